This is an optimization exercise on Yosys and OpenROAD, whose aim is small area, not a production implementation.
In this exercise RTL edits were held to simulation tests only and were not proved equivalent to the original.
Runs are listed by start time; runs that overlapped did not see each other's results, and the first one shown may already differ from the original design.
Some runs may be left out. An edit can pass the tests and still lose a function that they never use.
No activity file was given, so power comes from the tool's default toggle rates.

$ cat flow/config.mk
export PLATFORM = sky130hd
export DESIGN_NAME = rerok_rx
export DESIGN_NICKNAME = rerok_rx
export VERILOG_FILES = /design/flow/design.v
export SDC_FILE = /design/flow/constraint.sdc
export NUM_CORES = 4
export LEC_CHECK = 0
export CAP_MARGIN = 20
export CORE_MARGIN = 2
export CORE_UTILIZATION = 40
export SLEW_MARGIN = 20
$ cat flow/constraint.sdc
create_clock -name core_clock -period 10.0 [get_ports {clk}]
set_input_delay 2.0000 -clock core_clock [delete_from_list [all_inputs] [get_ports {clk}]]
set_output_delay 2.0000 -clock core_clock [all_outputs]
set_load 0.01 [all_outputs]
$ cat flow/design.v
module rerok_rx (
    input  wire        clk,
    input  wire        rst,           
    input  wire        from_board,    
    input  wire        sym_valid,
    input  wire [9:0]  sym,
    output reg         word_valid,
    output reg  [5:0]  word_index,
    output reg  [31:0] word_data,
    output reg         frame_done,
    output reg  [2:0]  frame_reason,
    output reg  [7:0]  frame_type,
    output reg  [15:0] frame_seq,
    output reg  [7:0]  frame_len
);
    localparam [2:0] R_OK    = 3'd0;
    localparam [2:0] R_CODE  = 3'd1;
    localparam [2:0] R_TYPE  = 3'd2;
    localparam [2:0] R_LEN   = 3'd3;
    localparam [2:0] R_CRC   = 3'd4;
    localparam [2:0] R_FIELD = 3'd5;
    localparam [7:0] T_BEAM = 8'h01;
    localparam [7:0] T_EVT  = 8'h02;
    localparam [7:0] T_ACK  = 8'h03;
    localparam [7:0] T_CRD  = 8'h04;
    localparam [7:0] T_STS  = 8'h05;
    localparam [7:0] T_HB   = 8'h06;
    localparam [7:0] T_CHG  = 8'h07;
    localparam [7:0] T_AUD  = 8'h08;
    localparam [7:0] T_MGT  = 8'h09;
    localparam [2:0] S_HUNT  = 3'd0;    
    localparam [2:0] S_COMMA = 3'd1;    
    localparam [2:0] S_SEQ0  = 3'd2;
    localparam [2:0] S_SEQ1  = 3'd3;
    localparam [2:0] S_LEN   = 3'd4;
    localparam [2:0] S_PAY   = 3'd5;
    localparam [2:0] S_CRC   = 3'd6;
    localparam [9:0] K28_5_NEG = 10'b001111_1010;
    localparam [9:0] K28_5_POS = 10'b110000_0101;
    function [5:0] enc6;
        input [4:0] x;
        input       rd;
        reg   [5:0] n;
        begin
            case (x)
                5'd0:  n = 6'b100111;
                5'd1:  n = 6'b011101;
                5'd2:  n = 6'b101101;
                5'd3:  n = 6'b110001;
                5'd4:  n = 6'b110101;
                5'd5:  n = 6'b101001;
                5'd6:  n = 6'b011001;
                5'd7:  n = 6'b111000;
                5'd8:  n = 6'b111001;
                5'd9:  n = 6'b100101;
                5'd10: n = 6'b010101;
                5'd11: n = 6'b110100;
                5'd12: n = 6'b001101;
                5'd13: n = 6'b101100;
                5'd14: n = 6'b011100;
                5'd15: n = 6'b010111;
                5'd16: n = 6'b011011;
                5'd17: n = 6'b100011;
                5'd18: n = 6'b010011;
                5'd19: n = 6'b110010;
                5'd20: n = 6'b001011;
                5'd21: n = 6'b101010;
                5'd22: n = 6'b011010;
                5'd23: n = 6'b111010;
                5'd24: n = 6'b110011;
                5'd25: n = 6'b100110;
                5'd26: n = 6'b010110;
                5'd27: n = 6'b110110;
                5'd28: n = 6'b001110;
                5'd29: n = 6'b101110;
                5'd30: n = 6'b011110;
                default: n = 6'b101011;
            endcase
            if (rd && (ones6(n) != 3'd3 || x == 5'd7))
                enc6 = ~n;
            else
                enc6 = n;
        end
    endfunction
    function [3:0] enc4;
        input [2:0] y;
        input       rd;
        input [4:0] x;
        reg   [3:0] n;
        begin
            case (y)
                3'd0: n = 4'b1011;
                3'd1: n = 4'b1001;
                3'd2: n = 4'b0101;
                3'd3: n = 4'b1100;
                3'd4: n = 4'b1101;
                3'd5: n = 4'b1010;
                3'd6: n = 4'b0110;
                default: begin
                    if ((!rd && (x == 5'd17 || x == 5'd18 || x == 5'd20)) ||
                        ( rd && (x == 5'd11 || x == 5'd13 || x == 5'd14)))
                        n = 4'b0111;
                    else
                        n = 4'b1110;
                end
            endcase
            if (rd && (ones4(n) != 3'd2 || y == 3'd3))
                enc4 = ~n;
            else
                enc4 = n;
        end
    endfunction
    function [2:0] ones6;
        input [5:0] v;
        begin
            ones6 = {2'b00, v[0]} + {2'b00, v[1]} + {2'b00, v[2]} +
                    {2'b00, v[3]} + {2'b00, v[4]} + {2'b00, v[5]};
        end
    endfunction
    function [2:0] ones4;
        input [3:0] v;
        begin
            ones4 = {2'b00, v[0]} + {2'b00, v[1]} + {2'b00, v[2]} + {2'b00, v[3]};
        end
    endfunction
    function rd_after6;
        input [5:0] c;
        input       rd;
        begin
            if (ones6(c) > 3'd3)      rd_after6 = 1'b1;
            else if (ones6(c) < 3'd3) rd_after6 = 1'b0;
            else if (c == 6'b000111)  rd_after6 = 1'b1;
            else if (c == 6'b111000)  rd_after6 = 1'b0;
            else                      rd_after6 = rd;
        end
    endfunction
    function rd_after4;
        input [3:0] c;
        input       rd;
        begin
            if (ones4(c) > 3'd2)     rd_after4 = 1'b1;
            else if (ones4(c) < 3'd2) rd_after4 = 1'b0;
            else if (c == 4'b0011)   rd_after4 = 1'b1;
            else if (c == 4'b1100)   rd_after4 = 1'b0;
            else                     rd_after4 = rd;
        end
    endfunction
    function [31:0] crc_byte;
        input [31:0] crc;
        input [7:0]  d;
        integer      k;
        reg   [31:0] c;
        begin
            c = crc;
            for (k = 0; k < 8; k = k + 1) begin
                if (c[0] ^ d[k])
                    c = (c >> 1) ^ 32'hEDB88320;
                else
                    c = c >> 1;
            end
            crc_byte = c;
        end
    endfunction
    reg       in_valid;
    reg [9:0] in_sym;
    always @(posedge clk) begin
        if (rst) begin
            in_valid <= 1'b0;
            in_sym   <= 10'd0;
        end else begin
            in_valid <= sym_valid;
            in_sym   <= sym;
        end
    end
    reg        rd;             
    wire [5:0] c6 = in_sym[9:4];
    wire [3:0] c4 = in_sym[3:0];
    reg [4:0] dec_x;
    always @(*) begin
        case (c6)
            6'b100111, 6'b011000: dec_x = 5'd0;
            6'b011101, 6'b100010: dec_x = 5'd1;
            6'b101101, 6'b010010: dec_x = 5'd2;
            6'b110001:            dec_x = 5'd3;
            6'b110101, 6'b001010: dec_x = 5'd4;
            6'b101001:            dec_x = 5'd5;
            6'b011001:            dec_x = 5'd6;
            6'b111000, 6'b000111: dec_x = 5'd7;
            6'b111001, 6'b000110: dec_x = 5'd8;
            6'b100101:            dec_x = 5'd9;
            6'b010101:            dec_x = 5'd10;
            6'b110100:            dec_x = 5'd11;
            6'b001101:            dec_x = 5'd12;
            6'b101100:            dec_x = 5'd13;
            6'b011100:            dec_x = 5'd14;
            6'b010111, 6'b101000: dec_x = 5'd15;
            6'b011011, 6'b100100: dec_x = 5'd16;
            6'b100011:            dec_x = 5'd17;
            6'b010011:            dec_x = 5'd18;
            6'b110010:            dec_x = 5'd19;
            6'b001011:            dec_x = 5'd20;
            6'b101010:            dec_x = 5'd21;
            6'b011010:            dec_x = 5'd22;
            6'b111010, 6'b000101: dec_x = 5'd23;
            6'b110011, 6'b001100: dec_x = 5'd24;
            6'b100110:            dec_x = 5'd25;
            6'b010110:            dec_x = 5'd26;
            6'b110110, 6'b001001: dec_x = 5'd27;
            6'b001110:            dec_x = 5'd28;
            6'b101110, 6'b010001: dec_x = 5'd29;
            6'b011110, 6'b100001: dec_x = 5'd30;
            6'b101011, 6'b010100: dec_x = 5'd31;
            default:              dec_x = 5'd0;
        endcase
    end
    reg [2:0] dec_y;
    always @(*) begin
        case (c4)
            4'b1011, 4'b0100: dec_y = 3'd0;
            4'b1001:          dec_y = 3'd1;
            4'b0101:          dec_y = 3'd2;
            4'b1100, 4'b0011: dec_y = 3'd3;
            4'b1101, 4'b0010: dec_y = 3'd4;
            4'b1010:          dec_y = 3'd5;
            4'b0110:          dec_y = 3'd6;
            4'b1110, 4'b0001,
            4'b0111, 4'b1000: dec_y = 3'd7;
            default:          dec_y = 3'd0;
        endcase
    end
    wire [7:0] dec_byte = {dec_y, dec_x};
    wire       rd_mid_exp = rd_after6(enc6(dec_byte[4:0], rd), rd);
    wire [9:0] reenc = {enc6(dec_byte[4:0], rd), enc4(dec_byte[7:5], rd_mid_exp, dec_byte[4:0])};
    wire rd_next  = rd_after4(c4, rd_after6(c6, rd));
    always @(posedge clk) begin
        if (rst)
            rd <= 1'b0;
        else if (in_valid)
            rd <= rd_next;
    end
    reg       d_valid;
    reg [7:0] dbyte;         
    reg       is_data;       
    reg       is_comma;      
    always @(posedge clk) begin
        if (rst) begin
            d_valid  <= 1'b0;
            dbyte    <= 8'd0;
            is_data  <= 1'b0;
            is_comma <= 1'b0;
        end else begin
            d_valid  <= in_valid;
            dbyte    <= dec_byte;
            is_data  <= (reenc == in_sym);
            is_comma <= rd ? (in_sym == K28_5_POS) : (in_sym == K28_5_NEG);
        end
    end
    reg  [2:0]  state;
    reg  [7:0]  f_type;
    reg  [15:0] f_seq;
    reg  [7:0]  f_len;
    reg  [7:0]  byte_cnt;      
    reg  [1:0]  crc_cnt;       
    reg  [31:0] crc;
    reg  [31:0] rx_crc;
    reg  [23:0] word_sr;       
    reg  [31:0] word1;         
    wire type_ok = from_board ?
        (f_type == T_ACK || f_type == T_CRD || f_type == T_STS ||
         f_type == T_HB  || f_type == T_MGT) :
        (f_type == T_BEAM || f_type == T_EVT || f_type == T_ACK || f_type == T_HB ||
         f_type == T_CHG  || f_type == T_AUD || f_type == T_MGT);
    reg len_ok;
    always @(*) begin
        case (f_type)
            T_BEAM: len_ok = (dbyte == 8'd7);
            T_EVT:  len_ok = (dbyte >= 8'd3) && (dbyte <= 8'd33) && dbyte[0];
            T_ACK:  len_ok = (dbyte == 8'd2);
            T_CRD:  len_ok = (dbyte == 8'd2);
            T_STS:  len_ok = (dbyte >= 8'd3) && (dbyte <= 8'd35);
            T_HB:   len_ok = (dbyte == 8'd3) || (dbyte == 8'd4);
            T_CHG:  len_ok = (dbyte == 8'd3);
            T_AUD:  len_ok = (dbyte == 8'd4);
            T_MGT:  len_ok = (dbyte >= 8'd3) && (dbyte <= 8'd19);
            default: len_ok = 1'b0;
        endcase
    end
    wire [5:0] nrep     = word1[21:16];
    wire [1:0] mgt_op   = word1[9:8];
    wire [3:0] mgt_cnt  = word1[15:12];
    wire [7:0] mgt_stat = word1[23:16];
    reg field_ok;
    always @(*) begin
        field_ok = 1'b1;
        if (from_board) begin
            if (f_type == T_STS)
                field_ok = (f_len == {2'b00, nrep} + 8'd3);
            else if (f_type == T_HB)
                field_ok = (f_len == 8'd4);
            else if (f_type == T_MGT) begin
                if (mgt_stat != 8'd0 || mgt_op == 2'd1)
                    field_ok = (f_len == 8'd3);
                else if (mgt_op == 2'd0)
                    field_ok = (f_len == {4'd0, mgt_cnt} + 8'd4);
            end
        end else begin
            if (f_type == T_HB)
                field_ok = (f_len == 8'd3);
            else if (f_type == T_MGT) begin
                if (mgt_op == 2'd1)
                    field_ok = (f_len == {4'd0, mgt_cnt} + 8'd4);
                else if (mgt_op == 2'd0)
                    field_ok = (f_len == 8'd3);
            end
        end
    end
    wire        in_frame  = (state != S_HUNT) && (state != S_COMMA);
    wire [31:0] crc_final = ~crc;
    wire [31:0] rx_crc_full = {dbyte, rx_crc[31:8]};
    wire [9:0]  pay_bytes = {f_len, 2'b00};
    always @(posedge clk) begin
        if (rst) begin
            state        <= S_HUNT;
            f_type       <= 8'd0;
            f_seq        <= 16'd0;
            f_len        <= 8'd0;
            byte_cnt     <= 8'd0;
            crc_cnt      <= 2'd0;
            crc          <= 32'hFFFFFFFF;
            rx_crc       <= 32'd0;
            word_sr      <= 24'd0;
            word1        <= 32'd0;
            word_valid   <= 1'b0;
            word_index   <= 6'd0;
            word_data    <= 32'd0;
            frame_done   <= 1'b0;
            frame_reason <= R_OK;
            frame_type   <= 8'd0;
            frame_seq    <= 16'd0;
            frame_len    <= 8'd0;
        end else begin
            word_valid <= 1'b0;
            frame_done <= 1'b0;
            if (d_valid) begin
                if (in_frame && !is_data) begin
                    frame_done   <= 1'b1;
                    frame_reason <= R_CODE;
                    frame_type   <= f_type;
                    frame_seq    <= f_seq;
                    frame_len    <= f_len;
                    state        <= is_comma ? S_COMMA : S_HUNT;
                end else begin
                    case (state)
                        S_HUNT: begin
                            if (is_comma)
                                state <= S_COMMA;
                        end
                        S_COMMA: begin
                            if (is_comma)
                                state <= S_COMMA;
                            else if (!is_data || dbyte == 8'hC5 || dbyte == 8'h50)
                                state <= S_HUNT;       
                            else begin
                                f_type   <= dbyte;
                                f_seq    <= 16'd0;
                                f_len    <= 8'd0;
                                crc      <= crc_byte(32'hFFFFFFFF, dbyte);
                                byte_cnt <= 8'd0;
                                crc_cnt  <= 2'd0;
                                state    <= S_SEQ0;
                            end
                        end
                        S_SEQ0: begin
                            f_seq[7:0] <= dbyte;
                            crc        <= crc_byte(crc, dbyte);
                            state      <= S_SEQ1;
                        end
                        S_SEQ1: begin
                            f_seq[15:8] <= dbyte;
                            crc         <= crc_byte(crc, dbyte);
                            state       <= S_LEN;
                        end
                        S_LEN: begin
                            f_len <= dbyte;
                            crc   <= crc_byte(crc, dbyte);
                            if (!type_ok || !len_ok) begin
                                frame_done   <= 1'b1;
                                frame_reason <= !type_ok ? R_TYPE : R_LEN;
                                frame_type   <= f_type;
                                frame_seq    <= f_seq;
                                frame_len    <= dbyte;
                                state        <= S_HUNT;
                            end else begin
                                state <= S_PAY;
                            end
                        end
                        S_PAY: begin
                            crc      <= crc_byte(crc, dbyte);
                            byte_cnt <= byte_cnt + 8'd1;
                            word_sr  <= {dbyte, word_sr[23:8]};
                            if (byte_cnt[1:0] == 2'd3) begin
                                word_valid <= 1'b1;
                                word_index <= byte_cnt[7:2];
                                word_data  <= {dbyte, word_sr};
                                if (byte_cnt[7:2] == 6'd1)
                                    word1 <= {dbyte, word_sr};
                            end
                            if ({2'b00, byte_cnt} == pay_bytes - 10'd1)
                                state <= S_CRC;
                        end
                        S_CRC: begin
                            rx_crc  <= rx_crc_full;
                            crc_cnt <= crc_cnt + 2'd1;
                            if (crc_cnt == 2'd3) begin
                                frame_done   <= 1'b1;
                                frame_reason <= (rx_crc_full != crc_final) ? R_CRC :
                                                !field_ok ? R_FIELD : R_OK;
                                frame_type   <= f_type;
                                frame_seq    <= f_seq;
                                frame_len    <= f_len;
                                state        <= S_HUNT;
                            end
                        end
                        default: state <= S_HUNT;
                    endcase
                end
            end
        end
    end
endmodule
$ cat flow/run.sh
#!/bin/bash
# synth_recipe.tcl (not shown) runs the flow's synth.tcl, then flattens the netlist and writes it again
# the make line also repeats each setting of config.mk as NAME=value (left out here)
make -C /OpenROAD-flow-scripts/flow DESIGN_CONFIG=/design/flow/config.mk WORK_HOME=/design/flow/orfs CLKGATE_MAP_FILE= SYNTH_SCRIPT=/design/flow/synth_recipe.tcl finish
==> results of run 1 <==
final cells by class:
| cell class | count | area (um2) |
|---|---|---|
| Fill cell | 3365 | 17800 |
| Multi-Input combinational cell | 1256 | 7990 |
| Sequential cell | 245 | 4900 |
| Timing Repair Buffer | 107 | 1020 |
| Clock buffer | 33 | 759 |
| Tap cell | 448 | 561 |
| Clock inverter | 19 | 249 |
| Inverter | 60 | 230 |
logic make-up (layout without fill, tap and decap cells):
family | Yosys count | after routing
flops | 245 | 245
fa+ha+maj | 58 | 58
xor+xnor | 200 | 200
compound gates | 343 | 343
simple gates | 597 | 597
buf+inv | 184 | 219
mux | 58 | 58
Yosys cell counts (all sizes together) (7+ instances only):
cell type | count | area [um2]
a211oi | 19 | 148
buf | 35 | 175
nand3 | 34 | 170
nor3 | 27 | 135
a311oi | 10 | 87.6
dfxtp | 245 | 4900
or3 | 7 | 43.8
nor4 | 14 | 93.8
nand2 | 237 | 890
clkbuf | 89 | 334
ha | 48 | 601
mux2i | 57 | 571
a211o | 34 | 298
a21oi | 163 | 820
o21ai | 42 | 214
fa | 10 | 200
xor2 | 60 | 533
nor2b | 19 | 119
a31oi | 8 | 50.1
xnor2 | 140 | 1230
nand4 | 11 | 68.8
o211ai | 8 | 60.1
nor2 | 202 | 758
nand2b | 13 | 83.8
a22oi | 12 | 90.1
inv | 57 | 214
worst max-delay path, delay by kind of cell (launching register included):
kind	cells	cell delay, ns
DFF	1	0.47
adders and majority gates	12	4.22
xor gates and xnor gates	1	0.12
buffers and inverters	7	0.67
and+or+nand+nor	12	1.58
AOI/OAI and AO/OA	7	1.79
power by group:
| part | switching, uW | internal [uW] | total [uW] |
|---|---|---|---|
| logic | 253 | 175 | 428 |
| clock network | 441 | 655 | 1100 |
| registers | 21.1 | 986 | 1010 |
| total | 715 | 1820 | 2530 |
final timing paths:
check / start / slack, ns / end
worst max-delay path: dec_x[0] / 1.10 / is_data
worst min-delay path: word_data[22] / 0.45 / word_data[22]
worst max register to register: dec_x[0] / 1.10 / is_data
worst min register to register: word_data[22] / 0.45 / word_data[22]
routing by layer:
layer | global-route usage (%) | wire (um) | vias up
met1 | 29.5 | 17700 | 5431
met3 | 2.63 | 1840 | 42
li1 | - | - | 5713
met5 | 0 | 0 | -
met4 | 4.45 | 578 | 0
met2 | 32.2 | 16100 | 254
metrics by stage:
step                      worst slack, ns  cell area, um2
after global routing                0.450           15700
after CTS                            1.10           15700
after floorplan                      1.65           13600
after detailed placement             1.16           14700
after global placement               1.38           14700
final                                1.10           15700
==> impl_results.md, run 1 <==
* Outcome: complete, no violations
* IO Pins at 89
* Compound-Gate Fraction of Synth Area at 16.0%
* Avg WL per Cell at 16.7 um
* Main combinational cell family by area after synthesis: simple AND/OR/NAND/NOR gates
* Slowest stage cell, crit path: fa_1
* Worst-path fanout max at 12
* Placed Instances at 2115
* Max Root-Sink Buffers at 3
* Max Cap Violations at 0
* Ant. Diodes at 0
* Cts repair resizes at 0
* Overall routing resource usage at 20.3%
* Slew @ Worst Pin at 1.11 ns
* Arrival time worst endpoint at 9.37 ns
* Most frequent cells in the layout: dfxtp_1, nand2_1, nor2_1, a21oi_1, xnor2_1
* Worst setup path category: reg2reg
* Die Y at 188 um
* Synth Flop Type: dfxtp_1
* CTS tree: built
* R2R depth at 39
* Die area at 0.0355 mm2
* Antenna violations before repair at 0
* Final hold violations at 0
* Path category of the worst min-delay check: reg2reg
* Worst path max stage delay at 0.55 ns
* Req. time, crit path at 10.48 ns
* Relative slew margins at 26.2%
* WL final at 36.2 mm
* Syn Area/Cell at 8.07 um2
* Nets at 1770
* VDD IR max at 0.165 mV
* Htree depth at 1
* XOR/XNOR share of the synthesized area at 12.9%
* Hold-critical path depth at 2
* Cell Count, Final, Fillers Out at 2168
* Share of layout cells above drive strength 1 at 5.41%
* Adder-cell share of the synthesized area at 5.89%
* Number of synthesized register bits at 245
* Reg clk slew, reported paths at 0.06 ns
* Synth Net Count at 1757
* Final Setup Violations at 0
* Leak at 0.00549 uW
* EDFF count, synth at 0
* Hold_ws at 0.452 ns
* Final GP Congestion at 0.885
* DRT Pass-1 Iters at 5
* Post-detail-place hpwl at 24.1 mm
* CP Capture Type: flop
* Syn Inst Count at 1685
* Max Clk Rate at 112 MHz
* # DRC at 0
* Final design utilization at 46.9%
* Startpoint Class: flop
* Period utilization at 89.0%
* Area Overhead vs Synth at 15.6%
* DR iter-0 viols at 917
* Setup TNS Final at 0 ns
* Antenna-violating nets left at 0
* Minimum clock period at 8.90 ns
* Slew Viols, Final at 0
* Clk sinks at 245
* CTS Hold Bufs at 0
* CTS Buf Count at 28
* Die W at 188 um
* RSZ-0062 raised after global routing: no
* Vias per cell at 5.28
* First-pass GRT wire length at 59.5 mm
* Area of the core at 0.0335 mm2
* Most common cell after layout, fill and taps aside: dfxtp_1
* Post-CTS Setup Bufs at 0
* Ys Warns at 1
* PwrDens at 161 mW/mm2
* Mux cell area share after synthesis at 4.28%
* Seq/Total Area, Yosys at 36.1%
* Post-synthesis cell area at 0.0136 mm2
* Latest clock arrival within the worst-skew pair at 0.57 ns
* Post-Route Skew at 0.0312 ns
* Number of global-route vias before repair at 11000
* Overall Power at 2530 uW
* Simple-Gate Fraction of Synth Area at 19.3%
* Clock root cell: clkbuf_16
* Initial Utilization at 40.5%
* Ys async rst share at 0%
* Distinct cell type count after synthesis at 78
* Largest net degree at the start of global routing at 101
* Core Rows at 67
* Via Count at 11400
* Port bufs at 88
* Grt total ovfl at 0
==> inputs of run 2 (changes only) <==
==> flow/design.v (replaced) <==
module rerok_rx (
    input  wire        clk,
    input  wire        rst,           
    input  wire        from_board,    
    input  wire        sym_valid,
    input  wire [9:0]  sym,
    output wire        word_valid,
    output wire [5:0]  word_index,
    output wire [31:0] word_data,
    output wire        frame_done,
    output reg  [2:0]  frame_reason,
    output wire [7:0]  frame_type,
    output wire [15:0] frame_seq,
    output wire [7:0]  frame_len
);
    localparam [2:0] R_OK    = 3'd0;
    localparam [2:0] R_CODE  = 3'd1;
    localparam [2:0] R_TYPE  = 3'd2;
    localparam [2:0] R_LEN   = 3'd3;
    localparam [2:0] R_CRC   = 3'd4;
    localparam [2:0] R_FIELD = 3'd5;
    localparam [1:0] S_HUNT  = 2'd0;    
    localparam [1:0] S_COMMA = 2'd1;    
    localparam [1:0] S_BODY  = 2'd2;    
    localparam [1:0] S_CRC   = 2'd3;    
    localparam [31:0] CRC_RESIDUE = 32'hDEBB20E3;
    function [31:0] crc_byte;
        input [31:0] crc;
        input [7:0]  d;
        integer      k;
        reg   [31:0] c;
        begin
            c = crc;
            for (k = 0; k < 8; k = k + 1) begin
                if (c[0] ^ d[k])
                    c = (c >> 1) ^ 32'hEDB88320;
                else
                    c = c >> 1;
            end
            crc_byte = c;
        end
    endfunction
    reg         rd;          
    reg  [1:0]  state;
    reg  [7:0]  pos;         
    reg  [7:0]  f_type;
    reg  [15:0] f_seq;
    reg  [5:0]  f_len;       
    reg  [31:0] crc;
    reg  [23:0] word_sr;     
    reg         field_ok;
    wire take = sym_valid & ~rst;
    wire [5:0] c6 = sym[9:4];
    wire [3:0] c4 = sym[3:0];
    function [2:0] ones6;
        input [5:0] v;
        begin
            ones6 = {2'b00, v[0]} + {2'b00, v[1]} + {2'b00, v[2]} +
                    {2'b00, v[3]} + {2'b00, v[4]} + {2'b00, v[5]};
        end
    endfunction
    function [2:0] ones4;
        input [3:0] v;
        begin
            ones4 = {2'b00, v[0]} + {2'b00, v[1]} + {2'b00, v[2]} + {2'b00, v[3]};
        end
    endfunction
    wire [2:0] n6 = ones6(c6);
    wire [2:0] n4 = ones4(c4);
    wire rd6 = (n6 > 3'd3) | (c6 == 6'b000111) ? 1'b1 :
               (n6 < 3'd3) | (c6 == 6'b111000) ? 1'b0 : rd;
    wire rd4 = (n4 > 3'd2) | (c4 == 4'b0011) ? 1'b1 :
               (n4 < 3'd2) | (c4 == 4'b1100) ? 1'b0 : rd6;
    wire [5:0] u  = c6 ^ {6{rd}};
    wire [3:0] v  = c4 ^ {4{rd6}};
    wire [2:0] nu = ones6(u);
    wire [2:0] nv = ones4(v);
    wire ok6 = (nu == 3'd3 && u != 6'b000111) ||
               (nu == 3'd4 && u != 6'b111100 && u != 6'b001111);
    wire alt7 = (u == 6'b100011) || (u == 6'b010011) || (u == 6'b001011);
    wire ok4 = (nv == 3'd2 && v != 4'b0011) || v == 4'b1011 || v == 4'b1101 ||
               (v == 4'b1110 && !alt7) || (v == 4'b0111 && alt7);
    wire is_data  = ok6 & ok4;
    wire is_comma = ((sym ^ {10{rd}}) == 10'b0011111010);
    reg [4:0] dx;
    always @(*) begin
        case (c6)
            6'b100111, 6'b011000: dx = 5'd0;
            6'b011101, 6'b100010: dx = 5'd1;
            6'b101101, 6'b010010: dx = 5'd2;
            6'b110001:            dx = 5'd3;
            6'b110101, 6'b001010: dx = 5'd4;
            6'b101001:            dx = 5'd5;
            6'b011001:            dx = 5'd6;
            6'b111000, 6'b000111: dx = 5'd7;
            6'b111001, 6'b000110: dx = 5'd8;
            6'b100101:            dx = 5'd9;
            6'b010101:            dx = 5'd10;
            6'b110100:            dx = 5'd11;
            6'b001101:            dx = 5'd12;
            6'b101100:            dx = 5'd13;
            6'b011100:            dx = 5'd14;
            6'b010111, 6'b101000: dx = 5'd15;
            6'b011011, 6'b100100: dx = 5'd16;
            6'b100011:            dx = 5'd17;
            6'b010011:            dx = 5'd18;
            6'b110010:            dx = 5'd19;
            6'b001011:            dx = 5'd20;
            6'b101010:            dx = 5'd21;
            6'b011010:            dx = 5'd22;
            6'b111010, 6'b000101: dx = 5'd23;
            6'b110011, 6'b001100: dx = 5'd24;
            6'b100110:            dx = 5'd25;
            6'b010110:            dx = 5'd26;
            6'b110110, 6'b001001: dx = 5'd27;
            6'b001110:            dx = 5'd28;
            6'b101110, 6'b010001: dx = 5'd29;
            6'b011110, 6'b100001: dx = 5'd30;
            6'b101011, 6'b010100: dx = 5'd31;
            default:              dx = 5'bxxxxx;
        endcase
    end
    reg [2:0] dy;
    always @(*) begin
        case (c4)
            4'b1011, 4'b0100: dy = 3'd0;
            4'b1001:          dy = 3'd1;
            4'b0101:          dy = 3'd2;
            4'b1100, 4'b0011: dy = 3'd3;
            4'b1101, 4'b0010: dy = 3'd4;
            4'b1010:          dy = 3'd5;
            4'b0110:          dy = 3'd6;
            4'b1110, 4'b0001,
            4'b0111, 4'b1000: dy = 3'd7;
            default:          dy = 3'bxxx;
        endcase
    end
    wire [7:0] db = {dy, dx};
    wire in_frame = state[1];
    wire hdr      = (state == S_BODY) & pos[7] & pos[6];
    wire pay      = (state == S_BODY) & ~(pos[7] & pos[6]);
    wire last_b   = (pos[1:0] == 2'd3);        
    wire [7:0] pos_inc = pos + 8'd1;
    wire t_beam = (f_type == 8'h01);
    wire t_evt  = (f_type == 8'h02);
    wire t_ack  = (f_type == 8'h03);
    wire t_crd  = (f_type == 8'h04);
    wire t_sts  = (f_type == 8'h05);
    wire t_hb   = (f_type == 8'h06);
    wire t_chg  = (f_type == 8'h07);
    wire t_aud  = (f_type == 8'h08);
    wire t_mgt  = (f_type == 8'h09);
    wire type_ok = from_board ? (t_ack | t_crd | t_sts | t_hb | t_mgt) :
                                (t_beam | t_evt | t_ack | t_hb | t_chg | t_aud | t_mgt);
    reg len_ok;
    always @(*) begin
        case (f_type)
            8'h01:   len_ok = (db == 8'd7);
            8'h02:   len_ok = (db >= 8'd3) && (db <= 8'd33) && db[0];
            8'h03:   len_ok = (db == 8'd2);
            8'h04:   len_ok = (db == 8'd2);
            8'h05:   len_ok = (db >= 8'd3) && (db <= 8'd35);
            8'h06:   len_ok = (db == 8'd3) || (db == 8'd4);
            8'h07:   len_ok = (db == 8'd3);
            8'h08:   len_ok = (db == 8'd4);
            8'h09:   len_ok = (db >= 8'd3) && (db <= 8'd19);
            default: len_ok = 1'b0;
        endcase
    end
    wire [1:0] mgt_op   = word_sr[17:16];
    wire [3:0] mgt_cnt  = word_sr[23:20];
    wire [7:0] mgt_stat = db;
    wire [5:0] nrep     = db[5:0];
    reg fld_now;
    always @(*) begin
        fld_now = 1'b1;
        if (from_board) begin
            if (t_sts)
                fld_now = ({1'b0, f_len} == {1'b0, nrep} + 7'd3);
            else if (t_hb)
                fld_now = (f_len == 6'd4);
            else if (t_mgt) begin
                if (mgt_stat != 8'd0 || mgt_op == 2'd1)
                    fld_now = (f_len == 6'd3);
                else if (mgt_op == 2'd0)
                    fld_now = (f_len == {2'd0, mgt_cnt} + 6'd4);
            end
        end else begin
            if (t_hb)
                fld_now = (f_len == 6'd3);
            else if (t_mgt) begin
                if (mgt_op == 2'd1)
                    fld_now = (f_len == {2'd0, mgt_cnt} + 6'd4);
                else if (mgt_op == 2'd0)
                    fld_now = (f_len == 6'd3);
            end
        end
    end
    wire crc_good = (crc_byte(crc, db) == CRC_RESIDUE);
    wire start    = take & (state == S_COMMA) & is_data & (db != 8'hC5) & (db != 8'h50);
    wire code_end = take & in_frame & ~is_data;
    wire len_end  = take & hdr & last_b & is_data & ~(type_ok & len_ok);
    wire crc_end  = take & (state == S_CRC) & last_b & is_data;
    assign word_valid = take & pay & last_b & is_data;
    assign word_index = pos[7:2];
    assign word_data  = {db, word_sr};
    assign frame_done = code_end | len_end | crc_end;
    always @(*) begin
        if (!is_data)       frame_reason = R_CODE;
        else if (hdr)       frame_reason = type_ok ? R_LEN : R_TYPE;
        else if (!crc_good) frame_reason = R_CRC;
        else if (!field_ok) frame_reason = R_FIELD;
        else                frame_reason = R_OK;
    end
    assign frame_type = f_type;
    assign frame_seq  = f_seq;
    assign frame_len  = hdr ? db : {2'b00, f_len};
    always @(posedge clk) begin
        if (rst) begin
            rd    <= 1'b0;
            state <= S_HUNT;
        end else if (sym_valid) begin
            rd <= rd4;
            if (in_frame && !is_data)
                state <= is_comma ? S_COMMA : S_HUNT;
            else begin
                case (state)
                    S_HUNT:  if (is_comma) state <= S_COMMA;
                    S_COMMA: if (is_comma) state <= S_COMMA;
                             else if (start) state <= S_BODY;
                             else state <= S_HUNT;
                    S_BODY:  if (hdr && last_b && !(type_ok && len_ok)) state <= S_HUNT;
                             else if (pay && last_b && pos_inc[7:2] == f_len) state <= S_CRC;
                    default: if (last_b) state <= S_HUNT;
                endcase
            end
        end
    end
    always @(posedge clk) begin
        if (take) begin
            pos     <= start ? 8'hFD : pos_inc;
            word_sr <= {db, word_sr[23:8]};
            if (start)
                f_type <= db;
            if (hdr && !last_b)
                f_seq <= {db, f_seq[15:8]};
            if (hdr)
                f_len <= db[5:0];
            if (pay && pos == 8'd6)
                field_ok <= fld_now;
        end
    end
    always @(posedge clk) begin
        if (take)
            crc <= crc_byte(crc | {32{~in_frame}}, db);
    end
endmodule
==> run 2 against run 1 <==
Still clean. Final cell count down 48%. Sequential share of layout area rose by 0.38 points. First-iteration DRC count is 48% lower. Global-route usage shrank 0.27 points. Synthesized cell count down 54%. Setup slack worse by 0.56 ns. Sequential cell count is 147 lower. Critical path depth fell by 14. Total power fell by 42%. Critical path type is now in2out. Critical endpoint is now frame_done. Highest routed layer unchanged.
==> impl_results.md, run 2 <==
* Outcome: complete, no violations
* CTS Hold Bufs at 0 (unchanged)
* Max Clk Rate at 106 MHz (-6.0%)
* Cell mode on critical path: ha_1
* Max Cap Violations at 0 (unchanged)
* CTS tree: built
* Setup slack after layout at 0.539 ns (-0.564 ns)
* PwrDens at 158 mW/mm2 (-1.7%)
* Latest clock arrival within the worst-skew pair at 0.35 ns (-0.22 ns)
* Relative slew margins at 36.5% (+10 points)
* Largest area contributor in the netlist: edfxtp_1
* Final Setup Violations at 0 (unchanged)
* Distinct cell type count after synthesis at 82 (+5.1%)
* Dominant cell by count in the synthesized netlist: xnor2_1
* Slowest stage cell, crit path: fa_1
* Via Count at 6062 (-47%)
* Worst path max stage delay at 0.55 ns (about the same)
* Area Overhead vs Synth at 18.3%
* DR iter-0 viols at 475 (-48%)
* Largest net degree at the start of global routing at 65 (-36%)
* Worst setup path category: in2out
* Post-synthesis cell area at 0.00779 mm2 (-43%)
* XOR/XNOR share of the synthesized area at 20.6% (+7.7 points)
* Post-detail-place hpwl at 14.9 mm (-38%)
* Slew Viols, Final at 0 (unchanged)
* Worst-path fanout max at 12 (unchanged)
* Number of flip-flops in the largest register at 32
* R2R depth at 13 (-67%)
* Seq/Total Area, Yosys at 37.4% (+1.3 points)
* Clock root cell: clkbuf_16
* Main combinational cell family by area after synthesis: XOR/XNOR gates
* Simple-Gate Fraction of Synth Area at 16.1% (-3.2 points)
* Syn Area/Cell at 10.0 um2 (+24%)
* R2r setup slk at 5.65 ns (+4.55 ns)
* Avg WL per Cell at 18.1 um (+8.6%)
* Arrival time worst endpoint at 7.46 ns (-1.91 ns)
* Most frequent cells in the layout: xnor2_1, edfxtp_1, clkdlybuf4s50_1, xor2_1, nand2_1
* First-pass GRT wire length at 31.8 mm (-47%)
* Post-Route Skew at 0.0103 ns (-0.0209 ns)
* Startpoint Class: primary input
* Period utilization at 94.6% (+5.6 points)
* Vias per cell at 5.43 (+2.8%)
* CTS Buf Count at 9 (-68%)
* RSZ-0062 raised after global routing: no
* Yosys top cell area share at 36.6% (+0.52 points)
* Core Rows at 51 (-24%)
* Initial Utilization at 40.4% (-0.099 points)
* FF-to-FF Start: rd
* Req. time, crit path at 8.00 ns (-2.48 ns)
* Area of the core at 0.0193 mm2 (-43%)
* Ys async rst share at 0% (unchanged)
* Ys Warns at 1 (unchanged)
* Post-CTS Setup Bufs at 0 (unchanged)
* Ant. Diodes at 0 (unchanged)
* DRT Pass-1 Iters at 5 (unchanged)
* Max Root-Sink Buffers at 2 (-1)
* Number of global-route vias before repair at 5843 (-47%)
* Grt total ovfl at 0 (unchanged)
* Commonest cells in the netlist: xnor2_1, edfxtp_1, xor2_1, nand2_1, nor2_1
* Path category of the worst min-delay check: reg2reg
* Number of synthesized register bits at 98 (-60%)
* WL final at 20.3 mm (-44%)
* Most area-consuming cells after synthesis: edfxtp_1, xnor2_1, xor2_1, ha_1, nand2_1
* Compound-Gate Fraction of Synth Area at 13.3% (-2.8 points)
* Htree depth at 3 (+2)
* Share of layout cells above drive strength 1 at 7.28% (+1.9 points)
* Synth Flop Type: edfxtp_1
* Antenna violations before repair at 0 (unchanged)
* Reg clk slew, reported paths at 0.07 ns (about the same)
* IO Pins at 89 (unchanged)
* Critical Path Start: sym[4]
* Leak at 0.00323 uW (-41%)
* EDFF count, synth at 95 (+95)
* Slew @ Worst Pin at 0.944 ns (-0.162 ns)
* Minimum clock period at 9.46 ns (+0.564 ns)
* Die W at 144 um (-24%)
* Overall Power at 1460 uW (-42%)
* Final GP Congestion at 0.857 (-3.1%)
* Syn Inst Count at 779 (-54%)
* Clk sinks at 98 (-60%)
* Mux cell area share after synthesis at 2.07% (-2.2 points)
* # DRC at 0 (unchanged)
* Nets at 891 (-50%)
* Die area at 0.0206 mm2 (-42%)
* Synth Net Count at 823 (-53%)
* Overall routing resource usage at 20.1% (-0.27 points)
* Adder-cell share of the synthesized area at 5.39% (-0.50 points)
* Port bufs at 88 (unchanged)
* Setup TNS Final at 0 ns (unchanged)
* Antenna-violating nets left at 0 (unchanged)
* Pre-CTS WS at 0.396 ns (-0.767 ns)
* Final hold violations at 0 (unchanged)
* Hold-critical path depth at 0 (-2)
* Hold Path Origin: f_seq[10]
* CP Capture Type: primary output
* Most common cell after layout, fill and taps aside: xnor2_1
* Cts repair resizes at 0 (unchanged)
* VDD IR max at 0.0904 mV (-45%)
* Reg with most FFs: crc
* Die Y at 144 um (-24%)
==> run 2: changes by cell type after synthesis, sizes merged, moves of 51 or more <==
cell    change
nor2      -158
clkbuf     -66
edfxtp     +95
mux2i      -51
nand2     -175
a21oi     -139
dfxtp     -242
==> run 2: cells by family (layout without fill, tap and decap cells) <==
| logic type | after synthesis | count (layout) |
|---|---|---|
| AND/OR/NAND/NOR | 238 | 238 |
| AO/OA/AOI/OAI | 138 | 138 |
| flip-flops | 98 | 98 |
| multiplexers | 12 | 12 |
| XOR/XNOR | 172 | 172 |
| adder cells (fa/ha/maj) | 30 | 30 |
| buffers and inverters | 91 | 164 |
==> run 2: critical path, delay by kind of cell <==
kind            cells  cell delay, ns
buf+inv             5            1.13
simple gates        4            0.48
xor+xnor            1            0.18
fa+ha+maj           7            2.24
compound gates      8            1.41
==> run 2: final timing paths <==
check | endpoint
worst max-delay path | frame_done
worst min-delay path | f_seq[2]
worst max register to register | f_type[2]
worst min register to register | f_seq[2]
==> run 2: per-layer routing <==
| layer | vias to the layer above | global-route usage, % | part of all wire, % |
|---|---|---|---|
| li1 | 2928 | - | - |
| met1 | 2906 | 27.2 | 45 |
| met2 | 198 | 32.8 | 47 |
| met3 | 30 | 2.50 | 5.4 |
| met4 | 0 | 7.59 | 2.8 |
| met5 | - | 0 | 0 |
==> run 2: where the power goes <==
group	switching (uW)	internal, uW
Combinational	302	248
Clock	157	221
Sequential	32.1	500
Total	490	969
==> run 2: cell type report <==
cell class                 count  area (um2)
fill                        1844       10000
tap                          265         332
timing repair buffer         106        1020
clock buffer                  11         233
sequential                    98        2910
multi-input combinational    590        4480
clock inverter                 5        86.3
inverter                      42         158
==> run 2: metrics by stage <==
stage          hold WS [ns]  cell area [um2]  util [%]  cells
2_1_floorplan         0.499             7790         -    779
3_3_place_gp          0.430             8900      46.2   1101
3_5_place_dp          0.434             8900      46.2   1101
4_1_cts               0.449             9220      47.8   1117
5_1_grt               0.453             9220      47.9   1117
6_report              0.446             9220      47.9   1117
==> inputs of run 3 (changes only) <==
--- a/flow/design.v
+++ b/flow/design.v
@@ -52,89 +52,132 @@
     wire take = sym_valid & ~rst;
     wire [5:0] c6 = sym[9:4];
     wire [3:0] c4 = sym[3:0];
-    function [2:0] ones6;
-        input [5:0] v;
-        begin
-            ones6 = {2'b00, v[0]} + {2'b00, v[1]} + {2'b00, v[2]} +
-                    {2'b00, v[3]} + {2'b00, v[4]} + {2'b00, v[5]};
-        end
-    endfunction
-    function [2:0] ones4;
-        input [3:0] v;
-        begin
-            ones4 = {2'b00, v[0]} + {2'b00, v[1]} + {2'b00, v[2]} + {2'b00, v[3]};
-        end
-    endfunction
-    wire [2:0] n6 = ones6(c6);
-    wire [2:0] n4 = ones4(c4);
-    wire rd6 = (n6 > 3'd3) | (c6 == 6'b000111) ? 1'b1 :
-               (n6 < 3'd3) | (c6 == 6'b111000) ? 1'b0 : rd;
-    wire rd4 = (n4 > 3'd2) | (c4 == 4'b0011) ? 1'b1 :
-               (n4 < 3'd2) | (c4 == 4'b1100) ? 1'b0 : rd6;
-    wire [5:0] u  = c6 ^ {6{rd}};
-    wire [3:0] v  = c4 ^ {4{rd6}};
-    wire [2:0] nu = ones6(u);
-    wire [2:0] nv = ones4(v);
-    wire ok6 = (nu == 3'd3 && u != 6'b000111) ||
-               (nu == 3'd4 && u != 6'b111100 && u != 6'b001111);
+    wire [5:0] u;
+    reg p6, m6, p4, m4;
+    always @(*) begin
+        case (c6)
+            6'b000000: {p6, m6} = 2'b01;
+            6'b000001: {p6, m6} = 2'b01;
+            6'b000010: {p6, m6} = 2'b01;
+            6'b000011: {p6, m6} = 2'b01;
+            6'b000100: {p6, m6} = 2'b01;
+            6'b000101: {p6, m6} = 2'b01;
+            6'b000110: {p6, m6} = 2'b01;
+            6'b000111: {p6, m6} = 2'b10;
+            6'b001000: {p6, m6} = 2'b01;
+            6'b001001: {p6, m6} = 2'b01;
+            6'b001010: {p6, m6} = 2'b01;
+            6'b001100: {p6, m6} = 2'b01;
+            6'b001111: {p6, m6} = 2'b10;
+            6'b010000: {p6, m6} = 2'b01;
+            6'b010001: {p6, m6} = 2'b01;
+            6'b010010: {p6, m6} = 2'b01;
+            6'b010100: {p6, m6} = 2'b01;
+            6'b010111: {p6, m6} = 2'b10;
+            6'b011000: {p6, m6} = 2'b01;
+            6'b011011: {p6, m6} = 2'b10;
+            6'b011101: {p6, m6} = 2'b10;
+            6'b011110: {p6, m6} = 2'b10;
+            6'b011111: {p6, m6} = 2'b10;
+            6'b100000: {p6, m6} = 2'b01;
+            6'b100001: {p6, m6} = 2'b01;
+            6'b100010: {p6, m6} = 2'b01;
+            6'b100100: {p6, m6} = 2'b01;
+            6'b100111: {p6, m6} = 2'b10;
+            6'b101000: {p6, m6} = 2'b01;
+            6'b101011: {p6, m6} = 2'b10;
+            6'b101101: {p6, m6} = 2'b10;
+            6'b101110: {p6, m6} = 2'b10;
+            6'b101111: {p6, m6} = 2'b10;
+            6'b110000: {p6, m6} = 2'b01;
+            6'b110011: {p6, m6} = 2'b10;
+            6'b110101: {p6, m6} = 2'b10;
+            6'b110110: {p6, m6} = 2'b10;
+            6'b110111: {p6, m6} = 2'b10;
+            6'b111000: {p6, m6} = 2'b01;
+            6'b111001: {p6, m6} = 2'b10;
+            6'b111010: {p6, m6} = 2'b10;
+            6'b111011: {p6, m6} = 2'b10;
+            6'b111100: {p6, m6} = 2'b10;
+            6'b111101: {p6, m6} = 2'b10;
+            6'b111110: {p6, m6} = 2'b10;
+            6'b111111: {p6, m6} = 2'b10;
+            default: {p6, m6} = 2'b00;
+        endcase
+        case (c4)
+            4'b0000: {p4, m4} = 2'b01;
+            4'b0001: {p4, m4} = 2'b01;
+            4'b0010: {p4, m4} = 2'b01;
+            4'b0011: {p4, m4} = 2'b10;
+            4'b0100: {p4, m4} = 2'b01;
+            4'b0111: {p4, m4} = 2'b10;
+            4'b1000: {p4, m4} = 2'b01;
+            4'b1011: {p4, m4} = 2'b10;
+            4'b1100: {p4, m4} = 2'b01;
+            4'b1101: {p4, m4} = 2'b10;
+            4'b1110: {p4, m4} = 2'b10;
+            4'b1111: {p4, m4} = 2'b10;
+            default: {p4, m4} = 2'b00;
+        endcase
+    end
+    reg ok6;
+    always @(*) begin
+        case (u)
+            6'b001011: ok6 = 1'b1;
+            6'b001101: ok6 = 1'b1;
+            6'b001110: ok6 = 1'b1;
+            6'b010011: ok6 = 1'b1;
+            6'b010101: ok6 = 1'b1;
+            6'b010110: ok6 = 1'b1;
+            6'b010111: ok6 = 1'b1;
+            6'b011001: ok6 = 1'b1;
+            6'b011010: ok6 = 1'b1;
+            6'b011011: ok6 = 1'b1;
+            6'b011100: ok6 = 1'b1;
+            6'b011101: ok6 = 1'b1;
+            6'b011110: ok6 = 1'b1;
+            6'b100011: ok6 = 1'b1;
+            6'b100101: ok6 = 1'b1;
+            6'b100110: ok6 = 1'b1;
+            6'b100111: ok6 = 1'b1;
+            6'b101001: ok6 = 1'b1;
+            6'b101010: ok6 = 1'b1;
+            6'b101011: ok6 = 1'b1;
+            6'b101100: ok6 = 1'b1;
+            6'b101101: ok6 = 1'b1;
+            6'b101110: ok6 = 1'b1;
+            6'b110001: ok6 = 1'b1;
+            6'b110010: ok6 = 1'b1;
+            6'b110011: ok6 = 1'b1;
+            6'b110100: ok6 = 1'b1;
+            6'b110101: ok6 = 1'b1;
+            6'b110110: ok6 = 1'b1;
+            6'b111000: ok6 = 1'b1;
+            6'b111001: ok6 = 1'b1;
+            6'b111010: ok6 = 1'b1;
+            default: ok6 = 1'b0;
+        endcase
+    end
+    wire [4:0] dx;
+    wire [2:0] dy;
+    assign dx[0] = (c6[5] & c6[1] & ~c6[0]) | (c6[5] & c6[3] & ~c6[0]) | (c6[4] & ~c6[3] & ~c6[2] & ~c6[1]) | (~c6[5] & c6[2] & c6[1] & c6[0]) | (c6[4] & ~c6[3] & ~c6[1] & ~c6[0]) | (c6[5] & ~c6[4] & ~c6[2] & c6[1]) | (~c6[4] & c6[3] & ~c6[2] & ~c6[1]) | (~c6[4] & ~c6[3] & c6[2] & ~c6[1] & c6[0]) | (c6[4] & c6[3] & c6[2] & c6[0]);
+    assign dx[1] = (c6[4] & c6[1] & ~c6[0]) | (~c6[5] & ~c6[3] & c6[2] & c6[0]) | (c6[4] & c6[2] & ~c6[0]) | (c6[5] & ~c6[3] & ~c6[2] & ~c6[1]) | (c6[5] & ~c6[2] & ~c6[1] & ~c6[0]) | (~c6[5] & c6[3] & ~c6[2] & ~c6[1] & c6[0]) | (c6[5] & c6[3] & c6[1] & c6[0]) | (~c6[5] & ~c6[3] & c6[1] & c6[0]) | (c6[5] & c6[3] & c6[2] & c6[0]);
+    assign dx[2] = (c6[3] & c6[1] & ~c6[0]) | (c6[5] & c6[3] & ~c6[0]) | (~c6[5] & ~c6[4] & c6[2] & c6[0]) | (~c6[4] & c6[3] & c6[1]) | (c6[5] & ~c6[4] & ~c6[2] & ~c6[1]) | (~c6[5] & c6[4] & ~c6[2] & ~c6[1] & c6[0]) | (~c6[5] & c6[4] & c6[2] & ~c6[1] & ~c6[0]) | (c6[4] & c6[2] & c6[1] & c6[0]) | (c6[5] & c6[4] & c6[2] & c6[0]);
+    assign dx[3] = (~c6[5] & c6[2] & ~c6[0]) | (c6[2] & c6[1] & ~c6[0]) | (~c6[5] & c6[4] & ~c6[3] & ~c6[1]) | (~c6[4] & c6[3] & ~c6[1] & ~c6[0]) | (~c6[5] & ~c6[4] & c6[3] & ~c6[1]) | (c6[5] & ~c6[4] & ~c6[3] & ~c6[1] & c6[0]) | (c6[4] & c6[2] & ~c6[0]) | (c6[4] & c6[2] & c6[1]) | (c6[5] & c6[3] & c6[1] & c6[0]) | (c6[5] & c6[4] & c6[1] & c6[0]) | (c6[5] & c6[4] & c6[3] & c6[0]);
+    assign dx[4] = (~c6[2] & c6[1] & c6[0]) | (c6[4] & c6[3] & c6[1]) | (c6[5] & c6[2] & c6[1] & ~c6[0]) | (~c6[5] & c6[4] & ~c6[3] & c6[2] & ~c6[0]) | (~c6[5] & ~c6[4] & c6[3] & c6[2] & ~c6[0]) | (c6[5] & c6[3] & c6[1]) | (c6[5] & c6[4] & c6[1]) | (~c6[4] & ~c6[3] & ~c6[2] & c6[0]) | (~c6[5] & ~c6[3] & ~c6[2] & ~c6[1]) | (~c6[5] & ~c6[4] & ~c6[2] & ~c6[1]) | (~c6[4] & ~c6[3] & ~c6[1] & ~c6[0]) | (~c6[5] & ~c6[4] & ~c6[3] & ~c6[1]);
+    assign dy[0] = (c4[3] & ~c4[0]) | (~c4[2] & ~c4[1]) | (~c4[3] & c4[1] & c4[0]);
+    assign dy[1] = (~c4[3] & c4[0]) | (c4[2] & c4[1]) | (c4[3] & ~c4[1] & ~c4[0]);
+    assign dy[2] = (c4[1] & ~c4[0]) | (~c4[2] & ~c4[0]) | (c4[2] & c4[1]) | (~c4[3] & ~c4[2] & ~c4[1]) | (c4[3] & c4[2] & c4[0]);
+    wire rd6 = p6 | (~m6 & rd);
+    wire rd4 = p4 | (~m4 & rd6);
+    assign u = c6 ^ {6{rd}};
+    wire [3:0] v = c4 ^ {4{rd6}};
     wire alt7 = (u == 6'b100011) || (u == 6'b010011) || (u == 6'b001011);
-    wire ok4 = (nv == 3'd2 && v != 4'b0011) || v == 4'b1011 || v == 4'b1101 ||
-               (v == 4'b1110 && !alt7) || (v == 4'b0111 && alt7);
+    wire ok4  = (v == 4'b1011) || (v == 4'b1001) || (v == 4'b0101) || (v == 4'b1100) ||
+                (v == 4'b1101) || (v == 4'b1010) || (v == 4'b0110) ||
+                (v == 4'b1110 && !alt7) || (v == 4'b0111 && alt7);
     wire is_data  = ok6 & ok4;
     wire is_comma = ((sym ^ {10{rd}}) == 10'b0011111010);
-    reg [4:0] dx;
-    always @(*) begin
-        case (c6)
-            6'b100111, 6'b011000: dx = 5'd0;
-            6'b011101, 6'b100010: dx = 5'd1;
-            6'b101101, 6'b010010: dx = 5'd2;
-            6'b110001:            dx = 5'd3;
-            6'b110101, 6'b001010: dx = 5'd4;
-            6'b101001:            dx = 5'd5;
-            6'b011001:            dx = 5'd6;
-            6'b111000, 6'b000111: dx = 5'd7;
-            6'b111001, 6'b000110: dx = 5'd8;
-            6'b100101:            dx = 5'd9;
-            6'b010101:            dx = 5'd10;
-            6'b110100:            dx = 5'd11;
-            6'b001101:            dx = 5'd12;
-            6'b101100:            dx = 5'd13;
-            6'b011100:            dx = 5'd14;
-            6'b010111, 6'b101000: dx = 5'd15;
-            6'b011011, 6'b100100: dx = 5'd16;
-            6'b100011:            dx = 5'd17;
-            6'b010011:            dx = 5'd18;
-            6'b110010:            dx = 5'd19;
-            6'b001011:            dx = 5'd20;
-            6'b101010:            dx = 5'd21;
-            6'b011010:            dx = 5'd22;
-            6'b111010, 6'b000101: dx = 5'd23;
-            6'b110011, 6'b001100: dx = 5'd24;
-            6'b100110:            dx = 5'd25;
-            6'b010110:            dx = 5'd26;
-            6'b110110, 6'b001001: dx = 5'd27;
-            6'b001110:            dx = 5'd28;
-            6'b101110, 6'b010001: dx = 5'd29;
-            6'b011110, 6'b100001: dx = 5'd30;
-            6'b101011, 6'b010100: dx = 5'd31;
-            default:              dx = 5'bxxxxx;
-        endcase
-    end
-    reg [2:0] dy;
-    always @(*) begin
-        case (c4)
-            4'b1011, 4'b0100: dy = 3'd0;
-            4'b1001:          dy = 3'd1;
-            4'b0101:          dy = 3'd2;
-            4'b1100, 4'b0011: dy = 3'd3;
-            4'b1101, 4'b0010: dy = 3'd4;
-            4'b1010:          dy = 3'd5;
-            4'b0110:          dy = 3'd6;
-            4'b1110, 4'b0001,
-            4'b0111, 4'b1000: dy = 3'd7;
-            default:          dy = 3'bxxx;
-        endcase
-    end
     wire [7:0] db = {dy, dx};
     wire in_frame = state[1];
     wire hdr      = (state == S_BODY) & pos[7] & pos[6];
==> run 3 against run 2 <==
Clock power shrank 9.3%. Sequential power grew 2%. Global-route usage shrank 0.13 points. Combinational power shrank 9.1%. Largest cell class unchanged. Largest power group is now registers. Utilization grew 0.059 points. Highest routed layer unchanged. Final area shrank 7.0%. Non-clock buffer count shrank 6.
==> impl_results.md, run 3 <==
* First-pass GRT wire length at 30.3 mm (-4.6%)
* Die area at 0.0193 mm2 (-6.3%)
* Final design utilization at 47.9% (+0.059 points)
* CTS Buf Count at 9 (unchanged)
* Setup slack after layout at 1.11 ns (+0.574 ns)
* Area of the multi-input gates at 0.00404 mm2 (-9.9%)
* Clock root cell: clkbuf_16
* # DRC at 0 (unchanged)
* Antenna violations before repair at 0 (unchanged)
* Final Setup Violations at 0 (unchanged)
* Req. time, crit path at 8.00 ns (about the same)
* Setup TNS Final at 0 ns (unchanged)
* Synth Net Count at 770 (-6.4%)
* Internal Power at 919 uW (-5.2%)
* Final-layout fill cell count at 1697 (-8.0%)
* Overall routing resource usage at 19.9% (-0.13 points)
* Max Root-Sink Buffers at 2 (unchanged)
* Number of global-route vias before repair at 5408 (-7.4%)
* Minimum clock period at 8.89 ns (-0.574 ns)
* Vias per cell at 5.53 (+2.0%)
* Core Rows at 49 (-3.9%)
* Via Count at 5699 (-6.0%)
* Ys Warns at 1 (unchanged)
* WL final at 19.4 mm (-4.3%)
* Seq/Total Area, Yosys at 40.0% (+2.6 points)
* Number of flip-flops in the largest register at 32 (unchanged)
* Latest clock arrival within the worst-skew pair at 0.35 ns (about the same)
* Worst-path fanout max at 28 (+16)
* Post-synthesis cell area at 0.00729 mm2 (-6.5%)
* Ys async rst share at 0% (unchanged)
* Distinct cell type count after synthesis at 79 (-3.7%)
* Die Y at 139 um (-3.2%)
* Critical Path Start: sym[6]
* Max Cap Violations at 0 (unchanged)
* Largest area contributor in the netlist: edfxtp_1
* Slew @ Worst Pin at 1.00 ns (+0.0595 ns)
* Post-CTS Setup Bufs at 0 (unchanged)
* Hold-critical path depth at 0 (unchanged)
* Worst Hold End: f_seq[7]
* Comb pwr share at 36.0% (-1.7 points)
* Switch Pwr at 468 uW (-4.5%)
* Port bufs at 88 (unchanged)
* Path category of the worst min-delay check: reg2reg
* CP Capture Type: primary output
* Hold_ws at 0.447 ns (+0.000633 ns)
* Sequential Power Share at 39.2% (+2.8 points)
* Share of layout cells above drive strength 1 at 6.87% (-0.41 points)
* R2r setup slk at 6.03 ns (+0.38 ns)
* Syn Area/Cell at 9.76 um2 (-2.5%)
* VDD IR max at 0.0905 mV (+0.10%)
* Worst setup path category: in2out
* Final GP Congestion at 0.890 (+3.8%)
* Initial Utilization at 40.7% (+0.28 points)
* Clk sinks at 98 (unchanged)
* Reg clk slew, reported paths at 0.06 ns (about the same)
* Synth Flop Type: edfxtp_1
* CTS Hold Bufs at 0 (unchanged)
* Syn Inst Count at 747 (-4.1%)
* Clock network power share at 24.7% (-1.2 points)
* Area of the core at 0.0179 mm2 (-7.1%)
* Period utilization at 88.9% (-5.7 points)
* Largest net degree at the start of global routing at 69 (+6.2%)
* Relative slew margins at 32.6% (-3.9 points)
* Avg WL per Cell at 18.8 um (+3.8%)
* Most frequent cells in the layout: xnor2_1, edfxtp_1, clkdlybuf4s50_1, xor2_1, nand2_1
* Most area-consuming cells after synthesis: edfxtp_1, xnor2_1, xor2_1, nand2_1, nor2_1
* Area Overhead vs Synth at 17.6%
* CTS tree: built
* Outcome: complete, no violations
* Ant. Diodes at 0 (unchanged)
* Post-detail-place hpwl at 13.9 mm (-6.6%)
* Startpoint Class: primary input
* Commonest cells in the netlist: xnor2_1, edfxtp_1, xor2_1, nand2_1, nor2_1
* Net Sw Frac at 33.7% (+0.15 points)
* Cts repair resizes at 0 (unchanged)
* RSZ-0062 raised after global routing: no
* Arrival time worst endpoint at 6.89 ns (-0.57 ns)
* Final hold violations at 0 (unchanged)
* FF-to-FF Start: rd
* Hold Path Origin: f_seq[15]
* PwrDens at 162 mW/mm2 (+2.2%)
* Most common cell after layout, fill and taps aside: xnor2_1
* Nets at 821 (-7.9%)
* Yosys top cell area share at 39.1% (+2.5 points)
* Leak at 0.00291 uW (-9.8%)
* IO Pins at 89 (unchanged)
* EDFF count, synth at 95 (unchanged)
* Sequential cell area at 0.00291 mm2 (unchanged)
* DR iter-0 viols at 362 (-24%)
* Max Clk Rate at 113 MHz (+6.5%)
* R2R depth at 12 (-1)
* Post-Route Skew at 0.00872 ns (-0.00157 ns)
* Dominant cell by count in the synthesized netlist: xnor2_1
* Antenna-violating nets left at 0 (unchanged)
* Htree depth at 3 (unchanged)
* Reg2reg end: f_type[5]
* Slew Viols, Final at 0 (unchanged)
* DRT Pass-1 Iters at 5 (unchanged)
* Grt total ovfl at 0 (unchanged)
* Number of synthesized register bits at 98 (unchanged)
* Reg with most FFs: crc
* Pre-CTS WS at 1.12 ns (+0.725 ns)
* Die W at 139 um (-3.2%)
==> run 3: cells by family after synthesis <==
family	synth area share (%)
AO/OA/AOI/OAI	11.6
XOR/XNOR	22.1
adder cells (fa/ha/maj)	2.09
buffers and inverters	4.87
flip-flops	40.0
multiplexers	2.01
AND/OR/NAND/NOR	17.3
==> run 3: area by class of cell <==
class / instances / area share (%)
clock buffers: 9 / 2.63
clock inverters: 5 / 0.671
inverters: 22 / 0.963
multi-input cells: 567 / 47.1
flip-flops and latches: 98 / 34.0
well taps: 229 / 3.34
repair buffers: 100 / 11.3
==> run 3: metal layers <==
layer / GRT usage, % / up-vias / routed length [um]
met3: 4.32 / 20 / 1230
li1: - / 2727 / -
met1: 28.5 / 2753 / 9010
met5: 0 / - / 0
met4: 4.36 / 0 / 225
met2: 31.2 / 199 / 8930
==> run 3: worst max-delay path, stage by stage <==
cell and delay [ns]:
clkdlybuf4s50_1 1.12, nand2b_1 0.26, o22ai_1 0.27, nor4b_2 0.10, xnor2_1 0.79, xor2_2 0.24
xnor2_1 0.20, or3_1 0.40, a2111oi_2 0.40, nand4_1 0.25, o41ai_2 0.26, clkdlybuf4s50_1 0.59
==> run 3: power groups by stage <==
stage	Sequential (uW)	Combinational (uW)	Clock, uW
after floorplan	531	388	0
after global placement	552	488	0
after detailed placement	552	498	0
after CTS	543	500	353
after global routing	547	544	366
final	544	500	343
==> run 3: worst max path at each step <==
stage | endpoint | slack [ns] | cells past startpoint
detailed placement | frame_reason[0] | 1.12 | 12
global route | frame_reason[0] | 0.72 | 12
global placement | frame_reason[0] | 1.33 | 11
floorplan | frame_done | 2.69 | 13
CTS | frame_reason[0] | 1.11 | 12
finish | frame_reason[0] | 1.11 | 12
==> run 3: stage by stage <==
stage	std cells	total power, uW	cell area [um2]
2_1_floorplan	747	919	7290
4_1_cts	1030	1400	8570
3_5_place_dp	1016	1050	8290
6_report	1030	1390	8580
3_3_place_gp	1016	1040	8290
5_1_grt	1030	1460	8580
==> inputs of run 4 (changes only) <==
==> flow/flow/run.sh (new file) <==
#!/bin/bash
# The standard layout, with the port buffers made from buf_1 cells and a clock tree
# without dummy loads. Each tool's full output goes to a log file in this folder.
set -euo pipefail
bash standard.sh \
  "BUFFER_PORTS_ARGS=-buffer_cell sky130_fd_sc_hd__buf_1" \
  "CTS_ARGS=-sink_clustering_enable -repair_clock_nets -dont_use_dummy_load" \
  finish > flow_make.log 2>&1
==> flow/standard.sh (new file) <==
#!/bin/bash
# synth_recipe.tcl (not shown) runs the flow's synth.tcl, then flattens the netlist and writes it again
# the make line also repeats each setting of config.mk as NAME=value (left out here)
make -C /OpenROAD-flow-scripts/flow DESIGN_CONFIG=/design/flow/config.mk WORK_HOME=/design/flow/orfs CLKGATE_MAP_FILE= SYNTH_SCRIPT=/design/flow/synth_recipe.tcl "${@:-finish}"
removed: flow/run.sh
==> run 4 against run 3 <==
Still clean. Global-route usage fell by 1.5 points. Utilization fell by 3.4 points. Final area fell by 7.0%. Non-clock buffer count rose by 2. Die area did not move. Count of clock-buffer cells in the layout did not move. Final cell count fell by 0.29%. Clock skew rose by 0.0043 ns. Hold slack got worse by 0.0065 ns. Setup slack improved by 0.70 ns. Area after synthesis did not move. Sequential share of layout area rose by 2.6 points. Largest cell class unchanged.
==> impl_results.md, run 4 <==
* Seq/Total Area, Yosys at 40.0% (unchanged)
* First-pass GRT wire length at 28.4 mm (-6.4%)
* Most frequent cells in the layout: xnor2_1, edfxtp_1, buf_1, xor2_1, nand2_1
* Initial Utilization at 40.7% (unchanged)
* Sequential Power Share at 41.3% (+2.1 points)
* Worst path max stage delay at 0.78 ns (-0.34 ns)
* FF-to-FF Start: rd
* VDD IR max at 0.112 mV (+23%)
* Grt total ovfl at 0 (unchanged)
* Switch Pwr at 438 uW (-6.5%)
* Final design utilization at 44.6% (-3.4 points)
* Vias per cell at 5.41 (-2.2%)
* Die Y at 139 um (unchanged)
* Pre-CTS WS at 1.79 ns (+0.672 ns)
* CP Capture Type: primary output
* # DRC at 0 (unchanged)
* CTS Hold Bufs at 0 (unchanged)
* Ys async rst share at 0% (unchanged)
* Syn Inst Count at 747 (unchanged)
* Area Overhead vs Synth at 9.40%
* EDFF count, synth at 95 (unchanged)
* Cts repair resizes at 0 (unchanged)
* Setup slack after layout at 1.81 ns (+0.702 ns)
* Post-synthesis cell area at 0.00729 mm2 (unchanged)
* Share of layout cells above drive strength 1 at 6.39% (-0.48 points)
* Worst setup path category: in2out
* Avg WL per Cell at 17.4 um (-7.8%)
* Slowest stage cell, crit path: xnor2_1
* Most area-consuming cells after synthesis: edfxtp_1, xnor2_1, xor2_1, nand2_1, nor2_1
* R2R depth at 12 (unchanged)
* Slew @ Worst Pin at 1.01 ns (+0.0109 ns)
* Final Setup Violations at 0 (unchanged)
* Dominant cell by count in the synthesized netlist: xnor2_1
* Clk sinks at 98 (unchanged)
* Number of synthesized register bits at 98 (unchanged)
* Final hold violations at 0 (unchanged)
* Latest clock arrival within the worst-skew pair at 0.35 ns (about the same)
* Antenna-violating nets left at 0 (unchanged)
* CTS tree: built
* Nets at 823 (+0.24%)
* Ys Warns at 1 (unchanged)
* CP Depth at 13 (+1)
* Syn Area/Cell at 9.76 um2 (unchanged)
* Reg with most FFs: crc
* Final GP Congestion at 0.859 (-3.4%)
* Minimum clock period at 8.19 ns (-0.702 ns)
* Core Rows at 49 (unchanged)
* Via Count at 5557 (-2.5%)
* Critical Path Start: sym[7]
* Relative slew margins at 32.3% (-0.25 points)
* Period utilization at 81.9% (-7.0 points)
* Worst-path fanout max at 26 (-7.1%)
* Antenna violations before repair at 0 (unchanged)
* RSZ-0062 raised after global routing: no
* Synth Net Count at 770 (unchanged)
* Port bufs at 88 (unchanged)
* DRT Pass-1 Iters at 5 (unchanged)
* Area of the core at 0.0179 mm2 (unchanged)
* Arrival time worst endpoint at 6.19 ns (-0.70 ns)
* Synth Flop Type: edfxtp_1
* Slew Viols, Final at 0 (unchanged)
* Req. time, crit path at 8.00 ns (about the same)
* Critical path's top delay family: XOR/XNOR gates
* Max Cap Violations at 0 (unchanged)
* R2r setup slk at 6.12 ns (+0.09 ns)
* Clock root cell: clkbuf_16
* CTS Buf Count at 9 (unchanged)
* Largest area contributor in the netlist: edfxtp_1
* Die W at 139 um (unchanged)
* Leak at 0.00265 uW (-8.9%)
* Clock network power share at 22.8% (-1.9 points)
* IO Pins at 89 (unchanged)
* Reg clk slew, reported paths at 0.07 ns (about the same)
* Number of global-route vias before repair at 5042 (-6.8%)
* Commonest cells in the netlist: xnor2_1, edfxtp_1, xor2_1, nand2_1, nor2_1
* Internal Power at 871 uW (-5.3%)
* Post-Route Skew at 0.0131 ns (+0.00434 ns)
* Startpoint Class: primary input
* WL final at 17.8 mm (-8.0%)
* Setup TNS Final at 0 ns (unchanged)
* Post-detail-place hpwl at 12.9 mm (-7.3%)
* Ant. Diodes at 0 (unchanged)
* Comb pwr share at 35.9% (about the same)
* Distinct cell type count after synthesis at 79 (unchanged)
* Reg2reg end: f_type[2]
* Htree depth at 3 (unchanged)
* Max Clk Rate at 122 MHz (+8.6%)
* Most common cell after layout, fill and taps aside: xnor2_1
* Post-CTS Setup Bufs at 0 (unchanged)
* Path category of the worst min-delay check: reg2reg
* Number of flip-flops in the largest register at 32 (unchanged)
* Yosys top cell area share at 39.1% (unchanged)
* WP buf/inv at 3 (+1)
* Setup crit end: frame_reason[2]
* Outcome: complete, no violations
* PwrDens at 164 mW/mm2 (+1.4%)
* Max Root-Sink Buffers at 2 (unchanged)
* Die area at 0.0193 mm2 (unchanged)
* Overall routing resource usage at 18.5% (-1.5 points)
* DR iter-0 viols at 463 (+28%)
* Net Sw Frac at 33.5% (-0.29 points)
* CP Cell Sequence: buf_1 > nor2b_1 > o21ai_0 > nor4b_2 > buf_4 > xnor2_1 > xor2_2 > xnor2_1 > or3_1 > a2111oi_2 > nand4_1 > o31a_1 > buf_1
* Largest net degree at the start of global routing at 45 (-35%)
-- run 4: kinds of logic after synthesis --
logic type	count (synthesis)	share of synthesized area [%]
XOR/XNOR	176	22.1
AO/OA/AOI/OAI	118	11.6
AND/OR/NAND/NOR	246	17.3
adder cells (fa/ha/maj)	13	2.09
multiplexers	14	2.01
buffers and inverters	82	4.87
flip-flops	98	40.0
-- run 4: metal layers --
metal	vias up	GRT usage [%]	wire length (um)
met2	180	26.8	7780
met5	-	0	0
met3	16	2.73	950
met1	2627	28.3	8840
met4	0	5.69	267
li1	2734	-	-
-- run 4: layout make-up --
cell class	instances	area [um2]
Clock buffer	9	225
Fill cell	1738	9930
Inverter	22	82.6
Multi-Input combinational cell	567	4030
Sequential cell	98	2910
Tap cell	229	287
Timing Repair Buffer	102	435
-- run 4: power groups by stage --
stage / registers (uW) / clock network [uW] / logic [uW]
finish: 541 / 298 / 470
detailed placement: 549 / 0 / 470
CTS: 541 / 304 / 472
global route: 544 / 318 / 520
floorplan: 531 / 0 / 388
global placement: 548 / 0 / 468
-- run 4: worst min path at each step --
stage | start | end | slack, ns | cells past startpoint
after global placement | word_sr[19] | word_sr[11] | 0.43 | 0
after floorplan | f_seq[8] | f_seq[0] | 0.50 | 0
final | f_seq[11] | f_seq[3] | 0.44 | 0
after detailed placement | f_seq[13] | f_seq[5] | 0.43 | 0
after CTS | f_seq[11] | f_seq[3] | 0.45 | 0
after global routing | f_seq[15] | f_seq[7] | 0.46 | 0
-- run 4: per-stage QoR --
stage,instance area [um2],hold slack [ns],instances,total power (uW)
after floorplan,7290,0.499,747,919
after global placement,7740,0.429,1017,1020
after detailed placement,7750,0.434,1018,1020
after CTS,7980,0.446,1027,1320
after global routing,7980,0.456,1027,1380
final,7980,0.440,1027,1310
==> inputs of run 5 (changes only) <==
--- a/flow/design.v
+++ b/flow/design.v
@@ -23,7 +23,10 @@
     localparam [1:0] S_COMMA = 2'd1;    
     localparam [1:0] S_BODY  = 2'd2;    
     localparam [1:0] S_CRC   = 2'd3;    
-    localparam [31:0] CRC_RESIDUE = 32'hDEBB20E3;
+    localparam [7:0] CRC_K0 = 8'hFF;
+    localparam [7:0] CRC_K1 = 8'h72;
+    localparam [7:0] CRC_K2 = 8'h00;
+    localparam [7:0] CRC_K3 = 8'hED;
     function [31:0] crc_byte;
         input [31:0] crc;
         input [7:0]  d;
@@ -49,6 +52,7 @@
     reg  [31:0] crc;
     reg  [23:0] word_sr;     
     reg         field_ok;
+    reg         crc_ok;      
     wire take = sym_valid & ~rst;
     wire [5:0] c6 = sym[9:4];
     wire [3:0] c4 = sym[3:0];
@@ -239,7 +243,17 @@
             end
         end
     end
-    wire crc_good = (crc_byte(crc, db) == CRC_RESIDUE);
+    reg [7:0] crc_k;
+    always @(*) begin
+        case (pos[1:0])
+            2'd0:    crc_k = CRC_K0;
+            2'd1:    crc_k = CRC_K1;
+            2'd2:    crc_k = CRC_K2;
+            default: crc_k = CRC_K3;
+        endcase
+    end
+    wire crc_byte_ok = ((crc[7:0] ^ db) == crc_k);
+    wire crc_good    = crc_byte_ok & crc_ok;
     wire start    = take & (state == S_COMMA) & is_data & (db != 8'hC5) & (db != 8'h50);
     wire code_end = take & in_frame & ~is_data;
     wire len_end  = take & hdr & last_b & is_data & ~(type_ok & len_ok);
@@ -295,6 +309,8 @@
     end
     always @(posedge clk) begin
         if (take)
-            crc <= crc_byte(crc | {32{~in_frame}}, db);
+            crc <= crc_byte(crc, db) | {32{~(is_data & (in_frame | (state == S_COMMA)))}};
+        if (take)
+            crc_ok <= crc_byte_ok & (crc_ok | (pos[1:0] == 2'd0));
     end
 endmodule
==> run 5 against run 4 <==
Critical path depth did not move. Fmax rose by 9.7%. Hold slack improved by 0.0085 ns. Die area fell by 6.9%. Count of clock-buffer cells in the layout did not move. Wire length fell by 3.6%. Final cell count fell by 9.4%. Utilization rose by 0.20 points. Highest routed layer unchanged. Final area fell by 6.9%. Clock power barely moved. First-iteration DRC count rose by 21%.
==> impl_results.md, run 5 <==
* Outcome: complete, no violations
* Distinct cell type count after synthesis at 92 (+16%)
* DRT Pass-1 Iters at 5 (unchanged)
* Commonest cells in the netlist: edfxtp_1, nand2_1, xnor2_1, nor2_1, xor2_1
* Latest clock arrival within the worst-skew pair at 0.35 ns (about the same)
* Clk sinks at 99 (+1.0%)
* Adder-cell share of the synthesized area at 2.99% (+0.90 points)
* WL final at 17.2 mm (-3.6%)
* Syn Area/Cell at 10.4 um2 (+6.4%)
* First-pass GRT wire length at 27.3 mm (-3.6%)
* IO Pins at 89 (unchanged)
* Post-Route Skew at 0.0182 ns (+0.00518 ns)
* Yosys top cell area share at 42.6% (+3.5 points)
* Vias per cell at 5.66 (+4.6%)
* Simple-Gate Fraction of Synth Area at 18.2% (+0.87 points)
* Cts repair resizes at 0 (unchanged)
* XOR/XNOR share of the synthesized area at 15.8% (-6.3 points)
* Avg WL per Cell at 18.5 um (+6.4%)
* Final Setup Violations at 0 (unchanged)
* CP Cell Sequence: buf_1 > nand2_1 > a211oi_1 > o211ai_4 > inv_4 > ha_1 > o2111ai_1 > a311oi_1 > o211ai_1 > nand3_2 > o21ba_1 > o32ai_2 > buf_1
* Largest area contributor in the netlist: edfxtp_1
* PwrDens at 142 mW/mm2 (-13%)
* Post-CTS Setup Bufs at 0 (unchanged)
* RSZ-0062 raised after global routing: no
* Htree depth at 3 (unchanged)
* Minimum clock period at 7.46 ns (-0.725 ns)
* Arrival time worst endpoint at 5.46 ns (-0.73 ns)
* Dominant cell by count in the synthesized netlist: edfxtp_1
* Worst path max stage delay at 0.71 ns (-0.07 ns)
* Reg with most FFs: crc
* Slowest stage cell, crit path: buf_1
* Startpoint Class: primary input
* Final GP Congestion at 0.898 (+4.5%)
* Slew Viols, Final at 0 (unchanged)
* EDFF count, synth at 96 (+1.1%)
* Die area at 0.0180 mm2 (-6.9%)
* Req. time, crit path at 8.00 ns (about the same)
* Die Y at 134 um (-3.5%)
* FF-to-FF Start: rd
* Number of flip-flops in the largest register at 32 (unchanged)
* Core Rows at 47 (-4.1%)
* Max Cap Violations at 0 (unchanged)
* Reg2reg end: f_type[7]
* Max Clk Rate at 134 MHz (+9.7%)
* Most frequent cells in the layout: edfxtp_1, buf_1, nand2_1, xnor2_1, nor2_1
* Antenna violations before repair at 0 (unchanged)
* Period utilization at 74.6% (-7.2 points)
* Synth Flop Type: edfxtp_1
* Path category of the worst min-delay check: reg2reg
* Post-synthesis cell area at 0.00677 mm2 (-7.1%)
* # DRC at 0 (unchanged)
* Ys async rst share at 0% (unchanged)
* CTS tree: built
* Ant. Diodes at 0 (unchanged)
* Relative slew margins at 33.3% (+0.95 points)
* Slew @ Worst Pin at 1.00 ns (-0.0143 ns)
* Via Count at 5264 (-5.3%)
* Main combinational cell family by area after synthesis: simple AND/OR/NAND/NOR gates
* CTS Buf Count at 9 (unchanged)
* Antenna-violating nets left at 0 (unchanged)
* Hold Path Origin: f_seq[13]
* Compound-Gate Fraction of Synth Area at 13.8% (+2.2 points)
* Most area-consuming cells after synthesis: edfxtp_1, xnor2_1, nand2_1, xor2_1, ha_1
* Post-detail-place hpwl at 12.2 mm (-6.0%)
* Ys Warns at 1 (unchanged)
* Port bufs at 88 (unchanged)
* Seq/Total Area, Yosys at 43.5% (+3.5 points)
* Reg clk slew, reported paths at 0.05 ns (-0.02 ns)
* Hold-critical path depth at 0 (unchanged)
* CP Capture Type: primary output
* DR iter-0 viols at 558 (+21%)
* Share of layout cells above drive strength 1 at 7.46% (+1.1 points)
* Grt total ovfl at 0 (unchanged)
* Initial Utilization at 40.8% (+0.10 points)
* Leak at 0.00238 uW (-10%)
* Mux cell area share after synthesis at 0.739% (-1.3 points)
* Clock root cell: clkbuf_16
* Number of synthesized register bits at 99 (+1.0%)
* Area Overhead vs Synth at 9.63%
* Final design utilization at 44.8% (+0.20 points)
* Synth Net Count at 679 (-12%)
* Worst Hold End: f_seq[5]
* Number of global-route vias before repair at 4909 (-2.6%)
* Overall routing resource usage at 19.4% (+0.95 points)
* R2R depth at 11 (-1)
* Area of the core at 0.0166 mm2 (-7.4%)
* Largest net degree at the start of global routing at 69 (+53%)
* CTS Hold Bufs at 0 (unchanged)
* Setup TNS Final at 0 ns (unchanged)
* Final hold violations at 0 (unchanged)
* Most common cell after layout, fill and taps aside: edfxtp_1
* Die W at 134 um (-3.5%)
* Syn Inst Count at 652 (-13%)
* Worst setup path category: in2out
* R2r setup slk at 6.00 ns (-0.12 ns)
* VDD IR max at 0.0811 mV (-27%)
* Max Root-Sink Buffers at 2 (unchanged)
* Nets at 739 (-10%)
* Worst-path fanout max at 24 (-7.7%)
* Cell mode on critical path: buf_1
## run 5: changes by cell type after synthesis, moves of 9 or more
cell,before,now
clkbuf_1,39,21
nand2_1,62,71
nor2_1,46,35
nand2b_1,17,8
xor2_1,65,26
nor2b_1,15,6
xnor2_1,103,64
## run 5: worst max-delay path, delay by kind of cell
kind	cells	cell delay (ns)
and+or+nand+nor	2	0.41
AOI/OAI and AO/OA	7	1.63
adders and majority gates	1	0.32
buffers and inverters	3	1.08
## run 5: routing by layer
metal  GRT usage [%]  up-vias  routed length [um]
met2            32.6      213                8380
met5               0        -                   0
met3            3.74       24                1100
met4            5.85        0                 333
li1                -     2488                   -
met1            25.5     2539                7380
## run 5: layout make-up
class	instances	area [um2]
Fill cell	1574	9160
Sequential cell	99	2940
Inverter	25	98.8
Multi-Input combinational cell	482	3500
Clock buffer	9	225
Timing Repair Buffer	95	384
Tap cell	220	275
## run 5: kinds of logic (layout without fill, tap and decap cells)
family,after synthesis,after routing
simple gates,233,233
compound gates,123,123
xor+xnor,104,104
flops,99,99
buf+inv,71,129
fa+ha+maj,17,17
mux,5,5
## run 5: how the worst max path moves through the flow
stage	from	end	cells past startpoint
2_1_floorplan	sym[5]	frame_done	13
3_3_place_gp	sym[8]	frame_done	13
3_5_place_dp	sym[8]	frame_done	13
4_1_cts	sym[8]	frame_done	13
5_1_grt	sym[4]	frame_done	13
6_report	sym[4]	frame_done	13
## run 5: power breakdown
group          switching [uW]  internal, uW
registers                11.7           469
logic                     171           110
clock network             137           159
total                     320           738
## run 5: through the flow
step / total power [uW] / hold slack (ns) / instance area (um2) / setup slack, ns / std cells
floorplan: 707 / 0.499 / 6770 / 3.68 / 652
global placement: 765 / 0.430 / 7200 / 2.64 / 921
detailed placement: 769 / 0.440 / 7200 / 2.44 / 921
CTS: 1070 / 0.453 / 7420 / 2.42 / 930
global route: 1110 / 0.462 / 7420 / 2.24 / 930
finish: 1060 / 0.449 / 7420 / 2.54 / 930
==> inputs of run 6 (changes only) <==
==> flow/flow/run.sh (replaced) <==
#!/bin/bash
# The standard layout, with the port buffers made from buf_1 cells and a smaller clock
# tree without dummy loads. Each tool's full output goes to a log file in this folder.
set -euo pipefail
bash standard.sh \
  "BUFFER_PORTS_ARGS=-buffer_cell sky130_fd_sc_hd__buf_1" \
  "CTS_ARGS=-sink_clustering_enable -repair_clock_nets -dont_use_dummy_load -sink_clustering_size 50 -sink_clustering_max_diameter 300 -buf_list sky130_fd_sc_hd__clkbuf_16" \
  finish > flow_make.log 2>&1
==> run 6 against run 5 <==
Largest power group unchanged. Via count unchanged. Non-clock buffer count unchanged. Utilization unchanged. Sequential share of layout area unchanged. Sequential cell count unchanged. First-iteration DRC count unchanged. Final area unchanged. Synthesized cell count unchanged.
==> impl_results.md, run 6 <==
* Outcome: complete, no violations
* Number of global-route vias before repair at 4909 (unchanged)
* Htree depth at 3 (unchanged)
* Max Cap Violations at 0 (unchanged)
* Die area at 0.0180 mm2 (unchanged)
* Clock root cell: clkbuf_16
* Ys async rst share at 0% (unchanged)
* Minimum clock period at 7.46 ns (unchanged)
* Latest clock arrival within the worst-skew pair at 0.35 ns (about the same)
* Nets at 739 (unchanged)
* Synth Net Count at 679 (unchanged)
* Worst setup path category: in2out
* Share of layout cells above drive strength 1 at 7.46% (unchanged)
* Syn Inst Count at 652 (unchanged)
* Startpoint Class: primary input
* Most area-consuming cells after synthesis: edfxtp_1, xnor2_1, nand2_1, xor2_1, ha_1
* Reg with most FFs: crc
* Ys Warns at 1 (unchanged)
* Largest net degree at the start of global routing at 69 (unchanged)
* Final Setup Violations at 0 (unchanged)
* First-pass GRT wire length at 27.3 mm (unchanged)
* WL final at 17.2 mm (unchanged)
* Antenna-violating nets left at 0 (unchanged)
* Most used routing layer: met2
* Yosys top cell area share at 42.6% (unchanged)
* Period utilization at 74.6% (unchanged)
* Reg2reg end: f_type[7]
* Placed Instances at 921 (unchanged)
* Pre-CTS WS at 2.44 ns (unchanged)
* Max Clk Rate at 134 MHz (unchanged)
* Post-detail-place hpwl at 12.2 mm (unchanged)
* PwrDens at 142 mW/mm2 (unchanged)
* CTS Hold Bufs at 0 (unchanged)
* Vias per cell at 5.66 (unchanged)
* Dpl cell area at 0.00720 mm2 (unchanged)
* Slew Viols, Final at 0 (unchanged)
* Antenna violations before repair at 0 (unchanged)
* Largest area contributor in the netlist: edfxtp_1
* Number of synthesized register bits at 99 (unchanged)
* DR iter-0 viols at 558 (unchanged)
* Max Root-Sink Buffers at 2 (unchanged)
* Path category of the worst min-delay check: reg2reg
* Dominant cell by count in the synthesized netlist: edfxtp_1
* Req. time, crit path at 8.00 ns (about the same)
* Cell Count, Final, Fillers Out at 930 (unchanged)
* EDFF count, synth at 96 (unchanged)
* Clk sinks at 99 (unchanged)
* CTS Buf Count at 9 (unchanged)
* Synth Flop Type: edfxtp_1
* Post-synthesis cell area at 0.00677 mm2 (unchanged)
* Grt met1 use at 25.5% (unchanged)
* FF-to-FF Start: rd
* Arrival time worst endpoint at 5.46 ns (about the same)
* CP Capture Type: primary output
* Clock network power share at 28.0% (about the same)
* Syn Area/Cell at 10.4 um2 (unchanged)
* Die W at 134 um (unchanged)
* Die Y at 134 um (unchanged)
* Port bufs at 88 (unchanged)
* Setup slack after layout at 2.54 ns (unchanged)
* Slew @ Worst Pin at 1.00 ns (unchanged)
* Hold-critical path depth at 0 (unchanged)
* Sequential Power Share at 45.5% (about the same)
* Core Rows at 47 (unchanged)
* Most frequent cells in the layout: edfxtp_1, buf_1, nand2_1, xnor2_1, nor2_1
* Number of flip-flops in the largest register at 32 (unchanged)
* R2R depth at 11 (unchanged)
* Overall routing resource usage at 19.4% (unchanged)
* Met3 usage at 3.74% (unchanged)
* Final hold violations at 0 (unchanged)
* RSZ-0062 raised after global routing: no
* Leak at 0.00238 uW (unchanged)
* Relative slew margins at 33.3% (unchanged)
* Most common cell after layout, fill and taps aside: edfxtp_1
* Ant. Diodes at 0 (unchanged)
* Area of the core at 0.0166 mm2 (unchanged)
* Seq/Total Area, Yosys at 43.5% (unchanged)
* Final Cell Area at 0.00742 mm2 (unchanged)
* R2r setup slk at 6.00 ns (about the same)
* VDD IR max at 0.0811 mV (unchanged)
* Cts repair resizes at 0 (unchanged)
* Post-Route Skew at 0.0182 ns (unchanged)
* Grt total ovfl at 0 (unchanged)
* Grt met2 use at 32.6% (unchanged)
* Avg WL per Cell at 18.5 um (unchanged)
* Worst-path fanout max at 24 (unchanged)
* Comb pwr share at 26.6% (about the same)
* Net Sw Frac at 30.2% (unchanged)
* DRT Pass-1 Iters at 5 (unchanged)
* Hold Path Origin: f_seq[13]
* Area Overhead vs Synth at 9.63% (unchanged)
* Overall Power at 1060 uW (unchanged)
* Initial Utilization at 40.8% (unchanged)
* Setup TNS Final at 0 ns (unchanged)
* IO Pins at 89 (unchanged)
* Worst Hold End: f_seq[5]
* # DRC at 0 (unchanged)
* Internal Power at 738 uW (unchanged)
* Final GP Congestion at 0.898 (unchanged)
* Reg clk slew, reported paths at 0.05 ns (about the same)
* Post-CTS Setup Bufs at 0 (unchanged)
* Distinct cell type count after synthesis at 92 (unchanged)
* Switch Pwr at 320 uW (unchanged)
* Via Count at 5264 (unchanged)
* CTS tree: built
* Commonest cells in the netlist: edfxtp_1, nand2_1, xnor2_1, nor2_1, xor2_1
run 6: critical path, stage by stage:
cell and delay, ns:
buf_1 0.71, nand2_1 0.29, a211oi_1 0.43, o211ai_4 0.24
inv_4 0.22, ha_1 0.32, o2111ai_1 0.16, a311oi_1 0.37
o211ai_1 0.15, nand3_2 0.12, o21ba_1 0.17, o32ai_2 0.11
buf_1 0.15
run 6: cell type report:
type / instances / area, um2
Clock buffer: 9 / 225
Fill cell: 1574 / 9160
Inverter: 25 / 98.8
Multi-Input combinational cell: 482 / 3500
Sequential cell: 99 / 2940
Tap cell: 220 / 275
Timing Repair Buffer: 95 / 384
run 6: cell families (layout without fill, tap and decap cells):
group           after synthesis  after routing  synth area share, %
compound gates              123            123                 13.8
flops                        99             99                 43.5
fa+ha+maj                    17             17                 2.99
simple gates                233            233                 18.2
xor+xnor                    104            104                 15.8
mux                           5              5                0.739
buf+inv                      71            129                 4.97
run 6: stage by stage:
step	hold slack (ns)	utilization (%)
floorplan	0.499	-
global placement	0.430	43.4
detailed placement	0.440	43.4
CTS	0.453	44.7
global route	0.462	44.8
finish	0.449	44.8
run 6: power by group through the flow:
stage	logic [uW]	registers, uW	clock network (uW)
6_report	281	481	296
5_1_grt	309	482	315
4_1_cts	282	481	303
3_5_place_dp	280	490	0
3_3_place_gp	276	489	0
2_1_floorplan	220	487	0
run 6: worst max path at each step:
stage / slack [ns] / end / cells past startpoint / from
global route: 2.24 / frame_done / 13 / sym[4]
CTS: 2.42 / frame_done / 13 / sym[8]
global placement: 2.64 / frame_done / 13 / sym[8]
floorplan: 3.68 / frame_done / 13 / sym[5]
finish: 2.54 / frame_done / 13 / sym[4]
detailed placement: 2.44 / frame_done / 13 / sym[8]
run 6: routing by layer:
layer  up-vias  share of wire, %  wire length, um
met5         -                 0                0
met1      2539                43             7380
met2       213                49             8380
met4         0               1.9              333
li1       2488                 -                -
met3        24               6.4             1100
==> inputs of run 7 (changes only) <==
--- a/flow/design.v
+++ b/flow/design.v
@@ -23,37 +23,103 @@
     localparam [1:0] S_COMMA = 2'd1;    
     localparam [1:0] S_BODY  = 2'd2;    
     localparam [1:0] S_CRC   = 2'd3;    
-    localparam [7:0] CRC_K0 = 8'hFF;
-    localparam [7:0] CRC_K1 = 8'h72;
-    localparam [7:0] CRC_K2 = 8'h00;
-    localparam [7:0] CRC_K3 = 8'hED;
-    function [31:0] crc_byte;
-        input [31:0] crc;
-        input [7:0]  d;
-        integer      k;
-        reg   [31:0] c;
-        begin
-            c = crc;
-            for (k = 0; k < 8; k = k + 1) begin
-                if (c[0] ^ d[k])
-                    c = (c >> 1) ^ 32'hEDB88320;
-                else
-                    c = c >> 1;
-            end
-            crc_byte = c;
-        end
-    endfunction
     reg         rd;          
     reg  [1:0]  state;
     reg  [7:0]  pos;         
     reg  [7:0]  f_type;
     reg  [15:0] f_seq;
     reg  [5:0]  f_len;       
-    reg  [31:0] crc;
+    reg  [31:0] crc;         
     reg  [23:0] word_sr;     
-    reg         field_ok;
+    reg         field_ok;    
     reg         crc_ok;      
     wire take = sym_valid & ~rst;
+    wire [7:0] db;
+    wire       is_data, is_comma, rd_next;
+    rerok_rx_dec u_dec (
+        .sym(sym), .rd(rd),
+        .db(db), .is_data(is_data), .is_comma(is_comma), .rd_next(rd_next));
+    wire in_frame = state[1];
+    wire hdr      = (state == S_BODY) & pos[7] & pos[6];
+    wire pay      = (state == S_BODY) & ~(pos[7] & pos[6]);
+    wire last_b   = (pos[1:0] == 2'd3);        
+    wire [7:0] pos_inc = pos + 8'd1;
+    wire type_ok, len_ok, fld_now;
+    rerok_rx_chk u_chk (
+        .from_board(from_board), .f_type(f_type), .db(db), .f_len(f_len),
+        .w1_b1(word_sr[23:16]),
+        .type_ok(type_ok), .len_ok(len_ok), .fld_ok(fld_now));
+    wire        crc_keep = is_data & (in_frame | (state == S_COMMA));
+    wire [31:0] crc_nx;
+    wire        crc_byte_ok;
+    rerok_rx_crc u_crc (
+        .crc(crc), .db(db), .keep(crc_keep), .k(pos[1:0]),
+        .crc_nx(crc_nx), .byte_ok(crc_byte_ok));
+    wire crc_good = crc_byte_ok & crc_ok;
+    wire start    = take & (state == S_COMMA) & is_data & (db != 8'hC5) & (db != 8'h50);
+    wire code_end = take & in_frame & ~is_data;
+    wire len_end  = take & hdr & last_b & is_data & ~(type_ok & len_ok);
+    wire crc_end  = take & (state == S_CRC) & last_b & is_data;
+    assign word_valid = take & pay & last_b & is_data;
+    assign word_index = pos[7:2];
+    assign word_data  = {db, word_sr};
+    assign frame_done = code_end | len_end | crc_end;
+    always @(*) begin
+        if (!is_data)       frame_reason = R_CODE;
+        else if (hdr)       frame_reason = type_ok ? R_LEN : R_TYPE;
+        else if (!crc_good) frame_reason = R_CRC;
+        else if (!field_ok) frame_reason = R_FIELD;
+        else                frame_reason = R_OK;
+    end
+    assign frame_type = f_type;
+    assign frame_seq  = f_seq;
+    assign frame_len  = hdr ? db : {2'b00, f_len};
+    always @(posedge clk) begin
+        if (rst) begin
+            rd    <= 1'b0;
+            state <= S_HUNT;
+        end else if (sym_valid) begin
+            rd <= rd_next;
+            if (in_frame && !is_data)
+                state <= is_comma ? S_COMMA : S_HUNT;
+            else begin
+                case (state)
+                    S_HUNT:  if (is_comma) state <= S_COMMA;
+                    S_COMMA: if (is_comma) state <= S_COMMA;
+                             else if (start) state <= S_BODY;
+                             else state <= S_HUNT;
+                    S_BODY:  if (hdr && last_b && !(type_ok && len_ok)) state <= S_HUNT;
+                             else if (pay && last_b && pos_inc[7:2] == f_len) state <= S_CRC;
+                    default: if (last_b) state <= S_HUNT;
+                endcase
+            end
+        end
+    end
+    always @(posedge clk) begin
+        if (take) begin
+            pos     <= start ? 8'hFD : pos_inc;
+            word_sr <= {db, word_sr[23:8]};
+            crc     <= crc_nx;
+            crc_ok  <= crc_byte_ok & (crc_ok | (pos[1:0] == 2'd0));
+            if (start)
+                f_type <= db;
+            if (hdr && !last_b)
+                f_seq <= {db, f_seq[15:8]};
+            if (hdr)
+                f_len <= db[5:0];
+            if (pay && pos == 8'd6)
+                field_ok <= fld_now;
+        end
+    end
+endmodule
+module rerok_rx_dec (
+    input  wire [9:0] sym,
+    input  wire       rd,
+    output wire [7:0] db,          
+    output wire       is_data,     
+    output wire       is_comma,    
+    output wire       rd_next      
+);
     wire [5:0] c6 = sym[9:4];
     wire [3:0] c4 = sym[3:0];
     wire [5:0] u;
@@ -173,144 +239,231 @@
     assign dy[1] = (~c4[3] & c4[0]) | (c4[2] & c4[1]) | (c4[3] & ~c4[1] & ~c4[0]);
     assign dy[2] = (c4[1] & ~c4[0]) | (~c4[2] & ~c4[0]) | (c4[2] & c4[1]) | (~c4[3] & ~c4[2] & ~c4[1]) | (c4[3] & c4[2] & c4[0]);
     wire rd6 = p6 | (~m6 & rd);
-    wire rd4 = p4 | (~m4 & rd6);
+    assign rd_next = p4 | (~m4 & rd6);
     assign u = c6 ^ {6{rd}};
     wire [3:0] v = c4 ^ {4{rd6}};
     wire alt7 = (u == 6'b100011) || (u == 6'b010011) || (u == 6'b001011);
     wire ok4  = (v == 4'b1011) || (v == 4'b1001) || (v == 4'b0101) || (v == 4'b1100) ||
                 (v == 4'b1101) || (v == 4'b1010) || (v == 4'b0110) ||
                 (v == 4'b1110 && !alt7) || (v == 4'b0111 && alt7);
-    wire is_data  = ok6 & ok4;
-    wire is_comma = ((sym ^ {10{rd}}) == 10'b0011111010);
-    wire [7:0] db = {dy, dx};
-    wire in_frame = state[1];
-    wire hdr      = (state == S_BODY) & pos[7] & pos[6];
-    wire pay      = (state == S_BODY) & ~(pos[7] & pos[6]);
-    wire last_b   = (pos[1:0] == 2'd3);        
-    wire [7:0] pos_inc = pos + 8'd1;
-    wire t_beam = (f_type == 8'h01);
-    wire t_evt  = (f_type == 8'h02);
-    wire t_ack  = (f_type == 8'h03);
-    wire t_crd  = (f_type == 8'h04);
-    wire t_sts  = (f_type == 8'h05);
-    wire t_hb   = (f_type == 8'h06);
-    wire t_chg  = (f_type == 8'h07);
-    wire t_aud  = (f_type == 8'h08);
-    wire t_mgt  = (f_type == 8'h09);
-    wire type_ok = from_board ? (t_ack | t_crd | t_sts | t_hb | t_mgt) :
-                                (t_beam | t_evt | t_ack | t_hb | t_chg | t_aud | t_mgt);
-    reg len_ok;
+    assign is_data  = ok6 & ok4;
+    assign is_comma = ((sym ^ {10{rd}}) == 10'b0011111010);
+    assign db = {dy, dx};
+endmodule
+module rerok_rx_chk (
+    input  wire       from_board,
+    input  wire [7:0] f_type,
+    input  wire [7:0] db,           
+    input  wire [5:0] f_len,        
+    input  wire [7:0] w1_b1,        
+    output wire       type_ok,      
+    output reg        len_ok,       
+    output reg        fld_ok        
+);
+    wire [3:0] tl = f_type[3:0];
+    reg tdef;
     always @(*) begin
-        case (f_type)
-            8'h01:   len_ok = (db == 8'd7);
-            8'h02:   len_ok = (db >= 8'd3) && (db <= 8'd33) && db[0];
-            8'h03:   len_ok = (db == 8'd2);
-            8'h04:   len_ok = (db == 8'd2);
-            8'h05:   len_ok = (db >= 8'd3) && (db <= 8'd35);
-            8'h06:   len_ok = (db == 8'd3) || (db == 8'd4);
-            8'h07:   len_ok = (db == 8'd3);
-            8'h08:   len_ok = (db == 8'd4);
-            8'h09:   len_ok = (db >= 8'd3) && (db <= 8'd19);
-            default: len_ok = 1'b0;
+        case (tl)
+            4'd1, 4'd2, 4'd7, 4'd8: tdef = ~from_board;
+            4'd3, 4'd6, 4'd9:       tdef = 1'b1;
+            4'd4, 4'd5:             tdef = from_board;
+            default:                tdef = 1'b0;
         endcase
     end
-    wire [1:0] mgt_op   = word_sr[17:16];
-    wire [3:0] mgt_cnt  = word_sr[23:20];
-    wire [7:0] mgt_stat = db;
-    wire [5:0] nrep     = db[5:0];
-    reg fld_now;
+    assign type_ok = tdef & (f_type[7:4] == 4'd0);
+    wire [5:0] l  = db[5:0];
+    wire       hz = (db[7:6] == 2'd0);
     always @(*) begin
-        fld_now = 1'b1;
-        if (from_board) begin
-            if (t_sts)
-                fld_now = ({1'b0, f_len} == {1'b0, nrep} + 7'd3);
-            else if (t_hb)
-                fld_now = (f_len == 6'd4);
-            else if (t_mgt) begin
-                if (mgt_stat != 8'd0 || mgt_op == 2'd1)
-                    fld_now = (f_len == 6'd3);
-                else if (mgt_op == 2'd0)
-                    fld_now = (f_len == {2'd0, mgt_cnt} + 6'd4);
-            end
-        end else begin
-            if (t_hb)
-                fld_now = (f_len == 6'd3);
-            else if (t_mgt) begin
-                if (mgt_op == 2'd1)
-                    fld_now = (f_len == {2'd0, mgt_cnt} + 6'd4);
-                else if (mgt_op == 2'd0)
-                    fld_now = (f_len == 6'd3);
-            end
-        end
+        case (tl)
+            4'd1:       len_ok = hz & (l == 6'd7);
+            4'd2:       len_ok = hz & (l >= 6'd3) & (l <= 6'd33) & l[0];
+            4'd3, 4'd4: len_ok = hz & (l == 6'd2);
+            4'd5:       len_ok = hz & (l >= 6'd3) & (l <= 6'd35);
+            4'd6:       len_ok = hz & ((l == 6'd3) | (l == 6'd4));
+            4'd7:       len_ok = hz & (l == 6'd3);
+            4'd8:       len_ok = hz & (l == 6'd4);
+            default:    len_ok = hz & (l >= 6'd3) & (l <= 6'd19);
+        endcase
     end
-    reg [7:0] crc_k;
+    wire [1:0] op   = w1_b1[1:0];
+    wire [3:0] cnt  = w1_b1[7:4];
+    wire [7:0] stat = db;
+    wire [5:0] nrep = db[5:0];
+    wire len3   = (f_len[5:2] == 4'd0);                  
+    wire lencnt = (f_len == {2'd0, cnt} + 6'd4);
     always @(*) begin
-        case (pos[1:0])
-            2'd0:    crc_k = CRC_K0;
-            2'd1:    crc_k = CRC_K1;
-            2'd2:    crc_k = CRC_K2;
-            default: crc_k = CRC_K3;
+        case (tl)
+            4'd5:    fld_ok = ~from_board | ({1'b0, f_len} == {1'b0, nrep} + 7'd3);
+            4'd6:    fld_ok = f_len[2] ~^ from_board;    
+            4'd9:    fld_ok = from_board ?
+                              ((stat != 8'd0 || op == 2'd1) ? len3 : (op == 2'd0) ? lencnt : 1'b1) :
+                              ((op == 2'd1) ? lencnt : (op == 2'd0) ? len3 : 1'b1);
+            default: fld_ok = 1'b1;
         endcase
     end
-    wire crc_byte_ok = ((crc[7:0] ^ db) == crc_k);
-    wire crc_good    = crc_byte_ok & crc_ok;
-    wire start    = take & (state == S_COMMA) & is_data & (db != 8'hC5) & (db != 8'h50);
-    wire code_end = take & in_frame & ~is_data;
-    wire len_end  = take & hdr & last_b & is_data & ~(type_ok & len_ok);
-    wire crc_end  = take & (state == S_CRC) & last_b & is_data;
-    assign word_valid = take & pay & last_b & is_data;
-    assign word_index = pos[7:2];
-    assign word_data  = {db, word_sr};
-    assign frame_done = code_end | len_end | crc_end;
+endmodule
+module rerok_rx_crc (
+    input  wire [31:0] crc,
+    input  wire [7:0]  db,
+    input  wire        keep,
+    input  wire [1:0]  k,           
+    output wire [31:0] crc_nx,
+    output wire        byte_ok      
+);
+    wire [7:0]  s;
+    wire [31:0] un;
+    rerok_rx_xor2 x0 (.a(crc[0]), .b(db[0]), .y(s[0]));
+    rerok_rx_xor2 x1 (.a(crc[1]), .b(db[1]), .y(s[1]));
+    rerok_rx_xor2 x2 (.a(crc[2]), .b(db[2]), .y(s[2]));
+    rerok_rx_xor2 x3 (.a(crc[3]), .b(db[3]), .y(s[3]));
+    rerok_rx_xor2 x4 (.a(crc[4]), .b(db[4]), .y(s[4]));
+    rerok_rx_xor2 x5 (.a(crc[5]), .b(db[5]), .y(s[5]));
+    rerok_rx_xor2 x6 (.a(crc[6]), .b(db[6]), .y(s[6]));
+    rerok_rx_xor2 x7 (.a(crc[7]), .b(db[7]), .y(s[7]));
+    wire t0;
+    rerok_rx_xor2 x8 (.a(s[0]), .b(s[1]), .y(t0));
+    wire t1;
+    rerok_rx_xor2 x9 (.a(s[2]), .b(s[3]), .y(t1));
+    wire t2;
+    rerok_rx_xor2 x10 (.a(s[4]), .b(s[5]), .y(t2));
+    wire t3;
+    rerok_rx_xor2 x11 (.a(s[6]), .b(s[7]), .y(t3));
+    wire t4;
+    rerok_rx_xor2 x12 (.a(s[0]), .b(s[6]), .y(t4));
+    wire t5;
+    rerok_rx_xor2 x13 (.a(s[1]), .b(s[7]), .y(t5));
+    wire t6;
+    rerok_rx_xor2 x14 (.a(s[2]), .b(t2), .y(t6));
+    wire t7;
+    rerok_rx_xor2 x15 (.a(s[3]), .b(s[4]), .y(t7));
+    wire t8;
+    rerok_rx_xor2 x16 (.a(s[5]), .b(t0), .y(t8));
+    wire t9;
+    rerok_rx_xor2 x17 (.a(s[0]), .b(s[4]), .y(t9));
+    wire t10;
+    rerok_rx_xor2 x18 (.a(s[1]), .b(s[2]), .y(t10));
+    wire t11;
+    rerok_rx_xor2 x19 (.a(s[1]), .b(t3), .y(t11));
+    wire t12;
+    rerok_rx_xor2 x20 (.a(s[3]), .b(t2), .y(t12));
+    wire t13;
+    rerok_rx_xor2 x21 (.a(s[4]), .b(t0), .y(t13));
+    wire t14;
+    rerok_rx_xor2 x22 (.a(s[5]), .b(t1), .y(t14));
+    wire t15;
+    rerok_rx_xor2 x23 (.a(s[7]), .b(t6), .y(t15));
+    wire t16;
+    rerok_rx_xor2 x24 (.a(t3), .b(t7), .y(t16));
+    rerok_rx_xnor2 x25 (.a(crc[8]), .b(s[2]), .y(un[0]));
+    rerok_rx_nand2 x26 (.a(un[0]), .b(keep), .y(crc_nx[0]));
+    wire o1_0;
+    rerok_rx_xor2 x27 (.a(crc[9]), .b(s[0]), .y(o1_0));
+    rerok_rx_xnor2 x28 (.a(o1_0), .b(s[3]), .y(un[1]));
+    rerok_rx_nand2 x29 (.a(un[1]), .b(keep), .y(crc_nx[1]));
+    rerok_rx_xnor2 x30 (.a(crc[10]), .b(t13), .y(un[2]));
+    rerok_rx_nand2 x31 (.a(un[2]), .b(keep), .y(crc_nx[2]));
+    wire o3_0;
+    rerok_rx_xor2 x32 (.a(crc[11]), .b(s[5]), .y(o3_0));
+    rerok_rx_xnor2 x33 (.a(o3_0), .b(t10), .y(un[3]));
+    rerok_rx_nand2 x34 (.a(un[3]), .b(keep), .y(crc_nx[3]));
+    wire o4_0;
+    rerok_rx_xor2 x35 (.a(crc[12]), .b(t1), .y(o4_0));
+    rerok_rx_xnor2 x36 (.a(o4_0), .b(t4), .y(un[4]));
+    rerok_rx_nand2 x37 (.a(un[4]), .b(keep), .y(crc_nx[4]));
+    wire o5_0;
+    rerok_rx_xor2 x38 (.a(crc[13]), .b(t5), .y(o5_0));
+    rerok_rx_xnor2 x39 (.a(o5_0), .b(t7), .y(un[5]));
+    rerok_rx_nand2 x40 (.a(un[5]), .b(keep), .y(crc_nx[5]));
+    rerok_rx_xnor2 x41 (.a(crc[14]), .b(t2), .y(un[6]));
+    rerok_rx_nand2 x42 (.a(un[6]), .b(keep), .y(crc_nx[6]));
+    wire o7_0;
+    rerok_rx_xor2 x43 (.a(crc[15]), .b(s[5]), .y(o7_0));
+    rerok_rx_xnor2 x44 (.a(o7_0), .b(t4), .y(un[7]));
+    rerok_rx_nand2 x45 (.a(un[7]), .b(keep), .y(crc_nx[7]));
+    rerok_rx_xnor2 x46 (.a(crc[16]), .b(t11), .y(un[8]));
+    rerok_rx_nand2 x47 (.a(un[8]), .b(keep), .y(crc_nx[8]));
+    rerok_rx_xnor2 x48 (.a(crc[17]), .b(s[7]), .y(un[9]));
+    rerok_rx_nand2 x49 (.a(un[9]), .b(keep), .y(crc_nx[9]));
+    rerok_rx_xnor2 x50 (.a(crc[18]), .b(s[2]), .y(un[10]));
+    rerok_rx_nand2 x51 (.a(un[10]), .b(keep), .y(crc_nx[10]));
+    rerok_rx_xnor2 x52 (.a(crc[19]), .b(s[3]), .y(un[11]));
+    rerok_rx_nand2 x53 (.a(un[11]), .b(keep), .y(crc_nx[11]));
+    rerok_rx_xnor2 x54 (.a(crc[20]), .b(t9), .y(un[12]));
+    rerok_rx_nand2 x55 (.a(un[12]), .b(keep), .y(crc_nx[12]));
+    rerok_rx_xnor2 x56 (.a(crc[21]), .b(t8), .y(un[13]));
+    rerok_rx_nand2 x57 (.a(un[13]), .b(keep), .y(crc_nx[13]));
+    wire o14_0;
+    rerok_rx_xor2 x58 (.a(crc[22]), .b(s[6]), .y(o14_0));
+    rerok_rx_xnor2 x59 (.a(o14_0), .b(t10), .y(un[14]));
+    rerok_rx_nand2 x60 (.a(un[14]), .b(keep), .y(crc_nx[14]));
+    wire o15_0;
+    rerok_rx_xor2 x61 (.a(crc[23]), .b(s[7]), .y(o15_0));
+    rerok_rx_xnor2 x62 (.a(o15_0), .b(t1), .y(un[15]));
+    rerok_rx_nand2 x63 (.a(un[15]), .b(keep), .y(crc_nx[15]));
+    wire o16_0;
+    rerok_rx_xor2 x64 (.a(crc[24]), .b(t1), .y(o16_0));
+    rerok_rx_xnor2 x65 (.a(o16_0), .b(t9), .y(un[16]));
+    rerok_rx_nand2 x66 (.a(un[16]), .b(keep), .y(crc_nx[16]));
+    wire o17_0;
+    rerok_rx_xor2 x67 (.a(crc[25]), .b(t0), .y(o17_0));
+    rerok_rx_xnor2 x68 (.a(o17_0), .b(t12), .y(un[17]));
+    rerok_rx_nand2 x69 (.a(un[17]), .b(keep), .y(crc_nx[17]));
+    wire o18_0;
+    rerok_rx_xor2 x70 (.a(crc[26]), .b(s[6]), .y(o18_0));
+    wire o18_1;
+    rerok_rx_xor2 x71 (.a(o18_0), .b(t0), .y(o18_1));
+    rerok_rx_xnor2 x72 (.a(o18_1), .b(t6), .y(un[18]));
+    rerok_rx_nand2 x73 (.a(un[18]), .b(keep), .y(crc_nx[18]));
+    wire o19_0;
+    rerok_rx_xor2 x74 (.a(crc[27]), .b(t11), .y(o19_0));
+    rerok_rx_xnor2 x75 (.a(o19_0), .b(t14), .y(un[19]));
+    rerok_rx_nand2 x76 (.a(un[19]), .b(keep), .y(crc_nx[19]));
+    rerok_rx_xnor2 x77 (.a(crc[28]), .b(t16), .y(un[20]));
+    rerok_rx_nand2 x78 (.a(un[20]), .b(keep), .y(crc_nx[20]));
+    rerok_rx_xnor2 x79 (.a(crc[29]), .b(t15), .y(un[21]));
+    rerok_rx_nand2 x80 (.a(un[21]), .b(keep), .y(crc_nx[21]));
+    wire o22_0;
+    rerok_rx_xor2 x81 (.a(crc[30]), .b(s[6]), .y(o22_0));
+    rerok_rx_xnor2 x82 (.a(o22_0), .b(t14), .y(un[22]));
+    rerok_rx_nand2 x83 (.a(un[22]), .b(keep), .y(crc_nx[22]));
+    rerok_rx_xnor2 x84 (.a(crc[31]), .b(t16), .y(un[23]));
+    rerok_rx_nand2 x85 (.a(un[23]), .b(keep), .y(crc_nx[23]));
+    rerok_rx_xnor2 x86 (.a(s[0]), .b(t15), .y(un[24]));
+    rerok_rx_nand2 x87 (.a(un[24]), .b(keep), .y(crc_nx[24]));
+    wire o25_0;
+    rerok_rx_xor2 x88 (.a(s[6]), .b(t1), .y(o25_0));
+    rerok_rx_xnor2 x89 (.a(o25_0), .b(t8), .y(un[25]));
+    rerok_rx_nand2 x90 (.a(un[25]), .b(keep), .y(crc_nx[25]));
+    wire o26_0;
+    rerok_rx_xor2 x91 (.a(t1), .b(t3), .y(o26_0));
+    rerok_rx_xnor2 x92 (.a(o26_0), .b(t13), .y(un[26]));
+    rerok_rx_nand2 x93 (.a(un[26]), .b(keep), .y(crc_nx[26]));
+    rerok_rx_xnor2 x94 (.a(t5), .b(t12), .y(un[27]));
+    rerok_rx_nand2 x95 (.a(un[27]), .b(keep), .y(crc_nx[27]));
+    rerok_rx_xnor2 x96 (.a(t2), .b(t4), .y(un[28]));
+    rerok_rx_nand2 x97 (.a(un[28]), .b(keep), .y(crc_nx[28]));
+    rerok_rx_xnor2 x98 (.a(t3), .b(t8), .y(un[29]));
+    rerok_rx_nand2 x99 (.a(un[29]), .b(keep), .y(crc_nx[29]));
+    rerok_rx_xnor2 x100 (.a(t0), .b(t3), .y(un[30]));
+    rerok_rx_nand2 x101 (.a(un[30]), .b(keep), .y(crc_nx[30]));
+    assign crc_nx[31] = t5 | ~keep;
+    reg [7:0] kc;
     always @(*) begin
-        if (!is_data)       frame_reason = R_CODE;
-        else if (hdr)       frame_reason = type_ok ? R_LEN : R_TYPE;
-        else if (!crc_good) frame_reason = R_CRC;
-        else if (!field_ok) frame_reason = R_FIELD;
-        else                frame_reason = R_OK;
-    end
-    assign frame_type = f_type;
-    assign frame_seq  = f_seq;
-    assign frame_len  = hdr ? db : {2'b00, f_len};
-    always @(posedge clk) begin
-        if (rst) begin
-            rd    <= 1'b0;
-            state <= S_HUNT;
-        end else if (sym_valid) begin
-            rd <= rd4;
-            if (in_frame && !is_data)
-                state <= is_comma ? S_COMMA : S_HUNT;
-            else begin
-                case (state)
-                    S_HUNT:  if (is_comma) state <= S_COMMA;
-                    S_COMMA: if (is_comma) state <= S_COMMA;
-                             else if (start) state <= S_BODY;
-                             else state <= S_HUNT;
-                    S_BODY:  if (hdr && last_b && !(type_ok && len_ok)) state <= S_HUNT;
-                             else if (pay && last_b && pos_inc[7:2] == f_len) state <= S_CRC;
-                    default: if (last_b) state <= S_HUNT;
-                endcase
-            end
-        end
-    end
-    always @(posedge clk) begin
-        if (take) begin
-            pos     <= start ? 8'hFD : pos_inc;
-            word_sr <= {db, word_sr[23:8]};
-            if (start)
-                f_type <= db;
-            if (hdr && !last_b)
-                f_seq <= {db, f_seq[15:8]};
-            if (hdr)
-                f_len <= db[5:0];
-            if (pay && pos == 8'd6)
-                field_ok <= fld_now;
-        end
-    end
-    always @(posedge clk) begin
-        if (take)
-            crc <= crc_byte(crc, db) | {32{~(is_data & (in_frame | (state == S_COMMA)))}};
-        if (take)
-            crc_ok <= crc_byte_ok & (crc_ok | (pos[1:0] == 2'd0));
+        case (k)
+            2'd0:    kc = 8'hFF;
+            2'd1:    kc = 8'h72;
+            2'd2:    kc = 8'h00;
+            default: kc = 8'hED;
+        endcase
     end
+    assign byte_ok = (s == kc);
+endmodule
+module rerok_rx_xor2 (input wire a, input wire b, output wire y);
+    assign y = a ^ b;
+endmodule
+module rerok_rx_xnor2 (input wire a, input wire b, output wire y);
+    assign y = ~(a ^ b);
+endmodule
+module rerok_rx_nand2 (input wire a, input wire b, output wire y);
+    assign y = ~(a & b);
 endmodule
==> flow/flow/run.sh (replaced) <==
#!/bin/bash
# The standard layout, with the port buffers made from buf_1 cells and a clock tree
# without dummy loads. Each tool's full output goes to a log file in this folder.
set -euo pipefail
bash standard.sh \
  "BUFFER_PORTS_ARGS=-buffer_cell sky130_fd_sc_hd__buf_1" \
  "CTS_ARGS=-sink_clustering_enable -repair_clock_nets -dont_use_dummy_load" \
  finish > flow_make.log 2>&1
--- a/flow/config.mk
+++ b/flow/config.mk
@@ -9,3 +9,4 @@
 export CORE_MARGIN = 2
 export CORE_UTILIZATION = 40
 export SLEW_MARGIN = 20
+export SYNTH_HIERARCHICAL = 1
==> run 7 against run 6 <==
Still clean on timing, DRC and antenna. Sequential cell count did not move. Register-to-register slack improved by 0.07 ns. Final area fell by 6.6%. Die area fell by 7.4%. Hold slack got worse by 0.013 ns. Final cell count fell by 4.1%. Critical path depth rose by 3. Critical path type unchanged.
==> impl_results.md, run 7 <==
* Outcome: complete, no violations
* Port bufs at 88 (unchanged)
* Initial Utilization at 41.0% (+0.18 points)
* Number of flip-flops in the largest register at 32 (unchanged)
* Synth Flop Type: edfxtp_1
* Minimum clock period at 8.23 ns (+0.775 ns)
* Final GP Congestion at 0.887 (-1.2%)
* Overall Power at 998 uW (-5.6%)
* Cell Count, Final, Fillers Out at 892 (-4.1%)
* Die W at 129 um (-3.8%)
* Area of the multi-input gates at 0.00301 mm2 (-14%)
* Htree depth at 3 (unchanged)
* Area Overhead vs Synth at 10.8%
* Die Y at 129 um (-3.8%)
* WL final at 15.1 mm (-12%)
* Setup slack after layout at 1.77 ns (-0.775 ns)
* Switch Pwr at 286 uW (-10%)
* RSZ-0062 raised after global routing: no
* Synth Net Count at 642 (-5.4%)
* Most frequent cells in the layout: nand2_1, edfxtp_1, buf_1, xor2_1, xnor2_1
* Antenna-violating nets left at 0 (unchanged)
* Req. time, crit path at 8.00 ns (about the same)
* DRT Pass-1 Iters at 5 (unchanged)
* Worst-path fanout max at 24 (unchanged)
* Nets at 711 (-3.8%)
* CTS tree: built
* Ant. Diodes at 0 (unchanged)
* Most common cell after layout, fill and taps aside: nand2_1
* Relative slew margins at 33.7% (+0.37 points)
* Reg clk slew, reported paths at 0.06 ns (about the same)
* EDFF count, synth at 96 (unchanged)
* Final-layout fill cell count at 1460 (-7.2%)
* Path category of the worst min-delay check: reg2reg
* Largest area contributor in the netlist: edfxtp_1
* Distinct cell type count after synthesis at 77 (-16%)
* Net Sw Frac at 28.7% (-1.6 points)
* Post-detail-place hpwl at 10.5 mm (-14%)
* Core Rows at 45 (-4.3%)
* Max Cap Violations at 0 (unchanged)
* Sequential cell area at 0.00294 mm2 (unchanged)
* Most area-consuming cells after synthesis: edfxtp_1, xor2_1, xnor2_1, nand2_1, ha_1
* CP Cell Sequence: buf_1 > o21ai_0 > nand3_1 > o21ai_0 > a21oi_1 > inv_1 > ha_1 > nand2b_1 > o21ai_0 > a211oi_1 > a311o_1 > a32o_1 > nand2_1 > nand4_1 > a21oi_1 > buf_1
* Number of synthesized register bits at 99 (unchanged)
* Final hold violations at 0 (unchanged)
* Overall routing resource usage at 18.2% (-1.2 points)
* Sequential Power Share at 47.4% (+1.9 points)
* Comb pwr share at 23.0% (-3.6 points)
* Largest net degree at the start of global routing at 67 (-2.9%)
* Clk sinks at 99 (unchanged)
* Syn Inst Count at 614 (-5.8%)
* Avg WL per Cell at 17.0 um (-8.2%)
* Syn Area/Cell at 10.2 um2 (-1.9%)
* Internal Power at 712 uW (-3.5%)
* Cell mode on critical path: o21ai_0
* Placed Instances at 883 (-4.1%)
* Clock network power share at 29.6% (+1.6 points)
* Post-Route Skew at 0.0143 ns (-0.00395 ns)
* Reg with most FFs: crc
* Dominant cell by count in the synthesized netlist: nand2_1
* Leak at 0.00223 uW (-6.0%)
* Clock root cell: clkbuf_16
* Max Root-Sink Buffers at 2 (unchanged)
* Grt total ovfl at 0 (unchanged)
* DR iter-0 viols at 474 (-15%)
* # DRC at 0 (unchanged)
* Max Clk Rate at 121 MHz (-9.4%)
* Post-synthesis cell area at 0.00626 mm2 (-7.6%)
* Ys Warns at 10 (+9)
* First-pass GRT wire length at 23.4 mm (-15%)
* Antenna violations before repair at 0 (unchanged)
* VDD IR max at 0.0765 mV (-5.7%)
* Slew Viols, Final at 0 (unchanged)
* Final Setup Violations at 0 (unchanged)
* Startpoint Class: primary input
* Vias per cell at 5.36 (-5.2%)
* CTS Hold Bufs at 0 (unchanged)
* Setup TNS Final at 0 ns (unchanged)
* Via Count at 4785 (-9.1%)
* Slowest stage cell, crit path: a21oi_1
* Number of global-route vias before repair at 4396 (-10%)
* Pre-CTS WS at 1.85 ns (-0.588 ns)
* IO Pins at 89 (unchanged)
* CTS Buf Count at 9 (unchanged)
* Arrival time worst endpoint at 6.23 ns (+0.77 ns)
* Ys async rst share at 0% (unchanged)
* Commonest cells in the netlist: nand2_1, edfxtp_1, xor2_1, xnor2_1, nor2_1
* Slew @ Worst Pin at 0.995 ns (-0.00561 ns)
* Critical path's top delay family: compound AO/OA/AOI/OAI gates
* Worst path max stage delay at 0.80 ns (+0.09 ns)
* Latest clock arrival within the worst-skew pair at 0.35 ns (about the same)
* WP buf/inv at 3 (unchanged)
* CP Capture Type: primary output
* Die area at 0.0167 mm2 (-7.4%)
* Share of layout cells above drive strength 1 at 5.43% (-2.0 points)
* PwrDens at 144 mW/mm2 (+1.0%)
* Period utilization at 82.3% (+7.7 points)
* Yosys top cell area share at 46.1% (+3.5 points)
* Seq/Total Area, Yosys at 47.0% (+3.6 points)
* Cts repair resizes at 0 (unchanged)
* Area of the core at 0.0153 mm2 (-8.0%)
* Worst setup path category: in2out
* Post-CTS Setup Bufs at 0 (unchanged)
==> run 7: cell count changes in the layout (fill, tap and decap cells not counted), moves of 5 or more <==
cell,before,now
nand3b_1,11,4
nor2b_1,6,11
a211oi_1,7,2
or3_1,10,3
xnor2_1,64,45
a21oi_1,14,19
o211ai_1,8,2
nand2_1,71,97
xor2_2,6,0
xor2_1,26,57
nand3_1,25,15
nor3_1,13,8
==> run 7: logic make-up (layout without fill, tap and decap cells) <==
logic type / count (synthesis) / after routing / synth area share [%]
buffers and inverters: 62 / 129 / 5.04
flip-flops: 99 / 99 / 47.0
XOR/XNOR: 102 / 102 / 14.3
adder cells (fa/ha/maj): 21 / 21 / 4.00
multiplexers: 4 / 4 / 0.660
AO/OA/AOI/OAI: 101 / 101 / 11.4
AND/OR/NAND/NOR: 225 / 225 / 17.6
==> run 7: path summary, 6_finish.rpt <==
| check | startpoint | end | slack [ns] | cells after the start |
|---|---|---|---|---|
| setup / recovery | sym[6] | frame_done | 1.77 | 16 |
| hold / removal | f_seq[12] | f_seq[4] | 0.44 | 0 |
| setup reg to reg | rd | state[0] | 6.07 | 15 |
| hold reg to reg | f_seq[12] | f_seq[4] | 0.44 | 0 |
==> run 7: layout make-up <==
type	count	share of cell area, %
inverter	21	1.14
multi-input combinational	453	43.4
sequential	99	42.4
clock buffer	9	3.25
tap	211	3.81
timing repair buffer	99	5.95
==> run 7: power by group through the flow <==
stage	sequential, uW	clock, uW	combinational [uW]
final	473	296	229
after global routing	474	318	251
after CTS	473	306	228
after detailed placement	482	0	226
after global placement	482	0	223
after floorplan	481	0	175
==> run 7: through the flow <==
step	cell area [um2]	utilization [%]	hold slack [ns]
final	6930	45.4	0.436
after global routing	6930	45.4	0.444
after CTS	6930	45.4	0.439
after detailed placement	6710	44.0	0.433
after global placement	6710	44.0	0.427
after floorplan	6260	-	0.484
==> run 7: metal layers <==
| metal | part of all wire, % | vias up | GRT usage, % |
|---|---|---|---|
| li1 | - | 2315 | - |
| met1 | 47 | 2263 | 24.9 |
| met2 | 44 | 175 | 26.7 |
| met3 | 5.9 | 32 | 3.76 |
| met4 | 3.0 | 0 | 10.4 |
| met5 | 0 | - | 0 |
==> run 7: Yosys stat by module, one instance, submodules excluded <==
| module | cells inside | cell area [um2] |
|---|---|---|
| rerok_rx | 240 | 3780 |
| rerok_rx_chk | 102 | 711 |
| rerok_rx_crc | 21 | 136 |
| rerok_rx_dec | 149 | 886 |
| rerok_rx_nand2 | 1 | 3.75 |
| rerok_rx_xnor2 | 1 | 8.76 |
| rerok_rx_xor2 | 1 | 8.76 |
==> inputs of run 8 (changes only) <==
==> flow/design.v: back to that of run 5 <==
--- a/flow/flow/run.sh
+++ b/flow/flow/run.sh
@@ -4,5 +4,5 @@
 set -euo pipefail
 bash standard.sh \
   "BUFFER_PORTS_ARGS=-buffer_cell sky130_fd_sc_hd__buf_1" \
-  "CTS_ARGS=-sink_clustering_enable -repair_clock_nets -dont_use_dummy_load" \
+  "CTS_ARGS=-sink_clustering_enable -repair_clock_nets -dont_use_dummy_load -buf_list sky130_fd_sc_hd__clkbuf_8" \
   finish > flow_make.log 2>&1
--- a/flow/config.mk
+++ b/flow/config.mk
@@ -9,4 +9,3 @@
 export CORE_MARGIN = 2
 export CORE_UTILIZATION = 40
 export SLEW_MARGIN = 20
-export SYNTH_HIERARCHICAL = 1
==> run 8 against run 7 <==
Non-clock buffer count is 4 lower. Still clean. Largest cell class unchanged. Combinational power is 23% higher. Highest routed layer unchanged. Synthesized cell count is 6.2% higher.
==> impl_results.md, run 8 <==
* Outcome: complete, no violations
* Most frequent cells in the layout: edfxtp_1, buf_1, nand2_1, xnor2_1, nor2_1
* Slowest stage cell, crit path: buf_1
* Max Root-Sink Buffers at 2 (unchanged)
* Die Y at 134 um (+3.9%)
* Setup slack after layout at 2.53 ns (+0.770 ns)
* Die area at 0.0180 mm2 (+8.0%)
* Minimum clock period at 7.47 ns (-0.770 ns)
* Post-CTS Setup Bufs at 0 (unchanged)
* Most area-consuming cells after synthesis: edfxtp_1, xnor2_1, nand2_1, xor2_1, ha_1
* Syn Inst Count at 652 (+6.2%)
* Antenna-violating nets left at 0 (unchanged)
* Placed Instances at 921 (+4.3%)
* # DRC at 0 (unchanged)
* WL final at 17.2 mm (+14%)
* Final-layout fill cell count at 1584 (+8.5%)
* Startpoint Class: primary input
* Core Rows at 47 (+4.4%)
* Overall routing resource usage at 19.4% (+1.2 points)
* Worst-path fanout max at 24 (unchanged)
* Worst path max stage delay at 0.70 ns (-0.10 ns)
* PwrDens at 132 mW/mm2 (-8.0%)
* CTS tree: built
* Ant. Diodes at 0 (unchanged)
* RSZ-0062 raised after global routing: no
* Largest area contributor in the netlist: edfxtp_1
* Clock root cell: clkbuf_8
* Max Clk Rate at 134 MHz (+10%)
* Seq/Total Area, Yosys at 43.5% (-3.6 points)
* Share of layout cells above drive strength 1 at 7.46% (+2.0 points)
* Number of flip-flops in the largest register at 32 (unchanged)
* Number of global-route vias before repair at 4901 (+11%)
* CTS Hold Bufs at 0 (unchanged)
* Post-Route Skew at 0.0298 ns (+0.0156 ns)
* Avg WL per Cell at 18.5 um (+8.9%)
* Cell Count, Final, Fillers Out at 930 (+4.3%)
* Post-synthesis cell area at 0.00677 mm2 (+8.2%)
* Port bufs at 88 (unchanged)
* Syn Area/Cell at 10.4 um2 (+1.9%)
* Number of synthesized register bits at 99 (unchanged)
* Cts repair resizes at 0 (unchanged)
* Worst setup path category: in2out
* Largest net degree at the start of global routing at 69 (+3.0%)
* Nets at 739 (+3.9%)
* Max Cap Violations at 0 (unchanged)
* Dominant cell by count in the synthesized netlist: edfxtp_1
* Yosys top cell area share at 42.6% (-3.5 points)
* Slew @ Worst Pin at 1.02 ns (+0.0245 ns)
* Relative slew margins at 32.0% (-1.6 points)
* Post-detail-place hpwl at 12.2 mm (+16%)
* VDD IR max at 0.0560 mV (-27%)
* Ys async rst share at 0% (unchanged)
* Final GP Congestion at 0.898 (+1.2%)
* Htree depth at 3 (unchanged)
* Die W at 134 um (+3.9%)
* Path category of the worst min-delay check: reg2reg
* DRT Pass-1 Iters at 5 (unchanged)
* EDFF count, synth at 96 (unchanged)
* Initial Utilization at 40.8% (-0.18 points)
* CP Capture Type: primary output
* Slew Viols, Final at 0 (unchanged)
* Synth Net Count at 679 (+5.8%)
* Area Overhead vs Synth at 8.13%
* Antenna violations before repair at 0 (unchanged)
* Req. time, crit path at 8.00 ns (about the same)
* Final Cell Area at 0.00732 mm2 (+5.6%)
* Reg clk slew, reported paths at 0.06 ns (about the same)
* DR iter-0 viols at 557 (+18%)
* Clk sinks at 99 (unchanged)
* Synth Flop Type: edfxtp_1
* Reg with most FFs: crc
* Leak at 0.00233 uW (+4.3%)
* Vias per cell at 5.63 (+5.0%)
* Area of the core at 0.0166 mm2 (+8.7%)
* Dpl cell area at 0.00720 mm2 (+7.3%)
* Setup TNS Final at 0 ns (unchanged)
* Grt total ovfl at 0 (unchanged)
* Via Count at 5238 (+9.5%)
* Final Setup Violations at 0 (unchanged)
* First-pass GRT wire length at 27.3 mm (+17%)
* IO Pins at 89 (unchanged)
* Arrival time worst endpoint at 5.47 ns (-0.76 ns)
* Latest clock arrival within the worst-skew pair at 0.38 ns (+0.03 ns)
* Most common cell after layout, fill and taps aside: edfxtp_1
* CP Cell Sequence: buf_1 > nand2_1 > a211oi_1 > o211ai_4 > ha_1 > nor4b_1 > o211ai_1 > a311oi_1 > o211ai_1 > nand3_2 > o21ba_1 > o32ai_2 > buf_1
* Period utilization at 74.7% (-7.7 points)
* CTS Buf Count at 9 (unchanged)
* Pre-CTS WS at 2.44 ns (+0.588 ns)
* Commonest cells in the netlist: edfxtp_1, nand2_1, xnor2_1, nor2_1, xor2_1
* Final hold violations at 0 (unchanged)
* Distinct cell type count after synthesis at 92 (+19%)
* Ys Warns at 1 (-9)
==> run 8: worst max-delay path, delay by kind of cell <==
kind                       cells  cell delay [ns]
adders and majority gates      1             0.29
and+or+nand+nor                3             0.56
buffers and inverters          2             0.89
AOI/OAI and AO/OA              7             1.71
==> run 8: kinds of logic (layout without fill, tap and decap cells) <==
kind of cell	Yosys count	after routing	synth area share (%)
compound gates	123	123	13.8
fa+ha+maj	17	17	2.99
buf+inv	71	129	4.97
mux	5	5	0.739
xor+xnor	104	104	15.8
flops	99	99	43.5
simple gates	233	233	18.2
==> run 8: layout make-up <==
class	instances	area, um2	area share (%)
tap	220	275	3.76
sequential	99	2940	40.2
inverter	25	98.8	1.35
timing repair buffer	95	384	5.25
clock buffer	9	124	1.69
multi-input combinational	482	3500	47.8
==> run 8: stage by stage <==
stage | util, % | total power [uW] | hold slack [ns]
4_1_cts | 44.1 | 977 | 0.457
3_5_place_dp | 43.4 | 769 | 0.440
5_1_grt | 44.1 | 1020 | 0.466
2_1_floorplan | - | 707 | 0.499
6_report | 44.1 | 970 | 0.452
3_3_place_gp | 43.4 | 765 | 0.430
==> run 8: routing by layer <==
layer | global-route usage [%] | share of wire (%)
met1 | 25.5 | 44
met2 | 32.3 | 49
met3 | 3.67 | 5.6
met4 | 6.32 | 2.1
met5 | 0 | 0
==> run 8: power breakdown <==
group / total [uW] / internal (uW) / switching [uW]
clock network: 209 / 81.1 / 127
registers: 480 / 469 / 11.7
logic: 281 / 110 / 171
total: 970 / 660 / 310
==> run 8: final timing paths <==
| check | from | end | slack (ns) | cells past startpoint |
|---|---|---|---|---|
| worst min-delay path | f_seq[13] | f_seq[5] | 0.45 | 0 |
| worst min register to register | f_seq[13] | f_seq[5] | 0.45 | 0 |
| worst max-delay path | sym[4] | frame_done | 2.53 | 13 |
| worst max register to register | rd | f_type[1] | 6.00 | 11 |
==> run 9: too many edits to list; what changed since run 8 <==
flow/design.v: 316 -> 2935 lines; modules unchanged: 0
  rerok_rx: edited, 316 -> 2668 lines, shown in part
  rerok_rx_crc: new, 144 lines
  rerok_rx_xor2: new, 3 lines
  rerok_rx_xnor2: new, 3 lines
  rerok_rx_nand2: new, 3 lines
  rerok_rx_a2111o_1: new, 3 lines
  rerok_rx_a2111oi_0: new, 3 lines
  rerok_rx_a211oi_1: new, 3 lines
  rerok_rx_a21boi_0: new, 3 lines
  rerok_rx_a21oi_1: new, 3 lines
  rerok_rx_a221o_1: new, 3 lines
  rerok_rx_a221oi_1: new, 3 lines
  rerok_rx_a22oi_1: new, 3 lines
  rerok_rx_a311oi_1: new, 3 lines
  rerok_rx_a31o_1: new, 3 lines
  rerok_rx_a31oi_1: new, 3 lines
  rerok_rx_a41oi_1: new, 3 lines
  rerok_rx_and2_0: new, 3 lines
  rerok_rx_clkinv_1: new, 3 lines
  rerok_rx_nand2_1: new, 3 lines
  rerok_rx_nand3_1: new, 3 lines
  rerok_rx_nand4_1: new, 3 lines
  rerok_rx_nor2_1: new, 3 lines
  rerok_rx_nor2b_1: new, 3 lines
  rerok_rx_nor3_1: new, 3 lines
  rerok_rx_nor4_1: new, 3 lines
  rerok_rx_o2111a_1: new, 3 lines
  rerok_rx_o2111ai_1: new, 3 lines
  rerok_rx_o211ai_1: new, 3 lines
  rerok_rx_o21a_1: new, 3 lines
  and 13 more new or edited modules, 13 of them shown
==> module rerok_rx as of run 9, first 105 of 2668 lines <==
module rerok_rx(clk, rst, from_board, sym_valid, sym, word_valid, word_index, word_data, frame_done, frame_reason, frame_type, frame_seq, frame_len);
  input clk;
  wire clk;
  input rst;
  wire rst;
  input from_board;
  wire from_board;
  input sym_valid;
  wire sym_valid;
  input [9:0] sym;
  wire [9:0] sym;
  output word_valid;
  wire word_valid;
  output [5:0] word_index;
  reg [5:0] word_index;
  output [31:0] word_data;
  wire [31:0] word_data;
  output frame_done;
  wire frame_done;
  output [2:0] frame_reason;
  wire [2:0] frame_reason;
  output [7:0] frame_type;
  reg [7:0] frame_type;
  output [15:0] frame_seq;
  reg [15:0] frame_seq;
  output [7:0] frame_len;
  wire [7:0] frame_len;
  wire _000_;
  wire _001_;
  wire _002_;
  wire _003_;
  wire _004_;
  wire _005_;
  wire _006_;
  wire _007_;
  wire _008_;
  wire _009_;
  wire _010_;
  wire _011_;
  wire _012_;
  wire _013_;
  wire _014_;
  wire _015_;
  wire _016_;
  wire _017_;
  wire _018_;
  wire _019_;
  wire _020_;
  wire _021_;
  wire _022_;
  wire _023_;
  wire _024_;
  wire _025_;
  wire _026_;
  wire _027_;
  wire _028_;
  wire _029_;
  wire _030_;
  wire _031_;
  wire _032_;
  wire _033_;
  wire _034_;
  wire _035_;
  wire _036_;
  wire _037_;
  wire _038_;
  wire _039_;
  wire _040_;
  wire _041_;
  wire _042_;
  wire _043_;
  wire _044_;
  wire _045_;
  wire _046_;
  wire _047_;
  wire _048_;
  wire _049_;
  wire _050_;
  wire _051_;
  wire _052_;
  wire _053_;
  wire _054_;
  wire _055_;
  wire _056_;
  wire _057_;
  wire _058_;
  wire _059_;
  wire _060_;
  wire _061_;
  wire _062_;
  wire _063_;
  wire _064_;
  wire _065_;
  wire _066_;
  wire _067_;
  wire _068_;
  wire _069_;
  wire _070_;
  wire _071_;
  wire _072_;
  wire _073_;
  wire _074_;
  wire _075_;
  wire _076_;
  wire _077_;
==> module rerok_rx_crc as of run 9 <==
module rerok_rx_crc (
    input  wire [31:0] crc,
    input  wire [7:0]  db,
    input  wire        keep,
    output wire [7:0]  s,           
    output wire [31:0] crc_nx
);
    wire [31:0] un;
    rerok_rx_xor2 x0 (.a(crc[0]), .b(db[0]), .y(s[0]));
    rerok_rx_xor2 x1 (.a(crc[1]), .b(db[1]), .y(s[1]));
    rerok_rx_xor2 x2 (.a(crc[2]), .b(db[2]), .y(s[2]));
    rerok_rx_xor2 x3 (.a(crc[3]), .b(db[3]), .y(s[3]));
    rerok_rx_xor2 x4 (.a(crc[4]), .b(db[4]), .y(s[4]));
    rerok_rx_xor2 x5 (.a(crc[5]), .b(db[5]), .y(s[5]));
    rerok_rx_xor2 x6 (.a(crc[6]), .b(db[6]), .y(s[6]));
    rerok_rx_xor2 x7 (.a(crc[7]), .b(db[7]), .y(s[7]));
    wire t0;
    rerok_rx_xor2 x8 (.a(s[0]), .b(s[1]), .y(t0));
    wire t1;
    rerok_rx_xor2 x9 (.a(s[2]), .b(s[3]), .y(t1));
    wire t2;
    rerok_rx_xor2 x10 (.a(s[4]), .b(s[5]), .y(t2));
    wire t3;
    rerok_rx_xor2 x11 (.a(s[6]), .b(s[7]), .y(t3));
    wire t4;
    rerok_rx_xor2 x12 (.a(s[0]), .b(s[6]), .y(t4));
    wire t5;
    rerok_rx_xor2 x13 (.a(s[1]), .b(s[7]), .y(t5));
    wire t6;
    rerok_rx_xor2 x14 (.a(s[2]), .b(t2), .y(t6));
    wire t7;
    rerok_rx_xor2 x15 (.a(s[3]), .b(s[4]), .y(t7));
    wire t8;
    rerok_rx_xor2 x16 (.a(s[5]), .b(t0), .y(t8));
    wire t9;
    rerok_rx_xor2 x17 (.a(s[0]), .b(s[4]), .y(t9));
    wire t10;
    rerok_rx_xor2 x18 (.a(s[1]), .b(s[2]), .y(t10));
    wire t11;
    rerok_rx_xor2 x19 (.a(s[1]), .b(t3), .y(t11));
    wire t12;
    rerok_rx_xor2 x20 (.a(s[3]), .b(t2), .y(t12));
    wire t13;
    rerok_rx_xor2 x21 (.a(s[4]), .b(t0), .y(t13));
    wire t14;
    rerok_rx_xor2 x22 (.a(s[5]), .b(t1), .y(t14));
    wire t15;
    rerok_rx_xor2 x23 (.a(s[7]), .b(t6), .y(t15));
    wire t16;
    rerok_rx_xor2 x24 (.a(t3), .b(t7), .y(t16));
    rerok_rx_xnor2 x25 (.a(crc[8]), .b(s[2]), .y(un[0]));
    rerok_rx_nand2 x26 (.a(un[0]), .b(keep), .y(crc_nx[0]));
    wire o1_0;
    rerok_rx_xor2 x27 (.a(crc[9]), .b(s[0]), .y(o1_0));
    rerok_rx_xnor2 x28 (.a(o1_0), .b(s[3]), .y(un[1]));
    rerok_rx_nand2 x29 (.a(un[1]), .b(keep), .y(crc_nx[1]));
    rerok_rx_xnor2 x30 (.a(crc[10]), .b(t13), .y(un[2]));
    rerok_rx_nand2 x31 (.a(un[2]), .b(keep), .y(crc_nx[2]));
    wire o3_0;
    rerok_rx_xor2 x32 (.a(crc[11]), .b(s[5]), .y(o3_0));
    rerok_rx_xnor2 x33 (.a(o3_0), .b(t10), .y(un[3]));
    rerok_rx_nand2 x34 (.a(un[3]), .b(keep), .y(crc_nx[3]));
    wire o4_0;
    rerok_rx_xor2 x35 (.a(crc[12]), .b(t1), .y(o4_0));
    rerok_rx_xnor2 x36 (.a(o4_0), .b(t4), .y(un[4]));
    rerok_rx_nand2 x37 (.a(un[4]), .b(keep), .y(crc_nx[4]));
    wire o5_0;
    rerok_rx_xor2 x38 (.a(crc[13]), .b(t5), .y(o5_0));
    rerok_rx_xnor2 x39 (.a(o5_0), .b(t7), .y(un[5]));
    rerok_rx_nand2 x40 (.a(un[5]), .b(keep), .y(crc_nx[5]));
    rerok_rx_xnor2 x41 (.a(crc[14]), .b(t2), .y(un[6]));
    rerok_rx_nand2 x42 (.a(un[6]), .b(keep), .y(crc_nx[6]));
    wire o7_0;
    rerok_rx_xor2 x43 (.a(crc[15]), .b(s[5]), .y(o7_0));
    rerok_rx_xnor2 x44 (.a(o7_0), .b(t4), .y(un[7]));
    rerok_rx_nand2 x45 (.a(un[7]), .b(keep), .y(crc_nx[7]));
    rerok_rx_xnor2 x46 (.a(crc[16]), .b(t11), .y(un[8]));
    rerok_rx_nand2 x47 (.a(un[8]), .b(keep), .y(crc_nx[8]));
    rerok_rx_xnor2 x48 (.a(crc[17]), .b(s[7]), .y(un[9]));
    rerok_rx_nand2 x49 (.a(un[9]), .b(keep), .y(crc_nx[9]));
    rerok_rx_xnor2 x50 (.a(crc[18]), .b(s[2]), .y(un[10]));
    rerok_rx_nand2 x51 (.a(un[10]), .b(keep), .y(crc_nx[10]));
    rerok_rx_xnor2 x52 (.a(crc[19]), .b(s[3]), .y(un[11]));
    rerok_rx_nand2 x53 (.a(un[11]), .b(keep), .y(crc_nx[11]));
    rerok_rx_xnor2 x54 (.a(crc[20]), .b(t9), .y(un[12]));
    rerok_rx_nand2 x55 (.a(un[12]), .b(keep), .y(crc_nx[12]));
    rerok_rx_xnor2 x56 (.a(crc[21]), .b(t8), .y(un[13]));
    rerok_rx_nand2 x57 (.a(un[13]), .b(keep), .y(crc_nx[13]));
    wire o14_0;
    rerok_rx_xor2 x58 (.a(crc[22]), .b(s[6]), .y(o14_0));
    rerok_rx_xnor2 x59 (.a(o14_0), .b(t10), .y(un[14]));
    rerok_rx_nand2 x60 (.a(un[14]), .b(keep), .y(crc_nx[14]));
    wire o15_0;
    rerok_rx_xor2 x61 (.a(crc[23]), .b(s[7]), .y(o15_0));
    rerok_rx_xnor2 x62 (.a(o15_0), .b(t1), .y(un[15]));
    rerok_rx_nand2 x63 (.a(un[15]), .b(keep), .y(crc_nx[15]));
    wire o16_0;
    rerok_rx_xor2 x64 (.a(crc[24]), .b(t1), .y(o16_0));
    rerok_rx_xnor2 x65 (.a(o16_0), .b(t9), .y(un[16]));
    rerok_rx_nand2 x66 (.a(un[16]), .b(keep), .y(crc_nx[16]));
    wire o17_0;
    rerok_rx_xor2 x67 (.a(crc[25]), .b(t0), .y(o17_0));
    rerok_rx_xnor2 x68 (.a(o17_0), .b(t12), .y(un[17]));
    rerok_rx_nand2 x69 (.a(un[17]), .b(keep), .y(crc_nx[17]));
    wire o18_0;
    rerok_rx_xor2 x70 (.a(crc[26]), .b(s[6]), .y(o18_0));
    wire o18_1;
    rerok_rx_xor2 x71 (.a(o18_0), .b(t0), .y(o18_1));
    rerok_rx_xnor2 x72 (.a(o18_1), .b(t6), .y(un[18]));
    rerok_rx_nand2 x73 (.a(un[18]), .b(keep), .y(crc_nx[18]));
    wire o19_0;
    rerok_rx_xor2 x74 (.a(crc[27]), .b(t11), .y(o19_0));
    rerok_rx_xnor2 x75 (.a(o19_0), .b(t14), .y(un[19]));
    rerok_rx_nand2 x76 (.a(un[19]), .b(keep), .y(crc_nx[19]));
    rerok_rx_xnor2 x77 (.a(crc[28]), .b(t16), .y(un[20]));
    rerok_rx_nand2 x78 (.a(un[20]), .b(keep), .y(crc_nx[20]));
    rerok_rx_xnor2 x79 (.a(crc[29]), .b(t15), .y(un[21]));
    rerok_rx_nand2 x80 (.a(un[21]), .b(keep), .y(crc_nx[21]));
    wire o22_0;
    rerok_rx_xor2 x81 (.a(crc[30]), .b(s[6]), .y(o22_0));
    rerok_rx_xnor2 x82 (.a(o22_0), .b(t14), .y(un[22]));
    rerok_rx_nand2 x83 (.a(un[22]), .b(keep), .y(crc_nx[22]));
    rerok_rx_xnor2 x84 (.a(crc[31]), .b(t16), .y(un[23]));
    rerok_rx_nand2 x85 (.a(un[23]), .b(keep), .y(crc_nx[23]));
    rerok_rx_xnor2 x86 (.a(s[0]), .b(t15), .y(un[24]));
    rerok_rx_nand2 x87 (.a(un[24]), .b(keep), .y(crc_nx[24]));
    wire o25_0;
    rerok_rx_xor2 x88 (.a(s[6]), .b(t1), .y(o25_0));
    rerok_rx_xnor2 x89 (.a(o25_0), .b(t8), .y(un[25]));
    rerok_rx_nand2 x90 (.a(un[25]), .b(keep), .y(crc_nx[25]));
    wire o26_0;
    rerok_rx_xor2 x91 (.a(t1), .b(t3), .y(o26_0));
    rerok_rx_xnor2 x92 (.a(o26_0), .b(t13), .y(un[26]));
    rerok_rx_nand2 x93 (.a(un[26]), .b(keep), .y(crc_nx[26]));
    rerok_rx_xnor2 x94 (.a(t5), .b(t12), .y(un[27]));
    rerok_rx_nand2 x95 (.a(un[27]), .b(keep), .y(crc_nx[27]));
    rerok_rx_xnor2 x96 (.a(t2), .b(t4), .y(un[28]));
    rerok_rx_nand2 x97 (.a(un[28]), .b(keep), .y(crc_nx[28]));
    rerok_rx_xnor2 x98 (.a(t3), .b(t8), .y(un[29]));
    rerok_rx_nand2 x99 (.a(un[29]), .b(keep), .y(crc_nx[29]));
    rerok_rx_xnor2 x100 (.a(t0), .b(t3), .y(un[30]));
    rerok_rx_nand2 x101 (.a(un[30]), .b(keep), .y(crc_nx[30]));
    assign crc_nx[31] = t5 | ~keep;
endmodule
==> module rerok_rx_xor2 as of run 9 <==
module rerok_rx_xor2 (input wire a, input wire b, output wire y);
    assign y = a ^ b;
endmodule
==> module rerok_rx_xnor2 as of run 9 <==
module rerok_rx_xnor2 (input wire a, input wire b, output wire y);
    assign y = ~(a ^ b);
endmodule
==> module rerok_rx_nand2 as of run 9 <==
module rerok_rx_nand2 (input wire a, input wire b, output wire y);
    assign y = ~(a & b);
endmodule
==> module rerok_rx_a2111o_1 as of run 9 <==
module rerok_rx_a2111o_1 (input wire A1, input wire A2, input wire B1, input wire C1, input wire D1, output wire X);
    assign X = (A1&A2) | (B1) | (C1) | (D1);
endmodule
==> module rerok_rx_a2111oi_0 as of run 9 <==
module rerok_rx_a2111oi_0 (input wire A1, input wire A2, input wire B1, input wire C1, input wire D1, output wire Y);
    assign Y = (~A1&~B1&~C1&~D1) | (~A2&~B1&~C1&~D1);
endmodule
==> module rerok_rx_a211oi_1 as of run 9 <==
module rerok_rx_a211oi_1 (input wire A1, input wire A2, input wire B1, input wire C1, output wire Y);
    assign Y = (~A1&~B1&~C1) | (~A2&~B1&~C1);
endmodule
==> module rerok_rx_a21boi_0 as of run 9 <==
module rerok_rx_a21boi_0 (input wire A1, input wire A2, input wire B1_N, output wire Y);
    assign Y = (~A1&B1_N) | (~A2&B1_N);
endmodule
==> module rerok_rx_a21oi_1 as of run 9 <==
module rerok_rx_a21oi_1 (input wire A1, input wire A2, input wire B1, output wire Y);
    assign Y = (~A1&~B1) | (~A2&~B1);
endmodule
==> module rerok_rx_a221o_1 as of run 9 <==
module rerok_rx_a221o_1 (input wire A1, input wire A2, input wire B1, input wire B2, input wire C1, output wire X);
    assign X = (B1&B2) | (A1&A2) | (C1);
endmodule
==> module rerok_rx_a221oi_1 as of run 9 <==
module rerok_rx_a221oi_1 (input wire A1, input wire A2, input wire B1, input wire B2, input wire C1, output wire Y);
    assign Y = (~A1&~B1&~C1) | (~A1&~B2&~C1) | (~A2&~B1&~C1) | (~A2&~B2&~C1);
endmodule
==> module rerok_rx_a22oi_1 as of run 9 <==
module rerok_rx_a22oi_1 (input wire A1, input wire A2, input wire B1, input wire B2, output wire Y);
    assign Y = (~A1&~B1) | (~A1&~B2) | (~A2&~B1) | (~A2&~B2);
endmodule
==> module rerok_rx_a311oi_1 as of run 9 <==
module rerok_rx_a311oi_1 (input wire A1, input wire A2, input wire A3, input wire B1, input wire C1, output wire Y);
    assign Y = (~A1&~B1&~C1) | (~A2&~B1&~C1) | (~A3&~B1&~C1);
endmodule
==> module rerok_rx_a31o_1 as of run 9 <==
module rerok_rx_a31o_1 (input wire A1, input wire A2, input wire A3, input wire B1, output wire X);
    assign X = (A1&A2&A3) | (B1);
endmodule
==> module rerok_rx_a31oi_1 as of run 9 <==
module rerok_rx_a31oi_1 (input wire A1, input wire A2, input wire A3, input wire B1, output wire Y);
    assign Y = (~A1&~B1) | (~A2&~B1) | (~A3&~B1);
endmodule
==> module rerok_rx_a41oi_1 as of run 9 <==
module rerok_rx_a41oi_1 (input wire A1, input wire A2, input wire A3, input wire A4, input wire B1, output wire Y);
    assign Y = (~A1&~B1) | (~A2&~B1) | (~A3&~B1) | (~A4&~B1);
endmodule
==> module rerok_rx_and2_0 as of run 9 <==
module rerok_rx_and2_0 (input wire A, input wire B, output wire X);
    assign X = (A&B);
endmodule
==> module rerok_rx_clkinv_1 as of run 9 <==
module rerok_rx_clkinv_1 (input wire A, output wire Y);
    assign Y = (~A);
endmodule
==> module rerok_rx_nand2_1 as of run 9 <==
module rerok_rx_nand2_1 (input wire A, input wire B, output wire Y);
    assign Y = (~A) | (~B);
endmodule
==> module rerok_rx_nand3_1 as of run 9 <==
module rerok_rx_nand3_1 (input wire A, input wire B, input wire C, output wire Y);
    assign Y = (~A) | (~B) | (~C);
endmodule
==> module rerok_rx_nand4_1 as of run 9 <==
module rerok_rx_nand4_1 (input wire A, input wire B, input wire C, input wire D, output wire Y);
    assign Y = (~A) | (~B) | (~C) | (~D);
endmodule
==> module rerok_rx_nor2_1 as of run 9 <==
module rerok_rx_nor2_1 (input wire A, input wire B, output wire Y);
    assign Y = (~A&~B);
endmodule
==> module rerok_rx_nor2b_1 as of run 9 <==
module rerok_rx_nor2b_1 (input wire A, input wire B_N, output wire Y);
    assign Y = (~A&B_N);
endmodule
==> module rerok_rx_nor3_1 as of run 9 <==
module rerok_rx_nor3_1 (input wire A, input wire B, input wire C, output wire Y);
    assign Y = (~A&~B&~C);
endmodule
==> module rerok_rx_nor4_1 as of run 9 <==
module rerok_rx_nor4_1 (input wire A, input wire B, input wire C, input wire D, output wire Y);
    assign Y = (~A&~B&~C&~D);
endmodule
==> module rerok_rx_o2111a_1 as of run 9 <==
module rerok_rx_o2111a_1 (input wire A1, input wire A2, input wire B1, input wire C1, input wire D1, output wire X);
    assign X = (A1&B1&C1&D1) | (A2&B1&C1&D1);
endmodule
==> module rerok_rx_o2111ai_1 as of run 9 <==
module rerok_rx_o2111ai_1 (input wire A1, input wire A2, input wire B1, input wire C1, input wire D1, output wire Y);
    assign Y = (~A1&~A2) | (~B1) | (~C1) | (~D1);
endmodule
==> module rerok_rx_o211ai_1 as of run 9 <==
module rerok_rx_o211ai_1 (input wire A1, input wire A2, input wire B1, input wire C1, output wire Y);
    assign Y = (~A1&~A2) | (~B1) | (~C1);
endmodule
==> module rerok_rx_o21a_1 as of run 9 <==
module rerok_rx_o21a_1 (input wire A1, input wire A2, input wire B1, output wire X);
    assign X = (A1&B1) | (A2&B1);
endmodule
==> module rerok_rx_o21ai_0 as of run 9 <==
module rerok_rx_o21ai_0 (input wire A1, input wire A2, input wire B1, output wire Y);
    assign Y = (~A1&~A2) | (~B1);
endmodule
==> module rerok_rx_o221ai_1 as of run 9 <==
module rerok_rx_o221ai_1 (input wire A1, input wire A2, input wire B1, input wire B2, input wire C1, output wire Y);
    assign Y = (~B1&~B2) | (~A1&~A2) | (~C1);
endmodule
==> module rerok_rx_o22ai_1 as of run 9 <==
module rerok_rx_o22ai_1 (input wire A1, input wire A2, input wire B1, input wire B2, output wire Y);
    assign Y = (~B1&~B2) | (~A1&~A2);
endmodule
==> module rerok_rx_o311a_1 as of run 9 <==
module rerok_rx_o311a_1 (input wire A1, input wire A2, input wire A3, input wire B1, input wire C1, output wire X);
    assign X = (A1&B1&C1) | (A2&B1&C1) | (A3&B1&C1);
endmodule
==> module rerok_rx_o311ai_0 as of run 9 <==
module rerok_rx_o311ai_0 (input wire A1, input wire A2, input wire A3, input wire B1, input wire C1, output wire Y);
    assign Y = (~A1&~A2&~A3) | (~B1) | (~C1);
endmodule
==> module rerok_rx_o31ai_1 as of run 9 <==
module rerok_rx_o31ai_1 (input wire A1, input wire A2, input wire A3, input wire B1, output wire Y);
    assign Y = (~A1&~A2&~A3) | (~B1);
endmodule
==> module rerok_rx_o32a_1 as of run 9 <==
module rerok_rx_o32a_1 (input wire A1, input wire A2, input wire A3, input wire B1, input wire B2, output wire X);
    assign X = (A1&B1) | (A1&B2) | (A2&B1) | (A3&B1) | (A2&B2) | (A3&B2);
endmodule
==> module rerok_rx_o32ai_1 as of run 9 <==
module rerok_rx_o32ai_1 (input wire A1, input wire A2, input wire A3, input wire B1, input wire B2, output wire Y);
    assign Y = (~A1&~A2&~A3) | (~B1&~B2);
endmodule
==> module rerok_rx_o41ai_1 as of run 9 <==
module rerok_rx_o41ai_1 (input wire A1, input wire A2, input wire A3, input wire A4, input wire B1, output wire Y);
    assign Y = (~A1&~A2&~A3&~A4) | (~B1);
endmodule
==> module rerok_rx_or2_0 as of run 9 <==
module rerok_rx_or2_0 (input wire A, input wire B, output wire X);
    assign X = (A) | (B);
endmodule
==> module rerok_rx_or3_1 as of run 9 <==
module rerok_rx_or3_1 (input wire A, input wire B, input wire C, output wire X);
    assign X = (A) | (B) | (C);
endmodule
==> module rerok_rx_or4_1 as of run 9 <==
module rerok_rx_or4_1 (input wire A, input wire B, input wire C, input wire D, output wire X);
    assign X = (A) | (B) | (C) | (D);
endmodule
==> module rerok_rx_or4b_1 as of run 9 <==
module rerok_rx_or4b_1 (input wire A, input wire B, input wire C, input wire D_N, output wire X);
    assign X = (A) | (B) | (C) | (~D_N);
endmodule
==> flow/flow/run.sh (replaced) <==
#!/bin/bash
# Layout flow: the standard flow (standard.sh), with three changes:
#  - after the standard synthesis, every combinational cell gets the smallest drive
#    strength of its function (flow/downsize.tcl); placement and CTS repair size cells
#    up again where timing or slew needs it;
#  - the port buffers are buf_1 cells;
#  - the clock tree uses clkbuf_8 cells and no dummy loads.
# Each tool's full output goes to a log file of its own in this (the work) folder.
set -euo pipefail
bash standard.sh synth > synth_make.log 2>&1
DONT_USE=$(grep -A80 "DONT_USE_CELLS" "$FLOW_HOME/platforms/sky130hd/config.mk" | grep -o "sky130_fd_sc_hd__[a-z0-9_]*" | tr '\n' ' ')
ODB=orfs/results/sky130hd/rerok_rx/base/1_synth.odb DONT_USE="$DONT_USE" \
  openroad -no_init -exit flow/downsize.tcl > downsize.log 2>&1
bash standard.sh \
  "BUFFER_PORTS_ARGS=-buffer_cell sky130_fd_sc_hd__buf_1" \
  "CTS_ARGS=-sink_clustering_enable -repair_clock_nets -dont_use_dummy_load -buf_list sky130_fd_sc_hd__clkbuf_8" \
  finish > flow_make.log 2>&1
==> flow/flow/downsize.tcl (new file) <==
# Gives every combinational cell of the synthesised netlist the smallest drive strength
# of its function (same cell name, other size suffix); flip-flops are left as they are.
# The layout's own repair steps size cells up again where timing or slew needs it.
# usage: ODB=... DONT_USE="..." openroad -no_init -exit downsize.tcl
read_db $::env(ODB)
set db [ord::get_db]
set block [[$db getChip] getBlock]
set dont_use [split $::env(DONT_USE)]
set total_before 0
set total_after 0
set n 0
foreach inst [$block getInsts] {
  set m [$inst getMaster]
  set name [$m getName]
  set a [expr {[$m getWidth] * [$m getHeight]}]
  set total_before [expr {$total_before + $a}]
  if {![regexp {^(sky130_fd_sc_hd__[a-z0-9]+)_([0-9]+)$} $name -> base size]} {
    set total_after [expr {$total_after + $a}]
    continue
  }
  if {[regexp {df|dl|sdf|edf|tap|fill|decap|conb|clkbuf|clkinv|probe|lpflow} $base]} {
    set total_after [expr {$total_after + $a}]
    continue
  }
  set best $m
  set besta $a
  foreach s {0 1 2 4 6 8 12 16} {
    set cand "${base}_$s"
    if {[lsearch -exact $dont_use $cand] >= 0} { continue }
    set cm [$db findMaster $cand]
    if {$cm == "NULL" || $cm == ""} { continue }
    set ca [expr {[$cm getWidth] * [$cm getHeight]}]
    if {$ca < $besta} { set best $cm; set besta $ca }
  }
  if {$best != $m} {
    $inst swapMaster $best
    incr n
  }
  set total_after [expr {$total_after + $besta}]
}
puts "downsize: $n cells swapped, area [expr {$total_before/1e6}] -> [expr {$total_after/1e6}] um2"
write_db $::env(ODB)
--- a/flow/config.mk
+++ b/flow/config.mk
@@ -9,3 +9,4 @@
 export CORE_MARGIN = 2
 export CORE_UTILIZATION = 40
 export SLEW_MARGIN = 20
+export SYNTH_HIERARCHICAL = 1
==> run 9 against run 8 <==
Still clean. Wire length is 16% lower. Non-clock buffer count is 4 higher. Clock power is 2% lower. Count of clock-buffer cells in the layout stayed put. Sequential share of layout area is 5.9 points higher. Global-route usage is 0.15 points lower. Final area is 15% lower. Sequential cell count stayed put. Synthesized cell count is 9.8% lower. Utilization is 1.1 points higher. Critical endpoint is now frame_reason[0].
==> impl_results.md, run 9 <==
* Outcome: complete, no violations
* Max Root-Sink Buffers at 2 (unchanged)
* Worst-path fanout max at 9 (-63%)
* Die area at 0.0148 mm2 (-18%)
* Arrival time worst endpoint at 5.85 ns (+0.38 ns)
* Post-CTS Setup Bufs at 0 (unchanged)
* DR iter-0 viols at 334 (-40%)
* IO Pins at 89 (unchanged)
* Max Cap Violations at 0 (unchanged)
* Antenna violations before repair at 0 (unchanged)
* Slew @ Worst Pin at 0.896 ns (-0.124 ns)
* Post-synthesis cell area at 0.00554 mm2 (-18%)
* Ant. Diodes at 0 (unchanged)
* Latest clock arrival within the worst-skew pair at 0.37 ns (about the same)
* Post-Route Skew at 0.0285 ns (-0.00134 ns)
* Syn Area/Cell at 9.43 um2 (-9.2%)
* Overall routing resource usage at 19.2% (-0.15 points)
* Avg WL per Cell at 16.9 um (-8.5%)
* Hold_ws at 0.447 ns (-0.00535 ns)
* First-pass GRT wire length at 21.8 mm (-20%)
* Req. time, crit path at 8.00 ns (about the same)
* RSZ-0062 raised after global routing: no
* Placed Instances at 843 (-8.5%)
* Nets at 688 (-6.9%)
* CTS Hold Bufs at 0 (unchanged)
* Setup slack after layout at 2.15 ns (-0.383 ns)
* PwrDens at 170 mW/mm2 (+29%)
* Ys Warns at 7 (+6)
* CTS Buf Count at 9 (unchanged)
* Htree depth at 3 (unchanged)
* Cts repair resizes at 0 (unchanged)
* Final hold violations at 0 (unchanged)
* Post-detail-place hpwl at 10.7 mm (-12%)
* Number of global-route vias before repair at 4114 (-16%)
* Pre-CTS WS at 2.21 ns (-0.229 ns)
* Cell Count, Final, Fillers Out at 852 (-8.4%)
* Core Rows at 43 (-8.5%)
* Most frequent cells in the layout: nor2_1, edfxtp_1, buf_1, inv_1, nand2_1
* Period utilization at 78.5% (+3.8 points)
* Number of flip-flops in the largest register at 32 (unchanged)
* Port bufs at 88 (unchanged)
* # DRC at 0 (unchanged)
* Initial Utilization at 40.4% (-0.42 points)
* Most common cell after layout, fill and taps aside: nor2_1
* CP Cell Sequence: buf_1 > inv_1 > a21oi_1 > or3_1 > o221ai_1 > a211oi_1 > inv_1 > xor2_1 > nor2_1 > nor4_1 > nand2_1 > nor2_1 > nor3_1 > a21oi_1 > buf_1
* Setup TNS Final at 0 ns (unchanged)
* Final Setup Violations at 0 (unchanged)
* CP Capture Type: primary output
* Worst path max stage delay at 0.65 ns (-0.05 ns)
* Largest net degree at the start of global routing at 62 (-10%)
* Die Y at 122 um (-9.2%)
* WL final at 14.4 mm (-16%)
* Antenna-violating nets left at 0 (unchanged)
* Area Overhead vs Synth at 12.1%
* Area of the multi-input gates at 0.00235 mm2 (-33%)
* Share of layout cells above drive strength 1 at 3.72% (-3.7 points)
* Syn Inst Count at 588 (-9.8%)
* VDD IR max at 0.100 mV (+79%)
* Clk sinks at 99 (unchanged)
* Synth Net Count at 602 (-11%)
* Max Clk Rate at 127 MHz (-4.9%)
* Relative slew margins at 40.1% (+8.0 points)
* Path category of the worst min-delay check: reg2reg
* Slowest stage cell, crit path: xor2_1
* Final-layout fill cell count at 1328 (-16%)
* Minimum clock period at 7.85 ns (+0.383 ns)
* Leak at 0.00204 uW (-12%)
* Reg clk slew, reported paths at 0.07 ns (about the same)
* Grt total ovfl at 0 (unchanged)
* Startpoint Class: primary input
* CTS tree: built
* Clock root cell: clkbuf_8
* Die W at 122 um (-9.2%)
* Sequential cell area at 0.00286 mm2 (-2.7%)
* Worst setup path category: in2out
* Area of the core at 0.0137 mm2 (-17%)
* Final GP Congestion at 0.942 (+4.9%)
* Slew Viols, Final at 0 (unchanged)
* Via Count at 4694 (-10%)
* DRT Pass-1 Iters at 7 (+2)
* Vias per cell at 5.51 (-2.2%)
[run 9: metrics by stage]
step           instance area (um2)  util [%]  total power (uW)
4_1_cts                       6210      45.2              1060
3_5_place_dp                  6080      44.3               856
5_1_grt                       6210      45.3              1110
6_report                      6210      45.3              1060
3_3_place_gp                  6080      44.3               856
2_1_floorplan                 5540         -               763
[run 9: final timing paths]
kind	from	end	slack [ns]	depth (start not counted)
hold reg to reg	frame_seq[14]	frame_seq[6]	0.45	0
setup / recovery	sym[4]	frame_reason[0]	2.15	15
hold / removal	frame_seq[14]	frame_seq[6]	0.45	0
setup reg to reg	rd	frame_type[2]	6.43	14
[run 9: critical path, delay by kind of cell]
kind	cells	cell delay (ns)
compound gates	4	1.20
buf+inv	4	1.03
xor+xnor	1	0.65
simple gates	6	0.97
[run 9: layout make-up]
cell class	count	area share (%)
sequential	99	46.1
multi-input combinational	401	37.8
timing repair buffer	99	6.65
inverter	64	3.87
tap	180	3.63
clock buffer	9	1.99
[run 9: power breakdown]
part	switching [uW]	internal, uW
clock network	124	81.0
registers	26.5	482
logic	221	124
total	372	686
[run 9: layer usage]
layer / routed length (um) / global-route usage, % / up-vias
met1: 6750 / 27.6 / 2220
met4: 451 / 8.84 / 0
met3: 999 / 3.23 / 25
li1: - / - / 2238
met2: 6220 / 28.4 / 211
met5: 0 / 0 / -
==> inputs of run 10 (changes only) <==
==> flow/design.v (replaced) <==
module rerok_rx(clk, rst, from_board, sym_valid, sym, word_valid, word_index, word_data, frame_done, frame_reason, frame_type, frame_seq, frame_len);
  input clk;
  wire clk;
  input rst;
  wire rst;
  input from_board;
  wire from_board;
  input sym_valid;
  wire sym_valid;
  input [9:0] sym;
  wire [9:0] sym;
  output word_valid;
  wire word_valid;
  output [5:0] word_index;
  reg [5:0] word_index;
  output [31:0] word_data;
  wire [31:0] word_data;
  output frame_done;
  wire frame_done;
  output [2:0] frame_reason;
  wire [2:0] frame_reason;
  output [7:0] frame_type;
  reg [7:0] frame_type;
  output [15:0] frame_seq;
  reg [15:0] frame_seq;
  output [7:0] frame_len;
  wire [7:0] frame_len;
  wire _000_;
  wire _001_;
  wire _002_;
  wire _003_;
  wire _004_;
  wire _005_;
  wire _006_;
  wire _007_;
  wire _008_;
  wire _009_;
  wire _010_;
  wire _011_;
  wire _012_;
  wire _013_;
  wire _014_;
  wire _015_;
  wire _016_;
  wire _017_;
  wire _018_;
  wire _019_;
  wire _020_;
  wire _021_;
  wire _022_;
  wire _023_;
  wire _024_;
  wire _025_;
  wire _026_;
  wire _027_;
  wire _028_;
  wire _029_;
  wire _030_;
  wire _031_;
  wire _032_;
  wire _033_;
  wire _034_;
  wire _035_;
  wire _036_;
  wire _037_;
  wire _038_;
  wire _039_;
  wire _040_;
  wire _041_;
  wire _042_;
  wire _043_;
  wire _044_;
  wire _045_;
  wire _046_;
  wire _047_;
  wire _048_;
  wire _049_;
  wire _050_;
  wire _051_;
  wire _052_;
  wire _053_;
  wire _054_;
  wire _055_;
  wire _056_;
  wire _057_;
  wire _058_;
  wire _059_;
  wire _060_;
  wire _061_;
  wire _062_;
  wire _063_;
  wire _064_;
  wire _065_;
  wire _066_;
  wire _067_;
  wire _068_;
  wire _069_;
  wire _070_;
  wire _071_;
  wire _072_;
  wire _073_;
  wire _074_;
  wire _075_;
  wire _076_;
  wire _077_;
  wire _078_;
  wire _079_;
  wire _080_;
  wire _081_;
  wire _082_;
  wire _083_;
  wire _084_;
  wire _085_;
  wire _086_;
  wire _087_;
  wire _088_;
  wire _089_;
  wire _090_;
  wire _091_;
  wire _092_;
  wire _093_;
  wire _094_;
  wire _095_;
  wire _096_;
  wire _097_;
  wire _098_;
  wire _099_;
  wire _100_;
  wire _101_;
  wire _102_;
  wire _103_;
  wire _104_;
  wire _105_;
  wire _106_;
  wire _107_;
  wire _108_;
  wire _109_;
  wire _110_;
  wire _111_;
  wire _112_;
  wire _113_;
  wire _114_;
  wire _115_;
  wire _116_;
  wire _117_;
  wire _118_;
  wire _119_;
  wire _120_;
  wire _121_;
  wire _122_;
  wire _123_;
  wire _124_;
  wire _125_;
  wire _126_;
  wire _127_;
  wire _128_;
  wire _129_;
  wire _130_;
  wire _131_;
  wire _132_;
  wire _133_;
  wire _134_;
  wire _135_;
  wire _136_;
  wire _137_;
  wire _138_;
  wire _139_;
  wire _140_;
  wire _141_;
  wire _142_;
  wire _143_;
  wire _144_;
  wire _145_;
  wire _146_;
  wire _147_;
  wire _148_;
  wire _149_;
  wire _150_;
  wire _151_;
  wire _152_;
  wire _153_;
  wire _154_;
  wire _155_;
  wire _156_;
  wire _157_;
  wire _158_;
  wire _159_;
  wire _160_;
  wire _161_;
  wire _162_;
  wire _163_;
  wire _164_;
  wire _165_;
  wire _166_;
  wire _167_;
  wire _168_;
  wire _169_;
  wire _170_;
  wire _171_;
  wire _172_;
  wire _173_;
  wire _174_;
  wire _175_;
  wire _176_;
  wire _177_;
  wire _178_;
  wire _179_;
  wire _180_;
  wire _181_;
  wire _182_;
  wire _183_;
  wire _184_;
  wire _185_;
  wire _186_;
  wire _187_;
  wire _188_;
  wire _189_;
  wire _190_;
  wire _191_;
  wire _192_;
  wire _193_;
  wire _194_;
  wire _195_;
  wire _196_;
  wire _197_;
  wire _198_;
  wire _199_;
  wire _200_;
  wire _201_;
  wire _202_;
  wire _203_;
  wire _204_;
  wire _205_;
  wire _206_;
  wire _207_;
  wire _208_;
  wire _209_;
  wire _210_;
  wire _211_;
  wire _212_;
  wire _213_;
  wire _214_;
  wire _215_;
  wire _216_;
  wire _217_;
  wire _218_;
  wire _219_;
  wire _220_;
  wire _221_;
  wire _222_;
  wire _223_;
  wire _224_;
  wire _225_;
  wire _226_;
  wire _227_;
  wire _228_;
  wire _229_;
  wire _230_;
  wire _231_;
  wire _232_;
  wire _233_;
  wire _234_;
  wire _235_;
  wire _236_;
  wire _237_;
  wire _238_;
  wire _239_;
  wire _240_;
  wire _241_;
  wire _242_;
  wire _243_;
  wire _244_;
  wire _245_;
  wire _246_;
  wire _247_;
  wire _248_;
  wire _249_;
  wire _250_;
  wire _251_;
  wire _252_;
  wire _253_;
  wire _254_;
  wire _255_;
  wire _256_;
  wire _257_;
  wire _258_;
  wire _259_;
  wire _260_;
  wire _261_;
  wire _262_;
  wire _263_;
  wire _264_;
  wire _265_;
  wire _266_;
  wire _267_;
  wire _268_;
  wire _269_;
  wire _270_;
  wire _271_;
  wire _272_;
  wire _273_;
  wire _274_;
  wire _275_;
  wire _276_;
  wire _277_;
  wire _278_;
  wire _279_;
  wire _280_;
  wire _281_;
  wire _282_;
  wire _283_;
  wire _284_;
  wire _285_;
  wire _286_;
  wire _287_;
  wire _288_;
  wire _289_;
  wire _290_;
  wire _291_;
  wire _292_;
  wire _293_;
  wire _294_;
  wire _295_;
  wire _296_;
  reg [31:0] crc;
  wire crc_keep;
  wire [31:0] crc_nx;
  reg crc_ok;
  wire [7:0] crc_s;
  reg [5:0] f_len;
  reg field_ok;
  wire fld_now;
  reg in_frame;
  wire [7:0] pos;
  reg rd;
  wire [1:0] state;
  wire take;
  rerok_rx_clkinv_1 _297_ (
    .A(rd),
    .Y(_292_)
  );
  rerok_rx_clkinv_1 _298_ (
    .A(sym_valid),
    .Y(_293_)
  );
  rerok_rx_clkinv_1 _299_ (
    .A(in_frame),
    .Y(_294_)
  );
  rerok_rx_clkinv_1 _300_ (
    .A(sym[8]),
    .Y(_295_)
  );
  rerok_rx_clkinv_1 _301_ (
    .A(sym[9]),
    .Y(_296_)
  );
  rerok_rx_clkinv_1 _302_ (
    .A(sym[4]),
    .Y(_016_)
  );
  rerok_rx_clkinv_1 _303_ (
    .A(sym[7]),
    .Y(_017_)
  );
  rerok_rx_clkinv_1 _304_ (
    .A(sym[5]),
    .Y(_018_)
  );
  rerok_rx_clkinv_1 _305_ (
    .A(sym[6]),
    .Y(_019_)
  );
  rerok_rx_clkinv_1 _306_ (
    .A(word_index[4]),
    .Y(_020_)
  );
  rerok_rx_clkinv_1 _307_ (
    .A(word_index[3]),
    .Y(_021_)
  );
  rerok_rx_clkinv_1 _308_ (
    .A(word_index[2]),
    .Y(_022_)
  );
  rerok_rx_clkinv_1 _309_ (
    .A(word_index[0]),
    .Y(_023_)
  );
  rerok_rx_clkinv_1 _310_ (
    .A(word_index[1]),
    .Y(_024_)
  );
  rerok_rx_clkinv_1 _311_ (
    .A(word_index[5]),
    .Y(_025_)
  );
  rerok_rx_clkinv_1 _312_ (
    .A(sym[3]),
    .Y(_026_)
  );
  rerok_rx_clkinv_1 _313_ (
    .A(sym[0]),
    .Y(_027_)
  );
  rerok_rx_clkinv_1 _314_ (
    .A(sym[1]),
    .Y(_028_)
  );
  rerok_rx_clkinv_1 _315_ (
    .A(sym[2]),
    .Y(_029_)
  );
  rerok_rx_clkinv_1 _316_ (
    .A(frame_type[1]),
    .Y(_030_)
  );
  rerok_rx_clkinv_1 _317_ (
    .A(frame_type[2]),
    .Y(_031_)
  );
  rerok_rx_clkinv_1 _318_ (
    .A(frame_type[3]),
    .Y(_032_)
  );
  rerok_rx_clkinv_1 _319_ (
    .A(from_board),
    .Y(_033_)
  );
  rerok_rx_clkinv_1 _320_ (
    .A(f_len[1]),
    .Y(_034_)
  );
  rerok_rx_clkinv_1 _321_ (
    .A(f_len[2]),
    .Y(_035_)
  );
  rerok_rx_clkinv_1 _322_ (
    .A(f_len[3]),
    .Y(_036_)
  );
  rerok_rx_clkinv_1 _323_ (
    .A(f_len[4]),
    .Y(_037_)
  );
  rerok_rx_clkinv_1 _324_ (
    .A(f_len[5]),
    .Y(_038_)
  );
  rerok_rx_clkinv_1 _325_ (
    .A(word_data[16]),
    .Y(_039_)
  );
  rerok_rx_clkinv_1 _326_ (
    .A(pos[0]),
    .Y(_040_)
  );
  rerok_rx_clkinv_1 _327_ (
    .A(pos[1]),
    .Y(_041_)
  );
  rerok_rx_clkinv_1 _328_ (
    .A(crc_s[3]),
    .Y(_042_)
  );
  rerok_rx_clkinv_1 _329_ (
    .A(crc_s[4]),
    .Y(_043_)
  );
  rerok_rx_clkinv_1 _330_ (
    .A(crc_s[5]),
    .Y(_044_)
  );
  rerok_rx_clkinv_1 _331_ (
    .A(crc_s[7]),
    .Y(_045_)
  );
  rerok_rx_clkinv_1 _332_ (
    .A(field_ok),
    .Y(_046_)
  );
  rerok_rx_nand2_1 _333_ (
    .A(_296_),
    .B(_018_),
    .Y(_047_)
  );
  rerok_rx_nor2_1 _334_ (
    .A(_016_),
    .B(_019_),
    .Y(_048_)
  );
  rerok_rx_clkinv_1 _335_ (
    .A(_048_),
    .Y(_049_)
  );
  rerok_rx_nor2_1 _336_ (
    .A(_018_),
    .B(_049_),
    .Y(_050_)
  );
  rerok_rx_clkinv_1 _337_ (
    .A(_050_),
    .Y(_051_)
  );
  rerok_rx_a21oi_1 _338_ (
    .A1(_295_),
    .A2(_019_),
    .B1(_016_),
    .Y(_052_)
  );
  rerok_rx_a21oi_1 _339_ (
    .A1(_051_),
    .A2(_052_),
    .B1(_017_),
    .Y(_053_)
  );
  rerok_rx_nor2_1 _340_ (
    .A(sym[5]),
    .B(sym[6]),
    .Y(_054_)
  );
  rerok_rx_nand2_1 _341_ (
    .A(_295_),
    .B(_054_),
    .Y(_055_)
  );
  rerok_rx_o21ai_0 _342_ (
    .A1(_295_),
    .A2(_049_),
    .B1(_055_),
    .Y(_056_)
  );
  rerok_rx_o21a_1 _343_ (
    .A1(_053_),
    .A2(_056_),
    .B1(_047_),
    .X(_057_)
  );
  rerok_rx_nand2_1 _344_ (
    .A(_295_),
    .B(_296_),
    .Y(_058_)
  );
  rerok_rx_nor2_1 _345_ (
    .A(sym[4]),
    .B(sym[6]),
    .Y(_059_)
  );
  rerok_rx_nor2_1 _346_ (
    .A(_048_),
    .B(_059_),
    .Y(_060_)
  );
  rerok_rx_nor2_1 _347_ (
    .A(_295_),
    .B(_047_),
    .Y(_061_)
  );
  rerok_rx_a21oi_1 _348_ (
    .A1(_060_),
    .A2(_061_),
    .B1(_057_),
    .Y(_062_)
  );
  rerok_rx_o21ai_0 _349_ (
    .A1(_049_),
    .A2(_058_),
    .B1(_062_),
    .Y(word_data[26])
  );
  rerok_rx_clkinv_1 _350_ (
    .A(word_data[26]),
    .Y(_063_)
  );
  rerok_rx_nor2_1 _351_ (
    .A(_296_),
    .B(_017_),
    .Y(_064_)
  );
  rerok_rx_nor2_1 _352_ (
    .A(_016_),
    .B(_064_),
    .Y(_065_)
  );
  rerok_rx_nand2_1 _353_ (
    .A(_296_),
    .B(_017_),
    .Y(_066_)
  );
  rerok_rx_nand2_1 _354_ (
    .A(_065_),
    .B(_066_),
    .Y(_067_)
  );
  rerok_rx_nor2_1 _355_ (
    .A(sym[8]),
    .B(sym[4]),
    .Y(_068_)
  );
  rerok_rx_clkinv_1 _356_ (
    .A(_068_),
    .Y(_069_)
  );
  rerok_rx_a21oi_1 _357_ (
    .A1(_067_),
    .A2(_069_),
    .B1(_054_),
    .Y(_070_)
  );
  rerok_rx_o21ai_0 _358_ (
    .A1(_016_),
    .A2(sym[5]),
    .B1(sym[9]),
    .Y(_071_)
  );
  rerok_rx_a31oi_1 _359_ (
    .A1(_054_),
    .A2(_071_),
    .A3(_067_),
    .B1(_070_),
    .Y(word_data[25])
  );
  rerok_rx_clkinv_1 _360_ (
    .A(word_data[25]),
    .Y(_072_)
  );
  rerok_rx_o21ai_0 _361_ (
    .A1(sym[8]),
    .A2(_064_),
    .B1(_066_),
    .Y(_073_)
  );
  rerok_rx_clkinv_1 _362_ (
    .A(_073_),
    .Y(_074_)
  );
  rerok_rx_nand2_1 _363_ (
    .A(sym[9]),
    .B(sym[4]),
    .Y(_075_)
  );
  rerok_rx_a31oi_1 _364_ (
    .A1(_295_),
    .A2(_017_),
    .A3(_075_),
    .B1(sym[5]),
    .Y(_076_)
  );
  rerok_rx_o21a_1 _365_ (
    .A1(_048_),
    .A2(_074_),
    .B1(_076_),
    .X(_077_)
  );
  rerok_rx_nor2_1 _366_ (
    .A(sym[7]),
    .B(_058_),
    .Y(_078_)
  );
  rerok_rx_o21ai_0 _367_ (
    .A1(_066_),
    .A2(_069_),
    .B1(_060_),
    .Y(_079_)
  );
  rerok_rx_a31oi_1 _368_ (
    .A1(sym[5]),
    .A2(_073_),
    .A3(_079_),
    .B1(_077_),
    .Y(word_data[28])
  );
  rerok_rx_clkinv_1 _369_ (
    .A(word_data[28]),
    .Y(_080_)
  );
  rerok_rx_o21a_1 _370_ (
    .A1(_068_),
    .A2(_073_),
    .B1(_076_),
    .X(_081_)
  );
  rerok_rx_nand2_1 _371_ (
    .A(_019_),
    .B(_075_),
    .Y(_082_)
  );
  rerok_rx_nand3_1 _372_ (
    .A(_295_),
    .B(sym[9]),
    .C(_018_),
    .Y(_083_)
  );
  rerok_rx_o21ai_0 _373_ (
    .A1(_295_),
    .A2(_018_),
    .B1(_065_),
    .Y(_084_)
  );
  rerok_rx_a31oi_1 _374_ (
    .A1(_082_),
    .A2(_084_),
    .A3(_083_),
    .B1(_081_),
    .Y(_085_)
  );
  rerok_rx_clkinv_1 _375_ (
    .A(_085_),
    .Y(word_data[27])
  );
  rerok_rx_nand2_1 _376_ (
    .A(_026_),
    .B(sym[0]),
    .Y(_086_)
  );
  rerok_rx_nand2_1 _377_ (
    .A(sym[3]),
    .B(_027_),
    .Y(_087_)
  );
  rerok_rx_nand2_1 _378_ (
    .A(_028_),
    .B(_029_),
    .Y(_088_)
  );
  rerok_rx_o211ai_1 _379_ (
    .A1(_028_),
    .A2(_086_),
    .B1(_087_),
    .C1(_088_),
    .Y(word_data[29])
  );
  rerok_rx_clkinv_1 _380_ (
    .A(word_data[29]),
    .Y(_089_)
  );
  rerok_rx_nand2_1 _381_ (
    .A(sym[1]),
    .B(sym[2]),
    .Y(_090_)
  );
  rerok_rx_o211ai_1 _382_ (
    .A1(sym[1]),
    .A2(_087_),
    .B1(_086_),
    .C1(_090_),
    .Y(word_data[30])
  );
  rerok_rx_clkinv_1 _383_ (
    .A(word_data[30]),
    .Y(_091_)
  );
  rerok_rx_nor2_1 _384_ (
    .A(_026_),
    .B(_029_),
    .Y(_092_)
  );
  rerok_rx_o21ai_0 _385_ (
    .A1(sym[0]),
    .A2(sym[2]),
    .B1(_090_),
    .Y(_093_)
  );
  rerok_rx_a21oi_1 _386_ (
    .A1(sym[0]),
    .A2(_092_),
    .B1(_093_),
    .Y(_094_)
  );
  rerok_rx_nand2_1 _387_ (
    .A(_026_),
    .B(_029_),
    .Y(_095_)
  );
  rerok_rx_o21ai_0 _388_ (
    .A1(sym[1]),
    .A2(_095_),
    .B1(_094_),
    .Y(word_data[31])
  );
  rerok_rx_nor2_1 _389_ (
    .A(sym[9]),
    .B(_051_),
    .Y(_096_)
  );
  rerok_rx_nor2_1 _390_ (
    .A(sym[7]),
    .B(sym[5]),
    .Y(_097_)
  );
  rerok_rx_nor3_1 _391_ (
    .A(_071_),
    .B(_097_),
    .C(_052_),
    .Y(_098_)
  );
  rerok_rx_nor4_1 _392_ (
    .A(sym[7]),
    .B(sym[5]),
    .C(_068_),
    .D(_056_),
    .Y(_099_)
  );
  rerok_rx_a2111oi_0 _393_ (
    .A1(sym[7]),
    .A2(_056_),
    .B1(_099_),
    .C1(_096_),
    .D1(_098_),
    .Y(_100_)
  );
  rerok_rx_clkinv_1 _394_ (
    .A(_100_),
    .Y(word_data[24])
  );
  rerok_rx_nor2_1 _395_ (
    .A(from_board),
    .B(word_data[16]),
    .Y(_101_)
  );
  rerok_rx_nor2_1 _396_ (
    .A(word_data[26]),
    .B(word_data[27]),
    .Y(_102_)
  );
  rerok_rx_nor2_1 _397_ (
    .A(word_data[25]),
    .B(word_data[24]),
    .Y(_103_)
  );
  rerok_rx_nand2_1 _398_ (
    .A(_091_),
    .B(_094_),
    .Y(_104_)
  );
  rerok_rx_o21ai_0 _399_ (
    .A1(_039_),
    .A2(word_data[17]),
    .B1(_088_),
    .Y(_105_)
  );
  rerok_rx_nor2_1 _400_ (
    .A(_104_),
    .B(_105_),
    .Y(_106_)
  );
  rerok_rx_a41oi_1 _401_ (
    .A1(_080_),
    .A2(_102_),
    .A3(_103_),
    .A4(_106_),
    .B1(_033_),
    .Y(_107_)
  );
  rerok_rx_nor4_1 _402_ (
    .A(f_len[3]),
    .B(f_len[4]),
    .C(f_len[2]),
    .D(f_len[5]),
    .Y(_108_)
  );
  rerok_rx_o21ai_0 _403_ (
    .A1(_101_),
    .A2(_107_),
    .B1(_108_),
    .Y(_109_)
  );
  rerok_rx_nor2_1 _404_ (
    .A(_036_),
    .B(word_data[23]),
    .Y(_110_)
  );
  rerok_rx_nand2_1 _405_ (
    .A(_036_),
    .B(word_data[23]),
    .Y(_111_)
  );
  rerok_rx_nor3_1 _406_ (
    .A(word_data[22]),
    .B(_035_),
    .C(_110_),
    .Y(_112_)
  );
  rerok_rx_o211a_1 _407_ (
    .A1(f_len[4]),
    .A2(_110_),
    .B1(word_data[22]),
    .C1(_035_),
    .X(_113_)
  );
  rerok_rx_a21oi_1 _408_ (
    .A1(_111_),
    .A2(_112_),
    .B1(_113_),
    .Y(_114_)
  );
  rerok_rx_xor2_1 _409_ (
    .A(word_data[20]),
    .B(f_len[0]),
    .X(_115_)
  );
  rerok_rx_nand2_1 _410_ (
    .A(word_data[21]),
    .B(_034_),
    .Y(_116_)
  );
  rerok_rx_o21ai_0 _411_ (
    .A1(word_data[21]),
    .A2(_034_),
    .B1(_116_),
    .Y(_117_)
  );
  rerok_rx_a211o_1 _412_ (
    .A1(f_len[4]),
    .A2(_111_),
    .B1(f_len[5]),
    .C1(_101_),
    .X(_118_)
  );
  rerok_rx_nor4_1 _413_ (
    .A(_115_),
    .B(_117_),
    .C(_118_),
    .D(_114_),
    .Y(_119_)
  );
  rerok_rx_o21bai_1 _414_ (
    .A1(word_data[17]),
    .A2(_119_),
    .B1_N(_107_),
    .Y(_120_)
  );
  rerok_rx_a31oi_1 _415_ (
    .A1(_031_),
    .A2(_120_),
    .A3(_109_),
    .B1(_032_),
    .Y(_121_)
  );
  rerok_rx_nand2_1 _416_ (
    .A(frame_type[0]),
    .B(_030_),
    .Y(_122_)
  );
  rerok_rx_clkinv_1 _417_ (
    .A(_122_),
    .Y(_123_)
  );
  rerok_rx_o21ai_0 _418_ (
    .A1(frame_type[2]),
    .A2(frame_type[3]),
    .B1(_123_),
    .Y(_124_)
  );
  rerok_rx_nand2_1 _419_ (
    .A(_030_),
    .B(_032_),
    .Y(_125_)
  );
  rerok_rx_nor2_1 _420_ (
    .A(from_board),
    .B(_125_),
    .Y(_126_)
  );
  rerok_rx_nor2_1 _421_ (
    .A(_030_),
    .B(_031_),
    .Y(_127_)
  );
  rerok_rx_clkinv_1 _422_ (
    .A(_127_),
    .Y(_128_)
  );
  rerok_rx_o22ai_1 _423_ (
    .A1(from_board),
    .A2(f_len[2]),
    .B1(_033_),
    .B2(_035_),
    .Y(_129_)
  );
  rerok_rx_o32a_1 _424_ (
    .A1(frame_type[0]),
    .A2(_128_),
    .A3(_129_),
    .B1(_124_),
    .B2(_126_),
    .X(_130_)
  );
  rerok_rx_nor2_1 _425_ (
    .A(_034_),
    .B(word_data[25]),
    .Y(_131_)
  );
  rerok_rx_a2111oi_0 _426_ (
    .A1(_034_),
    .A2(word_data[25]),
    .B1(f_len[0]),
    .C1(_100_),
    .D1(_131_),
    .Y(_132_)
  );
  rerok_rx_o22ai_1 _427_ (
    .A1(f_len[2]),
    .A2(_063_),
    .B1(_035_),
    .B2(word_data[26]),
    .Y(_133_)
  );
  rerok_rx_o21ai_0 _428_ (
    .A1(f_len[1]),
    .A2(_072_),
    .B1(_133_),
    .Y(_134_)
  );
  rerok_rx_a31oi_1 _429_ (
    .A1(f_len[0]),
    .A2(_100_),
    .A3(_134_),
    .B1(_132_),
    .Y(_135_)
  );
  rerok_rx_nor2_1 _430_ (
    .A(f_len[3]),
    .B(_085_),
    .Y(_136_)
  );
  rerok_rx_o22ai_1 _431_ (
    .A1(_038_),
    .A2(word_data[29]),
    .B1(_037_),
    .B2(word_data[28]),
    .Y(_137_)
  );
  rerok_rx_nor2_1 _432_ (
    .A(_063_),
    .B(_103_),
    .Y(_138_)
  );
  rerok_rx_o21ai_0 _433_ (
    .A1(_036_),
    .A2(word_data[27]),
    .B1(_138_),
    .Y(_139_)
  );
  rerok_rx_nor2_1 _434_ (
    .A(f_len[4]),
    .B(_080_),
    .Y(_140_)
  );
  rerok_rx_a21oi_1 _435_ (
    .A1(f_len[4]),
    .A2(_080_),
    .B1(_140_),
    .Y(_141_)
  );
  rerok_rx_a22oi_1 _436_ (
    .A1(_136_),
    .A2(_137_),
    .B1(_139_),
    .B2(_141_),
    .Y(_142_)
  );
  rerok_rx_nor2_1 _437_ (
    .A(_131_),
    .B(_133_),
    .Y(_143_)
  );
  rerok_rx_a21oi_1 _438_ (
    .A1(f_len[3]),
    .A2(_085_),
    .B1(_136_),
    .Y(_144_)
  );
  rerok_rx_nor3_1 _439_ (
    .A(_038_),
    .B(word_data[29]),
    .C(_140_),
    .Y(_145_)
  );
  rerok_rx_a211oi_1 _440_ (
    .A1(_038_),
    .A2(word_data[29]),
    .B1(_125_),
    .C1(_145_),
    .Y(_146_)
  );
  rerok_rx_o21ai_0 _441_ (
    .A1(_138_),
    .A2(_144_),
    .B1(_146_),
    .Y(_147_)
  );
  rerok_rx_nor4_1 _442_ (
    .A(_143_),
    .B(_147_),
    .C(_142_),
    .D(_135_),
    .Y(_148_)
  );
  rerok_rx_or3_1 _443_ (
    .A(_121_),
    .B(_148_),
    .C(_130_),
    .X(fld_now)
  );
  rerok_rx_nor2_1 _444_ (
    .A(_293_),
    .B(rst),
    .Y(take)
  );
  rerok_rx_clkinv_1 _445_ (
    .A(take),
    .Y(_149_)
  );
  rerok_rx_or2_0 _446_ (
    .A(_294_),
    .B(state[0]),
    .X(_150_)
  );
  rerok_rx_nor3_1 _447_ (
    .A(_020_),
    .B(_025_),
    .C(_150_),
    .Y(_151_)
  );
  rerok_rx_clkinv_1 _448_ (
    .A(_151_),
    .Y(_152_)
  );
  rerok_rx_nor2_1 _449_ (
    .A(_295_),
    .B(_296_),
    .Y(_153_)
  );
  rerok_rx_o221ai_1 _450_ (
    .A1(rd),
    .A2(_153_),
    .B1(sym[7]),
    .B2(_050_),
    .C1(_058_),
    .Y(_154_)
  );
  rerok_rx_nor3_1 _451_ (
    .A(_295_),
    .B(_296_),
    .C(_292_),
    .Y(_155_)
  );
  rerok_rx_o21ai_0 _452_ (
    .A1(_018_),
    .A2(_059_),
    .B1(_049_),
    .Y(_156_)
  );
  rerok_rx_nand2_1 _453_ (
    .A(_155_),
    .B(_156_),
    .Y(_157_)
  );
  rerok_rx_nor2_1 _454_ (
    .A(rd),
    .B(_074_),
    .Y(_158_)
  );
  rerok_rx_a211oi_1 _455_ (
    .A1(_018_),
    .A2(_059_),
    .B1(_078_),
    .C1(_158_),
    .Y(_159_)
  );
  rerok_rx_o21ai_0 _456_ (
    .A1(_156_),
    .A2(_159_),
    .B1(_157_),
    .Y(_160_)
  );
  rerok_rx_nor2_1 _457_ (
    .A(_155_),
    .B(_156_),
    .Y(_161_)
  );
  rerok_rx_nand2_1 _458_ (
    .A(_154_),
    .B(_161_),
    .Y(_162_)
  );
  rerok_rx_a21oi_1 _459_ (
    .A1(_159_),
    .A2(_162_),
    .B1(_050_),
    .Y(_163_)
  );
  rerok_rx_nor2_1 _460_ (
    .A(_027_),
    .B(_028_),
    .Y(_164_)
  );
  rerok_rx_o21ai_0 _461_ (
    .A1(_092_),
    .A2(_164_),
    .B1(_095_),
    .Y(_165_)
  );
  rerok_rx_nor2_1 _462_ (
    .A(_292_),
    .B(_019_),
    .Y(_166_)
  );
  rerok_rx_clkinv_1 _463_ (
    .A(_166_),
    .Y(_167_)
  );
  rerok_rx_nor2_1 _464_ (
    .A(_050_),
    .B(_153_),
    .Y(_168_)
  );
  rerok_rx_nor3_1 _465_ (
    .A(_017_),
    .B(_019_),
    .C(_168_),
    .Y(_169_)
  );
  rerok_rx_a21oi_1 _466_ (
    .A1(_078_),
    .A2(_167_),
    .B1(_169_),
    .Y(_170_)
  );
  rerok_rx_o221ai_1 _467_ (
    .A1(_154_),
    .A2(_161_),
    .B1(_163_),
    .B2(_165_),
    .C1(_170_),
    .Y(_171_)
  );
  rerok_rx_a21oi_1 _468_ (
    .A1(_154_),
    .A2(_160_),
    .B1(_171_),
    .Y(_172_)
  );
  rerok_rx_o21ai_0 _469_ (
    .A1(sym[0]),
    .A2(sym[1]),
    .B1(_095_),
    .Y(_173_)
  );
  rerok_rx_nor2b_1 _470_ (
    .A(_092_),
    .B_N(_163_),
    .Y(_174_)
  );
  rerok_rx_o22ai_1 _471_ (
    .A1(_019_),
    .A2(_074_),
    .B1(_158_),
    .B2(_166_),
    .Y(_175_)
  );
  rerok_rx_nor2_1 _472_ (
    .A(_026_),
    .B(_175_),
    .Y(_176_)
  );
  rerok_rx_a21oi_1 _473_ (
    .A1(sym[0]),
    .A2(_175_),
    .B1(_176_),
    .Y(_177_)
  );
  rerok_rx_clkinv_1 _474_ (
    .A(_177_),
    .Y(_178_)
  );
  rerok_rx_o221ai_1 _475_ (
    .A1(_088_),
    .A2(_178_),
    .B1(_090_),
    .B2(_177_),
    .C1(_172_),
    .Y(_179_)
  );
  rerok_rx_a21oi_1 _476_ (
    .A1(_173_),
    .A2(_174_),
    .B1(_179_),
    .Y(_180_)
  );
  rerok_rx_clkinv_1 _477_ (
    .A(_180_),
    .Y(_181_)
  );
  rerok_rx_nor2_1 _478_ (
    .A(_152_),
    .B(_181_),
    .Y(frame_reason[1])
  );
  rerok_rx_nor2_1 _479_ (
    .A(frame_type[1]),
    .B(frame_type[2]),
    .Y(_182_)
  );
  rerok_rx_nor2_1 _480_ (
    .A(_127_),
    .B(_182_),
    .Y(_183_)
  );
  rerok_rx_nor2_1 _481_ (
    .A(frame_type[0]),
    .B(frame_type[2]),
    .Y(_184_)
  );
  rerok_rx_nor4_1 _482_ (
    .A(_127_),
    .B(_182_),
    .C(_123_),
    .D(_184_),
    .Y(_185_)
  );
  rerok_rx_o21ai_0 _483_ (
    .A1(frame_type[0]),
    .A2(_128_),
    .B1(_124_),
    .Y(_186_)
  );
  rerok_rx_nor2_1 _484_ (
    .A(_032_),
    .B(_182_),
    .Y(_187_)
  );
  rerok_rx_nor2_1 _485_ (
    .A(_126_),
    .B(_187_),
    .Y(_188_)
  );
  rerok_rx_a31oi_1 _486_ (
    .A1(_031_),
    .A2(_032_),
    .A3(frame_type[0]),
    .B1(_188_),
    .Y(_189_)
  );
  rerok_rx_nor3_1 _487_ (
    .A(frame_type[4]),
    .B(frame_type[7]),
    .C(_189_),
    .Y(_190_)
  );
  rerok_rx_nor2_1 _488_ (
    .A(frame_type[5]),
    .B(frame_type[6]),
    .Y(_191_)
  );
  rerok_rx_o311ai_0 _489_ (
    .A1(_033_),
    .A2(_186_),
    .A3(_185_),
    .B1(_191_),
    .C1(_190_),
    .Y(_192_)
  );
  rerok_rx_nand2_1 _490_ (
    .A(_041_),
    .B(crc_s[1]),
    .Y(_193_)
  );
  rerok_rx_a21oi_1 _491_ (
    .A1(_040_),
    .A2(_042_),
    .B1(_193_),
    .Y(_194_)
  );
  rerok_rx_or3_1 _492_ (
    .A(crc_s[2]),
    .B(crc_s[3]),
    .C(crc_s[0]),
    .X(_195_)
  );
  rerok_rx_nor2_1 _493_ (
    .A(_044_),
    .B(crc_s[6]),
    .Y(_196_)
  );
  rerok_rx_nand2_1 _494_ (
    .A(_040_),
    .B(pos[1]),
    .Y(_197_)
  );
  rerok_rx_a221oi_1 _495_ (
    .A1(_044_),
    .A2(_197_),
    .B1(_045_),
    .B2(_195_),
    .C1(_196_),
    .Y(_198_)
  );
  rerok_rx_o21ai_0 _496_ (
    .A1(_043_),
    .A2(_194_),
    .B1(_198_),
    .Y(_199_)
  );
  rerok_rx_nor2_1 _497_ (
    .A(_040_),
    .B(_041_),
    .Y(_200_)
  );
  rerok_rx_clkinv_1 _498_ (
    .A(_200_),
    .Y(_201_)
  );
  rerok_rx_nor2_1 _499_ (
    .A(pos[0]),
    .B(pos[1]),
    .Y(_202_)
  );
  rerok_rx_o21ai_0 _500_ (
    .A1(pos[0]),
    .A2(pos[1]),
    .B1(_201_),
    .Y(_203_)
  );
  rerok_rx_a31oi_1 _501_ (
    .A1(crc_s[0]),
    .A2(crc_s[2]),
    .A3(_203_),
    .B1(_045_),
    .Y(_204_)
  );
  rerok_rx_o21a_1 _502_ (
    .A1(_041_),
    .A2(_042_),
    .B1(crc_s[6]),
    .X(_205_)
  );
  rerok_rx_nor2_1 _503_ (
    .A(crc_s[1]),
    .B(_205_),
    .Y(_206_)
  );
  rerok_rx_nor2_1 _504_ (
    .A(crc_s[4]),
    .B(_206_),
    .Y(_207_)
  );
  rerok_rx_nor3_1 _505_ (
    .A(_199_),
    .B(_207_),
    .C(_204_),
    .Y(_208_)
  );
  rerok_rx_nand2_1 _506_ (
    .A(crc_ok),
    .B(_208_),
    .Y(_209_)
  );
  rerok_rx_o21ai_0 _507_ (
    .A1(_046_),
    .A2(_209_),
    .B1(_152_),
    .Y(_210_)
  );
  rerok_rx_o221ai_1 _508_ (
    .A1(_152_),
    .A2(_192_),
    .B1(_209_),
    .B2(_210_),
    .C1(_180_),
    .Y(frame_reason[0])
  );
  rerok_rx_nor2_1 _509_ (
    .A(_091_),
    .B(_152_),
    .Y(frame_len[6])
  );
  rerok_rx_o22ai_1 _510_ (
    .A1(_089_),
    .A2(_152_),
    .B1(_038_),
    .B2(_151_),
    .Y(frame_len[5])
  );
  rerok_rx_o22ai_1 _511_ (
    .A1(_037_),
    .A2(_151_),
    .B1(_080_),
    .B2(_152_),
    .Y(frame_len[4])
  );
  rerok_rx_o22ai_1 _512_ (
    .A1(_085_),
    .A2(_152_),
    .B1(_036_),
    .B2(_151_),
    .Y(frame_len[3])
  );
  rerok_rx_o22ai_1 _513_ (
    .A1(_063_),
    .A2(_152_),
    .B1(_035_),
    .B2(_151_),
    .Y(frame_len[2])
  );
  rerok_rx_o22ai_1 _514_ (
    .A1(_034_),
    .A2(_151_),
    .B1(_072_),
    .B2(_152_),
    .Y(frame_len[1])
  );
  rerok_rx_nor2_1 _515_ (
    .A(f_len[0]),
    .B(_151_),
    .Y(_211_)
  );
  rerok_rx_a21oi_1 _516_ (
    .A1(_100_),
    .A2(_151_),
    .B1(_211_),
    .Y(frame_len[0])
  );
  rerok_rx_nor2_1 _517_ (
    .A(_181_),
    .B(_210_),
    .Y(frame_reason[2])
  );
  rerok_rx_o21ai_0 _518_ (
    .A1(in_frame),
    .A2(state[0]),
    .B1(_180_),
    .Y(_212_)
  );
  rerok_rx_clkinv_1 _519_ (
    .A(_212_),
    .Y(crc_keep)
  );
  rerok_rx_nor3_1 _520_ (
    .A(word_data[28]),
    .B(word_data[27]),
    .C(word_data[29]),
    .Y(_213_)
  );
  rerok_rx_nand2_1 _521_ (
    .A(word_data[26]),
    .B(_213_),
    .Y(_214_)
  );
  rerok_rx_nor4_1 _522_ (
    .A(word_data[25]),
    .B(_090_),
    .C(_100_),
    .D(_214_),
    .Y(_215_)
  );
  rerok_rx_nor3_1 _523_ (
    .A(_016_),
    .B(_018_),
    .C(_017_),
    .Y(_216_)
  );
  rerok_rx_a21oi_1 _524_ (
    .A1(_016_),
    .A2(_097_),
    .B1(_216_),
    .Y(_217_)
  );
  rerok_rx_or3_1 _525_ (
    .A(_029_),
    .B(_217_),
    .C(_086_),
    .X(_218_)
  );
  rerok_rx_o311ai_0 _526_ (
    .A1(word_data[26]),
    .A2(word_data[27]),
    .A3(_218_),
    .B1(_294_),
    .C1(take),
    .Y(_219_)
  );
  rerok_rx_nor3_1 _527_ (
    .A(_215_),
    .B(_219_),
    .C(_212_),
    .Y(_002_)
  );
  rerok_rx_clkinv_1 _528_ (
    .A(_002_),
    .Y(_220_)
  );
  rerok_rx_nor2_1 _529_ (
    .A(_149_),
    .B(_152_),
    .Y(_000_)
  );
  rerok_rx_nor3_1 _530_ (
    .A(_149_),
    .B(_152_),
    .C(_200_),
    .Y(_003_)
  );
  rerok_rx_nand4_1 _531_ (
    .A(_022_),
    .B(_024_),
    .C(word_index[0]),
    .D(_025_),
    .Y(_221_)
  );
  rerok_rx_nand3_1 _532_ (
    .A(_020_),
    .B(_021_),
    .C(take),
    .Y(_222_)
  );
  rerok_rx_nor4_1 _533_ (
    .A(_150_),
    .B(_197_),
    .C(_222_),
    .D(_221_),
    .Y(_004_)
  );
  rerok_rx_o21a_1 _534_ (
    .A1(crc_ok),
    .A2(_202_),
    .B1(_208_),
    .X(_001_)
  );
  rerok_rx_nor2b_1 _535_ (
    .A(_152_),
    .B_N(word_data[31]),
    .Y(frame_len[7])
  );
  rerok_rx_nor2_1 _536_ (
    .A(state[0]),
    .B(_181_),
    .Y(_223_)
  );
  rerok_rx_nor3_1 _537_ (
    .A(_072_),
    .B(_122_),
    .C(_214_),
    .Y(_224_)
  );
  rerok_rx_a21oi_1 _538_ (
    .A1(frame_type[1]),
    .A2(_184_),
    .B1(_224_),
    .Y(_225_)
  );
  rerok_rx_or2_0 _539_ (
    .A(_100_),
    .B(_225_),
    .X(_226_)
  );
  rerok_rx_nand2_1 _540_ (
    .A(_063_),
    .B(_213_),
    .Y(_227_)
  );
  rerok_rx_a21oi_1 _541_ (
    .A1(word_data[24]),
    .A2(_128_),
    .B1(_227_),
    .Y(_228_)
  );
  rerok_rx_nor2_1 _542_ (
    .A(frame_type[0]),
    .B(_183_),
    .Y(_229_)
  );
  rerok_rx_a31oi_1 _543_ (
    .A1(_213_),
    .A2(_229_),
    .A3(_103_),
    .B1(_228_),
    .Y(_230_)
  );
  rerok_rx_a21oi_1 _544_ (
    .A1(frame_type[1]),
    .A2(_072_),
    .B1(frame_type[2]),
    .Y(_231_)
  );
  rerok_rx_nor4_1 _545_ (
    .A(word_data[26]),
    .B(word_data[27]),
    .C(word_data[28]),
    .D(_231_),
    .Y(_232_)
  );
  rerok_rx_nor2_1 _546_ (
    .A(word_data[24]),
    .B(_185_),
    .Y(_233_)
  );
  rerok_rx_nor2_1 _547_ (
    .A(_072_),
    .B(_233_),
    .Y(_234_)
  );
  rerok_rx_nor3_1 _548_ (
    .A(_032_),
    .B(_080_),
    .C(_102_),
    .Y(_235_)
  );
  rerok_rx_nor3_1 _549_ (
    .A(_104_),
    .B(_192_),
    .C(_235_),
    .Y(_236_)
  );
  rerok_rx_o221ai_1 _550_ (
    .A1(_227_),
    .A2(_234_),
    .B1(_089_),
    .B2(_232_),
    .C1(_236_),
    .Y(_237_)
  );
  rerok_rx_a31oi_1 _551_ (
    .A1(_124_),
    .A2(_230_),
    .A3(_226_),
    .B1(_237_),
    .Y(_238_)
  );
  rerok_rx_o21ai_0 _552_ (
    .A1(_152_),
    .A2(_238_),
    .B1(_223_),
    .Y(_239_)
  );
  rerok_rx_nor2_1 _553_ (
    .A(_181_),
    .B(_200_),
    .Y(_240_)
  );
  rerok_rx_nand2_1 _554_ (
    .A(in_frame),
    .B(_240_),
    .Y(_241_)
  );
  rerok_rx_nand3_1 _555_ (
    .A(sym_valid),
    .B(_241_),
    .C(_239_),
    .Y(_242_)
  );
  rerok_rx_clkinv_1 _556_ (
    .A(_242_),
    .Y(_243_)
  );
  rerok_rx_nor3_1 _557_ (
    .A(_294_),
    .B(rst),
    .C(_242_),
    .Y(frame_done)
  );
  rerok_rx_nor2_1 _558_ (
    .A(_040_),
    .B(_149_),
    .Y(_244_)
  );
  rerok_rx_nor2_1 _559_ (
    .A(_149_),
    .B(_201_),
    .Y(_245_)
  );
  rerok_rx_clkinv_1 _560_ (
    .A(_245_),
    .Y(_246_)
  );
  rerok_rx_o21ai_0 _561_ (
    .A1(_020_),
    .A2(_025_),
    .B1(in_frame),
    .Y(_247_)
  );
  rerok_rx_clkinv_1 _562_ (
    .A(_247_),
    .Y(_248_)
  );
  rerok_rx_nor4_1 _563_ (
    .A(state[0]),
    .B(_181_),
    .C(_247_),
    .D(_246_),
    .Y(word_valid)
  );
  rerok_rx_nor2_1 _564_ (
    .A(_023_),
    .B(_246_),
    .Y(_249_)
  );
  rerok_rx_nand2_1 _565_ (
    .A(word_index[1]),
    .B(_249_),
    .Y(_250_)
  );
  rerok_rx_clkinv_1 _566_ (
    .A(_250_),
    .Y(_251_)
  );
  rerok_rx_nor2_1 _567_ (
    .A(_022_),
    .B(_250_),
    .Y(_252_)
  );
  rerok_rx_nand2_1 _568_ (
    .A(word_index[3]),
    .B(_252_),
    .Y(_253_)
  );
  rerok_rx_clkinv_1 _569_ (
    .A(_253_),
    .Y(_254_)
  );
  rerok_rx_nor2_1 _570_ (
    .A(_020_),
    .B(_253_),
    .Y(_255_)
  );
  rerok_rx_clkinv_1 _571_ (
    .A(_255_),
    .Y(_256_)
  );
  rerok_rx_nor2_1 _572_ (
    .A(word_index[4]),
    .B(_254_),
    .Y(_257_)
  );
  rerok_rx_o21ai_0 _573_ (
    .A1(_255_),
    .A2(_257_),
    .B1(_220_),
    .Y(_005_)
  );
  rerok_rx_nor2_1 _574_ (
    .A(word_index[3]),
    .B(_252_),
    .Y(_258_)
  );
  rerok_rx_o21ai_0 _575_ (
    .A1(_254_),
    .A2(_258_),
    .B1(_220_),
    .Y(_006_)
  );
  rerok_rx_nor2_1 _576_ (
    .A(word_index[2]),
    .B(_251_),
    .Y(_259_)
  );
  rerok_rx_o21ai_0 _577_ (
    .A1(_252_),
    .A2(_259_),
    .B1(_220_),
    .Y(_007_)
  );
  rerok_rx_nor2_1 _578_ (
    .A(word_index[1]),
    .B(_249_),
    .Y(_260_)
  );
  rerok_rx_o21ai_0 _579_ (
    .A1(_251_),
    .A2(_260_),
    .B1(_220_),
    .Y(_008_)
  );
  rerok_rx_nor2_1 _580_ (
    .A(word_index[0]),
    .B(_245_),
    .Y(_261_)
  );
  rerok_rx_o21ai_0 _581_ (
    .A1(_249_),
    .A2(_261_),
    .B1(_220_),
    .Y(_009_)
  );
  rerok_rx_o21ai_0 _582_ (
    .A1(pos[1]),
    .A2(_244_),
    .B1(_246_),
    .Y(_262_)
  );
  rerok_rx_nor2_1 _583_ (
    .A(_002_),
    .B(_262_),
    .Y(_010_)
  );
  rerok_rx_nor2_1 _584_ (
    .A(pos[0]),
    .B(take),
    .Y(_263_)
  );
  rerok_rx_o21ai_0 _585_ (
    .A1(_244_),
    .A2(_263_),
    .B1(_220_),
    .Y(_011_)
  );
  rerok_rx_nor4_1 _586_ (
    .A(_292_),
    .B(sym[6]),
    .C(sym[1]),
    .D(_218_),
    .Y(_264_)
  );
  rerok_rx_nor2_1 _587_ (
    .A(rd),
    .B(_087_),
    .Y(_265_)
  );
  rerok_rx_a31oi_1 _588_ (
    .A1(_091_),
    .A2(_265_),
    .A3(_216_),
    .B1(_264_),
    .Y(_266_)
  );
  rerok_rx_nor2_1 _589_ (
    .A(word_data[28]),
    .B(_266_),
    .Y(_267_)
  );
  rerok_rx_nor2_1 _590_ (
    .A(_242_),
    .B(_267_),
    .Y(_268_)
  );
  rerok_rx_nor2_1 _591_ (
    .A(_024_),
    .B(f_len[1]),
    .Y(_269_)
  );
  rerok_rx_clkinv_1 _592_ (
    .A(_269_),
    .Y(_270_)
  );
  rerok_rx_nor2_1 _593_ (
    .A(word_index[3]),
    .B(_036_),
    .Y(_271_)
  );
  rerok_rx_nor2_1 _594_ (
    .A(_021_),
    .B(f_len[3]),
    .Y(_272_)
  );
  rerok_rx_o22ai_1 _595_ (
    .A1(_022_),
    .A2(_270_),
    .B1(_271_),
    .B2(_272_),
    .Y(_273_)
  );
  rerok_rx_nand2_1 _596_ (
    .A(_022_),
    .B(f_len[2]),
    .Y(_274_)
  );
  rerok_rx_o22ai_1 _597_ (
    .A1(_020_),
    .A2(f_len[4]),
    .B1(word_index[4]),
    .B2(_037_),
    .Y(_275_)
  );
  rerok_rx_nor3_1 _598_ (
    .A(_022_),
    .B(f_len[2]),
    .C(_271_),
    .Y(_276_)
  );
  rerok_rx_nand2_1 _599_ (
    .A(_272_),
    .B(_275_),
    .Y(_277_)
  );
  rerok_rx_o21ai_0 _600_ (
    .A1(_275_),
    .A2(_276_),
    .B1(_277_),
    .Y(_278_)
  );
  rerok_rx_o2111ai_1 _601_ (
    .A1(_269_),
    .A2(_274_),
    .B1(_248_),
    .C1(_273_),
    .D1(_278_),
    .Y(_279_)
  );
  rerok_rx_o221ai_1 _602_ (
    .A1(word_index[1]),
    .A2(_034_),
    .B1(_022_),
    .B2(f_len[2]),
    .C1(_274_),
    .Y(_280_)
  );
  rerok_rx_a31oi_1 _603_ (
    .A1(_023_),
    .A2(f_len[0]),
    .A3(_270_),
    .B1(_280_),
    .Y(_281_)
  );
  rerok_rx_o21ai_0 _604_ (
    .A1(_020_),
    .A2(f_len[4]),
    .B1(_025_),
    .Y(_282_)
  );
  rerok_rx_nor2_1 _605_ (
    .A(f_len[5]),
    .B(_282_),
    .Y(_283_)
  );
  rerok_rx_a21oi_1 _606_ (
    .A1(f_len[5]),
    .A2(_282_),
    .B1(_283_),
    .Y(_284_)
  );
  rerok_rx_o21a_1 _607_ (
    .A1(_023_),
    .A2(f_len[0]),
    .B1(_280_),
    .X(_285_)
  );
  rerok_rx_nor4_1 _608_ (
    .A(_281_),
    .B(_285_),
    .C(_279_),
    .D(_284_),
    .Y(_286_)
  );
  rerok_rx_nor2_1 _609_ (
    .A(_239_),
    .B(_286_),
    .Y(_287_)
  );
  rerok_rx_nor2_1 _610_ (
    .A(_293_),
    .B(_240_),
    .Y(_288_)
  );
  rerok_rx_nor2_1 _611_ (
    .A(state[0]),
    .B(_288_),
    .Y(_289_)
  );
  rerok_rx_nor4_1 _612_ (
    .A(rst),
    .B(_289_),
    .C(_287_),
    .D(_268_),
    .Y(_012_)
  );
  rerok_rx_o31ai_1 _613_ (
    .A1(_294_),
    .A2(rst),
    .A3(_243_),
    .B1(_220_),
    .Y(_013_)
  );
  rerok_rx_or2_0 _614_ (
    .A(_173_),
    .B(_174_),
    .X(_290_)
  );
  rerok_rx_nor2_1 _615_ (
    .A(_293_),
    .B(_164_),
    .Y(_291_)
  );
  rerok_rx_a221oi_1 _616_ (
    .A1(_292_),
    .A2(_293_),
    .B1(_290_),
    .B2(_291_),
    .C1(rst),
    .Y(_014_)
  );
  rerok_rx_o221ai_1 _617_ (
    .A1(_025_),
    .A2(_255_),
    .B1(word_index[5]),
    .B2(_256_),
    .C1(_220_),
    .Y(_015_)
  );
  reg \state_reg[0] ;
  always @(posedge clk)
    \state_reg[0]  <= _012_;
  assign state[0] = \state_reg[0] ;
  always @(posedge clk)
    in_frame <= _013_;
  always @(posedge clk)
    rd <= _014_;
  reg \pos_reg[0] ;
  always @(posedge clk)
    \pos_reg[0]  <= _011_;
  assign pos[0] = \pos_reg[0] ;
  reg \pos_reg[1] ;
  always @(posedge clk)
    \pos_reg[1]  <= _010_;
  assign pos[1] = \pos_reg[1] ;
  always @(posedge clk)
    word_index[0] <= _009_;
  always @(posedge clk)
    word_index[1] <= _008_;
  always @(posedge clk)
    word_index[2] <= _007_;
  always @(posedge clk)
    word_index[3] <= _006_;
  always @(posedge clk)
    word_index[4] <= _005_;
  always @(posedge clk)
    word_index[5] <= _015_;
  always @(posedge clk)
    if (take) crc_ok <= _001_;
  always @(posedge clk)
    if (_004_) field_ok <= fld_now;
  reg \word_data_reg[0] ;
  always @(posedge clk)
    if (take) \word_data_reg[0]  <= word_data[8];
  assign word_data[0] = \word_data_reg[0] ;
  reg \word_data_reg[1] ;
  always @(posedge clk)
    if (take) \word_data_reg[1]  <= word_data[9];
  assign word_data[1] = \word_data_reg[1] ;
  reg \word_data_reg[2] ;
  always @(posedge clk)
    if (take) \word_data_reg[2]  <= word_data[10];
  assign word_data[2] = \word_data_reg[2] ;
  reg \word_data_reg[3] ;
  always @(posedge clk)
    if (take) \word_data_reg[3]  <= word_data[11];
  assign word_data[3] = \word_data_reg[3] ;
  reg \word_data_reg[4] ;
  always @(posedge clk)
    if (take) \word_data_reg[4]  <= word_data[12];
  assign word_data[4] = \word_data_reg[4] ;
  reg \word_data_reg[5] ;
  always @(posedge clk)
    if (take) \word_data_reg[5]  <= word_data[13];
  assign word_data[5] = \word_data_reg[5] ;
  reg \word_data_reg[6] ;
  always @(posedge clk)
    if (take) \word_data_reg[6]  <= word_data[14];
  assign word_data[6] = \word_data_reg[6] ;
  reg \word_data_reg[7] ;
  always @(posedge clk)
    if (take) \word_data_reg[7]  <= word_data[15];
  assign word_data[7] = \word_data_reg[7] ;
  reg \word_data_reg[8] ;
  always @(posedge clk)
    if (take) \word_data_reg[8]  <= word_data[16];
  assign word_data[8] = \word_data_reg[8] ;
  reg \word_data_reg[9] ;
  always @(posedge clk)
    if (take) \word_data_reg[9]  <= word_data[17];
  assign word_data[9] = \word_data_reg[9] ;
  reg \word_data_reg[10] ;
  always @(posedge clk)
    if (take) \word_data_reg[10]  <= word_data[18];
  assign word_data[10] = \word_data_reg[10] ;
  reg \word_data_reg[11] ;
  always @(posedge clk)
    if (take) \word_data_reg[11]  <= word_data[19];
  assign word_data[11] = \word_data_reg[11] ;
  reg \word_data_reg[12] ;
  always @(posedge clk)
    if (take) \word_data_reg[12]  <= word_data[20];
  assign word_data[12] = \word_data_reg[12] ;
  reg \word_data_reg[13] ;
  always @(posedge clk)
    if (take) \word_data_reg[13]  <= word_data[21];
  assign word_data[13] = \word_data_reg[13] ;
  reg \word_data_reg[14] ;
  always @(posedge clk)
    if (take) \word_data_reg[14]  <= word_data[22];
  assign word_data[14] = \word_data_reg[14] ;
  reg \word_data_reg[15] ;
  always @(posedge clk)
    if (take) \word_data_reg[15]  <= word_data[23];
  assign word_data[15] = \word_data_reg[15] ;
  reg \word_data_reg[16] ;
  always @(posedge clk)
    if (take) \word_data_reg[16]  <= word_data[24];
  assign word_data[16] = \word_data_reg[16] ;
  reg \word_data_reg[17] ;
  always @(posedge clk)
    if (take) \word_data_reg[17]  <= word_data[25];
  assign word_data[17] = \word_data_reg[17] ;
  reg \word_data_reg[18] ;
  always @(posedge clk)
    if (take) \word_data_reg[18]  <= word_data[26];
  assign word_data[18] = \word_data_reg[18] ;
  reg \word_data_reg[19] ;
  always @(posedge clk)
    if (take) \word_data_reg[19]  <= word_data[27];
  assign word_data[19] = \word_data_reg[19] ;
  reg \word_data_reg[20] ;
  always @(posedge clk)
    if (take) \word_data_reg[20]  <= word_data[28];
  assign word_data[20] = \word_data_reg[20] ;
  reg \word_data_reg[21] ;
  always @(posedge clk)
    if (take) \word_data_reg[21]  <= word_data[29];
  assign word_data[21] = \word_data_reg[21] ;
  reg \word_data_reg[22] ;
  always @(posedge clk)
    if (take) \word_data_reg[22]  <= word_data[30];
  assign word_data[22] = \word_data_reg[22] ;
  reg \word_data_reg[23] ;
  always @(posedge clk)
    if (take) \word_data_reg[23]  <= word_data[31];
  assign word_data[23] = \word_data_reg[23] ;
  always @(posedge clk)
    if (take) crc[0] <= crc_nx[0];
  always @(posedge clk)
    if (take) crc[1] <= crc_nx[1];
  always @(posedge clk)
    if (take) crc[2] <= crc_nx[2];
  always @(posedge clk)
    if (take) crc[3] <= crc_nx[3];
  always @(posedge clk)
    if (take) crc[4] <= crc_nx[4];
  always @(posedge clk)
    if (take) crc[5] <= crc_nx[5];
  always @(posedge clk)
    if (take) crc[6] <= crc_nx[6];
  always @(posedge clk)
    if (take) crc[7] <= crc_nx[7];
  always @(posedge clk)
    if (take) crc[8] <= crc_nx[8];
  always @(posedge clk)
    if (take) crc[9] <= crc_nx[9];
  always @(posedge clk)
    if (take) crc[10] <= crc_nx[10];
  always @(posedge clk)
    if (take) crc[11] <= crc_nx[11];
  always @(posedge clk)
    if (take) crc[12] <= crc_nx[12];
  always @(posedge clk)
    if (take) crc[13] <= crc_nx[13];
  always @(posedge clk)
    if (take) crc[14] <= crc_nx[14];
  always @(posedge clk)
    if (take) crc[15] <= crc_nx[15];
  always @(posedge clk)
    if (take) crc[16] <= crc_nx[16];
  always @(posedge clk)
    if (take) crc[17] <= crc_nx[17];
  always @(posedge clk)
    if (take) crc[18] <= crc_nx[18];
  always @(posedge clk)
    if (take) crc[19] <= crc_nx[19];
  always @(posedge clk)
    if (take) crc[20] <= crc_nx[20];
  always @(posedge clk)
    if (take) crc[21] <= crc_nx[21];
  always @(posedge clk)
    if (take) crc[22] <= crc_nx[22];
  always @(posedge clk)
    if (take) crc[23] <= crc_nx[23];
  always @(posedge clk)
    if (take) crc[24] <= crc_nx[24];
  always @(posedge clk)
    if (take) crc[25] <= crc_nx[25];
  always @(posedge clk)
    if (take) crc[26] <= crc_nx[26];
  always @(posedge clk)
    if (take) crc[27] <= crc_nx[27];
  always @(posedge clk)
    if (take) crc[28] <= crc_nx[28];
  always @(posedge clk)
    if (take) crc[29] <= crc_nx[29];
  always @(posedge clk)
    if (take) crc[30] <= crc_nx[30];
  always @(posedge clk)
    if (take) crc[31] <= crc_nx[31];
  always @(posedge clk)
    if (_000_) f_len[0] <= word_data[24];
  always @(posedge clk)
    if (_000_) f_len[1] <= word_data[25];
  always @(posedge clk)
    if (_000_) f_len[2] <= word_data[26];
  always @(posedge clk)
    if (_000_) f_len[3] <= word_data[27];
  always @(posedge clk)
    if (_000_) f_len[4] <= word_data[28];
  always @(posedge clk)
    if (_000_) f_len[5] <= word_data[29];
  always @(posedge clk)
    if (_003_) frame_seq[0] <= frame_seq[8];
  always @(posedge clk)
    if (_003_) frame_seq[1] <= frame_seq[9];
  always @(posedge clk)
    if (_003_) frame_seq[2] <= frame_seq[10];
  always @(posedge clk)
    if (_003_) frame_seq[3] <= frame_seq[11];
  always @(posedge clk)
    if (_003_) frame_seq[4] <= frame_seq[12];
  always @(posedge clk)
    if (_003_) frame_seq[5] <= frame_seq[13];
  always @(posedge clk)
    if (_003_) frame_seq[6] <= frame_seq[14];
  always @(posedge clk)
    if (_003_) frame_seq[7] <= frame_seq[15];
  always @(posedge clk)
    if (_003_) frame_seq[8] <= word_data[24];
  always @(posedge clk)
    if (_003_) frame_seq[9] <= word_data[25];
  always @(posedge clk)
    if (_003_) frame_seq[10] <= word_data[26];
  always @(posedge clk)
    if (_003_) frame_seq[11] <= word_data[27];
  always @(posedge clk)
    if (_003_) frame_seq[12] <= word_data[28];
  always @(posedge clk)
    if (_003_) frame_seq[13] <= word_data[29];
  always @(posedge clk)
    if (_003_) frame_seq[14] <= word_data[30];
  always @(posedge clk)
    if (_003_) frame_seq[15] <= word_data[31];
  always @(posedge clk)
    if (_002_) frame_type[0] <= word_data[24];
  always @(posedge clk)
    if (_002_) frame_type[1] <= word_data[25];
  always @(posedge clk)
    if (_002_) frame_type[2] <= word_data[26];
  always @(posedge clk)
    if (_002_) frame_type[3] <= word_data[27];
  always @(posedge clk)
    if (_002_) frame_type[4] <= word_data[28];
  always @(posedge clk)
    if (_002_) frame_type[5] <= word_data[29];
  always @(posedge clk)
    if (_002_) frame_type[6] <= word_data[30];
  always @(posedge clk)
    if (_002_) frame_type[7] <= word_data[31];
  rerok_rx_crc u_crc (
    .crc(crc),
    .crc_nx(crc_nx),
    .db(word_data[31:24]),
    .keep(crc_keep),
    .s(crc_s)
  );
  assign pos[7:2] = word_index;
  assign state[1] = in_frame;
endmodule
module rerok_rx_crc (
    input  wire [31:0] crc,
    input  wire [7:0]  db,
    input  wire        keep,
    output wire [7:0]  s,           
    output wire [31:0] crc_nx
);
    wire [31:0] un;
    rerok_rx_xor2 x0 (.a(crc[0]), .b(db[0]), .y(s[0]));
    rerok_rx_xor2 x1 (.a(crc[1]), .b(db[1]), .y(s[1]));
    rerok_rx_xor2 x2 (.a(crc[2]), .b(db[2]), .y(s[2]));
    rerok_rx_xor2 x3 (.a(crc[3]), .b(db[3]), .y(s[3]));
    rerok_rx_xor2 x4 (.a(crc[4]), .b(db[4]), .y(s[4]));
    rerok_rx_xor2 x5 (.a(crc[5]), .b(db[5]), .y(s[5]));
    rerok_rx_xor2 x6 (.a(crc[6]), .b(db[6]), .y(s[6]));
    rerok_rx_xor2 x7 (.a(crc[7]), .b(db[7]), .y(s[7]));
    wire t0;
    rerok_rx_xor2 x8 (.a(s[0]), .b(s[1]), .y(t0));
    wire t1;
    rerok_rx_xor2 x9 (.a(s[2]), .b(s[3]), .y(t1));
    wire t2;
    rerok_rx_xor2 x10 (.a(s[4]), .b(s[5]), .y(t2));
    wire t3;
    rerok_rx_xor2 x11 (.a(s[6]), .b(s[7]), .y(t3));
    wire t4;
    rerok_rx_xor2 x12 (.a(s[0]), .b(s[6]), .y(t4));
    wire t5;
    rerok_rx_xor2 x13 (.a(s[1]), .b(s[7]), .y(t5));
    wire t6;
    rerok_rx_xor2 x14 (.a(s[2]), .b(t2), .y(t6));
    wire t7;
    rerok_rx_xor2 x15 (.a(s[3]), .b(s[4]), .y(t7));
    wire t8;
    rerok_rx_xor2 x16 (.a(s[5]), .b(t0), .y(t8));
    wire t9;
    rerok_rx_xor2 x17 (.a(s[0]), .b(s[4]), .y(t9));
    wire t10;
    rerok_rx_xor2 x18 (.a(s[1]), .b(s[2]), .y(t10));
    wire t11;
    rerok_rx_xor2 x19 (.a(s[1]), .b(t3), .y(t11));
    wire t12;
    rerok_rx_xor2 x20 (.a(s[3]), .b(t2), .y(t12));
    wire t13;
    rerok_rx_xor2 x21 (.a(s[4]), .b(t0), .y(t13));
    wire t14;
    rerok_rx_xor2 x22 (.a(s[5]), .b(t1), .y(t14));
    wire t15;
    rerok_rx_xor2 x23 (.a(s[7]), .b(t6), .y(t15));
    wire t16;
    rerok_rx_xor2 x24 (.a(t3), .b(t7), .y(t16));
    rerok_rx_xnor2 x25 (.a(crc[8]), .b(s[2]), .y(un[0]));
    rerok_rx_nand2 x26 (.a(un[0]), .b(keep), .y(crc_nx[0]));
    wire o1_0;
    rerok_rx_xor2 x27 (.a(crc[9]), .b(s[0]), .y(o1_0));
    rerok_rx_xnor2 x28 (.a(o1_0), .b(s[3]), .y(un[1]));
    rerok_rx_nand2 x29 (.a(un[1]), .b(keep), .y(crc_nx[1]));
    rerok_rx_xnor2 x30 (.a(crc[10]), .b(t13), .y(un[2]));
    rerok_rx_nand2 x31 (.a(un[2]), .b(keep), .y(crc_nx[2]));
    wire o3_0;
    rerok_rx_xor2 x32 (.a(crc[11]), .b(s[5]), .y(o3_0));
    rerok_rx_xnor2 x33 (.a(o3_0), .b(t10), .y(un[3]));
    rerok_rx_nand2 x34 (.a(un[3]), .b(keep), .y(crc_nx[3]));
    wire o4_0;
    rerok_rx_xor2 x35 (.a(crc[12]), .b(t1), .y(o4_0));
    rerok_rx_xnor2 x36 (.a(o4_0), .b(t4), .y(un[4]));
    rerok_rx_nand2 x37 (.a(un[4]), .b(keep), .y(crc_nx[4]));
    wire o5_0;
    rerok_rx_xor2 x38 (.a(crc[13]), .b(t5), .y(o5_0));
    rerok_rx_xnor2 x39 (.a(o5_0), .b(t7), .y(un[5]));
    rerok_rx_nand2 x40 (.a(un[5]), .b(keep), .y(crc_nx[5]));
    rerok_rx_xnor2 x41 (.a(crc[14]), .b(t2), .y(un[6]));
    rerok_rx_nand2 x42 (.a(un[6]), .b(keep), .y(crc_nx[6]));
    wire o7_0;
    rerok_rx_xor2 x43 (.a(crc[15]), .b(s[5]), .y(o7_0));
    rerok_rx_xnor2 x44 (.a(o7_0), .b(t4), .y(un[7]));
    rerok_rx_nand2 x45 (.a(un[7]), .b(keep), .y(crc_nx[7]));
    rerok_rx_xnor2 x46 (.a(crc[16]), .b(t11), .y(un[8]));
    rerok_rx_nand2 x47 (.a(un[8]), .b(keep), .y(crc_nx[8]));
    rerok_rx_xnor2 x48 (.a(crc[17]), .b(s[7]), .y(un[9]));
    rerok_rx_nand2 x49 (.a(un[9]), .b(keep), .y(crc_nx[9]));
    rerok_rx_xnor2 x50 (.a(crc[18]), .b(s[2]), .y(un[10]));
    rerok_rx_nand2 x51 (.a(un[10]), .b(keep), .y(crc_nx[10]));
    rerok_rx_xnor2 x52 (.a(crc[19]), .b(s[3]), .y(un[11]));
    rerok_rx_nand2 x53 (.a(un[11]), .b(keep), .y(crc_nx[11]));
    rerok_rx_xnor2 x54 (.a(crc[20]), .b(t9), .y(un[12]));
    rerok_rx_nand2 x55 (.a(un[12]), .b(keep), .y(crc_nx[12]));
    rerok_rx_xnor2 x56 (.a(crc[21]), .b(t8), .y(un[13]));
    rerok_rx_nand2 x57 (.a(un[13]), .b(keep), .y(crc_nx[13]));
    wire o14_0;
    rerok_rx_xor2 x58 (.a(crc[22]), .b(s[6]), .y(o14_0));
    rerok_rx_xnor2 x59 (.a(o14_0), .b(t10), .y(un[14]));
    rerok_rx_nand2 x60 (.a(un[14]), .b(keep), .y(crc_nx[14]));
    wire o15_0;
    rerok_rx_xor2 x61 (.a(crc[23]), .b(s[7]), .y(o15_0));
    rerok_rx_xnor2 x62 (.a(o15_0), .b(t1), .y(un[15]));
    rerok_rx_nand2 x63 (.a(un[15]), .b(keep), .y(crc_nx[15]));
    wire o16_0;
    rerok_rx_xor2 x64 (.a(crc[24]), .b(t1), .y(o16_0));
    rerok_rx_xnor2 x65 (.a(o16_0), .b(t9), .y(un[16]));
    rerok_rx_nand2 x66 (.a(un[16]), .b(keep), .y(crc_nx[16]));
    wire o17_0;
    rerok_rx_xor2 x67 (.a(crc[25]), .b(t0), .y(o17_0));
    rerok_rx_xnor2 x68 (.a(o17_0), .b(t12), .y(un[17]));
    rerok_rx_nand2 x69 (.a(un[17]), .b(keep), .y(crc_nx[17]));
    wire o18_0;
    rerok_rx_xor2 x70 (.a(crc[26]), .b(s[6]), .y(o18_0));
    wire o18_1;
    rerok_rx_xor2 x71 (.a(o18_0), .b(t0), .y(o18_1));
    rerok_rx_xnor2 x72 (.a(o18_1), .b(t6), .y(un[18]));
    rerok_rx_nand2 x73 (.a(un[18]), .b(keep), .y(crc_nx[18]));
    wire o19_0;
    rerok_rx_xor2 x74 (.a(crc[27]), .b(t11), .y(o19_0));
    rerok_rx_xnor2 x75 (.a(o19_0), .b(t14), .y(un[19]));
    rerok_rx_nand2 x76 (.a(un[19]), .b(keep), .y(crc_nx[19]));
    rerok_rx_xnor2 x77 (.a(crc[28]), .b(t16), .y(un[20]));
    rerok_rx_nand2 x78 (.a(un[20]), .b(keep), .y(crc_nx[20]));
    rerok_rx_xnor2 x79 (.a(crc[29]), .b(t15), .y(un[21]));
    rerok_rx_nand2 x80 (.a(un[21]), .b(keep), .y(crc_nx[21]));
    wire o22_0;
    rerok_rx_xor2 x81 (.a(crc[30]), .b(s[6]), .y(o22_0));
    rerok_rx_xnor2 x82 (.a(o22_0), .b(t14), .y(un[22]));
    rerok_rx_nand2 x83 (.a(un[22]), .b(keep), .y(crc_nx[22]));
    rerok_rx_xnor2 x84 (.a(crc[31]), .b(t16), .y(un[23]));
    rerok_rx_nand2 x85 (.a(un[23]), .b(keep), .y(crc_nx[23]));
    rerok_rx_xnor2 x86 (.a(s[0]), .b(t15), .y(un[24]));
    rerok_rx_nand2 x87 (.a(un[24]), .b(keep), .y(crc_nx[24]));
    wire o25_0;
    rerok_rx_xor2 x88 (.a(s[6]), .b(t1), .y(o25_0));
    rerok_rx_xnor2 x89 (.a(o25_0), .b(t8), .y(un[25]));
    rerok_rx_nand2 x90 (.a(un[25]), .b(keep), .y(crc_nx[25]));
    wire o26_0;
    rerok_rx_xor2 x91 (.a(t1), .b(t3), .y(o26_0));
    rerok_rx_xnor2 x92 (.a(o26_0), .b(t13), .y(un[26]));
    rerok_rx_nand2 x93 (.a(un[26]), .b(keep), .y(crc_nx[26]));
    rerok_rx_xnor2 x94 (.a(t5), .b(t12), .y(un[27]));
    rerok_rx_nand2 x95 (.a(un[27]), .b(keep), .y(crc_nx[27]));
    rerok_rx_xnor2 x96 (.a(t2), .b(t4), .y(un[28]));
    rerok_rx_nand2 x97 (.a(un[28]), .b(keep), .y(crc_nx[28]));
    rerok_rx_xnor2 x98 (.a(t3), .b(t8), .y(un[29]));
    rerok_rx_nand2 x99 (.a(un[29]), .b(keep), .y(crc_nx[29]));
    rerok_rx_xnor2 x100 (.a(t0), .b(t3), .y(un[30]));
    rerok_rx_nand2 x101 (.a(un[30]), .b(keep), .y(crc_nx[30]));
    assign crc_nx[31] = t5 | ~keep;
endmodule
module rerok_rx_xor2 (input wire a, input wire b, output wire y);
    assign y = a ^ b;
endmodule
module rerok_rx_xnor2 (input wire a, input wire b, output wire y);
    assign y = ~(a ^ b);
endmodule
module rerok_rx_nand2 (input wire a, input wire b, output wire y);
    assign y = ~(a & b);
endmodule
module rerok_rx_a2111oi_0 (input wire A1, input wire A2, input wire B1, input wire C1, input wire D1, output wire Y);
    assign Y = (~A1&~B1&~C1&~D1) | (~A2&~B1&~C1&~D1);
endmodule
module rerok_rx_a211o_1 (input wire A1, input wire A2, input wire B1, input wire C1, output wire X);
    assign X = (A1&A2) | (B1) | (C1);
endmodule
module rerok_rx_a211oi_1 (input wire A1, input wire A2, input wire B1, input wire C1, output wire Y);
    assign Y = (~A1&~B1&~C1) | (~A2&~B1&~C1);
endmodule
module rerok_rx_a21oi_1 (input wire A1, input wire A2, input wire B1, output wire Y);
    assign Y = (~A1&~B1) | (~A2&~B1);
endmodule
module rerok_rx_a221oi_1 (input wire A1, input wire A2, input wire B1, input wire B2, input wire C1, output wire Y);
    assign Y = (~A1&~B1&~C1) | (~A1&~B2&~C1) | (~A2&~B1&~C1) | (~A2&~B2&~C1);
endmodule
module rerok_rx_a22oi_1 (input wire A1, input wire A2, input wire B1, input wire B2, output wire Y);
    assign Y = (~A1&~B1) | (~A1&~B2) | (~A2&~B1) | (~A2&~B2);
endmodule
module rerok_rx_a31oi_1 (input wire A1, input wire A2, input wire A3, input wire B1, output wire Y);
    assign Y = (~A1&~B1) | (~A2&~B1) | (~A3&~B1);
endmodule
module rerok_rx_a41oi_1 (input wire A1, input wire A2, input wire A3, input wire A4, input wire B1, output wire Y);
    assign Y = (~A1&~B1) | (~A2&~B1) | (~A3&~B1) | (~A4&~B1);
endmodule
module rerok_rx_clkinv_1 (input wire A, output wire Y);
    assign Y = (~A);
endmodule
module rerok_rx_nand2_1 (input wire A, input wire B, output wire Y);
    assign Y = (~A) | (~B);
endmodule
module rerok_rx_nand3_1 (input wire A, input wire B, input wire C, output wire Y);
    assign Y = (~A) | (~B) | (~C);
endmodule
module rerok_rx_nand4_1 (input wire A, input wire B, input wire C, input wire D, output wire Y);
    assign Y = (~A) | (~B) | (~C) | (~D);
endmodule
module rerok_rx_nor2_1 (input wire A, input wire B, output wire Y);
    assign Y = (~A&~B);
endmodule
module rerok_rx_nor2b_1 (input wire A, input wire B_N, output wire Y);
    assign Y = (~A&B_N);
endmodule
module rerok_rx_nor3_1 (input wire A, input wire B, input wire C, output wire Y);
    assign Y = (~A&~B&~C);
endmodule
module rerok_rx_nor4_1 (input wire A, input wire B, input wire C, input wire D, output wire Y);
    assign Y = (~A&~B&~C&~D);
endmodule
module rerok_rx_o2111ai_1 (input wire A1, input wire A2, input wire B1, input wire C1, input wire D1, output wire Y);
    assign Y = (~A1&~A2) | (~B1) | (~C1) | (~D1);
endmodule
module rerok_rx_o211a_1 (input wire A1, input wire A2, input wire B1, input wire C1, output wire X);
    assign X = (A1&B1&C1) | (A2&B1&C1);
endmodule
module rerok_rx_o211ai_1 (input wire A1, input wire A2, input wire B1, input wire C1, output wire Y);
    assign Y = (~A1&~A2) | (~B1) | (~C1);
endmodule
module rerok_rx_o21a_1 (input wire A1, input wire A2, input wire B1, output wire X);
    assign X = (A1&B1) | (A2&B1);
endmodule
module rerok_rx_o21ai_0 (input wire A1, input wire A2, input wire B1, output wire Y);
    assign Y = (~A1&~A2) | (~B1);
endmodule
module rerok_rx_o21bai_1 (input wire A1, input wire A2, input wire B1_N, output wire Y);
    assign Y = (~A1&~A2) | (B1_N);
endmodule
module rerok_rx_o221ai_1 (input wire A1, input wire A2, input wire B1, input wire B2, input wire C1, output wire Y);
    assign Y = (~B1&~B2) | (~A1&~A2) | (~C1);
endmodule
module rerok_rx_o22ai_1 (input wire A1, input wire A2, input wire B1, input wire B2, output wire Y);
    assign Y = (~B1&~B2) | (~A1&~A2);
endmodule
module rerok_rx_o311ai_0 (input wire A1, input wire A2, input wire A3, input wire B1, input wire C1, output wire Y);
    assign Y = (~A1&~A2&~A3) | (~B1) | (~C1);
endmodule
module rerok_rx_o31ai_1 (input wire A1, input wire A2, input wire A3, input wire B1, output wire Y);
    assign Y = (~A1&~A2&~A3) | (~B1);
endmodule
module rerok_rx_o32a_1 (input wire A1, input wire A2, input wire A3, input wire B1, input wire B2, output wire X);
    assign X = (A1&B1) | (A1&B2) | (A2&B1) | (A3&B1) | (A2&B2) | (A3&B2);
endmodule
module rerok_rx_or2_0 (input wire A, input wire B, output wire X);
    assign X = (A) | (B);
endmodule
module rerok_rx_or3_1 (input wire A, input wire B, input wire C, output wire X);
    assign X = (A) | (B) | (C);
endmodule
module rerok_rx_xor2_1 (input wire A, input wire B, output wire X);
    assign X = (A&~B) | (~A&B);
endmodule
==> run 10 against run 9 <==
Still clean. Utilization grew 1.0 points. Hold slack gained 0.0056 ns. Total power shrank 5.4%. Final area shrank 4.8%. Die area shrank 4.5%. Sequential share of layout area grew 2.3 points. Synthesized cell count shrank 7.0%. Fmax shrank 0.34%. Count of clock-buffer cells in the layout is the same. Wire length shrank 6.2%.
==> impl_results.md, run 10 <==
* Outcome: complete, no violations
* Antenna violations before repair at 0 (unchanged)
* Max Root-Sink Buffers at 2 (unchanged)
* DRT Pass-1 Iters at 5 (-2)
* Slowest stage cell, crit path: a2111oi_1
* Worst path max stage delay at 0.45 ns (-0.20 ns)
* Largest net degree at the start of global routing at 61 (-1.6%)
* CP Capture Type: primary output
* Slew @ Worst Pin at 0.927 ns (+0.0311 ns)
* Cts repair resizes at 0 (unchanged)
* Setup slack after layout at 2.13 ns (-0.0267 ns)
* Worst setup path category: in2out
* Syn Inst Count at 547 (-7.0%)
* Period utilization at 78.7% (+0.27 points)
* Area Overhead vs Synth at 11.9%
* Req. time, crit path at 8.00 ns (about the same)
* Clock root cell: clkbuf_8
* Clk sinks at 99 (unchanged)
* Overall routing resource usage at 19.4% (+0.15 points)
* Avg WL per Cell at 16.9 um (-0.20%)
* R2r setup slk at 6.67 ns (+0.24 ns)
* Grt total ovfl at 0 (unchanged)
* Die Y at 119 um (-2.3%)
* Die area at 0.0141 mm2 (-4.5%)
* First-pass GRT wire length at 21.2 mm (-2.8%)
* Final Setup Violations at 0 (unchanged)
* Max Cap Violations at 0 (unchanged)
* Post-CTS Setup Bufs at 0 (unchanged)
* Synth Net Count at 561 (-6.8%)
* Ant. Diodes at 0 (unchanged)
* Relative slew margins at 38.1% (-1.9 points)
* Leak at 0.00201 uW (-1.4%)
* Final GP Congestion at 0.897 (-4.8%)
* Most frequent cells in the layout: edfxtp_1, buf_1, nor2_1, inv_1, nand2_1
* CP Cell Sequence: buf_1 > inv_1 > nor2_1 > inv_1 > o21ai_1 > nor4_1 > a2111oi_1 > buf_4 > inv_1 > xor2_1 > or3_1 > a221oi_1 > o21ai_1 > nor3_1 > nand2_1 > o21ai_1 > o221ai_1 > buf_1
* CTS tree: built
* # DRC at 0 (unchanged)
* Htree depth at 3 (unchanged)
* Setup TNS Final at 0 ns (unchanged)
* Vias per cell at 5.22 (-5.3%)
* IO Pins at 89 (unchanged)
* R2R depth at 12 (-2)
* Ys Warns at 7 (unchanged)
* RSZ-0062 raised after global routing: no
* Nets at 645 (-6.3%)
* Port bufs at 88 (unchanged)
* VDD IR max at 0.102 mV (+1.5%)
* Pre-CTS WS at 2.18 ns (-0.0286 ns)
* DR iter-0 viols at 302 (-9.6%)
* Final hold violations at 0 (unchanged)
* Reg2reg end: crc[8]
* Latest clock arrival within the worst-skew pair at 0.39 ns (+0.02 ns)
* Arrival time worst endpoint at 5.87 ns (+0.02 ns)
* Setup crit end: frame_reason[0]
* PwrDens at 169 mW/mm2 (-0.66%)
* Number of global-route vias before repair at 3995 (-2.9%)
* Number of flip-flops in the largest register at 32 (unchanged)
* Slew Viols, Final at 0 (unchanged)
* CTS Buf Count at 9 (unchanged)
* Post-Route Skew at 0.0284 ns (-0.0000784 ns)
* Area of the core at 0.0128 mm2 (-6.9%)
* Max Clk Rate at 127 MHz (-0.34%)
* Critical Path Start: sym[6]
* Die W at 119 um (-2.3%)
* Minimum clock period at 7.87 ns (+0.0267 ns)
* Reg clk slew, reported paths at 0.08 ns (about the same)
* Worst-path fanout max at 9 (unchanged)
* Post-synthesis cell area at 0.00528 mm2 (-4.7%)
* Core Rows at 41 (-4.7%)
* Post-detail-place hpwl at 9.96 mm (-6.8%)
* Antenna-violating nets left at 0 (unchanged)
* Via Count at 4178 (-11%)
* Share of layout cells above drive strength 1 at 3.18% (-0.54 points)
* FF-to-FF Start: rd
* Startpoint Class: primary input
* WL final at 13.5 mm (-6.2%)
* Syn Area/Cell at 9.66 um2 (+2.4%)
* Path category of the worst min-delay check: reg2reg
* CTS Hold Bufs at 0 (unchanged)
* Initial Utilization at 41.4% (+0.95 points)
## run 10: worst min-delay path by stage
| stage | startpoint | endpoint | depth (start not counted) | slack, ns |
|---|---|---|---|---|
| 2_1_floorplan | word_data_reg[8] | word_data_reg[0] | 0 | 0.42 |
| 3_3_place_gp | word_data_reg[14] | word_data_reg[6] | 0 | 0.43 |
| 3_5_place_dp | frame_seq[13] | frame_seq[5] | 0 | 0.43 |
| 4_1_cts | frame_seq[10] | frame_seq[2] | 0 | 0.45 |
| 5_1_grt | word_data_reg[10] | word_data_reg[2] | 0 | 0.45 |
| 6_report | frame_seq[10] | frame_seq[2] | 0 | 0.45 |
## run 10: report_power, final
group          leakage, uW  switching [uW]  internal, uW
Combinational      0.00111             188           108
Sequential        0.000836            23.1           479
Clock            0.0000647             121          80.8
## run 10: routing by layer
layer  track usage (%)  wire, um
met5                 0         0
met4              7.07       306
met3              4.31       702
met2              31.9      6580
met1              25.0      5940
## run 10: worst max-delay path: cells and delay by family
family | cells | cell delay (ns)
XOR/XNOR | 1 | 0.31
AND/OR/NAND/NOR | 5 | 1.09
buffers and inverters | 6 | 1.06
AO/OA/AOI/OAI | 6 | 1.40
## run 10: area by class of cell
class | instances | area [um2]
timing repair buffer | 97 | 398
inverter | 64 | 240
fill | 1270 | 6860
clock buffer | 9 | 124
sequential | 99 | 2860
multi-input combinational | 360 | 2070
tap | 172 | 215
## run 10: metrics by stage
step,power (uW),area [um2],cells,hold WS (ns),util (%)
2_1_floorplan,726,5280,547,0.421,-
3_3_place_gp,804,5790,792,0.432,45.3
3_5_place_dp,808,5790,792,0.432,45.3
4_1_cts,1010,5910,801,0.453,46.3
5_1_grt,1060,5910,801,0.452,46.3
6_report,1000,5910,801,0.452,46.3
==> run 11: too many edits to list; what changed since run 10 <==
flow/design.v: 2604 -> 2719 lines; modules unchanged: 27
  rerok_rx: edited, 2361 -> 2466 lines, shown in part
  rerok_rx_crc: edited, 144 -> 139 lines
  rerok_rx_a2111o_1: new, 3 lines
  rerok_rx_a21o_1: new, 3 lines
  rerok_rx_a221o_1: new, 3 lines
  rerok_rx_a31o_1: new, 3 lines
  rerok_rx_a32oi_1: new, 3 lines
  rerok_rx_nor3b_1: new, 3 lines
  rerok_rx_o22a_1: new, 3 lines
  rerok_rx_o32ai_1: new, 3 lines
  rerok_rx_o41a_1: new, 3 lines
  rerok_rx_o41ai_1: new, 3 lines
  rerok_rx_or4_1: new, 3 lines
  removed: rerok_rx_a211o_1, rerok_rx_a41oi_1, rerok_rx_nor2b_1, rerok_rx_o2111ai_1, rerok_rx_o32a_1, rerok_rx_xor2_1
==> module rerok_rx, changes in run 11, first 99 of 3234 lines <==
@@ -20,7 +20,7 @@
   output [2:0] frame_reason;
   wire [2:0] frame_reason;
   output [7:0] frame_type;
-  reg [7:0] frame_type;
+  wire [7:0] frame_type;
   output [15:0] frame_seq;
   reg [15:0] frame_seq;
   output [7:0] frame_len;
@@ -322,6 +322,17 @@
   wire _294_;
   wire _295_;
   wire _296_;
+  wire _297_;
+  wire _298_;
+  wire _299_;
+  wire _300_;
+  wire _301_;
+  wire _302_;
+  wire _303_;
+  wire _304_;
+  wire _305_;
+  wire _306_;
+  wire _307_;
   reg [31:0] crc;
   wire crc_keep;
   wire [31:0] crc_nx;
@@ -335,1798 +346,1892 @@
   reg rd;
   wire [1:0] state;
   wire take;
-  rerok_rx_clkinv_1 _297_ (
-    .A(rd),
-    .Y(_292_)
-  );
-  rerok_rx_clkinv_1 _298_ (
-    .A(sym_valid),
-    .Y(_293_)
-  );
-  rerok_rx_clkinv_1 _299_ (
-    .A(in_frame),
-    .Y(_294_)
-  );
-  rerok_rx_clkinv_1 _300_ (
-    .A(sym[8]),
-    .Y(_295_)
-  );
-  rerok_rx_clkinv_1 _301_ (
-    .A(sym[9]),
-    .Y(_296_)
-  );
-  rerok_rx_clkinv_1 _302_ (
-    .A(sym[4]),
-    .Y(_016_)
-  );
-  rerok_rx_clkinv_1 _303_ (
-    .A(sym[7]),
-    .Y(_017_)
-  );
-  rerok_rx_clkinv_1 _304_ (
-    .A(sym[5]),
-    .Y(_018_)
-  );
-  rerok_rx_clkinv_1 _305_ (
-    .A(sym[6]),
-    .Y(_019_)
-  );
-  rerok_rx_clkinv_1 _306_ (
-    .A(word_index[4]),
-    .Y(_020_)
-  );
-  rerok_rx_clkinv_1 _307_ (
-    .A(word_index[3]),
-    .Y(_021_)
-  );
   rerok_rx_clkinv_1 _308_ (
-    .A(word_index[2]),
+    .A(state[0]),
     .Y(_022_)
   );
   rerok_rx_clkinv_1 _309_ (
-    .A(word_index[0]),
+    .A(rd),
     .Y(_023_)
   );
   rerok_rx_clkinv_1 _310_ (
-    .A(word_index[1]),
+    .A(sym_valid),
     .Y(_024_)
   );
   rerok_rx_clkinv_1 _311_ (
-    .A(word_index[5]),
+    .A(in_frame),
     .Y(_025_)
   );
   rerok_rx_clkinv_1 _312_ (
-    .A(sym[3]),
+    .A(sym[6]),
     .Y(_026_)
==> module rerok_rx_crc as of run 11 <==
module rerok_rx_crc (
    input  wire [31:0] crc,
    input  wire [7:0]  db,
    input  wire        keep,
    output wire [7:0]  s,           
    output wire [31:0] crc_nx
);
    wire [31:0] un;
    rerok_rx_xor2 x0 (.a(crc[0]), .b(db[0]), .y(s[0]));
    rerok_rx_xor2 x1 (.a(crc[1]), .b(db[1]), .y(s[1]));
    rerok_rx_xor2 x2 (.a(crc[2]), .b(db[2]), .y(s[2]));
    rerok_rx_xor2 x3 (.a(crc[3]), .b(db[3]), .y(s[3]));
    rerok_rx_xor2 x4 (.a(crc[4]), .b(db[4]), .y(s[4]));
    rerok_rx_xor2 x5 (.a(crc[5]), .b(db[5]), .y(s[5]));
    rerok_rx_xor2 x6 (.a(crc[6]), .b(db[6]), .y(s[6]));
    rerok_rx_xor2 x7 (.a(crc[7]), .b(db[7]), .y(s[7]));
    wire t0;
    rerok_rx_xor2 x8 (.a(s[0]), .b(s[5]), .y(t0));
    wire t1;
    rerok_rx_xor2 x9 (.a(s[1]), .b(s[7]), .y(t1));
    wire t2;
    rerok_rx_xor2 x10 (.a(s[3]), .b(s[6]), .y(t2));
    wire t3;
    rerok_rx_xor2 x11 (.a(s[2]), .b(t2), .y(t3));
    wire t4;
    rerok_rx_xor2 x12 (.a(s[4]), .b(s[7]), .y(t4));
    wire t5;
    rerok_rx_xor2 x13 (.a(s[6]), .b(t0), .y(t5));
    wire t6;
    rerok_rx_xor2 x14 (.a(s[0]), .b(s[4]), .y(t6));
    wire t7;
    rerok_rx_xor2 x15 (.a(s[1]), .b(s[2]), .y(t7));
    wire t8;
    rerok_rx_xor2 x16 (.a(s[1]), .b(t0), .y(t8));
    wire t9;
    rerok_rx_xor2 x17 (.a(s[3]), .b(s[4]), .y(t9));
    wire t10;
    rerok_rx_xor2 x18 (.a(s[6]), .b(t1), .y(t10));
    wire t11;
    rerok_rx_xor2 x19 (.a(s[2]), .b(s[3]), .y(t11));
    wire t12;
    rerok_rx_xor2 x20 (.a(s[4]), .b(t5), .y(t12));
    wire t13;
    rerok_rx_xor2 x21 (.a(s[5]), .b(t3), .y(t13));
    wire t14;
    rerok_rx_xor2 x22 (.a(t2), .b(t4), .y(t14));
    wire t15;
    rerok_rx_xor2 x23 (.a(s[2]), .b(t4), .y(t15));
    wire t16;
    rerok_rx_xor2 x24 (.a(t1), .b(t9), .y(t16));
    rerok_rx_xnor2 x25 (.a(crc[8]), .b(s[2]), .y(un[0]));
    rerok_rx_nand2 x26 (.a(un[0]), .b(keep), .y(crc_nx[0]));
    wire o1_0;
    rerok_rx_xor2 x27 (.a(crc[9]), .b(s[0]), .y(o1_0));
    rerok_rx_xnor2 x28 (.a(o1_0), .b(s[3]), .y(un[1]));
    rerok_rx_nand2 x29 (.a(un[1]), .b(keep), .y(crc_nx[1]));
    wire o2_0;
    rerok_rx_xor2 x30 (.a(crc[10]), .b(s[1]), .y(o2_0));
    rerok_rx_xnor2 x31 (.a(o2_0), .b(t6), .y(un[2]));
    rerok_rx_nand2 x32 (.a(un[2]), .b(keep), .y(crc_nx[2]));
    wire o3_0;
    rerok_rx_xor2 x33 (.a(crc[11]), .b(s[5]), .y(o3_0));
    rerok_rx_xnor2 x34 (.a(o3_0), .b(t7), .y(un[3]));
    rerok_rx_nand2 x35 (.a(un[3]), .b(keep), .y(crc_nx[3]));
    wire o4_0;
    rerok_rx_xor2 x36 (.a(crc[12]), .b(s[0]), .y(o4_0));
    rerok_rx_xnor2 x37 (.a(o4_0), .b(t3), .y(un[4]));
    rerok_rx_nand2 x38 (.a(un[4]), .b(keep), .y(crc_nx[4]));
    rerok_rx_xnor2 x39 (.a(crc[13]), .b(t16), .y(un[5]));
    rerok_rx_nand2 x40 (.a(un[5]), .b(keep), .y(crc_nx[5]));
    wire o6_0;
    rerok_rx_xor2 x41 (.a(crc[14]), .b(s[4]), .y(o6_0));
    rerok_rx_xnor2 x42 (.a(o6_0), .b(s[5]), .y(un[6]));
    rerok_rx_nand2 x43 (.a(un[6]), .b(keep), .y(crc_nx[6]));
    rerok_rx_xnor2 x44 (.a(crc[15]), .b(t5), .y(un[7]));
    rerok_rx_nand2 x45 (.a(un[7]), .b(keep), .y(crc_nx[7]));
    rerok_rx_xnor2 x46 (.a(crc[16]), .b(t10), .y(un[8]));
    rerok_rx_nand2 x47 (.a(un[8]), .b(keep), .y(crc_nx[8]));
    rerok_rx_xnor2 x48 (.a(crc[17]), .b(s[7]), .y(un[9]));
    rerok_rx_nand2 x49 (.a(un[9]), .b(keep), .y(crc_nx[9]));
    rerok_rx_xnor2 x50 (.a(crc[18]), .b(s[2]), .y(un[10]));
    rerok_rx_nand2 x51 (.a(un[10]), .b(keep), .y(crc_nx[10]));
    rerok_rx_xnor2 x52 (.a(crc[19]), .b(s[3]), .y(un[11]));
    rerok_rx_nand2 x53 (.a(un[11]), .b(keep), .y(crc_nx[11]));
    rerok_rx_xnor2 x54 (.a(crc[20]), .b(t6), .y(un[12]));
    rerok_rx_nand2 x55 (.a(un[12]), .b(keep), .y(crc_nx[12]));
    rerok_rx_xnor2 x56 (.a(crc[21]), .b(t8), .y(un[13]));
    rerok_rx_nand2 x57 (.a(un[13]), .b(keep), .y(crc_nx[13]));
    wire o14_0;
    rerok_rx_xor2 x58 (.a(crc[22]), .b(s[6]), .y(o14_0));
    rerok_rx_xnor2 x59 (.a(o14_0), .b(t7), .y(un[14]));
    rerok_rx_nand2 x60 (.a(un[14]), .b(keep), .y(crc_nx[14]));
    wire o15_0;
    rerok_rx_xor2 x61 (.a(crc[23]), .b(s[7]), .y(o15_0));
    rerok_rx_xnor2 x62 (.a(o15_0), .b(t11), .y(un[15]));
    rerok_rx_nand2 x63 (.a(un[15]), .b(keep), .y(crc_nx[15]));
    wire o16_0;
    rerok_rx_xor2 x64 (.a(crc[24]), .b(t6), .y(o16_0));
    rerok_rx_xnor2 x65 (.a(o16_0), .b(t11), .y(un[16]));
    rerok_rx_nand2 x66 (.a(un[16]), .b(keep), .y(crc_nx[16]));
    wire o17_0;
    rerok_rx_xor2 x67 (.a(crc[25]), .b(t8), .y(o17_0));
    rerok_rx_xnor2 x68 (.a(o17_0), .b(t9), .y(un[17]));
    rerok_rx_nand2 x69 (.a(un[17]), .b(keep), .y(crc_nx[17]));
    wire o18_0;
    rerok_rx_xor2 x70 (.a(crc[26]), .b(t7), .y(o18_0));
    rerok_rx_xnor2 x71 (.a(o18_0), .b(t12), .y(un[18]));
    rerok_rx_nand2 x72 (.a(un[18]), .b(keep), .y(crc_nx[18]));
    wire o19_0;
    rerok_rx_xor2 x73 (.a(crc[27]), .b(t1), .y(o19_0));
    rerok_rx_xnor2 x74 (.a(o19_0), .b(t13), .y(un[19]));
    rerok_rx_nand2 x75 (.a(un[19]), .b(keep), .y(crc_nx[19]));
    rerok_rx_xnor2 x76 (.a(crc[28]), .b(t14), .y(un[20]));
    rerok_rx_nand2 x77 (.a(un[20]), .b(keep), .y(crc_nx[20]));
    wire o21_0;
    rerok_rx_xor2 x78 (.a(crc[29]), .b(s[5]), .y(o21_0));
    rerok_rx_xnor2 x79 (.a(o21_0), .b(t15), .y(un[21]));
    rerok_rx_nand2 x80 (.a(un[21]), .b(keep), .y(crc_nx[21]));
    rerok_rx_xnor2 x81 (.a(crc[30]), .b(t13), .y(un[22]));
    rerok_rx_nand2 x82 (.a(un[22]), .b(keep), .y(crc_nx[22]));
    rerok_rx_xnor2 x83 (.a(crc[31]), .b(t14), .y(un[23]));
    rerok_rx_nand2 x84 (.a(un[23]), .b(keep), .y(crc_nx[23]));
    rerok_rx_xnor2 x85 (.a(t0), .b(t15), .y(un[24]));
    rerok_rx_nand2 x86 (.a(un[24]), .b(keep), .y(crc_nx[24]));
    rerok_rx_xnor2 x87 (.a(t3), .b(t8), .y(un[25]));
    rerok_rx_nand2 x88 (.a(un[25]), .b(keep), .y(crc_nx[25]));
    wire o26_0;
    rerok_rx_xor2 x89 (.a(t1), .b(t3), .y(o26_0));
    rerok_rx_xnor2 x90 (.a(o26_0), .b(t6), .y(un[26]));
    rerok_rx_nand2 x91 (.a(un[26]), .b(keep), .y(crc_nx[26]));
    rerok_rx_xnor2 x92 (.a(s[5]), .b(t16), .y(un[27]));
    rerok_rx_nand2 x93 (.a(un[27]), .b(keep), .y(crc_nx[27]));
    assign crc_nx[28] = t12 | ~keep;
    rerok_rx_xnor2 x94 (.a(t1), .b(t5), .y(un[29]));
    rerok_rx_nand2 x95 (.a(un[29]), .b(keep), .y(crc_nx[29]));
    rerok_rx_xnor2 x96 (.a(s[0]), .b(t10), .y(un[30]));
    rerok_rx_nand2 x97 (.a(un[30]), .b(keep), .y(crc_nx[30]));
    assign crc_nx[31] = t1 | ~keep;
endmodule
==> module rerok_rx_a2111o_1 as of run 11 <==
module rerok_rx_a2111o_1 (input wire A1, input wire A2, input wire B1, input wire C1, input wire D1, output wire X);
    assign X = (A1&A2) | (B1) | (C1) | (D1);
endmodule
==> module rerok_rx_a21o_1 as of run 11 <==
module rerok_rx_a21o_1 (input wire A1, input wire A2, input wire B1, output wire X);
    assign X = (A1&A2) | (B1);
endmodule
==> module rerok_rx_a221o_1 as of run 11 <==
module rerok_rx_a221o_1 (input wire A1, input wire A2, input wire B1, input wire B2, input wire C1, output wire X);
    assign X = (B1&B2) | (A1&A2) | (C1);
endmodule
==> module rerok_rx_a31o_1 as of run 11 <==
module rerok_rx_a31o_1 (input wire A1, input wire A2, input wire A3, input wire B1, output wire X);
    assign X = (A1&A2&A3) | (B1);
endmodule
==> module rerok_rx_a32oi_1 as of run 11 <==
module rerok_rx_a32oi_1 (input wire A1, input wire A2, input wire A3, input wire B1, input wire B2, output wire Y);
    assign Y = (~A1&~B1) | (~A1&~B2) | (~A2&~B1) | (~A3&~B1) | (~A2&~B2) | (~A3&~B2);
endmodule
==> module rerok_rx_nor3b_1 as of run 11 <==
module rerok_rx_nor3b_1 (input wire A, input wire B, input wire C_N, output wire Y);
    assign Y = (~A&~B&C_N);
endmodule
==> module rerok_rx_o22a_1 as of run 11 <==
module rerok_rx_o22a_1 (input wire A1, input wire A2, input wire B1, input wire B2, output wire X);
    assign X = (A1&B1) | (A2&B1) | (A1&B2) | (A2&B2);
endmodule
==> module rerok_rx_o32ai_1 as of run 11 <==
module rerok_rx_o32ai_1 (input wire A1, input wire A2, input wire A3, input wire B1, input wire B2, output wire Y);
    assign Y = (~A1&~A2&~A3) | (~B1&~B2);
endmodule
==> module rerok_rx_o41a_1 as of run 11 <==
module rerok_rx_o41a_1 (input wire A1, input wire A2, input wire A3, input wire A4, input wire B1, output wire X);
    assign X = (A1&B1) | (A2&B1) | (A3&B1) | (A4&B1);
endmodule
==> module rerok_rx_o41ai_1 as of run 11 <==
module rerok_rx_o41ai_1 (input wire A1, input wire A2, input wire A3, input wire A4, input wire B1, output wire Y);
    assign Y = (~A1&~A2&~A3&~A4) | (~B1);
endmodule
==> module rerok_rx_or4_1 as of run 11 <==
module rerok_rx_or4_1 (input wire A, input wire B, input wire C, input wire D, output wire X);
    assign X = (A) | (B) | (C) | (D);
endmodule
==> run 11 against run 10 <==
Clock power hardly changed. Synthesized cell count increased by 2.2%. Area after synthesis down 0.64%. Sequential share of layout area is 1.8 points lower. Still clean. Combinational power is essentially flat. Highest routed layer unchanged. First-iteration DRC count increased by 39%. Wire length grew 4.8%. Setup slack gained 0.17 ns. Critical path depth is 4 higher. Largest cell class unchanged. Total power is 2.0% lower. Via count up 5.7%. Final area decreased by 0.55%.
==> impl_results.md, run 11 <==
* Max Clk Rate at 130 MHz (+2.2%)
* Ys Warns at 7 (unchanged)
* Comb pwr share at 29.9% (+0.3 points)
* Initial Utilization at 41.3% (-0.099 points)
* Post-synthesis cell area at 0.00525 mm2 (-0.64%)
* Most common cell after layout, fill and taps aside: nor2_1
* VDD IR max at 0.0948 mV (-7.1%)
* Synth Net Count at 573 (+2.1%)
* Post-detail-place hpwl at 10.4 mm (+4.7%)
* Worst path max stage delay at 0.47 ns (+0.02 ns)
* Area Overhead vs Synth at 12.0% (about the same)
* Internal Power at 650 uW (-2.7%)
* Number of global-route vias before repair at 4134 (+3.5%)
* Cell mode on critical path: nor2_1
* Slew Viols, Final at 0 (unchanged)
* Clk sinks at 95 (-4.0%)
* Most frequent cells in the layout: nor2_1, buf_1, edfxtp_1, nand2_1, inv_1
* Core Rows at 41 (unchanged)
* DRT Pass-1 Iters at 6 (+1)
* Slew @ Worst Pin at 0.887 ns (-0.0401 ns)
* First-pass GRT wire length at 22.3 mm (+5.5%)
* PwrDens at 167 mW/mm2 (-1.5%)
* CTS Hold Bufs at 0 (unchanged)
* Sequential Power Share at 49.6% (-0.6 points)
* Hold_ws at 0.428 ns (-0.0244 ns)
* Outcome: complete, no violations
* Number of flip-flops in the largest register at 32 (unchanged)
* Avg WL per Cell at 17.4 um (+3.3%)
* Cts repair resizes at 0 (unchanged)
* Grt total ovfl at 0 (unchanged)
* Setup TNS Final at 0 ns (unchanged)
* Clock network power share at 20.5% (+0.3 points)
* Ant. Diodes at 0 (unchanged)
* Latest clock arrival within the worst-skew pair at 0.38 ns (about the same)
* Max Root-Sink Buffers at 2 (unchanged)
* Share of layout cells above drive strength 1 at 3.59% (+0.41 points)
* Worst setup path category: in2out
* Period utilization at 77.1% (-1.7 points)
* Overall routing resource usage at 20.4% (+1.0 points)
* Switch Pwr at 331 uW (-0.56%)
* Req. time, crit path at 8.00 ns (about the same)
* Final GP Congestion at 0.929 (+3.6%)
* Post-CTS Setup Bufs at 0 (unchanged)
* Antenna violations before repair at 0 (unchanged)
* Nets at 656 (+1.7%)
* Clock root cell: clkbuf_8
* WL final at 14.2 mm (+4.8%)
* CP Cell Sequence: buf_1 > inv_1 > nor2_1 > nor3_1 > o21a_1 > nor2_1 > inv_1 > nor2_1 > nand3_1 > o31ai_1 > nand4_1 > o31ai_1 > or3_1 > a31oi_1 > a2111o_1 > nor2_1 > a211oi_1 > nor2_1 > nor2_1 > inv_1 > nor3_1 > buf_1
* Pre-CTS WS at 2.38 ns (+0.196 ns)
* DR iter-0 viols at 419 (+39%)
* IO Pins at 89 (unchanged)
* RSZ-0062 raised after global routing: no
* Net Sw Frac at 33.7% (+0.49 points)
* WP buf/inv at 5 (-1)
* Htree depth at 3 (unchanged)
* Relative slew margins at 40.7% (+2.5 points)
* Syn Inst Count at 559 (+2.2%)
* Die area at 0.0141 mm2 (-0.62%)
* Largest net degree at the start of global routing at 62 (+1.6%)
* Path category of the worst min-delay check: reg2reg
* Minimum clock period at 7.71 ns (-0.169 ns)
* CP Capture Type: primary output
* Slowest stage cell, crit path: nor2_1
* Worst-path fanout max at 9 (unchanged)
* Final Setup Violations at 0 (unchanged)
* Startpoint Class: primary input
* Critical path's top delay family: simple AND/OR/NAND/NOR gates
* Reg clk slew, reported paths at 0.09 ns (about the same)
* Antenna-violating nets left at 0 (unchanged)
* Via Count at 4416 (+5.7%)
* Syn Area/Cell at 9.39 um2 (-2.8%)
* Final hold violations at 0 (unchanged)
* Die Y at 119 um (-0.31%)
* Area of the core at 0.0127 mm2 (-0.40%)
* Arrival time worst endpoint at 5.71 ns (-0.16 ns)
* Max Cap Violations at 0 (unchanged)
* Leak at 0.00202 uW (+0.63%)
* CTS Buf Count at 9 (unchanged)
* Post-Route Skew at 0.0220 ns (-0.00645 ns)
* Die W at 119 um (-0.31%)
* Setup slack after layout at 2.29 ns (+0.169 ns)
* CTS tree: built
* Port bufs at 88 (unchanged)
* # DRC at 0 (unchanged)
* Vias per cell at 5.44 (+4.3%)
## run 11: layout make-up
class | instances | area (um2)
Tap cell | 172 | 215
Timing Repair Buffer | 100 | 420
Sequential cell | 95 | 2740
Inverter | 62 | 233
Clock buffer | 9 | 124
Multi-Input combinational cell | 374 | 2150
Fill cell | 1276 | 6840
## run 11: worst paths after layout
path                startpoint               end  slack [ns]  depth (start not counted)
max                     sym[9]        frame_done        2.29                         22
min          word_data_reg[13]  word_data_reg[5]        0.43                          0
max reg2reg                 rd          f_len[0]        5.98                         14
min reg2reg  word_data_reg[13]  word_data_reg[5]        0.43                          0
## run 11: metrics by stage
| stage | cells | instance area (um2) | utilization, % | total power [uW] |
|---|---|---|---|---|
| 3_3_place_gp | 803 | 5760 | 45.2 | 783 |
| 3_5_place_dp | 803 | 5760 | 45.2 | 783 |
| 5_1_grt | 812 | 5880 | 46.2 | 1040 |
| 6_report | 812 | 5880 | 46.2 | 980 |
| 4_1_cts | 812 | 5880 | 46.2 | 986 |
| 2_1_floorplan | 559 | 5250 | - | 703 |
## run 11: power by group through the flow
stage	logic, uW	clock network (uW)	registers, uW
after CTS	292	209	485
after floorplan	210	0	493
after global routing	324	222	490
after global placement	289	0	494
after detailed placement	289	0	494
final	293	201	486
## run 11: metal layers
layer	up-vias	global-route usage, %	share of wire, %
li1	2093	-	-
met2	218	30.2	44
met3	17	4.25	7.9
met4	0	8.04	2.0
met5	-	0	0
met1	2088	29.1	46
==> inputs of run 12 (changes only) <==
==> flow/design.v (replaced) <==
module rerok_rx(clk, rst, from_board, sym_valid, sym, word_valid, word_index, word_data, frame_done, frame_reason, frame_type, frame_seq, frame_len);
  input clk;
  wire clk;
  input rst;
  wire rst;
  input from_board;
  wire from_board;
  input sym_valid;
  wire sym_valid;
  input [9:0] sym;
  wire [9:0] sym;
  output word_valid;
  wire word_valid;
  output [5:0] word_index;
  reg [5:0] word_index;
  output [31:0] word_data;
  wire [31:0] word_data;
  output frame_done;
  wire frame_done;
  output [2:0] frame_reason;
  wire [2:0] frame_reason;
  output [7:0] frame_type;
  wire [7:0] frame_type;
  output [15:0] frame_seq;
  reg [15:0] frame_seq;
  output [7:0] frame_len;
  wire [7:0] frame_len;
  wire _000_;
  wire _001_;
  wire _002_;
  wire _003_;
  wire _004_;
  wire _005_;
  wire _006_;
  wire _007_;
  wire _008_;
  wire _009_;
  wire _010_;
  wire _011_;
  wire _012_;
  wire _013_;
  wire _014_;
  wire _015_;
  wire _016_;
  wire _017_;
  wire _018_;
  wire _019_;
  wire _020_;
  wire _021_;
  wire _022_;
  wire _023_;
  wire _024_;
  wire _025_;
  wire _026_;
  wire _027_;
  wire _028_;
  wire _029_;
  wire _030_;
  wire _031_;
  wire _032_;
  wire _033_;
  wire _034_;
  wire _035_;
  wire _036_;
  wire _037_;
  wire _038_;
  wire _039_;
  wire _040_;
  wire _041_;
  wire _042_;
  wire _043_;
  wire _044_;
  wire _045_;
  wire _046_;
  wire _047_;
  wire _048_;
  wire _049_;
  wire _050_;
  wire _051_;
  wire _052_;
  wire _053_;
  wire _054_;
  wire _055_;
  wire _056_;
  wire _057_;
  wire _058_;
  wire _059_;
  wire _060_;
  wire _061_;
  wire _062_;
  wire _063_;
  wire _064_;
  wire _065_;
  wire _066_;
  wire _067_;
  wire _068_;
  wire _069_;
  wire _070_;
  wire _071_;
  wire _072_;
  wire _073_;
  wire _074_;
  wire _075_;
  wire _076_;
  wire _077_;
  wire _078_;
  wire _079_;
  wire _080_;
  wire _081_;
  wire _082_;
  wire _083_;
  wire _084_;
  wire _085_;
  wire _086_;
  wire _087_;
  wire _088_;
  wire _089_;
  wire _090_;
  wire _091_;
  wire _092_;
  wire _093_;
  wire _094_;
  wire _095_;
  wire _096_;
  wire _097_;
  wire _098_;
  wire _099_;
  wire _100_;
  wire _101_;
  wire _102_;
  wire _103_;
  wire _104_;
  wire _105_;
  wire _106_;
  wire _107_;
  wire _108_;
  wire _109_;
  wire _110_;
  wire _111_;
  wire _112_;
  wire _113_;
  wire _114_;
  wire _115_;
  wire _116_;
  wire _117_;
  wire _118_;
  wire _119_;
  wire _120_;
  wire _121_;
  wire _122_;
  wire _123_;
  wire _124_;
  wire _125_;
  wire _126_;
  wire _127_;
  wire _128_;
  wire _129_;
  wire _130_;
  wire _131_;
  wire _132_;
  wire _133_;
  wire _134_;
  wire _135_;
  wire _136_;
  wire _137_;
  wire _138_;
  wire _139_;
  wire _140_;
  wire _141_;
  wire _142_;
  wire _143_;
  wire _144_;
  wire _145_;
  wire _146_;
  wire _147_;
  wire _148_;
  wire _149_;
  wire _150_;
  wire _151_;
  wire _152_;
  wire _153_;
  wire _154_;
  wire _155_;
  wire _156_;
  wire _157_;
  wire _158_;
  wire _159_;
  wire _160_;
  wire _161_;
  wire _162_;
  wire _163_;
  wire _164_;
  wire _165_;
  wire _166_;
  wire _167_;
  wire _168_;
  wire _169_;
  wire _170_;
  wire _171_;
  wire _172_;
  wire _173_;
  wire _174_;
  wire _175_;
  wire _176_;
  wire _177_;
  wire _178_;
  wire _179_;
  wire _180_;
  wire _181_;
  wire _182_;
  wire _183_;
  wire _184_;
  wire _185_;
  wire _186_;
  wire _187_;
  wire _188_;
  wire _189_;
  wire _190_;
  wire _191_;
  wire _192_;
  wire _193_;
  wire _194_;
  wire _195_;
  wire _196_;
  wire _197_;
  wire _198_;
  wire _199_;
  wire _200_;
  wire _201_;
  wire _202_;
  wire _203_;
  wire _204_;
  wire _205_;
  wire _206_;
  wire _207_;
  wire _208_;
  wire _209_;
  wire _210_;
  wire _211_;
  wire _212_;
  wire _213_;
  wire _214_;
  wire _215_;
  wire _216_;
  wire _217_;
  wire _218_;
  wire _219_;
  wire _220_;
  wire _221_;
  wire _222_;
  wire _223_;
  wire _224_;
  wire _225_;
  wire _226_;
  wire _227_;
  wire _228_;
  wire _229_;
  wire _230_;
  wire _231_;
  wire _232_;
  wire _233_;
  wire _234_;
  wire _235_;
  wire _236_;
  wire _237_;
  wire _238_;
  wire _239_;
  wire _240_;
  wire _241_;
  wire _242_;
  wire _243_;
  wire _244_;
  wire _245_;
  wire _246_;
  wire _247_;
  wire _248_;
  wire _249_;
  wire _250_;
  wire _251_;
  wire _252_;
  wire _253_;
  wire _254_;
  wire _255_;
  wire _256_;
  wire _257_;
  wire _258_;
  wire _259_;
  wire _260_;
  wire _261_;
  wire _262_;
  wire _263_;
  wire _264_;
  wire _265_;
  wire _266_;
  wire _267_;
  wire _268_;
  wire _269_;
  wire _270_;
  wire _271_;
  wire _272_;
  wire _273_;
  wire _274_;
  wire _275_;
  wire _276_;
  wire _277_;
  wire _278_;
  wire _279_;
  wire _280_;
  wire _281_;
  wire _282_;
  wire _283_;
  wire _284_;
  wire _285_;
  wire _286_;
  reg [31:0] crc;
  wire crc_keep;
  wire [31:0] crc_nx;
  wire [7:0] crc_s;
  reg [5:0] f_len;
  reg field_ok;
  wire fld_now;
  reg in_frame;
  wire [7:0] pos;
  reg rd;
  wire [1:0] state;
  wire take;
  rerok_rx_clkinv_1 _287_ (
    .A(rd),
    .Y(_021_)
  );
  rerok_rx_clkinv_1 _288_ (
    .A(sym_valid),
    .Y(_022_)
  );
  rerok_rx_clkinv_1 _289_ (
    .A(in_frame),
    .Y(_023_)
  );
  rerok_rx_clkinv_1 _290_ (
    .A(sym[7]),
    .Y(_024_)
  );
  rerok_rx_clkinv_1 _291_ (
    .A(sym[9]),
    .Y(_025_)
  );
  rerok_rx_clkinv_1 _292_ (
    .A(sym[8]),
    .Y(_026_)
  );
  rerok_rx_clkinv_1 _293_ (
    .A(sym[5]),
    .Y(_027_)
  );
  rerok_rx_clkinv_1 _294_ (
    .A(sym[4]),
    .Y(_028_)
  );
  rerok_rx_clkinv_1 _295_ (
    .A(sym[6]),
    .Y(_029_)
  );
  rerok_rx_clkinv_1 _296_ (
    .A(sym[0]),
    .Y(_030_)
  );
  rerok_rx_clkinv_1 _297_ (
    .A(sym[2]),
    .Y(_031_)
  );
  rerok_rx_clkinv_1 _298_ (
    .A(sym[1]),
    .Y(_032_)
  );
  rerok_rx_clkinv_1 _299_ (
    .A(word_index[2]),
    .Y(_033_)
  );
  rerok_rx_clkinv_1 _300_ (
    .A(word_index[3]),
    .Y(_034_)
  );
  rerok_rx_clkinv_1 _301_ (
    .A(word_index[1]),
    .Y(_035_)
  );
  rerok_rx_clkinv_1 _302_ (
    .A(pos[0]),
    .Y(_036_)
  );
  rerok_rx_clkinv_1 _303_ (
    .A(word_index[4]),
    .Y(_037_)
  );
  rerok_rx_clkinv_1 _304_ (
    .A(frame_type[0]),
    .Y(_038_)
  );
  rerok_rx_clkinv_1 _305_ (
    .A(frame_type[1]),
    .Y(_039_)
  );
  rerok_rx_clkinv_1 _306_ (
    .A(frame_type[2]),
    .Y(_040_)
  );
  rerok_rx_clkinv_1 _307_ (
    .A(from_board),
    .Y(_041_)
  );
  rerok_rx_clkinv_1 _308_ (
    .A(f_len[0]),
    .Y(_042_)
  );
  rerok_rx_clkinv_1 _309_ (
    .A(f_len[1]),
    .Y(_043_)
  );
  rerok_rx_clkinv_1 _310_ (
    .A(f_len[2]),
    .Y(_044_)
  );
  rerok_rx_clkinv_1 _311_ (
    .A(f_len[3]),
    .Y(_045_)
  );
  rerok_rx_clkinv_1 _312_ (
    .A(f_len[4]),
    .Y(_046_)
  );
  rerok_rx_clkinv_1 _313_ (
    .A(f_len[5]),
    .Y(_047_)
  );
  rerok_rx_clkinv_1 _314_ (
    .A(word_data[16]),
    .Y(_048_)
  );
  rerok_rx_clkinv_1 _315_ (
    .A(word_index[5]),
    .Y(_049_)
  );
  rerok_rx_clkinv_1 _316_ (
    .A(field_ok),
    .Y(_050_)
  );
  rerok_rx_nor2_1 _317_ (
    .A(sym[9]),
    .B(sym[8]),
    .Y(_051_)
  );
  rerok_rx_nor2_1 _318_ (
    .A(_024_),
    .B(_051_),
    .Y(_052_)
  );
  rerok_rx_nand2_1 _319_ (
    .A(_026_),
    .B(_028_),
    .Y(_053_)
  );
  rerok_rx_nand2_1 _320_ (
    .A(_052_),
    .B(_053_),
    .Y(_054_)
  );
  rerok_rx_nand2_1 _321_ (
    .A(sym[9]),
    .B(sym[4]),
    .Y(_055_)
  );
  rerok_rx_nand3_1 _322_ (
    .A(_024_),
    .B(_026_),
    .C(_055_),
    .Y(_056_)
  );
  rerok_rx_nor2_1 _323_ (
    .A(_025_),
    .B(_026_),
    .Y(_057_)
  );
  rerok_rx_nor2_1 _324_ (
    .A(sym[5]),
    .B(_057_),
    .Y(_058_)
  );
  rerok_rx_nor2_1 _325_ (
    .A(_024_),
    .B(_025_),
    .Y(_059_)
  );
  rerok_rx_clkinv_1 _326_ (
    .A(_059_),
    .Y(_060_)
  );
  rerok_rx_a211oi_1 _327_ (
    .A1(sym[8]),
    .A2(sym[5]),
    .B1(_028_),
    .C1(_059_),
    .Y(_061_)
  );
  rerok_rx_a221oi_1 _328_ (
    .A1(sym[9]),
    .A2(_058_),
    .B1(_029_),
    .B2(_055_),
    .C1(_061_),
    .Y(_062_)
  );
  rerok_rx_a31oi_1 _329_ (
    .A1(_056_),
    .A2(_058_),
    .A3(_054_),
    .B1(_062_),
    .Y(_063_)
  );
  rerok_rx_clkinv_1 _330_ (
    .A(_063_),
    .Y(word_data[27])
  );
  rerok_rx_nor2_1 _331_ (
    .A(sym[5]),
    .B(sym[6]),
    .Y(_064_)
  );
  rerok_rx_nand2_1 _332_ (
    .A(sym[7]),
    .B(sym[5]),
    .Y(_065_)
  );
  rerok_rx_nor2_1 _333_ (
    .A(_026_),
    .B(_028_),
    .Y(_066_)
  );
  rerok_rx_nor2_1 _334_ (
    .A(_028_),
    .B(_029_),
    .Y(_067_)
  );
  rerok_rx_clkinv_1 _335_ (
    .A(_067_),
    .Y(_068_)
  );
  rerok_rx_nor2_1 _336_ (
    .A(_051_),
    .B(_057_),
    .Y(_069_)
  );
  rerok_rx_nor2_1 _337_ (
    .A(_068_),
    .B(_069_),
    .Y(_070_)
  );
  rerok_rx_nor2_1 _338_ (
    .A(sym[4]),
    .B(sym[6]),
    .Y(_071_)
  );
  rerok_rx_nor2_1 _339_ (
    .A(_067_),
    .B(_071_),
    .Y(_072_)
  );
  rerok_rx_clkinv_1 _340_ (
    .A(_072_),
    .Y(_073_)
  );
  rerok_rx_nand3_1 _341_ (
    .A(sym[8]),
    .B(_072_),
    .C(_058_),
    .Y(_074_)
  );
  rerok_rx_nor2_1 _342_ (
    .A(_027_),
    .B(_068_),
    .Y(_075_)
  );
  rerok_rx_o21ai_0 _343_ (
    .A1(_059_),
    .A2(_075_),
    .B1(_055_),
    .Y(_076_)
  );
  rerok_rx_a31oi_1 _344_ (
    .A1(_026_),
    .A2(_064_),
    .A3(sym[9]),
    .B1(_070_),
    .Y(_077_)
  );
  rerok_rx_o2111ai_1 _345_ (
    .A1(_065_),
    .A2(_066_),
    .B1(_074_),
    .C1(_076_),
    .D1(_077_),
    .Y(word_data[26])
  );
  rerok_rx_clkinv_1 _346_ (
    .A(word_data[26]),
    .Y(_078_)
  );
  rerok_rx_or2_0 _347_ (
    .A(sym[3]),
    .B(_030_),
    .X(_079_)
  );
  rerok_rx_nand2_1 _348_ (
    .A(sym[3]),
    .B(_030_),
    .Y(_080_)
  );
  rerok_rx_nor2_1 _349_ (
    .A(sym[2]),
    .B(sym[1]),
    .Y(_081_)
  );
  rerok_rx_clkinv_1 _350_ (
    .A(_081_),
    .Y(_082_)
  );
  rerok_rx_o211ai_1 _351_ (
    .A1(_032_),
    .A2(_079_),
    .B1(_080_),
    .C1(_082_),
    .Y(word_data[29])
  );
  rerok_rx_clkinv_1 _352_ (
    .A(word_data[29]),
    .Y(_083_)
  );
  rerok_rx_nor3_1 _353_ (
    .A(sym[7]),
    .B(sym[8]),
    .C(sym[9]),
    .Y(_084_)
  );
  rerok_rx_clkinv_1 _354_ (
    .A(_084_),
    .Y(_085_)
  );
  rerok_rx_nand2_1 _355_ (
    .A(_067_),
    .B(_085_),
    .Y(_086_)
  );
  rerok_rx_nor2_1 _356_ (
    .A(_052_),
    .B(_057_),
    .Y(_087_)
  );
  rerok_rx_clkinv_1 _357_ (
    .A(_087_),
    .Y(_088_)
  );
  rerok_rx_a221oi_1 _358_ (
    .A1(sym[6]),
    .A2(_084_),
    .B1(_073_),
    .B2(_087_),
    .C1(_027_),
    .Y(_089_)
  );
  rerok_rx_a31oi_1 _359_ (
    .A1(_027_),
    .A2(_087_),
    .A3(_086_),
    .B1(_089_),
    .Y(_090_)
  );
  rerok_rx_clkinv_1 _360_ (
    .A(_090_),
    .Y(word_data[28])
  );
  rerok_rx_nor2_1 _361_ (
    .A(_031_),
    .B(_032_),
    .Y(_091_)
  );
  rerok_rx_nor2_1 _362_ (
    .A(sym[0]),
    .B(sym[1]),
    .Y(_092_)
  );
  rerok_rx_o21ai_0 _363_ (
    .A1(sym[1]),
    .A2(_080_),
    .B1(_079_),
    .Y(_093_)
  );
  rerok_rx_nor2_1 _364_ (
    .A(_091_),
    .B(_093_),
    .Y(_094_)
  );
  rerok_rx_clkinv_1 _365_ (
    .A(_094_),
    .Y(word_data[30])
  );
  rerok_rx_nand2_1 _366_ (
    .A(sym[3]),
    .B(sym[2]),
    .Y(_095_)
  );
  rerok_rx_a22oi_1 _367_ (
    .A1(_030_),
    .A2(sym[2]),
    .B1(sym[0]),
    .B2(_095_),
    .Y(_096_)
  );
  rerok_rx_nor2_1 _368_ (
    .A(sym[3]),
    .B(sym[2]),
    .Y(_097_)
  );
  rerok_rx_nor2_1 _369_ (
    .A(sym[3]),
    .B(_082_),
    .Y(_098_)
  );
  rerok_rx_nor3_1 _370_ (
    .A(_091_),
    .B(_096_),
    .C(_098_),
    .Y(_099_)
  );
  rerok_rx_clkinv_1 _371_ (
    .A(_099_),
    .Y(word_data[31])
  );
  rerok_rx_nor2_1 _372_ (
    .A(_022_),
    .B(rst),
    .Y(take)
  );
  rerok_rx_clkinv_1 _373_ (
    .A(take),
    .Y(_100_)
  );
  rerok_rx_or4_1 _374_ (
    .A(_025_),
    .B(_027_),
    .C(_067_),
    .D(_066_),
    .X(_101_)
  );
  rerok_rx_a22oi_1 _375_ (
    .A1(_026_),
    .A2(_064_),
    .B1(sym[6]),
    .B2(_066_),
    .Y(_102_)
  );
  rerok_rx_nand4_1 _376_ (
    .A(_024_),
    .B(_027_),
    .C(_053_),
    .D(_102_),
    .Y(_103_)
  );
  rerok_rx_o2111ai_1 _377_ (
    .A1(_024_),
    .A2(_102_),
    .B1(_103_),
    .C1(_076_),
    .D1(_101_),
    .Y(word_data[24])
  );
  rerok_rx_clkinv_1 _378_ (
    .A(word_data[24]),
    .Y(_104_)
  );
  rerok_rx_o211ai_1 _379_ (
    .A1(sym[7]),
    .A2(sym[9]),
    .B1(sym[4]),
    .C1(_060_),
    .Y(_105_)
  );
  rerok_rx_nand2_1 _380_ (
    .A(sym[9]),
    .B(_028_),
    .Y(_106_)
  );
  rerok_rx_a21oi_1 _381_ (
    .A1(_053_),
    .A2(_105_),
    .B1(_064_),
    .Y(_107_)
  );
  rerok_rx_a31oi_1 _382_ (
    .A1(_064_),
    .A2(_106_),
    .A3(_105_),
    .B1(_107_),
    .Y(word_data[25])
  );
  rerok_rx_clkinv_1 _383_ (
    .A(word_data[25]),
    .Y(_108_)
  );
  rerok_rx_nand2_1 _384_ (
    .A(frame_type[0]),
    .B(_039_),
    .Y(_109_)
  );
  rerok_rx_nor2_1 _385_ (
    .A(frame_type[1]),
    .B(frame_type[2]),
    .Y(_110_)
  );
  rerok_rx_nor3_1 _386_ (
    .A(frame_type[1]),
    .B(frame_type[2]),
    .C(frame_type[3]),
    .Y(_111_)
  );
  rerok_rx_nor2_1 _387_ (
    .A(_109_),
    .B(_111_),
    .Y(_112_)
  );
  rerok_rx_nor2_1 _388_ (
    .A(_039_),
    .B(_040_),
    .Y(_113_)
  );
  rerok_rx_clkinv_1 _389_ (
    .A(_113_),
    .Y(_114_)
  );
  rerok_rx_o21ai_0 _390_ (
    .A1(_041_),
    .A2(_044_),
    .B1(_113_),
    .Y(_115_)
  );
  rerok_rx_a211oi_1 _391_ (
    .A1(_041_),
    .A2(_044_),
    .B1(frame_type[0]),
    .C1(_115_),
    .Y(_116_)
  );
  rerok_rx_a21oi_1 _392_ (
    .A1(_039_),
    .A2(_041_),
    .B1(frame_type[3]),
    .Y(_117_)
  );
  rerok_rx_clkinv_1 _393_ (
    .A(_117_),
    .Y(_118_)
  );
  rerok_rx_nor2_1 _394_ (
    .A(_044_),
    .B(word_data[26]),
    .Y(_119_)
  );
  rerok_rx_nor2_1 _395_ (
    .A(f_len[2]),
    .B(_078_),
    .Y(_120_)
  );
  rerok_rx_nor2_1 _396_ (
    .A(_119_),
    .B(_120_),
    .Y(_121_)
  );
  rerok_rx_nor2_1 _397_ (
    .A(f_len[1]),
    .B(_108_),
    .Y(_122_)
  );
  rerok_rx_nor3_1 _398_ (
    .A(_042_),
    .B(_121_),
    .C(_122_),
    .Y(_123_)
  );
  rerok_rx_nor2_1 _399_ (
    .A(f_len[3]),
    .B(_063_),
    .Y(_124_)
  );
  rerok_rx_nor2_1 _400_ (
    .A(_045_),
    .B(word_data[27]),
    .Y(_125_)
  );
  rerok_rx_nor2_1 _401_ (
    .A(_124_),
    .B(_125_),
    .Y(_126_)
  );
  rerok_rx_a21oi_1 _402_ (
    .A1(f_len[1]),
    .A2(_108_),
    .B1(_122_),
    .Y(_127_)
  );
  rerok_rx_nor2_1 _403_ (
    .A(_046_),
    .B(word_data[28]),
    .Y(_128_)
  );
  rerok_rx_nand2_1 _404_ (
    .A(f_len[5]),
    .B(_083_),
    .Y(_129_)
  );
  rerok_rx_o21ai_0 _405_ (
    .A1(_043_),
    .A2(word_data[25]),
    .B1(_129_),
    .Y(_130_)
  );
  rerok_rx_nor4_1 _406_ (
    .A(_119_),
    .B(_125_),
    .C(_128_),
    .D(_130_),
    .Y(_131_)
  );
  rerok_rx_nor2_1 _407_ (
    .A(f_len[4]),
    .B(_090_),
    .Y(_132_)
  );
  rerok_rx_nor2_1 _408_ (
    .A(_128_),
    .B(_132_),
    .Y(_133_)
  );
  rerok_rx_a221oi_1 _409_ (
    .A1(_047_),
    .A2(word_data[29]),
    .B1(_042_),
    .B2(_104_),
    .C1(frame_type[1]),
    .Y(_134_)
  );
  rerok_rx_o221ai_1 _410_ (
    .A1(_129_),
    .A2(_132_),
    .B1(_124_),
    .B2(_133_),
    .C1(_134_),
    .Y(_135_)
  );
  rerok_rx_o22ai_1 _411_ (
    .A1(_120_),
    .A2(_126_),
    .B1(_104_),
    .B2(_127_),
    .Y(_136_)
  );
  rerok_rx_nor4_1 _412_ (
    .A(_123_),
    .B(_131_),
    .C(_135_),
    .D(_136_),
    .Y(_137_)
  );
  rerok_rx_nand2_1 _413_ (
    .A(_063_),
    .B(_078_),
    .Y(_138_)
  );
  rerok_rx_nor3_1 _414_ (
    .A(word_data[24]),
    .B(_138_),
    .C(word_data[25]),
    .Y(_139_)
  );
  rerok_rx_or2_0 _415_ (
    .A(_093_),
    .B(word_data[31]),
    .X(_140_)
  );
  rerok_rx_a21oi_1 _416_ (
    .A1(from_board),
    .A2(_048_),
    .B1(word_data[17]),
    .Y(_141_)
  );
  rerok_rx_nor3_1 _417_ (
    .A(_081_),
    .B(_141_),
    .C(_140_),
    .Y(_142_)
  );
  rerok_rx_nand3_1 _418_ (
    .A(_090_),
    .B(_142_),
    .C(_139_),
    .Y(_143_)
  );
  rerok_rx_clkinv_1 _419_ (
    .A(_143_),
    .Y(_144_)
  );
  rerok_rx_o21ai_0 _420_ (
    .A1(from_board),
    .A2(_048_),
    .B1(_143_),
    .Y(_145_)
  );
  rerok_rx_clkinv_1 _421_ (
    .A(_145_),
    .Y(_146_)
  );
  rerok_rx_nor3_1 _422_ (
    .A(f_len[2]),
    .B(f_len[3]),
    .C(f_len[4]),
    .Y(_147_)
  );
  rerok_rx_o21ai_0 _423_ (
    .A1(_045_),
    .A2(word_data[23]),
    .B1(_046_),
    .Y(_148_)
  );
  rerok_rx_nor2b_1 _424_ (
    .A(f_len[3]),
    .B_N(word_data[23]),
    .Y(_149_)
  );
  rerok_rx_nor2_1 _425_ (
    .A(word_data[21]),
    .B(f_len[1]),
    .Y(_150_)
  );
  rerok_rx_a21oi_1 _426_ (
    .A1(word_data[21]),
    .A2(f_len[1]),
    .B1(_150_),
    .Y(_151_)
  );
  rerok_rx_nand2_1 _427_ (
    .A(word_data[20]),
    .B(_042_),
    .Y(_152_)
  );
  rerok_rx_o21ai_0 _428_ (
    .A1(word_data[20]),
    .A2(_042_),
    .B1(_152_),
    .Y(_153_)
  );
  rerok_rx_nand2_1 _429_ (
    .A(word_data[22]),
    .B(_148_),
    .Y(_154_)
  );
  rerok_rx_o21ai_0 _430_ (
    .A1(_046_),
    .A2(_149_),
    .B1(_044_),
    .Y(_155_)
  );
  rerok_rx_o32a_1 _431_ (
    .A1(word_data[22]),
    .A2(_148_),
    .A3(_044_),
    .B1(_154_),
    .B2(_155_),
    .X(_156_)
  );
  rerok_rx_a2111oi_0 _432_ (
    .A1(_046_),
    .A2(_149_),
    .B1(_151_),
    .C1(_153_),
    .D1(_156_),
    .Y(_157_)
  );
  rerok_rx_o221ai_1 _433_ (
    .A1(_146_),
    .A2(_157_),
    .B1(_145_),
    .B2(_147_),
    .C1(_047_),
    .Y(_158_)
  );
  rerok_rx_o21ai_0 _434_ (
    .A1(_041_),
    .A2(_144_),
    .B1(word_data[17]),
    .Y(_159_)
  );
  rerok_rx_nand3_1 _435_ (
    .A(_158_),
    .B(_159_),
    .C(_040_),
    .Y(_160_)
  );
  rerok_rx_o21ai_0 _436_ (
    .A1(_118_),
    .A2(_137_),
    .B1(_160_),
    .Y(_161_)
  );
  rerok_rx_o21ai_0 _437_ (
    .A1(_112_),
    .A2(_116_),
    .B1(_161_),
    .Y(fld_now)
  );
  rerok_rx_nor4_1 _438_ (
    .A(_037_),
    .B(_049_),
    .C(_023_),
    .D(state[0]),
    .Y(_162_)
  );
  rerok_rx_clkinv_1 _439_ (
    .A(_162_),
    .Y(_163_)
  );
  rerok_rx_o21ai_0 _440_ (
    .A1(_030_),
    .A2(_032_),
    .B1(_095_),
    .Y(_164_)
  );
  rerok_rx_o221ai_1 _441_ (
    .A1(_021_),
    .A2(_087_),
    .B1(_026_),
    .B2(_060_),
    .C1(_068_),
    .Y(_165_)
  );
  rerok_rx_nor2b_1 _442_ (
    .A(_027_),
    .B_N(_165_),
    .Y(_166_)
  );
  rerok_rx_or2_0 _443_ (
    .A(sym[5]),
    .B(_165_),
    .X(_167_)
  );
  rerok_rx_a211oi_1 _444_ (
    .A1(_021_),
    .A2(_087_),
    .B1(_071_),
    .C1(_084_),
    .Y(_168_)
  );
  rerok_rx_a21oi_1 _445_ (
    .A1(_167_),
    .A2(_168_),
    .B1(_166_),
    .Y(_169_)
  );
  rerok_rx_nor2_1 _446_ (
    .A(_097_),
    .B(_169_),
    .Y(_170_)
  );
  rerok_rx_o21a_1 _447_ (
    .A1(_092_),
    .A2(_097_),
    .B1(_095_),
    .X(_171_)
  );
  rerok_rx_nand2_1 _448_ (
    .A(_021_),
    .B(_029_),
    .Y(_172_)
  );
  rerok_rx_nor2_1 _449_ (
    .A(_088_),
    .B(_172_),
    .Y(_173_)
  );
  rerok_rx_nor2_1 _450_ (
    .A(_021_),
    .B(_029_),
    .Y(_174_)
  );
  rerok_rx_a21oi_1 _451_ (
    .A1(_088_),
    .A2(_174_),
    .B1(_173_),
    .Y(_175_)
  );
  rerok_rx_o221ai_1 _452_ (
    .A1(sym[0]),
    .A2(_031_),
    .B1(_091_),
    .B2(_092_),
    .C1(_175_),
    .Y(_176_)
  );
  rerok_rx_a211oi_1 _453_ (
    .A1(sym[3]),
    .A2(_091_),
    .B1(_098_),
    .C1(_073_),
    .Y(_177_)
  );
  rerok_rx_a22oi_1 _454_ (
    .A1(_021_),
    .A2(_051_),
    .B1(_028_),
    .B2(_064_),
    .Y(_178_)
  );
  rerok_rx_clkinv_1 _455_ (
    .A(_178_),
    .Y(_179_)
  );
  rerok_rx_o211ai_1 _456_ (
    .A1(sym[7]),
    .A2(_179_),
    .B1(_057_),
    .C1(_172_),
    .Y(_180_)
  );
  rerok_rx_o221a_1 _457_ (
    .A1(_085_),
    .A2(_174_),
    .B1(_175_),
    .B2(_177_),
    .C1(_180_),
    .X(_181_)
  );
  rerok_rx_o21ai_0 _458_ (
    .A1(_168_),
    .A2(_179_),
    .B1(_166_),
    .Y(_182_)
  );
  rerok_rx_o2111ai_1 _459_ (
    .A1(_167_),
    .A2(_168_),
    .B1(_182_),
    .C1(_176_),
    .D1(_181_),
    .Y(_183_)
  );
  rerok_rx_a221oi_1 _460_ (
    .A1(_164_),
    .A2(_170_),
    .B1(_169_),
    .B2(_171_),
    .C1(_183_),
    .Y(_184_)
  );
  rerok_rx_clkinv_1 _461_ (
    .A(_184_),
    .Y(_185_)
  );
  rerok_rx_nor2_1 _462_ (
    .A(_163_),
    .B(_185_),
    .Y(frame_reason[1])
  );
  rerok_rx_nand2_1 _463_ (
    .A(_038_),
    .B(_040_),
    .Y(_186_)
  );
  rerok_rx_a22oi_1 _464_ (
    .A1(_038_),
    .A2(_040_),
    .B1(frame_type[0]),
    .B2(_113_),
    .Y(_187_)
  );
  rerok_rx_o21a_1 _465_ (
    .A1(_038_),
    .A2(from_board),
    .B1(_111_),
    .X(_188_)
  );
  rerok_rx_nand4_1 _466_ (
    .A(_044_),
    .B(_045_),
    .C(_042_),
    .D(_043_),
    .Y(_189_)
  );
  rerok_rx_nor2_1 _467_ (
    .A(_188_),
    .B(_189_),
    .Y(_190_)
  );
  rerok_rx_o221ai_1 _468_ (
    .A1(_110_),
    .A2(_117_),
    .B1(_041_),
    .B2(_187_),
    .C1(_190_),
    .Y(_191_)
  );
  rerok_rx_nand4b_1 _469_ (
    .A_N(crc_nx[22]),
    .B(crc_nx[21]),
    .C(crc_nx[20]),
    .D(crc_nx[23]),
    .Y(_192_)
  );
  rerok_rx_nand4b_1 _470_ (
    .A_N(crc_nx[18]),
    .B(crc_nx[17]),
    .C(crc_nx[16]),
    .D(crc_nx[19]),
    .Y(_193_)
  );
  rerok_rx_nor2_1 _471_ (
    .A(_192_),
    .B(_193_),
    .Y(_194_)
  );
  rerok_rx_nand4b_1 _472_ (
    .A_N(crc_nx[29]),
    .B(crc_nx[28]),
    .C(crc_nx[31]),
    .D(crc_nx[30]),
    .Y(_195_)
  );
  rerok_rx_nand4b_1 _473_ (
    .A_N(crc_nx[24]),
    .B(crc_nx[25]),
    .C(crc_nx[26]),
    .D(crc_nx[27]),
    .Y(_196_)
  );
  rerok_rx_nor2_1 _474_ (
    .A(_195_),
    .B(_196_),
    .Y(_197_)
  );
  rerok_rx_nand4b_1 _475_ (
    .A_N(crc_nx[4]),
    .B(crc_nx[5]),
    .C(crc_nx[6]),
    .D(crc_nx[7]),
    .Y(_198_)
  );
  rerok_rx_nand2_1 _476_ (
    .A(crc_nx[0]),
    .B(crc_nx[1]),
    .Y(_199_)
  );
  rerok_rx_nor4_1 _477_ (
    .A(crc_nx[3]),
    .B(crc_nx[2]),
    .C(_199_),
    .D(_198_),
    .Y(_200_)
  );
  rerok_rx_or4b_1 _478_ (
    .A(crc_nx[12]),
    .B(crc_nx[14]),
    .C(crc_nx[15]),
    .D_N(crc_nx[13]),
    .X(_201_)
  );
  rerok_rx_or4_1 _479_ (
    .A(crc_nx[9]),
    .B(crc_nx[8]),
    .C(crc_nx[11]),
    .D(crc_nx[10]),
    .X(_202_)
  );
  rerok_rx_nor2_1 _480_ (
    .A(_201_),
    .B(_202_),
    .Y(_203_)
  );
  rerok_rx_nand4_1 _481_ (
    .A(_194_),
    .B(_197_),
    .C(_200_),
    .D(_203_),
    .Y(_204_)
  );
  rerok_rx_o21ai_0 _482_ (
    .A1(_050_),
    .A2(_204_),
    .B1(_163_),
    .Y(_205_)
  );
  rerok_rx_o221ai_1 _483_ (
    .A1(_163_),
    .A2(_191_),
    .B1(_204_),
    .B2(_205_),
    .C1(_184_),
    .Y(frame_reason[0])
  );
  rerok_rx_nor2_1 _484_ (
    .A(in_frame),
    .B(state[0]),
    .Y(_206_)
  );
  rerok_rx_nor2_1 _485_ (
    .A(_185_),
    .B(_206_),
    .Y(crc_keep)
  );
  rerok_rx_nand3_1 _486_ (
    .A(_023_),
    .B(take),
    .C(crc_keep),
    .Y(_207_)
  );
  rerok_rx_nor2_1 _487_ (
    .A(_031_),
    .B(_079_),
    .Y(_208_)
  );
  rerok_rx_a31oi_1 _488_ (
    .A1(word_data[28]),
    .A2(_208_),
    .A3(_139_),
    .B1(_207_),
    .Y(_209_)
  );
  rerok_rx_clkinv_1 _489_ (
    .A(_209_),
    .Y(_210_)
  );
  rerok_rx_o22ai_1 _490_ (
    .A1(_094_),
    .A2(_210_),
    .B1(_078_),
    .B2(_209_),
    .Y(_006_)
  );
  rerok_rx_nor2_1 _491_ (
    .A(word_data[29]),
    .B(_207_),
    .Y(_211_)
  );
  rerok_rx_a21oi_1 _492_ (
    .A1(_108_),
    .A2(_207_),
    .B1(_211_),
    .Y(_005_)
  );
  rerok_rx_a41oi_1 _493_ (
    .A1(_059_),
    .A2(_091_),
    .A3(_177_),
    .A4(_063_),
    .B1(_210_),
    .Y(_000_)
  );
  rerok_rx_clkinv_1 _494_ (
    .A(_000_),
    .Y(_212_)
  );
  rerok_rx_o22ai_1 _495_ (
    .A1(_090_),
    .A2(_212_),
    .B1(_104_),
    .B2(_000_),
    .Y(_004_)
  );
  rerok_rx_nor2_1 _496_ (
    .A(_094_),
    .B(_163_),
    .Y(frame_len[6])
  );
  rerok_rx_o22ai_1 _497_ (
    .A1(_083_),
    .A2(_163_),
    .B1(_047_),
    .B2(_162_),
    .Y(frame_len[5])
  );
  rerok_rx_o22ai_1 _498_ (
    .A1(_090_),
    .A2(_163_),
    .B1(_046_),
    .B2(_162_),
    .Y(frame_len[4])
  );
  rerok_rx_o22ai_1 _499_ (
    .A1(_063_),
    .A2(_163_),
    .B1(_045_),
    .B2(_162_),
    .Y(frame_len[3])
  );
  rerok_rx_o22ai_1 _500_ (
    .A1(_078_),
    .A2(_163_),
    .B1(_044_),
    .B2(_162_),
    .Y(frame_len[2])
  );
  rerok_rx_o22ai_1 _501_ (
    .A1(_043_),
    .A2(_162_),
    .B1(_108_),
    .B2(_163_),
    .Y(frame_len[1])
  );
  rerok_rx_o22ai_1 _502_ (
    .A1(_104_),
    .A2(_163_),
    .B1(_042_),
    .B2(_162_),
    .Y(frame_len[0])
  );
  rerok_rx_nor2_1 _503_ (
    .A(_044_),
    .B(_163_),
    .Y(frame_type[6])
  );
  rerok_rx_nor2_1 _504_ (
    .A(_043_),
    .B(_163_),
    .Y(frame_type[5])
  );
  rerok_rx_nor2_1 _505_ (
    .A(_042_),
    .B(_163_),
    .Y(frame_type[4])
  );
  rerok_rx_nor2_1 _506_ (
    .A(_185_),
    .B(_205_),
    .Y(frame_reason[2])
  );
  rerok_rx_nand2_1 _507_ (
    .A(pos[0]),
    .B(pos[1]),
    .Y(_213_)
  );
  rerok_rx_clkinv_1 _508_ (
    .A(_213_),
    .Y(_214_)
  );
  rerok_rx_or3_1 _509_ (
    .A(_023_),
    .B(state[0]),
    .C(_100_),
    .X(_215_)
  );
  rerok_rx_nor3_1 _510_ (
    .A(_100_),
    .B(_214_),
    .C(_163_),
    .Y(_001_)
  );
  rerok_rx_nor2_1 _511_ (
    .A(_036_),
    .B(_100_),
    .Y(_216_)
  );
  rerok_rx_nor2_1 _512_ (
    .A(_100_),
    .B(_213_),
    .Y(_217_)
  );
  rerok_rx_clkinv_1 _513_ (
    .A(_217_),
    .Y(_218_)
  );
  rerok_rx_o21ai_0 _514_ (
    .A1(_163_),
    .A2(_218_),
    .B1(_212_),
    .Y(_002_)
  );
  rerok_rx_o22ai_1 _515_ (
    .A1(_099_),
    .A2(_212_),
    .B1(_063_),
    .B2(_000_),
    .Y(_007_)
  );
  rerok_rx_nand4_1 _516_ (
    .A(_036_),
    .B(_037_),
    .C(pos[1]),
    .D(_049_),
    .Y(_219_)
  );
  rerok_rx_nand4_1 _517_ (
    .A(_033_),
    .B(_034_),
    .C(_035_),
    .D(word_index[0]),
    .Y(_220_)
  );
  rerok_rx_nor3_1 _518_ (
    .A(_219_),
    .B(_220_),
    .C(_215_),
    .Y(_003_)
  );
  rerok_rx_nor2_1 _519_ (
    .A(_099_),
    .B(_163_),
    .Y(frame_len[7])
  );
  rerok_rx_nor2_1 _520_ (
    .A(_045_),
    .B(_163_),
    .Y(frame_type[7])
  );
  rerok_rx_nor3_1 _521_ (
    .A(_039_),
    .B(_186_),
    .C(_104_),
    .Y(_221_)
  );
  rerok_rx_a21oi_1 _522_ (
    .A1(_028_),
    .A2(_064_),
    .B1(_075_),
    .Y(_222_)
  );
  rerok_rx_nor3_1 _523_ (
    .A(_069_),
    .B(_109_),
    .C(_222_),
    .Y(_223_)
  );
  rerok_rx_nor3_1 _524_ (
    .A(_112_),
    .B(_223_),
    .C(_221_),
    .Y(_224_)
  );
  rerok_rx_clkinv_1 _525_ (
    .A(_224_),
    .Y(_225_)
  );
  rerok_rx_nand3_1 _526_ (
    .A(_063_),
    .B(_078_),
    .C(_090_),
    .Y(_226_)
  );
  rerok_rx_nor3_1 _527_ (
    .A(frame_type[3]),
    .B(_224_),
    .C(_226_),
    .Y(_227_)
  );
  rerok_rx_nor2_1 _528_ (
    .A(_083_),
    .B(_227_),
    .Y(_228_)
  );
  rerok_rx_nand3_1 _529_ (
    .A(frame_type[3]),
    .B(word_data[28]),
    .C(_138_),
    .Y(_229_)
  );
  rerok_rx_nor2_1 _530_ (
    .A(_110_),
    .B(_113_),
    .Y(_230_)
  );
  rerok_rx_o21ai_0 _531_ (
    .A1(frame_type[0]),
    .A2(_230_),
    .B1(word_data[26]),
    .Y(_231_)
  );
  rerok_rx_nor3_1 _532_ (
    .A(sym[7]),
    .B(_026_),
    .C(_114_),
    .Y(_232_)
  );
  rerok_rx_a222oi_1 _533_ (
    .A1(sym[9]),
    .A2(_232_),
    .B1(_071_),
    .B2(_087_),
    .C1(_067_),
    .C2(_088_),
    .Y(_233_)
  );
  rerok_rx_o21ai_0 _534_ (
    .A1(_064_),
    .A2(_114_),
    .B1(_186_),
    .Y(_234_)
  );
  rerok_rx_a21oi_1 _535_ (
    .A1(_078_),
    .A2(_234_),
    .B1(_233_),
    .Y(_235_)
  );
  rerok_rx_a22oi_1 _536_ (
    .A1(_225_),
    .A2(_229_),
    .B1(_231_),
    .B2(_235_),
    .Y(_236_)
  );
  rerok_rx_a31oi_1 _537_ (
    .A1(frame_type[0]),
    .A2(_039_),
    .A3(_104_),
    .B1(_108_),
    .Y(_237_)
  );
  rerok_rx_nor3_1 _538_ (
    .A(word_data[29]),
    .B(_226_),
    .C(_237_),
    .Y(_238_)
  );
  rerok_rx_a311o_1 _539_ (
    .A1(_038_),
    .A2(_081_),
    .A3(word_data[25]),
    .B1(_140_),
    .C1(_191_),
    .X(_239_)
  );
  rerok_rx_nor4_1 _540_ (
    .A(_236_),
    .B(_239_),
    .C(_238_),
    .D(_228_),
    .Y(_240_)
  );
  rerok_rx_nor3_1 _541_ (
    .A(_163_),
    .B(_213_),
    .C(_240_),
    .Y(_241_)
  );
  rerok_rx_nor3_1 _542_ (
    .A(state[0]),
    .B(_185_),
    .C(_241_),
    .Y(_242_)
  );
  rerok_rx_a311oi_1 _543_ (
    .A1(in_frame),
    .A2(_213_),
    .A3(_184_),
    .B1(_022_),
    .C1(_242_),
    .Y(_243_)
  );
  rerok_rx_nor3b_1 _544_ (
    .A(_023_),
    .B(rst),
    .C_N(_243_),
    .Y(frame_done)
  );
  rerok_rx_o21ai_0 _545_ (
    .A1(_037_),
    .A2(_049_),
    .B1(_214_),
    .Y(_244_)
  );
  rerok_rx_nor3_1 _546_ (
    .A(_215_),
    .B(_244_),
    .C(_185_),
    .Y(word_valid)
  );
  rerok_rx_and3_1 _547_ (
    .A(take),
    .B(_214_),
    .C(word_index[0]),
    .X(_245_)
  );
  rerok_rx_nand2_1 _548_ (
    .A(word_index[1]),
    .B(_245_),
    .Y(_246_)
  );
  rerok_rx_clkinv_1 _549_ (
    .A(_246_),
    .Y(_247_)
  );
  rerok_rx_nor2_1 _550_ (
    .A(word_index[2]),
    .B(_247_),
    .Y(_248_)
  );
  rerok_rx_nor2_1 _551_ (
    .A(_033_),
    .B(_246_),
    .Y(_249_)
  );
  rerok_rx_o21ai_0 _552_ (
    .A1(_248_),
    .A2(_249_),
    .B1(_212_),
    .Y(_008_)
  );
  rerok_rx_nor2_1 _553_ (
    .A(word_index[1]),
    .B(_245_),
    .Y(_250_)
  );
  rerok_rx_o21ai_0 _554_ (
    .A1(_247_),
    .A2(_250_),
    .B1(_212_),
    .Y(_009_)
  );
  rerok_rx_nor2_1 _555_ (
    .A(word_index[0]),
    .B(_217_),
    .Y(_251_)
  );
  rerok_rx_o21ai_0 _556_ (
    .A1(_245_),
    .A2(_251_),
    .B1(_212_),
    .Y(_010_)
  );
  rerok_rx_o21ai_0 _557_ (
    .A1(pos[1]),
    .A2(_216_),
    .B1(_218_),
    .Y(_252_)
  );
  rerok_rx_nor2_1 _558_ (
    .A(_000_),
    .B(_252_),
    .Y(_011_)
  );
  rerok_rx_nor2_1 _559_ (
    .A(pos[0]),
    .B(take),
    .Y(_253_)
  );
  rerok_rx_o21ai_0 _560_ (
    .A1(_216_),
    .A2(_253_),
    .B1(_212_),
    .Y(_012_)
  );
  rerok_rx_nor2_1 _561_ (
    .A(_206_),
    .B(_243_),
    .Y(_254_)
  );
  rerok_rx_nor3_1 _562_ (
    .A(_065_),
    .B(_080_),
    .C(_032_),
    .Y(_255_)
  );
  rerok_rx_a31oi_1 _563_ (
    .A1(_024_),
    .A2(sym[8]),
    .A3(_208_),
    .B1(_255_),
    .Y(_256_)
  );
  rerok_rx_nor3_1 _564_ (
    .A(_091_),
    .B(_178_),
    .C(_256_),
    .Y(_257_)
  );
  rerok_rx_a21oi_1 _565_ (
    .A1(_165_),
    .A2(_257_),
    .B1(_254_),
    .Y(_258_)
  );
  rerok_rx_nor2_1 _566_ (
    .A(_034_),
    .B(f_len[3]),
    .Y(_259_)
  );
  rerok_rx_o22ai_1 _567_ (
    .A1(_037_),
    .A2(f_len[4]),
    .B1(word_index[4]),
    .B2(_046_),
    .Y(_260_)
  );
  rerok_rx_nor2b_1 _568_ (
    .A(_259_),
    .B_N(_260_),
    .Y(_261_)
  );
  rerok_rx_clkinv_1 _569_ (
    .A(_261_),
    .Y(_262_)
  );
  rerok_rx_nor2_1 _570_ (
    .A(word_index[1]),
    .B(_043_),
    .Y(_263_)
  );
  rerok_rx_nor2_1 _571_ (
    .A(_035_),
    .B(f_len[1]),
    .Y(_264_)
  );
  rerok_rx_nor2_1 _572_ (
    .A(_263_),
    .B(_264_),
    .Y(_265_)
  );
  rerok_rx_nor2_1 _573_ (
    .A(_033_),
    .B(f_len[2]),
    .Y(_266_)
  );
  rerok_rx_nor2_1 _574_ (
    .A(word_index[2]),
    .B(_044_),
    .Y(_267_)
  );
  rerok_rx_nor2_1 _575_ (
    .A(_266_),
    .B(_267_),
    .Y(_268_)
  );
  rerok_rx_o221ai_1 _576_ (
    .A1(word_index[0]),
    .A2(_265_),
    .B1(_264_),
    .B2(_268_),
    .C1(_262_),
    .Y(_269_)
  );
  rerok_rx_nor2_1 _577_ (
    .A(word_index[3]),
    .B(_045_),
    .Y(_270_)
  );
  rerok_rx_or3_1 _578_ (
    .A(_263_),
    .B(_270_),
    .C(_260_),
    .X(_271_)
  );
  rerok_rx_nor3_1 _579_ (
    .A(f_len[0]),
    .B(_267_),
    .C(_271_),
    .Y(_272_)
  );
  rerok_rx_o21ai_0 _580_ (
    .A1(_037_),
    .A2(f_len[4]),
    .B1(_049_),
    .Y(_273_)
  );
  rerok_rx_a221oi_1 _581_ (
    .A1(word_index[0]),
    .A2(f_len[0]),
    .B1(_047_),
    .B2(_273_),
    .C1(_244_),
    .Y(_274_)
  );
  rerok_rx_nor2_1 _582_ (
    .A(_259_),
    .B(_270_),
    .Y(_275_)
  );
  rerok_rx_o221ai_1 _583_ (
    .A1(_266_),
    .A2(_275_),
    .B1(_047_),
    .B2(_273_),
    .C1(_274_),
    .Y(_276_)
  );
  rerok_rx_o31a_1 _584_ (
    .A1(_272_),
    .A2(_276_),
    .A3(_269_),
    .B1(_242_),
    .X(_277_)
  );
  rerok_rx_nor2_1 _585_ (
    .A(sym_valid),
    .B(state[0]),
    .Y(_278_)
  );
  rerok_rx_nor4_1 _586_ (
    .A(rst),
    .B(_278_),
    .C(_277_),
    .D(_258_),
    .Y(_013_)
  );
  rerok_rx_nor2_1 _587_ (
    .A(_090_),
    .B(_209_),
    .Y(_014_)
  );
  rerok_rx_o31ai_1 _588_ (
    .A1(_023_),
    .A2(rst),
    .A3(_243_),
    .B1(_212_),
    .Y(_015_)
  );
  rerok_rx_nor2_1 _589_ (
    .A(_092_),
    .B(_100_),
    .Y(_279_)
  );
  rerok_rx_o21ai_0 _590_ (
    .A1(_164_),
    .A2(_170_),
    .B1(_279_),
    .Y(_280_)
  );
  rerok_rx_o31ai_1 _591_ (
    .A1(_021_),
    .A2(sym_valid),
    .A3(rst),
    .B1(_280_),
    .Y(_016_)
  );
  rerok_rx_nand2_1 _592_ (
    .A(word_index[3]),
    .B(_249_),
    .Y(_281_)
  );
  rerok_rx_clkinv_1 _593_ (
    .A(_281_),
    .Y(_282_)
  );
  rerok_rx_nor2_1 _594_ (
    .A(_037_),
    .B(_281_),
    .Y(_283_)
  );
  rerok_rx_clkinv_1 _595_ (
    .A(_283_),
    .Y(_284_)
  );
  rerok_rx_o221ai_1 _596_ (
    .A1(_049_),
    .A2(_283_),
    .B1(word_index[5]),
    .B2(_284_),
    .C1(_212_),
    .Y(_017_)
  );
  rerok_rx_nor2_1 _597_ (
    .A(_083_),
    .B(_209_),
    .Y(_018_)
  );
  rerok_rx_nor2_1 _598_ (
    .A(word_index[4]),
    .B(_282_),
    .Y(_285_)
  );
  rerok_rx_o21ai_0 _599_ (
    .A1(_283_),
    .A2(_285_),
    .B1(_212_),
    .Y(_019_)
  );
  rerok_rx_nor2_1 _600_ (
    .A(word_index[3]),
    .B(_249_),
    .Y(_286_)
  );
  rerok_rx_o21ai_0 _601_ (
    .A1(_282_),
    .A2(_286_),
    .B1(_212_),
    .Y(_020_)
  );
  reg \state_reg[0] ;
  always @(posedge clk)
    \state_reg[0]  <= _013_;
  assign state[0] = \state_reg[0] ;
  always @(posedge clk)
    in_frame <= _015_;
  always @(posedge clk)
    rd <= _016_;
  reg \pos_reg[0] ;
  always @(posedge clk)
    \pos_reg[0]  <= _012_;
  assign pos[0] = \pos_reg[0] ;
  reg \pos_reg[1] ;
  always @(posedge clk)
    \pos_reg[1]  <= _011_;
  assign pos[1] = \pos_reg[1] ;
  always @(posedge clk)
    word_index[0] <= _010_;
  always @(posedge clk)
    word_index[1] <= _009_;
  always @(posedge clk)
    word_index[2] <= _008_;
  always @(posedge clk)
    word_index[3] <= _020_;
  always @(posedge clk)
    word_index[4] <= _019_;
  always @(posedge clk)
    word_index[5] <= _017_;
  always @(posedge clk)
    if (_003_) field_ok <= fld_now;
  reg \word_data_reg[0] ;
  always @(posedge clk)
    if (take) \word_data_reg[0]  <= word_data[8];
  assign word_data[0] = \word_data_reg[0] ;
  reg \word_data_reg[1] ;
  always @(posedge clk)
    if (take) \word_data_reg[1]  <= word_data[9];
  assign word_data[1] = \word_data_reg[1] ;
  reg \word_data_reg[2] ;
  always @(posedge clk)
    if (take) \word_data_reg[2]  <= word_data[10];
  assign word_data[2] = \word_data_reg[2] ;
  reg \word_data_reg[3] ;
  always @(posedge clk)
    if (take) \word_data_reg[3]  <= word_data[11];
  assign word_data[3] = \word_data_reg[3] ;
  reg \word_data_reg[4] ;
  always @(posedge clk)
    if (take) \word_data_reg[4]  <= word_data[12];
  assign word_data[4] = \word_data_reg[4] ;
  reg \word_data_reg[5] ;
  always @(posedge clk)
    if (take) \word_data_reg[5]  <= word_data[13];
  assign word_data[5] = \word_data_reg[5] ;
  reg \word_data_reg[6] ;
  always @(posedge clk)
    if (take) \word_data_reg[6]  <= word_data[14];
  assign word_data[6] = \word_data_reg[6] ;
  reg \word_data_reg[7] ;
  always @(posedge clk)
    if (take) \word_data_reg[7]  <= word_data[15];
  assign word_data[7] = \word_data_reg[7] ;
  reg \word_data_reg[8] ;
  always @(posedge clk)
    if (take) \word_data_reg[8]  <= word_data[16];
  assign word_data[8] = \word_data_reg[8] ;
  reg \word_data_reg[9] ;
  always @(posedge clk)
    if (take) \word_data_reg[9]  <= word_data[17];
  assign word_data[9] = \word_data_reg[9] ;
  reg \word_data_reg[10] ;
  always @(posedge clk)
    if (take) \word_data_reg[10]  <= word_data[18];
  assign word_data[10] = \word_data_reg[10] ;
  reg \word_data_reg[11] ;
  always @(posedge clk)
    if (take) \word_data_reg[11]  <= word_data[19];
  assign word_data[11] = \word_data_reg[11] ;
  reg \word_data_reg[12] ;
  always @(posedge clk)
    if (take) \word_data_reg[12]  <= word_data[20];
  assign word_data[12] = \word_data_reg[12] ;
  reg \word_data_reg[13] ;
  always @(posedge clk)
    if (take) \word_data_reg[13]  <= word_data[21];
  assign word_data[13] = \word_data_reg[13] ;
  reg \word_data_reg[14] ;
  always @(posedge clk)
    if (take) \word_data_reg[14]  <= word_data[22];
  assign word_data[14] = \word_data_reg[14] ;
  reg \word_data_reg[15] ;
  always @(posedge clk)
    if (take) \word_data_reg[15]  <= word_data[23];
  assign word_data[15] = \word_data_reg[15] ;
  reg \word_data_reg[16] ;
  always @(posedge clk)
    if (take) \word_data_reg[16]  <= word_data[24];
  assign word_data[16] = \word_data_reg[16] ;
  reg \word_data_reg[17] ;
  always @(posedge clk)
    if (take) \word_data_reg[17]  <= word_data[25];
  assign word_data[17] = \word_data_reg[17] ;
  reg \word_data_reg[18] ;
  always @(posedge clk)
    if (take) \word_data_reg[18]  <= word_data[26];
  assign word_data[18] = \word_data_reg[18] ;
  reg \word_data_reg[19] ;
  always @(posedge clk)
    if (take) \word_data_reg[19]  <= word_data[27];
  assign word_data[19] = \word_data_reg[19] ;
  reg \word_data_reg[20] ;
  always @(posedge clk)
    if (take) \word_data_reg[20]  <= word_data[28];
  assign word_data[20] = \word_data_reg[20] ;
  reg \word_data_reg[21] ;
  always @(posedge clk)
    if (take) \word_data_reg[21]  <= word_data[29];
  assign word_data[21] = \word_data_reg[21] ;
  reg \word_data_reg[22] ;
  always @(posedge clk)
    if (take) \word_data_reg[22]  <= word_data[30];
  assign word_data[22] = \word_data_reg[22] ;
  reg \word_data_reg[23] ;
  always @(posedge clk)
    if (take) \word_data_reg[23]  <= word_data[31];
  assign word_data[23] = \word_data_reg[23] ;
  always @(posedge clk)
    if (take) crc[0] <= crc_nx[0];
  always @(posedge clk)
    if (take) crc[1] <= crc_nx[1];
  always @(posedge clk)
    if (take) crc[2] <= crc_nx[2];
  always @(posedge clk)
    if (take) crc[3] <= crc_nx[3];
  always @(posedge clk)
    if (take) crc[4] <= crc_nx[4];
  always @(posedge clk)
    if (take) crc[5] <= crc_nx[5];
  always @(posedge clk)
    if (take) crc[6] <= crc_nx[6];
  always @(posedge clk)
    if (take) crc[7] <= crc_nx[7];
  always @(posedge clk)
    if (take) crc[8] <= crc_nx[8];
  always @(posedge clk)
    if (take) crc[9] <= crc_nx[9];
  always @(posedge clk)
    if (take) crc[10] <= crc_nx[10];
  always @(posedge clk)
    if (take) crc[11] <= crc_nx[11];
  always @(posedge clk)
    if (take) crc[12] <= crc_nx[12];
  always @(posedge clk)
    if (take) crc[13] <= crc_nx[13];
  always @(posedge clk)
    if (take) crc[14] <= crc_nx[14];
  always @(posedge clk)
    if (take) crc[15] <= crc_nx[15];
  always @(posedge clk)
    if (take) crc[16] <= crc_nx[16];
  always @(posedge clk)
    if (take) crc[17] <= crc_nx[17];
  always @(posedge clk)
    if (take) crc[18] <= crc_nx[18];
  always @(posedge clk)
    if (take) crc[19] <= crc_nx[19];
  always @(posedge clk)
    if (take) crc[20] <= crc_nx[20];
  always @(posedge clk)
    if (take) crc[21] <= crc_nx[21];
  always @(posedge clk)
    if (take) crc[22] <= crc_nx[22];
  always @(posedge clk)
    if (take) crc[23] <= crc_nx[23];
  always @(posedge clk)
    if (take) crc[24] <= crc_nx[24];
  always @(posedge clk)
    if (take) crc[25] <= crc_nx[25];
  always @(posedge clk)
    if (take) crc[26] <= crc_nx[26];
  always @(posedge clk)
    if (take) crc[27] <= crc_nx[27];
  always @(posedge clk)
    if (take) crc[28] <= crc_nx[28];
  always @(posedge clk)
    if (take) crc[29] <= crc_nx[29];
  always @(posedge clk)
    if (take) crc[30] <= crc_nx[30];
  always @(posedge clk)
    if (take) crc[31] <= crc_nx[31];
  always @(posedge clk)
    if (_002_) f_len[0] <= _004_;
  always @(posedge clk)
    if (_002_) f_len[1] <= _005_;
  always @(posedge clk)
    if (_002_) f_len[2] <= _006_;
  always @(posedge clk)
    if (_002_) f_len[3] <= _007_;
  always @(posedge clk)
    if (_002_) f_len[4] <= _014_;
  always @(posedge clk)
    if (_002_) f_len[5] <= _018_;
  always @(posedge clk)
    if (_001_) frame_seq[0] <= frame_seq[8];
  always @(posedge clk)
    if (_001_) frame_seq[1] <= frame_seq[9];
  always @(posedge clk)
    if (_001_) frame_seq[2] <= frame_seq[10];
  always @(posedge clk)
    if (_001_) frame_seq[3] <= frame_seq[11];
  always @(posedge clk)
    if (_001_) frame_seq[4] <= frame_seq[12];
  always @(posedge clk)
    if (_001_) frame_seq[5] <= frame_seq[13];
  always @(posedge clk)
    if (_001_) frame_seq[6] <= frame_seq[14];
  always @(posedge clk)
    if (_001_) frame_seq[7] <= frame_seq[15];
  always @(posedge clk)
    if (_001_) frame_seq[8] <= word_data[24];
  always @(posedge clk)
    if (_001_) frame_seq[9] <= word_data[25];
  always @(posedge clk)
    if (_001_) frame_seq[10] <= word_data[26];
  always @(posedge clk)
    if (_001_) frame_seq[11] <= word_data[27];
  always @(posedge clk)
    if (_001_) frame_seq[12] <= word_data[28];
  always @(posedge clk)
    if (_001_) frame_seq[13] <= word_data[29];
  always @(posedge clk)
    if (_001_) frame_seq[14] <= word_data[30];
  always @(posedge clk)
    if (_001_) frame_seq[15] <= word_data[31];
  reg \frame_type_reg[0] ;
  always @(posedge clk)
    if (_000_) \frame_type_reg[0]  <= word_data[24];
  assign frame_type[0] = \frame_type_reg[0] ;
  reg \frame_type_reg[1] ;
  always @(posedge clk)
    if (_000_) \frame_type_reg[1]  <= word_data[25];
  assign frame_type[1] = \frame_type_reg[1] ;
  reg \frame_type_reg[2] ;
  always @(posedge clk)
    if (_000_) \frame_type_reg[2]  <= word_data[26];
  assign frame_type[2] = \frame_type_reg[2] ;
  reg \frame_type_reg[3] ;
  always @(posedge clk)
    if (_000_) \frame_type_reg[3]  <= word_data[27];
  assign frame_type[3] = \frame_type_reg[3] ;
  rerok_rx_crc u_crc (
    .crc(crc),
    .crc_nx(crc_nx),
    .db(word_data[31:24]),
    .keep(crc_keep),
    .s(crc_s)
  );
  assign pos[7:2] = word_index;
  assign state[1] = in_frame;
endmodule
module rerok_rx_crc (
    input  wire [31:0] crc,
    input  wire [7:0]  db,
    input  wire        keep,
    output wire [7:0]  s,           
    output wire [31:0] crc_nx
);
    wire [31:0] un;
    rerok_rx_xor2 x0 (.a(crc[0]), .b(db[0]), .y(s[0]));
    rerok_rx_xor2 x1 (.a(crc[1]), .b(db[1]), .y(s[1]));
    rerok_rx_xor2 x2 (.a(crc[2]), .b(db[2]), .y(s[2]));
    rerok_rx_xor2 x3 (.a(crc[3]), .b(db[3]), .y(s[3]));
    rerok_rx_xor2 x4 (.a(crc[4]), .b(db[4]), .y(s[4]));
    rerok_rx_xor2 x5 (.a(crc[5]), .b(db[5]), .y(s[5]));
    rerok_rx_xor2 x6 (.a(crc[6]), .b(db[6]), .y(s[6]));
    rerok_rx_xor2 x7 (.a(crc[7]), .b(db[7]), .y(s[7]));
    wire t0;
    rerok_rx_xor2 x8 (.a(s[0]), .b(s[5]), .y(t0));
    wire t1;
    rerok_rx_xor2 x9 (.a(s[1]), .b(s[7]), .y(t1));
    wire t2;
    rerok_rx_xor2 x10 (.a(s[3]), .b(s[6]), .y(t2));
    wire t3;
    rerok_rx_xor2 x11 (.a(s[2]), .b(t2), .y(t3));
    wire t4;
    rerok_rx_xor2 x12 (.a(s[4]), .b(s[7]), .y(t4));
    wire t5;
    rerok_rx_xor2 x13 (.a(s[6]), .b(t0), .y(t5));
    wire t6;
    rerok_rx_xor2 x14 (.a(s[0]), .b(s[4]), .y(t6));
    wire t7;
    rerok_rx_xor2 x15 (.a(s[1]), .b(s[2]), .y(t7));
    wire t8;
    rerok_rx_xor2 x16 (.a(s[1]), .b(t0), .y(t8));
    wire t9;
    rerok_rx_xor2 x17 (.a(s[3]), .b(s[4]), .y(t9));
    wire t10;
    rerok_rx_xor2 x18 (.a(s[6]), .b(t1), .y(t10));
    wire t11;
    rerok_rx_xor2 x19 (.a(s[2]), .b(s[3]), .y(t11));
    wire t12;
    rerok_rx_xor2 x20 (.a(s[4]), .b(t5), .y(t12));
    wire t13;
    rerok_rx_xor2 x21 (.a(s[5]), .b(t3), .y(t13));
    wire t14;
    rerok_rx_xor2 x22 (.a(t2), .b(t4), .y(t14));
    wire t15;
    rerok_rx_xor2 x23 (.a(s[2]), .b(t4), .y(t15));
    wire t16;
    rerok_rx_xor2 x24 (.a(t1), .b(t9), .y(t16));
    rerok_rx_xnor2 x25 (.a(crc[8]), .b(s[2]), .y(un[0]));
    rerok_rx_nand2 x26 (.a(un[0]), .b(keep), .y(crc_nx[0]));
    wire o1_0;
    rerok_rx_xor2 x27 (.a(crc[9]), .b(s[0]), .y(o1_0));
    rerok_rx_xnor2 x28 (.a(o1_0), .b(s[3]), .y(un[1]));
    rerok_rx_nand2 x29 (.a(un[1]), .b(keep), .y(crc_nx[1]));
    wire o2_0;
    rerok_rx_xor2 x30 (.a(crc[10]), .b(s[1]), .y(o2_0));
    rerok_rx_xnor2 x31 (.a(o2_0), .b(t6), .y(un[2]));
    rerok_rx_nand2 x32 (.a(un[2]), .b(keep), .y(crc_nx[2]));
    wire o3_0;
    rerok_rx_xor2 x33 (.a(crc[11]), .b(s[5]), .y(o3_0));
    rerok_rx_xnor2 x34 (.a(o3_0), .b(t7), .y(un[3]));
    rerok_rx_nand2 x35 (.a(un[3]), .b(keep), .y(crc_nx[3]));
    wire o4_0;
    rerok_rx_xor2 x36 (.a(crc[12]), .b(s[0]), .y(o4_0));
    rerok_rx_xnor2 x37 (.a(o4_0), .b(t3), .y(un[4]));
    rerok_rx_nand2 x38 (.a(un[4]), .b(keep), .y(crc_nx[4]));
    rerok_rx_xnor2 x39 (.a(crc[13]), .b(t16), .y(un[5]));
    rerok_rx_nand2 x40 (.a(un[5]), .b(keep), .y(crc_nx[5]));
    wire o6_0;
    rerok_rx_xor2 x41 (.a(crc[14]), .b(s[4]), .y(o6_0));
    rerok_rx_xnor2 x42 (.a(o6_0), .b(s[5]), .y(un[6]));
    rerok_rx_nand2 x43 (.a(un[6]), .b(keep), .y(crc_nx[6]));
    rerok_rx_xnor2 x44 (.a(crc[15]), .b(t5), .y(un[7]));
    rerok_rx_nand2 x45 (.a(un[7]), .b(keep), .y(crc_nx[7]));
    rerok_rx_xnor2 x46 (.a(crc[16]), .b(t10), .y(un[8]));
    rerok_rx_nand2 x47 (.a(un[8]), .b(keep), .y(crc_nx[8]));
    rerok_rx_xnor2 x48 (.a(crc[17]), .b(s[7]), .y(un[9]));
    rerok_rx_nand2 x49 (.a(un[9]), .b(keep), .y(crc_nx[9]));
    rerok_rx_xnor2 x50 (.a(crc[18]), .b(s[2]), .y(un[10]));
    rerok_rx_nand2 x51 (.a(un[10]), .b(keep), .y(crc_nx[10]));
    rerok_rx_xnor2 x52 (.a(crc[19]), .b(s[3]), .y(un[11]));
    rerok_rx_nand2 x53 (.a(un[11]), .b(keep), .y(crc_nx[11]));
    rerok_rx_xnor2 x54 (.a(crc[20]), .b(t6), .y(un[12]));
    rerok_rx_nand2 x55 (.a(un[12]), .b(keep), .y(crc_nx[12]));
    rerok_rx_xnor2 x56 (.a(crc[21]), .b(t8), .y(un[13]));
    rerok_rx_nand2 x57 (.a(un[13]), .b(keep), .y(crc_nx[13]));
    wire o14_0;
    rerok_rx_xor2 x58 (.a(crc[22]), .b(s[6]), .y(o14_0));
    rerok_rx_xnor2 x59 (.a(o14_0), .b(t7), .y(un[14]));
    rerok_rx_nand2 x60 (.a(un[14]), .b(keep), .y(crc_nx[14]));
    wire o15_0;
    rerok_rx_xor2 x61 (.a(crc[23]), .b(s[7]), .y(o15_0));
    rerok_rx_xnor2 x62 (.a(o15_0), .b(t11), .y(un[15]));
    rerok_rx_nand2 x63 (.a(un[15]), .b(keep), .y(crc_nx[15]));
    wire o16_0;
    rerok_rx_xor2 x64 (.a(crc[24]), .b(t6), .y(o16_0));
    rerok_rx_xnor2 x65 (.a(o16_0), .b(t11), .y(un[16]));
    rerok_rx_nand2 x66 (.a(un[16]), .b(keep), .y(crc_nx[16]));
    wire o17_0;
    rerok_rx_xor2 x67 (.a(crc[25]), .b(t8), .y(o17_0));
    rerok_rx_xnor2 x68 (.a(o17_0), .b(t9), .y(un[17]));
    rerok_rx_nand2 x69 (.a(un[17]), .b(keep), .y(crc_nx[17]));
    wire o18_0;
    rerok_rx_xor2 x70 (.a(crc[26]), .b(t7), .y(o18_0));
    rerok_rx_xnor2 x71 (.a(o18_0), .b(t12), .y(un[18]));
    rerok_rx_nand2 x72 (.a(un[18]), .b(keep), .y(crc_nx[18]));
    wire o19_0;
    rerok_rx_xor2 x73 (.a(crc[27]), .b(t1), .y(o19_0));
    rerok_rx_xnor2 x74 (.a(o19_0), .b(t13), .y(un[19]));
    rerok_rx_nand2 x75 (.a(un[19]), .b(keep), .y(crc_nx[19]));
    rerok_rx_xnor2 x76 (.a(crc[28]), .b(t14), .y(un[20]));
    rerok_rx_nand2 x77 (.a(un[20]), .b(keep), .y(crc_nx[20]));
    wire o21_0;
    rerok_rx_xor2 x78 (.a(crc[29]), .b(s[5]), .y(o21_0));
    rerok_rx_xnor2 x79 (.a(o21_0), .b(t15), .y(un[21]));
    rerok_rx_nand2 x80 (.a(un[21]), .b(keep), .y(crc_nx[21]));
    rerok_rx_xnor2 x81 (.a(crc[30]), .b(t13), .y(un[22]));
    rerok_rx_nand2 x82 (.a(un[22]), .b(keep), .y(crc_nx[22]));
    rerok_rx_xnor2 x83 (.a(crc[31]), .b(t14), .y(un[23]));
    rerok_rx_nand2 x84 (.a(un[23]), .b(keep), .y(crc_nx[23]));
    rerok_rx_xnor2 x85 (.a(t0), .b(t15), .y(un[24]));
    rerok_rx_nand2 x86 (.a(un[24]), .b(keep), .y(crc_nx[24]));
    rerok_rx_xnor2 x87 (.a(t3), .b(t8), .y(un[25]));
    rerok_rx_nand2 x88 (.a(un[25]), .b(keep), .y(crc_nx[25]));
    wire o26_0;
    rerok_rx_xor2 x89 (.a(t1), .b(t3), .y(o26_0));
    rerok_rx_xnor2 x90 (.a(o26_0), .b(t6), .y(un[26]));
    rerok_rx_nand2 x91 (.a(un[26]), .b(keep), .y(crc_nx[26]));
    rerok_rx_xnor2 x92 (.a(s[5]), .b(t16), .y(un[27]));
    rerok_rx_nand2 x93 (.a(un[27]), .b(keep), .y(crc_nx[27]));
    assign crc_nx[28] = t12 | ~keep;
    rerok_rx_xnor2 x94 (.a(t1), .b(t5), .y(un[29]));
    rerok_rx_nand2 x95 (.a(un[29]), .b(keep), .y(crc_nx[29]));
    rerok_rx_xnor2 x96 (.a(s[0]), .b(t10), .y(un[30]));
    rerok_rx_nand2 x97 (.a(un[30]), .b(keep), .y(crc_nx[30]));
    assign crc_nx[31] = t1 | ~keep;
endmodule
module rerok_rx_xor2 (input wire a, input wire b, output wire y);
    assign y = a ^ b;
endmodule
module rerok_rx_xnor2 (input wire a, input wire b, output wire y);
    assign y = ~(a ^ b);
endmodule
module rerok_rx_nand2 (input wire a, input wire b, output wire y);
    assign y = ~(a & b);
endmodule
module rerok_rx_a2111oi_0 (input wire A1, input wire A2, input wire B1, input wire C1, input wire D1, output wire Y);
    assign Y = (~A1&~B1&~C1&~D1) | (~A2&~B1&~C1&~D1);
endmodule
module rerok_rx_a211oi_1 (input wire A1, input wire A2, input wire B1, input wire C1, output wire Y);
    assign Y = (~A1&~B1&~C1) | (~A2&~B1&~C1);
endmodule
module rerok_rx_a21oi_1 (input wire A1, input wire A2, input wire B1, output wire Y);
    assign Y = (~A1&~B1) | (~A2&~B1);
endmodule
module rerok_rx_a221oi_1 (input wire A1, input wire A2, input wire B1, input wire B2, input wire C1, output wire Y);
    assign Y = (~A1&~B1&~C1) | (~A1&~B2&~C1) | (~A2&~B1&~C1) | (~A2&~B2&~C1);
endmodule
module rerok_rx_a222oi_1 (input wire A1, input wire A2, input wire B1, input wire B2, input wire C1, input wire C2, output wire Y);
    assign Y = (~A1&~B1&~C1) | (~A1&~B1&~C2) | (~A1&~B2&~C1) | (~A2&~B1&~C1) | (~A1&~B2&~C2) | (~A2&~B1&~C2) | (~A2&~B2&~C1) | (~A2&~B2&~C2);
endmodule
module rerok_rx_a22oi_1 (input wire A1, input wire A2, input wire B1, input wire B2, output wire Y);
    assign Y = (~A1&~B1) | (~A1&~B2) | (~A2&~B1) | (~A2&~B2);
endmodule
module rerok_rx_a311o_1 (input wire A1, input wire A2, input wire A3, input wire B1, input wire C1, output wire X);
    assign X = (A1&A2&A3) | (B1) | (C1);
endmodule
module rerok_rx_a311oi_1 (input wire A1, input wire A2, input wire A3, input wire B1, input wire C1, output wire Y);
    assign Y = (~A1&~B1&~C1) | (~A2&~B1&~C1) | (~A3&~B1&~C1);
endmodule
module rerok_rx_a31oi_1 (input wire A1, input wire A2, input wire A3, input wire B1, output wire Y);
    assign Y = (~A1&~B1) | (~A2&~B1) | (~A3&~B1);
endmodule
module rerok_rx_a41oi_1 (input wire A1, input wire A2, input wire A3, input wire A4, input wire B1, output wire Y);
    assign Y = (~A1&~B1) | (~A2&~B1) | (~A3&~B1) | (~A4&~B1);
endmodule
module rerok_rx_and3_1 (input wire A, input wire B, input wire C, output wire X);
    assign X = (A&B&C);
endmodule
module rerok_rx_clkinv_1 (input wire A, output wire Y);
    assign Y = (~A);
endmodule
module rerok_rx_nand2_1 (input wire A, input wire B, output wire Y);
    assign Y = (~A) | (~B);
endmodule
module rerok_rx_nand3_1 (input wire A, input wire B, input wire C, output wire Y);
    assign Y = (~A) | (~B) | (~C);
endmodule
module rerok_rx_nand4_1 (input wire A, input wire B, input wire C, input wire D, output wire Y);
    assign Y = (~A) | (~B) | (~C) | (~D);
endmodule
module rerok_rx_nand4b_1 (input wire A_N, input wire B, input wire C, input wire D, output wire Y);
    assign Y = (A_N) | (~B) | (~C) | (~D);
endmodule
module rerok_rx_nor2_1 (input wire A, input wire B, output wire Y);
    assign Y = (~A&~B);
endmodule
module rerok_rx_nor2b_1 (input wire A, input wire B_N, output wire Y);
    assign Y = (~A&B_N);
endmodule
module rerok_rx_nor3_1 (input wire A, input wire B, input wire C, output wire Y);
    assign Y = (~A&~B&~C);
endmodule
module rerok_rx_nor3b_1 (input wire A, input wire B, input wire C_N, output wire Y);
    assign Y = (~A&~B&C_N);
endmodule
module rerok_rx_nor4_1 (input wire A, input wire B, input wire C, input wire D, output wire Y);
    assign Y = (~A&~B&~C&~D);
endmodule
module rerok_rx_o2111ai_1 (input wire A1, input wire A2, input wire B1, input wire C1, input wire D1, output wire Y);
    assign Y = (~A1&~A2) | (~B1) | (~C1) | (~D1);
endmodule
module rerok_rx_o211ai_1 (input wire A1, input wire A2, input wire B1, input wire C1, output wire Y);
    assign Y = (~A1&~A2) | (~B1) | (~C1);
endmodule
module rerok_rx_o21a_1 (input wire A1, input wire A2, input wire B1, output wire X);
    assign X = (A1&B1) | (A2&B1);
endmodule
module rerok_rx_o21ai_0 (input wire A1, input wire A2, input wire B1, output wire Y);
    assign Y = (~A1&~A2) | (~B1);
endmodule
module rerok_rx_o221a_1 (input wire A1, input wire A2, input wire B1, input wire B2, input wire C1, output wire X);
    assign X = (A1&B1&C1) | (A2&B1&C1) | (A1&B2&C1) | (A2&B2&C1);
endmodule
module rerok_rx_o221ai_1 (input wire A1, input wire A2, input wire B1, input wire B2, input wire C1, output wire Y);
    assign Y = (~B1&~B2) | (~A1&~A2) | (~C1);
endmodule
module rerok_rx_o22ai_1 (input wire A1, input wire A2, input wire B1, input wire B2, output wire Y);
    assign Y = (~B1&~B2) | (~A1&~A2);
endmodule
module rerok_rx_o31a_1 (input wire A1, input wire A2, input wire A3, input wire B1, output wire X);
    assign X = (A1&B1) | (A2&B1) | (A3&B1);
endmodule
module rerok_rx_o31ai_1 (input wire A1, input wire A2, input wire A3, input wire B1, output wire Y);
    assign Y = (~A1&~A2&~A3) | (~B1);
endmodule
module rerok_rx_o32a_1 (input wire A1, input wire A2, input wire A3, input wire B1, input wire B2, output wire X);
    assign X = (A1&B1) | (A1&B2) | (A2&B1) | (A3&B1) | (A2&B2) | (A3&B2);
endmodule
module rerok_rx_or2_0 (input wire A, input wire B, output wire X);
    assign X = (A) | (B);
endmodule
module rerok_rx_or3_1 (input wire A, input wire B, input wire C, output wire X);
    assign X = (A) | (B) | (C);
endmodule
module rerok_rx_or4_1 (input wire A, input wire B, input wire C, input wire D, output wire X);
    assign X = (A) | (B) | (C) | (D);
endmodule
module rerok_rx_or4b_1 (input wire A, input wire B, input wire C, input wire D_N, output wire X);
    assign X = (A) | (B) | (C) | (~D_N);
endmodule
==> run 12 against run 11 <==
Non-clock buffer count stayed put. Critical path depth down 2. Global-route usage is 0.62 points lower. Final area fell by 1.3%. Clock power about the same. Combinational power decreased by 16%. Fmax is 12% lower. Clock skew grew 0.020 ns. Via count shrank 2.5%. Register-to-register slack got worse by 0.48 ns. Total power is 7.2% lower. Sequential share of layout area grew 0.12 points. Critical path type unchanged. Highest routed layer unchanged.
==> impl_results.md, run 12 <==
* Clk sinks at 94 (-1.1%)
* R2r setup slk at 5.50 ns (-0.48 ns)
* Outcome: complete, no violations
* Worst setup path category: in2out
* Antenna-violating nets left at 0 (unchanged)
* Number of global-route vias before repair at 4054 (-1.9%)
* Max Cap Violations at 0 (unchanged)
* Setup TNS Final at 0 ns (unchanged)
* Die W at 118 um (-0.75%)
* PwrDens at 157 mW/mm2 (-5.9%)
* Final Setup Violations at 0 (unchanged)
* Max Clk Rate at 114 MHz (-12%)
* Slew Viols, Final at 0 (unchanged)
* DRT Pass-1 Iters at 6 (unchanged)
* Slew @ Worst Pin at 0.917 ns (+0.0305 ns)
* Clock root cell: clkbuf_8
* First-pass GRT wire length at 21.7 mm (-2.6%)
* Setup crit end: frame_reason[0]
* Most common cell after layout, fill and taps aside: buf_1
* Synth Net Count at 551 (-3.8%)
* Post-Route Skew at 0.0418 ns (+0.0199 ns)
* Ys Warns at 7 (unchanged)
* Grt total ovfl at 0 (unchanged)
* Final design utilization at 46.0% (-0.25 points)
* Vias per cell at 5.45 (+0.18%)
* Via Count at 4304 (-2.5%)
* Number of flip-flops in the largest register at 32 (unchanged)
* Critical Path Start: sym[9]
* Pre-CTS WS at 1.23 ns (-1.15 ns)
* Most frequent cells in the layout: buf_1, edfxtp_1, nor2_1, inv_1, nand2_1
* Ant. Diodes at 0 (unchanged)
* Share of layout cells above drive strength 1 at 3.88% (+0.29 points)
* Core Rows at 41 (unchanged)
* Arrival time worst endpoint at 6.79 ns (+1.08 ns)
* Largest net degree at the start of global routing at 61 (-1.6%)
* VDD IR max at 0.0534 mV (-44%)
* Leak at 0.00189 uW (-6.7%)
* Area of the core at 0.0126 mm2 (-0.81%)
* Avg WL per Cell at 17.6 um (+0.70%)
* # DRC at 0 (unchanged)
* Die Y at 118 um (-0.75%)
* RSZ-0062 raised after global routing: no
* Final-layout fill cell count at 1211 (-5.1%)
* Post-CTS Setup Bufs at 0 (unchanged)
* Cts repair resizes at 0 (unchanged)
* WL final at 13.9 mm (-2.0%)
* Period utilization at 87.9% (+11 points)
* FF-to-FF Start: rd
* Post-detail-place hpwl at 10.4 mm (-0.40%)
* Final GP Congestion at 0.962 (+3.6%)
* Overall routing resource usage at 19.8% (-0.62 points)
* Initial Utilization at 40.9% (-0.31 points)
* Req. time, crit path at 8.00 ns (about the same)
* Reg clk slew, reported paths at 0.11 ns (+0.02 ns)
* Htree depth at 3 (unchanged)
* Path category of the worst min-delay check: reg2reg
* Port bufs at 88 (unchanged)
* IO Pins at 89 (unchanged)
* Setup slack after layout at 1.21 ns (-1.08 ns)
* Area of the multi-input gates at 0.00210 mm2 (-2.1%)
* Max Root-Sink Buffers at 2 (unchanged)
* Worst-path fanout max at 9 (unchanged)
* CP Capture Type: primary output
* CTS Buf Count at 9 (unchanged)
* Nets at 634 (-3.4%)
* Sequential cell area at 0.00271 mm2 (-1.1%)
* Syn Area/Cell at 9.62 um2 (+2.5%)
* Area Overhead vs Synth at 12.3%
* Startpoint Class: primary input
* Relative slew margins at 38.3% (-2.4 points)
* CTS tree: built
* Die area at 0.0138 mm2 (-1.5%)
* Syn Inst Count at 537 (-3.9%)
* Minimum clock period at 8.79 ns (+1.08 ns)
* Final hold violations at 0 (unchanged)
* CTS Hold Bufs at 0 (unchanged)
* Antenna violations before repair at 0 (unchanged)
* DR iter-0 viols at 403 (-3.8%)
* Post-synthesis cell area at 0.00517 mm2 (-1.5%)
* R2R depth at 15 (+1)
* Reg2reg end: f_len[4]
* Latest clock arrival within the worst-skew pair at 0.38 ns (about the same)
-- run 12: critical path, cell delays in order --
cell	delay, ns
buf_1	0.32
inv_1	0.13
nor2_1	0.26
nor2_1	0.13
a221oi_1	0.30
a31oi_1	0.06
buf_4	0.18
inv_1	0.22
xor2_1	0.66
xor2_1	0.30
xor2_1	0.52
xor2_1	0.32
xnor2_1	0.17
nand2_1	0.09
nand4b_1	0.22
nor2_1	0.13
nand4_1	0.21
o21ai_1	0.23
o221ai_1	0.14
buf_1	0.17
-- run 12: area by class of cell --
cell class | count | area share [%]
sequential | 94 | 46.8
timing repair buffer | 100 | 7.25
inverter | 61 | 3.95
clock buffer | 9 | 2.14
multi-input combinational | 354 | 36.2
tap | 172 | 3.71
-- run 12: worst min-delay path by stage --
stage	startpoint	endpoint	depth (start not counted)
finish	frame_seq[9]	frame_seq[1]	0
detailed placement	word_data_reg[9]	word_data_reg[1]	0
global placement	word_data_reg[14]	word_data_reg[6]	0
global route	word_data_reg[18]	word_data_reg[10]	0
floorplan	word_data_reg[8]	word_data_reg[0]	0
CTS	frame_seq[9]	frame_seq[1]	0
-- run 12: metrics by stage --
stage / power [uW] / hold WS [ns] / cell area, um2 / cells
2_1_floorplan: 646 / 0.421 / 5170 / 537
3_3_place_gp: 712 / 0.431 / 5680 / 781
3_5_place_dp: 715 / 0.434 / 5680 / 781
4_1_cts: 914 / 0.441 / 5800 / 790
5_1_grt: 958 / 0.450 / 5800 / 790
6_report: 910 / 0.440 / 5800 / 790
-- run 12: power by group --
group	internal [uW]	switching, uW
sequential	447	18.1
clock	80.9	119
combinational	90.0	155
-- run 12: layer usage --
layer	GRT usage [%]	vias up	routed length (um)
li1	-	2037	-
met1	27.3	2050	6210
met2	31.2	185	6420
met3	3.97	32	968
met4	6.33	0	275
met5	0	-	0
==> inputs of run 13 (changes only) <==
--- a/flow/config.mk
+++ b/flow/config.mk
@@ -5,8 +5,8 @@
 export SDC_FILE = /design/flow/constraint.sdc
 export NUM_CORES = 4
 export LEC_CHECK = 0
-export CAP_MARGIN = 20
+export CAP_MARGIN = 0
 export CORE_MARGIN = 2
 export CORE_UTILIZATION = 40
-export SLEW_MARGIN = 20
+export SLEW_MARGIN = 0
 export SYNTH_HIERARCHICAL = 1
==> run 13 against run 12 <==
Largest power group unchanged. Clock skew about the same. Setup slack got worse by 0.044 ns. Clock power barely moved.
==> impl_results.md, run 13 <==
* CTS Hold Bufs at 0 (unchanged)
* Syn Inst Count at 537 (unchanged)
* Die W at 118 um (unchanged)
* Placed Instances at 781 (unchanged)
* Antenna-violating nets left at 0 (unchanged)
* Number of flip-flops in the largest register at 32 (unchanged)
* Initial Utilization at 40.9% (unchanged)
* Area Overhead vs Synth at 12.2% (about the same)
* Syn Area/Cell at 9.62 um2 (unchanged)
* Grt met2 use at 31.2% (unchanged)
* Post-CTS Setup Bufs at 0 (unchanged)
* CTS Buf Count at 9 (unchanged)
* CTS tree: built
* Most used routing layer: met2
* WL final at 13.9 mm (about the same)
* Slew Viols, Final at 0 (unchanged)
* R2r setup slk at 5.18 ns (-0.32 ns)
* Die Y at 118 um (unchanged)
* DRT Pass-1 Iters at 5 (-1)
* Worst Hold End: frame_seq[1]
* Most common cell after layout, fill and taps aside: buf_1
* Die area at 0.0138 mm2 (unchanged)
* Reg2reg end: f_len[5]
* Setup TNS Final at 0 ns (unchanged)
* Slew @ Worst Pin at 1.10 ns (+0.180 ns)
* Post-detail-place hpwl at 10.4 mm (unchanged)
* Met3 usage at 3.97% (unchanged)
* IO Pins at 89 (unchanged)
* Vias per cell at 5.45 (+0.12%)
* Final hold violations at 0 (unchanged)
* Avg WL per Cell at 17.6 um (about the same)
* Post-synthesis cell area at 0.00517 mm2 (unchanged)
* First-pass GRT wire length at 21.7 mm (unchanged)
* Most frequent cells in the layout: buf_1, edfxtp_1, nor2_1, inv_1, nand2_1
* R2R depth at 15 (unchanged)
* Req. time, crit path at 8.00 ns (about the same)
* # DRC at 0 (unchanged)
* Final Setup Violations at 0 (unchanged)
* Worst-path fanout max at 16 (+7)
* Startpoint Class: primary input
* Setup slack after layout at 1.17 ns (-0.0445 ns)
* Reg clk slew, reported paths at 0.11 ns (about the same)
* Ant. Diodes at 0 (unchanged)
* Antenna violations before repair at 0 (unchanged)
* Overall routing resource usage at 19.8% (unchanged)
* Max Clk Rate at 113 MHz (-0.50%)
* Htree depth at 3 (unchanged)
* Worst setup path category: in2out
* CP Capture Type: primary output
* Cell Count, Final, Fillers Out at 790 (unchanged)
* Largest net degree at the start of global routing at 61 (unchanged)
* Leak at 0.00189 uW (about the same)
* Clock root cell: clkbuf_8
* Minimum clock period at 8.83 ns (+0.0445 ns)
* Hold-critical path depth at 0 (unchanged)
* RSZ-0062 raised after global routing: no
* Area of the core at 0.0126 mm2 (unchanged)
* Port bufs at 88 (unchanged)
* Max Cap Violations at 0 (unchanged)
* Path category of the worst min-delay check: reg2reg
* Arrival time worst endpoint at 6.83 ns (+0.04 ns)
* Relative slew margins at 26.6% (-12 points)
* Final GP Congestion at 0.962 (unchanged)
* Clk sinks at 94 (unchanged)
* Hold Path Origin: frame_seq[9]
* Ys Warns at 7 (unchanged)
* Number of global-route vias before repair at 4054 (unchanged)
* Max Root-Sink Buffers at 2 (unchanged)
* Share of layout cells above drive strength 1 at 3.72% (-0.16 points)
* Grt met1 use at 27.3% (unchanged)
* Latest clock arrival within the worst-skew pair at 0.38 ns (about the same)
* FF-to-FF Start: rd
* Outcome: complete, no violations
* Cts repair resizes at 0 (unchanged)
* Hold_ws at 0.441 ns (+0.00145 ns)
* Period utilization at 88.3% (+0.44 points)
* VDD IR max at 0.0536 mV (+0.21%)
* Synth Net Count at 551 (unchanged)
* Grt total ovfl at 0 (unchanged)
* Nets at 634 (unchanged)
* PwrDens at 157 mW/mm2 (about the same)
* Pre-CTS WS at 1.23 ns (unchanged)
* Post-Route Skew at 0.0420 ns (+0.000168 ns)
* DR iter-0 viols at 396 (-1.7%)
* Overall Power at 910 uW (about the same)
* Via Count at 4309 (+0.12%)
* Final-layout fill cell count at 1208 (-0.25%)
* Core Rows at 41 (unchanged)
-- run 13: report_power, final --
| group | internal, uW | leakage (uW) | total (uW) | switching, uW |
|---|---|---|---|---|
| Clock | 80.9 | 0.0000647 | 200 | 119 |
| Sequential | 447 | 0.000761 | 465 | 18.1 |
| Combinational | 90.0 | 0.00106 | 245 | 155 |
-- run 13: worst max path at each step --
stage,startpoint,endpoint,slack [ns],cells after the start
after global placement,sym[9],frame_reason[0],1.24,20
after detailed placement,sym[9],frame_reason[0],1.23,20
final,sym[8],frame_reason[0],1.17,18
after CTS,sym[9],frame_reason[0],1.20,20
after floorplan,sym[8],frame_reason[0],2.05,16
after global routing,sym[8],frame_reason[0],0.74,19
-- run 13: final cells by class --
type	instances	area [um2]	area share, %
Timing Repair Buffer	100	420	7.25
Tap cell	172	215	3.71
Clock buffer	9	124	2.14
Inverter	61	229	3.95
Sequential cell	94	2710	46.8
Multi-Input combinational cell	354	2100	36.2
-- run 13: metal layers --
| layer | part of all wire [%] | routed length (um) | up-vias |
|---|---|---|---|
| met1 | 45 | 6270 | 2072 |
| met5 | 0 | 0 | - |
| met4 | 1.8 | 253 | 0 |
| met3 | 6.3 | 868 | 25 |
| met2 | 47 | 6480 | 172 |
| li1 | - | - | 2040 |
-- run 13: critical path, cell delays in order --
cell      delay [ns]
buf_1           0.14
inv_1           0.21
nor2_1          0.14
nor2_1          0.34
o221ai_1        0.28
or2_1           0.29
a21oi_1         0.19
nor2_1          0.09
a221oi_1        0.50
inv_1           0.20
nor2_1          0.86
nand2_1         0.17
or4_1           0.55
nor2_1          0.11
nand4_1         0.21
o21ai_1         0.23
o221ai_1        0.14
buf_1           0.17
-- run 13: metrics by stage --
stage	utilization (%)	cell area [um2]
6_report	46.0	5800
5_1_grt	46.0	5800
4_1_cts	46.0	5800
3_5_place_dp	45.0	5680
3_3_place_gp	45.0	5680
2_1_floorplan	-	5170
==> inputs of run 14 (changes only) <==
==> flow/design.v (replaced) <==
module rerok_rx(clk, rst, from_board, sym_valid, sym, word_valid, word_index, word_data, frame_done, frame_reason, frame_type, frame_seq, frame_len);
  input clk;
  wire clk;
  input rst;
  wire rst;
  input from_board;
  wire from_board;
  input sym_valid;
  wire sym_valid;
  input [9:0] sym;
  wire [9:0] sym;
  output word_valid;
  wire word_valid;
  output [5:0] word_index;
  reg [5:0] word_index;
  output [31:0] word_data;
  wire [31:0] word_data;
  output frame_done;
  wire frame_done;
  output [2:0] frame_reason;
  wire [2:0] frame_reason;
  output [7:0] frame_type;
  wire [7:0] frame_type;
  output [15:0] frame_seq;
  reg [15:0] frame_seq;
  output [7:0] frame_len;
  wire [7:0] frame_len;
  wire _000_;
  wire _001_;
  wire _002_;
  wire _003_;
  wire _004_;
  wire _005_;
  wire _006_;
  wire _007_;
  wire _008_;
  wire _009_;
  wire _010_;
  wire _011_;
  wire _012_;
  wire _013_;
  wire _014_;
  wire _015_;
  wire _016_;
  wire _017_;
  wire _018_;
  wire _019_;
  wire _020_;
  wire _021_;
  wire _022_;
  wire _023_;
  wire _024_;
  wire _025_;
  wire _026_;
  wire _027_;
  wire _028_;
  wire _029_;
  wire _030_;
  wire _031_;
  wire _032_;
  wire _033_;
  wire _034_;
  wire _035_;
  wire _036_;
  wire _037_;
  wire _038_;
  wire _039_;
  wire _040_;
  wire _041_;
  wire _042_;
  wire _043_;
  wire _044_;
  wire _045_;
  wire _046_;
  wire _047_;
  wire _048_;
  wire _049_;
  wire _050_;
  wire _051_;
  wire _052_;
  wire _053_;
  wire _054_;
  wire _055_;
  wire _056_;
  wire _057_;
  wire _058_;
  wire _059_;
  wire _060_;
  wire _061_;
  wire _062_;
  wire _063_;
  wire _064_;
  wire _065_;
  wire _066_;
  wire _067_;
  wire _068_;
  wire _069_;
  wire _070_;
  wire _071_;
  wire _072_;
  wire _073_;
  wire _074_;
  wire _075_;
  wire _076_;
  wire _077_;
  wire _078_;
  wire _079_;
  wire _080_;
  wire _081_;
  wire _082_;
  wire _083_;
  wire _084_;
  wire _085_;
  wire _086_;
  wire _087_;
  wire _088_;
  wire _089_;
  wire _090_;
  wire _091_;
  wire _092_;
  wire _093_;
  wire _094_;
  wire _095_;
  wire _096_;
  wire _097_;
  wire _098_;
  wire _099_;
  wire _100_;
  wire _101_;
  wire _102_;
  wire _103_;
  wire _104_;
  wire _105_;
  wire _106_;
  wire _107_;
  wire _108_;
  wire _109_;
  wire _110_;
  wire _111_;
  wire _112_;
  wire _113_;
  wire _114_;
  wire _115_;
  wire _116_;
  wire _117_;
  wire _118_;
  wire _119_;
  wire _120_;
  wire _121_;
  wire _122_;
  wire _123_;
  wire _124_;
  wire _125_;
  wire _126_;
  wire _127_;
  wire _128_;
  wire _129_;
  wire _130_;
  wire _131_;
  wire _132_;
  wire _133_;
  wire _134_;
  wire _135_;
  wire _136_;
  wire _137_;
  wire _138_;
  wire _139_;
  wire _140_;
  wire _141_;
  wire _142_;
  wire _143_;
  wire _144_;
  wire _145_;
  wire _146_;
  wire _147_;
  wire _148_;
  wire _149_;
  wire _150_;
  wire _151_;
  wire _152_;
  wire _153_;
  wire _154_;
  wire _155_;
  wire _156_;
  wire _157_;
  wire _158_;
  wire _159_;
  wire _160_;
  wire _161_;
  wire _162_;
  wire _163_;
  wire _164_;
  wire _165_;
  wire _166_;
  wire _167_;
  wire _168_;
  wire _169_;
  wire _170_;
  wire _171_;
  wire _172_;
  wire _173_;
  wire _174_;
  wire _175_;
  wire _176_;
  wire _177_;
  wire _178_;
  wire _179_;
  wire _180_;
  wire _181_;
  wire _182_;
  wire _183_;
  wire _184_;
  wire _185_;
  wire _186_;
  wire _187_;
  wire _188_;
  wire _189_;
  wire _190_;
  wire _191_;
  wire _192_;
  wire _193_;
  wire _194_;
  wire _195_;
  wire _196_;
  wire _197_;
  wire _198_;
  wire _199_;
  wire _200_;
  wire _201_;
  wire _202_;
  wire _203_;
  wire _204_;
  wire _205_;
  wire _206_;
  wire _207_;
  wire _208_;
  wire _209_;
  wire _210_;
  wire _211_;
  wire _212_;
  wire _213_;
  wire _214_;
  wire _215_;
  wire _216_;
  wire _217_;
  wire _218_;
  wire _219_;
  wire _220_;
  wire _221_;
  wire _222_;
  wire _223_;
  wire _224_;
  wire _225_;
  wire _226_;
  wire _227_;
  wire _228_;
  wire _229_;
  wire _230_;
  wire _231_;
  wire _232_;
  wire _233_;
  wire _234_;
  wire _235_;
  wire _236_;
  wire _237_;
  wire _238_;
  wire _239_;
  wire _240_;
  wire _241_;
  wire _242_;
  wire _243_;
  wire _244_;
  wire _245_;
  wire _246_;
  wire _247_;
  wire _248_;
  wire _249_;
  wire _250_;
  wire _251_;
  wire _252_;
  wire _253_;
  wire _254_;
  wire _255_;
  wire _256_;
  wire _257_;
  wire _258_;
  wire _259_;
  wire _260_;
  wire _261_;
  wire _262_;
  wire _263_;
  wire _264_;
  wire _265_;
  wire _266_;
  wire _267_;
  wire _268_;
  wire _269_;
  wire _270_;
  wire _271_;
  wire _272_;
  wire _273_;
  wire _274_;
  wire _275_;
  wire _276_;
  wire _277_;
  wire _278_;
  wire _279_;
  wire _280_;
  wire _281_;
  wire _282_;
  reg [31:0] crc;
  wire crc_keep;
  wire [31:0] crc_nx;
  wire [7:0] crc_s;
  reg [5:0] f_len;
  reg field_ok;
  wire fld_now;
  reg in_frame;
  wire [7:0] pos;
  reg rd;
  wire [1:0] state;
  wire take;
  rerok_rx_clkinv_1 _283_ (
    .A(sym_valid),
    .Y(_021_)
  );
  rerok_rx_clkinv_1 _284_ (
    .A(in_frame),
    .Y(_022_)
  );
  rerok_rx_clkinv_1 _285_ (
    .A(state[0]),
    .Y(_023_)
  );
  rerok_rx_clkinv_1 _286_ (
    .A(sym[7]),
    .Y(_024_)
  );
  rerok_rx_clkinv_1 _287_ (
    .A(sym[9]),
    .Y(_025_)
  );
  rerok_rx_clkinv_1 _288_ (
    .A(sym[8]),
    .Y(_026_)
  );
  rerok_rx_clkinv_1 _289_ (
    .A(sym[5]),
    .Y(_027_)
  );
  rerok_rx_clkinv_1 _290_ (
    .A(sym[4]),
    .Y(_028_)
  );
  rerok_rx_clkinv_1 _291_ (
    .A(sym[6]),
    .Y(_029_)
  );
  rerok_rx_clkinv_1 _292_ (
    .A(sym[3]),
    .Y(_030_)
  );
  rerok_rx_clkinv_1 _293_ (
    .A(sym[0]),
    .Y(_031_)
  );
  rerok_rx_clkinv_1 _294_ (
    .A(sym[2]),
    .Y(_032_)
  );
  rerok_rx_clkinv_1 _295_ (
    .A(sym[1]),
    .Y(_033_)
  );
  rerok_rx_clkinv_1 _296_ (
    .A(word_index[2]),
    .Y(_034_)
  );
  rerok_rx_clkinv_1 _297_ (
    .A(word_index[3]),
    .Y(_035_)
  );
  rerok_rx_clkinv_1 _298_ (
    .A(word_index[1]),
    .Y(_036_)
  );
  rerok_rx_clkinv_1 _299_ (
    .A(pos[0]),
    .Y(_037_)
  );
  rerok_rx_clkinv_1 _300_ (
    .A(word_index[4]),
    .Y(_038_)
  );
  rerok_rx_clkinv_1 _301_ (
    .A(frame_type[0]),
    .Y(_039_)
  );
  rerok_rx_clkinv_1 _302_ (
    .A(frame_type[1]),
    .Y(_040_)
  );
  rerok_rx_clkinv_1 _303_ (
    .A(frame_type[2]),
    .Y(_041_)
  );
  rerok_rx_clkinv_1 _304_ (
    .A(from_board),
    .Y(_042_)
  );
  rerok_rx_clkinv_1 _305_ (
    .A(f_len[0]),
    .Y(_043_)
  );
  rerok_rx_clkinv_1 _306_ (
    .A(f_len[1]),
    .Y(_044_)
  );
  rerok_rx_clkinv_1 _307_ (
    .A(f_len[2]),
    .Y(_045_)
  );
  rerok_rx_clkinv_1 _308_ (
    .A(f_len[3]),
    .Y(_046_)
  );
  rerok_rx_clkinv_1 _309_ (
    .A(f_len[4]),
    .Y(_047_)
  );
  rerok_rx_clkinv_1 _310_ (
    .A(f_len[5]),
    .Y(_048_)
  );
  rerok_rx_clkinv_1 _311_ (
    .A(word_index[5]),
    .Y(_049_)
  );
  rerok_rx_clkinv_1 _312_ (
    .A(field_ok),
    .Y(_050_)
  );
  rerok_rx_nor2_1 _313_ (
    .A(_025_),
    .B(_028_),
    .Y(_051_)
  );
  rerok_rx_clkinv_1 _314_ (
    .A(_051_),
    .Y(_052_)
  );
  rerok_rx_nor2_1 _315_ (
    .A(_025_),
    .B(_026_),
    .Y(_053_)
  );
  rerok_rx_o22ai_1 _316_ (
    .A1(sym[9]),
    .A2(sym[8]),
    .B1(sym[7]),
    .B2(_053_),
    .Y(_054_)
  );
  rerok_rx_clkinv_1 _317_ (
    .A(_054_),
    .Y(_055_)
  );
  rerok_rx_o21ai_0 _318_ (
    .A1(sym[5]),
    .A2(_054_),
    .B1(sym[8]),
    .Y(_056_)
  );
  rerok_rx_a31o_1 _319_ (
    .A1(sym[5]),
    .A2(_029_),
    .A3(_052_),
    .B1(_056_),
    .X(_057_)
  );
  rerok_rx_nor2_1 _320_ (
    .A(_024_),
    .B(_052_),
    .Y(_058_)
  );
  rerok_rx_clkinv_1 _321_ (
    .A(_058_),
    .Y(_059_)
  );
  rerok_rx_nand2_1 _322_ (
    .A(_026_),
    .B(_027_),
    .Y(_060_)
  );
  rerok_rx_nor2_1 _323_ (
    .A(_025_),
    .B(_060_),
    .Y(_061_)
  );
  rerok_rx_nor2_1 _324_ (
    .A(sym[4]),
    .B(sym[6]),
    .Y(_062_)
  );
  rerok_rx_clkinv_1 _325_ (
    .A(_062_),
    .Y(_063_)
  );
  rerok_rx_o21ai_0 _326_ (
    .A1(_028_),
    .A2(_058_),
    .B1(_063_),
    .Y(_064_)
  );
  rerok_rx_o21ai_0 _327_ (
    .A1(sym[7]),
    .A2(_051_),
    .B1(_059_),
    .Y(_065_)
  );
  rerok_rx_o221ai_1 _328_ (
    .A1(_061_),
    .A2(_064_),
    .B1(_060_),
    .B2(_065_),
    .C1(_057_),
    .Y(word_data[27])
  );
  rerok_rx_clkinv_1 _329_ (
    .A(word_data[27]),
    .Y(_066_)
  );
  rerok_rx_nor2_1 _330_ (
    .A(_028_),
    .B(_029_),
    .Y(_067_)
  );
  rerok_rx_clkinv_1 _331_ (
    .A(_067_),
    .Y(_068_)
  );
  rerok_rx_nor2_1 _332_ (
    .A(sym[5]),
    .B(sym[6]),
    .Y(_069_)
  );
  rerok_rx_nand2_1 _333_ (
    .A(_026_),
    .B(_069_),
    .Y(_070_)
  );
  rerok_rx_a22oi_1 _334_ (
    .A1(sym[8]),
    .A2(_067_),
    .B1(_026_),
    .B2(_069_),
    .Y(_071_)
  );
  rerok_rx_o22ai_1 _335_ (
    .A1(_026_),
    .A2(_068_),
    .B1(sym[8]),
    .B2(_067_),
    .Y(_072_)
  );
  rerok_rx_nand2_1 _336_ (
    .A(_025_),
    .B(_027_),
    .Y(_073_)
  );
  rerok_rx_nor3_1 _337_ (
    .A(_072_),
    .B(_073_),
    .C(_062_),
    .Y(_074_)
  );
  rerok_rx_nor3_1 _338_ (
    .A(sym[9]),
    .B(_027_),
    .C(_068_),
    .Y(_075_)
  );
  rerok_rx_o21ai_0 _339_ (
    .A1(sym[8]),
    .A2(_027_),
    .B1(sym[4]),
    .Y(_076_)
  );
  rerok_rx_a311oi_1 _340_ (
    .A1(sym[7]),
    .A2(_073_),
    .A3(_076_),
    .B1(_075_),
    .C1(_074_),
    .Y(_077_)
  );
  rerok_rx_o21ai_0 _341_ (
    .A1(_025_),
    .A2(_071_),
    .B1(_077_),
    .Y(word_data[26])
  );
  rerok_rx_clkinv_1 _342_ (
    .A(word_data[26]),
    .Y(_078_)
  );
  rerok_rx_nor2_1 _343_ (
    .A(_031_),
    .B(_033_),
    .Y(_079_)
  );
  rerok_rx_nor2_1 _344_ (
    .A(_030_),
    .B(sym[0]),
    .Y(_080_)
  );
  rerok_rx_nor2_1 _345_ (
    .A(sym[2]),
    .B(sym[1]),
    .Y(_081_)
  );
  rerok_rx_a211oi_1 _346_ (
    .A1(_030_),
    .A2(_079_),
    .B1(_080_),
    .C1(_081_),
    .Y(_082_)
  );
  rerok_rx_clkinv_1 _347_ (
    .A(_082_),
    .Y(word_data[29])
  );
  rerok_rx_nand3_1 _348_ (
    .A(_025_),
    .B(_026_),
    .C(_024_),
    .Y(_083_)
  );
  rerok_rx_a22oi_1 _349_ (
    .A1(sym[5]),
    .A2(sym[4]),
    .B1(sym[7]),
    .B2(_053_),
    .Y(_084_)
  );
  rerok_rx_clkinv_1 _350_ (
    .A(_084_),
    .Y(_085_)
  );
  rerok_rx_a21oi_1 _351_ (
    .A1(_027_),
    .A2(_028_),
    .B1(_029_),
    .Y(_086_)
  );
  rerok_rx_o21a_1 _352_ (
    .A1(_085_),
    .A2(_086_),
    .B1(_083_),
    .X(_087_)
  );
  rerok_rx_or2_0 _353_ (
    .A(sym[5]),
    .B(_087_),
    .X(_088_)
  );
  rerok_rx_o211ai_1 _354_ (
    .A1(sym[4]),
    .A2(_083_),
    .B1(_063_),
    .C1(_068_),
    .Y(_089_)
  );
  rerok_rx_a32oi_1 _355_ (
    .A1(_054_),
    .A2(_089_),
    .A3(_088_),
    .B1(_027_),
    .B2(_055_),
    .Y(word_data[28])
  );
  rerok_rx_clkinv_1 _356_ (
    .A(word_data[28]),
    .Y(_090_)
  );
  rerok_rx_nor2_1 _357_ (
    .A(_032_),
    .B(_033_),
    .Y(_091_)
  );
  rerok_rx_clkinv_1 _358_ (
    .A(_091_),
    .Y(_092_)
  );
  rerok_rx_o21ai_0 _359_ (
    .A1(sym[3]),
    .A2(_031_),
    .B1(_092_),
    .Y(_093_)
  );
  rerok_rx_a31oi_1 _360_ (
    .A1(_031_),
    .A2(_033_),
    .A3(sym[3]),
    .B1(_093_),
    .Y(_094_)
  );
  rerok_rx_clkinv_1 _361_ (
    .A(_094_),
    .Y(word_data[30])
  );
  rerok_rx_o21ai_0 _362_ (
    .A1(sym[3]),
    .A2(sym[1]),
    .B1(sym[0]),
    .Y(_095_)
  );
  rerok_rx_nand2_1 _363_ (
    .A(_032_),
    .B(_095_),
    .Y(_096_)
  );
  rerok_rx_o21ai_0 _364_ (
    .A1(_032_),
    .A2(_095_),
    .B1(_096_),
    .Y(_097_)
  );
  rerok_rx_nor2_1 _365_ (
    .A(_091_),
    .B(_097_),
    .Y(_098_)
  );
  rerok_rx_clkinv_1 _366_ (
    .A(_098_),
    .Y(word_data[31])
  );
  rerok_rx_nor2_1 _367_ (
    .A(_021_),
    .B(rst),
    .Y(take)
  );
  rerok_rx_clkinv_1 _368_ (
    .A(take),
    .Y(_099_)
  );
  rerok_rx_nor2_1 _369_ (
    .A(sym[7]),
    .B(sym[5]),
    .Y(_100_)
  );
  rerok_rx_a31oi_1 _370_ (
    .A1(sym[9]),
    .A2(_068_),
    .A3(_076_),
    .B1(_100_),
    .Y(_101_)
  );
  rerok_rx_a21oi_1 _371_ (
    .A1(_072_),
    .A2(_100_),
    .B1(_101_),
    .Y(_102_)
  );
  rerok_rx_nor2_1 _372_ (
    .A(_024_),
    .B(_071_),
    .Y(_103_)
  );
  rerok_rx_nor3_1 _373_ (
    .A(_075_),
    .B(_103_),
    .C(_102_),
    .Y(_104_)
  );
  rerok_rx_clkinv_1 _374_ (
    .A(_104_),
    .Y(word_data[24])
  );
  rerok_rx_nor2b_1 _375_ (
    .A(_028_),
    .B_N(_065_),
    .Y(_105_)
  );
  rerok_rx_o21bai_1 _376_ (
    .A1(sym[9]),
    .A2(sym[4]),
    .B1_N(_105_),
    .Y(_106_)
  );
  rerok_rx_nor2_1 _377_ (
    .A(_026_),
    .B(sym[4]),
    .Y(_107_)
  );
  rerok_rx_nor3_1 _378_ (
    .A(_069_),
    .B(_105_),
    .C(_107_),
    .Y(_108_)
  );
  rerok_rx_a21oi_1 _379_ (
    .A1(_069_),
    .A2(_106_),
    .B1(_108_),
    .Y(word_data[25])
  );
  rerok_rx_clkinv_1 _380_ (
    .A(word_data[25]),
    .Y(_109_)
  );
  rerok_rx_nor2_1 _381_ (
    .A(frame_type[2]),
    .B(frame_type[3]),
    .Y(_110_)
  );
  rerok_rx_nand2_1 _382_ (
    .A(frame_type[0]),
    .B(_040_),
    .Y(_111_)
  );
  rerok_rx_nor2_1 _383_ (
    .A(_040_),
    .B(_041_),
    .Y(_112_)
  );
  rerok_rx_clkinv_1 _384_ (
    .A(_112_),
    .Y(_113_)
  );
  rerok_rx_o22ai_1 _385_ (
    .A1(from_board),
    .A2(f_len[2]),
    .B1(_042_),
    .B2(_045_),
    .Y(_114_)
  );
  rerok_rx_o32ai_1 _386_ (
    .A1(frame_type[0]),
    .A2(_113_),
    .A3(_114_),
    .B1(_110_),
    .B2(_111_),
    .Y(_115_)
  );
  rerok_rx_o21bai_1 _387_ (
    .A1(frame_type[1]),
    .A2(from_board),
    .B1_N(frame_type[3]),
    .Y(_116_)
  );
  rerok_rx_nor2_1 _388_ (
    .A(_046_),
    .B(word_data[27]),
    .Y(_117_)
  );
  rerok_rx_nor2_1 _389_ (
    .A(_045_),
    .B(word_data[26]),
    .Y(_118_)
  );
  rerok_rx_nor2_1 _390_ (
    .A(_043_),
    .B(_044_),
    .Y(_119_)
  );
  rerok_rx_nor2_1 _391_ (
    .A(f_len[4]),
    .B(_090_),
    .Y(_120_)
  );
  rerok_rx_o32ai_1 _392_ (
    .A1(_118_),
    .A2(_119_),
    .A3(_117_),
    .B1(_047_),
    .B2(word_data[28]),
    .Y(_121_)
  );
  rerok_rx_o22ai_1 _393_ (
    .A1(f_len[3]),
    .A2(_066_),
    .B1(_120_),
    .B2(_121_),
    .Y(_122_)
  );
  rerok_rx_nor2_1 _394_ (
    .A(f_len[2]),
    .B(_078_),
    .Y(_123_)
  );
  rerok_rx_a22oi_1 _395_ (
    .A1(f_len[4]),
    .A2(_090_),
    .B1(f_len[5]),
    .B2(_082_),
    .Y(_124_)
  );
  rerok_rx_o311ai_0 _396_ (
    .A1(f_len[2]),
    .A2(_078_),
    .A3(_124_),
    .B1(_046_),
    .C1(word_data[27]),
    .Y(_125_)
  );
  rerok_rx_nor3_1 _397_ (
    .A(_048_),
    .B(word_data[29]),
    .C(_120_),
    .Y(_126_)
  );
  rerok_rx_a221oi_1 _398_ (
    .A1(_048_),
    .A2(word_data[29]),
    .B1(_043_),
    .B2(_104_),
    .C1(frame_type[1]),
    .Y(_127_)
  );
  rerok_rx_nor2_1 _399_ (
    .A(f_len[0]),
    .B(f_len[1]),
    .Y(_128_)
  );
  rerok_rx_nor2_1 _400_ (
    .A(_119_),
    .B(_128_),
    .Y(_129_)
  );
  rerok_rx_o221ai_1 _401_ (
    .A1(_043_),
    .A2(_104_),
    .B1(_109_),
    .B2(_129_),
    .C1(_127_),
    .Y(_130_)
  );
  rerok_rx_nor2_1 _402_ (
    .A(_118_),
    .B(_123_),
    .Y(_131_)
  );
  rerok_rx_nor3_1 _403_ (
    .A(word_data[25]),
    .B(_131_),
    .C(_128_),
    .Y(_132_)
  );
  rerok_rx_nor3_1 _404_ (
    .A(_046_),
    .B(word_data[27]),
    .C(_123_),
    .Y(_133_)
  );
  rerok_rx_nor4_1 _405_ (
    .A(_132_),
    .B(_133_),
    .C(_130_),
    .D(_126_),
    .Y(_134_)
  );
  rerok_rx_a31oi_1 _406_ (
    .A1(_125_),
    .A2(_134_),
    .A3(_122_),
    .B1(_116_),
    .Y(_135_)
  );
  rerok_rx_nor2_1 _407_ (
    .A(word_data[27]),
    .B(word_data[26]),
    .Y(_136_)
  );
  rerok_rx_clkinv_1 _408_ (
    .A(_136_),
    .Y(_137_)
  );
  rerok_rx_nor3_1 _409_ (
    .A(word_data[24]),
    .B(_137_),
    .C(word_data[25]),
    .Y(_138_)
  );
  rerok_rx_or2_0 _410_ (
    .A(word_data[30]),
    .B(_097_),
    .X(_139_)
  );
  rerok_rx_nor2_1 _411_ (
    .A(_081_),
    .B(_139_),
    .Y(_140_)
  );
  rerok_rx_nand3_1 _412_ (
    .A(_090_),
    .B(_140_),
    .C(_138_),
    .Y(_141_)
  );
  rerok_rx_nor3_1 _413_ (
    .A(_042_),
    .B(word_data[16]),
    .C(_141_),
    .Y(_142_)
  );
  rerok_rx_nand2_1 _414_ (
    .A(from_board),
    .B(_141_),
    .Y(_143_)
  );
  rerok_rx_a21oi_1 _415_ (
    .A1(_042_),
    .A2(word_data[16]),
    .B1(_142_),
    .Y(_144_)
  );
  rerok_rx_nor2_1 _416_ (
    .A(_046_),
    .B(word_data[23]),
    .Y(_145_)
  );
  rerok_rx_nand2_1 _417_ (
    .A(_046_),
    .B(word_data[23]),
    .Y(_146_)
  );
  rerok_rx_nor3_1 _418_ (
    .A(word_data[22]),
    .B(_045_),
    .C(_145_),
    .Y(_147_)
  );
  rerok_rx_o211a_1 _419_ (
    .A1(f_len[4]),
    .A2(_145_),
    .B1(word_data[22]),
    .C1(_045_),
    .X(_148_)
  );
  rerok_rx_a21oi_1 _420_ (
    .A1(_146_),
    .A2(_147_),
    .B1(_148_),
    .Y(_149_)
  );
  rerok_rx_nor2_1 _421_ (
    .A(word_data[20]),
    .B(f_len[0]),
    .Y(_150_)
  );
  rerok_rx_a21oi_1 _422_ (
    .A1(word_data[20]),
    .A2(f_len[0]),
    .B1(_150_),
    .Y(_151_)
  );
  rerok_rx_nand2_1 _423_ (
    .A(word_data[21]),
    .B(_044_),
    .Y(_152_)
  );
  rerok_rx_o21ai_0 _424_ (
    .A1(word_data[21]),
    .A2(_044_),
    .B1(_152_),
    .Y(_153_)
  );
  rerok_rx_a2111o_1 _425_ (
    .A1(f_len[4]),
    .A2(_146_),
    .B1(_151_),
    .C1(_153_),
    .D1(_149_),
    .X(_154_)
  );
  rerok_rx_nand4_1 _426_ (
    .A(_045_),
    .B(_046_),
    .C(_047_),
    .D(_144_),
    .Y(_155_)
  );
  rerok_rx_o21ai_0 _427_ (
    .A1(_144_),
    .A2(_154_),
    .B1(_155_),
    .Y(_156_)
  );
  rerok_rx_a221oi_1 _428_ (
    .A1(_048_),
    .A2(_156_),
    .B1(word_data[17]),
    .B2(_143_),
    .C1(frame_type[2]),
    .Y(_157_)
  );
  rerok_rx_o21ai_0 _429_ (
    .A1(_135_),
    .A2(_157_),
    .B1(_115_),
    .Y(fld_now)
  );
  rerok_rx_nor2_1 _430_ (
    .A(_038_),
    .B(_049_),
    .Y(_158_)
  );
  rerok_rx_nand3_1 _431_ (
    .A(in_frame),
    .B(_023_),
    .C(_158_),
    .Y(_159_)
  );
  rerok_rx_clkinv_1 _432_ (
    .A(_159_),
    .Y(_160_)
  );
  rerok_rx_nor2b_1 _433_ (
    .A(_054_),
    .B_N(rd),
    .Y(_161_)
  );
  rerok_rx_o22ai_1 _434_ (
    .A1(_029_),
    .A2(_084_),
    .B1(_056_),
    .B2(_059_),
    .Y(_162_)
  );
  rerok_rx_nor2_1 _435_ (
    .A(rd),
    .B(_055_),
    .Y(_163_)
  );
  rerok_rx_a21oi_1 _436_ (
    .A1(_027_),
    .A2(_062_),
    .B1(_163_),
    .Y(_164_)
  );
  rerok_rx_o22ai_1 _437_ (
    .A1(_161_),
    .A2(_162_),
    .B1(sym[7]),
    .B2(_164_),
    .Y(_165_)
  );
  rerok_rx_nor2_1 _438_ (
    .A(_087_),
    .B(_165_),
    .Y(_166_)
  );
  rerok_rx_or2_0 _439_ (
    .A(_087_),
    .B(_164_),
    .X(_167_)
  );
  rerok_rx_a21oi_1 _440_ (
    .A1(_165_),
    .A2(_167_),
    .B1(_166_),
    .Y(_168_)
  );
  rerok_rx_o22ai_1 _441_ (
    .A1(sym[6]),
    .A2(_163_),
    .B1(_029_),
    .B2(_161_),
    .Y(_169_)
  );
  rerok_rx_nand2_1 _442_ (
    .A(_031_),
    .B(_169_),
    .Y(_170_)
  );
  rerok_rx_o21ai_0 _443_ (
    .A1(sym[3]),
    .A2(_169_),
    .B1(_170_),
    .Y(_171_)
  );
  rerok_rx_o32ai_1 _444_ (
    .A1(_161_),
    .A2(_162_),
    .A3(_087_),
    .B1(_162_),
    .B2(_164_),
    .Y(_172_)
  );
  rerok_rx_nor2_1 _445_ (
    .A(_030_),
    .B(_032_),
    .Y(_173_)
  );
  rerok_rx_o22ai_1 _446_ (
    .A1(sym[3]),
    .A2(sym[2]),
    .B1(_079_),
    .B2(_173_),
    .Y(_174_)
  );
  rerok_rx_o22ai_1 _447_ (
    .A1(_083_),
    .A2(_086_),
    .B1(_092_),
    .B2(_171_),
    .Y(_175_)
  );
  rerok_rx_a21oi_1 _448_ (
    .A1(_081_),
    .A2(_171_),
    .B1(_175_),
    .Y(_176_)
  );
  rerok_rx_o21ai_0 _449_ (
    .A1(_172_),
    .A2(_174_),
    .B1(_176_),
    .Y(_177_)
  );
  rerok_rx_nor2b_1 _450_ (
    .A(_173_),
    .B_N(_172_),
    .Y(_178_)
  );
  rerok_rx_o22ai_1 _451_ (
    .A1(sym[0]),
    .A2(sym[1]),
    .B1(sym[3]),
    .B2(sym[2]),
    .Y(_179_)
  );
  rerok_rx_a211oi_1 _452_ (
    .A1(_178_),
    .A2(_179_),
    .B1(_177_),
    .C1(_168_),
    .Y(_180_)
  );
  rerok_rx_clkinv_1 _453_ (
    .A(_180_),
    .Y(_181_)
  );
  rerok_rx_nor2_1 _454_ (
    .A(_159_),
    .B(_181_),
    .Y(frame_reason[1])
  );
  rerok_rx_nand2_1 _455_ (
    .A(_039_),
    .B(_041_),
    .Y(_182_)
  );
  rerok_rx_a221oi_1 _456_ (
    .A1(_113_),
    .A2(_182_),
    .B1(_039_),
    .B2(_112_),
    .C1(_042_),
    .Y(_183_)
  );
  rerok_rx_nor2_1 _457_ (
    .A(frame_type[1]),
    .B(frame_type[2]),
    .Y(_184_)
  );
  rerok_rx_clkinv_1 _458_ (
    .A(_184_),
    .Y(_185_)
  );
  rerok_rx_a211oi_1 _459_ (
    .A1(frame_type[0]),
    .A2(_042_),
    .B1(_185_),
    .C1(frame_type[3]),
    .Y(_186_)
  );
  rerok_rx_a211oi_1 _460_ (
    .A1(_116_),
    .A2(_185_),
    .B1(_186_),
    .C1(_183_),
    .Y(_187_)
  );
  rerok_rx_nand4_1 _461_ (
    .A(_045_),
    .B(_046_),
    .C(_128_),
    .D(_187_),
    .Y(_188_)
  );
  rerok_rx_nand4b_1 _462_ (
    .A_N(crc_nx[22]),
    .B(crc_nx[20]),
    .C(crc_nx[17]),
    .D(crc_nx[19]),
    .Y(_189_)
  );
  rerok_rx_nand4b_1 _463_ (
    .A_N(crc_nx[29]),
    .B(crc_nx[31]),
    .C(crc_nx[25]),
    .D(crc_nx[27]),
    .Y(_190_)
  );
  rerok_rx_nor2_1 _464_ (
    .A(_189_),
    .B(_190_),
    .Y(_191_)
  );
  rerok_rx_nand4bb_1 _465_ (
    .A_N(crc_nx[4]),
    .B_N(crc_nx[2]),
    .C(crc_nx[0]),
    .D(crc_nx[6]),
    .Y(_192_)
  );
  rerok_rx_or4b_1 _466_ (
    .A(crc_nx[11]),
    .B(crc_nx[14]),
    .C(crc_nx[8]),
    .D_N(crc_nx[13]),
    .X(_193_)
  );
  rerok_rx_nor2_1 _467_ (
    .A(_192_),
    .B(_193_),
    .Y(_194_)
  );
  rerok_rx_nand4b_1 _468_ (
    .A_N(crc_nx[18]),
    .B(crc_nx[23]),
    .C(crc_nx[16]),
    .D(crc_nx[21]),
    .Y(_195_)
  );
  rerok_rx_nand4b_1 _469_ (
    .A_N(crc_nx[24]),
    .B(crc_nx[30]),
    .C(crc_nx[28]),
    .D(crc_nx[26]),
    .Y(_196_)
  );
  rerok_rx_nor2_1 _470_ (
    .A(_195_),
    .B(_196_),
    .Y(_197_)
  );
  rerok_rx_nand4b_1 _471_ (
    .A_N(crc_nx[3]),
    .B(crc_nx[7]),
    .C(crc_nx[1]),
    .D(crc_nx[5]),
    .Y(_198_)
  );
  rerok_rx_or4_1 _472_ (
    .A(crc_nx[12]),
    .B(crc_nx[15]),
    .C(crc_nx[9]),
    .D(crc_nx[10]),
    .X(_199_)
  );
  rerok_rx_nor2_1 _473_ (
    .A(_198_),
    .B(_199_),
    .Y(_200_)
  );
  rerok_rx_nand4_1 _474_ (
    .A(_191_),
    .B(_194_),
    .C(_197_),
    .D(_200_),
    .Y(_201_)
  );
  rerok_rx_o21ai_0 _475_ (
    .A1(_050_),
    .A2(_201_),
    .B1(_159_),
    .Y(_202_)
  );
  rerok_rx_o221ai_1 _476_ (
    .A1(_201_),
    .A2(_202_),
    .B1(_159_),
    .B2(_188_),
    .C1(_180_),
    .Y(frame_reason[0])
  );
  rerok_rx_nor2_1 _477_ (
    .A(in_frame),
    .B(state[0]),
    .Y(_203_)
  );
  rerok_rx_nor2_1 _478_ (
    .A(_181_),
    .B(_203_),
    .Y(crc_keep)
  );
  rerok_rx_nand3_1 _479_ (
    .A(take),
    .B(crc_keep),
    .C(_022_),
    .Y(_204_)
  );
  rerok_rx_nor3_1 _480_ (
    .A(sym[3]),
    .B(_031_),
    .C(_032_),
    .Y(_205_)
  );
  rerok_rx_a31oi_1 _481_ (
    .A1(word_data[28]),
    .A2(_205_),
    .A3(_138_),
    .B1(_204_),
    .Y(_206_)
  );
  rerok_rx_nand2_1 _482_ (
    .A(word_data[30]),
    .B(_206_),
    .Y(_207_)
  );
  rerok_rx_o21ai_0 _483_ (
    .A1(_078_),
    .A2(_206_),
    .B1(_207_),
    .Y(_006_)
  );
  rerok_rx_nand2_1 _484_ (
    .A(word_data[25]),
    .B(_204_),
    .Y(_208_)
  );
  rerok_rx_o21ai_0 _485_ (
    .A1(_082_),
    .A2(_204_),
    .B1(_208_),
    .Y(_005_)
  );
  rerok_rx_o41ai_1 _486_ (
    .A1(sym[3]),
    .A2(_059_),
    .A3(_092_),
    .A4(_070_),
    .B1(_206_),
    .Y(_209_)
  );
  rerok_rx_clkinv_1 _487_ (
    .A(_209_),
    .Y(_000_)
  );
  rerok_rx_o22ai_1 _488_ (
    .A1(_104_),
    .A2(_000_),
    .B1(_090_),
    .B2(_209_),
    .Y(_004_)
  );
  rerok_rx_nor2_1 _489_ (
    .A(_094_),
    .B(_159_),
    .Y(frame_len[6])
  );
  rerok_rx_o22ai_1 _490_ (
    .A1(_082_),
    .A2(_159_),
    .B1(_048_),
    .B2(_160_),
    .Y(frame_len[5])
  );
  rerok_rx_o22ai_1 _491_ (
    .A1(_047_),
    .A2(_160_),
    .B1(_090_),
    .B2(_159_),
    .Y(frame_len[4])
  );
  rerok_rx_o22ai_1 _492_ (
    .A1(_066_),
    .A2(_159_),
    .B1(_046_),
    .B2(_160_),
    .Y(frame_len[3])
  );
  rerok_rx_o22ai_1 _493_ (
    .A1(_078_),
    .A2(_159_),
    .B1(_045_),
    .B2(_160_),
    .Y(frame_len[2])
  );
  rerok_rx_o22ai_1 _494_ (
    .A1(_044_),
    .A2(_160_),
    .B1(_109_),
    .B2(_159_),
    .Y(frame_len[1])
  );
  rerok_rx_o22ai_1 _495_ (
    .A1(_104_),
    .A2(_159_),
    .B1(_043_),
    .B2(_160_),
    .Y(frame_len[0])
  );
  rerok_rx_nor2_1 _496_ (
    .A(_045_),
    .B(_159_),
    .Y(frame_type[6])
  );
  rerok_rx_nor2_1 _497_ (
    .A(_044_),
    .B(_159_),
    .Y(frame_type[5])
  );
  rerok_rx_nor2_1 _498_ (
    .A(_043_),
    .B(_159_),
    .Y(frame_type[4])
  );
  rerok_rx_nor2_1 _499_ (
    .A(_181_),
    .B(_202_),
    .Y(frame_reason[2])
  );
  rerok_rx_nand2_1 _500_ (
    .A(pos[0]),
    .B(pos[1]),
    .Y(_210_)
  );
  rerok_rx_nand3_1 _501_ (
    .A(in_frame),
    .B(_023_),
    .C(take),
    .Y(_211_)
  );
  rerok_rx_and3_1 _502_ (
    .A(take),
    .B(_160_),
    .C(_210_),
    .X(_001_)
  );
  rerok_rx_o31ai_1 _503_ (
    .A1(_099_),
    .A2(_159_),
    .A3(_210_),
    .B1(_209_),
    .Y(_002_)
  );
  rerok_rx_o22ai_1 _504_ (
    .A1(_098_),
    .A2(_209_),
    .B1(_066_),
    .B2(_000_),
    .Y(_007_)
  );
  rerok_rx_nand4_1 _505_ (
    .A(_037_),
    .B(_038_),
    .C(pos[1]),
    .D(_049_),
    .Y(_212_)
  );
  rerok_rx_nand4_1 _506_ (
    .A(_034_),
    .B(_035_),
    .C(_036_),
    .D(word_index[0]),
    .Y(_213_)
  );
  rerok_rx_nor3_1 _507_ (
    .A(_212_),
    .B(_213_),
    .C(_211_),
    .Y(_003_)
  );
  rerok_rx_nor2_1 _508_ (
    .A(_098_),
    .B(_159_),
    .Y(frame_len[7])
  );
  rerok_rx_nor2_1 _509_ (
    .A(_046_),
    .B(_159_),
    .Y(frame_type[7])
  );
  rerok_rx_o21ai_0 _510_ (
    .A1(_112_),
    .A2(_184_),
    .B1(_039_),
    .Y(_214_)
  );
  rerok_rx_o21ai_0 _511_ (
    .A1(_078_),
    .A2(_214_),
    .B1(_104_),
    .Y(_215_)
  );
  rerok_rx_a31oi_1 _512_ (
    .A1(_113_),
    .A2(_182_),
    .A3(_078_),
    .B1(_215_),
    .Y(_216_)
  );
  rerok_rx_nand2_1 _513_ (
    .A(_090_),
    .B(_136_),
    .Y(_217_)
  );
  rerok_rx_o22a_1 _514_ (
    .A1(_040_),
    .A2(_182_),
    .B1(_041_),
    .B2(_111_),
    .X(_218_)
  );
  rerok_rx_o22ai_1 _515_ (
    .A1(_055_),
    .A2(_062_),
    .B1(_054_),
    .B2(_067_),
    .Y(_219_)
  );
  rerok_rx_o221a_1 _516_ (
    .A1(word_data[29]),
    .A2(_218_),
    .B1(_113_),
    .B2(_217_),
    .C1(_219_),
    .X(_220_)
  );
  rerok_rx_nor2_1 _517_ (
    .A(_216_),
    .B(_220_),
    .Y(_221_)
  );
  rerok_rx_nand2_1 _518_ (
    .A(_069_),
    .B(_107_),
    .Y(_222_)
  );
  rerok_rx_o311ai_0 _519_ (
    .A1(sym[8]),
    .A2(_027_),
    .A3(_068_),
    .B1(_110_),
    .C1(_222_),
    .Y(_223_)
  );
  rerok_rx_a31oi_1 _520_ (
    .A1(frame_type[0]),
    .A2(_040_),
    .A3(_223_),
    .B1(_221_),
    .Y(_224_)
  );
  rerok_rx_nor2_1 _521_ (
    .A(_217_),
    .B(_218_),
    .Y(_225_)
  );
  rerok_rx_nor2_1 _522_ (
    .A(_082_),
    .B(_225_),
    .Y(_226_)
  );
  rerok_rx_a31oi_1 _523_ (
    .A1(frame_type[0]),
    .A2(_040_),
    .A3(_104_),
    .B1(_109_),
    .Y(_227_)
  );
  rerok_rx_nor3_1 _524_ (
    .A(_217_),
    .B(_227_),
    .C(word_data[29]),
    .Y(_228_)
  );
  rerok_rx_a311o_1 _525_ (
    .A1(frame_type[3]),
    .A2(word_data[28]),
    .A3(_137_),
    .B1(_139_),
    .C1(_188_),
    .X(_229_)
  );
  rerok_rx_nor4_1 _526_ (
    .A(_226_),
    .B(_229_),
    .C(_228_),
    .D(_224_),
    .Y(_230_)
  );
  rerok_rx_nor2_1 _527_ (
    .A(_159_),
    .B(_230_),
    .Y(_231_)
  );
  rerok_rx_nor2_1 _528_ (
    .A(state[0]),
    .B(_231_),
    .Y(_232_)
  );
  rerok_rx_a21oi_1 _529_ (
    .A1(in_frame),
    .A2(_210_),
    .B1(_232_),
    .Y(_233_)
  );
  rerok_rx_nor2_1 _530_ (
    .A(_181_),
    .B(_233_),
    .Y(_234_)
  );
  rerok_rx_nor2_1 _531_ (
    .A(_021_),
    .B(_234_),
    .Y(_235_)
  );
  rerok_rx_nor4_1 _532_ (
    .A(_021_),
    .B(_234_),
    .C(_022_),
    .D(rst),
    .Y(frame_done)
  );
  rerok_rx_nor4_1 _533_ (
    .A(_158_),
    .B(_210_),
    .C(_211_),
    .D(_181_),
    .Y(word_valid)
  );
  rerok_rx_nor2_1 _534_ (
    .A(_037_),
    .B(_099_),
    .Y(_236_)
  );
  rerok_rx_nor2_1 _535_ (
    .A(_099_),
    .B(_210_),
    .Y(_237_)
  );
  rerok_rx_nand2_1 _536_ (
    .A(word_index[0]),
    .B(_237_),
    .Y(_238_)
  );
  rerok_rx_clkinv_1 _537_ (
    .A(_238_),
    .Y(_239_)
  );
  rerok_rx_nor2_1 _538_ (
    .A(_036_),
    .B(_238_),
    .Y(_240_)
  );
  rerok_rx_nor2_1 _539_ (
    .A(word_index[2]),
    .B(_240_),
    .Y(_241_)
  );
  rerok_rx_nor3_1 _540_ (
    .A(_036_),
    .B(_238_),
    .C(_034_),
    .Y(_242_)
  );
  rerok_rx_o21ai_0 _541_ (
    .A1(_241_),
    .A2(_242_),
    .B1(_209_),
    .Y(_008_)
  );
  rerok_rx_nor2_1 _542_ (
    .A(word_index[1]),
    .B(_239_),
    .Y(_243_)
  );
  rerok_rx_o21ai_0 _543_ (
    .A1(_240_),
    .A2(_243_),
    .B1(_209_),
    .Y(_009_)
  );
  rerok_rx_nor2_1 _544_ (
    .A(word_index[0]),
    .B(_237_),
    .Y(_244_)
  );
  rerok_rx_o21ai_0 _545_ (
    .A1(_239_),
    .A2(_244_),
    .B1(_209_),
    .Y(_010_)
  );
  rerok_rx_nor2_1 _546_ (
    .A(pos[1]),
    .B(_236_),
    .Y(_245_)
  );
  rerok_rx_nor3_1 _547_ (
    .A(_000_),
    .B(_245_),
    .C(_237_),
    .Y(_011_)
  );
  rerok_rx_nor2_1 _548_ (
    .A(pos[0]),
    .B(take),
    .Y(_246_)
  );
  rerok_rx_o21ai_0 _549_ (
    .A1(_236_),
    .A2(_246_),
    .B1(_209_),
    .Y(_012_)
  );
  rerok_rx_nor2_1 _550_ (
    .A(_203_),
    .B(_235_),
    .Y(_247_)
  );
  rerok_rx_a31oi_1 _551_ (
    .A1(sym[7]),
    .A2(_080_),
    .A3(_162_),
    .B1(_205_),
    .Y(_248_)
  );
  rerok_rx_a31oi_1 _552_ (
    .A1(_024_),
    .A2(_033_),
    .A3(_161_),
    .B1(_094_),
    .Y(_249_)
  );
  rerok_rx_nor3_1 _553_ (
    .A(_248_),
    .B(_249_),
    .C(_164_),
    .Y(_250_)
  );
  rerok_rx_nor2_1 _554_ (
    .A(_034_),
    .B(f_len[2]),
    .Y(_251_)
  );
  rerok_rx_nor2_1 _555_ (
    .A(word_index[2]),
    .B(_045_),
    .Y(_252_)
  );
  rerok_rx_nor2_1 _556_ (
    .A(_251_),
    .B(_252_),
    .Y(_253_)
  );
  rerok_rx_a21oi_1 _557_ (
    .A1(word_index[0]),
    .A2(_044_),
    .B1(_253_),
    .Y(_254_)
  );
  rerok_rx_o21ai_0 _558_ (
    .A1(_038_),
    .A2(f_len[4]),
    .B1(_049_),
    .Y(_255_)
  );
  rerok_rx_nor2_1 _559_ (
    .A(_048_),
    .B(_255_),
    .Y(_256_)
  );
  rerok_rx_a21oi_1 _560_ (
    .A1(_048_),
    .A2(_255_),
    .B1(_256_),
    .Y(_257_)
  );
  rerok_rx_o22ai_1 _561_ (
    .A1(_038_),
    .A2(f_len[4]),
    .B1(word_index[4]),
    .B2(_047_),
    .Y(_258_)
  );
  rerok_rx_nor2_1 _562_ (
    .A(word_index[3]),
    .B(_046_),
    .Y(_259_)
  );
  rerok_rx_or3_1 _563_ (
    .A(_119_),
    .B(_252_),
    .C(_258_),
    .X(_260_)
  );
  rerok_rx_nor3_1 _564_ (
    .A(_036_),
    .B(_259_),
    .C(_260_),
    .Y(_261_)
  );
  rerok_rx_nor2_1 _565_ (
    .A(_035_),
    .B(f_len[3]),
    .Y(_262_)
  );
  rerok_rx_clkinv_1 _566_ (
    .A(_262_),
    .Y(_263_)
  );
  rerok_rx_nor2_1 _567_ (
    .A(_259_),
    .B(_262_),
    .Y(_264_)
  );
  rerok_rx_nor2_1 _568_ (
    .A(_251_),
    .B(_264_),
    .Y(_265_)
  );
  rerok_rx_a211o_1 _569_ (
    .A1(word_index[0]),
    .A2(f_len[0]),
    .B1(_158_),
    .C1(_210_),
    .X(_266_)
  );
  rerok_rx_nor2_1 _570_ (
    .A(word_index[0]),
    .B(_044_),
    .Y(_267_)
  );
  rerok_rx_nor2_1 _571_ (
    .A(_128_),
    .B(_267_),
    .Y(_268_)
  );
  rerok_rx_nor2_1 _572_ (
    .A(word_index[1]),
    .B(_268_),
    .Y(_269_)
  );
  rerok_rx_a211oi_1 _573_ (
    .A1(_258_),
    .A2(_263_),
    .B1(_265_),
    .C1(_269_),
    .Y(_270_)
  );
  rerok_rx_nor3_1 _574_ (
    .A(_254_),
    .B(_266_),
    .C(_261_),
    .Y(_271_)
  );
  rerok_rx_a31oi_1 _575_ (
    .A1(_270_),
    .A2(_271_),
    .A3(_257_),
    .B1(_181_),
    .Y(_272_)
  );
  rerok_rx_o22ai_1 _576_ (
    .A1(_023_),
    .A2(rst),
    .B1(_099_),
    .B2(_272_),
    .Y(_273_)
  );
  rerok_rx_o21a_1 _577_ (
    .A1(_247_),
    .A2(_250_),
    .B1(_273_),
    .X(_013_)
  );
  rerok_rx_nor2_1 _578_ (
    .A(_090_),
    .B(_206_),
    .Y(_014_)
  );
  rerok_rx_o31ai_1 _579_ (
    .A1(_022_),
    .A2(rst),
    .A3(_235_),
    .B1(_209_),
    .Y(_015_)
  );
  rerok_rx_nor2_1 _580_ (
    .A(rd),
    .B(sym_valid),
    .Y(_274_)
  );
  rerok_rx_or2_0 _581_ (
    .A(_178_),
    .B(_179_),
    .X(_275_)
  );
  rerok_rx_nor2_1 _582_ (
    .A(_021_),
    .B(_079_),
    .Y(_276_)
  );
  rerok_rx_a211oi_1 _583_ (
    .A1(_275_),
    .A2(_276_),
    .B1(rst),
    .C1(_274_),
    .Y(_016_)
  );
  rerok_rx_nand2_1 _584_ (
    .A(word_index[3]),
    .B(_242_),
    .Y(_277_)
  );
  rerok_rx_clkinv_1 _585_ (
    .A(_277_),
    .Y(_278_)
  );
  rerok_rx_nor2_1 _586_ (
    .A(_038_),
    .B(_277_),
    .Y(_279_)
  );
  rerok_rx_nand2_1 _587_ (
    .A(_049_),
    .B(_279_),
    .Y(_280_)
  );
  rerok_rx_o211ai_1 _588_ (
    .A1(_049_),
    .A2(_279_),
    .B1(_280_),
    .C1(_209_),
    .Y(_017_)
  );
  rerok_rx_nor2_1 _589_ (
    .A(_082_),
    .B(_206_),
    .Y(_018_)
  );
  rerok_rx_nor2_1 _590_ (
    .A(word_index[4]),
    .B(_278_),
    .Y(_281_)
  );
  rerok_rx_o21ai_0 _591_ (
    .A1(_279_),
    .A2(_281_),
    .B1(_209_),
    .Y(_019_)
  );
  rerok_rx_nor2_1 _592_ (
    .A(word_index[3]),
    .B(_242_),
    .Y(_282_)
  );
  rerok_rx_o21ai_0 _593_ (
    .A1(_278_),
    .A2(_282_),
    .B1(_209_),
    .Y(_020_)
  );
  reg \state_reg[0] ;
  always @(posedge clk)
    \state_reg[0]  <= _013_;
  assign state[0] = \state_reg[0] ;
  always @(posedge clk)
    in_frame <= _015_;
  always @(posedge clk)
    rd <= _016_;
  reg \pos_reg[0] ;
  always @(posedge clk)
    \pos_reg[0]  <= _012_;
  assign pos[0] = \pos_reg[0] ;
  reg \pos_reg[1] ;
  always @(posedge clk)
    \pos_reg[1]  <= _011_;
  assign pos[1] = \pos_reg[1] ;
  always @(posedge clk)
    word_index[0] <= _010_;
  always @(posedge clk)
    word_index[1] <= _009_;
  always @(posedge clk)
    word_index[2] <= _008_;
  always @(posedge clk)
    word_index[3] <= _020_;
  always @(posedge clk)
    word_index[4] <= _019_;
  always @(posedge clk)
    word_index[5] <= _017_;
  always @(posedge clk)
    if (_003_) field_ok <= fld_now;
  reg \word_data_reg[0] ;
  always @(posedge clk)
    if (take) \word_data_reg[0]  <= word_data[8];
  assign word_data[0] = \word_data_reg[0] ;
  reg \word_data_reg[1] ;
  always @(posedge clk)
    if (take) \word_data_reg[1]  <= word_data[9];
  assign word_data[1] = \word_data_reg[1] ;
  reg \word_data_reg[2] ;
  always @(posedge clk)
    if (take) \word_data_reg[2]  <= word_data[10];
  assign word_data[2] = \word_data_reg[2] ;
  reg \word_data_reg[3] ;
  always @(posedge clk)
    if (take) \word_data_reg[3]  <= word_data[11];
  assign word_data[3] = \word_data_reg[3] ;
  reg \word_data_reg[4] ;
  always @(posedge clk)
    if (take) \word_data_reg[4]  <= word_data[12];
  assign word_data[4] = \word_data_reg[4] ;
  reg \word_data_reg[5] ;
  always @(posedge clk)
    if (take) \word_data_reg[5]  <= word_data[13];
  assign word_data[5] = \word_data_reg[5] ;
  reg \word_data_reg[6] ;
  always @(posedge clk)
    if (take) \word_data_reg[6]  <= word_data[14];
  assign word_data[6] = \word_data_reg[6] ;
  reg \word_data_reg[7] ;
  always @(posedge clk)
    if (take) \word_data_reg[7]  <= word_data[15];
  assign word_data[7] = \word_data_reg[7] ;
  reg \word_data_reg[8] ;
  always @(posedge clk)
    if (take) \word_data_reg[8]  <= word_data[16];
  assign word_data[8] = \word_data_reg[8] ;
  reg \word_data_reg[9] ;
  always @(posedge clk)
    if (take) \word_data_reg[9]  <= word_data[17];
  assign word_data[9] = \word_data_reg[9] ;
  reg \word_data_reg[10] ;
  always @(posedge clk)
    if (take) \word_data_reg[10]  <= word_data[18];
  assign word_data[10] = \word_data_reg[10] ;
  reg \word_data_reg[11] ;
  always @(posedge clk)
    if (take) \word_data_reg[11]  <= word_data[19];
  assign word_data[11] = \word_data_reg[11] ;
  reg \word_data_reg[12] ;
  always @(posedge clk)
    if (take) \word_data_reg[12]  <= word_data[20];
  assign word_data[12] = \word_data_reg[12] ;
  reg \word_data_reg[13] ;
  always @(posedge clk)
    if (take) \word_data_reg[13]  <= word_data[21];
  assign word_data[13] = \word_data_reg[13] ;
  reg \word_data_reg[14] ;
  always @(posedge clk)
    if (take) \word_data_reg[14]  <= word_data[22];
  assign word_data[14] = \word_data_reg[14] ;
  reg \word_data_reg[15] ;
  always @(posedge clk)
    if (take) \word_data_reg[15]  <= word_data[23];
  assign word_data[15] = \word_data_reg[15] ;
  reg \word_data_reg[16] ;
  always @(posedge clk)
    if (take) \word_data_reg[16]  <= word_data[24];
  assign word_data[16] = \word_data_reg[16] ;
  reg \word_data_reg[17] ;
  always @(posedge clk)
    if (take) \word_data_reg[17]  <= word_data[25];
  assign word_data[17] = \word_data_reg[17] ;
  reg \word_data_reg[18] ;
  always @(posedge clk)
    if (take) \word_data_reg[18]  <= word_data[26];
  assign word_data[18] = \word_data_reg[18] ;
  reg \word_data_reg[19] ;
  always @(posedge clk)
    if (take) \word_data_reg[19]  <= word_data[27];
  assign word_data[19] = \word_data_reg[19] ;
  reg \word_data_reg[20] ;
  always @(posedge clk)
    if (take) \word_data_reg[20]  <= word_data[28];
  assign word_data[20] = \word_data_reg[20] ;
  reg \word_data_reg[21] ;
  always @(posedge clk)
    if (take) \word_data_reg[21]  <= word_data[29];
  assign word_data[21] = \word_data_reg[21] ;
  reg \word_data_reg[22] ;
  always @(posedge clk)
    if (take) \word_data_reg[22]  <= word_data[30];
  assign word_data[22] = \word_data_reg[22] ;
  reg \word_data_reg[23] ;
  always @(posedge clk)
    if (take) \word_data_reg[23]  <= word_data[31];
  assign word_data[23] = \word_data_reg[23] ;
  always @(posedge clk)
    if (take) crc[0] <= crc_nx[0];
  always @(posedge clk)
    if (take) crc[1] <= crc_nx[1];
  always @(posedge clk)
    if (take) crc[2] <= crc_nx[2];
  always @(posedge clk)
    if (take) crc[3] <= crc_nx[3];
  always @(posedge clk)
    if (take) crc[4] <= crc_nx[4];
  always @(posedge clk)
    if (take) crc[5] <= crc_nx[5];
  always @(posedge clk)
    if (take) crc[6] <= crc_nx[6];
  always @(posedge clk)
    if (take) crc[7] <= crc_nx[7];
  always @(posedge clk)
    if (take) crc[8] <= crc_nx[8];
  always @(posedge clk)
    if (take) crc[9] <= crc_nx[9];
  always @(posedge clk)
    if (take) crc[10] <= crc_nx[10];
  always @(posedge clk)
    if (take) crc[11] <= crc_nx[11];
  always @(posedge clk)
    if (take) crc[12] <= crc_nx[12];
  always @(posedge clk)
    if (take) crc[13] <= crc_nx[13];
  always @(posedge clk)
    if (take) crc[14] <= crc_nx[14];
  always @(posedge clk)
    if (take) crc[15] <= crc_nx[15];
  always @(posedge clk)
    if (take) crc[16] <= crc_nx[16];
  always @(posedge clk)
    if (take) crc[17] <= crc_nx[17];
  always @(posedge clk)
    if (take) crc[18] <= crc_nx[18];
  always @(posedge clk)
    if (take) crc[19] <= crc_nx[19];
  always @(posedge clk)
    if (take) crc[20] <= crc_nx[20];
  always @(posedge clk)
    if (take) crc[21] <= crc_nx[21];
  always @(posedge clk)
    if (take) crc[22] <= crc_nx[22];
  always @(posedge clk)
    if (take) crc[23] <= crc_nx[23];
  always @(posedge clk)
    if (take) crc[24] <= crc_nx[24];
  always @(posedge clk)
    if (take) crc[25] <= crc_nx[25];
  always @(posedge clk)
    if (take) crc[26] <= crc_nx[26];
  always @(posedge clk)
    if (take) crc[27] <= crc_nx[27];
  always @(posedge clk)
    if (take) crc[28] <= crc_nx[28];
  always @(posedge clk)
    if (take) crc[29] <= crc_nx[29];
  always @(posedge clk)
    if (take) crc[30] <= crc_nx[30];
  always @(posedge clk)
    if (take) crc[31] <= crc_nx[31];
  always @(posedge clk)
    if (_002_) f_len[0] <= _004_;
  always @(posedge clk)
    if (_002_) f_len[1] <= _005_;
  always @(posedge clk)
    if (_002_) f_len[2] <= _006_;
  always @(posedge clk)
    if (_002_) f_len[3] <= _007_;
  always @(posedge clk)
    if (_002_) f_len[4] <= _014_;
  always @(posedge clk)
    if (_002_) f_len[5] <= _018_;
  always @(posedge clk)
    if (_001_) frame_seq[0] <= frame_seq[8];
  always @(posedge clk)
    if (_001_) frame_seq[1] <= frame_seq[9];
  always @(posedge clk)
    if (_001_) frame_seq[2] <= frame_seq[10];
  always @(posedge clk)
    if (_001_) frame_seq[3] <= frame_seq[11];
  always @(posedge clk)
    if (_001_) frame_seq[4] <= frame_seq[12];
  always @(posedge clk)
    if (_001_) frame_seq[5] <= frame_seq[13];
  always @(posedge clk)
    if (_001_) frame_seq[6] <= frame_seq[14];
  always @(posedge clk)
    if (_001_) frame_seq[7] <= frame_seq[15];
  always @(posedge clk)
    if (_001_) frame_seq[8] <= word_data[24];
  always @(posedge clk)
    if (_001_) frame_seq[9] <= word_data[25];
  always @(posedge clk)
    if (_001_) frame_seq[10] <= word_data[26];
  always @(posedge clk)
    if (_001_) frame_seq[11] <= word_data[27];
  always @(posedge clk)
    if (_001_) frame_seq[12] <= word_data[28];
  always @(posedge clk)
    if (_001_) frame_seq[13] <= word_data[29];
  always @(posedge clk)
    if (_001_) frame_seq[14] <= word_data[30];
  always @(posedge clk)
    if (_001_) frame_seq[15] <= word_data[31];
  reg \frame_type_reg[0] ;
  always @(posedge clk)
    if (_000_) \frame_type_reg[0]  <= word_data[24];
  assign frame_type[0] = \frame_type_reg[0] ;
  reg \frame_type_reg[1] ;
  always @(posedge clk)
    if (_000_) \frame_type_reg[1]  <= word_data[25];
  assign frame_type[1] = \frame_type_reg[1] ;
  reg \frame_type_reg[2] ;
  always @(posedge clk)
    if (_000_) \frame_type_reg[2]  <= word_data[26];
  assign frame_type[2] = \frame_type_reg[2] ;
  reg \frame_type_reg[3] ;
  always @(posedge clk)
    if (_000_) \frame_type_reg[3]  <= word_data[27];
  assign frame_type[3] = \frame_type_reg[3] ;
  rerok_rx_crc u_crc (
    .crc(crc),
    .crc_nx(crc_nx),
    .db(word_data[31:24]),
    .keep(crc_keep),
    .s(crc_s)
  );
  assign pos[7:2] = word_index;
  assign state[1] = in_frame;
endmodule
module rerok_rx_crc (
    input  wire [31:0] crc,
    input  wire [7:0]  db,
    input  wire        keep,
    output wire [7:0]  s,           
    output wire [31:0] crc_nx
);
    wire [31:0] un;
    rerok_rx_xor2 x0 (.a(crc[0]), .b(db[0]), .y(s[0]));
    rerok_rx_xor2 x1 (.a(crc[1]), .b(db[1]), .y(s[1]));
    rerok_rx_xor2 x2 (.a(crc[2]), .b(db[2]), .y(s[2]));
    rerok_rx_xor2 x3 (.a(crc[3]), .b(db[3]), .y(s[3]));
    rerok_rx_xor2 x4 (.a(crc[4]), .b(db[4]), .y(s[4]));
    rerok_rx_xor2 x5 (.a(crc[5]), .b(db[5]), .y(s[5]));
    rerok_rx_xor2 x6 (.a(crc[6]), .b(db[6]), .y(s[6]));
    rerok_rx_xor2 x7 (.a(crc[7]), .b(db[7]), .y(s[7]));
    wire t0;
    rerok_rx_xor2 x8 (.a(s[0]), .b(s[5]), .y(t0));
    wire t1;
    rerok_rx_xor2 x9 (.a(s[1]), .b(s[7]), .y(t1));
    wire t2;
    rerok_rx_xor2 x10 (.a(s[3]), .b(s[6]), .y(t2));
    wire t3;
    rerok_rx_xor2 x11 (.a(s[2]), .b(t2), .y(t3));
    wire t4;
    rerok_rx_xor2 x12 (.a(s[4]), .b(s[7]), .y(t4));
    wire t5;
    rerok_rx_xor2 x13 (.a(s[6]), .b(t0), .y(t5));
    wire t6;
    rerok_rx_xor2 x14 (.a(s[0]), .b(s[4]), .y(t6));
    wire t7;
    rerok_rx_xor2 x15 (.a(s[1]), .b(s[2]), .y(t7));
    wire t8;
    rerok_rx_xor2 x16 (.a(s[1]), .b(t0), .y(t8));
    wire t9;
    rerok_rx_xor2 x17 (.a(s[3]), .b(s[4]), .y(t9));
    wire t10;
    rerok_rx_xor2 x18 (.a(s[6]), .b(t1), .y(t10));
    wire t11;
    rerok_rx_xor2 x19 (.a(s[2]), .b(s[3]), .y(t11));
    wire t12;
    rerok_rx_xor2 x20 (.a(s[4]), .b(t5), .y(t12));
    wire t13;
    rerok_rx_xor2 x21 (.a(s[5]), .b(t3), .y(t13));
    wire t14;
    rerok_rx_xor2 x22 (.a(t2), .b(t4), .y(t14));
    wire t15;
    rerok_rx_xor2 x23 (.a(s[2]), .b(t4), .y(t15));
    wire t16;
    rerok_rx_xor2 x24 (.a(t1), .b(t9), .y(t16));
    rerok_rx_xnor2 x25 (.a(crc[8]), .b(s[2]), .y(un[0]));
    rerok_rx_nand2 x26 (.a(un[0]), .b(keep), .y(crc_nx[0]));
    wire o1_0;
    rerok_rx_xor2 x27 (.a(crc[9]), .b(s[0]), .y(o1_0));
    rerok_rx_xnor2 x28 (.a(o1_0), .b(s[3]), .y(un[1]));
    rerok_rx_nand2 x29 (.a(un[1]), .b(keep), .y(crc_nx[1]));
    wire o2_0;
    rerok_rx_xor2 x30 (.a(crc[10]), .b(s[1]), .y(o2_0));
    rerok_rx_xnor2 x31 (.a(o2_0), .b(t6), .y(un[2]));
    rerok_rx_nand2 x32 (.a(un[2]), .b(keep), .y(crc_nx[2]));
    wire o3_0;
    rerok_rx_xor2 x33 (.a(crc[11]), .b(s[5]), .y(o3_0));
    rerok_rx_xnor2 x34 (.a(o3_0), .b(t7), .y(un[3]));
    rerok_rx_nand2 x35 (.a(un[3]), .b(keep), .y(crc_nx[3]));
    wire o4_0;
    rerok_rx_xor2 x36 (.a(crc[12]), .b(s[0]), .y(o4_0));
    rerok_rx_xnor2 x37 (.a(o4_0), .b(t3), .y(un[4]));
    rerok_rx_nand2 x38 (.a(un[4]), .b(keep), .y(crc_nx[4]));
    rerok_rx_xnor2 x39 (.a(crc[13]), .b(t16), .y(un[5]));
    rerok_rx_nand2 x40 (.a(un[5]), .b(keep), .y(crc_nx[5]));
    wire o6_0;
    rerok_rx_xor2 x41 (.a(crc[14]), .b(s[4]), .y(o6_0));
    rerok_rx_xnor2 x42 (.a(o6_0), .b(s[5]), .y(un[6]));
    rerok_rx_nand2 x43 (.a(un[6]), .b(keep), .y(crc_nx[6]));
    rerok_rx_xnor2 x44 (.a(crc[15]), .b(t5), .y(un[7]));
    rerok_rx_nand2 x45 (.a(un[7]), .b(keep), .y(crc_nx[7]));
    rerok_rx_xnor2 x46 (.a(crc[16]), .b(t10), .y(un[8]));
    rerok_rx_nand2 x47 (.a(un[8]), .b(keep), .y(crc_nx[8]));
    rerok_rx_xnor2 x48 (.a(crc[17]), .b(s[7]), .y(un[9]));
    rerok_rx_nand2 x49 (.a(un[9]), .b(keep), .y(crc_nx[9]));
    rerok_rx_xnor2 x50 (.a(crc[18]), .b(s[2]), .y(un[10]));
    rerok_rx_nand2 x51 (.a(un[10]), .b(keep), .y(crc_nx[10]));
    rerok_rx_xnor2 x52 (.a(crc[19]), .b(s[3]), .y(un[11]));
    rerok_rx_nand2 x53 (.a(un[11]), .b(keep), .y(crc_nx[11]));
    rerok_rx_xnor2 x54 (.a(crc[20]), .b(t6), .y(un[12]));
    rerok_rx_nand2 x55 (.a(un[12]), .b(keep), .y(crc_nx[12]));
    rerok_rx_xnor2 x56 (.a(crc[21]), .b(t8), .y(un[13]));
    rerok_rx_nand2 x57 (.a(un[13]), .b(keep), .y(crc_nx[13]));
    wire o14_0;
    rerok_rx_xor2 x58 (.a(crc[22]), .b(s[6]), .y(o14_0));
    rerok_rx_xnor2 x59 (.a(o14_0), .b(t7), .y(un[14]));
    rerok_rx_nand2 x60 (.a(un[14]), .b(keep), .y(crc_nx[14]));
    wire o15_0;
    rerok_rx_xor2 x61 (.a(crc[23]), .b(s[7]), .y(o15_0));
    rerok_rx_xnor2 x62 (.a(o15_0), .b(t11), .y(un[15]));
    rerok_rx_nand2 x63 (.a(un[15]), .b(keep), .y(crc_nx[15]));
    wire o16_0;
    rerok_rx_xor2 x64 (.a(crc[24]), .b(t6), .y(o16_0));
    rerok_rx_xnor2 x65 (.a(o16_0), .b(t11), .y(un[16]));
    rerok_rx_nand2 x66 (.a(un[16]), .b(keep), .y(crc_nx[16]));
    wire o17_0;
    rerok_rx_xor2 x67 (.a(crc[25]), .b(t8), .y(o17_0));
    rerok_rx_xnor2 x68 (.a(o17_0), .b(t9), .y(un[17]));
    rerok_rx_nand2 x69 (.a(un[17]), .b(keep), .y(crc_nx[17]));
    wire o18_0;
    rerok_rx_xor2 x70 (.a(crc[26]), .b(t7), .y(o18_0));
    rerok_rx_xnor2 x71 (.a(o18_0), .b(t12), .y(un[18]));
    rerok_rx_nand2 x72 (.a(un[18]), .b(keep), .y(crc_nx[18]));
    wire o19_0;
    rerok_rx_xor2 x73 (.a(crc[27]), .b(t1), .y(o19_0));
    rerok_rx_xnor2 x74 (.a(o19_0), .b(t13), .y(un[19]));
    rerok_rx_nand2 x75 (.a(un[19]), .b(keep), .y(crc_nx[19]));
    rerok_rx_xnor2 x76 (.a(crc[28]), .b(t14), .y(un[20]));
    rerok_rx_nand2 x77 (.a(un[20]), .b(keep), .y(crc_nx[20]));
    wire o21_0;
    rerok_rx_xor2 x78 (.a(crc[29]), .b(s[5]), .y(o21_0));
    rerok_rx_xnor2 x79 (.a(o21_0), .b(t15), .y(un[21]));
    rerok_rx_nand2 x80 (.a(un[21]), .b(keep), .y(crc_nx[21]));
    rerok_rx_xnor2 x81 (.a(crc[30]), .b(t13), .y(un[22]));
    rerok_rx_nand2 x82 (.a(un[22]), .b(keep), .y(crc_nx[22]));
    rerok_rx_xnor2 x83 (.a(crc[31]), .b(t14), .y(un[23]));
    rerok_rx_nand2 x84 (.a(un[23]), .b(keep), .y(crc_nx[23]));
    rerok_rx_xnor2 x85 (.a(t0), .b(t15), .y(un[24]));
    rerok_rx_nand2 x86 (.a(un[24]), .b(keep), .y(crc_nx[24]));
    rerok_rx_xnor2 x87 (.a(t3), .b(t8), .y(un[25]));
    rerok_rx_nand2 x88 (.a(un[25]), .b(keep), .y(crc_nx[25]));
    wire o26_0;
    rerok_rx_xor2 x89 (.a(t1), .b(t3), .y(o26_0));
    rerok_rx_xnor2 x90 (.a(o26_0), .b(t6), .y(un[26]));
    rerok_rx_nand2 x91 (.a(un[26]), .b(keep), .y(crc_nx[26]));
    rerok_rx_xnor2 x92 (.a(s[5]), .b(t16), .y(un[27]));
    rerok_rx_nand2 x93 (.a(un[27]), .b(keep), .y(crc_nx[27]));
    assign crc_nx[28] = t12 | ~keep;
    rerok_rx_xnor2 x94 (.a(t1), .b(t5), .y(un[29]));
    rerok_rx_nand2 x95 (.a(un[29]), .b(keep), .y(crc_nx[29]));
    rerok_rx_xnor2 x96 (.a(s[0]), .b(t10), .y(un[30]));
    rerok_rx_nand2 x97 (.a(un[30]), .b(keep), .y(crc_nx[30]));
    assign crc_nx[31] = t1 | ~keep;
endmodule
module rerok_rx_xor2 (input wire a, input wire b, output wire y);
    assign y = a ^ b;
endmodule
module rerok_rx_xnor2 (input wire a, input wire b, output wire y);
    assign y = ~(a ^ b);
endmodule
module rerok_rx_nand2 (input wire a, input wire b, output wire y);
    assign y = ~(a & b);
endmodule
module rerok_rx_a2111o_1 (input wire A1, input wire A2, input wire B1, input wire C1, input wire D1, output wire X);
    assign X = (A1&A2) | (B1) | (C1) | (D1);
endmodule
module rerok_rx_a211o_1 (input wire A1, input wire A2, input wire B1, input wire C1, output wire X);
    assign X = (A1&A2) | (B1) | (C1);
endmodule
module rerok_rx_a211oi_1 (input wire A1, input wire A2, input wire B1, input wire C1, output wire Y);
    assign Y = (~A1&~B1&~C1) | (~A2&~B1&~C1);
endmodule
module rerok_rx_a21oi_1 (input wire A1, input wire A2, input wire B1, output wire Y);
    assign Y = (~A1&~B1) | (~A2&~B1);
endmodule
module rerok_rx_a221oi_1 (input wire A1, input wire A2, input wire B1, input wire B2, input wire C1, output wire Y);
    assign Y = (~A1&~B1&~C1) | (~A1&~B2&~C1) | (~A2&~B1&~C1) | (~A2&~B2&~C1);
endmodule
module rerok_rx_a22oi_1 (input wire A1, input wire A2, input wire B1, input wire B2, output wire Y);
    assign Y = (~A1&~B1) | (~A1&~B2) | (~A2&~B1) | (~A2&~B2);
endmodule
module rerok_rx_a311o_1 (input wire A1, input wire A2, input wire A3, input wire B1, input wire C1, output wire X);
    assign X = (A1&A2&A3) | (B1) | (C1);
endmodule
module rerok_rx_a311oi_1 (input wire A1, input wire A2, input wire A3, input wire B1, input wire C1, output wire Y);
    assign Y = (~A1&~B1&~C1) | (~A2&~B1&~C1) | (~A3&~B1&~C1);
endmodule
module rerok_rx_a31o_1 (input wire A1, input wire A2, input wire A3, input wire B1, output wire X);
    assign X = (A1&A2&A3) | (B1);
endmodule
module rerok_rx_a31oi_1 (input wire A1, input wire A2, input wire A3, input wire B1, output wire Y);
    assign Y = (~A1&~B1) | (~A2&~B1) | (~A3&~B1);
endmodule
module rerok_rx_a32oi_1 (input wire A1, input wire A2, input wire A3, input wire B1, input wire B2, output wire Y);
    assign Y = (~A1&~B1) | (~A1&~B2) | (~A2&~B1) | (~A3&~B1) | (~A2&~B2) | (~A3&~B2);
endmodule
module rerok_rx_and3_1 (input wire A, input wire B, input wire C, output wire X);
    assign X = (A&B&C);
endmodule
module rerok_rx_clkinv_1 (input wire A, output wire Y);
    assign Y = (~A);
endmodule
module rerok_rx_nand2_1 (input wire A, input wire B, output wire Y);
    assign Y = (~A) | (~B);
endmodule
module rerok_rx_nand3_1 (input wire A, input wire B, input wire C, output wire Y);
    assign Y = (~A) | (~B) | (~C);
endmodule
module rerok_rx_nand4_1 (input wire A, input wire B, input wire C, input wire D, output wire Y);
    assign Y = (~A) | (~B) | (~C) | (~D);
endmodule
module rerok_rx_nand4b_1 (input wire A_N, input wire B, input wire C, input wire D, output wire Y);
    assign Y = (A_N) | (~B) | (~C) | (~D);
endmodule
module rerok_rx_nand4bb_1 (input wire A_N, input wire B_N, input wire C, input wire D, output wire Y);
    assign Y = (A_N) | (B_N) | (~C) | (~D);
endmodule
module rerok_rx_nor2_1 (input wire A, input wire B, output wire Y);
    assign Y = (~A&~B);
endmodule
module rerok_rx_nor2b_1 (input wire A, input wire B_N, output wire Y);
    assign Y = (~A&B_N);
endmodule
module rerok_rx_nor3_1 (input wire A, input wire B, input wire C, output wire Y);
    assign Y = (~A&~B&~C);
endmodule
module rerok_rx_nor4_1 (input wire A, input wire B, input wire C, input wire D, output wire Y);
    assign Y = (~A&~B&~C&~D);
endmodule
module rerok_rx_o211a_1 (input wire A1, input wire A2, input wire B1, input wire C1, output wire X);
    assign X = (A1&B1&C1) | (A2&B1&C1);
endmodule
module rerok_rx_o211ai_1 (input wire A1, input wire A2, input wire B1, input wire C1, output wire Y);
    assign Y = (~A1&~A2) | (~B1) | (~C1);
endmodule
module rerok_rx_o21a_1 (input wire A1, input wire A2, input wire B1, output wire X);
    assign X = (A1&B1) | (A2&B1);
endmodule
module rerok_rx_o21ai_0 (input wire A1, input wire A2, input wire B1, output wire Y);
    assign Y = (~A1&~A2) | (~B1);
endmodule
module rerok_rx_o21bai_1 (input wire A1, input wire A2, input wire B1_N, output wire Y);
    assign Y = (~A1&~A2) | (B1_N);
endmodule
module rerok_rx_o221a_1 (input wire A1, input wire A2, input wire B1, input wire B2, input wire C1, output wire X);
    assign X = (A1&B1&C1) | (A2&B1&C1) | (A1&B2&C1) | (A2&B2&C1);
endmodule
module rerok_rx_o221ai_1 (input wire A1, input wire A2, input wire B1, input wire B2, input wire C1, output wire Y);
    assign Y = (~B1&~B2) | (~A1&~A2) | (~C1);
endmodule
module rerok_rx_o22a_1 (input wire A1, input wire A2, input wire B1, input wire B2, output wire X);
    assign X = (A1&B1) | (A2&B1) | (A1&B2) | (A2&B2);
endmodule
module rerok_rx_o22ai_1 (input wire A1, input wire A2, input wire B1, input wire B2, output wire Y);
    assign Y = (~B1&~B2) | (~A1&~A2);
endmodule
module rerok_rx_o311ai_0 (input wire A1, input wire A2, input wire A3, input wire B1, input wire C1, output wire Y);
    assign Y = (~A1&~A2&~A3) | (~B1) | (~C1);
endmodule
module rerok_rx_o31ai_1 (input wire A1, input wire A2, input wire A3, input wire B1, output wire Y);
    assign Y = (~A1&~A2&~A3) | (~B1);
endmodule
module rerok_rx_o32ai_1 (input wire A1, input wire A2, input wire A3, input wire B1, input wire B2, output wire Y);
    assign Y = (~A1&~A2&~A3) | (~B1&~B2);
endmodule
module rerok_rx_o41ai_1 (input wire A1, input wire A2, input wire A3, input wire A4, input wire B1, output wire Y);
    assign Y = (~A1&~A2&~A3&~A4) | (~B1);
endmodule
module rerok_rx_or2_0 (input wire A, input wire B, output wire X);
    assign X = (A) | (B);
endmodule
module rerok_rx_or3_1 (input wire A, input wire B, input wire C, output wire X);
    assign X = (A) | (B) | (C);
endmodule
module rerok_rx_or4_1 (input wire A, input wire B, input wire C, input wire D, output wire X);
    assign X = (A) | (B) | (C) | (D);
endmodule
module rerok_rx_or4b_1 (input wire A, input wire B, input wire C, input wire D_N, output wire X);
    assign X = (A) | (B) | (C) | (~D_N);
endmodule
--- a/flow/config.mk
+++ b/flow/config.mk
@@ -5,8 +5,8 @@
 export SDC_FILE = /design/flow/constraint.sdc
 export NUM_CORES = 4
 export LEC_CHECK = 0
-export CAP_MARGIN = 0
+export CAP_MARGIN = 20
 export CORE_MARGIN = 2
 export CORE_UTILIZATION = 40
-export SLEW_MARGIN = 0
+export SLEW_MARGIN = 20
 export SYNTH_HIERARCHICAL = 1
==> run 14 against run 13 <==
Setup slack got worse by 0.15 ns. Combinational power decreased by 4%. Non-clock buffer count is 5 lower. Sequential power about the same. First-iteration DRC count is 1.0% lower. Critical endpoint unchanged.
==> impl_results.md, run 14 <==
* Outcome: complete, no violations
* Clk sinks at 94 (unchanged)
* Port bufs at 88 (unchanged)
* Most used routing layer: met2
* Final hold violations at 0 (unchanged)
* Htree depth at 3 (unchanged)
* Req. time, crit path at 8.00 ns (about the same)
* CP Capture Type: primary output
* Die W at 118 um (about the same)
* Grt total ovfl at 0 (unchanged)
* R2r setup slk at 6.06 ns (+0.88 ns)
* CP Cell Sequence: buf_1 > inv_1 > nor2_1 > inv_1 > o22ai_1 > a21oi_1 > nor3_1 > inv_1 > xor2_1 > xor2_1 > xor2_1 > xor2_1 > xnor2_1 > nand2_1 > nand4b_1 > nor2_1 > nand4_1 > o21ai_1 > o221ai_1 > buf_1
* Overall routing resource usage at 19.1% (-0.68 points)
* Syn Inst Count at 533 (-0.74%)
* WL final at 13.3 mm (-4.0%)
* Critical path's top delay family: XOR/XNOR gates
* Post-synthesis cell area at 0.00516 mm2 (-0.19%)
* Final Setup Violations at 0 (unchanged)
* Slew @ Worst Pin at 0.939 ns (-0.158 ns)
* Setup crit end: frame_reason[0]
* Ant. Diodes at 0 (unchanged)
* Worst path max stage delay at 0.65 ns (-0.21 ns)
* Die area at 0.0138 mm2 (-0.19%)
* Die Y at 118 um (about the same)
* Hold_ws at 0.450 ns (+0.00810 ns)
* Number of global-route vias before repair at 3898 (-3.8%)
* Leak at 0.00187 uW (-0.96%)
* FF-to-FF Start: rd
* Final GP Congestion at 0.969 (+0.65%)
* Relative slew margins at 36.8% (+10 points)
* Reg clk slew, reported paths at 0.08 ns (-0.03 ns)
* Slowest stage cell, crit path: nor3_1
* Latest clock arrival within the worst-skew pair at 0.37 ns (about the same)
* Arrival time worst endpoint at 6.98 ns (+0.15 ns)
* Critical Path Start: sym[4]
* R2R depth at 16 (+1)
* Reg2reg end: f_len[0]
* DR iter-0 viols at 392 (-1.0%)
* Post-CTS Setup Bufs at 0 (unchanged)
* Setup TNS Final at 0 ns (unchanged)
* DRT Pass-1 Iters at 7 (+2)
* Clock root cell: clkbuf_8
* Minimum clock period at 8.98 ns (+0.152 ns)
* Post-detail-place hpwl at 9.66 mm (-7.0%)
* Post-Route Skew at 0.0259 ns (-0.0161 ns)
* Cell mode on critical path: xor2_1
* Synth Net Count at 547 (-0.73%)
* CP Depth at 20 (+2)
* VDD IR max at 0.0560 mV (+4.5%)
* Grt met1 use at 27.5% (+0.19 points)
* WP buf/inv at 5 (+1)
* Slew Viols, Final at 0 (unchanged)
* Initial Utilization at 40.9% (-0.079 points)
* Overall Power at 902 uW (-0.86%)
* Vias per cell at 5.44 (-0.19%)
* Number of flip-flops in the largest register at 32 (unchanged)
* Ys Warns at 7 (unchanged)
* Most frequent cells in the layout: buf_1, edfxtp_1, nor2_1, inv_1, nand2_1
* Antenna-violating nets left at 0 (unchanged)
* Area Overhead vs Synth at 11.4%
* Max Clk Rate at 111 MHz (-1.7%)
* Via Count at 4252 (-1.3%)
* RSZ-0062 raised after global routing: no
* Nets at 625 (-1.4%)
* Final Cell Area at 0.00575 mm2 (-0.91%)
* Syn Area/Cell at 9.68 um2 (+0.56%)
* Cts repair resizes at 0 (unchanged)
* CTS tree: built
* Path category of the worst min-delay check: reg2reg
* Worst-path fanout max at 7 (-9)
* Dpl cell area at 0.00562 mm2 (-0.93%)
* Largest net degree at the start of global routing at 62 (+1.6%)
* Max Cap Violations at 0 (unchanged)
* Core Rows at 41 (unchanged)
* Avg WL per Cell at 17.1 um (-2.9%)
* CTS Buf Count at 9 (unchanged)
* Worst setup path category: in2out
* Share of layout cells above drive strength 1 at 2.79% (-0.93 points)
* Most common cell after layout, fill and taps aside: buf_1
* IO Pins at 89 (unchanged)
* Startpoint Class: primary input
* Period utilization at 89.8% (+1.5 points)
* Grt met2 use at 29.2% (-2.0 points)
* PwrDens at 157 mW/mm2 (about the same)
* Max Root-Sink Buffers at 2 (unchanged)
* Antenna violations before repair at 0 (unchanged)
* First-pass GRT wire length at 20.9 mm (-3.8%)
* Met3 usage at 3.20% (-0.78 points)
* Area of the core at 0.0126 mm2 (unchanged)
* CTS Hold Bufs at 0 (unchanged)
* # DRC at 0 (unchanged)
==> run 14: per-stage QoR <==
stage          worst slack, ns  utilization [%]  cells
2_1_floorplan             2.14                -    533
3_3_place_gp              1.41             44.6    772
3_5_place_dp              1.14             44.6    772
4_1_cts                   1.11             45.5    781
5_1_grt                  0.602             45.5    781
6_report                  1.02             45.5    781
==> run 14: worst min path at each step <==
stage,startpoint,to,slack [ns],cells after the start
6_report,word_data_reg[11],word_data_reg[3],0.45,0
5_1_grt,word_data_reg[15],word_data_reg[7],0.46,0
4_1_cts,word_data_reg[11],word_data_reg[3],0.45,0
3_5_place_dp,word_data_reg[11],word_data_reg[3],0.43,0
3_3_place_gp,word_data_reg[13],word_data_reg[5],0.43,0
2_1_floorplan,word_data_reg[8],word_data_reg[0],0.42,0
==> run 14: cell type report <==
| type | count | area, um2 |
|---|---|---|
| multi-input cells | 356 | 2110 |
| repair buffers | 95 | 383 |
| fillers | 1258 | 6870 |
| well taps | 172 | 215 |
| flip-flops and latches | 94 | 2710 |
| inverters | 55 | 206 |
| clock buffers | 9 | 124 |
==> run 14: power by group <==
group	switching (uW)	total, uW	internal [uW]
combinational	148	235	87.2
sequential	18.2	465	447
clock	122	203	80.9
total	287	902	615
==> run 14: per-layer routing <==
| layer | vias up | wire length (um) |
|---|---|---|
| li1 | 2023 | - |
| met1 | 2019 | 6210 |
| met2 | 191 | 5950 |
| met3 | 19 | 915 |
| met4 | 0 | 246 |
| met5 | - | 0 |

## what the ideal ports hide
The flow's constraints put no driver on any port. The routed layouts listed below were extracted and timed again, unchanged, in two steps. Step 1 (the two cells are an assumption about what drives the block):
set clk [get_ports {clk}]
set_driving_cell -lib_cell sky130_fd_sc_hd__clkbuf_16 $clk
set_driving_cell -lib_cell sky130_fd_sc_hd__buf_2 [delete_from_list [all_inputs] $clk]
Step 2 also shifts input and output timing later by t, the mid clock arrival at the registers, as if the neighbouring blocks saw the same clock. a / b / c = ideal / step 1 / step 2; a / b = the first two.
run	t (ns)	setup WS [ns]	slew at the worst register clock pin (ns)	worst data-port slew with drivers (ns)
run 1	0.609	1.102 / 1.102 / 1.102	0.06 / 0.06	0.06
run 2	0.394	0.539 / 0.518 / 0.518	0.07 / 0.07	0.05
run 3	0.385	1.113 / 1.092 / 1.092	0.07 / 0.07	0.04
run 4	0.387	1.815 / 1.789 / 1.789	0.07 / 0.07	0.04
run 5	0.385	2.540 / 2.508 / 2.508	0.07 / 0.07	0.05
run 6	0.385	2.540 / 2.508 / 2.508	0.07 / 0.07	0.05
run 7	0.381	1.765 / 1.738 / 1.738	0.07 / 0.07	0.03
run 8	0.402	2.535 / 2.503 / 2.503	0.10 / 0.10	0.05
run 9	0.394	2.152 / 2.127 / 2.127	0.10 / 0.10	0.04
run 10	0.405	2.125 / 2.103 / 2.103	0.10 / 0.10	0.04
run 11	0.402	2.294 / 2.267 / 2.267	0.09 / 0.09	0.03
run 12	0.394	1.213 / 1.190 / 1.190	0.11 / 0.11	0.04
run 13	0.394	1.169 / 1.149 / 1.149	0.11 / 0.11	0.04
run 14	0.393	1.017 / 0.991 / 0.991	0.09 / 0.09	0.05
After both steps setup and hold are still met in every run listed.
